From an optimization exercise on the open Yosys and OpenROAD flow, aimed at small area, a short achievable clock period and few clock cycles per item; shortcuts taken in it are not production practice. Only simulation tests tie the RTL to the original design; equivalence was not proved. Runs are listed by start time; runs that overlapped did not see each other's results, and the first one shown may already differ from the original design. Not every run is shown, and edits may drop behaviour that the tests do not exercise. Power is estimated from default activity; no workload was simulated.

--- flow/design.v ---
module fpu_round (
    input  wire               sign,
    input  wire signed [11:0] exp,      
    input  wire        [47:0] m,        
    input  wire               sticky,
    input  wire        [1:0]  rm,       
    input  wire               ftz,
    output reg         [31:0] result,
    output reg         [3:0]  flags     
);
    localparam NX = 4'b0001, UF = 4'b0010, OF = 4'b0100;
    function round_up;
        input       s;
        input [1:0] mode;
        input       lsb, guard, st;
        begin
            case (mode)
                2'd0:    round_up = guard & (st | lsb);
                2'd1:    round_up = 1'b0;
                2'd2:    round_up = s & (guard | st);
                default: round_up = ~s & (guard | st);
            endcase
        end
    endfunction
    wire [23:0] n_keep  = m[47:24];
    wire        n_guard = m[23];
    wire        n_st    = (|m[22:0]) | sticky;
    wire        n_inx   = n_guard | n_st;
    wire [24:0] n_rnd   = {1'b0, n_keep} + round_up(sign, rm, n_keep[0], n_guard, n_st);
    wire        n_carry = n_rnd[24];
    wire signed [11:0] e_rnd = exp + {11'd0, n_carry};
    wire [22:0] n_frac  = n_carry ? n_rnd[23:1] : n_rnd[22:0];
    wire overflow = e_rnd > 12'sd127;
    wire tiny     = e_rnd < -12'sd126;
    wire signed [12:0] sh_full = -13'sd102 - {exp[11], exp};
    wire        [5:0]  sh      = (sh_full > 13'sd63) ? 6'd63 : sh_full[5:0];
    wire       [111:0] wide    = {m, 64'd0} >> sh;
    wire        [23:0] s_keep  = wide[87:64];
    wire               s_guard = wide[63];
    wire               s_st    = (|wide[62:0]) | sticky;
    wire               s_inx   = s_guard | s_st;
    wire        [23:0] s_rnd   = s_keep + {23'd0, round_up(sign, rm, s_keep[0], s_guard, s_st)};
    always @* begin
        if (overflow) begin
            if (rm == 2'd1 || (rm == 2'd2 && !sign) || (rm == 2'd3 && sign))
                result = {sign, 31'h7F7F_FFFF};
            else
                result = {sign, 31'h7F80_0000};
            flags = OF | NX;
        end else if (tiny) begin
            if (ftz) begin
                result = {sign, 31'd0};
                flags  = UF | NX;
            end else begin
                result = {sign, 7'd0, s_rnd};
                flags  = s_inx ? (UF | NX) : 4'd0;
            end
        end else begin
            result = {sign, e_rnd[7:0] + 8'd127, n_frac};
            flags  = n_inx ? NX : 4'd0;
        end
    end
endmodule
module fpu_unpack (
    input  wire        [31:0] x,
    input  wire               ftz,
    output wire               sign,
    output wire signed [11:0] exp,     
    output wire        [23:0] sig,     
    output wire               is_zero,
    output wire               is_inf,
    output wire               is_nan,
    output wire               is_snan
);
    wire [7:0]  e = x[30:23];
    wire [22:0] f = x[22:0];
    wire        sub = (e == 8'd0) && (f != 23'd0);
    assign sign    = x[31];
    assign is_nan  = (e == 8'hFF) && (f != 23'd0);
    assign is_snan = is_nan && !f[22];
    assign is_inf  = (e == 8'hFF) && (f == 23'd0);
    assign is_zero = (e == 8'd0) && ((f == 23'd0) || ftz);
    assign exp     = (e == 8'd0) ? -12'sd126 : ($signed({4'd0, e}) - 12'sd127);
    assign sig     = is_zero ? 24'd0 : {!sub, f};
endmodule
module fpu_msb48 (
    input  wire [47:0] x,
    output reg  [5:0]  pos
);
    integer i;
    always @* begin
        pos = 6'd0;
        for (i = 0; i < 48; i = i + 1)
            if (x[i]) pos = i[5:0];
    end
endmodule
module fpu_add (
    input  wire [31:0] a,
    input  wire [31:0] b,
    input  wire        sub,
    input  wire [1:0]  rm,
    input  wire        ftz,
    output reg  [31:0] result,
    output reg  [3:0]  flags
);
    localparam NV = 4'b1000;
    localparam [31:0] QNAN = 32'h7FC0_0000;
    wire               sa, sb0, za, zb, ia, ib, na, nb, sna, snb;
    wire signed [11:0] ea, eb;
    wire        [23:0] ma, mb;
    fpu_unpack ua (.x(a), .ftz(ftz), .sign(sa),  .exp(ea), .sig(ma), .is_zero(za),
                   .is_inf(ia), .is_nan(na), .is_snan(sna));
    fpu_unpack ub (.x(b), .ftz(ftz), .sign(sb0), .exp(eb), .sig(mb), .is_zero(zb),
                   .is_inf(ib), .is_nan(nb), .is_snan(snb));
    wire sb = sb0 ^ sub;
    wire        swap = (eb > ea) || (eb == ea && mb > ma);
    wire        sx = swap ? sb : sa;
    wire        sy = swap ? sa : sb;
    wire signed [11:0] ex = swap ? eb : ea;
    wire signed [11:0] ey = swap ? ea : eb;
    wire [23:0] mx = swap ? mb : ma;
    wire [23:0] my = swap ? ma : mb;
    wire [11:0] d_full = ex - ey;
    wire [4:0]  d      = (d_full > 12'd27) ? 5'd27 : d_full[4:0];
    wire [53:0] y_wide = {my, 3'b000, 27'd0} >> d;
    wire [26:0] y_al   = {y_wide[53:28], y_wide[27] | (|y_wide[26:0])};
    wire [26:0] x_al   = {mx, 3'b000};
    wire        eff_sub = sx ^ sy;
    wire [27:0] s       = eff_sub ? ({1'b0, x_al} - {1'b0, y_al}) : ({1'b0, x_al} + {1'b0, y_al});
    wire [5:0]  msb;
    fpu_msb48 u_msb (.x({20'd0, s}), .pos(msb));
    wire [47:0] m_norm = {20'd0, s} << (6'd47 - msb);
    wire signed [11:0] e_norm = ex + $signed({6'd0, msb}) - 12'sd26;
    wire [31:0] r_round;
    wire [3:0]  f_round;
    fpu_round u_round (.sign(sx), .exp(e_norm), .m(m_norm), .sticky(1'b0),
                       .rm(rm), .ftz(ftz), .result(r_round), .flags(f_round));
    always @* begin
        if (na || nb) begin
            result = QNAN;
            flags  = (sna || snb) ? NV : 4'd0;
        end else if (ia && ib) begin
            result = (sa != sb) ? QNAN : {sa, 31'h7F80_0000};
            flags  = (sa != sb) ? NV : 4'd0;
        end else if (ia || ib) begin
            result = {ia ? sa : sb, 31'h7F80_0000};
            flags  = 4'd0;
        end else if (s == 28'd0) begin
            if (za && zb && sa == sb)
                result = {sa, 31'd0};
            else
                result = {rm == 2'd2, 31'd0};
            flags = 4'd0;
        end else begin
            result = r_round;
            flags  = f_round;
        end
    end
endmodule
module fpu_mul (
    input  wire [31:0] a,
    input  wire [31:0] b,
    input  wire [1:0]  rm,
    input  wire        ftz,
    output reg  [31:0] result,
    output reg  [3:0]  flags
);
    localparam NV = 4'b1000;
    localparam [31:0] QNAN = 32'h7FC0_0000;
    wire               sa, sb, za, zb, ia, ib, na, nb, sna, snb;
    wire signed [11:0] ea, eb;
    wire        [23:0] ma, mb;
    fpu_unpack ua (.x(a), .ftz(ftz), .sign(sa), .exp(ea), .sig(ma), .is_zero(za),
                   .is_inf(ia), .is_nan(na), .is_snan(sna));
    fpu_unpack ub (.x(b), .ftz(ftz), .sign(sb), .exp(eb), .sig(mb), .is_zero(zb),
                   .is_inf(ib), .is_nan(nb), .is_snan(snb));
    wire s = sa ^ sb;
    wire [47:0] p = ma * mb;
    wire [5:0]  msb;
    fpu_msb48 u_msb (.x(p), .pos(msb));
    wire [47:0] m_norm = p << (6'd47 - msb);
    wire signed [11:0] e_norm = ea + eb + $signed({6'd0, msb}) - 12'sd46;
    wire [31:0] r_round;
    wire [3:0]  f_round;
    fpu_round u_round (.sign(s), .exp(e_norm), .m(m_norm), .sticky(1'b0),
                       .rm(rm), .ftz(ftz), .result(r_round), .flags(f_round));
    always @* begin
        if (na || nb) begin
            result = QNAN;
            flags  = (sna || snb) ? NV : 4'd0;
        end else if (ia || ib) begin
            result = (za || zb) ? QNAN : {s, 31'h7F80_0000};
            flags  = (za || zb) ? NV : 4'd0;
        end else if (za || zb) begin
            result = {s, 31'd0};
            flags  = 4'd0;
        end else begin
            result = r_round;
            flags  = f_round;
        end
    end
endmodule
module tangram_fpu (
    input  wire        clk,
    input  wire        rst,         
    input  wire        in_valid,
    output wire        in_ready,
    input  wire [3:0]  in_fn,       
    input  wire [31:0] in_a,
    input  wire [31:0] in_b,
    input  wire [1:0]  in_frm,      
    input  wire        in_ftz,
    output reg         out_valid,
    input  wire        out_ready,
    output reg  [31:0] out_result,
    output reg  [3:0]  out_flags    
);
    localparam [3:0] FN_FADD = 4'h0, FN_FSUB = 4'h1, FN_FMUL = 4'h2,
                     FN_FMIN = 4'h6, FN_FMAX = 4'h7, FN_FABS = 4'h8,
                     FN_FNEG = 4'h9, FN_FEQ  = 4'hA, FN_FLT  = 4'hB,
                     FN_FLE  = 4'hC;
    localparam [3:0] NV = 4'b1000;
    localparam [31:0] QNAN = 32'h7FC0_0000;
    wire [31:0] add_r, mul_r;
    wire [3:0]  add_f, mul_f;
    fpu_add u_add (.a(in_a), .b(in_b), .sub(in_fn == FN_FSUB), .rm(in_frm), .ftz(in_ftz),
                   .result(add_r), .flags(add_f));
    fpu_mul u_mul (.a(in_a), .b(in_b), .rm(in_frm), .ftz(in_ftz),
                   .result(mul_r), .flags(mul_f));
    wire               sa, sb, za, zb, ia, ib, na, nb, sna, snb;
    wire signed [11:0] ea, eb;
    wire        [23:0] ma, mb;
    fpu_unpack ua (.x(in_a), .ftz(in_ftz), .sign(sa), .exp(ea), .sig(ma), .is_zero(za),
                   .is_inf(ia), .is_nan(na), .is_snan(sna));
    fpu_unpack ub (.x(in_b), .ftz(in_ftz), .sign(sb), .exp(eb), .sig(mb), .is_zero(zb),
                   .is_inf(ib), .is_nan(nb), .is_snan(snb));
    wire [30:0] mag_a = za ? 31'd0 : in_a[30:0];
    wire [30:0] mag_b = zb ? 31'd0 : in_b[30:0];
    wire        mag_lt = mag_a < mag_b;
    wire        mag_eq = mag_a == mag_b;
    wire a_before_b = (sa != sb) ? sa : (sa ? (!mag_lt && !mag_eq) : mag_lt);
    wire b_before_a = (sa != sb) ? sb : (sa ? mag_lt : (!mag_lt && !mag_eq));
    wire both_zero = mag_a == 31'd0 && mag_b == 31'd0;
    wire cmp_eq    = both_zero || (sa == sb && mag_eq);
    wire cmp_lt    = !both_zero && a_before_b;
    wire [31:0] flush_a = za ? {sa, 31'd0} : in_a;
    wire [31:0] flush_b = zb ? {sb, 31'd0} : in_b;
    wire        any_nan  = na || nb;
    wire        any_snan = sna || snb;
    reg  [31:0] res;
    reg  [3:0]  flg;
    always @* begin
        res = 32'd0;
        flg = 4'd0;
        case (in_fn)
            FN_FADD, FN_FSUB: begin res = add_r; flg = add_f; end
            FN_FMUL:          begin res = mul_r; flg = mul_f; end
            FN_FMIN, FN_FMAX: begin
                if (na && nb)   res = QNAN;
                else if (na)    res = flush_b;
                else if (nb)    res = flush_a;
                else if (in_fn == FN_FMAX) res = a_before_b ? flush_b : flush_a;
                else                       res = b_before_a ? flush_b : flush_a;
                flg = any_snan ? NV : 4'd0;
            end
            FN_FABS: res = {1'b0, in_a[30:0]};
            FN_FNEG: res = {~in_a[31], in_a[30:0]};
            FN_FEQ: begin
                res = {31'd0, !any_nan && cmp_eq};
                flg = any_snan ? NV : 4'd0;
            end
            FN_FLT: begin
                res = {31'd0, !any_nan && cmp_lt};
                flg = any_nan ? NV : 4'd0;
            end
            FN_FLE: begin
                res = {31'd0, !any_nan && (cmp_lt || cmp_eq)};
                flg = any_nan ? NV : 4'd0;
            end
            default: begin res = 32'd0; flg = 4'd0; end
        endcase
    end
    assign in_ready = !out_valid || out_ready;
    always @(posedge clk) begin
        if (rst) begin
            out_valid  <= 1'b0;
            out_result <= 32'd0;
            out_flags  <= 4'd0;
        end else begin
            if (in_valid && in_ready) begin
                out_valid  <= 1'b1;
                out_result <= res;
                out_flags  <= flg;
            end else if (out_ready) begin
                out_valid <= 1'b0;
            end
        end
    end
endmodule
--- flow/run.sh ---
#!/bin/bash
# synth_recipe.tcl (not shown) runs the flow's synth.tcl, then flattens the netlist and writes it again
# the make line also repeats each setting of config.mk as NAME=value (left out here)
make -C /OpenROAD-flow-scripts/flow DESIGN_CONFIG=/design/flow/config.mk WORK_HOME=/design/flow/orfs CLKGATE_MAP_FILE= SYNTH_SCRIPT=/design/flow/synth_recipe.tcl finish
--- flow/config.mk ---
export PLATFORM = sky130hd
export DESIGN_NAME = tangram_fpu
export DESIGN_NICKNAME = tangram_fpu
export VERILOG_FILES = /design/flow/design.v
export SDC_FILE = /design/flow/constraint.sdc
export NUM_CORES = 4
export LEC_CHECK = 0
export CAP_MARGIN = 20
export CORE_MARGIN = 2
export CORE_UTILIZATION = 40
export SLEW_MARGIN = 20
--- flow/constraint.sdc ---
create_clock -name core_clock -period 26.0 [get_ports {clk}]
set_input_delay 5.2000 -clock core_clock [delete_from_list [all_inputs] [get_ports {clk}]]
set_output_delay 5.2000 -clock core_clock [all_outputs]
set_load 0.01 [all_outputs]
==> metrics.md, run 1 <==
| Metric | Value |
|---|---|
| TritonRoute pass-1 iters | 9 |
| Hold slack | 0.507 ns |
| Seq/Total Area, Yosys | 0.0144 |
| Hold depth | 2 |
| Synthesized cell area | roughly 51000 um^2 |
| Drt wl/cell | 31.8 um |
| First-pass GRT wire length | 419000 um |
| RSZ-0062 raised after global routing | yes |
| Post-Syn Instances | 7359 |
| Die ar. | 131000 um^2 |
| CTS Buffer Depth | 2 |
| Dpl ws | -0.702 ns |
| Final Hold Fails | 0 |
| Initial drt markers | 8649 |
| Layout cell share with drive strength beyond 1 | 0.108 |
| Initial antenna violation count | 35 |
| CP Depth | 85 |
| Area Growth Syn to Fin | 10.7% |
| Worst rel slew slack | 0.171 |
| Vias in the first global route | 59400 |
| Crit path largest cell delay | just over 0.6 ns |
| TritonCTS Buffers | 5 |
| Crit path setup slack, layout | 0.528 ns |
| H-tree depth | 2 |
| R2R cell count | 7 |
| Final wirelength | between 200000 and 300000 um |
| Clock slew at reported path FFs | about 0.060 ns |
| DP Area | around 56000 um^2 |
| Worst-Margin Slew | 1.24 ns |
| IO buf count | 112 |
| HPWL after detailed placement | 236000 um |
| Post-synthesis cell type count | around 130 |
| Asr flop ratio synth | 0 |
| Top_reg_cell synth | dfxtp_1 |
| Setup crit end kind | flip-flop |
| Vias | 61500 |
| # Max-Cap Violations | 0 |
| # fillers | 13400 |
| Post-route cell area | 56900 um^2 |
| I/O Pins | ~110 |
| Critical Path Start Type | primary input |
| Total track usage | 0.428 |
| Ys Warns | 5 |
| Critical Path RT | 26.19 ns |
| Die Wd | 362 um |
| Fmax | about 40 MHz |
| Cell repeated most along the worst path | ha_1 |
| Placer Congestion | between 1 and 1.5 |
| Hold-fix buffers, CTS | 0 |
| CTS tree | built |
| Initial Utilization | 0.403 |
| Worst path bufs/invs | 12 |
| Final setup vio count | 0 |
| Layout Nets | 8418 |
| Final min period | ~25 ns |
| Setup CP Type | in2reg |
| Slowest cell on the critical path | or4_4 |
| Crit-path max FO | 32 |
| Synthesized net count | ~8300 |
| Final Cycle Share | 0.980 |
| Core region area | 128000 um^2 |
| Number of synthesized flops with an enable pin | 0 |
| Total gr overflow | 0 |
| Max Slew Vio Count | 0 |
| CTS root buf | clkbuf_16 |
| Synthesized area per cell | 6.98 um^2 |
| Final setup TNS | 0 ns |
| Status | complete, no violations |
| Cell family with most CP delay | simple AND/OR/NAND/NOR gates |
| HP Class | reg2reg |
| Standard-cell rows | 131 |
| # DRC | 0 |
| Number of synthesized register bits | 37 |
| Clock latency (worst-skew pair) | 0.30 ns |
| Largest net degree at the start of global routing | 56 |
| Skew final | 0.00575 ns |
| Post-route ant nets | 0 |
| Chip Height | between 300 and 400 um |
| Vias/cell | 6.72 |
| Critical Path AT | 25.66 ns |
| TritonCTS Sinks | 37 |
## path summary, 6_finish.rpt
check / start / end / slack [ns]
max: in_b[25] / out_result[14] / 0.53
min: out_flags[2] / out_flags[2] / 0.51
max reg2reg: out_valid / out_result[11] / 23.65
min reg2reg: out_flags[2] / out_flags[2] / 0.51
## through the flow
| step | cells | utilization |
|---|---|---|
| floorplan | 7359 | - |
| global placement | 9117 | 0.442 |
| detailed placement | 9118 | 0.442 |
| CTS | 9126 | 0.443 |
| global route | 9150 | 0.446 |
| finish | 9153 | 0.446 |
## sequential cells by signal (all words and copies together), names as in the netlist
name / flops
out_result: 32
out_flags: 4
out_valid: 1
## cell usage after synthesis (25+ instances only)
| master | instances | area [um^2] |
|---|---|---|
| o21a_1 | 29 | 218 |
| o221ai_1 | 38 | 333 |
| o21ai_0 | 349 | 1750 |
| and2_1 | 100 | 626 |
| a22o_1 | 42 | 368 |
| nor2b_1 | 39 | 244 |
| clkbuf_1 | 373 | 1400 |
| mux2i_1 | 120 | 1200 |
| a31oi_1 | 86 | 538 |
| a21oi_1 | 448 | 2240 |
| dfxtp_1 | 37 | 741 |
| mux2_2 | 36 | 405 |
| nand4_1 | 94 | 588 |
| o2111ai_1 | 35 | 307 |
| nor3_1 | 185 | 926 |
| buf_2 | 45 | 225 |
| and3_1 | 55 | 344 |
| o32ai_1 | 25 | 219 |
| a222oi_1 | 30 | 300 |
| o21bai_1 | 41 | 308 |
| or2_2 | 30 | 188 |
| a211o_1 | 32 | 280 |
| nand2_1 | 833 | 3130 |
| a21o_1 | 89 | 668 |
| o21ai_1 | 37 | 185 |
| inv_1 | 724 | 2720 |
| fa_1 | 492 | 9850 |
| or3_1 | 54 | 338 |
| buf_1 | 57 | 214 |
| a211oi_1 | 99 | 743 |
| a22oi_1 | 90 | 676 |
| xor2_1 | 70 | 613 |
| a2111oi_0 | 27 | 236 |
| a221oi_1 | 49 | 429 |
| o31ai_1 | 34 | 255 |
| o211ai_1 | 115 | 863 |
| nand3_1 | 284 | 1420 |
| xnor2_1 | 126 | 1100 |
| nand2b_1 | 49 | 307 |
| o22ai_1 | 75 | 469 |
| nor2_1 | 775 | 2910 |
| ha_1 | 383 | 4790 |
| nor4_1 | 75 | 469 |
## cells by family after synthesis
family          after synthesis  synth area share
buf+inv                    1256            0.0957
mux                         165            0.0348
fa+ha+maj                   876             0.285
flops                        37            0.0144
compound gates             2120             0.289
xor+xnor                    196            0.0334
simple gates               2709             0.248
## repair_timing
item / in CTS / in global routing
endpoints found under the hold margin: 0 / 0
endpoints found under the setup margin: 24 / 26
pin swaps: 0 / 3
gates cloned: 0 / 0
setup buffers: 0 / 5
gates resized for setup: 4 / 70
## worst reg2reg max path, stage by stage (launching register included)
cell and delay (ns):
dfxtp_1 0.32, nand2b_1 0.13, nand2_1 0.07, buf_4 0.28, a222oi_1 0.64, o221ai_1 0.37
a221oi_1 0.34, nor3_1 0.09
## placed cells by master (no fill, tap or decap), types with 42 or more instances in the layout
cell,Yosys,layout
nand2_1,833,831
nor2_1,775,768
inv_1,724,722
fa_1,492,492
buf_4,13,485
a21oi_1,448,443
ha_1,383,382
o21ai_0,349,341
nand3_1,284,281
nor3_1,185,177
xnor2_1,126,122
mux2i_1,120,119
o211ai_1,115,115
clkdlybuf4s50_1,0,108
and2_1,100,97
nand4_1,94,94
a211oi_1,99,94
a21o_1,89,89
a22oi_1,90,89
a31oi_1,86,84
o22ai_1,75,74
nor4_1,75,70
xor2_1,70,70
and3_1,55,55
or3_1,54,54
a221oi_1,49,49
nand2b_1,49,46
o21ai_1,37,43
a22o_1,42,42
## per-layer routing
metal	up-vias	wire, um	track usage
met3	953	33700	0.111
met4	22	21000	0.248
li1	26500	-	-
met1	29900	114000	0.551
met5	-	135	0
met2	4122	122000	0.645
## layout make-up
type,count,area (um^2),area share
inverter,756,2860,0.0503
timing repair buffer,602,4880,0.0857
clock inverter,2,10.0,0.000176
multi-input combinational,6066,46200,0.811
sequential,37,741,0.0130
clock buffer,6,129,0.00226
tap,1662,2080,0.0365
antenna,22,55.1,0.000967
Testbench counts, summed over its fixed seeds: cycles 16,008, items 16,000.
Power of run 1 is not shown: default switching activity piles up to over one toggle a cycle in this logic, so the estimate is an artifact.
==> inputs of run 2 (changes only) <==
==> flow/design.v (replaced) <==
module fpu_round (
    input  wire               sign,
    input  wire signed [9:0]  ebs,      
    input  wire        [25:0] v,
    input  wire               st,
    input  wire        [1:0]  rm,       
    input  wire               ftz,
    input  wire               bypass,   
    input  wire               bnv,      
    input  wire               zero,     
    input  wire               zsign,    
    output reg         [31:0] result,
    output reg         [3:0]  flags     
);
    localparam NX = 4'b0001, UF = 4'b0010, OF = 4'b0100;
    function round_up;
        input       s;
        input [1:0] mode;
        input       lsb, guard, sticky;
        begin
            case (mode)
                2'd0:    round_up = guard & (sticky | lsb);
                2'd1:    round_up = 1'b0;
                2'd2:    round_up = s & (guard | sticky);
                default: round_up = ~s & (guard | sticky);
            endcase
        end
    endfunction
    wire              under = ebs < 10'sd1;
    wire signed [9:0] rs    = 10'sd1 - ebs;
    wire        [4:0] r     = !under ? 5'd0 : (rs > 10'sd31 ? 5'd31 : rs[4:0]);
    wire        [8:0] eb    = under ? 9'd1 : ebs[8:0];
    wire       [25:0] w     = v >> r;
    wire       [25:0] lost  = v & ~({26{1'b1}} << r);
    wire              so    = (|lost) | st;
    wire [23:0] keep  = w[25:2];
    wire        guard = w[1];
    wire        stk   = w[0] | so;
    wire        inx   = guard | stk;
    wire [24:0] rnd   = {1'b0, keep} + {24'd0, round_up(sign, rm, keep[0], guard, stk)};
    wire        carry = rnd[24];
    wire tiny_exc = (&w[24:1]) & round_up(sign, rm, w[1], w[0], so);
    wire tiny     = (eb == 9'd1) && !w[25] && !tiny_exc;
    wire overflow = (eb >= 9'd255) || (eb == 9'd254 && carry);
    wire [7:0] efield = (rnd[23] | carry) ? (eb[7:0] + {7'd0, carry}) : 8'd0;
    always @* begin
        if (bypass) begin
            result = {sign, ebs[7:0], v[25:3]};
            flags  = {bnv, 3'b000};
        end else if (zero) begin
            result = {zsign, 31'd0};
            flags  = 4'd0;
        end else if (overflow) begin
            if (rm == 2'd1 || (rm == 2'd2 && !sign) || (rm == 2'd3 && sign))
                result = {sign, 31'h7F7F_FFFF};
            else
                result = {sign, 31'h7F80_0000};
            flags = OF | NX;
        end else if (tiny && ftz) begin
            result = {sign, 31'd0};
            flags  = UF | NX;
        end else begin
            result = {sign, efield, rnd[22:0]};
            flags  = tiny ? (inx ? (UF | NX) : 4'd0) : (inx ? NX : 4'd0);
        end
    end
endmodule
module fpu_lzc48 (
    input  wire [47:0] x,
    output wire [5:0]  n
);
    wire [63:0] p = {x, 16'hFFFF};
    wire [31:0] z1; wire [31:0] c1;           
    wire [15:0] z2; wire [31:0] c2;           
    wire [7:0]  z3; wire [23:0] c3;           
    wire [3:0]  z4; wire [15:0] c4;           
    wire [1:0]  z5; wire [9:0]  c5;           
    genvar i;
    generate
        for (i = 0; i < 32; i = i + 1) begin : l1
            assign z1[i] = ~p[2*i+1] & ~p[2*i];
            assign c1[i] = ~p[2*i+1];
        end
        for (i = 0; i < 16; i = i + 1) begin : l2
            assign z2[i] = z1[2*i+1] & z1[2*i];
            assign c2[2*i+1:2*i] = z1[2*i+1] ? {1'b1, c1[2*i]} : {1'b0, c1[2*i+1]};
        end
        for (i = 0; i < 8; i = i + 1) begin : l3
            assign z3[i] = z2[2*i+1] & z2[2*i];
            assign c3[3*i+2:3*i] = z2[2*i+1] ? {1'b1, c2[4*i+1:4*i]} : {1'b0, c2[4*i+3:4*i+2]};
        end
        for (i = 0; i < 4; i = i + 1) begin : l4
            assign z4[i] = z3[2*i+1] & z3[2*i];
            assign c4[4*i+3:4*i] = z3[2*i+1] ? {1'b1, c3[6*i+2:6*i]} : {1'b0, c3[6*i+5:6*i+3]};
        end
        for (i = 0; i < 2; i = i + 1) begin : l5
            assign z5[i] = z4[2*i+1] & z4[2*i];
            assign c5[5*i+4:5*i] = z4[2*i+1] ? {1'b1, c4[8*i+3:8*i]} : {1'b0, c4[8*i+7:8*i+4]};
        end
    endgenerate
    assign n = z5[1] ? {1'b1, c5[4:0]} : {1'b0, c5[9:5]};
endmodule
module fpu_norm (
    input  wire        [47:0] x,
    input  wire        [47:0] y,
    input  wire               cin,
    input  wire signed [9:0]  eb47,
    input  wire               hold,
    output wire        [25:0] v,       
    output wire               st,      
    output wire signed [9:0]  ebs,     
    output wire               zero     
);
    wire [47:0] s = x + y + {47'd0, cin};
    assign zero = s == 48'd0;
    wire        lim_zero = hold || eb47 < 10'sd2;
    wire        lim_big  = eb47 > 10'sd48;
    wire [5:0]  stop_pos = 6'd48 - eb47[5:0];
    wire [47:0] stop     = lim_zero ? 48'h8000_0000_0000 :
                           lim_big  ? 48'd0 : (48'd1 << stop_pos);
    wire [5:0]  n;
    fpu_lzc48 u_lzc (.x(s | stop), .n(n));
    wire [47:0] sn = s << n;
    assign v   = sn[47:22];
    assign st  = |sn[21:0];
    assign ebs = eb47 - $signed({4'd0, n});
endmodule
module fpu_mul24 (
    input  wire [23:0] a,
    input  wire [23:0] b,
    output wire [47:0] s,
    output wire [47:0] c
);
    wire one0, two0, neg0;
    wire [24:0] pp0;
    wire one1, two1, neg1;
    wire [24:0] pp1;
    wire one2, two2, neg2;
    wire [24:0] pp2;
    wire one3, two3, neg3;
    wire [24:0] pp3;
    wire one4, two4, neg4;
    wire [24:0] pp4;
    wire one5, two5, neg5;
    wire [24:0] pp5;
    wire one6, two6, neg6;
    wire [24:0] pp6;
    wire one7, two7, neg7;
    wire [24:0] pp7;
    wire one8, two8, neg8;
    wire [24:0] pp8;
    wire one9, two9, neg9;
    wire [24:0] pp9;
    wire one10, two10, neg10;
    wire [24:0] pp10;
    wire one11, two11, neg11;
    wire [24:0] pp11;
    wire one12, two12, neg12;
    wire [24:0] pp12;
    wire s1, c2;
    wire s3, c4;
    wire s5, c6;
    wire s7, c8;
    wire s9, c10;
    wire s11, c12;
    wire s13, c14;
    wire s15, c16;
    wire s17, c18;
    wire s19, c20;
    wire s21, c22;
    wire s23, c24;
    wire s25, c26;
    wire s27, c28;
    wire s29, c30;
    wire s31, c32;
    wire s33, c34;
    wire s35, c36;
    wire s37, c38;
    wire s39, c40;
    wire s41, c42;
    wire s43, c44;
    wire s45, c46;
    wire s47, c48;
    wire s49, c50;
    wire s51, c52;
    wire s53, c54;
    wire s55, c56;
    wire s57, c58;
    wire s59, c60;
    wire s61, c62;
    wire s63, c64;
    wire s65, c66;
    wire s67, c68;
    wire s69, c70;
    wire s71, c72;
    wire s73, c74;
    wire s75, c76;
    wire s77, c78;
    wire s79, c80;
    wire s81, c82;
    wire s83, c84;
    wire s85, c86;
    wire s87, c88;
    wire s89, c90;
    wire s91, c92;
    wire s93, c94;
    wire s95, c96;
    wire s97, c98;
    wire s99, c100;
    wire s101, c102;
    wire s103, c104;
    wire s105, c106;
    wire s107, c108;
    wire s109, c110;
    wire s111, c112;
    wire s113, c114;
    wire s115, c116;
    wire s117, c118;
    wire s119, c120;
    wire s121, c122;
    wire s123, c124;
    wire s125, c126;
    wire s127, c128;
    wire s129, c130;
    wire s131, c132;
    wire s133, c134;
    wire s135, c136;
    wire s137, c138;
    wire s139, c140;
    wire s141, c142;
    wire s143, c144;
    wire s145, c146;
    wire s147, c148;
    wire s149, c150;
    wire s151, c152;
    wire s153, c154;
    wire s155, c156;
    wire s157, c158;
    wire s159, c160;
    wire s161, c162;
    wire s163, c164;
    wire s165, c166;
    wire s167, c168;
    wire s169, c170;
    wire s171, c172;
    wire s173, c174;
    wire s175, c176;
    wire s177, c178;
    wire s179, c180;
    wire s181, c182;
    wire s183, c184;
    wire s185, c186;
    wire s187, c188;
    wire s189, c190;
    wire s191, c192;
    wire s193, c194;
    wire s195, c196;
    wire s197, c198;
    wire s199, c200;
    wire s201, c202;
    wire s203, c204;
    wire s205, c206;
    wire s207, c208;
    wire s209, c210;
    wire s211, c212;
    wire s213, c214;
    wire s215, c216;
    wire s217, c218;
    wire s219, c220;
    wire s221, c222;
    wire s223, c224;
    wire s225, c226;
    wire s227, c228;
    wire s229, c230;
    wire s231, c232;
    wire s233, c234;
    wire s235, c236;
    wire s237, c238;
    wire s239, c240;
    wire s241, c242;
    wire s243, c244;
    wire s245, c246;
    wire s247, c248;
    wire s249, c250;
    wire s251, c252;
    wire s253, c254;
    wire s255, c256;
    wire s257, c258;
    wire s259, c260;
    wire s261, c262;
    wire s263, c264;
    wire s265, c266;
    wire s267, c268;
    wire s269, c270;
    wire s271, c272;
    wire s273, c274;
    wire s275, c276;
    wire s277, c278;
    wire s279, c280;
    wire s281, c282;
    wire s283, c284;
    wire s285, c286;
    wire s287, c288;
    wire s289, c290;
    wire s291, c292;
    wire s293, c294;
    wire s295, c296;
    wire s297, c298;
    wire s299, c300;
    wire s301, c302;
    wire s303, c304;
    wire s305, c306;
    wire s307, c308;
    wire s309, c310;
    wire s311, c312;
    wire s313, c314;
    wire s315, c316;
    wire s317, c318;
    wire s319, c320;
    wire s321, c322;
    wire s323, c324;
    wire s325, c326;
    wire s327, c328;
    wire s329, c330;
    wire s331, c332;
    wire s333, c334;
    wire s335, c336;
    wire s337, c338;
    wire s339, c340;
    wire s341, c342;
    wire s343, c344;
    wire s345, c346;
    wire s347, c348;
    wire s349, c350;
    wire s351, c352;
    wire s353, c354;
    wire s355, c356;
    wire s357, c358;
    wire s359, c360;
    wire s361, c362;
    wire s363, c364;
    wire s365, c366;
    wire s367, c368;
    wire s369, c370;
    wire s371, c372;
    wire s373, c374;
    wire s375, c376;
    wire s377, c378;
    wire s379, c380;
    wire s381, c382;
    wire s383, c384;
    wire s385, c386;
    wire s387, c388;
    wire s389, c390;
    wire s391, c392;
    wire s393, c394;
    wire s395, c396;
    wire s397, c398;
    wire s399, c400;
    wire s401, c402;
    wire s403, c404;
    wire s405, c406;
    wire s407, c408;
    wire s409, c410;
    wire s411, c412;
    wire s413, c414;
    wire s415, c416;
    wire s417, c418;
    wire s419, c420;
    wire s421, c422;
    wire s423, c424;
    wire s425, c426;
    wire s427, c428;
    wire s429, c430;
    wire s431, c432;
    wire s433, c434;
    wire s435, c436;
    wire s437, c438;
    wire s439, c440;
    wire s441, c442;
    wire s443, c444;
    wire s445, c446;
    wire s447, c448;
    wire s449, c450;
    wire s451, c452;
    wire s453, c454;
    wire s455, c456;
    wire s457, c458;
    wire s459, c460;
    wire s461, c462;
    wire s463, c464;
    wire s465, c466;
    wire s467, c468;
    wire s469, c470;
    wire s471, c472;
    wire s473, c474;
    wire s475, c476;
    wire s477, c478;
    wire s479, c480;
    wire s481, c482;
    wire s483, c484;
    wire s485, c486;
    wire s487, c488;
    wire s489, c490;
    wire s491, c492;
    wire s493, c494;
    wire s495, c496;
    wire s497, c498;
    wire s499, c500;
    wire s501, c502;
    wire s503, c504;
    wire s505, c506;
    wire s507, c508;
    wire s509, c510;
    wire s511, c512;
    wire s513, c514;
    wire s515, c516;
    wire s517, c518;
    wire s519, c520;
    wire s521, c522;
    wire s523, c524;
    wire s525, c526;
    wire s527, c528;
    wire s529, c530;
    wire s531, c532;
    wire s533, c534;
    wire s535, c536;
    wire s537, c538;
    wire s539, c540;
    wire s541, c542;
    wire s543, c544;
    wire s545, c546;
    wire s547, c548;
    wire s549, c550;
    wire s551, c552;
    wire s553, c554;
    wire s555, c556;
    wire s557, c558;
    wire s559, c560;
    wire s561, c562;
    wire s563, c564;
    wire s565, c566;
    wire s567, c568;
    wire s569, c570;
    wire s571, c572;
    wire s573, c574;
    wire s575, c576;
    wire s577, c578;
    wire s579, c580;
    wire s581, c582;
    wire s583, c584;
    wire s585, c586;
    wire s587, c588;
    wire s589, c590;
    wire s591, c592;
    wire s593, c594;
    wire s595, c596;
    assign one0 = b[0] ^ 1'b0;
    assign two0 = (b[1] & ~b[0] & ~1'b0) | (~b[1] & b[0] & 1'b0);
    assign neg0 = b[1];
    assign pp0[0] = ((one0 & a[0]) | (two0 & 1'b0)) ^ neg0;
    assign pp0[1] = ((one0 & a[1]) | (two0 & a[0])) ^ neg0;
    assign pp0[2] = ((one0 & a[2]) | (two0 & a[1])) ^ neg0;
    assign pp0[3] = ((one0 & a[3]) | (two0 & a[2])) ^ neg0;
    assign pp0[4] = ((one0 & a[4]) | (two0 & a[3])) ^ neg0;
    assign pp0[5] = ((one0 & a[5]) | (two0 & a[4])) ^ neg0;
    assign pp0[6] = ((one0 & a[6]) | (two0 & a[5])) ^ neg0;
    assign pp0[7] = ((one0 & a[7]) | (two0 & a[6])) ^ neg0;
    assign pp0[8] = ((one0 & a[8]) | (two0 & a[7])) ^ neg0;
    assign pp0[9] = ((one0 & a[9]) | (two0 & a[8])) ^ neg0;
    assign pp0[10] = ((one0 & a[10]) | (two0 & a[9])) ^ neg0;
    assign pp0[11] = ((one0 & a[11]) | (two0 & a[10])) ^ neg0;
    assign pp0[12] = ((one0 & a[12]) | (two0 & a[11])) ^ neg0;
    assign pp0[13] = ((one0 & a[13]) | (two0 & a[12])) ^ neg0;
    assign pp0[14] = ((one0 & a[14]) | (two0 & a[13])) ^ neg0;
    assign pp0[15] = ((one0 & a[15]) | (two0 & a[14])) ^ neg0;
    assign pp0[16] = ((one0 & a[16]) | (two0 & a[15])) ^ neg0;
    assign pp0[17] = ((one0 & a[17]) | (two0 & a[16])) ^ neg0;
    assign pp0[18] = ((one0 & a[18]) | (two0 & a[17])) ^ neg0;
    assign pp0[19] = ((one0 & a[19]) | (two0 & a[18])) ^ neg0;
    assign pp0[20] = ((one0 & a[20]) | (two0 & a[19])) ^ neg0;
    assign pp0[21] = ((one0 & a[21]) | (two0 & a[20])) ^ neg0;
    assign pp0[22] = ((one0 & a[22]) | (two0 & a[21])) ^ neg0;
    assign pp0[23] = ((one0 & a[23]) | (two0 & a[22])) ^ neg0;
    assign pp0[24] = ((one0 & 1'b0) | (two0 & a[23])) ^ neg0;
    assign one1 = b[2] ^ b[1];
    assign two1 = (b[3] & ~b[2] & ~b[1]) | (~b[3] & b[2] & b[1]);
    assign neg1 = b[3];
    assign pp1[0] = ((one1 & a[0]) | (two1 & 1'b0)) ^ neg1;
    assign pp1[1] = ((one1 & a[1]) | (two1 & a[0])) ^ neg1;
    assign pp1[2] = ((one1 & a[2]) | (two1 & a[1])) ^ neg1;
    assign pp1[3] = ((one1 & a[3]) | (two1 & a[2])) ^ neg1;
    assign pp1[4] = ((one1 & a[4]) | (two1 & a[3])) ^ neg1;
    assign pp1[5] = ((one1 & a[5]) | (two1 & a[4])) ^ neg1;
    assign pp1[6] = ((one1 & a[6]) | (two1 & a[5])) ^ neg1;
    assign pp1[7] = ((one1 & a[7]) | (two1 & a[6])) ^ neg1;
    assign pp1[8] = ((one1 & a[8]) | (two1 & a[7])) ^ neg1;
    assign pp1[9] = ((one1 & a[9]) | (two1 & a[8])) ^ neg1;
    assign pp1[10] = ((one1 & a[10]) | (two1 & a[9])) ^ neg1;
    assign pp1[11] = ((one1 & a[11]) | (two1 & a[10])) ^ neg1;
    assign pp1[12] = ((one1 & a[12]) | (two1 & a[11])) ^ neg1;
    assign pp1[13] = ((one1 & a[13]) | (two1 & a[12])) ^ neg1;
    assign pp1[14] = ((one1 & a[14]) | (two1 & a[13])) ^ neg1;
    assign pp1[15] = ((one1 & a[15]) | (two1 & a[14])) ^ neg1;
    assign pp1[16] = ((one1 & a[16]) | (two1 & a[15])) ^ neg1;
    assign pp1[17] = ((one1 & a[17]) | (two1 & a[16])) ^ neg1;
    assign pp1[18] = ((one1 & a[18]) | (two1 & a[17])) ^ neg1;
    assign pp1[19] = ((one1 & a[19]) | (two1 & a[18])) ^ neg1;
    assign pp1[20] = ((one1 & a[20]) | (two1 & a[19])) ^ neg1;
    assign pp1[21] = ((one1 & a[21]) | (two1 & a[20])) ^ neg1;
    assign pp1[22] = ((one1 & a[22]) | (two1 & a[21])) ^ neg1;
    assign pp1[23] = ((one1 & a[23]) | (two1 & a[22])) ^ neg1;
    assign pp1[24] = ((one1 & 1'b0) | (two1 & a[23])) ^ neg1;
    assign one2 = b[4] ^ b[3];
    assign two2 = (b[5] & ~b[4] & ~b[3]) | (~b[5] & b[4] & b[3]);
    assign neg2 = b[5];
    assign pp2[0] = ((one2 & a[0]) | (two2 & 1'b0)) ^ neg2;
    assign pp2[1] = ((one2 & a[1]) | (two2 & a[0])) ^ neg2;
    assign pp2[2] = ((one2 & a[2]) | (two2 & a[1])) ^ neg2;
    assign pp2[3] = ((one2 & a[3]) | (two2 & a[2])) ^ neg2;
    assign pp2[4] = ((one2 & a[4]) | (two2 & a[3])) ^ neg2;
    assign pp2[5] = ((one2 & a[5]) | (two2 & a[4])) ^ neg2;
    assign pp2[6] = ((one2 & a[6]) | (two2 & a[5])) ^ neg2;
    assign pp2[7] = ((one2 & a[7]) | (two2 & a[6])) ^ neg2;
    assign pp2[8] = ((one2 & a[8]) | (two2 & a[7])) ^ neg2;
    assign pp2[9] = ((one2 & a[9]) | (two2 & a[8])) ^ neg2;
    assign pp2[10] = ((one2 & a[10]) | (two2 & a[9])) ^ neg2;
    assign pp2[11] = ((one2 & a[11]) | (two2 & a[10])) ^ neg2;
    assign pp2[12] = ((one2 & a[12]) | (two2 & a[11])) ^ neg2;
    assign pp2[13] = ((one2 & a[13]) | (two2 & a[12])) ^ neg2;
    assign pp2[14] = ((one2 & a[14]) | (two2 & a[13])) ^ neg2;
    assign pp2[15] = ((one2 & a[15]) | (two2 & a[14])) ^ neg2;
    assign pp2[16] = ((one2 & a[16]) | (two2 & a[15])) ^ neg2;
    assign pp2[17] = ((one2 & a[17]) | (two2 & a[16])) ^ neg2;
    assign pp2[18] = ((one2 & a[18]) | (two2 & a[17])) ^ neg2;
    assign pp2[19] = ((one2 & a[19]) | (two2 & a[18])) ^ neg2;
    assign pp2[20] = ((one2 & a[20]) | (two2 & a[19])) ^ neg2;
    assign pp2[21] = ((one2 & a[21]) | (two2 & a[20])) ^ neg2;
    assign pp2[22] = ((one2 & a[22]) | (two2 & a[21])) ^ neg2;
    assign pp2[23] = ((one2 & a[23]) | (two2 & a[22])) ^ neg2;
    assign pp2[24] = ((one2 & 1'b0) | (two2 & a[23])) ^ neg2;
    assign one3 = b[6] ^ b[5];
    assign two3 = (b[7] & ~b[6] & ~b[5]) | (~b[7] & b[6] & b[5]);
    assign neg3 = b[7];
    assign pp3[0] = ((one3 & a[0]) | (two3 & 1'b0)) ^ neg3;
    assign pp3[1] = ((one3 & a[1]) | (two3 & a[0])) ^ neg3;
    assign pp3[2] = ((one3 & a[2]) | (two3 & a[1])) ^ neg3;
    assign pp3[3] = ((one3 & a[3]) | (two3 & a[2])) ^ neg3;
    assign pp3[4] = ((one3 & a[4]) | (two3 & a[3])) ^ neg3;
    assign pp3[5] = ((one3 & a[5]) | (two3 & a[4])) ^ neg3;
    assign pp3[6] = ((one3 & a[6]) | (two3 & a[5])) ^ neg3;
    assign pp3[7] = ((one3 & a[7]) | (two3 & a[6])) ^ neg3;
    assign pp3[8] = ((one3 & a[8]) | (two3 & a[7])) ^ neg3;
    assign pp3[9] = ((one3 & a[9]) | (two3 & a[8])) ^ neg3;
    assign pp3[10] = ((one3 & a[10]) | (two3 & a[9])) ^ neg3;
    assign pp3[11] = ((one3 & a[11]) | (two3 & a[10])) ^ neg3;
    assign pp3[12] = ((one3 & a[12]) | (two3 & a[11])) ^ neg3;
    assign pp3[13] = ((one3 & a[13]) | (two3 & a[12])) ^ neg3;
    assign pp3[14] = ((one3 & a[14]) | (two3 & a[13])) ^ neg3;
    assign pp3[15] = ((one3 & a[15]) | (two3 & a[14])) ^ neg3;
    assign pp3[16] = ((one3 & a[16]) | (two3 & a[15])) ^ neg3;
    assign pp3[17] = ((one3 & a[17]) | (two3 & a[16])) ^ neg3;
    assign pp3[18] = ((one3 & a[18]) | (two3 & a[17])) ^ neg3;
    assign pp3[19] = ((one3 & a[19]) | (two3 & a[18])) ^ neg3;
    assign pp3[20] = ((one3 & a[20]) | (two3 & a[19])) ^ neg3;
    assign pp3[21] = ((one3 & a[21]) | (two3 & a[20])) ^ neg3;
    assign pp3[22] = ((one3 & a[22]) | (two3 & a[21])) ^ neg3;
    assign pp3[23] = ((one3 & a[23]) | (two3 & a[22])) ^ neg3;
    assign pp3[24] = ((one3 & 1'b0) | (two3 & a[23])) ^ neg3;
    assign one4 = b[8] ^ b[7];
    assign two4 = (b[9] & ~b[8] & ~b[7]) | (~b[9] & b[8] & b[7]);
    assign neg4 = b[9];
    assign pp4[0] = ((one4 & a[0]) | (two4 & 1'b0)) ^ neg4;
    assign pp4[1] = ((one4 & a[1]) | (two4 & a[0])) ^ neg4;
    assign pp4[2] = ((one4 & a[2]) | (two4 & a[1])) ^ neg4;
    assign pp4[3] = ((one4 & a[3]) | (two4 & a[2])) ^ neg4;
    assign pp4[4] = ((one4 & a[4]) | (two4 & a[3])) ^ neg4;
    assign pp4[5] = ((one4 & a[5]) | (two4 & a[4])) ^ neg4;
    assign pp4[6] = ((one4 & a[6]) | (two4 & a[5])) ^ neg4;
    assign pp4[7] = ((one4 & a[7]) | (two4 & a[6])) ^ neg4;
    assign pp4[8] = ((one4 & a[8]) | (two4 & a[7])) ^ neg4;
    assign pp4[9] = ((one4 & a[9]) | (two4 & a[8])) ^ neg4;
    assign pp4[10] = ((one4 & a[10]) | (two4 & a[9])) ^ neg4;
    assign pp4[11] = ((one4 & a[11]) | (two4 & a[10])) ^ neg4;
    assign pp4[12] = ((one4 & a[12]) | (two4 & a[11])) ^ neg4;
    assign pp4[13] = ((one4 & a[13]) | (two4 & a[12])) ^ neg4;
    assign pp4[14] = ((one4 & a[14]) | (two4 & a[13])) ^ neg4;
    assign pp4[15] = ((one4 & a[15]) | (two4 & a[14])) ^ neg4;
    assign pp4[16] = ((one4 & a[16]) | (two4 & a[15])) ^ neg4;
    assign pp4[17] = ((one4 & a[17]) | (two4 & a[16])) ^ neg4;
    assign pp4[18] = ((one4 & a[18]) | (two4 & a[17])) ^ neg4;
    assign pp4[19] = ((one4 & a[19]) | (two4 & a[18])) ^ neg4;
    assign pp4[20] = ((one4 & a[20]) | (two4 & a[19])) ^ neg4;
    assign pp4[21] = ((one4 & a[21]) | (two4 & a[20])) ^ neg4;
    assign pp4[22] = ((one4 & a[22]) | (two4 & a[21])) ^ neg4;
    assign pp4[23] = ((one4 & a[23]) | (two4 & a[22])) ^ neg4;
    assign pp4[24] = ((one4 & 1'b0) | (two4 & a[23])) ^ neg4;
    assign one5 = b[10] ^ b[9];
    assign two5 = (b[11] & ~b[10] & ~b[9]) | (~b[11] & b[10] & b[9]);
    assign neg5 = b[11];
    assign pp5[0] = ((one5 & a[0]) | (two5 & 1'b0)) ^ neg5;
    assign pp5[1] = ((one5 & a[1]) | (two5 & a[0])) ^ neg5;
    assign pp5[2] = ((one5 & a[2]) | (two5 & a[1])) ^ neg5;
    assign pp5[3] = ((one5 & a[3]) | (two5 & a[2])) ^ neg5;
    assign pp5[4] = ((one5 & a[4]) | (two5 & a[3])) ^ neg5;
    assign pp5[5] = ((one5 & a[5]) | (two5 & a[4])) ^ neg5;
    assign pp5[6] = ((one5 & a[6]) | (two5 & a[5])) ^ neg5;
    assign pp5[7] = ((one5 & a[7]) | (two5 & a[6])) ^ neg5;
    assign pp5[8] = ((one5 & a[8]) | (two5 & a[7])) ^ neg5;
    assign pp5[9] = ((one5 & a[9]) | (two5 & a[8])) ^ neg5;
    assign pp5[10] = ((one5 & a[10]) | (two5 & a[9])) ^ neg5;
    assign pp5[11] = ((one5 & a[11]) | (two5 & a[10])) ^ neg5;
    assign pp5[12] = ((one5 & a[12]) | (two5 & a[11])) ^ neg5;
    assign pp5[13] = ((one5 & a[13]) | (two5 & a[12])) ^ neg5;
    assign pp5[14] = ((one5 & a[14]) | (two5 & a[13])) ^ neg5;
    assign pp5[15] = ((one5 & a[15]) | (two5 & a[14])) ^ neg5;
    assign pp5[16] = ((one5 & a[16]) | (two5 & a[15])) ^ neg5;
    assign pp5[17] = ((one5 & a[17]) | (two5 & a[16])) ^ neg5;
    assign pp5[18] = ((one5 & a[18]) | (two5 & a[17])) ^ neg5;
    assign pp5[19] = ((one5 & a[19]) | (two5 & a[18])) ^ neg5;
    assign pp5[20] = ((one5 & a[20]) | (two5 & a[19])) ^ neg5;
    assign pp5[21] = ((one5 & a[21]) | (two5 & a[20])) ^ neg5;
    assign pp5[22] = ((one5 & a[22]) | (two5 & a[21])) ^ neg5;
    assign pp5[23] = ((one5 & a[23]) | (two5 & a[22])) ^ neg5;
    assign pp5[24] = ((one5 & 1'b0) | (two5 & a[23])) ^ neg5;
    assign one6 = b[12] ^ b[11];
    assign two6 = (b[13] & ~b[12] & ~b[11]) | (~b[13] & b[12] & b[11]);
    assign neg6 = b[13];
    assign pp6[0] = ((one6 & a[0]) | (two6 & 1'b0)) ^ neg6;
    assign pp6[1] = ((one6 & a[1]) | (two6 & a[0])) ^ neg6;
    assign pp6[2] = ((one6 & a[2]) | (two6 & a[1])) ^ neg6;
    assign pp6[3] = ((one6 & a[3]) | (two6 & a[2])) ^ neg6;
    assign pp6[4] = ((one6 & a[4]) | (two6 & a[3])) ^ neg6;
    assign pp6[5] = ((one6 & a[5]) | (two6 & a[4])) ^ neg6;
    assign pp6[6] = ((one6 & a[6]) | (two6 & a[5])) ^ neg6;
    assign pp6[7] = ((one6 & a[7]) | (two6 & a[6])) ^ neg6;
    assign pp6[8] = ((one6 & a[8]) | (two6 & a[7])) ^ neg6;
    assign pp6[9] = ((one6 & a[9]) | (two6 & a[8])) ^ neg6;
    assign pp6[10] = ((one6 & a[10]) | (two6 & a[9])) ^ neg6;
    assign pp6[11] = ((one6 & a[11]) | (two6 & a[10])) ^ neg6;
    assign pp6[12] = ((one6 & a[12]) | (two6 & a[11])) ^ neg6;
    assign pp6[13] = ((one6 & a[13]) | (two6 & a[12])) ^ neg6;
    assign pp6[14] = ((one6 & a[14]) | (two6 & a[13])) ^ neg6;
    assign pp6[15] = ((one6 & a[15]) | (two6 & a[14])) ^ neg6;
    assign pp6[16] = ((one6 & a[16]) | (two6 & a[15])) ^ neg6;
    assign pp6[17] = ((one6 & a[17]) | (two6 & a[16])) ^ neg6;
    assign pp6[18] = ((one6 & a[18]) | (two6 & a[17])) ^ neg6;
    assign pp6[19] = ((one6 & a[19]) | (two6 & a[18])) ^ neg6;
    assign pp6[20] = ((one6 & a[20]) | (two6 & a[19])) ^ neg6;
    assign pp6[21] = ((one6 & a[21]) | (two6 & a[20])) ^ neg6;
    assign pp6[22] = ((one6 & a[22]) | (two6 & a[21])) ^ neg6;
    assign pp6[23] = ((one6 & a[23]) | (two6 & a[22])) ^ neg6;
    assign pp6[24] = ((one6 & 1'b0) | (two6 & a[23])) ^ neg6;
    assign one7 = b[14] ^ b[13];
    assign two7 = (b[15] & ~b[14] & ~b[13]) | (~b[15] & b[14] & b[13]);
    assign neg7 = b[15];
    assign pp7[0] = ((one7 & a[0]) | (two7 & 1'b0)) ^ neg7;
    assign pp7[1] = ((one7 & a[1]) | (two7 & a[0])) ^ neg7;
    assign pp7[2] = ((one7 & a[2]) | (two7 & a[1])) ^ neg7;
    assign pp7[3] = ((one7 & a[3]) | (two7 & a[2])) ^ neg7;
    assign pp7[4] = ((one7 & a[4]) | (two7 & a[3])) ^ neg7;
    assign pp7[5] = ((one7 & a[5]) | (two7 & a[4])) ^ neg7;
    assign pp7[6] = ((one7 & a[6]) | (two7 & a[5])) ^ neg7;
    assign pp7[7] = ((one7 & a[7]) | (two7 & a[6])) ^ neg7;
    assign pp7[8] = ((one7 & a[8]) | (two7 & a[7])) ^ neg7;
    assign pp7[9] = ((one7 & a[9]) | (two7 & a[8])) ^ neg7;
    assign pp7[10] = ((one7 & a[10]) | (two7 & a[9])) ^ neg7;
    assign pp7[11] = ((one7 & a[11]) | (two7 & a[10])) ^ neg7;
    assign pp7[12] = ((one7 & a[12]) | (two7 & a[11])) ^ neg7;
    assign pp7[13] = ((one7 & a[13]) | (two7 & a[12])) ^ neg7;
    assign pp7[14] = ((one7 & a[14]) | (two7 & a[13])) ^ neg7;
    assign pp7[15] = ((one7 & a[15]) | (two7 & a[14])) ^ neg7;
    assign pp7[16] = ((one7 & a[16]) | (two7 & a[15])) ^ neg7;
    assign pp7[17] = ((one7 & a[17]) | (two7 & a[16])) ^ neg7;
    assign pp7[18] = ((one7 & a[18]) | (two7 & a[17])) ^ neg7;
    assign pp7[19] = ((one7 & a[19]) | (two7 & a[18])) ^ neg7;
    assign pp7[20] = ((one7 & a[20]) | (two7 & a[19])) ^ neg7;
    assign pp7[21] = ((one7 & a[21]) | (two7 & a[20])) ^ neg7;
    assign pp7[22] = ((one7 & a[22]) | (two7 & a[21])) ^ neg7;
    assign pp7[23] = ((one7 & a[23]) | (two7 & a[22])) ^ neg7;
    assign pp7[24] = ((one7 & 1'b0) | (two7 & a[23])) ^ neg7;
    assign one8 = b[16] ^ b[15];
    assign two8 = (b[17] & ~b[16] & ~b[15]) | (~b[17] & b[16] & b[15]);
    assign neg8 = b[17];
    assign pp8[0] = ((one8 & a[0]) | (two8 & 1'b0)) ^ neg8;
    assign pp8[1] = ((one8 & a[1]) | (two8 & a[0])) ^ neg8;
    assign pp8[2] = ((one8 & a[2]) | (two8 & a[1])) ^ neg8;
    assign pp8[3] = ((one8 & a[3]) | (two8 & a[2])) ^ neg8;
    assign pp8[4] = ((one8 & a[4]) | (two8 & a[3])) ^ neg8;
    assign pp8[5] = ((one8 & a[5]) | (two8 & a[4])) ^ neg8;
    assign pp8[6] = ((one8 & a[6]) | (two8 & a[5])) ^ neg8;
    assign pp8[7] = ((one8 & a[7]) | (two8 & a[6])) ^ neg8;
    assign pp8[8] = ((one8 & a[8]) | (two8 & a[7])) ^ neg8;
    assign pp8[9] = ((one8 & a[9]) | (two8 & a[8])) ^ neg8;
    assign pp8[10] = ((one8 & a[10]) | (two8 & a[9])) ^ neg8;
    assign pp8[11] = ((one8 & a[11]) | (two8 & a[10])) ^ neg8;
    assign pp8[12] = ((one8 & a[12]) | (two8 & a[11])) ^ neg8;
    assign pp8[13] = ((one8 & a[13]) | (two8 & a[12])) ^ neg8;
    assign pp8[14] = ((one8 & a[14]) | (two8 & a[13])) ^ neg8;
    assign pp8[15] = ((one8 & a[15]) | (two8 & a[14])) ^ neg8;
    assign pp8[16] = ((one8 & a[16]) | (two8 & a[15])) ^ neg8;
    assign pp8[17] = ((one8 & a[17]) | (two8 & a[16])) ^ neg8;
    assign pp8[18] = ((one8 & a[18]) | (two8 & a[17])) ^ neg8;
    assign pp8[19] = ((one8 & a[19]) | (two8 & a[18])) ^ neg8;
    assign pp8[20] = ((one8 & a[20]) | (two8 & a[19])) ^ neg8;
    assign pp8[21] = ((one8 & a[21]) | (two8 & a[20])) ^ neg8;
    assign pp8[22] = ((one8 & a[22]) | (two8 & a[21])) ^ neg8;
    assign pp8[23] = ((one8 & a[23]) | (two8 & a[22])) ^ neg8;
    assign pp8[24] = ((one8 & 1'b0) | (two8 & a[23])) ^ neg8;
    assign one9 = b[18] ^ b[17];
    assign two9 = (b[19] & ~b[18] & ~b[17]) | (~b[19] & b[18] & b[17]);
    assign neg9 = b[19];
    assign pp9[0] = ((one9 & a[0]) | (two9 & 1'b0)) ^ neg9;
    assign pp9[1] = ((one9 & a[1]) | (two9 & a[0])) ^ neg9;
    assign pp9[2] = ((one9 & a[2]) | (two9 & a[1])) ^ neg9;
    assign pp9[3] = ((one9 & a[3]) | (two9 & a[2])) ^ neg9;
    assign pp9[4] = ((one9 & a[4]) | (two9 & a[3])) ^ neg9;
    assign pp9[5] = ((one9 & a[5]) | (two9 & a[4])) ^ neg9;
    assign pp9[6] = ((one9 & a[6]) | (two9 & a[5])) ^ neg9;
    assign pp9[7] = ((one9 & a[7]) | (two9 & a[6])) ^ neg9;
    assign pp9[8] = ((one9 & a[8]) | (two9 & a[7])) ^ neg9;
    assign pp9[9] = ((one9 & a[9]) | (two9 & a[8])) ^ neg9;
    assign pp9[10] = ((one9 & a[10]) | (two9 & a[9])) ^ neg9;
    assign pp9[11] = ((one9 & a[11]) | (two9 & a[10])) ^ neg9;
    assign pp9[12] = ((one9 & a[12]) | (two9 & a[11])) ^ neg9;
    assign pp9[13] = ((one9 & a[13]) | (two9 & a[12])) ^ neg9;
    assign pp9[14] = ((one9 & a[14]) | (two9 & a[13])) ^ neg9;
    assign pp9[15] = ((one9 & a[15]) | (two9 & a[14])) ^ neg9;
    assign pp9[16] = ((one9 & a[16]) | (two9 & a[15])) ^ neg9;
    assign pp9[17] = ((one9 & a[17]) | (two9 & a[16])) ^ neg9;
    assign pp9[18] = ((one9 & a[18]) | (two9 & a[17])) ^ neg9;
    assign pp9[19] = ((one9 & a[19]) | (two9 & a[18])) ^ neg9;
    assign pp9[20] = ((one9 & a[20]) | (two9 & a[19])) ^ neg9;
    assign pp9[21] = ((one9 & a[21]) | (two9 & a[20])) ^ neg9;
    assign pp9[22] = ((one9 & a[22]) | (two9 & a[21])) ^ neg9;
    assign pp9[23] = ((one9 & a[23]) | (two9 & a[22])) ^ neg9;
    assign pp9[24] = ((one9 & 1'b0) | (two9 & a[23])) ^ neg9;
    assign one10 = b[20] ^ b[19];
    assign two10 = (b[21] & ~b[20] & ~b[19]) | (~b[21] & b[20] & b[19]);
    assign neg10 = b[21];
    assign pp10[0] = ((one10 & a[0]) | (two10 & 1'b0)) ^ neg10;
    assign pp10[1] = ((one10 & a[1]) | (two10 & a[0])) ^ neg10;
    assign pp10[2] = ((one10 & a[2]) | (two10 & a[1])) ^ neg10;
    assign pp10[3] = ((one10 & a[3]) | (two10 & a[2])) ^ neg10;
    assign pp10[4] = ((one10 & a[4]) | (two10 & a[3])) ^ neg10;
    assign pp10[5] = ((one10 & a[5]) | (two10 & a[4])) ^ neg10;
    assign pp10[6] = ((one10 & a[6]) | (two10 & a[5])) ^ neg10;
    assign pp10[7] = ((one10 & a[7]) | (two10 & a[6])) ^ neg10;
    assign pp10[8] = ((one10 & a[8]) | (two10 & a[7])) ^ neg10;
    assign pp10[9] = ((one10 & a[9]) | (two10 & a[8])) ^ neg10;
    assign pp10[10] = ((one10 & a[10]) | (two10 & a[9])) ^ neg10;
    assign pp10[11] = ((one10 & a[11]) | (two10 & a[10])) ^ neg10;
    assign pp10[12] = ((one10 & a[12]) | (two10 & a[11])) ^ neg10;
    assign pp10[13] = ((one10 & a[13]) | (two10 & a[12])) ^ neg10;
    assign pp10[14] = ((one10 & a[14]) | (two10 & a[13])) ^ neg10;
    assign pp10[15] = ((one10 & a[15]) | (two10 & a[14])) ^ neg10;
    assign pp10[16] = ((one10 & a[16]) | (two10 & a[15])) ^ neg10;
    assign pp10[17] = ((one10 & a[17]) | (two10 & a[16])) ^ neg10;
    assign pp10[18] = ((one10 & a[18]) | (two10 & a[17])) ^ neg10;
    assign pp10[19] = ((one10 & a[19]) | (two10 & a[18])) ^ neg10;
    assign pp10[20] = ((one10 & a[20]) | (two10 & a[19])) ^ neg10;
    assign pp10[21] = ((one10 & a[21]) | (two10 & a[20])) ^ neg10;
    assign pp10[22] = ((one10 & a[22]) | (two10 & a[21])) ^ neg10;
    assign pp10[23] = ((one10 & a[23]) | (two10 & a[22])) ^ neg10;
    assign pp10[24] = ((one10 & 1'b0) | (two10 & a[23])) ^ neg10;
    assign one11 = b[22] ^ b[21];
    assign two11 = (b[23] & ~b[22] & ~b[21]) | (~b[23] & b[22] & b[21]);
    assign neg11 = b[23];
    assign pp11[0] = ((one11 & a[0]) | (two11 & 1'b0)) ^ neg11;
    assign pp11[1] = ((one11 & a[1]) | (two11 & a[0])) ^ neg11;
    assign pp11[2] = ((one11 & a[2]) | (two11 & a[1])) ^ neg11;
    assign pp11[3] = ((one11 & a[3]) | (two11 & a[2])) ^ neg11;
    assign pp11[4] = ((one11 & a[4]) | (two11 & a[3])) ^ neg11;
    assign pp11[5] = ((one11 & a[5]) | (two11 & a[4])) ^ neg11;
    assign pp11[6] = ((one11 & a[6]) | (two11 & a[5])) ^ neg11;
    assign pp11[7] = ((one11 & a[7]) | (two11 & a[6])) ^ neg11;
    assign pp11[8] = ((one11 & a[8]) | (two11 & a[7])) ^ neg11;
    assign pp11[9] = ((one11 & a[9]) | (two11 & a[8])) ^ neg11;
    assign pp11[10] = ((one11 & a[10]) | (two11 & a[9])) ^ neg11;
    assign pp11[11] = ((one11 & a[11]) | (two11 & a[10])) ^ neg11;
    assign pp11[12] = ((one11 & a[12]) | (two11 & a[11])) ^ neg11;
    assign pp11[13] = ((one11 & a[13]) | (two11 & a[12])) ^ neg11;
    assign pp11[14] = ((one11 & a[14]) | (two11 & a[13])) ^ neg11;
    assign pp11[15] = ((one11 & a[15]) | (two11 & a[14])) ^ neg11;
    assign pp11[16] = ((one11 & a[16]) | (two11 & a[15])) ^ neg11;
    assign pp11[17] = ((one11 & a[17]) | (two11 & a[16])) ^ neg11;
    assign pp11[18] = ((one11 & a[18]) | (two11 & a[17])) ^ neg11;
    assign pp11[19] = ((one11 & a[19]) | (two11 & a[18])) ^ neg11;
    assign pp11[20] = ((one11 & a[20]) | (two11 & a[19])) ^ neg11;
    assign pp11[21] = ((one11 & a[21]) | (two11 & a[20])) ^ neg11;
    assign pp11[22] = ((one11 & a[22]) | (two11 & a[21])) ^ neg11;
    assign pp11[23] = ((one11 & a[23]) | (two11 & a[22])) ^ neg11;
    assign pp11[24] = ((one11 & 1'b0) | (two11 & a[23])) ^ neg11;
    assign one12 = 1'b0 ^ b[23];
    assign two12 = (1'b0 & ~1'b0 & ~b[23]) | (~1'b0 & 1'b0 & b[23]);
    assign neg12 = 1'b0;
    assign pp12[0] = (one12 & a[0]) | (two12 & 1'b0);
    assign pp12[1] = (one12 & a[1]) | (two12 & a[0]);
    assign pp12[2] = (one12 & a[2]) | (two12 & a[1]);
    assign pp12[3] = (one12 & a[3]) | (two12 & a[2]);
    assign pp12[4] = (one12 & a[4]) | (two12 & a[3]);
    assign pp12[5] = (one12 & a[5]) | (two12 & a[4]);
    assign pp12[6] = (one12 & a[6]) | (two12 & a[5]);
    assign pp12[7] = (one12 & a[7]) | (two12 & a[6]);
    assign pp12[8] = (one12 & a[8]) | (two12 & a[7]);
    assign pp12[9] = (one12 & a[9]) | (two12 & a[8]);
    assign pp12[10] = (one12 & a[10]) | (two12 & a[9]);
    assign pp12[11] = (one12 & a[11]) | (two12 & a[10]);
    assign pp12[12] = (one12 & a[12]) | (two12 & a[11]);
    assign pp12[13] = (one12 & a[13]) | (two12 & a[12]);
    assign pp12[14] = (one12 & a[14]) | (two12 & a[13]);
    assign pp12[15] = (one12 & a[15]) | (two12 & a[14]);
    assign pp12[16] = (one12 & a[16]) | (two12 & a[15]);
    assign pp12[17] = (one12 & a[17]) | (two12 & a[16]);
    assign pp12[18] = (one12 & a[18]) | (two12 & a[17]);
    assign pp12[19] = (one12 & a[19]) | (two12 & a[18]);
    assign pp12[20] = (one12 & a[20]) | (two12 & a[19]);
    assign pp12[21] = (one12 & a[21]) | (two12 & a[20]);
    assign pp12[22] = (one12 & a[22]) | (two12 & a[21]);
    assign pp12[23] = (one12 & a[23]) | (two12 & a[22]);
    assign pp12[24] = (one12 & 1'b0) | (two12 & a[23]);
    assign s1 = 1'b1 ^ ~neg0;
    assign c2 = 1'b1 & ~neg0;
    assign s3 = 1'b1 ^ pp1[24];
    assign c4 = 1'b1 & pp1[24];
    assign s5 = pp0[16] ^ pp1[14];
    assign c6 = pp0[16] & pp1[14];
    assign s7 = pp0[17] ^ pp1[15];
    assign c8 = pp0[17] & pp1[15];
    assign s9 = pp0[18] ^ pp1[16] ^ pp2[14];
    assign c10 = (pp0[18] & pp1[16]) | (pp0[18] & pp2[14]) | (pp1[16] & pp2[14]);
    assign s11 = pp3[12] ^ pp4[10];
    assign c12 = pp3[12] & pp4[10];
    assign s13 = pp0[19] ^ pp1[17] ^ pp2[15];
    assign c14 = (pp0[19] & pp1[17]) | (pp0[19] & pp2[15]) | (pp1[17] & pp2[15]);
    assign s15 = pp3[13] ^ pp4[11];
    assign c16 = pp3[13] & pp4[11];
    assign s17 = pp0[20] ^ pp1[18] ^ pp2[16];
    assign c18 = (pp0[20] & pp1[18]) | (pp0[20] & pp2[16]) | (pp1[18] & pp2[16]);
    assign s19 = pp3[14] ^ pp4[12] ^ pp5[10];
    assign c20 = (pp3[14] & pp4[12]) | (pp3[14] & pp5[10]) | (pp4[12] & pp5[10]);
    assign s21 = pp6[8] ^ pp7[6];
    assign c22 = pp6[8] & pp7[6];
    assign s23 = pp0[21] ^ pp1[19] ^ pp2[17];
    assign c24 = (pp0[21] & pp1[19]) | (pp0[21] & pp2[17]) | (pp1[19] & pp2[17]);
    assign s25 = pp3[15] ^ pp4[13] ^ pp5[11];
    assign c26 = (pp3[15] & pp4[13]) | (pp3[15] & pp5[11]) | (pp4[13] & pp5[11]);
    assign s27 = pp6[9] ^ pp7[7];
    assign c28 = pp6[9] & pp7[7];
    assign s29 = pp0[22] ^ pp1[20] ^ pp2[18];
    assign c30 = (pp0[22] & pp1[20]) | (pp0[22] & pp2[18]) | (pp1[20] & pp2[18]);
    assign s31 = pp3[16] ^ pp4[14] ^ pp5[12];
    assign c32 = (pp3[16] & pp4[14]) | (pp3[16] & pp5[12]) | (pp4[14] & pp5[12]);
    assign s33 = pp6[10] ^ pp7[8] ^ pp8[6];
    assign c34 = (pp6[10] & pp7[8]) | (pp6[10] & pp8[6]) | (pp7[8] & pp8[6]);
    assign s35 = pp9[4] ^ pp10[2];
    assign c36 = pp9[4] & pp10[2];
    assign s37 = pp0[23] ^ pp1[21] ^ pp2[19];
    assign c38 = (pp0[23] & pp1[21]) | (pp0[23] & pp2[19]) | (pp1[21] & pp2[19]);
    assign s39 = pp3[17] ^ pp4[15] ^ pp5[13];
    assign c40 = (pp3[17] & pp4[15]) | (pp3[17] & pp5[13]) | (pp4[15] & pp5[13]);
    assign s41 = pp6[11] ^ pp7[9] ^ pp8[7];
    assign c42 = (pp6[11] & pp7[9]) | (pp6[11] & pp8[7]) | (pp7[9] & pp8[7]);
    assign s43 = pp9[5] ^ pp10[3];
    assign c44 = pp9[5] & pp10[3];
    assign s45 = pp0[24] ^ pp1[22] ^ pp2[20];
    assign c46 = (pp0[24] & pp1[22]) | (pp0[24] & pp2[20]) | (pp1[22] & pp2[20]);
    assign s47 = pp3[18] ^ pp4[16] ^ pp5[14];
    assign c48 = (pp3[18] & pp4[16]) | (pp3[18] & pp5[14]) | (pp4[16] & pp5[14]);
    assign s49 = pp6[12] ^ pp7[10] ^ pp8[8];
    assign c50 = (pp6[12] & pp7[10]) | (pp6[12] & pp8[8]) | (pp7[10] & pp8[8]);
    assign s51 = pp9[6] ^ pp10[4] ^ pp11[2];
    assign c52 = (pp9[6] & pp10[4]) | (pp9[6] & pp11[2]) | (pp10[4] & pp11[2]);
    assign s53 = s1 ^ pp1[23] ^ pp2[21];
    assign c54 = (s1 & pp1[23]) | (s1 & pp2[21]) | (pp1[23] & pp2[21]);
    assign s55 = pp3[19] ^ pp4[17] ^ pp5[15];
    assign c56 = (pp3[19] & pp4[17]) | (pp3[19] & pp5[15]) | (pp4[17] & pp5[15]);
    assign s57 = pp6[13] ^ pp7[11] ^ pp8[9];
    assign c58 = (pp6[13] & pp7[11]) | (pp6[13] & pp8[9]) | (pp7[11] & pp8[9]);
    assign s59 = pp9[7] ^ pp10[5] ^ pp11[3];
    assign c60 = (pp9[7] & pp10[5]) | (pp9[7] & pp11[3]) | (pp10[5] & pp11[3]);
    assign s61 = c2 ^ s3 ^ pp2[22];
    assign c62 = (c2 & s3) | (c2 & pp2[22]) | (s3 & pp2[22]);
    assign s63 = pp3[20] ^ pp4[18] ^ pp5[16];
    assign c64 = (pp3[20] & pp4[18]) | (pp3[20] & pp5[16]) | (pp4[18] & pp5[16]);
    assign s65 = pp6[14] ^ pp7[12] ^ pp8[10];
    assign c66 = (pp6[14] & pp7[12]) | (pp6[14] & pp8[10]) | (pp7[12] & pp8[10]);
    assign s67 = pp9[8] ^ pp10[6] ^ pp11[4];
    assign c68 = (pp9[8] & pp10[6]) | (pp9[8] & pp11[4]) | (pp10[6] & pp11[4]);
    assign s69 = c4 ^ ~neg1 ^ pp2[23];
    assign c70 = (c4 & ~neg1) | (c4 & pp2[23]) | (~neg1 & pp2[23]);
    assign s71 = pp3[21] ^ pp4[19] ^ pp5[17];
    assign c72 = (pp3[21] & pp4[19]) | (pp3[21] & pp5[17]) | (pp4[19] & pp5[17]);
    assign s73 = pp6[15] ^ pp7[13] ^ pp8[11];
    assign c74 = (pp6[15] & pp7[13]) | (pp6[15] & pp8[11]) | (pp7[13] & pp8[11]);
    assign s75 = pp9[9] ^ pp10[7] ^ pp11[5];
    assign c76 = (pp9[9] & pp10[7]) | (pp9[9] & pp11[5]) | (pp10[7] & pp11[5]);
    assign s77 = 1'b1 ^ pp2[24] ^ pp3[22];
    assign c78 = (1'b1 & pp2[24]) | (1'b1 & pp3[22]) | (pp2[24] & pp3[22]);
    assign s79 = pp4[20] ^ pp5[18] ^ pp6[16];
    assign c80 = (pp4[20] & pp5[18]) | (pp4[20] & pp6[16]) | (pp5[18] & pp6[16]);
    assign s81 = pp7[14] ^ pp8[12] ^ pp9[10];
    assign c82 = (pp7[14] & pp8[12]) | (pp7[14] & pp9[10]) | (pp8[12] & pp9[10]);
    assign s83 = pp10[8] ^ pp11[6];
    assign c84 = pp10[8] & pp11[6];
    assign s85 = ~neg2 ^ pp3[23] ^ pp4[21];
    assign c86 = (~neg2 & pp3[23]) | (~neg2 & pp4[21]) | (pp3[23] & pp4[21]);
    assign s87 = pp5[19] ^ pp6[17] ^ pp7[15];
    assign c88 = (pp5[19] & pp6[17]) | (pp5[19] & pp7[15]) | (pp6[17] & pp7[15]);
    assign s89 = pp8[13] ^ pp9[11] ^ pp10[9];
    assign c90 = (pp8[13] & pp9[11]) | (pp8[13] & pp10[9]) | (pp9[11] & pp10[9]);
    assign s91 = 1'b1 ^ pp3[24] ^ pp4[22];
    assign c92 = (1'b1 & pp3[24]) | (1'b1 & pp4[22]) | (pp3[24] & pp4[22]);
    assign s93 = pp5[20] ^ pp6[18] ^ pp7[16];
    assign c94 = (pp5[20] & pp6[18]) | (pp5[20] & pp7[16]) | (pp6[18] & pp7[16]);
    assign s95 = pp8[14] ^ pp9[12];
    assign c96 = pp8[14] & pp9[12];
    assign s97 = ~neg3 ^ pp4[23] ^ pp5[21];
    assign c98 = (~neg3 & pp4[23]) | (~neg3 & pp5[21]) | (pp4[23] & pp5[21]);
    assign s99 = pp6[19] ^ pp7[17] ^ pp8[15];
    assign c100 = (pp6[19] & pp7[17]) | (pp6[19] & pp8[15]) | (pp7[17] & pp8[15]);
    assign s101 = 1'b1 ^ pp4[24] ^ pp5[22];
    assign c102 = (1'b1 & pp4[24]) | (1'b1 & pp5[22]) | (pp4[24] & pp5[22]);
    assign s103 = pp6[20] ^ pp7[18];
    assign c104 = pp6[20] & pp7[18];
    assign s105 = ~neg4 ^ pp5[23] ^ pp6[21];
    assign c106 = (~neg4 & pp5[23]) | (~neg4 & pp6[21]) | (pp5[23] & pp6[21]);
    assign s107 = 1'b1 ^ pp5[24];
    assign c108 = 1'b1 & pp5[24];
    assign s109 = pp0[10] ^ pp1[8];
    assign c110 = pp0[10] & pp1[8];
    assign s111 = pp0[11] ^ pp1[9];
    assign c112 = pp0[11] & pp1[9];
    assign s113 = pp0[12] ^ pp1[10] ^ pp2[8];
    assign c114 = (pp0[12] & pp1[10]) | (pp0[12] & pp2[8]) | (pp1[10] & pp2[8]);
    assign s115 = pp3[6] ^ pp4[4];
    assign c116 = pp3[6] & pp4[4];
    assign s117 = pp0[13] ^ pp1[11] ^ pp2[9];
    assign c118 = (pp0[13] & pp1[11]) | (pp0[13] & pp2[9]) | (pp1[11] & pp2[9]);
    assign s119 = pp3[7] ^ pp4[5];
    assign c120 = pp3[7] & pp4[5];
    assign s121 = pp0[14] ^ pp1[12] ^ pp2[10];
    assign c122 = (pp0[14] & pp1[12]) | (pp0[14] & pp2[10]) | (pp1[12] & pp2[10]);
    assign s123 = pp3[8] ^ pp4[6] ^ pp5[4];
    assign c124 = (pp3[8] & pp4[6]) | (pp3[8] & pp5[4]) | (pp4[6] & pp5[4]);
    assign s125 = pp6[2] ^ pp7[0];
    assign c126 = pp6[2] & pp7[0];
    assign s127 = pp0[15] ^ pp1[13] ^ pp2[11];
    assign c128 = (pp0[15] & pp1[13]) | (pp0[15] & pp2[11]) | (pp1[13] & pp2[11]);
    assign s129 = pp3[9] ^ pp4[7] ^ pp5[5];
    assign c130 = (pp3[9] & pp4[7]) | (pp3[9] & pp5[5]) | (pp4[7] & pp5[5]);
    assign s131 = pp6[3] ^ pp7[1];
    assign c132 = pp6[3] & pp7[1];
    assign s133 = s5 ^ pp2[12] ^ pp3[10];
    assign c134 = (s5 & pp2[12]) | (s5 & pp3[10]) | (pp2[12] & pp3[10]);
    assign s135 = pp4[8] ^ pp5[6] ^ pp6[4];
    assign c136 = (pp4[8] & pp5[6]) | (pp4[8] & pp6[4]) | (pp5[6] & pp6[4]);
    assign s137 = pp7[2] ^ pp8[0] ^ neg8;
    assign c138 = (pp7[2] & pp8[0]) | (pp7[2] & neg8) | (pp8[0] & neg8);
    assign s139 = c6 ^ s7 ^ pp2[13];
    assign c140 = (c6 & s7) | (c6 & pp2[13]) | (s7 & pp2[13]);
    assign s141 = pp3[11] ^ pp4[9] ^ pp5[7];
    assign c142 = (pp3[11] & pp4[9]) | (pp3[11] & pp5[7]) | (pp4[9] & pp5[7]);
    assign s143 = pp6[5] ^ pp7[3] ^ pp8[1];
    assign c144 = (pp6[5] & pp7[3]) | (pp6[5] & pp8[1]) | (pp7[3] & pp8[1]);
    assign s145 = c8 ^ s9 ^ s11;
    assign c146 = (c8 & s9) | (c8 & s11) | (s9 & s11);
    assign s147 = pp5[8] ^ pp6[6] ^ pp7[4];
    assign c148 = (pp5[8] & pp6[6]) | (pp5[8] & pp7[4]) | (pp6[6] & pp7[4]);
    assign s149 = pp8[2] ^ pp9[0] ^ neg9;
    assign c150 = (pp8[2] & pp9[0]) | (pp8[2] & neg9) | (pp9[0] & neg9);
    assign s151 = c10 ^ c12 ^ s13;
    assign c152 = (c10 & c12) | (c10 & s13) | (c12 & s13);
    assign s153 = s15 ^ pp5[9] ^ pp6[7];
    assign c154 = (s15 & pp5[9]) | (s15 & pp6[7]) | (pp5[9] & pp6[7]);
    assign s155 = pp7[5] ^ pp8[3] ^ pp9[1];
    assign c156 = (pp7[5] & pp8[3]) | (pp7[5] & pp9[1]) | (pp8[3] & pp9[1]);
    assign s157 = c14 ^ c16 ^ s17;
    assign c158 = (c14 & c16) | (c14 & s17) | (c16 & s17);
    assign s159 = s19 ^ s21 ^ pp8[4];
    assign c160 = (s19 & s21) | (s19 & pp8[4]) | (s21 & pp8[4]);
    assign s161 = pp9[2] ^ pp10[0] ^ neg10;
    assign c162 = (pp9[2] & pp10[0]) | (pp9[2] & neg10) | (pp10[0] & neg10);
    assign s163 = c18 ^ c20 ^ c22;
    assign c164 = (c18 & c20) | (c18 & c22) | (c20 & c22);
    assign s165 = s23 ^ s25 ^ s27;
    assign c166 = (s23 & s25) | (s23 & s27) | (s25 & s27);
    assign s167 = pp8[5] ^ pp9[3] ^ pp10[1];
    assign c168 = (pp8[5] & pp9[3]) | (pp8[5] & pp10[1]) | (pp9[3] & pp10[1]);
    assign s169 = c24 ^ c26 ^ c28;
    assign c170 = (c24 & c26) | (c24 & c28) | (c26 & c28);
    assign s171 = s29 ^ s31 ^ s33;
    assign c172 = (s29 & s31) | (s29 & s33) | (s31 & s33);
    assign s173 = s35 ^ pp11[0] ^ neg11;
    assign c174 = (s35 & pp11[0]) | (s35 & neg11) | (pp11[0] & neg11);
    assign s175 = c30 ^ c32 ^ c34;
    assign c176 = (c30 & c32) | (c30 & c34) | (c32 & c34);
    assign s177 = c36 ^ s37 ^ s39;
    assign c178 = (c36 & s37) | (c36 & s39) | (s37 & s39);
    assign s179 = s41 ^ s43 ^ pp11[1];
    assign c180 = (s41 & s43) | (s41 & pp11[1]) | (s43 & pp11[1]);
    assign s181 = c38 ^ c40 ^ c42;
    assign c182 = (c38 & c40) | (c38 & c42) | (c40 & c42);
    assign s183 = c44 ^ s45 ^ s47;
    assign c184 = (c44 & s45) | (c44 & s47) | (s45 & s47);
    assign s185 = s49 ^ s51 ^ pp12[0];
    assign c186 = (s49 & s51) | (s49 & pp12[0]) | (s51 & pp12[0]);
    assign s187 = c46 ^ c48 ^ c50;
    assign c188 = (c46 & c48) | (c46 & c50) | (c48 & c50);
    assign s189 = c52 ^ s53 ^ s55;
    assign c190 = (c52 & s53) | (c52 & s55) | (s53 & s55);
    assign s191 = s57 ^ s59 ^ pp12[1];
    assign c192 = (s57 & s59) | (s57 & pp12[1]) | (s59 & pp12[1]);
    assign s193 = c54 ^ c56 ^ c58;
    assign c194 = (c54 & c56) | (c54 & c58) | (c56 & c58);
    assign s195 = c60 ^ s61 ^ s63;
    assign c196 = (c60 & s61) | (c60 & s63) | (s61 & s63);
    assign s197 = s65 ^ s67 ^ pp12[2];
    assign c198 = (s65 & s67) | (s65 & pp12[2]) | (s67 & pp12[2]);
    assign s199 = c62 ^ c64 ^ c66;
    assign c200 = (c62 & c64) | (c62 & c66) | (c64 & c66);
    assign s201 = c68 ^ s69 ^ s71;
    assign c202 = (c68 & s69) | (c68 & s71) | (s69 & s71);
    assign s203 = s73 ^ s75 ^ pp12[3];
    assign c204 = (s73 & s75) | (s73 & pp12[3]) | (s75 & pp12[3]);
    assign s205 = c70 ^ c72 ^ c74;
    assign c206 = (c70 & c72) | (c70 & c74) | (c72 & c74);
    assign s207 = c76 ^ s77 ^ s79;
    assign c208 = (c76 & s77) | (c76 & s79) | (s77 & s79);
    assign s209 = s81 ^ s83 ^ pp12[4];
    assign c210 = (s81 & s83) | (s81 & pp12[4]) | (s83 & pp12[4]);
    assign s211 = c78 ^ c80 ^ c82;
    assign c212 = (c78 & c80) | (c78 & c82) | (c80 & c82);
    assign s213 = c84 ^ s85 ^ s87;
    assign c214 = (c84 & s85) | (c84 & s87) | (s85 & s87);
    assign s215 = s89 ^ pp11[7] ^ pp12[5];
    assign c216 = (s89 & pp11[7]) | (s89 & pp12[5]) | (pp11[7] & pp12[5]);
    assign s217 = c86 ^ c88 ^ c90;
    assign c218 = (c86 & c88) | (c86 & c90) | (c88 & c90);
    assign s219 = s91 ^ s93 ^ s95;
    assign c220 = (s91 & s93) | (s91 & s95) | (s93 & s95);
    assign s221 = pp10[10] ^ pp11[8] ^ pp12[6];
    assign c222 = (pp10[10] & pp11[8]) | (pp10[10] & pp12[6]) | (pp11[8] & pp12[6]);
    assign s223 = c92 ^ c94 ^ c96;
    assign c224 = (c92 & c94) | (c92 & c96) | (c94 & c96);
    assign s225 = s97 ^ s99 ^ pp9[13];
    assign c226 = (s97 & s99) | (s97 & pp9[13]) | (s99 & pp9[13]);
    assign s227 = pp10[11] ^ pp11[9] ^ pp12[7];
    assign c228 = (pp10[11] & pp11[9]) | (pp10[11] & pp12[7]) | (pp11[9] & pp12[7]);
    assign s229 = c98 ^ c100 ^ s101;
    assign c230 = (c98 & c100) | (c98 & s101) | (c100 & s101);
    assign s231 = s103 ^ pp8[16] ^ pp9[14];
    assign c232 = (s103 & pp8[16]) | (s103 & pp9[14]) | (pp8[16] & pp9[14]);
    assign s233 = pp10[12] ^ pp11[10] ^ pp12[8];
    assign c234 = (pp10[12] & pp11[10]) | (pp10[12] & pp12[8]) | (pp11[10] & pp12[8]);
    assign s235 = c102 ^ c104 ^ s105;
    assign c236 = (c102 & c104) | (c102 & s105) | (c104 & s105);
    assign s237 = pp7[19] ^ pp8[17] ^ pp9[15];
    assign c238 = (pp7[19] & pp8[17]) | (pp7[19] & pp9[15]) | (pp8[17] & pp9[15]);
    assign s239 = pp10[13] ^ pp11[11] ^ pp12[9];
    assign c240 = (pp10[13] & pp11[11]) | (pp10[13] & pp12[9]) | (pp11[11] & pp12[9]);
    assign s241 = c106 ^ s107 ^ pp6[22];
    assign c242 = (c106 & s107) | (c106 & pp6[22]) | (s107 & pp6[22]);
    assign s243 = pp7[20] ^ pp8[18] ^ pp9[16];
    assign c244 = (pp7[20] & pp8[18]) | (pp7[20] & pp9[16]) | (pp8[18] & pp9[16]);
    assign s245 = pp10[14] ^ pp11[12] ^ pp12[10];
    assign c246 = (pp10[14] & pp11[12]) | (pp10[14] & pp12[10]) | (pp11[12] & pp12[10]);
    assign s247 = c108 ^ ~neg5 ^ pp6[23];
    assign c248 = (c108 & ~neg5) | (c108 & pp6[23]) | (~neg5 & pp6[23]);
    assign s249 = pp7[21] ^ pp8[19] ^ pp9[17];
    assign c250 = (pp7[21] & pp8[19]) | (pp7[21] & pp9[17]) | (pp8[19] & pp9[17]);
    assign s251 = pp10[15] ^ pp11[13] ^ pp12[11];
    assign c252 = (pp10[15] & pp11[13]) | (pp10[15] & pp12[11]) | (pp11[13] & pp12[11]);
    assign s253 = 1'b1 ^ pp6[24] ^ pp7[22];
    assign c254 = (1'b1 & pp6[24]) | (1'b1 & pp7[22]) | (pp6[24] & pp7[22]);
    assign s255 = pp8[20] ^ pp9[18] ^ pp10[16];
    assign c256 = (pp8[20] & pp9[18]) | (pp8[20] & pp10[16]) | (pp9[18] & pp10[16]);
    assign s257 = pp11[14] ^ pp12[12];
    assign c258 = pp11[14] & pp12[12];
    assign s259 = ~neg6 ^ pp7[23] ^ pp8[21];
    assign c260 = (~neg6 & pp7[23]) | (~neg6 & pp8[21]) | (pp7[23] & pp8[21]);
    assign s261 = pp9[19] ^ pp10[17] ^ pp11[15];
    assign c262 = (pp9[19] & pp10[17]) | (pp9[19] & pp11[15]) | (pp10[17] & pp11[15]);
    assign s263 = 1'b1 ^ pp7[24] ^ pp8[22];
    assign c264 = (1'b1 & pp7[24]) | (1'b1 & pp8[22]) | (pp7[24] & pp8[22]);
    assign s265 = pp9[20] ^ pp10[18];
    assign c266 = pp9[20] & pp10[18];
    assign s267 = ~neg7 ^ pp8[23] ^ pp9[21];
    assign c268 = (~neg7 & pp8[23]) | (~neg7 & pp9[21]) | (pp8[23] & pp9[21]);
    assign s269 = 1'b1 ^ pp8[24];
    assign c270 = 1'b1 & pp8[24];
    assign s271 = pp0[6] ^ pp1[4];
    assign c272 = pp0[6] & pp1[4];
    assign s273 = pp0[7] ^ pp1[5];
    assign c274 = pp0[7] & pp1[5];
    assign s275 = pp0[8] ^ pp1[6] ^ pp2[4];
    assign c276 = (pp0[8] & pp1[6]) | (pp0[8] & pp2[4]) | (pp1[6] & pp2[4]);
    assign s277 = pp3[2] ^ pp4[0];
    assign c278 = pp3[2] & pp4[0];
    assign s279 = pp0[9] ^ pp1[7] ^ pp2[5];
    assign c280 = (pp0[9] & pp1[7]) | (pp0[9] & pp2[5]) | (pp1[7] & pp2[5]);
    assign s281 = pp3[3] ^ pp4[1];
    assign c282 = pp3[3] & pp4[1];
    assign s283 = s109 ^ pp2[6] ^ pp3[4];
    assign c284 = (s109 & pp2[6]) | (s109 & pp3[4]) | (pp2[6] & pp3[4]);
    assign s285 = pp4[2] ^ pp5[0] ^ neg5;
    assign c286 = (pp4[2] & pp5[0]) | (pp4[2] & neg5) | (pp5[0] & neg5);
    assign s287 = c110 ^ s111 ^ pp2[7];
    assign c288 = (c110 & s111) | (c110 & pp2[7]) | (s111 & pp2[7]);
    assign s289 = pp3[5] ^ pp4[3] ^ pp5[1];
    assign c290 = (pp3[5] & pp4[3]) | (pp3[5] & pp5[1]) | (pp4[3] & pp5[1]);
    assign s291 = c112 ^ s113 ^ s115;
    assign c292 = (c112 & s113) | (c112 & s115) | (s113 & s115);
    assign s293 = pp5[2] ^ pp6[0] ^ neg6;
    assign c294 = (pp5[2] & pp6[0]) | (pp5[2] & neg6) | (pp6[0] & neg6);
    assign s295 = c114 ^ c116 ^ s117;
    assign c296 = (c114 & c116) | (c114 & s117) | (c116 & s117);
    assign s297 = s119 ^ pp5[3] ^ pp6[1];
    assign c298 = (s119 & pp5[3]) | (s119 & pp6[1]) | (pp5[3] & pp6[1]);
    assign s299 = c118 ^ c120 ^ s121;
    assign c300 = (c118 & c120) | (c118 & s121) | (c120 & s121);
    assign s301 = s123 ^ s125 ^ neg7;
    assign c302 = (s123 & s125) | (s123 & neg7) | (s125 & neg7);
    assign s303 = c122 ^ c124 ^ c126;
    assign c304 = (c122 & c124) | (c122 & c126) | (c124 & c126);
    assign s305 = s127 ^ s129 ^ s131;
    assign c306 = (s127 & s129) | (s127 & s131) | (s129 & s131);
    assign s307 = c128 ^ c130 ^ c132;
    assign c308 = (c128 & c130) | (c128 & c132) | (c130 & c132);
    assign s309 = s133 ^ s135 ^ s137;
    assign c310 = (s133 & s135) | (s133 & s137) | (s135 & s137);
    assign s311 = c134 ^ c136 ^ c138;
    assign c312 = (c134 & c136) | (c134 & c138) | (c136 & c138);
    assign s313 = s139 ^ s141 ^ s143;
    assign c314 = (s139 & s141) | (s139 & s143) | (s141 & s143);
    assign s315 = c140 ^ c142 ^ c144;
    assign c316 = (c140 & c142) | (c140 & c144) | (c142 & c144);
    assign s317 = s145 ^ s147 ^ s149;
    assign c318 = (s145 & s147) | (s145 & s149) | (s147 & s149);
    assign s319 = c146 ^ c148 ^ c150;
    assign c320 = (c146 & c148) | (c146 & c150) | (c148 & c150);
    assign s321 = s151 ^ s153 ^ s155;
    assign c322 = (s151 & s153) | (s151 & s155) | (s153 & s155);
    assign s323 = c152 ^ c154 ^ c156;
    assign c324 = (c152 & c154) | (c152 & c156) | (c154 & c156);
    assign s325 = s157 ^ s159 ^ s161;
    assign c326 = (s157 & s159) | (s157 & s161) | (s159 & s161);
    assign s327 = c158 ^ c160 ^ c162;
    assign c328 = (c158 & c160) | (c158 & c162) | (c160 & c162);
    assign s329 = s163 ^ s165 ^ s167;
    assign c330 = (s163 & s165) | (s163 & s167) | (s165 & s167);
    assign s331 = c164 ^ c166 ^ c168;
    assign c332 = (c164 & c166) | (c164 & c168) | (c166 & c168);
    assign s333 = s169 ^ s171 ^ s173;
    assign c334 = (s169 & s171) | (s169 & s173) | (s171 & s173);
    assign s335 = c170 ^ c172 ^ c174;
    assign c336 = (c170 & c172) | (c170 & c174) | (c172 & c174);
    assign s337 = s175 ^ s177 ^ s179;
    assign c338 = (s175 & s177) | (s175 & s179) | (s177 & s179);
    assign s339 = c176 ^ c178 ^ c180;
    assign c340 = (c176 & c178) | (c176 & c180) | (c178 & c180);
    assign s341 = s181 ^ s183 ^ s185;
    assign c342 = (s181 & s183) | (s181 & s185) | (s183 & s185);
    assign s343 = c182 ^ c184 ^ c186;
    assign c344 = (c182 & c184) | (c182 & c186) | (c184 & c186);
    assign s345 = s187 ^ s189 ^ s191;
    assign c346 = (s187 & s189) | (s187 & s191) | (s189 & s191);
    assign s347 = c188 ^ c190 ^ c192;
    assign c348 = (c188 & c190) | (c188 & c192) | (c190 & c192);
    assign s349 = s193 ^ s195 ^ s197;
    assign c350 = (s193 & s195) | (s193 & s197) | (s195 & s197);
    assign s351 = c194 ^ c196 ^ c198;
    assign c352 = (c194 & c196) | (c194 & c198) | (c196 & c198);
    assign s353 = s199 ^ s201 ^ s203;
    assign c354 = (s199 & s201) | (s199 & s203) | (s201 & s203);
    assign s355 = c200 ^ c202 ^ c204;
    assign c356 = (c200 & c202) | (c200 & c204) | (c202 & c204);
    assign s357 = s205 ^ s207 ^ s209;
    assign c358 = (s205 & s207) | (s205 & s209) | (s207 & s209);
    assign s359 = c206 ^ c208 ^ c210;
    assign c360 = (c206 & c208) | (c206 & c210) | (c208 & c210);
    assign s361 = s211 ^ s213 ^ s215;
    assign c362 = (s211 & s213) | (s211 & s215) | (s213 & s215);
    assign s363 = c212 ^ c214 ^ c216;
    assign c364 = (c212 & c214) | (c212 & c216) | (c214 & c216);
    assign s365 = s217 ^ s219 ^ s221;
    assign c366 = (s217 & s219) | (s217 & s221) | (s219 & s221);
    assign s367 = c218 ^ c220 ^ c222;
    assign c368 = (c218 & c220) | (c218 & c222) | (c220 & c222);
    assign s369 = s223 ^ s225 ^ s227;
    assign c370 = (s223 & s225) | (s223 & s227) | (s225 & s227);
    assign s371 = c224 ^ c226 ^ c228;
    assign c372 = (c224 & c226) | (c224 & c228) | (c226 & c228);
    assign s373 = s229 ^ s231 ^ s233;
    assign c374 = (s229 & s231) | (s229 & s233) | (s231 & s233);
    assign s375 = c230 ^ c232 ^ c234;
    assign c376 = (c230 & c232) | (c230 & c234) | (c232 & c234);
    assign s377 = s235 ^ s237 ^ s239;
    assign c378 = (s235 & s237) | (s235 & s239) | (s237 & s239);
    assign s379 = c236 ^ c238 ^ c240;
    assign c380 = (c236 & c238) | (c236 & c240) | (c238 & c240);
    assign s381 = s241 ^ s243 ^ s245;
    assign c382 = (s241 & s243) | (s241 & s245) | (s243 & s245);
    assign s383 = c242 ^ c244 ^ c246;
    assign c384 = (c242 & c244) | (c242 & c246) | (c244 & c246);
    assign s385 = s247 ^ s249 ^ s251;
    assign c386 = (s247 & s249) | (s247 & s251) | (s249 & s251);
    assign s387 = c248 ^ c250 ^ c252;
    assign c388 = (c248 & c250) | (c248 & c252) | (c250 & c252);
    assign s389 = s253 ^ s255 ^ s257;
    assign c390 = (s253 & s255) | (s253 & s257) | (s255 & s257);
    assign s391 = c254 ^ c256 ^ c258;
    assign c392 = (c254 & c256) | (c254 & c258) | (c256 & c258);
    assign s393 = s259 ^ s261 ^ pp12[13];
    assign c394 = (s259 & s261) | (s259 & pp12[13]) | (s261 & pp12[13]);
    assign s395 = c260 ^ c262 ^ s263;
    assign c396 = (c260 & c262) | (c260 & s263) | (c262 & s263);
    assign s397 = s265 ^ pp11[16] ^ pp12[14];
    assign c398 = (s265 & pp11[16]) | (s265 & pp12[14]) | (pp11[16] & pp12[14]);
    assign s399 = c264 ^ c266 ^ s267;
    assign c400 = (c264 & c266) | (c264 & s267) | (c266 & s267);
    assign s401 = pp10[19] ^ pp11[17] ^ pp12[15];
    assign c402 = (pp10[19] & pp11[17]) | (pp10[19] & pp12[15]) | (pp11[17] & pp12[15]);
    assign s403 = c268 ^ s269 ^ pp9[22];
    assign c404 = (c268 & s269) | (c268 & pp9[22]) | (s269 & pp9[22]);
    assign s405 = pp10[20] ^ pp11[18] ^ pp12[16];
    assign c406 = (pp10[20] & pp11[18]) | (pp10[20] & pp12[16]) | (pp11[18] & pp12[16]);
    assign s407 = c270 ^ ~neg8 ^ pp9[23];
    assign c408 = (c270 & ~neg8) | (c270 & pp9[23]) | (~neg8 & pp9[23]);
    assign s409 = pp10[21] ^ pp11[19] ^ pp12[17];
    assign c410 = (pp10[21] & pp11[19]) | (pp10[21] & pp12[17]) | (pp11[19] & pp12[17]);
    assign s411 = 1'b1 ^ pp9[24] ^ pp10[22];
    assign c412 = (1'b1 & pp9[24]) | (1'b1 & pp10[22]) | (pp9[24] & pp10[22]);
    assign s413 = pp11[20] ^ pp12[18];
    assign c414 = pp11[20] & pp12[18];
    assign s415 = ~neg9 ^ pp10[23] ^ pp11[21];
    assign c416 = (~neg9 & pp10[23]) | (~neg9 & pp11[21]) | (pp10[23] & pp11[21]);
    assign s417 = 1'b1 ^ pp10[24];
    assign c418 = 1'b1 & pp10[24];
    assign s419 = pp0[4] ^ pp1[2];
    assign c420 = pp0[4] & pp1[2];
    assign s421 = pp0[5] ^ pp1[3];
    assign c422 = pp0[5] & pp1[3];
    assign s423 = s271 ^ pp2[2] ^ pp3[0];
    assign c424 = (s271 & pp2[2]) | (s271 & pp3[0]) | (pp2[2] & pp3[0]);
    assign s425 = c272 ^ s273 ^ pp2[3];
    assign c426 = (c272 & s273) | (c272 & pp2[3]) | (s273 & pp2[3]);
    assign s427 = c274 ^ s275 ^ s277;
    assign c428 = (c274 & s275) | (c274 & s277) | (s275 & s277);
    assign s429 = c276 ^ c278 ^ s279;
    assign c430 = (c276 & c278) | (c276 & s279) | (c278 & s279);
    assign s431 = c280 ^ c282 ^ s283;
    assign c432 = (c280 & c282) | (c280 & s283) | (c282 & s283);
    assign s433 = c284 ^ c286 ^ s287;
    assign c434 = (c284 & c286) | (c284 & s287) | (c286 & s287);
    assign s435 = c288 ^ c290 ^ s291;
    assign c436 = (c288 & c290) | (c288 & s291) | (c290 & s291);
    assign s437 = c292 ^ c294 ^ s295;
    assign c438 = (c292 & c294) | (c292 & s295) | (c294 & s295);
    assign s439 = c296 ^ c298 ^ s299;
    assign c440 = (c296 & c298) | (c296 & s299) | (c298 & s299);
    assign s441 = c300 ^ c302 ^ s303;
    assign c442 = (c300 & c302) | (c300 & s303) | (c302 & s303);
    assign s443 = c304 ^ c306 ^ s307;
    assign c444 = (c304 & c306) | (c304 & s307) | (c306 & s307);
    assign s445 = c308 ^ c310 ^ s311;
    assign c446 = (c308 & c310) | (c308 & s311) | (c310 & s311);
    assign s447 = c312 ^ c314 ^ s315;
    assign c448 = (c312 & c314) | (c312 & s315) | (c314 & s315);
    assign s449 = c316 ^ c318 ^ s319;
    assign c450 = (c316 & c318) | (c316 & s319) | (c318 & s319);
    assign s451 = c320 ^ c322 ^ s323;
    assign c452 = (c320 & c322) | (c320 & s323) | (c322 & s323);
    assign s453 = c324 ^ c326 ^ s327;
    assign c454 = (c324 & c326) | (c324 & s327) | (c326 & s327);
    assign s455 = c328 ^ c330 ^ s331;
    assign c456 = (c328 & c330) | (c328 & s331) | (c330 & s331);
    assign s457 = c332 ^ c334 ^ s335;
    assign c458 = (c332 & c334) | (c332 & s335) | (c334 & s335);
    assign s459 = c336 ^ c338 ^ s339;
    assign c460 = (c336 & c338) | (c336 & s339) | (c338 & s339);
    assign s461 = c340 ^ c342 ^ s343;
    assign c462 = (c340 & c342) | (c340 & s343) | (c342 & s343);
    assign s463 = c344 ^ c346 ^ s347;
    assign c464 = (c344 & c346) | (c344 & s347) | (c346 & s347);
    assign s465 = c348 ^ c350 ^ s351;
    assign c466 = (c348 & c350) | (c348 & s351) | (c350 & s351);
    assign s467 = c352 ^ c354 ^ s355;
    assign c468 = (c352 & c354) | (c352 & s355) | (c354 & s355);
    assign s469 = c356 ^ c358 ^ s359;
    assign c470 = (c356 & c358) | (c356 & s359) | (c358 & s359);
    assign s471 = c360 ^ c362 ^ s363;
    assign c472 = (c360 & c362) | (c360 & s363) | (c362 & s363);
    assign s473 = c364 ^ c366 ^ s367;
    assign c474 = (c364 & c366) | (c364 & s367) | (c366 & s367);
    assign s475 = c368 ^ c370 ^ s371;
    assign c476 = (c368 & c370) | (c368 & s371) | (c370 & s371);
    assign s477 = c372 ^ c374 ^ s375;
    assign c478 = (c372 & c374) | (c372 & s375) | (c374 & s375);
    assign s479 = c376 ^ c378 ^ s379;
    assign c480 = (c376 & c378) | (c376 & s379) | (c378 & s379);
    assign s481 = c380 ^ c382 ^ s383;
    assign c482 = (c380 & c382) | (c380 & s383) | (c382 & s383);
    assign s483 = c384 ^ c386 ^ s387;
    assign c484 = (c384 & c386) | (c384 & s387) | (c386 & s387);
    assign s485 = c388 ^ c390 ^ s391;
    assign c486 = (c388 & c390) | (c388 & s391) | (c390 & s391);
    assign s487 = c392 ^ c394 ^ s395;
    assign c488 = (c392 & c394) | (c392 & s395) | (c394 & s395);
    assign s489 = c396 ^ c398 ^ s399;
    assign c490 = (c396 & c398) | (c396 & s399) | (c398 & s399);
    assign s491 = c400 ^ c402 ^ s403;
    assign c492 = (c400 & c402) | (c400 & s403) | (c402 & s403);
    assign s493 = c404 ^ c406 ^ s407;
    assign c494 = (c404 & c406) | (c404 & s407) | (c406 & s407);
    assign s495 = c408 ^ c410 ^ s411;
    assign c496 = (c408 & c410) | (c408 & s411) | (c410 & s411);
    assign s497 = c412 ^ c414 ^ s415;
    assign c498 = (c412 & c414) | (c412 & s415) | (c414 & s415);
    assign s499 = c416 ^ s417 ^ pp11[22];
    assign c500 = (c416 & s417) | (c416 & pp11[22]) | (s417 & pp11[22]);
    assign s501 = c418 ^ ~neg10 ^ pp11[23];
    assign c502 = (c418 & ~neg10) | (c418 & pp11[23]) | (~neg10 & pp11[23]);
    assign s503 = 1'b1 ^ pp11[24];
    assign c504 = 1'b1 & pp11[24];
    assign s505 = pp0[2] ^ pp1[0];
    assign c506 = pp0[2] & pp1[0];
    assign s507 = pp0[3] ^ pp1[1];
    assign c508 = pp0[3] & pp1[1];
    assign s509 = s419 ^ pp2[0] ^ neg2;
    assign c510 = (s419 & pp2[0]) | (s419 & neg2) | (pp2[0] & neg2);
    assign s511 = c420 ^ s421 ^ pp2[1];
    assign c512 = (c420 & s421) | (c420 & pp2[1]) | (s421 & pp2[1]);
    assign s513 = c422 ^ s423 ^ neg3;
    assign c514 = (c422 & s423) | (c422 & neg3) | (s423 & neg3);
    assign s515 = c424 ^ s425 ^ pp3[1];
    assign c516 = (c424 & s425) | (c424 & pp3[1]) | (s425 & pp3[1]);
    assign s517 = c426 ^ s427 ^ neg4;
    assign c518 = (c426 & s427) | (c426 & neg4) | (s427 & neg4);
    assign s519 = c428 ^ s429 ^ s281;
    assign c520 = (c428 & s429) | (c428 & s281) | (s429 & s281);
    assign s521 = c430 ^ s431 ^ s285;
    assign c522 = (c430 & s431) | (c430 & s285) | (s431 & s285);
    assign s523 = c432 ^ s433 ^ s289;
    assign c524 = (c432 & s433) | (c432 & s289) | (s433 & s289);
    assign s525 = c434 ^ s435 ^ s293;
    assign c526 = (c434 & s435) | (c434 & s293) | (s435 & s293);
    assign s527 = c436 ^ s437 ^ s297;
    assign c528 = (c436 & s437) | (c436 & s297) | (s437 & s297);
    assign s529 = c438 ^ s439 ^ s301;
    assign c530 = (c438 & s439) | (c438 & s301) | (s439 & s301);
    assign s531 = c440 ^ s441 ^ s305;
    assign c532 = (c440 & s441) | (c440 & s305) | (s441 & s305);
    assign s533 = c442 ^ s443 ^ s309;
    assign c534 = (c442 & s443) | (c442 & s309) | (s443 & s309);
    assign s535 = c444 ^ s445 ^ s313;
    assign c536 = (c444 & s445) | (c444 & s313) | (s445 & s313);
    assign s537 = c446 ^ s447 ^ s317;
    assign c538 = (c446 & s447) | (c446 & s317) | (s447 & s317);
    assign s539 = c448 ^ s449 ^ s321;
    assign c540 = (c448 & s449) | (c448 & s321) | (s449 & s321);
    assign s541 = c450 ^ s451 ^ s325;
    assign c542 = (c450 & s451) | (c450 & s325) | (s451 & s325);
    assign s543 = c452 ^ s453 ^ s329;
    assign c544 = (c452 & s453) | (c452 & s329) | (s453 & s329);
    assign s545 = c454 ^ s455 ^ s333;
    assign c546 = (c454 & s455) | (c454 & s333) | (s455 & s333);
    assign s547 = c456 ^ s457 ^ s337;
    assign c548 = (c456 & s457) | (c456 & s337) | (s457 & s337);
    assign s549 = c458 ^ s459 ^ s341;
    assign c550 = (c458 & s459) | (c458 & s341) | (s459 & s341);
    assign s551 = c460 ^ s461 ^ s345;
    assign c552 = (c460 & s461) | (c460 & s345) | (s461 & s345);
    assign s553 = c462 ^ s463 ^ s349;
    assign c554 = (c462 & s463) | (c462 & s349) | (s463 & s349);
    assign s555 = c464 ^ s465 ^ s353;
    assign c556 = (c464 & s465) | (c464 & s353) | (s465 & s353);
    assign s557 = c466 ^ s467 ^ s357;
    assign c558 = (c466 & s467) | (c466 & s357) | (s467 & s357);
    assign s559 = c468 ^ s469 ^ s361;
    assign c560 = (c468 & s469) | (c468 & s361) | (s469 & s361);
    assign s561 = c470 ^ s471 ^ s365;
    assign c562 = (c470 & s471) | (c470 & s365) | (s471 & s365);
    assign s563 = c472 ^ s473 ^ s369;
    assign c564 = (c472 & s473) | (c472 & s369) | (s473 & s369);
    assign s565 = c474 ^ s475 ^ s373;
    assign c566 = (c474 & s475) | (c474 & s373) | (s475 & s373);
    assign s567 = c476 ^ s477 ^ s377;
    assign c568 = (c476 & s477) | (c476 & s377) | (s477 & s377);
    assign s569 = c478 ^ s479 ^ s381;
    assign c570 = (c478 & s479) | (c478 & s381) | (s479 & s381);
    assign s571 = c480 ^ s481 ^ s385;
    assign c572 = (c480 & s481) | (c480 & s385) | (s481 & s385);
    assign s573 = c482 ^ s483 ^ s389;
    assign c574 = (c482 & s483) | (c482 & s389) | (s483 & s389);
    assign s575 = c484 ^ s485 ^ s393;
    assign c576 = (c484 & s485) | (c484 & s393) | (s485 & s393);
    assign s577 = c486 ^ s487 ^ s397;
    assign c578 = (c486 & s487) | (c486 & s397) | (s487 & s397);
    assign s579 = c488 ^ s489 ^ s401;
    assign c580 = (c488 & s489) | (c488 & s401) | (s489 & s401);
    assign s581 = c490 ^ s491 ^ s405;
    assign c582 = (c490 & s491) | (c490 & s405) | (s491 & s405);
    assign s583 = c492 ^ s493 ^ s409;
    assign c584 = (c492 & s493) | (c492 & s409) | (s493 & s409);
    assign s585 = c494 ^ s495 ^ s413;
    assign c586 = (c494 & s495) | (c494 & s413) | (s495 & s413);
    assign s587 = c496 ^ s497 ^ pp12[19];
    assign c588 = (c496 & s497) | (c496 & pp12[19]) | (s497 & pp12[19]);
    assign s589 = c498 ^ s499 ^ pp12[20];
    assign c590 = (c498 & s499) | (c498 & pp12[20]) | (s499 & pp12[20]);
    assign s591 = c500 ^ s501 ^ pp12[21];
    assign c592 = (c500 & s501) | (c500 & pp12[21]) | (s501 & pp12[21]);
    assign s593 = c502 ^ s503 ^ pp12[22];
    assign c594 = (c502 & s503) | (c502 & pp12[22]) | (s503 & pp12[22]);
    assign s595 = c504 ^ ~neg11 ^ pp12[23];
    assign c596 = (c504 & ~neg11) | (c504 & pp12[23]) | (~neg11 & pp12[23]);
    assign s = {c594, c592, c590, c588, c586, c584, c582, c580, c578, c576, c574, c572, c570, c568, c566, c564, c562, c560, c558, c556, c554, c552, c550, c548, c546, c544, c542, c540, c538, c536, c534, c532, c530, c528, c526, c524, c522, c520, c518, c516, c514, c512, c510, c508, c506, s505, pp0[1], pp0[0]};
    assign c = {s595, s593, s591, s589, s587, s585, s583, s581, s579, s577, s575, s573, s571, s569, s567, s565, s563, s561, s559, s557, s555, s553, s551, s549, s547, s545, s543, s541, s539, s537, s535, s533, s531, s529, s527, s525, s523, s521, s519, s517, s515, s513, s511, s509, s507, neg1, 1'b0, neg0};
endmodule
module tangram_fpu (
    input  wire        clk,
    input  wire        rst,         
    input  wire        in_valid,
    output wire        in_ready,
    input  wire [3:0]  in_fn,       
    input  wire [31:0] in_a,
    input  wire [31:0] in_b,
    input  wire [1:0]  in_frm,      
    input  wire        in_ftz,
    output reg         out_valid,
    input  wire        out_ready,
    output reg  [31:0] out_result,
    output reg  [3:0]  out_flags    
);
    localparam [3:0] FN_FADD = 4'h0, FN_FSUB = 4'h1, FN_FMUL = 4'h2,
                     FN_FMIN = 4'h6, FN_FMAX = 4'h7, FN_FABS = 4'h8,
                     FN_FNEG = 4'h9, FN_FEQ  = 4'hA, FN_FLT  = 4'hB,
                     FN_FLE  = 4'hC;
    localparam [31:0] QNAN = 32'h7FC0_0000;
    reg  k_valid;                  
    wire en = !k_valid;            
    assign in_ready = en;
    reg        v0;
    reg [3:0]  fn0;
    reg [31:0] a0, b0;
    reg [1:0]  rm0;
    reg        ftz0;
    always @(posedge clk) begin
        if (en) begin
            fn0 <= in_fn; a0 <= in_a; b0 <= in_b; rm0 <= in_frm; ftz0 <= in_ftz;
        end
        if (rst)     v0 <= 1'b0;
        else if (en) v0 <= in_valid;
    end
    wire [7:0]  ea = a0[30:23], eb = b0[30:23];
    wire [22:0] fa = a0[22:0],  fb = b0[22:0];
    wire a_ez = ea == 8'd0, a_emax = ea == 8'hFF, a_fz = fa == 23'd0;
    wire b_ez = eb == 8'd0, b_emax = eb == 8'hFF, b_fz = fb == 23'd0;
    wire na = a_emax && !a_fz, nb = b_emax && !b_fz;
    wire sna = na && !fa[22], snb = nb && !fb[22];
    wire ia = a_emax && a_fz, ib = b_emax && b_fz;
    wire za = a_ez && (a_fz || ftz0), zb = b_ez && (b_fz || ftz0);
    wire sa = a0[31], sb = b0[31];
    wire [23:0] ma = za ? 24'd0 : {!a_ez, fa};
    wire [23:0] mb = zb ? 24'd0 : {!b_ez, fb};
    wire [7:0]  bea = a_ez ? 8'd1 : ea;           
    wire [7:0]  beb = b_ez ? 8'd1 : eb;
    wire any_nan = na || nb, any_snan = sna || snb;
    wire [30:0] mag_a = za ? 31'd0 : a0[30:0];
    wire [30:0] mag_b = zb ? 31'd0 : b0[30:0];
    wire        mag_lt = mag_a < mag_b;
    wire        mag_eq = mag_a == mag_b;
    wire a_before_b = (sa != sb) ? sa : (sa ? (!mag_lt && !mag_eq) : mag_lt);
    wire b_before_a = (sa != sb) ? sb : (sa ? mag_lt : (!mag_lt && !mag_eq));
    wire both_zero  = mag_a == 31'd0 && mag_b == 31'd0;
    wire cmp_eq     = both_zero || (sa == sb && mag_eq);
    wire cmp_lt     = !both_zero && a_before_b;
    wire [31:0] flush_a = za ? {sa, 31'd0} : a0;
    wire [31:0] flush_b = zb ? {sb, 31'd0} : b0;
    wire is_add = fn0 == FN_FADD || fn0 == FN_FSUB;
    wire is_mul = fn0 == FN_FMUL;
    wire sbe    = sb ^ (fn0 == FN_FSUB);
    wire swap   = mag_lt;
    wire sx     = swap ? sbe : sa;
    wire sy     = swap ? sa : sbe;
    wire [23:0] mx = swap ? mb : ma;
    wire [23:0] my = swap ? ma : mb;
    wire [7:0]  bex = swap ? beb : bea;
    wire [8:0]  d_ab = {1'b0, bea} - {1'b0, beb};
    wire [8:0]  d_ba = {1'b0, beb} - {1'b0, bea};
    wire [8:0]  d    = swap ? d_ba : d_ab;
    wire [4:0]  dc   = (d > 9'd26) ? 5'd26 : d[4:0];
    wire [49:0] y_sh = {my, 26'd0} >> dc;
    wire [47:0] y_al = {1'b0, y_sh[49:4], y_sh[3] | (|y_sh[2:0])};
    wire        eff_sub = sx ^ sy;
    wire [47:0] add_x = {1'b0, mx, 23'd0};
    wire [47:0] add_y = eff_sub ? ~y_al : y_al;
    wire        zsign = (za && zb && sa == sbe) ? sa : (rm0 == 2'd2);
    wire [47:0] mul_s, mul_c;
    fpu_mul24 u_mul (.a(ma), .b(mb), .s(mul_s), .c(mul_c));
    wire signed [9:0] eb47_mul = $signed({2'd0, bea}) + $signed({2'd0, beb}) - 10'sd126;
    wire signed [9:0] eb47_add = $signed({2'd0, bex}) + 10'sd1;
    reg        byp;
    reg [31:0] bval;
    reg        bnv;
    always @* begin
        byp  = 1'b1;
        bval = 32'd0;
        bnv  = 1'b0;
        case (fn0)
            FN_FADD, FN_FSUB: begin
                if (any_nan) begin
                    bval = QNAN; bnv = any_snan;
                end else if (ia && ib) begin
                    bval = (sa != sbe) ? QNAN : {sa, 31'h7F80_0000};
                    bnv  = sa != sbe;
                end else if (ia || ib) begin
                    bval = {ia ? sa : sbe, 31'h7F80_0000};
                end else begin
                    byp = 1'b0;
                end
            end
            FN_FMUL: begin
                if (any_nan) begin
                    bval = QNAN; bnv = any_snan;
                end else if (ia || ib) begin
                    bval = (za || zb) ? QNAN : {sa ^ sb, 31'h7F80_0000};
                    bnv  = za || zb;
                end else if (za || zb) begin
                    bval = {sa ^ sb, 31'd0};
                end else begin
                    byp = 1'b0;
                end
            end
            FN_FMIN, FN_FMAX: begin
                if (na && nb)   bval = QNAN;
                else if (na)    bval = flush_b;
                else if (nb)    bval = flush_a;
                else if (fn0 == FN_FMAX) bval = a_before_b ? flush_b : flush_a;
                else                     bval = b_before_a ? flush_b : flush_a;
                bnv = any_snan;
            end
            FN_FABS: bval = {1'b0, a0[30:0]};
            FN_FNEG: bval = {~a0[31], a0[30:0]};
            FN_FEQ: begin
                bval = {31'd0, !any_nan && cmp_eq};
                bnv  = any_snan;
            end
            FN_FLT: begin
                bval = {31'd0, !any_nan && cmp_lt};
                bnv  = any_nan;
            end
            FN_FLE: begin
                bval = {31'd0, !any_nan && (cmp_lt || cmp_eq)};
                bnv  = any_nan;
            end
            default: ;
        endcase
    end
    reg        v1;
    reg [47:0] x1, y1;
    reg        cin1, byp1, bnv1, sign1, zsign1, add1, ftz1;
    reg [1:0]  rm1;
    reg signed [9:0] eb47_1;
    always @(posedge clk) begin
        if (en) begin
            if (byp) begin
                x1 <= {bval[22:0], 25'd0}; y1 <= 48'd0; cin1 <= 1'b0;
                eb47_1 <= {2'd0, bval[30:23]}; sign1 <= bval[31];
            end else if (is_mul) begin
                x1 <= mul_s; y1 <= mul_c; cin1 <= 1'b0;
                eb47_1 <= eb47_mul; sign1 <= sa ^ sb;
            end else begin
                x1 <= add_x; y1 <= add_y; cin1 <= eff_sub;
                eb47_1 <= eb47_add; sign1 <= sx;
            end
            byp1 <= byp; bnv1 <= bnv; zsign1 <= zsign; add1 <= is_add;
            rm1 <= rm0; ftz1 <= ftz0;
        end
        if (rst)     v1 <= 1'b0;
        else if (en) v1 <= v0;
    end
    wire [25:0] nv;
    wire        nst, nzero;
    wire signed [9:0] nebs;
    fpu_norm u_norm (.x(x1), .y(y1), .cin(cin1), .eb47(eb47_1), .hold(byp1),
                     .v(nv), .st(nst), .ebs(nebs), .zero(nzero));
    reg        v2;
    reg [25:0] v_2;
    reg        st2, byp2, bnv2, sign2, zsign2, zero2, ftz2;
    reg [1:0]  rm2;
    reg signed [9:0] ebs2;
    always @(posedge clk) begin
        if (en) begin
            v_2 <= nv; st2 <= nst; ebs2 <= nebs;
            byp2 <= byp1; bnv2 <= bnv1; sign2 <= sign1; zsign2 <= zsign1;
            zero2 <= add1 && !byp1 && nzero;
            rm2 <= rm1; ftz2 <= ftz1;
        end
        if (rst)     v2 <= 1'b0;
        else if (en) v2 <= v1;
    end
    wire [31:0] c_res;
    wire [3:0]  c_flg;
    fpu_round u_round (.sign(sign2), .ebs(ebs2), .v(v_2), .st(st2), .rm(rm2), .ftz(ftz2),
                       .bypass(byp2), .bnv(bnv2), .zero(zero2), .zsign(zsign2),
                       .result(c_res), .flags(c_flg));
    reg [31:0] k_res;
    reg [3:0]  k_flg;
    wire push = en && v2;
    always @(posedge clk) begin
        if (!k_valid) begin
            k_res <= c_res; k_flg <= c_flg;
        end
        if (!out_valid || out_ready) begin
            out_result <= k_valid ? k_res : c_res;
            out_flags  <= k_valid ? k_flg : c_flg;
        end
        if (rst) begin
            out_valid <= 1'b0;
            k_valid   <= 1'b0;
        end else if (!out_valid || out_ready) begin
            out_valid <= k_valid || push;
            k_valid   <= 1'b0;
        end else if (push) begin
            k_valid   <= 1'b1;
        end
    end
endmodule
==> run 2 against run 1 <==
  * Still clean on timing, DRC and antenna
  * Wire length down 20%
  * Maximum frequency rose to 2.7 times the previous value
  * Utilization down 1.7 points
  * Sequential share of layout area up 16 points
==> metrics.md, run 2 <==
| Metric | Value |
|---|---|
| Layout Nets | 6799 (-19%) |
| Synth top area cells | edfxtp_1, fa_1, a21oi_1 |
| Crit-path max FO | 152 (+380%) |
| Post-route ant nets | 0 (unchanged) |
| Critical Path AT | 9.78 ns (-15.88 ns) |
| Initial drt markers | 7003 (-19%) |
| Area Growth Syn to Fin | 6.70% |
| Asr flop ratio synth | 0 (unchanged) |
| Final setup vio count | 0 (unchanged) |
| Vias/cell | 6.62 (-1.4%) |
| Layout cell share with drive strength beyond 1 | 0.0646 (-0.0433) |
| Post-synthesis cell type count | 98 (-27%) |
| Vias in the first global route | 47800 (-19%) |
| Post-CTS sizing | 0 (-4) |
| Commonest cells after routing, fill and taps aside | a21oi_1, nand2_1, o21ai_0 |
| Final min period | 9.52 ns (-15.96 ns) |
| Skew final | 0.0546 ns (+0.0488 ns) |
| Most common cell after layout, fill and taps aside | a21oi_1 |
| Worst VDD drop | 0.0772 mV |
| Status | complete, no violations |
| Slowest cell on the critical path | buf_4 |
| Final Hold Fails | 0 (unchanged) |
| # fillers | 12600 (-6.1%) |
| Chip Height | 353 um (-2.5%) |
| Synthesized cell area | 48800 um^2 (-5.1%) |
| Critical Path RT | 26.27 ns (+0.08 ns) |
| Number of synthesized register bits | 308 (+730%) |
| Worst-Margin Slew | 1.21 ns (-0.0275 ns) |
| Initial Utilization | 0.402 (-0.00108) |
| Total gr overflow | 0 (unchanged) |
| TritonRoute pass-1 iters | 10 (+1) |
| Final wirelength | 231000 um (-20%) |
| Biggest regs | x1 x48, y1 x48 |
| Die Wd | 353 um (-2.5%) |
| Initial antenna violation count | 17 (-51%) |
| Drt wl/cell | 29.0 um (-8.6%) |
| Setup crit end kind | flip-flop |
| TritonCTS Buffers | 38 (+33) |
| First-pass GRT wire length | 335000 um (-20%) |
| Post-Syn Instances | 6715 (-8.8%) |
| Largest net degree at the start of global routing | 153 (+170%) |
| Placer Congestion | 1.04 (-5.1%) |
| H-tree depth | 2 (unchanged) |
| Final setup TNS | 0 ns (unchanged) |
| Core region area | 121000 um^2 (-4.8%) |
| # DRC | 0 (unchanged) |
| TritonCTS Sinks | 308 (+730%) |
| PnR Total Power | 4.26 mW |
| Synthesized net count | 7201 (-13%) |
| Postcts setup bufs | 0 (unchanged) |
| I/O Pins | 113 (unchanged) |
| Die ar. | 125000 um^2 (-5.0%) |
| Vias | 52800 (-14%) |
| Power per cell area | 81.8 nW/um^2 |
| Hold-fix buffers, CTS | 0 (unchanged) |
| Max Slew Vio Count | 0 (unchanged) |
| Final core utilization | 0.429 (-0.0174) |
| Crit path largest cell delay | 0.68 ns (+0.06 ns) |
| Fmax | 105 MHz (+170%) |
| Seq/Total Area, Yosys | 0.181 (+0.167) |
| CTS tree | built |
| Pleak | 20.2 nW |
| RSZ-0062 raised after global routing | no |
| Setup CP Type | reg2reg |
| HP Class | reg2reg |
| Standard-cell rows | 128 (-2.3%) |
| Ys Warns | 2 (-3) |
| Critical Path Start Type | flip-flop |
| Commonest cells in the netlist | a21oi_1, nand2_1, clkbuf_1 |
| Clock latency (worst-skew pair) | 0.61 ns (+0.31 ns) |
| HPWL after detailed placement | 168000 um (-29%) |
| CTS Buffer Depth | 3 (+1) |
| Yosys top cell by area | edfxtp_1 |
| Cell repeated most along the worst path | buf_4 |
| Total track usage | 0.355 (-0.0736) |
| Synthesized area per cell | 7.27 um^2 (+4.0%) |
| Count leader, synth | a21oi_1 |
| CTS root buf | clkbuf_16 |
| Number of synthesized flops with an enable pin | 267 (+267) |
| # Max-Cap Violations | 0 (unchanged) |
| IO buf count | 112 (unchanged) |
| Worst rel slew slack | 0.187 (+0.0159) |
| Final Cycle Share | 0.366 (-0.614) |
| Multi-input logic area | 36000 um^2 (-22%) |
| Top cell type's share of synthesized area | 0.164 (-0.0273) |
| Register area | 8840 um^2 (+1100%) |
| Clock slew at reported path FFs | 0.07 ns (about the same) |
| Top_reg_cell synth | edfxtp_1 |
## run 2: cell types whose count changed in the layout (fill, tap and decap cells not counted), moves of 223 or more
cell      delta
a21oi_1    +467
buf_4      -307
edfxtp_1   +267
fa_1       -240
ha_1       -223
inv_1      -379
o21ai_0    +268
## run 2: cell families (layout without fill, tap and decap cells)
logic type | after synthesis | in the layout | synth area share
buffers and inverters | 1089 | 717 | 0.0860
and+or+nand+nor | 1972 | 1972 | 0.182
adders and majority gates | 463 | 463 | 0.155
DFF | 308 | 308 | 0.181
AOI/OAI and AO/OA | 2471 | 2471 | 0.313
muxes | 258 | 258 | 0.0557
xor gates and xnor gates | 154 | 154 | 0.0276
other | 0 | 2 | 0
## run 2: where the power goes
part / switching [mW] / total, mW / leakage, nW / internal (mW)
registers: 0.102 / 0.762 / 3.40 / 0.660
logic: 1.91 / 2.92 / 16.2 / 1.01
clock network: 0.251 / 0.573 / 0.633 / 0.322
## run 2: area by class of cell
class | instances | share of cell area
antenna | 2 | 0.0000961
clock buffer | 42 | 0.0187
clock inverter | 28 | 0.00697
inverter | 352 | 0.0256
multi-input combinational | 5318 | 0.691
sequential | 308 | 0.170
tap | 1625 | 0.0391
timing repair buffer | 295 | 0.0491
## run 2: path summary, 6_finish.rpt
kind,from,to,slack (ns),cells past startpoint
hold / removal,zsign1,zsign2,0.42,0
setup / recovery,b0[6],y1[2],16.48,30
hold reg to reg,zsign1,zsign2,0.42,0
setup reg to reg,b0[6],y1[2],16.48,30
## run 2: critical path, delay by kind of cell (launching register included)
family	cells	cell delay, ns
simple gates	8	1.45
flops	1	0.32
fa+ha+maj	1	0.39
compound gates	9	2.16
buf+inv	6	3.01
mux	6	1.67
## run 2: metrics by stage
stage          setup WS, ns  area [um^2]  hold WS, ns  instances
6_report              16.48        52100        0.415       7970
5_1_grt               16.09        52100        0.427       7968
4_1_cts               16.70        52100        0.410       7968
3_5_place_dp          16.81        50700        0.408       7898
3_3_place_gp          16.84        50700        0.404       7898
2_1_floorplan         13.81        48800        0.400       6715
## run 2: metal layers
metal / share of wire / up-vias / global-route usage
met3: 0.095 / 646 / 0.0659
met1: 0.38 / 25500 / 0.445
li1: - / 23600 / -
met5: 0.00045 / - / 0
met2: 0.46 / 3081 / 0.577
met4: 0.064 / 16 / 0.190
Testbench counts for the RTL of run 2, summed over its fixed seeds: cycles 16,032, items 16,000.
==> inputs of run 3 (changes only) <==
--- a/flow/design.v
+++ b/flow/design.v
@@ -1,14 +1,13 @@
 module fpu_round (
-    input  wire               sign,
-    input  wire signed [9:0]  ebs,      
-    input  wire        [25:0] v,
-    input  wire               st,
-    input  wire        [1:0]  rm,       
-    input  wire               ftz,
-    input  wire               bypass,   
-    input  wire               bnv,      
-    input  wire               zero,     
-    input  wire               zsign,    
-    output reg         [31:0] result,
-    output reg         [3:0]  flags     
+    input  wire        sign,
+    input  wire [8:0]  eb,       
+    input  wire [25:0] v,
+    input  wire        st,
+    input  wire [1:0]  rm,       
+    input  wire        ftz,
+    input  wire        bypass,   
+    input  wire        bnv,      
+    input  wire        zero,     
+    output reg  [31:0] result,
+    output reg  [3:0]  flags     
 );
@@ -28,25 +27,21 @@
     endfunction
-    wire              under = ebs < 10'sd1;
-    wire signed [9:0] rs    = 10'sd1 - ebs;
-    wire        [4:0] r     = !under ? 5'd0 : (rs > 10'sd31 ? 5'd31 : rs[4:0]);
-    wire        [8:0] eb    = under ? 9'd1 : ebs[8:0];
-    wire       [25:0] w     = v >> r;
-    wire       [25:0] lost  = v & ~({26{1'b1}} << r);
-    wire              so    = (|lost) | st;
-    wire [23:0] keep  = w[25:2];
-    wire        guard = w[1];
-    wire        stk   = w[0] | so;
+    wire [23:0] keep  = v[25:2];
+    wire        guard = v[1];
+    wire        stk   = v[0] | st;
     wire        inx   = guard | stk;
-    wire [24:0] rnd   = {1'b0, keep} + {24'd0, round_up(sign, rm, keep[0], guard, stk)};
-    wire        carry = rnd[24];
-    wire tiny_exc = (&w[24:1]) & round_up(sign, rm, w[1], w[0], so);
-    wire tiny     = (eb == 9'd1) && !w[25] && !tiny_exc;
+    wire        up    = round_up(sign, rm, keep[0], guard, stk);
+    wire [24:0] keep1 = {1'b0, keep} + 25'd1;
+    wire [24:0] rnd   = up ? keep1 : {1'b0, keep};
+    wire        carry = up & (&keep);
+    wire tiny_exc = (&v[24:1]) & round_up(sign, rm, v[1], v[0], st);
+    wire tiny     = (eb == 9'd1) && !v[25] && !tiny_exc;
     wire overflow = (eb >= 9'd255) || (eb == 9'd254 && carry);
-    wire [7:0] efield = (rnd[23] | carry) ? (eb[7:0] + {7'd0, carry}) : 8'd0;
+    wire [7:0] eb1    = eb[7:0] + 8'd1;
+    wire [7:0] efield = carry ? eb1 : (rnd[23] ? eb[7:0] : 8'd0);
     always @* begin
         if (bypass) begin
-            result = {sign, ebs[7:0], v[25:3]};
+            result = {sign, eb[7:0], v[25:3]};
             flags  = {bnv, 3'b000};
         end else if (zero) begin
-            result = {zsign, 31'd0};
+            result = {rm == 2'd2, 31'd0};
             flags  = 4'd0;
@@ -103,25 +98,23 @@
 module fpu_norm (
-    input  wire        [47:0] x,
-    input  wire        [47:0] y,
-    input  wire               cin,
+    input  wire        [47:0] s,
+    input  wire        [5:0]  stop_pos,
+    input  wire               nostop,
+    input  wire               under,
+    input  wire        [4:0]  r,
     input  wire signed [9:0]  eb47,
-    input  wire               hold,
-    output wire        [25:0] v,       
-    output wire               st,      
-    output wire signed [9:0]  ebs,     
-    output wire               zero     
+    output wire        [25:0] v,
+    output wire               st,
+    output wire        [8:0]  eb
 );
-    wire [47:0] s = x + y + {47'd0, cin};
-    assign zero = s == 48'd0;
-    wire        lim_zero = hold || eb47 < 10'sd2;
-    wire        lim_big  = eb47 > 10'sd48;
-    wire [5:0]  stop_pos = 6'd48 - eb47[5:0];
-    wire [47:0] stop     = lim_zero ? 48'h8000_0000_0000 :
-                           lim_big  ? 48'd0 : (48'd1 << stop_pos);
+    wire [47:0] stop = nostop ? 48'd0 : (48'd1 << stop_pos);
     wire [5:0]  n;
     fpu_lzc48 u_lzc (.x(s | stop), .n(n));
-    wire [47:0] sn = s << n;
-    assign v   = sn[47:22];
-    assign st  = |sn[21:0];
-    assign ebs = eb47 - $signed({4'd0, n});
+    wire [47:0] sn  = s << n;
+    wire        stl = |(s[21:0] & (22'h3F_FFFF >> n));
+    wire [25:0] vr  = s[47:22] >> r;
+    wire        str = (|s[21:0]) | (|(s[47:22] & ~(26'h3FF_FFFF << r)));
+    wire signed [9:0] ebn = eb47 - $signed({4'd0, n});
+    assign v  = under ? vr : sn[47:22];
+    assign st = under ? str : stl;
+    assign eb = under ? 9'd1 : ebn[8:0];
 endmodule
@@ -1441,4 +1434,5 @@
     reg  k_valid;                  
+    reg  rdy;                      
     wire en = !k_valid;            
-    assign in_ready = en;
+    assign in_ready = rdy;
     reg        v0;
@@ -1464,4 +1458,4 @@
     wire sa = a0[31], sb = b0[31];
-    wire [23:0] ma = za ? 24'd0 : {!a_ez, fa};
-    wire [23:0] mb = zb ? 24'd0 : {!b_ez, fb};
+    wire [23:0] ma = {!a_ez, fa};
+    wire [23:0] mb = {!b_ez, fb};
     wire [7:0]  bea = a_ez ? 8'd1 : ea;           
@@ -1469,9 +1463,9 @@
     wire any_nan = na || nb, any_snan = sna || snb;
-    wire [30:0] mag_a = za ? 31'd0 : a0[30:0];
-    wire [30:0] mag_b = zb ? 31'd0 : b0[30:0];
-    wire        mag_lt = mag_a < mag_b;
-    wire        mag_eq = mag_a == mag_b;
+    wire raw_lt = a0[30:0] < b0[30:0];
+    wire raw_eq = a0[30:0] == b0[30:0];
+    wire mag_lt = za ? !zb : (!zb && raw_lt);
+    wire mag_eq = za ? zb  : (!zb && raw_eq);
     wire a_before_b = (sa != sb) ? sa : (sa ? (!mag_lt && !mag_eq) : mag_lt);
     wire b_before_a = (sa != sb) ? sb : (sa ? mag_lt : (!mag_lt && !mag_eq));
-    wire both_zero  = mag_a == 31'd0 && mag_b == 31'd0;
+    wire both_zero  = za && zb;
     wire cmp_eq     = both_zero || (sa == sb && mag_eq);
@@ -1483,3 +1477,3 @@
     wire sbe    = sb ^ (fn0 == FN_FSUB);
-    wire swap   = mag_lt;
+    wire swap   = raw_lt;
     wire sx     = swap ? sbe : sa;
@@ -1493,8 +1487,3 @@
     wire [4:0]  dc   = (d > 9'd26) ? 5'd26 : d[4:0];
-    wire [49:0] y_sh = {my, 26'd0} >> dc;
-    wire [47:0] y_al = {1'b0, y_sh[49:4], y_sh[3] | (|y_sh[2:0])};
     wire        eff_sub = sx ^ sy;
-    wire [47:0] add_x = {1'b0, mx, 23'd0};
-    wire [47:0] add_y = eff_sub ? ~y_al : y_al;
-    wire        zsign = (za && zb && sa == sbe) ? sa : (rm0 == 2'd2);
     wire [47:0] mul_s, mul_c;
@@ -1519,2 +1508,8 @@
                     bval = {ia ? sa : sbe, 31'h7F80_0000};
+                end else if (za && zb) begin
+                    bval = {(sa == sbe) ? sa : (rm0 == 2'd2), 31'd0};
+                end else if (za) begin
+                    bval = {sbe, b0[30:0]};
+                end else if (zb) begin
+                    bval = a0;
                 end else begin
@@ -1562,3 +1557,4 @@
     reg [47:0] x1, y1;
-    reg        cin1, byp1, bnv1, sign1, zsign1, add1, ftz1;
+    reg [4:0]  d1;
+    reg        al1, sub1, byp1, bnv1, sign1, ftz1;
     reg [1:0]  rm1;
@@ -1568,13 +1564,13 @@
             if (byp) begin
-                x1 <= {bval[22:0], 25'd0}; y1 <= 48'd0; cin1 <= 1'b0;
+                x1 <= {bval[22:0], 25'd0}; y1 <= 48'd0;
                 eb47_1 <= {2'd0, bval[30:23]}; sign1 <= bval[31];
             end else if (is_mul) begin
-                x1 <= mul_s; y1 <= mul_c; cin1 <= 1'b0;
+                x1 <= mul_s; y1 <= mul_c;
                 eb47_1 <= eb47_mul; sign1 <= sa ^ sb;
             end else begin
-                x1 <= add_x; y1 <= add_y; cin1 <= eff_sub;
+                x1 <= {1'b0, mx, 22'd0, eff_sub}; y1 <= {1'b0, my, 23'd0};
                 eb47_1 <= eb47_add; sign1 <= sx;
             end
-            byp1 <= byp; bnv1 <= bnv; zsign1 <= zsign; add1 <= is_add;
-            rm1 <= rm0; ftz1 <= ftz0;
+            d1 <= dc; sub1 <= eff_sub; al1 <= is_add && !byp;
+            byp1 <= byp; bnv1 <= bnv; rm1 <= rm0; ftz1 <= ftz0;
         end
@@ -1583,18 +1579,25 @@
     end
-    wire [25:0] nv;
-    wire        nst, nzero;
-    wire signed [9:0] nebs;
-    fpu_norm u_norm (.x(x1), .y(y1), .cin(cin1), .eb47(eb47_1), .hold(byp1),
-                     .v(nv), .st(nst), .ebs(nebs), .zero(nzero));
+    wire [49:0] y_sh  = {y1[46:23], 26'd0} >> d1;
+    wire [47:0] y_al  = {1'b0, y_sh[49:4], y_sh[3] | (|y_sh[2:0])};
+    wire [47:0] y_add = al1 ? (sub1 ? ~y_al : y_al) : y1;
+    wire [47:0] sum   = x1 + y_add;
+    wire signed [9:0] lmax_full = eb47_1 - 10'sd1;
+    wire        lim_zero = byp1 || eb47_1 < 10'sd2;
+    wire        nostop   = !byp1 && eb47_1 > 10'sd48;
+    wire [5:0]  stop_pos = lim_zero ? 6'd47 : (6'd47 - lmax_full[5:0]);
+    wire        under    = !byp1 && eb47_1 < 10'sd1;
+    wire signed [9:0] r_full = 10'sd1 - eb47_1;
+    wire [4:0]  r        = (r_full > 10'sd31) ? 5'd31 : r_full[4:0];
     reg        v2;
-    reg [25:0] v_2;
-    reg        st2, byp2, bnv2, sign2, zsign2, zero2, ftz2;
+    reg [47:0] s2;
+    reg [5:0]  stop2;
+    reg [4:0]  r2;
+    reg        nostop2, under2, al2, byp2, bnv2, sign2, ftz2;
     reg [1:0]  rm2;
-    reg signed [9:0] ebs2;
+    reg signed [9:0] eb47_2;
     always @(posedge clk) begin
         if (en) begin
-            v_2 <= nv; st2 <= nst; ebs2 <= nebs;
-            byp2 <= byp1; bnv2 <= bnv1; sign2 <= sign1; zsign2 <= zsign1;
-            zero2 <= add1 && !byp1 && nzero;
-            rm2 <= rm1; ftz2 <= ftz1;
+            s2 <= sum; stop2 <= stop_pos; nostop2 <= nostop; under2 <= under; r2 <= r;
+            eb47_2 <= eb47_1; al2 <= al1;
+            byp2 <= byp1; bnv2 <= bnv1; sign2 <= sign1; rm2 <= rm1; ftz2 <= ftz1;
         end
@@ -1603,6 +1606,25 @@
     end
+    wire [25:0] nv;
+    wire        nst;
+    wire [8:0]  neb;
+    fpu_norm u_norm (.s(s2), .stop_pos(stop2), .nostop(nostop2), .under(under2), .r(r2),
+                     .eb47(eb47_2), .v(nv), .st(nst), .eb(neb));
+    reg        v3;
+    reg [25:0] v_3;
+    reg [8:0]  eb3;
+    reg        st3, zero3, byp3, bnv3, sign3, ftz3;
+    reg [1:0]  rm3;
+    always @(posedge clk) begin
+        if (en) begin
+            v_3 <= nv; st3 <= nst; eb3 <= neb;
+            zero3 <= al2 && s2 == 48'd0;
+            byp3 <= byp2; bnv3 <= bnv2; sign3 <= sign2; rm3 <= rm2; ftz3 <= ftz2;
+        end
+        if (rst)     v3 <= 1'b0;
+        else if (en) v3 <= v2;
+    end
     wire [31:0] c_res;
     wire [3:0]  c_flg;
-    fpu_round u_round (.sign(sign2), .ebs(ebs2), .v(v_2), .st(st2), .rm(rm2), .ftz(ftz2),
-                       .bypass(byp2), .bnv(bnv2), .zero(zero2), .zsign(zsign2),
+    fpu_round u_round (.sign(sign3), .eb(eb3), .v(v_3), .st(st3), .rm(rm3), .ftz(ftz3),
+                       .bypass(byp3), .bnv(bnv3), .zero(zero3),
                        .result(c_res), .flags(c_flg));
@@ -1610,3 +1632,5 @@
     reg [3:0]  k_flg;
-    wire push = en && v2;
+    wire push   = en && v3;
+    wire take   = !out_valid || out_ready;      
+    wire k_next = !rst && !take && (k_valid || push);
     always @(posedge clk) begin
@@ -1615,3 +1639,3 @@
         end
-        if (!out_valid || out_ready) begin
+        if (take) begin
             out_result <= k_valid ? k_res : c_res;
@@ -1619,11 +1643,6 @@
         end
-        if (rst) begin
-            out_valid <= 1'b0;
-            k_valid   <= 1'b0;
-        end else if (!out_valid || out_ready) begin
-            out_valid <= k_valid || push;
-            k_valid   <= 1'b0;
-        end else if (push) begin
-            k_valid   <= 1'b1;
-        end
+        if (rst)       out_valid <= 1'b0;
+        else if (take) out_valid <= k_valid || push;
+        k_valid <= k_next;
+        rdy     <= !k_next;
     end
--- a/flow/config.mk
+++ b/flow/config.mk
@@ -7,2 +7,3 @@
 export LEC_CHECK = 0
+export ABC_AREA = 1
 export CAP_MARGIN = 20
==> run 3 against run 2 <==
  * Wire length shrank 32%
  * Clock-buffer cell count up 13
  * Utilization up 0.98 points
  * Total power shrank 13%
  * Worst hold slack improved by 0.0030 ns
  * Critical path type is now reg2out
==> metrics.md, run 3 <==
| Metric | Value |
|---|---|
| Pint | 1.98 mW (-0.74%) |
| Power per cell area | 78.7 nW/um^2 (-3.7%) |
| TritonCTS Sinks | 388 (+26%) |
| Post-route ant nets | 0 (unchanged) |
| Status | complete, no violations |
| Biggest regs | s2 x48, x1 x48, y1 x47 |
| Hold-fix buffers, CTS | 0 (unchanged) |
| Postcts setup bufs | 0 (unchanged) |
| Skew final | 0.0542 ns (-0.000350 ns) |
| Layout cell share with drive strength beyond 1 | 0.0427 (-0.0220) |
| Worst-Margin Slew | 1.06 ns (-0.145 ns) |
| Post-Layout Cell Count | 7262 (-8.9%) |
| Final Hold Fails | 0 (unchanged) |
| Cell family with most CP delay | buffers and inverters |
| Final min period | 6.73 ns (-2.79 ns) |
| Standard-cell rows | 120 (-6.3%) |
| Reg2reg start | d1[1] |
| HPWL after detailed placement | 115000 um (-32%) |
| Post-CTS sizing | 0 (unchanged) |
| Die Wd | 333 um (-5.6%) |
| Layout Nets | 6308 (-7.2%) |
| H-tree depth | 2 (unchanged) |
| Sw Pwr | 1.73 mW (-24%) |
| Worst rel slew slack | 0.288 (+0.101) |
| # Max-Cap Violations | 0 (unchanged) |
| Fmax | 149 MHz (+41%) |
| Setup crit end kind | primary output |
| DP Area | 45400 um^2 (-10%) |
| RR Endpoint | s2[44] |
| Critical Path AT | 1.53 ns (-8.25 ns) |
| TritonRoute pass-1 iters | 6 (-4) |
| RSZ-0062 raised after global routing | no |
| Clock slew at reported path FFs | 0.06 ns (about the same) |
| WHS Endpoint | rm3[0] |
| Slowest cell on the critical path | clkdlybuf4s50_1 |
| Core region area | 107000 um^2 (-12%) |
| Synthesized area per cell | 7.31 um^2 (+0.65%) |
| Max Slew Vio Count | 0 (unchanged) |
| CP cell instances | clkdlybuf4s50_1 |
| Top_reg_cell synth | edfxtp_1 |
| Initial drt markers | 4514 (-36%) |
| I/O Pins | 113 (unchanged) |
| Sw frac | 0.466 (-0.0655) |
| Sequential power share | 0.246 (+0.067) |
| Ys Warns | 2 (unchanged) |
| Critical Path RT | 20.80 ns (-5.47 ns) |
| Placed Instances | 7174 (-9.2%) |
| Largest net degree at the start of global routing | 127 (-17%) |
| Yosys top cell by area | edfxtp_1 |
| Initial Utilization | 0.404 (+0.00213) |
| Synthesized cell area | 43400 um^2 (-11%) |
| Drt wl/cell | 21.8 um (-25%) |
| Placer Congestion | 0.971 (-6.9%) |
| Vias in the first global route | 40200 (-16%) |
| Worst VDD drop | 0.0593 mV (-23%) |
| Initial antenna violation count | 3 (-14) |
| Number of synthesized flops with an enable pin | 345 (+29%) |
| Total track usage | 0.277 (-0.0781) |
| Hold Crit Start | rm2[0] |
| Final Cycle Share | 0.259 (-0.107) |
| Vias/cell | 5.80 (-12%) |
| # DRC | 0 (unchanged) |
| Synthesized net count | 6418 (-11%) |
| Commonest cells after routing, fill and taps aside | nand2_1, inv_1, nor2_1 |
| Reg-to-reg slack, setup | 19.76 ns (+3.28 ns) |
| Hold depth | 0 (unchanged) |
| CTS root buf | clkbuf_16 |
| Most common cell after layout, fill and taps aside | nand2_1 |
| Asr flop ratio synth | 0 (unchanged) |
| Chip Height | 333 um (-5.6%) |
| Total gr overflow | 0 (unchanged) |
| Pleak | 21.6 nW (+6.8%) |
| Crit-path max FO | 1 (-99%) |
| Die ar. | 111000 um^2 (-11%) |
| Setup CP Type | reg2out |
| CTS Buffer Depth | 3 (unchanged) |
| Vias | 42100 (-20%) |
| Commonest cells in the netlist | nand2_1, inv_1, nor2_1 |
| Worst path bufs/invs | 1 (-5) |
| Seq/Total Area, Yosys | 0.259 (+0.0775) |
| Final wirelength | 158000 um (-32%) |
| Post-synthesis cell type count | 66 (-33%) |
| Number of synthesized register bits | 388 (+26%) |
| Part of the power in combinational logic | 0.562 (-0.125) |
| CTS tree | built |
| Top cell type's share of synthesized area | 0.239 (+0.0745) |
| R2R cell count | 25 (-17%) |
| Final setup TNS | 0 ns (unchanged) |
| Post-Syn Instances | 5931 (-12%) |
| IO buf count | 112 (unchanged) |
| # fillers | 10900 (-14%) |
| First-pass GRT wire length | 240000 um (-28%) |
| Post-route cell area | 47100 um^2 (-9.5%) |
| Antenna Cells | 0 (-2) |
| Final setup vio count | 0 (unchanged) |
| Synth top area cells | edfxtp_1, fa_1, nand2_1 |
| HP Class | reg2reg |
| Critical Path Start Type | flip-flop |
| Clock latency (worst-skew pair) | 0.68 ns (+0.07 ns) |
| Clk pwr share | 0.192 (+0.058) |
| Area Growth Syn to Fin | 8.57% |
| TritonCTS Buffers | 47 (+24%) |
| Crit path largest cell delay | 0.53 ns (-0.15 ns) |
| Count leader, synth | nand2_1 |
-- run 3: changes by cell type after synthesis, sizes merged, moves of 73 or more --
cell	previous run	this run
xnor2	103	30
mux2i	198	22
clkbuf	632	230
nor3	294	36
a221oi	225	1
nor2	585	479
xor2	51	342
edfxtp	267	345
a21oi	916	350
o21ai	631	447
nand2	657	1164
inv	346	829
nand3	81	418
o22ai	56	332
-- run 3: how the worst max path moves through the flow --
stage,from,to,depth (start not counted)
finish,out_flags[0],out_flags[0],1
global route,d1[1],s2[44],25
global placement,out_ready,out_result[7],4
CTS,out_result[27],out_result[27],1
floorplan,k_valid,a0[0],2
detailed placement,out_ready,out_result[8],4
-- run 3: per-layer routing --
metal | wire length [um] | up-vias | track usage | part of all wire
met5 | 0 | - | 0 | 0
met4 | 8280 | 0 | 0.133 | 0.052
met3 | 13600 | 453 | 0.0436 | 0.086
met2 | 71600 | 2153 | 0.442 | 0.45
met1 | 64700 | 20000 | 0.365 | 0.41
li1 | - | 19600 | - | -
-- run 3: layout make-up --
type	count	area (um^2)	area share
multi-input cells	4335	27500	0.583
clock buffers	55	1220	0.0258
repair buffers	197	1780	0.0378
flip-flops and latches	388	11200	0.238
inverters	852	3210	0.0681
well taps	1403	1760	0.0373
clock inverters	32	454	0.00964
-- run 3: cell families (layout without fill, tap and decap cells) --
kind of cell,after synthesis,after routing,synth area share
AND/OR/NAND/NOR,2204,2204,0.213
AO/OA/AOI/OAI,1324,1324,0.176
flip-flops,388,388,0.259
adder cells (fa/ha/maj),412,412,0.162
buffers and inverters,1208,1136,0.109
multiplexers,23,23,0.00534
XOR/XNOR,372,372,0.0751
-- run 3: metrics by stage --
stage               setup WS, ns  total power, mW  utilization  hold slack (ns)
finish                     19.27             3.71        0.439            0.418
global route               19.18             4.02        0.439            0.424
CTS                        19.21             3.69        0.438            0.417
detailed placement         19.43             2.97        0.423            0.405
global placement           19.43             2.96        0.423            0.402
floorplan                  18.89             2.28            -            0.400
-- run 3: power groups by stage --
stage,logic [mW],registers [mW],clock network (mW)
after floorplan,1.40,0.884,0
after detailed placement,2.05,0.924,0
after CTS,2.05,0.912,0.727
final,2.08,0.913,0.711
after global placement,2.03,0.923,0
after global routing,2.34,0.925,0.748
Testbench counts for the RTL of run 3, summed over its fixed seeds: cycles 16,040, items 16,000.
==> inputs of run 4 (changes only) <==
--- a/flow/design.v
+++ b/flow/design.v
@@ -62,15 +62,14 @@
 endmodule
-module fpu_lzc48 (
-    input  wire [47:0] x,
-    output wire [5:0]  n
+module fpu_lzc26 (
+    input  wire [25:0] x,
+    output wire [4:0]  n
 );
-    wire [63:0] p = {x, 16'hFFFF};
-    wire [31:0] z1; wire [31:0] c1;           
-    wire [15:0] z2; wire [31:0] c2;           
-    wire [7:0]  z3; wire [23:0] c3;           
-    wire [3:0]  z4; wire [15:0] c4;           
-    wire [1:0]  z5; wire [9:0]  c5;           
+    wire [31:0] p = {x, 6'b111111};
+    wire [15:0] z1; wire [15:0] c1;           
+    wire [7:0]  z2; wire [15:0] c2;           
+    wire [3:0]  z3; wire [11:0] c3;           
+    wire [1:0]  z4; wire [7:0]  c4;           
     genvar i;
     generate
-        for (i = 0; i < 32; i = i + 1) begin : l1
+        for (i = 0; i < 16; i = i + 1) begin : l1
             assign z1[i] = ~p[2*i+1] & ~p[2*i];
@@ -78,3 +77,3 @@
         end
-        for (i = 0; i < 16; i = i + 1) begin : l2
+        for (i = 0; i < 8; i = i + 1) begin : l2
             assign z2[i] = z1[2*i+1] & z1[2*i];
@@ -82,3 +81,3 @@
         end
-        for (i = 0; i < 8; i = i + 1) begin : l3
+        for (i = 0; i < 4; i = i + 1) begin : l3
             assign z3[i] = z2[2*i+1] & z2[2*i];
@@ -86,3 +85,3 @@
         end
-        for (i = 0; i < 4; i = i + 1) begin : l4
+        for (i = 0; i < 2; i = i + 1) begin : l4
             assign z4[i] = z3[2*i+1] & z3[2*i];
@@ -90,8 +89,4 @@
         end
-        for (i = 0; i < 2; i = i + 1) begin : l5
-            assign z5[i] = z4[2*i+1] & z4[2*i];
-            assign c5[5*i+4:5*i] = z4[2*i+1] ? {1'b1, c4[8*i+3:8*i]} : {1'b0, c4[8*i+7:8*i+4]};
-        end
     endgenerate
-    assign n = z5[1] ? {1'b1, c5[4:0]} : {1'b0, c5[9:5]};
+    assign n = z4[1] ? {1'b1, c4[3:0]} : {1'b0, c4[7:4]};
 endmodule
@@ -99,4 +94,3 @@
     input  wire        [47:0] s,
-    input  wire        [5:0]  stop_pos,
-    input  wire               nostop,
+    input  wire        [4:0]  n,
     input  wire               under,
@@ -108,5 +102,2 @@
 );
-    wire [47:0] stop = nostop ? 48'd0 : (48'd1 << stop_pos);
-    wire [5:0]  n;
-    fpu_lzc48 u_lzc (.x(s | stop), .n(n));
     wire [47:0] sn  = s << n;
@@ -115,3 +106,3 @@
     wire        str = (|s[21:0]) | (|(s[47:22] & ~(26'h3FF_FFFF << r)));
-    wire signed [9:0] ebn = eb47 - $signed({4'd0, n});
+    wire signed [9:0] ebn = eb47 - $signed({5'd0, n});
     assign v  = under ? vr : sn[47:22];
@@ -120,2 +111,314 @@
 endmodule
+module fpu_add48 (
+    input  wire [47:0] x,
+    input  wire [47:0] y,
+    output wire [47:0] s
+);
+    wire [47:0] g0 = x & y;
+    wire [47:0] p0 = x ^ y;
+    wire g1 = g0[1] | (p0[1] & g0[0]);
+    wire p1 = p0[1] & p0[0];
+    wire g2 = g0[3] | (p0[3] & g0[2]);
+    wire p2 = p0[3] & p0[2];
+    wire g3 = g0[5] | (p0[5] & g0[4]);
+    wire p3 = p0[5] & p0[4];
+    wire g4 = g0[7] | (p0[7] & g0[6]);
+    wire p4 = p0[7] & p0[6];
+    wire g5 = g0[9] | (p0[9] & g0[8]);
+    wire p5 = p0[9] & p0[8];
+    wire g6 = g0[11] | (p0[11] & g0[10]);
+    wire p6 = p0[11] & p0[10];
+    wire g7 = g0[13] | (p0[13] & g0[12]);
+    wire p7 = p0[13] & p0[12];
+    wire g8 = g0[15] | (p0[15] & g0[14]);
+    wire p8 = p0[15] & p0[14];
+    wire g9 = g0[17] | (p0[17] & g0[16]);
+    wire p9 = p0[17] & p0[16];
+    wire g10 = g0[19] | (p0[19] & g0[18]);
+    wire p10 = p0[19] & p0[18];
+    wire g11 = g0[21] | (p0[21] & g0[20]);
+    wire p11 = p0[21] & p0[20];
+    wire g12 = g0[23] | (p0[23] & g0[22]);
+    wire p12 = p0[23] & p0[22];
+    wire g13 = g0[25] | (p0[25] & g0[24]);
+    wire p13 = p0[25] & p0[24];
+    wire g14 = g0[27] | (p0[27] & g0[26]);
+    wire p14 = p0[27] & p0[26];
+    wire g15 = g0[29] | (p0[29] & g0[28]);
+    wire p15 = p0[29] & p0[28];
+    wire g16 = g0[31] | (p0[31] & g0[30]);
+    wire p16 = p0[31] & p0[30];
+    wire g17 = g0[33] | (p0[33] & g0[32]);
+    wire p17 = p0[33] & p0[32];
+    wire g18 = g0[35] | (p0[35] & g0[34]);
+    wire p18 = p0[35] & p0[34];
+    wire g19 = g0[37] | (p0[37] & g0[36]);
+    wire p19 = p0[37] & p0[36];
+    wire g20 = g0[39] | (p0[39] & g0[38]);
+    wire p20 = p0[39] & p0[38];
+    wire g21 = g0[41] | (p0[41] & g0[40]);
+    wire p21 = p0[41] & p0[40];
+    wire g22 = g0[43] | (p0[43] & g0[42]);
+    wire p22 = p0[43] & p0[42];
+    wire g23 = g0[45] | (p0[45] & g0[44]);
+    wire p23 = p0[45] & p0[44];
+    wire g24 = g0[47] | (p0[47] & g0[46]);
+    wire p24 = p0[47] & p0[46];
+    wire g25 = g0[2] | (p0[2] & g1);
+    wire p25 = p0[2] & p1;
+    wire g26 = g2 | (p2 & g1);
+    wire p26 = p2 & p1;
+    wire g27 = g0[6] | (p0[6] & g3);
+    wire p27 = p0[6] & p3;
+    wire g28 = g4 | (p4 & g3);
+    wire p28 = p4 & p3;
+    wire g29 = g0[10] | (p0[10] & g5);
+    wire p29 = p0[10] & p5;
+    wire g30 = g6 | (p6 & g5);
+    wire p30 = p6 & p5;
+    wire g31 = g0[14] | (p0[14] & g7);
+    wire p31 = p0[14] & p7;
+    wire g32 = g8 | (p8 & g7);
+    wire p32 = p8 & p7;
+    wire g33 = g0[18] | (p0[18] & g9);
+    wire p33 = p0[18] & p9;
+    wire g34 = g10 | (p10 & g9);
+    wire p34 = p10 & p9;
+    wire g35 = g0[22] | (p0[22] & g11);
+    wire p35 = p0[22] & p11;
+    wire g36 = g12 | (p12 & g11);
+    wire p36 = p12 & p11;
+    wire g37 = g0[26] | (p0[26] & g13);
+    wire p37 = p0[26] & p13;
+    wire g38 = g14 | (p14 & g13);
+    wire p38 = p14 & p13;
+    wire g39 = g0[30] | (p0[30] & g15);
+    wire p39 = p0[30] & p15;
+    wire g40 = g16 | (p16 & g15);
+    wire p40 = p16 & p15;
+    wire g41 = g0[34] | (p0[34] & g17);
+    wire p41 = p0[34] & p17;
+    wire g42 = g18 | (p18 & g17);
+    wire p42 = p18 & p17;
+    wire g43 = g0[38] | (p0[38] & g19);
+    wire p43 = p0[38] & p19;
+    wire g44 = g20 | (p20 & g19);
+    wire p44 = p20 & p19;
+    wire g45 = g0[42] | (p0[42] & g21);
+    wire p45 = p0[42] & p21;
+    wire g46 = g22 | (p22 & g21);
+    wire p46 = p22 & p21;
+    wire g47 = g0[46] | (p0[46] & g23);
+    wire p47 = p0[46] & p23;
+    wire g48 = g24 | (p24 & g23);
+    wire p48 = p24 & p23;
+    wire g49 = g0[4] | (p0[4] & g26);
+    wire p49 = p0[4] & p26;
+    wire g50 = g3 | (p3 & g26);
+    wire p50 = p3 & p26;
+    wire g51 = g27 | (p27 & g26);
+    wire p51 = p27 & p26;
+    wire g52 = g28 | (p28 & g26);
+    wire p52 = p28 & p26;
+    wire g53 = g0[12] | (p0[12] & g30);
+    wire p53 = p0[12] & p30;
+    wire g54 = g7 | (p7 & g30);
+    wire p54 = p7 & p30;
+    wire g55 = g31 | (p31 & g30);
+    wire p55 = p31 & p30;
+    wire g56 = g32 | (p32 & g30);
+    wire p56 = p32 & p30;
+    wire g57 = g0[20] | (p0[20] & g34);
+    wire p57 = p0[20] & p34;
+    wire g58 = g11 | (p11 & g34);
+    wire p58 = p11 & p34;
+    wire g59 = g35 | (p35 & g34);
+    wire p59 = p35 & p34;
+    wire g60 = g36 | (p36 & g34);
+    wire p60 = p36 & p34;
+    wire g61 = g0[28] | (p0[28] & g38);
+    wire p61 = p0[28] & p38;
+    wire g62 = g15 | (p15 & g38);
+    wire p62 = p15 & p38;
+    wire g63 = g39 | (p39 & g38);
+    wire p63 = p39 & p38;
+    wire g64 = g40 | (p40 & g38);
+    wire p64 = p40 & p38;
+    wire g65 = g0[36] | (p0[36] & g42);
+    wire p65 = p0[36] & p42;
+    wire g66 = g19 | (p19 & g42);
+    wire p66 = p19 & p42;
+    wire g67 = g43 | (p43 & g42);
+    wire p67 = p43 & p42;
+    wire g68 = g44 | (p44 & g42);
+    wire p68 = p44 & p42;
+    wire g69 = g0[44] | (p0[44] & g46);
+    wire p69 = p0[44] & p46;
+    wire g70 = g23 | (p23 & g46);
+    wire p70 = p23 & p46;
+    wire g71 = g47 | (p47 & g46);
+    wire p71 = p47 & p46;
+    wire g72 = g48 | (p48 & g46);
+    wire p72 = p48 & p46;
+    wire g73 = g0[8] | (p0[8] & g52);
+    wire p73 = p0[8] & p52;
+    wire g74 = g5 | (p5 & g52);
+    wire p74 = p5 & p52;
+    wire g75 = g29 | (p29 & g52);
+    wire p75 = p29 & p52;
+    wire g76 = g30 | (p30 & g52);
+    wire p76 = p30 & p52;
+    wire g77 = g53 | (p53 & g52);
+    wire p77 = p53 & p52;
+    wire g78 = g54 | (p54 & g52);
+    wire p78 = p54 & p52;
+    wire g79 = g55 | (p55 & g52);
+    wire p79 = p55 & p52;
+    wire g80 = g56 | (p56 & g52);
+    wire p80 = p56 & p52;
+    wire g81 = g0[24] | (p0[24] & g60);
+    wire p81 = p0[24] & p60;
+    wire g82 = g13 | (p13 & g60);
+    wire p82 = p13 & p60;
+    wire g83 = g37 | (p37 & g60);
+    wire p83 = p37 & p60;
+    wire g84 = g38 | (p38 & g60);
+    wire p84 = p38 & p60;
+    wire g85 = g61 | (p61 & g60);
+    wire p85 = p61 & p60;
+    wire g86 = g62 | (p62 & g60);
+    wire p86 = p62 & p60;
+    wire g87 = g63 | (p63 & g60);
+    wire p87 = p63 & p60;
+    wire g88 = g64 | (p64 & g60);
+    wire p88 = p64 & p60;
+    wire g89 = g0[40] | (p0[40] & g68);
+    wire p89 = p0[40] & p68;
+    wire g90 = g21 | (p21 & g68);
+    wire p90 = p21 & p68;
+    wire g91 = g45 | (p45 & g68);
+    wire p91 = p45 & p68;
+    wire g92 = g46 | (p46 & g68);
+    wire p92 = p46 & p68;
+    wire g93 = g69 | (p69 & g68);
+    wire p93 = p69 & p68;
+    wire g94 = g70 | (p70 & g68);
+    wire p94 = p70 & p68;
+    wire g95 = g71 | (p71 & g68);
+    wire p95 = p71 & p68;
+    wire g96 = g72 | (p72 & g68);
+    wire p96 = p72 & p68;
+    wire g97 = g0[16] | (p0[16] & g80);
+    wire p97 = p0[16] & p80;
+    wire g98 = g9 | (p9 & g80);
+    wire p98 = p9 & p80;
+    wire g99 = g33 | (p33 & g80);
+    wire p99 = p33 & p80;
+    wire g100 = g34 | (p34 & g80);
+    wire p100 = p34 & p80;
+    wire g101 = g57 | (p57 & g80);
+    wire p101 = p57 & p80;
+    wire g102 = g58 | (p58 & g80);
+    wire p102 = p58 & p80;
+    wire g103 = g59 | (p59 & g80);
+    wire p103 = p59 & p80;
+    wire g104 = g60 | (p60 & g80);
+    wire p104 = p60 & p80;
+    wire g105 = g81 | (p81 & g80);
+    wire p105 = p81 & p80;
+    wire g106 = g82 | (p82 & g80);
+    wire p106 = p82 & p80;
+    wire g107 = g83 | (p83 & g80);
+    wire p107 = p83 & p80;
+    wire g108 = g84 | (p84 & g80);
+    wire p108 = p84 & p80;
+    wire g109 = g85 | (p85 & g80);
+    wire p109 = p85 & p80;
+    wire g110 = g86 | (p86 & g80);
+    wire p110 = p86 & p80;
+    wire g111 = g87 | (p87 & g80);
+    wire p111 = p87 & p80;
+    wire g112 = g88 | (p88 & g80);
+    wire p112 = p88 & p80;
+    wire g113 = g0[32] | (p0[32] & g112);
+    wire p113 = p0[32] & p112;
+    wire g114 = g17 | (p17 & g112);
+    wire p114 = p17 & p112;
+    wire g115 = g41 | (p41 & g112);
+    wire p115 = p41 & p112;
+    wire g116 = g42 | (p42 & g112);
+    wire p116 = p42 & p112;
+    wire g117 = g65 | (p65 & g112);
+    wire p117 = p65 & p112;
+    wire g118 = g66 | (p66 & g112);
+    wire p118 = p66 & p112;
+    wire g119 = g67 | (p67 & g112);
+    wire p119 = p67 & p112;
+    wire g120 = g68 | (p68 & g112);
+    wire p120 = p68 & p112;
+    wire g121 = g89 | (p89 & g112);
+    wire p121 = p89 & p112;
+    wire g122 = g90 | (p90 & g112);
+    wire p122 = p90 & p112;
+    wire g123 = g91 | (p91 & g112);
+    wire p123 = p91 & p112;
+    wire g124 = g92 | (p92 & g112);
+    wire p124 = p92 & p112;
+    wire g125 = g93 | (p93 & g112);
+    wire p125 = p93 & p112;
+    wire g126 = g94 | (p94 & g112);
+    wire p126 = p94 & p112;
+    wire g127 = g95 | (p95 & g112);
+    wire p127 = p95 & p112;
+    wire g128 = g96 | (p96 & g112);
+    wire p128 = p96 & p112;
+    assign s[0] = p0[0];
+    assign s[1] = p0[1] ^ g0[0];
+    assign s[2] = p0[2] ^ g1;
+    assign s[3] = p0[3] ^ g25;
+    assign s[4] = p0[4] ^ g26;
+    assign s[5] = p0[5] ^ g49;
+    assign s[6] = p0[6] ^ g50;
+    assign s[7] = p0[7] ^ g51;
+    assign s[8] = p0[8] ^ g52;
+    assign s[9] = p0[9] ^ g73;
+    assign s[10] = p0[10] ^ g74;
+    assign s[11] = p0[11] ^ g75;
+    assign s[12] = p0[12] ^ g76;
+    assign s[13] = p0[13] ^ g77;
+    assign s[14] = p0[14] ^ g78;
+    assign s[15] = p0[15] ^ g79;
+    assign s[16] = p0[16] ^ g80;
+    assign s[17] = p0[17] ^ g97;
+    assign s[18] = p0[18] ^ g98;
+    assign s[19] = p0[19] ^ g99;
+    assign s[20] = p0[20] ^ g100;
+    assign s[21] = p0[21] ^ g101;
+    assign s[22] = p0[22] ^ g102;
+    assign s[23] = p0[23] ^ g103;
+    assign s[24] = p0[24] ^ g104;
+    assign s[25] = p0[25] ^ g105;
+    assign s[26] = p0[26] ^ g106;
+    assign s[27] = p0[27] ^ g107;
+    assign s[28] = p0[28] ^ g108;
+    assign s[29] = p0[29] ^ g109;
+    assign s[30] = p0[30] ^ g110;
+    assign s[31] = p0[31] ^ g111;
+    assign s[32] = p0[32] ^ g112;
+    assign s[33] = p0[33] ^ g113;
+    assign s[34] = p0[34] ^ g114;
+    assign s[35] = p0[35] ^ g115;
+    assign s[36] = p0[36] ^ g116;
+    assign s[37] = p0[37] ^ g117;
+    assign s[38] = p0[38] ^ g118;
+    assign s[39] = p0[39] ^ g119;
+    assign s[40] = p0[40] ^ g120;
+    assign s[41] = p0[41] ^ g121;
+    assign s[42] = p0[42] ^ g122;
+    assign s[43] = p0[43] ^ g123;
+    assign s[44] = p0[44] ^ g124;
+    assign s[45] = p0[45] ^ g125;
+    assign s[46] = p0[46] ^ g126;
+    assign s[47] = p0[47] ^ g127;
+endmodule
 module fpu_mul24 (
@@ -814,598 +1117,300 @@
     assign pp12[24] = (one12 & 1'b0) | (two12 & a[23]);
-    assign s1 = 1'b1 ^ ~neg0;
-    assign c2 = 1'b1 & ~neg0;
-    assign s3 = 1'b1 ^ pp1[24];
-    assign c4 = 1'b1 & pp1[24];
-    assign s5 = pp0[16] ^ pp1[14];
-    assign c6 = pp0[16] & pp1[14];
-    assign s7 = pp0[17] ^ pp1[15];
-    assign c8 = pp0[17] & pp1[15];
-    assign s9 = pp0[18] ^ pp1[16] ^ pp2[14];
-    assign c10 = (pp0[18] & pp1[16]) | (pp0[18] & pp2[14]) | (pp1[16] & pp2[14]);
-    assign s11 = pp3[12] ^ pp4[10];
-    assign c12 = pp3[12] & pp4[10];
-    assign s13 = pp0[19] ^ pp1[17] ^ pp2[15];
-    assign c14 = (pp0[19] & pp1[17]) | (pp0[19] & pp2[15]) | (pp1[17] & pp2[15]);
-    assign s15 = pp3[13] ^ pp4[11];
-    assign c16 = pp3[13] & pp4[11];
-    assign s17 = pp0[20] ^ pp1[18] ^ pp2[16];
-    assign c18 = (pp0[20] & pp1[18]) | (pp0[20] & pp2[16]) | (pp1[18] & pp2[16]);
-    assign s19 = pp3[14] ^ pp4[12] ^ pp5[10];
-    assign c20 = (pp3[14] & pp4[12]) | (pp3[14] & pp5[10]) | (pp4[12] & pp5[10]);
-    assign s21 = pp6[8] ^ pp7[6];
-    assign c22 = pp6[8] & pp7[6];
-    assign s23 = pp0[21] ^ pp1[19] ^ pp2[17];
-    assign c24 = (pp0[21] & pp1[19]) | (pp0[21] & pp2[17]) | (pp1[19] & pp2[17]);
-    assign s25 = pp3[15] ^ pp4[13] ^ pp5[11];
-    assign c26 = (pp3[15] & pp4[13]) | (pp3[15] & pp5[11]) | (pp4[13] & pp5[11]);
-    assign s27 = pp6[9] ^ pp7[7];
-    assign c28 = pp6[9] & pp7[7];
-    assign s29 = pp0[22] ^ pp1[20] ^ pp2[18];
-    assign c30 = (pp0[22] & pp1[20]) | (pp0[22] & pp2[18]) | (pp1[20] & pp2[18]);
-    assign s31 = pp3[16] ^ pp4[14] ^ pp5[12];
-    assign c32 = (pp3[16] & pp4[14]) | (pp3[16] & pp5[12]) | (pp4[14] & pp5[12]);
-    assign s33 = pp6[10] ^ pp7[8] ^ pp8[6];
-    assign c34 = (pp6[10] & pp7[8]) | (pp6[10] & pp8[6]) | (pp7[8] & pp8[6]);
-    assign s35 = pp9[4] ^ pp10[2];
-    assign c36 = pp9[4] & pp10[2];
-    assign s37 = pp0[23] ^ pp1[21] ^ pp2[19];
-    assign c38 = (pp0[23] & pp1[21]) | (pp0[23] & pp2[19]) | (pp1[21] & pp2[19]);
-    assign s39 = pp3[17] ^ pp4[15] ^ pp5[13];
-    assign c40 = (pp3[17] & pp4[15]) | (pp3[17] & pp5[13]) | (pp4[15] & pp5[13]);
-    assign s41 = pp6[11] ^ pp7[9] ^ pp8[7];
-    assign c42 = (pp6[11] & pp7[9]) | (pp6[11] & pp8[7]) | (pp7[9] & pp8[7]);
-    assign s43 = pp9[5] ^ pp10[3];
-    assign c44 = pp9[5] & pp10[3];
-    assign s45 = pp0[24] ^ pp1[22] ^ pp2[20];
-    assign c46 = (pp0[24] & pp1[22]) | (pp0[24] & pp2[20]) | (pp1[22] & pp2[20]);
-    assign s47 = pp3[18] ^ pp4[16] ^ pp5[14];
-    assign c48 = (pp3[18] & pp4[16]) | (pp3[18] & pp5[14]) | (pp4[16] & pp5[14]);
-    assign s49 = pp6[12] ^ pp7[10] ^ pp8[8];
-    assign c50 = (pp6[12] & pp7[10]) | (pp6[12] & pp8[8]) | (pp7[10] & pp8[8]);
-    assign s51 = pp9[6] ^ pp10[4] ^ pp11[2];
-    assign c52 = (pp9[6] & pp10[4]) | (pp9[6] & pp11[2]) | (pp10[4] & pp11[2]);
-    assign s53 = s1 ^ pp1[23] ^ pp2[21];
-    assign c54 = (s1 & pp1[23]) | (s1 & pp2[21]) | (pp1[23] & pp2[21]);
-    assign s55 = pp3[19] ^ pp4[17] ^ pp5[15];
-    assign c56 = (pp3[19] & pp4[17]) | (pp3[19] & pp5[15]) | (pp4[17] & pp5[15]);
-    assign s57 = pp6[13] ^ pp7[11] ^ pp8[9];
-    assign c58 = (pp6[13] & pp7[11]) | (pp6[13] & pp8[9]) | (pp7[11] & pp8[9]);
-    assign s59 = pp9[7] ^ pp10[5] ^ pp11[3];
-    assign c60 = (pp9[7] & pp10[5]) | (pp9[7] & pp11[3]) | (pp10[5] & pp11[3]);
-    assign s61 = c2 ^ s3 ^ pp2[22];
-    assign c62 = (c2 & s3) | (c2 & pp2[22]) | (s3 & pp2[22]);
-    assign s63 = pp3[20] ^ pp4[18] ^ pp5[16];
-    assign c64 = (pp3[20] & pp4[18]) | (pp3[20] & pp5[16]) | (pp4[18] & pp5[16]);
-    assign s65 = pp6[14] ^ pp7[12] ^ pp8[10];
-    assign c66 = (pp6[14] & pp7[12]) | (pp6[14] & pp8[10]) | (pp7[12] & pp8[10]);
-    assign s67 = pp9[8] ^ pp10[6] ^ pp11[4];
-    assign c68 = (pp9[8] & pp10[6]) | (pp9[8] & pp11[4]) | (pp10[6] & pp11[4]);
-    assign s69 = c4 ^ ~neg1 ^ pp2[23];
-    assign c70 = (c4 & ~neg1) | (c4 & pp2[23]) | (~neg1 & pp2[23]);
-    assign s71 = pp3[21] ^ pp4[19] ^ pp5[17];
-    assign c72 = (pp3[21] & pp4[19]) | (pp3[21] & pp5[17]) | (pp4[19] & pp5[17]);
-    assign s73 = pp6[15] ^ pp7[13] ^ pp8[11];
-    assign c74 = (pp6[15] & pp7[13]) | (pp6[15] & pp8[11]) | (pp7[13] & pp8[11]);
-    assign s75 = pp9[9] ^ pp10[7] ^ pp11[5];
-    assign c76 = (pp9[9] & pp10[7]) | (pp9[9] & pp11[5]) | (pp10[7] & pp11[5]);
-    assign s77 = 1'b1 ^ pp2[24] ^ pp3[22];
-    assign c78 = (1'b1 & pp2[24]) | (1'b1 & pp3[22]) | (pp2[24] & pp3[22]);
-    assign s79 = pp4[20] ^ pp5[18] ^ pp6[16];
-    assign c80 = (pp4[20] & pp5[18]) | (pp4[20] & pp6[16]) | (pp5[18] & pp6[16]);
-    assign s81 = pp7[14] ^ pp8[12] ^ pp9[10];
-    assign c82 = (pp7[14] & pp8[12]) | (pp7[14] & pp9[10]) | (pp8[12] & pp9[10]);
-    assign s83 = pp10[8] ^ pp11[6];
-    assign c84 = pp10[8] & pp11[6];
-    assign s85 = ~neg2 ^ pp3[23] ^ pp4[21];
-    assign c86 = (~neg2 & pp3[23]) | (~neg2 & pp4[21]) | (pp3[23] & pp4[21]);
-    assign s87 = pp5[19] ^ pp6[17] ^ pp7[15];
-    assign c88 = (pp5[19] & pp6[17]) | (pp5[19] & pp7[15]) | (pp6[17] & pp7[15]);
-    assign s89 = pp8[13] ^ pp9[11] ^ pp10[9];
-    assign c90 = (pp8[13] & pp9[11]) | (pp8[13] & pp10[9]) | (pp9[11] & pp10[9]);
-    assign s91 = 1'b1 ^ pp3[24] ^ pp4[22];
-    assign c92 = (1'b1 & pp3[24]) | (1'b1 & pp4[22]) | (pp3[24] & pp4[22]);
-    assign s93 = pp5[20] ^ pp6[18] ^ pp7[16];
-    assign c94 = (pp5[20] & pp6[18]) | (pp5[20] & pp7[16]) | (pp6[18] & pp7[16]);
-    assign s95 = pp8[14] ^ pp9[12];
-    assign c96 = pp8[14] & pp9[12];
-    assign s97 = ~neg3 ^ pp4[23] ^ pp5[21];
-    assign c98 = (~neg3 & pp4[23]) | (~neg3 & pp5[21]) | (pp4[23] & pp5[21]);
-    assign s99 = pp6[19] ^ pp7[17] ^ pp8[15];
-    assign c100 = (pp6[19] & pp7[17]) | (pp6[19] & pp8[15]) | (pp7[17] & pp8[15]);
-    assign s101 = 1'b1 ^ pp4[24] ^ pp5[22];
-    assign c102 = (1'b1 & pp4[24]) | (1'b1 & pp5[22]) | (pp4[24] & pp5[22]);
-    assign s103 = pp6[20] ^ pp7[18];
-    assign c104 = pp6[20] & pp7[18];
-    assign s105 = ~neg4 ^ pp5[23] ^ pp6[21];
-    assign c106 = (~neg4 & pp5[23]) | (~neg4 & pp6[21]) | (pp5[23] & pp6[21]);
-    assign s107 = 1'b1 ^ pp5[24];
-    assign c108 = 1'b1 & pp5[24];
-    assign s109 = pp0[10] ^ pp1[8];
-    assign c110 = pp0[10] & pp1[8];
-    assign s111 = pp0[11] ^ pp1[9];
-    assign c112 = pp0[11] & pp1[9];
-    assign s113 = pp0[12] ^ pp1[10] ^ pp2[8];
-    assign c114 = (pp0[12] & pp1[10]) | (pp0[12] & pp2[8]) | (pp1[10] & pp2[8]);
-    assign s115 = pp3[6] ^ pp4[4];
-    assign c116 = pp3[6] & pp4[4];
-    assign s117 = pp0[13] ^ pp1[11] ^ pp2[9];
-    assign c118 = (pp0[13] & pp1[11]) | (pp0[13] & pp2[9]) | (pp1[11] & pp2[9]);
-    assign s119 = pp3[7] ^ pp4[5];
-    assign c120 = pp3[7] & pp4[5];
-    assign s121 = pp0[14] ^ pp1[12] ^ pp2[10];
-    assign c122 = (pp0[14] & pp1[12]) | (pp0[14] & pp2[10]) | (pp1[12] & pp2[10]);
-    assign s123 = pp3[8] ^ pp4[6] ^ pp5[4];
-    assign c124 = (pp3[8] & pp4[6]) | (pp3[8] & pp5[4]) | (pp4[6] & pp5[4]);
-    assign s125 = pp6[2] ^ pp7[0];
-    assign c126 = pp6[2] & pp7[0];
-    assign s127 = pp0[15] ^ pp1[13] ^ pp2[11];
-    assign c128 = (pp0[15] & pp1[13]) | (pp0[15] & pp2[11]) | (pp1[13] & pp2[11]);
-    assign s129 = pp3[9] ^ pp4[7] ^ pp5[5];
-    assign c130 = (pp3[9] & pp4[7]) | (pp3[9] & pp5[5]) | (pp4[7] & pp5[5]);
-    assign s131 = pp6[3] ^ pp7[1];
-    assign c132 = pp6[3] & pp7[1];
-    assign s133 = s5 ^ pp2[12] ^ pp3[10];
-    assign c134 = (s5 & pp2[12]) | (s5 & pp3[10]) | (pp2[12] & pp3[10]);
-    assign s135 = pp4[8] ^ pp5[6] ^ pp6[4];
-    assign c136 = (pp4[8] & pp5[6]) | (pp4[8] & pp6[4]) | (pp5[6] & pp6[4]);
-    assign s137 = pp7[2] ^ pp8[0] ^ neg8;
-    assign c138 = (pp7[2] & pp8[0]) | (pp7[2] & neg8) | (pp8[0] & neg8);
-    assign s139 = c6 ^ s7 ^ pp2[13];
-    assign c140 = (c6 & s7) | (c6 & pp2[13]) | (s7 & pp2[13]);
-    assign s141 = pp3[11] ^ pp4[9] ^ pp5[7];
-    assign c142 = (pp3[11] & pp4[9]) | (pp3[11] & pp5[7]) | (pp4[9] & pp5[7]);
-    assign s143 = pp6[5] ^ pp7[3] ^ pp8[1];
-    assign c144 = (pp6[5] & pp7[3]) | (pp6[5] & pp8[1]) | (pp7[3] & pp8[1]);
-    assign s145 = c8 ^ s9 ^ s11;
-    assign c146 = (c8 & s9) | (c8 & s11) | (s9 & s11);
-    assign s147 = pp5[8] ^ pp6[6] ^ pp7[4];
-    assign c148 = (pp5[8] & pp6[6]) | (pp5[8] & pp7[4]) | (pp6[6] & pp7[4]);
-    assign s149 = pp8[2] ^ pp9[0] ^ neg9;
-    assign c150 = (pp8[2] & pp9[0]) | (pp8[2] & neg9) | (pp9[0] & neg9);
-    assign s151 = c10 ^ c12 ^ s13;
-    assign c152 = (c10 & c12) | (c10 & s13) | (c12 & s13);
-    assign s153 = s15 ^ pp5[9] ^ pp6[7];
-    assign c154 = (s15 & pp5[9]) | (s15 & pp6[7]) | (pp5[9] & pp6[7]);
-    assign s155 = pp7[5] ^ pp8[3] ^ pp9[1];
-    assign c156 = (pp7[5] & pp8[3]) | (pp7[5] & pp9[1]) | (pp8[3] & pp9[1]);
-    assign s157 = c14 ^ c16 ^ s17;
-    assign c158 = (c14 & c16) | (c14 & s17) | (c16 & s17);
-    assign s159 = s19 ^ s21 ^ pp8[4];
-    assign c160 = (s19 & s21) | (s19 & pp8[4]) | (s21 & pp8[4]);
-    assign s161 = pp9[2] ^ pp10[0] ^ neg10;
-    assign c162 = (pp9[2] & pp10[0]) | (pp9[2] & neg10) | (pp10[0] & neg10);
-    assign s163 = c18 ^ c20 ^ c22;
-    assign c164 = (c18 & c20) | (c18 & c22) | (c20 & c22);
-    assign s165 = s23 ^ s25 ^ s27;
-    assign c166 = (s23 & s25) | (s23 & s27) | (s25 & s27);
-    assign s167 = pp8[5] ^ pp9[3] ^ pp10[1];
-    assign c168 = (pp8[5] & pp9[3]) | (pp8[5] & pp10[1]) | (pp9[3] & pp10[1]);
-    assign s169 = c24 ^ c26 ^ c28;
-    assign c170 = (c24 & c26) | (c24 & c28) | (c26 & c28);
-    assign s171 = s29 ^ s31 ^ s33;
-    assign c172 = (s29 & s31) | (s29 & s33) | (s31 & s33);
-    assign s173 = s35 ^ pp11[0] ^ neg11;
-    assign c174 = (s35 & pp11[0]) | (s35 & neg11) | (pp11[0] & neg11);
-    assign s175 = c30 ^ c32 ^ c34;
-    assign c176 = (c30 & c32) | (c30 & c34) | (c32 & c34);
-    assign s177 = c36 ^ s37 ^ s39;
-    assign c178 = (c36 & s37) | (c36 & s39) | (s37 & s39);
-    assign s179 = s41 ^ s43 ^ pp11[1];
-    assign c180 = (s41 & s43) | (s41 & pp11[1]) | (s43 & pp11[1]);
-    assign s181 = c38 ^ c40 ^ c42;
-    assign c182 = (c38 & c40) | (c38 & c42) | (c40 & c42);
-    assign s183 = c44 ^ s45 ^ s47;
-    assign c184 = (c44 & s45) | (c44 & s47) | (s45 & s47);
-    assign s185 = s49 ^ s51 ^ pp12[0];
-    assign c186 = (s49 & s51) | (s49 & pp12[0]) | (s51 & pp12[0]);
-    assign s187 = c46 ^ c48 ^ c50;
-    assign c188 = (c46 & c48) | (c46 & c50) | (c48 & c50);
-    assign s189 = c52 ^ s53 ^ s55;
-    assign c190 = (c52 & s53) | (c52 & s55) | (s53 & s55);
-    assign s191 = s57 ^ s59 ^ pp12[1];
-    assign c192 = (s57 & s59) | (s57 & pp12[1]) | (s59 & pp12[1]);
-    assign s193 = c54 ^ c56 ^ c58;
-    assign c194 = (c54 & c56) | (c54 & c58) | (c56 & c58);
-    assign s195 = c60 ^ s61 ^ s63;
-    assign c196 = (c60 & s61) | (c60 & s63) | (s61 & s63);
-    assign s197 = s65 ^ s67 ^ pp12[2];
-    assign c198 = (s65 & s67) | (s65 & pp12[2]) | (s67 & pp12[2]);
-    assign s199 = c62 ^ c64 ^ c66;
-    assign c200 = (c62 & c64) | (c62 & c66) | (c64 & c66);
-    assign s201 = c68 ^ s69 ^ s71;
-    assign c202 = (c68 & s69) | (c68 & s71) | (s69 & s71);
-    assign s203 = s73 ^ s75 ^ pp12[3];
-    assign c204 = (s73 & s75) | (s73 & pp12[3]) | (s75 & pp12[3]);
-    assign s205 = c70 ^ c72 ^ c74;
-    assign c206 = (c70 & c72) | (c70 & c74) | (c72 & c74);
-    assign s207 = c76 ^ s77 ^ s79;
-    assign c208 = (c76 & s77) | (c76 & s79) | (s77 & s79);
-    assign s209 = s81 ^ s83 ^ pp12[4];
-    assign c210 = (s81 & s83) | (s81 & pp12[4]) | (s83 & pp12[4]);
-    assign s211 = c78 ^ c80 ^ c82;
-    assign c212 = (c78 & c80) | (c78 & c82) | (c80 & c82);
-    assign s213 = c84 ^ s85 ^ s87;
-    assign c214 = (c84 & s85) | (c84 & s87) | (s85 & s87);
-    assign s215 = s89 ^ pp11[7] ^ pp12[5];
-    assign c216 = (s89 & pp11[7]) | (s89 & pp12[5]) | (pp11[7] & pp12[5]);
-    assign s217 = c86 ^ c88 ^ c90;
-    assign c218 = (c86 & c88) | (c86 & c90) | (c88 & c90);
-    assign s219 = s91 ^ s93 ^ s95;
-    assign c220 = (s91 & s93) | (s91 & s95) | (s93 & s95);
-    assign s221 = pp10[10] ^ pp11[8] ^ pp12[6];
-    assign c222 = (pp10[10] & pp11[8]) | (pp10[10] & pp12[6]) | (pp11[8] & pp12[6]);
-    assign s223 = c92 ^ c94 ^ c96;
-    assign c224 = (c92 & c94) | (c92 & c96) | (c94 & c96);
-    assign s225 = s97 ^ s99 ^ pp9[13];
-    assign c226 = (s97 & s99) | (s97 & pp9[13]) | (s99 & pp9[13]);
-    assign s227 = pp10[11] ^ pp11[9] ^ pp12[7];
-    assign c228 = (pp10[11] & pp11[9]) | (pp10[11] & pp12[7]) | (pp11[9] & pp12[7]);
-    assign s229 = c98 ^ c100 ^ s101;
-    assign c230 = (c98 & c100) | (c98 & s101) | (c100 & s101);
-    assign s231 = s103 ^ pp8[16] ^ pp9[14];
-    assign c232 = (s103 & pp8[16]) | (s103 & pp9[14]) | (pp8[16] & pp9[14]);
-    assign s233 = pp10[12] ^ pp11[10] ^ pp12[8];
-    assign c234 = (pp10[12] & pp11[10]) | (pp10[12] & pp12[8]) | (pp11[10] & pp12[8]);
-    assign s235 = c102 ^ c104 ^ s105;
-    assign c236 = (c102 & c104) | (c102 & s105) | (c104 & s105);
-    assign s237 = pp7[19] ^ pp8[17] ^ pp9[15];
-    assign c238 = (pp7[19] & pp8[17]) | (pp7[19] & pp9[15]) | (pp8[17] & pp9[15]);
-    assign s239 = pp10[13] ^ pp11[11] ^ pp12[9];
-    assign c240 = (pp10[13] & pp11[11]) | (pp10[13] & pp12[9]) | (pp11[11] & pp12[9]);
-    assign s241 = c106 ^ s107 ^ pp6[22];
-    assign c242 = (c106 & s107) | (c106 & pp6[22]) | (s107 & pp6[22]);
-    assign s243 = pp7[20] ^ pp8[18] ^ pp9[16];
-    assign c244 = (pp7[20] & pp8[18]) | (pp7[20] & pp9[16]) | (pp8[18] & pp9[16]);
-    assign s245 = pp10[14] ^ pp11[12] ^ pp12[10];
-    assign c246 = (pp10[14] & pp11[12]) | (pp10[14] & pp12[10]) | (pp11[12] & pp12[10]);
-    assign s247 = c108 ^ ~neg5 ^ pp6[23];
-    assign c248 = (c108 & ~neg5) | (c108 & pp6[23]) | (~neg5 & pp6[23]);
-    assign s249 = pp7[21] ^ pp8[19] ^ pp9[17];
-    assign c250 = (pp7[21] & pp8[19]) | (pp7[21] & pp9[17]) | (pp8[19] & pp9[17]);
-    assign s251 = pp10[15] ^ pp11[13] ^ pp12[11];
-    assign c252 = (pp10[15] & pp11[13]) | (pp10[15] & pp12[11]) | (pp11[13] & pp12[11]);
-    assign s253 = 1'b1 ^ pp6[24] ^ pp7[22];
-    assign c254 = (1'b1 & pp6[24]) | (1'b1 & pp7[22]) | (pp6[24] & pp7[22]);
-    assign s255 = pp8[20] ^ pp9[18] ^ pp10[16];
-    assign c256 = (pp8[20] & pp9[18]) | (pp8[20] & pp10[16]) | (pp9[18] & pp10[16]);
-    assign s257 = pp11[14] ^ pp12[12];
-    assign c258 = pp11[14] & pp12[12];
-    assign s259 = ~neg6 ^ pp7[23] ^ pp8[21];
-    assign c260 = (~neg6 & pp7[23]) | (~neg6 & pp8[21]) | (pp7[23] & pp8[21]);
-    assign s261 = pp9[19] ^ pp10[17] ^ pp11[15];
-    assign c262 = (pp9[19] & pp10[17]) | (pp9[19] & pp11[15]) | (pp10[17] & pp11[15]);
-    assign s263 = 1'b1 ^ pp7[24] ^ pp8[22];
-    assign c264 = (1'b1 & pp7[24]) | (1'b1 & pp8[22]) | (pp7[24] & pp8[22]);
-    assign s265 = pp9[20] ^ pp10[18];
-    assign c266 = pp9[20] & pp10[18];
-    assign s267 = ~neg7 ^ pp8[23] ^ pp9[21];
-    assign c268 = (~neg7 & pp8[23]) | (~neg7 & pp9[21]) | (pp8[23] & pp9[21]);
-    assign s269 = 1'b1 ^ pp8[24];
-    assign c270 = 1'b1 & pp8[24];
-    assign s271 = pp0[6] ^ pp1[4];
-    assign c272 = pp0[6] & pp1[4];
-    assign s273 = pp0[7] ^ pp1[5];
-    assign c274 = pp0[7] & pp1[5];
-    assign s275 = pp0[8] ^ pp1[6] ^ pp2[4];
-    assign c276 = (pp0[8] & pp1[6]) | (pp0[8] & pp2[4]) | (pp1[6] & pp2[4]);
-    assign s277 = pp3[2] ^ pp4[0];
-    assign c278 = pp3[2] & pp4[0];
-    assign s279 = pp0[9] ^ pp1[7] ^ pp2[5];
-    assign c280 = (pp0[9] & pp1[7]) | (pp0[9] & pp2[5]) | (pp1[7] & pp2[5]);
-    assign s281 = pp3[3] ^ pp4[1];
-    assign c282 = pp3[3] & pp4[1];
-    assign s283 = s109 ^ pp2[6] ^ pp3[4];
-    assign c284 = (s109 & pp2[6]) | (s109 & pp3[4]) | (pp2[6] & pp3[4]);
-    assign s285 = pp4[2] ^ pp5[0] ^ neg5;
-    assign c286 = (pp4[2] & pp5[0]) | (pp4[2] & neg5) | (pp5[0] & neg5);
-    assign s287 = c110 ^ s111 ^ pp2[7];
-    assign c288 = (c110 & s111) | (c110 & pp2[7]) | (s111 & pp2[7]);
-    assign s289 = pp3[5] ^ pp4[3] ^ pp5[1];
-    assign c290 = (pp3[5] & pp4[3]) | (pp3[5] & pp5[1]) | (pp4[3] & pp5[1]);
-    assign s291 = c112 ^ s113 ^ s115;
-    assign c292 = (c112 & s113) | (c112 & s115) | (s113 & s115);
-    assign s293 = pp5[2] ^ pp6[0] ^ neg6;
-    assign c294 = (pp5[2] & pp6[0]) | (pp5[2] & neg6) | (pp6[0] & neg6);
-    assign s295 = c114 ^ c116 ^ s117;
-    assign c296 = (c114 & c116) | (c114 & s117) | (c116 & s117);
-    assign s297 = s119 ^ pp5[3] ^ pp6[1];
-    assign c298 = (s119 & pp5[3]) | (s119 & pp6[1]) | (pp5[3] & pp6[1]);
-    assign s299 = c118 ^ c120 ^ s121;
-    assign c300 = (c118 & c120) | (c118 & s121) | (c120 & s121);
-    assign s301 = s123 ^ s125 ^ neg7;
-    assign c302 = (s123 & s125) | (s123 & neg7) | (s125 & neg7);
-    assign s303 = c122 ^ c124 ^ c126;
-    assign c304 = (c122 & c124) | (c122 & c126) | (c124 & c126);
-    assign s305 = s127 ^ s129 ^ s131;
-    assign c306 = (s127 & s129) | (s127 & s131) | (s129 & s131);
-    assign s307 = c128 ^ c130 ^ c132;
-    assign c308 = (c128 & c130) | (c128 & c132) | (c130 & c132);
-    assign s309 = s133 ^ s135 ^ s137;
-    assign c310 = (s133 & s135) | (s133 & s137) | (s135 & s137);
-    assign s311 = c134 ^ c136 ^ c138;
-    assign c312 = (c134 & c136) | (c134 & c138) | (c136 & c138);
-    assign s313 = s139 ^ s141 ^ s143;
-    assign c314 = (s139 & s141) | (s139 & s143) | (s141 & s143);
-    assign s315 = c140 ^ c142 ^ c144;
-    assign c316 = (c140 & c142) | (c140 & c144) | (c142 & c144);
-    assign s317 = s145 ^ s147 ^ s149;
-    assign c318 = (s145 & s147) | (s145 & s149) | (s147 & s149);
-    assign s319 = c146 ^ c148 ^ c150;
-    assign c320 = (c146 & c148) | (c146 & c150) | (c148 & c150);
-    assign s321 = s151 ^ s153 ^ s155;
-    assign c322 = (s151 & s153) | (s151 & s155) | (s153 & s155);
-    assign s323 = c152 ^ c154 ^ c156;
-    assign c324 = (c152 & c154) | (c152 & c156) | (c154 & c156);
-    assign s325 = s157 ^ s159 ^ s161;
-    assign c326 = (s157 & s159) | (s157 & s161) | (s159 & s161);
-    assign s327 = c158 ^ c160 ^ c162;
-    assign c328 = (c158 & c160) | (c158 & c162) | (c160 & c162);
-    assign s329 = s163 ^ s165 ^ s167;
-    assign c330 = (s163 & s165) | (s163 & s167) | (s165 & s167);
-    assign s331 = c164 ^ c166 ^ c168;
-    assign c332 = (c164 & c166) | (c164 & c168) | (c166 & c168);
-    assign s333 = s169 ^ s171 ^ s173;
-    assign c334 = (s169 & s171) | (s169 & s173) | (s171 & s173);
-    assign s335 = c170 ^ c172 ^ c174;
-    assign c336 = (c170 & c172) | (c170 & c174) | (c172 & c174);
-    assign s337 = s175 ^ s177 ^ s179;
-    assign c338 = (s175 & s177) | (s175 & s179) | (s177 & s179);
-    assign s339 = c176 ^ c178 ^ c180;
-    assign c340 = (c176 & c178) | (c176 & c180) | (c178 & c180);
-    assign s341 = s181 ^ s183 ^ s185;
-    assign c342 = (s181 & s183) | (s181 & s185) | (s183 & s185);
-    assign s343 = c182 ^ c184 ^ c186;
-    assign c344 = (c182 & c184) | (c182 & c186) | (c184 & c186);
-    assign s345 = s187 ^ s189 ^ s191;
-    assign c346 = (s187 & s189) | (s187 & s191) | (s189 & s191);
-    assign s347 = c188 ^ c190 ^ c192;
-    assign c348 = (c188 & c190) | (c188 & c192) | (c190 & c192);
-    assign s349 = s193 ^ s195 ^ s197;
-    assign c350 = (s193 & s195) | (s193 & s197) | (s195 & s197);
-    assign s351 = c194 ^ c196 ^ c198;
-    assign c352 = (c194 & c196) | (c194 & c198) | (c196 & c198);
-    assign s353 = s199 ^ s201 ^ s203;
-    assign c354 = (s199 & s201) | (s199 & s203) | (s201 & s203);
-    assign s355 = c200 ^ c202 ^ c204;
-    assign c356 = (c200 & c202) | (c200 & c204) | (c202 & c204);
-    assign s357 = s205 ^ s207 ^ s209;
-    assign c358 = (s205 & s207) | (s205 & s209) | (s207 & s209);
-    assign s359 = c206 ^ c208 ^ c210;
-    assign c360 = (c206 & c208) | (c206 & c210) | (c208 & c210);
-    assign s361 = s211 ^ s213 ^ s215;
-    assign c362 = (s211 & s213) | (s211 & s215) | (s213 & s215);
-    assign s363 = c212 ^ c214 ^ c216;
-    assign c364 = (c212 & c214) | (c212 & c216) | (c214 & c216);
-    assign s365 = s217 ^ s219 ^ s221;
-    assign c366 = (s217 & s219) | (s217 & s221) | (s219 & s221);
-    assign s367 = c218 ^ c220 ^ c222;
-    assign c368 = (c218 & c220) | (c218 & c222) | (c220 & c222);
-    assign s369 = s223 ^ s225 ^ s227;
-    assign c370 = (s223 & s225) | (s223 & s227) | (s225 & s227);
-    assign s371 = c224 ^ c226 ^ c228;
-    assign c372 = (c224 & c226) | (c224 & c228) | (c226 & c228);
-    assign s373 = s229 ^ s231 ^ s233;
-    assign c374 = (s229 & s231) | (s229 & s233) | (s231 & s233);
-    assign s375 = c230 ^ c232 ^ c234;
-    assign c376 = (c230 & c232) | (c230 & c234) | (c232 & c234);
-    assign s377 = s235 ^ s237 ^ s239;
-    assign c378 = (s235 & s237) | (s235 & s239) | (s237 & s239);
-    assign s379 = c236 ^ c238 ^ c240;
-    assign c380 = (c236 & c238) | (c236 & c240) | (c238 & c240);
-    assign s381 = s241 ^ s243 ^ s245;
-    assign c382 = (s241 & s243) | (s241 & s245) | (s243 & s245);
-    assign s383 = c242 ^ c244 ^ c246;
-    assign c384 = (c242 & c244) | (c242 & c246) | (c244 & c246);
-    assign s385 = s247 ^ s249 ^ s251;
-    assign c386 = (s247 & s249) | (s247 & s251) | (s249 & s251);
-    assign s387 = c248 ^ c250 ^ c252;
-    assign c388 = (c248 & c250) | (c248 & c252) | (c250 & c252);
-    assign s389 = s253 ^ s255 ^ s257;
-    assign c390 = (s253 & s255) | (s253 & s257) | (s255 & s257);
-    assign s391 = c254 ^ c256 ^ c258;
-    assign c392 = (c254 & c256) | (c254 & c258) | (c256 & c258);
-    assign s393 = s259 ^ s261 ^ pp12[13];
-    assign c394 = (s259 & s261) | (s259 & pp12[13]) | (s261 & pp12[13]);
-    assign s395 = c260 ^ c262 ^ s263;
-    assign c396 = (c260 & c262) | (c260 & s263) | (c262 & s263);
-    assign s397 = s265 ^ pp11[16] ^ pp12[14];
-    assign c398 = (s265 & pp11[16]) | (s265 & pp12[14]) | (pp11[16] & pp12[14]);
-    assign s399 = c264 ^ c266 ^ s267;
-    assign c400 = (c264 & c266) | (c264 & s267) | (c266 & s267);
-    assign s401 = pp10[19] ^ pp11[17] ^ pp12[15];
-    assign c402 = (pp10[19] & pp11[17]) | (pp10[19] & pp12[15]) | (pp11[17] & pp12[15]);
-    assign s403 = c268 ^ s269 ^ pp9[22];
-    assign c404 = (c268 & s269) | (c268 & pp9[22]) | (s269 & pp9[22]);
-    assign s405 = pp10[20] ^ pp11[18] ^ pp12[16];
-    assign c406 = (pp10[20] & pp11[18]) | (pp10[20] & pp12[16]) | (pp11[18] & pp12[16]);
-    assign s407 = c270 ^ ~neg8 ^ pp9[23];
-    assign c408 = (c270 & ~neg8) | (c270 & pp9[23]) | (~neg8 & pp9[23]);
-    assign s409 = pp10[21] ^ pp11[19] ^ pp12[17];
-    assign c410 = (pp10[21] & pp11[19]) | (pp10[21] & pp12[17]) | (pp11[19] & pp12[17]);
-    assign s411 = 1'b1 ^ pp9[24] ^ pp10[22];
-    assign c412 = (1'b1 & pp9[24]) | (1'b1 & pp10[22]) | (pp9[24] & pp10[22]);
-    assign s413 = pp11[20] ^ pp12[18];
-    assign c414 = pp11[20] & pp12[18];
-    assign s415 = ~neg9 ^ pp10[23] ^ pp11[21];
-    assign c416 = (~neg9 & pp10[23]) | (~neg9 & pp11[21]) | (pp10[23] & pp11[21]);
-    assign s417 = 1'b1 ^ pp10[24];
-    assign c418 = 1'b1 & pp10[24];
-    assign s419 = pp0[4] ^ pp1[2];
-    assign c420 = pp0[4] & pp1[2];
-    assign s421 = pp0[5] ^ pp1[3];
-    assign c422 = pp0[5] & pp1[3];
-    assign s423 = s271 ^ pp2[2] ^ pp3[0];
-    assign c424 = (s271 & pp2[2]) | (s271 & pp3[0]) | (pp2[2] & pp3[0]);
-    assign s425 = c272 ^ s273 ^ pp2[3];
-    assign c426 = (c272 & s273) | (c272 & pp2[3]) | (s273 & pp2[3]);
-    assign s427 = c274 ^ s275 ^ s277;
-    assign c428 = (c274 & s275) | (c274 & s277) | (s275 & s277);
-    assign s429 = c276 ^ c278 ^ s279;
-    assign c430 = (c276 & c278) | (c276 & s279) | (c278 & s279);
-    assign s431 = c280 ^ c282 ^ s283;
-    assign c432 = (c280 & c282) | (c280 & s283) | (c282 & s283);
-    assign s433 = c284 ^ c286 ^ s287;
-    assign c434 = (c284 & c286) | (c284 & s287) | (c286 & s287);
-    assign s435 = c288 ^ c290 ^ s291;
-    assign c436 = (c288 & c290) | (c288 & s291) | (c290 & s291);
-    assign s437 = c292 ^ c294 ^ s295;
-    assign c438 = (c292 & c294) | (c292 & s295) | (c294 & s295);
-    assign s439 = c296 ^ c298 ^ s299;
-    assign c440 = (c296 & c298) | (c296 & s299) | (c298 & s299);
-    assign s441 = c300 ^ c302 ^ s303;
-    assign c442 = (c300 & c302) | (c300 & s303) | (c302 & s303);
-    assign s443 = c304 ^ c306 ^ s307;
-    assign c444 = (c304 & c306) | (c304 & s307) | (c306 & s307);
-    assign s445 = c308 ^ c310 ^ s311;
-    assign c446 = (c308 & c310) | (c308 & s311) | (c310 & s311);
-    assign s447 = c312 ^ c314 ^ s315;
-    assign c448 = (c312 & c314) | (c312 & s315) | (c314 & s315);
-    assign s449 = c316 ^ c318 ^ s319;
-    assign c450 = (c316 & c318) | (c316 & s319) | (c318 & s319);
-    assign s451 = c320 ^ c322 ^ s323;
-    assign c452 = (c320 & c322) | (c320 & s323) | (c322 & s323);
-    assign s453 = c324 ^ c326 ^ s327;
-    assign c454 = (c324 & c326) | (c324 & s327) | (c326 & s327);
-    assign s455 = c328 ^ c330 ^ s331;
-    assign c456 = (c328 & c330) | (c328 & s331) | (c330 & s331);
-    assign s457 = c332 ^ c334 ^ s335;
-    assign c458 = (c332 & c334) | (c332 & s335) | (c334 & s335);
-    assign s459 = c336 ^ c338 ^ s339;
-    assign c460 = (c336 & c338) | (c336 & s339) | (c338 & s339);
-    assign s461 = c340 ^ c342 ^ s343;
-    assign c462 = (c340 & c342) | (c340 & s343) | (c342 & s343);
-    assign s463 = c344 ^ c346 ^ s347;
-    assign c464 = (c344 & c346) | (c344 & s347) | (c346 & s347);
-    assign s465 = c348 ^ c350 ^ s351;
-    assign c466 = (c348 & c350) | (c348 & s351) | (c350 & s351);
-    assign s467 = c352 ^ c354 ^ s355;
-    assign c468 = (c352 & c354) | (c352 & s355) | (c354 & s355);
-    assign s469 = c356 ^ c358 ^ s359;
-    assign c470 = (c356 & c358) | (c356 & s359) | (c358 & s359);
-    assign s471 = c360 ^ c362 ^ s363;
-    assign c472 = (c360 & c362) | (c360 & s363) | (c362 & s363);
-    assign s473 = c364 ^ c366 ^ s367;
-    assign c474 = (c364 & c366) | (c364 & s367) | (c366 & s367);
-    assign s475 = c368 ^ c370 ^ s371;
-    assign c476 = (c368 & c370) | (c368 & s371) | (c370 & s371);
-    assign s477 = c372 ^ c374 ^ s375;
-    assign c478 = (c372 & c374) | (c372 & s375) | (c374 & s375);
-    assign s479 = c376 ^ c378 ^ s379;
-    assign c480 = (c376 & c378) | (c376 & s379) | (c378 & s379);
-    assign s481 = c380 ^ c382 ^ s383;
-    assign c482 = (c380 & c382) | (c380 & s383) | (c382 & s383);
-    assign s483 = c384 ^ c386 ^ s387;
-    assign c484 = (c384 & c386) | (c384 & s387) | (c386 & s387);
-    assign s485 = c388 ^ c390 ^ s391;
-    assign c486 = (c388 & c390) | (c388 & s391) | (c390 & s391);
-    assign s487 = c392 ^ c394 ^ s395;
-    assign c488 = (c392 & c394) | (c392 & s395) | (c394 & s395);
-    assign s489 = c396 ^ c398 ^ s399;
-    assign c490 = (c396 & c398) | (c396 & s399) | (c398 & s399);
-    assign s491 = c400 ^ c402 ^ s403;
-    assign c492 = (c400 & c402) | (c400 & s403) | (c402 & s403);
-    assign s493 = c404 ^ c406 ^ s407;
-    assign c494 = (c404 & c406) | (c404 & s407) | (c406 & s407);
-    assign s495 = c408 ^ c410 ^ s411;
-    assign c496 = (c408 & c410) | (c408 & s411) | (c410 & s411);
-    assign s497 = c412 ^ c414 ^ s415;
-    assign c498 = (c412 & c414) | (c412 & s415) | (c414 & s415);
-    assign s499 = c416 ^ s417 ^ pp11[22];
-    assign c500 = (c416 & s417) | (c416 & pp11[22]) | (s417 & pp11[22]);
-    assign s501 = c418 ^ ~neg10 ^ pp11[23];
-    assign c502 = (c418 & ~neg10) | (c418 & pp11[23]) | (~neg10 & pp11[23]);
-    assign s503 = 1'b1 ^ pp11[24];
-    assign c504 = 1'b1 & pp11[24];
-    assign s505 = pp0[2] ^ pp1[0];
-    assign c506 = pp0[2] & pp1[0];
-    assign s507 = pp0[3] ^ pp1[1];
-    assign c508 = pp0[3] & pp1[1];
-    assign s509 = s419 ^ pp2[0] ^ neg2;
-    assign c510 = (s419 & pp2[0]) | (s419 & neg2) | (pp2[0] & neg2);
-    assign s511 = c420 ^ s421 ^ pp2[1];
-    assign c512 = (c420 & s421) | (c420 & pp2[1]) | (s421 & pp2[1]);
-    assign s513 = c422 ^ s423 ^ neg3;
-    assign c514 = (c422 & s423) | (c422 & neg3) | (s423 & neg3);
-    assign s515 = c424 ^ s425 ^ pp3[1];
-    assign c516 = (c424 & s425) | (c424 & pp3[1]) | (s425 & pp3[1]);
-    assign s517 = c426 ^ s427 ^ neg4;
-    assign c518 = (c426 & s427) | (c426 & neg4) | (s427 & neg4);
-    assign s519 = c428 ^ s429 ^ s281;
-    assign c520 = (c428 & s429) | (c428 & s281) | (s429 & s281);
-    assign s521 = c430 ^ s431 ^ s285;
-    assign c522 = (c430 & s431) | (c430 & s285) | (s431 & s285);
-    assign s523 = c432 ^ s433 ^ s289;
-    assign c524 = (c432 & s433) | (c432 & s289) | (s433 & s289);
-    assign s525 = c434 ^ s435 ^ s293;
-    assign c526 = (c434 & s435) | (c434 & s293) | (s435 & s293);
-    assign s527 = c436 ^ s437 ^ s297;
-    assign c528 = (c436 & s437) | (c436 & s297) | (s437 & s297);
-    assign s529 = c438 ^ s439 ^ s301;
-    assign c530 = (c438 & s439) | (c438 & s301) | (s439 & s301);
-    assign s531 = c440 ^ s441 ^ s305;
-    assign c532 = (c440 & s441) | (c440 & s305) | (s441 & s305);
-    assign s533 = c442 ^ s443 ^ s309;
-    assign c534 = (c442 & s443) | (c442 & s309) | (s443 & s309);
-    assign s535 = c444 ^ s445 ^ s313;
-    assign c536 = (c444 & s445) | (c444 & s313) | (s445 & s313);
-    assign s537 = c446 ^ s447 ^ s317;
-    assign c538 = (c446 & s447) | (c446 & s317) | (s447 & s317);
-    assign s539 = c448 ^ s449 ^ s321;
-    assign c540 = (c448 & s449) | (c448 & s321) | (s449 & s321);
-    assign s541 = c450 ^ s451 ^ s325;
-    assign c542 = (c450 & s451) | (c450 & s325) | (s451 & s325);
-    assign s543 = c452 ^ s453 ^ s329;
-    assign c544 = (c452 & s453) | (c452 & s329) | (s453 & s329);
-    assign s545 = c454 ^ s455 ^ s333;
-    assign c546 = (c454 & s455) | (c454 & s333) | (s455 & s333);
-    assign s547 = c456 ^ s457 ^ s337;
-    assign c548 = (c456 & s457) | (c456 & s337) | (s457 & s337);
-    assign s549 = c458 ^ s459 ^ s341;
-    assign c550 = (c458 & s459) | (c458 & s341) | (s459 & s341);
-    assign s551 = c460 ^ s461 ^ s345;
-    assign c552 = (c460 & s461) | (c460 & s345) | (s461 & s345);
-    assign s553 = c462 ^ s463 ^ s349;
-    assign c554 = (c462 & s463) | (c462 & s349) | (s463 & s349);
-    assign s555 = c464 ^ s465 ^ s353;
-    assign c556 = (c464 & s465) | (c464 & s353) | (s465 & s353);
-    assign s557 = c466 ^ s467 ^ s357;
-    assign c558 = (c466 & s467) | (c466 & s357) | (s467 & s357);
-    assign s559 = c468 ^ s469 ^ s361;
-    assign c560 = (c468 & s469) | (c468 & s361) | (s469 & s361);
-    assign s561 = c470 ^ s471 ^ s365;
-    assign c562 = (c470 & s471) | (c470 & s365) | (s471 & s365);
-    assign s563 = c472 ^ s473 ^ s369;
-    assign c564 = (c472 & s473) | (c472 & s369) | (s473 & s369);
-    assign s565 = c474 ^ s475 ^ s373;
-    assign c566 = (c474 & s475) | (c474 & s373) | (s475 & s373);
-    assign s567 = c476 ^ s477 ^ s377;
-    assign c568 = (c476 & s477) | (c476 & s377) | (s477 & s377);
-    assign s569 = c478 ^ s479 ^ s381;
-    assign c570 = (c478 & s479) | (c478 & s381) | (s479 & s381);
-    assign s571 = c480 ^ s481 ^ s385;
-    assign c572 = (c480 & s481) | (c480 & s385) | (s481 & s385);
-    assign s573 = c482 ^ s483 ^ s389;
-    assign c574 = (c482 & s483) | (c482 & s389) | (s483 & s389);
-    assign s575 = c484 ^ s485 ^ s393;
-    assign c576 = (c484 & s485) | (c484 & s393) | (s485 & s393);
-    assign s577 = c486 ^ s487 ^ s397;
-    assign c578 = (c486 & s487) | (c486 & s397) | (s487 & s397);
-    assign s579 = c488 ^ s489 ^ s401;
-    assign c580 = (c488 & s489) | (c488 & s401) | (s489 & s401);
-    assign s581 = c490 ^ s491 ^ s405;
-    assign c582 = (c490 & s491) | (c490 & s405) | (s491 & s405);
-    assign s583 = c492 ^ s493 ^ s409;
-    assign c584 = (c492 & s493) | (c492 & s409) | (s493 & s409);
-    assign s585 = c494 ^ s495 ^ s413;
-    assign c586 = (c494 & s495) | (c494 & s413) | (s495 & s413);
-    assign s587 = c496 ^ s497 ^ pp12[19];
-    assign c588 = (c496 & s497) | (c496 & pp12[19]) | (s497 & pp12[19]);
-    assign s589 = c498 ^ s499 ^ pp12[20];
-    assign c590 = (c498 & s499) | (c498 & pp12[20]) | (s499 & pp12[20]);
-    assign s591 = c500 ^ s501 ^ pp12[21];
-    assign c592 = (c500 & s501) | (c500 & pp12[21]) | (s501 & pp12[21]);
-    assign s593 = c502 ^ s503 ^ pp12[22];
-    assign c594 = (c502 & s503) | (c502 & pp12[22]) | (s503 & pp12[22]);
-    assign s595 = c504 ^ ~neg11 ^ pp12[23];
-    assign c596 = (c504 & ~neg11) | (c504 & pp12[23]) | (~neg11 & pp12[23]);
+    assign {c2, s1} = {1'b0, 1'b1} + {1'b0, ~neg0};
+    assign {c4, s3} = {1'b0, 1'b1} + {1'b0, pp1[24]};
+    assign {c6, s5} = {1'b0, pp0[16]} + {1'b0, pp1[14]};
+    assign {c8, s7} = {1'b0, pp0[17]} + {1'b0, pp1[15]};
+    assign {c10, s9} = {1'b0, pp0[18]} + {1'b0, pp1[16]} + {1'b0, pp2[14]};
+    assign {c12, s11} = {1'b0, pp3[12]} + {1'b0, pp4[10]};
+    assign {c14, s13} = {1'b0, pp0[19]} + {1'b0, pp1[17]} + {1'b0, pp2[15]};
+    assign {c16, s15} = {1'b0, pp3[13]} + {1'b0, pp4[11]};
+    assign {c18, s17} = {1'b0, pp0[20]} + {1'b0, pp1[18]} + {1'b0, pp2[16]};
+    assign {c20, s19} = {1'b0, pp3[14]} + {1'b0, pp4[12]} + {1'b0, pp5[10]};
+    assign {c22, s21} = {1'b0, pp6[8]} + {1'b0, pp7[6]};
+    assign {c24, s23} = {1'b0, pp0[21]} + {1'b0, pp1[19]} + {1'b0, pp2[17]};
+    assign {c26, s25} = {1'b0, pp3[15]} + {1'b0, pp4[13]} + {1'b0, pp5[11]};
+    assign {c28, s27} = {1'b0, pp6[9]} + {1'b0, pp7[7]};
+    assign {c30, s29} = {1'b0, pp0[22]} + {1'b0, pp1[20]} + {1'b0, pp2[18]};
+    assign {c32, s31} = {1'b0, pp3[16]} + {1'b0, pp4[14]} + {1'b0, pp5[12]};
+    assign {c34, s33} = {1'b0, pp6[10]} + {1'b0, pp7[8]} + {1'b0, pp8[6]};
+    assign {c36, s35} = {1'b0, pp9[4]} + {1'b0, pp10[2]};
+    assign {c38, s37} = {1'b0, pp0[23]} + {1'b0, pp1[21]} + {1'b0, pp2[19]};
+    assign {c40, s39} = {1'b0, pp3[17]} + {1'b0, pp4[15]} + {1'b0, pp5[13]};
+    assign {c42, s41} = {1'b0, pp6[11]} + {1'b0, pp7[9]} + {1'b0, pp8[7]};
+    assign {c44, s43} = {1'b0, pp9[5]} + {1'b0, pp10[3]};
+    assign {c46, s45} = {1'b0, pp0[24]} + {1'b0, pp1[22]} + {1'b0, pp2[20]};
+    assign {c48, s47} = {1'b0, pp3[18]} + {1'b0, pp4[16]} + {1'b0, pp5[14]};
+    assign {c50, s49} = {1'b0, pp6[12]} + {1'b0, pp7[10]} + {1'b0, pp8[8]};
+    assign {c52, s51} = {1'b0, pp9[6]} + {1'b0, pp10[4]} + {1'b0, pp11[2]};
+    assign {c54, s53} = {1'b0, s1} + {1'b0, pp1[23]} + {1'b0, pp2[21]};
+    assign {c56, s55} = {1'b0, pp3[19]} + {1'b0, pp4[17]} + {1'b0, pp5[15]};
+    assign {c58, s57} = {1'b0, pp6[13]} + {1'b0, pp7[11]} + {1'b0, pp8[9]};
+    assign {c60, s59} = {1'b0, pp9[7]} + {1'b0, pp10[5]} + {1'b0, pp11[3]};
+    assign {c62, s61} = {1'b0, c2} + {1'b0, s3} + {1'b0, pp2[22]};
+    assign {c64, s63} = {1'b0, pp3[20]} + {1'b0, pp4[18]} + {1'b0, pp5[16]};
+    assign {c66, s65} = {1'b0, pp6[14]} + {1'b0, pp7[12]} + {1'b0, pp8[10]};
+    assign {c68, s67} = {1'b0, pp9[8]} + {1'b0, pp10[6]} + {1'b0, pp11[4]};
+    assign {c70, s69} = {1'b0, c4} + {1'b0, ~neg1} + {1'b0, pp2[23]};
+    assign {c72, s71} = {1'b0, pp3[21]} + {1'b0, pp4[19]} + {1'b0, pp5[17]};
+    assign {c74, s73} = {1'b0, pp6[15]} + {1'b0, pp7[13]} + {1'b0, pp8[11]};
+    assign {c76, s75} = {1'b0, pp9[9]} + {1'b0, pp10[7]} + {1'b0, pp11[5]};
+    assign {c78, s77} = {1'b0, 1'b1} + {1'b0, pp2[24]} + {1'b0, pp3[22]};
+    assign {c80, s79} = {1'b0, pp4[20]} + {1'b0, pp5[18]} + {1'b0, pp6[16]};
+    assign {c82, s81} = {1'b0, pp7[14]} + {1'b0, pp8[12]} + {1'b0, pp9[10]};
+    assign {c84, s83} = {1'b0, pp10[8]} + {1'b0, pp11[6]};
+    assign {c86, s85} = {1'b0, ~neg2} + {1'b0, pp3[23]} + {1'b0, pp4[21]};
+    assign {c88, s87} = {1'b0, pp5[19]} + {1'b0, pp6[17]} + {1'b0, pp7[15]};
+    assign {c90, s89} = {1'b0, pp8[13]} + {1'b0, pp9[11]} + {1'b0, pp10[9]};
+    assign {c92, s91} = {1'b0, 1'b1} + {1'b0, pp3[24]} + {1'b0, pp4[22]};
+    assign {c94, s93} = {1'b0, pp5[20]} + {1'b0, pp6[18]} + {1'b0, pp7[16]};
+    assign {c96, s95} = {1'b0, pp8[14]} + {1'b0, pp9[12]};
+    assign {c98, s97} = {1'b0, ~neg3} + {1'b0, pp4[23]} + {1'b0, pp5[21]};
+    assign {c100, s99} = {1'b0, pp6[19]} + {1'b0, pp7[17]} + {1'b0, pp8[15]};
+    assign {c102, s101} = {1'b0, 1'b1} + {1'b0, pp4[24]} + {1'b0, pp5[22]};
+    assign {c104, s103} = {1'b0, pp6[20]} + {1'b0, pp7[18]};
+    assign {c106, s105} = {1'b0, ~neg4} + {1'b0, pp5[23]} + {1'b0, pp6[21]};
+    assign {c108, s107} = {1'b0, 1'b1} + {1'b0, pp5[24]};
+    assign {c110, s109} = {1'b0, pp0[10]} + {1'b0, pp1[8]};
+    assign {c112, s111} = {1'b0, pp0[11]} + {1'b0, pp1[9]};
+    assign {c114, s113} = {1'b0, pp0[12]} + {1'b0, pp1[10]} + {1'b0, pp2[8]};
+    assign {c116, s115} = {1'b0, pp3[6]} + {1'b0, pp4[4]};
+    assign {c118, s117} = {1'b0, pp0[13]} + {1'b0, pp1[11]} + {1'b0, pp2[9]};
+    assign {c120, s119} = {1'b0, pp3[7]} + {1'b0, pp4[5]};
+    assign {c122, s121} = {1'b0, pp0[14]} + {1'b0, pp1[12]} + {1'b0, pp2[10]};
+    assign {c124, s123} = {1'b0, pp3[8]} + {1'b0, pp4[6]} + {1'b0, pp5[4]};
+    assign {c126, s125} = {1'b0, pp6[2]} + {1'b0, pp7[0]};
+    assign {c128, s127} = {1'b0, pp0[15]} + {1'b0, pp1[13]} + {1'b0, pp2[11]};
+    assign {c130, s129} = {1'b0, pp3[9]} + {1'b0, pp4[7]} + {1'b0, pp5[5]};
+    assign {c132, s131} = {1'b0, pp6[3]} + {1'b0, pp7[1]};
+    assign {c134, s133} = {1'b0, s5} + {1'b0, pp2[12]} + {1'b0, pp3[10]};
+    assign {c136, s135} = {1'b0, pp4[8]} + {1'b0, pp5[6]} + {1'b0, pp6[4]};
+    assign {c138, s137} = {1'b0, pp7[2]} + {1'b0, pp8[0]} + {1'b0, neg8};
+    assign {c140, s139} = {1'b0, c6} + {1'b0, s7} + {1'b0, pp2[13]};
+    assign {c142, s141} = {1'b0, pp3[11]} + {1'b0, pp4[9]} + {1'b0, pp5[7]};
+    assign {c144, s143} = {1'b0, pp6[5]} + {1'b0, pp7[3]} + {1'b0, pp8[1]};
+    assign {c146, s145} = {1'b0, c8} + {1'b0, s9} + {1'b0, s11};
+    assign {c148, s147} = {1'b0, pp5[8]} + {1'b0, pp6[6]} + {1'b0, pp7[4]};
+    assign {c150, s149} = {1'b0, pp8[2]} + {1'b0, pp9[0]} + {1'b0, neg9};
+    assign {c152, s151} = {1'b0, c10} + {1'b0, c12} + {1'b0, s13};
+    assign {c154, s153} = {1'b0, s15} + {1'b0, pp5[9]} + {1'b0, pp6[7]};
+    assign {c156, s155} = {1'b0, pp7[5]} + {1'b0, pp8[3]} + {1'b0, pp9[1]};
+    assign {c158, s157} = {1'b0, c14} + {1'b0, c16} + {1'b0, s17};
+    assign {c160, s159} = {1'b0, s19} + {1'b0, s21} + {1'b0, pp8[4]};
+    assign {c162, s161} = {1'b0, pp9[2]} + {1'b0, pp10[0]} + {1'b0, neg10};
+    assign {c164, s163} = {1'b0, c18} + {1'b0, c20} + {1'b0, c22};
+    assign {c166, s165} = {1'b0, s23} + {1'b0, s25} + {1'b0, s27};
+    assign {c168, s167} = {1'b0, pp8[5]} + {1'b0, pp9[3]} + {1'b0, pp10[1]};
+    assign {c170, s169} = {1'b0, c24} + {1'b0, c26} + {1'b0, c28};
+    assign {c172, s171} = {1'b0, s29} + {1'b0, s31} + {1'b0, s33};
+    assign {c174, s173} = {1'b0, s35} + {1'b0, pp11[0]} + {1'b0, neg11};
+    assign {c176, s175} = {1'b0, c30} + {1'b0, c32} + {1'b0, c34};
+    assign {c178, s177} = {1'b0, c36} + {1'b0, s37} + {1'b0, s39};
+    assign {c180, s179} = {1'b0, s41} + {1'b0, s43} + {1'b0, pp11[1]};
+    assign {c182, s181} = {1'b0, c38} + {1'b0, c40} + {1'b0, c42};
+    assign {c184, s183} = {1'b0, c44} + {1'b0, s45} + {1'b0, s47};
+    assign {c186, s185} = {1'b0, s49} + {1'b0, s51} + {1'b0, pp12[0]};
+    assign {c188, s187} = {1'b0, c46} + {1'b0, c48} + {1'b0, c50};
+    assign {c190, s189} = {1'b0, c52} + {1'b0, s53} + {1'b0, s55};
+    assign {c192, s191} = {1'b0, s57} + {1'b0, s59} + {1'b0, pp12[1]};
+    assign {c194, s193} = {1'b0, c54} + {1'b0, c56} + {1'b0, c58};
+    assign {c196, s195} = {1'b0, c60} + {1'b0, s61} + {1'b0, s63};
+    assign {c198, s197} = {1'b0, s65} + {1'b0, s67} + {1'b0, pp12[2]};
+    assign {c200, s199} = {1'b0, c62} + {1'b0, c64} + {1'b0, c66};
+    assign {c202, s201} = {1'b0, c68} + {1'b0, s69} + {1'b0, s71};
+    assign {c204, s203} = {1'b0, s73} + {1'b0, s75} + {1'b0, pp12[3]};
+    assign {c206, s205} = {1'b0, c70} + {1'b0, c72} + {1'b0, c74};
+    assign {c208, s207} = {1'b0, c76} + {1'b0, s77} + {1'b0, s79};
+    assign {c210, s209} = {1'b0, s81} + {1'b0, s83} + {1'b0, pp12[4]};
+    assign {c212, s211} = {1'b0, c78} + {1'b0, c80} + {1'b0, c82};
+    assign {c214, s213} = {1'b0, c84} + {1'b0, s85} + {1'b0, s87};
+    assign {c216, s215} = {1'b0, s89} + {1'b0, pp11[7]} + {1'b0, pp12[5]};
+    assign {c218, s217} = {1'b0, c86} + {1'b0, c88} + {1'b0, c90};
+    assign {c220, s219} = {1'b0, s91} + {1'b0, s93} + {1'b0, s95};
+    assign {c222, s221} = {1'b0, pp10[10]} + {1'b0, pp11[8]} + {1'b0, pp12[6]};
+    assign {c224, s223} = {1'b0, c92} + {1'b0, c94} + {1'b0, c96};
+    assign {c226, s225} = {1'b0, s97} + {1'b0, s99} + {1'b0, pp9[13]};
+    assign {c228, s227} = {1'b0, pp10[11]} + {1'b0, pp11[9]} + {1'b0, pp12[7]};
+    assign {c230, s229} = {1'b0, c98} + {1'b0, c100} + {1'b0, s101};
+    assign {c232, s231} = {1'b0, s103} + {1'b0, pp8[16]} + {1'b0, pp9[14]};
+    assign {c234, s233} = {1'b0, pp10[12]} + {1'b0, pp11[10]} + {1'b0, pp12[8]};
+    assign {c236, s235} = {1'b0, c102} + {1'b0, c104} + {1'b0, s105};
+    assign {c238, s237} = {1'b0, pp7[19]} + {1'b0, pp8[17]} + {1'b0, pp9[15]};
+    assign {c240, s239} = {1'b0, pp10[13]} + {1'b0, pp11[11]} + {1'b0, pp12[9]};
+    assign {c242, s241} = {1'b0, c106} + {1'b0, s107} + {1'b0, pp6[22]};
+    assign {c244, s243} = {1'b0, pp7[20]} + {1'b0, pp8[18]} + {1'b0, pp9[16]};
+    assign {c246, s245} = {1'b0, pp10[14]} + {1'b0, pp11[12]} + {1'b0, pp12[10]};
+    assign {c248, s247} = {1'b0, c108} + {1'b0, ~neg5} + {1'b0, pp6[23]};
+    assign {c250, s249} = {1'b0, pp7[21]} + {1'b0, pp8[19]} + {1'b0, pp9[17]};
+    assign {c252, s251} = {1'b0, pp10[15]} + {1'b0, pp11[13]} + {1'b0, pp12[11]};
+    assign {c254, s253} = {1'b0, 1'b1} + {1'b0, pp6[24]} + {1'b0, pp7[22]};
+    assign {c256, s255} = {1'b0, pp8[20]} + {1'b0, pp9[18]} + {1'b0, pp10[16]};
+    assign {c258, s257} = {1'b0, pp11[14]} + {1'b0, pp12[12]};
+    assign {c260, s259} = {1'b0, ~neg6} + {1'b0, pp7[23]} + {1'b0, pp8[21]};
+    assign {c262, s261} = {1'b0, pp9[19]} + {1'b0, pp10[17]} + {1'b0, pp11[15]};
+    assign {c264, s263} = {1'b0, 1'b1} + {1'b0, pp7[24]} + {1'b0, pp8[22]};
+    assign {c266, s265} = {1'b0, pp9[20]} + {1'b0, pp10[18]};
+    assign {c268, s267} = {1'b0, ~neg7} + {1'b0, pp8[23]} + {1'b0, pp9[21]};
+    assign {c270, s269} = {1'b0, 1'b1} + {1'b0, pp8[24]};
+    assign {c272, s271} = {1'b0, pp0[6]} + {1'b0, pp1[4]};
+    assign {c274, s273} = {1'b0, pp0[7]} + {1'b0, pp1[5]};
+    assign {c276, s275} = {1'b0, pp0[8]} + {1'b0, pp1[6]} + {1'b0, pp2[4]};
+    assign {c278, s277} = {1'b0, pp3[2]} + {1'b0, pp4[0]};
+    assign {c280, s279} = {1'b0, pp0[9]} + {1'b0, pp1[7]} + {1'b0, pp2[5]};
+    assign {c282, s281} = {1'b0, pp3[3]} + {1'b0, pp4[1]};
+    assign {c284, s283} = {1'b0, s109} + {1'b0, pp2[6]} + {1'b0, pp3[4]};
+    assign {c286, s285} = {1'b0, pp4[2]} + {1'b0, pp5[0]} + {1'b0, neg5};
+    assign {c288, s287} = {1'b0, c110} + {1'b0, s111} + {1'b0, pp2[7]};
+    assign {c290, s289} = {1'b0, pp3[5]} + {1'b0, pp4[3]} + {1'b0, pp5[1]};
+    assign {c292, s291} = {1'b0, c112} + {1'b0, s113} + {1'b0, s115};
+    assign {c294, s293} = {1'b0, pp5[2]} + {1'b0, pp6[0]} + {1'b0, neg6};
+    assign {c296, s295} = {1'b0, c114} + {1'b0, c116} + {1'b0, s117};
+    assign {c298, s297} = {1'b0, s119} + {1'b0, pp5[3]} + {1'b0, pp6[1]};
+    assign {c300, s299} = {1'b0, c118} + {1'b0, c120} + {1'b0, s121};
+    assign {c302, s301} = {1'b0, s123} + {1'b0, s125} + {1'b0, neg7};
+    assign {c304, s303} = {1'b0, c122} + {1'b0, c124} + {1'b0, c126};
+    assign {c306, s305} = {1'b0, s127} + {1'b0, s129} + {1'b0, s131};
+    assign {c308, s307} = {1'b0, c128} + {1'b0, c130} + {1'b0, c132};
+    assign {c310, s309} = {1'b0, s133} + {1'b0, s135} + {1'b0, s137};
+    assign {c312, s311} = {1'b0, c134} + {1'b0, c136} + {1'b0, c138};
+    assign {c314, s313} = {1'b0, s139} + {1'b0, s141} + {1'b0, s143};
+    assign {c316, s315} = {1'b0, c140} + {1'b0, c142} + {1'b0, c144};
+    assign {c318, s317} = {1'b0, s145} + {1'b0, s147} + {1'b0, s149};
+    assign {c320, s319} = {1'b0, c146} + {1'b0, c148} + {1'b0, c150};
+    assign {c322, s321} = {1'b0, s151} + {1'b0, s153} + {1'b0, s155};
+    assign {c324, s323} = {1'b0, c152} + {1'b0, c154} + {1'b0, c156};
+    assign {c326, s325} = {1'b0, s157} + {1'b0, s159} + {1'b0, s161};
+    assign {c328, s327} = {1'b0, c158} + {1'b0, c160} + {1'b0, c162};
+    assign {c330, s329} = {1'b0, s163} + {1'b0, s165} + {1'b0, s167};
+    assign {c332, s331} = {1'b0, c164} + {1'b0, c166} + {1'b0, c168};
+    assign {c334, s333} = {1'b0, s169} + {1'b0, s171} + {1'b0, s173};
+    assign {c336, s335} = {1'b0, c170} + {1'b0, c172} + {1'b0, c174};
+    assign {c338, s337} = {1'b0, s175} + {1'b0, s177} + {1'b0, s179};
+    assign {c340, s339} = {1'b0, c176} + {1'b0, c178} + {1'b0, c180};
+    assign {c342, s341} = {1'b0, s181} + {1'b0, s183} + {1'b0, s185};
+    assign {c344, s343} = {1'b0, c182} + {1'b0, c184} + {1'b0, c186};
+    assign {c346, s345} = {1'b0, s187} + {1'b0, s189} + {1'b0, s191};
+    assign {c348, s347} = {1'b0, c188} + {1'b0, c190} + {1'b0, c192};
+    assign {c350, s349} = {1'b0, s193} + {1'b0, s195} + {1'b0, s197};
+    assign {c352, s351} = {1'b0, c194} + {1'b0, c196} + {1'b0, c198};
+    assign {c354, s353} = {1'b0, s199} + {1'b0, s201} + {1'b0, s203};
+    assign {c356, s355} = {1'b0, c200} + {1'b0, c202} + {1'b0, c204};
+    assign {c358, s357} = {1'b0, s205} + {1'b0, s207} + {1'b0, s209};
+    assign {c360, s359} = {1'b0, c206} + {1'b0, c208} + {1'b0, c210};
+    assign {c362, s361} = {1'b0, s211} + {1'b0, s213} + {1'b0, s215};
+    assign {c364, s363} = {1'b0, c212} + {1'b0, c214} + {1'b0, c216};
+    assign {c366, s365} = {1'b0, s217} + {1'b0, s219} + {1'b0, s221};
+    assign {c368, s367} = {1'b0, c218} + {1'b0, c220} + {1'b0, c222};
+    assign {c370, s369} = {1'b0, s223} + {1'b0, s225} + {1'b0, s227};
+    assign {c372, s371} = {1'b0, c224} + {1'b0, c226} + {1'b0, c228};
+    assign {c374, s373} = {1'b0, s229} + {1'b0, s231} + {1'b0, s233};
+    assign {c376, s375} = {1'b0, c230} + {1'b0, c232} + {1'b0, c234};
+    assign {c378, s377} = {1'b0, s235} + {1'b0, s237} + {1'b0, s239};
+    assign {c380, s379} = {1'b0, c236} + {1'b0, c238} + {1'b0, c240};
+    assign {c382, s381} = {1'b0, s241} + {1'b0, s243} + {1'b0, s245};
+    assign {c384, s383} = {1'b0, c242} + {1'b0, c244} + {1'b0, c246};
+    assign {c386, s385} = {1'b0, s247} + {1'b0, s249} + {1'b0, s251};
+    assign {c388, s387} = {1'b0, c248} + {1'b0, c250} + {1'b0, c252};
+    assign {c390, s389} = {1'b0, s253} + {1'b0, s255} + {1'b0, s257};
+    assign {c392, s391} = {1'b0, c254} + {1'b0, c256} + {1'b0, c258};
+    assign {c394, s393} = {1'b0, s259} + {1'b0, s261} + {1'b0, pp12[13]};
+    assign {c396, s395} = {1'b0, c260} + {1'b0, c262} + {1'b0, s263};
+    assign {c398, s397} = {1'b0, s265} + {1'b0, pp11[16]} + {1'b0, pp12[14]};
+    assign {c400, s399} = {1'b0, c264} + {1'b0, c266} + {1'b0, s267};
+    assign {c402, s401} = {1'b0, pp10[19]} + {1'b0, pp11[17]} + {1'b0, pp12[15]};
+    assign {c404, s403} = {1'b0, c268} + {1'b0, s269} + {1'b0, pp9[22]};
+    assign {c406, s405} = {1'b0, pp10[20]} + {1'b0, pp11[18]} + {1'b0, pp12[16]};
+    assign {c408, s407} = {1'b0, c270} + {1'b0, ~neg8} + {1'b0, pp9[23]};
+    assign {c410, s409} = {1'b0, pp10[21]} + {1'b0, pp11[19]} + {1'b0, pp12[17]};
+    assign {c412, s411} = {1'b0, 1'b1} + {1'b0, pp9[24]} + {1'b0, pp10[22]};
+    assign {c414, s413} = {1'b0, pp11[20]} + {1'b0, pp12[18]};
+    assign {c416, s415} = {1'b0, ~neg9} + {1'b0, pp10[23]} + {1'b0, pp11[21]};
+    assign {c418, s417} = {1'b0, 1'b1} + {1'b0, pp10[24]};
+    assign {c420, s419} = {1'b0, pp0[4]} + {1'b0, pp1[2]};
+    assign {c422, s421} = {1'b0, pp0[5]} + {1'b0, pp1[3]};
+    assign {c424, s423} = {1'b0, s271} + {1'b0, pp2[2]} + {1'b0, pp3[0]};
+    assign {c426, s425} = {1'b0, c272} + {1'b0, s273} + {1'b0, pp2[3]};
+    assign {c428, s427} = {1'b0, c274} + {1'b0, s275} + {1'b0, s277};
+    assign {c430, s429} = {1'b0, c276} + {1'b0, c278} + {1'b0, s279};
+    assign {c432, s431} = {1'b0, c280} + {1'b0, c282} + {1'b0, s283};
+    assign {c434, s433} = {1'b0, c284} + {1'b0, c286} + {1'b0, s287};
+    assign {c436, s435} = {1'b0, c288} + {1'b0, c290} + {1'b0, s291};
+    assign {c438, s437} = {1'b0, c292} + {1'b0, c294} + {1'b0, s295};
+    assign {c440, s439} = {1'b0, c296} + {1'b0, c298} + {1'b0, s299};
+    assign {c442, s441} = {1'b0, c300} + {1'b0, c302} + {1'b0, s303};
+    assign {c444, s443} = {1'b0, c304} + {1'b0, c306} + {1'b0, s307};
+    assign {c446, s445} = {1'b0, c308} + {1'b0, c310} + {1'b0, s311};
+    assign {c448, s447} = {1'b0, c312} + {1'b0, c314} + {1'b0, s315};
+    assign {c450, s449} = {1'b0, c316} + {1'b0, c318} + {1'b0, s319};
+    assign {c452, s451} = {1'b0, c320} + {1'b0, c322} + {1'b0, s323};
+    assign {c454, s453} = {1'b0, c324} + {1'b0, c326} + {1'b0, s327};
+    assign {c456, s455} = {1'b0, c328} + {1'b0, c330} + {1'b0, s331};
+    assign {c458, s457} = {1'b0, c332} + {1'b0, c334} + {1'b0, s335};
+    assign {c460, s459} = {1'b0, c336} + {1'b0, c338} + {1'b0, s339};
+    assign {c462, s461} = {1'b0, c340} + {1'b0, c342} + {1'b0, s343};
+    assign {c464, s463} = {1'b0, c344} + {1'b0, c346} + {1'b0, s347};
+    assign {c466, s465} = {1'b0, c348} + {1'b0, c350} + {1'b0, s351};
+    assign {c468, s467} = {1'b0, c352} + {1'b0, c354} + {1'b0, s355};
+    assign {c470, s469} = {1'b0, c356} + {1'b0, c358} + {1'b0, s359};
+    assign {c472, s471} = {1'b0, c360} + {1'b0, c362} + {1'b0, s363};
+    assign {c474, s473} = {1'b0, c364} + {1'b0, c366} + {1'b0, s367};
+    assign {c476, s475} = {1'b0, c368} + {1'b0, c370} + {1'b0, s371};
+    assign {c478, s477} = {1'b0, c372} + {1'b0, c374} + {1'b0, s375};
+    assign {c480, s479} = {1'b0, c376} + {1'b0, c378} + {1'b0, s379};
+    assign {c482, s481} = {1'b0, c380} + {1'b0, c382} + {1'b0, s383};
+    assign {c484, s483} = {1'b0, c384} + {1'b0, c386} + {1'b0, s387};
+    assign {c486, s485} = {1'b0, c388} + {1'b0, c390} + {1'b0, s391};
+    assign {c488, s487} = {1'b0, c392} + {1'b0, c394} + {1'b0, s395};
+    assign {c490, s489} = {1'b0, c396} + {1'b0, c398} + {1'b0, s399};
+    assign {c492, s491} = {1'b0, c400} + {1'b0, c402} + {1'b0, s403};
+    assign {c494, s493} = {1'b0, c404} + {1'b0, c406} + {1'b0, s407};
+    assign {c496, s495} = {1'b0, c408} + {1'b0, c410} + {1'b0, s411};
+    assign {c498, s497} = {1'b0, c412} + {1'b0, c414} + {1'b0, s415};
+    assign {c500, s499} = {1'b0, c416} + {1'b0, s417} + {1'b0, pp11[22]};
+    assign {c502, s501} = {1'b0, c418} + {1'b0, ~neg10} + {1'b0, pp11[23]};
+    assign {c504, s503} = {1'b0, 1'b1} + {1'b0, pp11[24]};
+    assign {c506, s505} = {1'b0, pp0[2]} + {1'b0, pp1[0]};
+    assign {c508, s507} = {1'b0, pp0[3]} + {1'b0, pp1[1]};
+    assign {c510, s509} = {1'b0, s419} + {1'b0, pp2[0]} + {1'b0, neg2};
+    assign {c512, s511} = {1'b0, c420} + {1'b0, s421} + {1'b0, pp2[1]};
+    assign {c514, s513} = {1'b0, c422} + {1'b0, s423} + {1'b0, neg3};
+    assign {c516, s515} = {1'b0, c424} + {1'b0, s425} + {1'b0, pp3[1]};
+    assign {c518, s517} = {1'b0, c426} + {1'b0, s427} + {1'b0, neg4};
+    assign {c520, s519} = {1'b0, c428} + {1'b0, s429} + {1'b0, s281};
+    assign {c522, s521} = {1'b0, c430} + {1'b0, s431} + {1'b0, s285};
+    assign {c524, s523} = {1'b0, c432} + {1'b0, s433} + {1'b0, s289};
+    assign {c526, s525} = {1'b0, c434} + {1'b0, s435} + {1'b0, s293};
+    assign {c528, s527} = {1'b0, c436} + {1'b0, s437} + {1'b0, s297};
+    assign {c530, s529} = {1'b0, c438} + {1'b0, s439} + {1'b0, s301};
+    assign {c532, s531} = {1'b0, c440} + {1'b0, s441} + {1'b0, s305};
+    assign {c534, s533} = {1'b0, c442} + {1'b0, s443} + {1'b0, s309};
+    assign {c536, s535} = {1'b0, c444} + {1'b0, s445} + {1'b0, s313};
+    assign {c538, s537} = {1'b0, c446} + {1'b0, s447} + {1'b0, s317};
+    assign {c540, s539} = {1'b0, c448} + {1'b0, s449} + {1'b0, s321};
+    assign {c542, s541} = {1'b0, c450} + {1'b0, s451} + {1'b0, s325};
+    assign {c544, s543} = {1'b0, c452} + {1'b0, s453} + {1'b0, s329};
+    assign {c546, s545} = {1'b0, c454} + {1'b0, s455} + {1'b0, s333};
+    assign {c548, s547} = {1'b0, c456} + {1'b0, s457} + {1'b0, s337};
+    assign {c550, s549} = {1'b0, c458} + {1'b0, s459} + {1'b0, s341};
+    assign {c552, s551} = {1'b0, c460} + {1'b0, s461} + {1'b0, s345};
+    assign {c554, s553} = {1'b0, c462} + {1'b0, s463} + {1'b0, s349};
+    assign {c556, s555} = {1'b0, c464} + {1'b0, s465} + {1'b0, s353};
+    assign {c558, s557} = {1'b0, c466} + {1'b0, s467} + {1'b0, s357};
+    assign {c560, s559} = {1'b0, c468} + {1'b0, s469} + {1'b0, s361};
+    assign {c562, s561} = {1'b0, c470} + {1'b0, s471} + {1'b0, s365};
+    assign {c564, s563} = {1'b0, c472} + {1'b0, s473} + {1'b0, s369};
+    assign {c566, s565} = {1'b0, c474} + {1'b0, s475} + {1'b0, s373};
+    assign {c568, s567} = {1'b0, c476} + {1'b0, s477} + {1'b0, s377};
+    assign {c570, s569} = {1'b0, c478} + {1'b0, s479} + {1'b0, s381};
+    assign {c572, s571} = {1'b0, c480} + {1'b0, s481} + {1'b0, s385};
+    assign {c574, s573} = {1'b0, c482} + {1'b0, s483} + {1'b0, s389};
+    assign {c576, s575} = {1'b0, c484} + {1'b0, s485} + {1'b0, s393};
+    assign {c578, s577} = {1'b0, c486} + {1'b0, s487} + {1'b0, s397};
+    assign {c580, s579} = {1'b0, c488} + {1'b0, s489} + {1'b0, s401};
+    assign {c582, s581} = {1'b0, c490} + {1'b0, s491} + {1'b0, s405};
+    assign {c584, s583} = {1'b0, c492} + {1'b0, s493} + {1'b0, s409};
+    assign {c586, s585} = {1'b0, c494} + {1'b0, s495} + {1'b0, s413};
+    assign {c588, s587} = {1'b0, c496} + {1'b0, s497} + {1'b0, pp12[19]};
+    assign {c590, s589} = {1'b0, c498} + {1'b0, s499} + {1'b0, pp12[20]};
+    assign {c592, s591} = {1'b0, c500} + {1'b0, s501} + {1'b0, pp12[21]};
+    assign {c594, s593} = {1'b0, c502} + {1'b0, s503} + {1'b0, pp12[22]};
+    assign {c596, s595} = {1'b0, c504} + {1'b0, ~neg11} + {1'b0, pp12[23]};
     assign s = {c594, c592, c590, c588, c586, c584, c582, c580, c578, c576, c574, c572, c570, c568, c566, c564, c562, c560, c558, c556, c554, c552, c550, c548, c546, c544, c542, c540, c538, c536, c534, c532, c530, c528, c526, c524, c522, c520, c518, c516, c514, c512, c510, c508, c506, s505, pp0[1], pp0[0]};
@@ -1442,2 +1447,3 @@
     reg        ftz0;
+    reg        a_hid, b_hid;           
     always @(posedge clk) begin
@@ -1445,2 +1451,3 @@
             fn0 <= in_fn; a0 <= in_a; b0 <= in_b; rm0 <= in_frm; ftz0 <= in_ftz;
+            a_hid <= |in_a[30:23]; b_hid <= |in_b[30:23];
         end
@@ -1451,4 +1458,4 @@
     wire [22:0] fa = a0[22:0],  fb = b0[22:0];
-    wire a_ez = ea == 8'd0, a_emax = ea == 8'hFF, a_fz = fa == 23'd0;
-    wire b_ez = eb == 8'd0, b_emax = eb == 8'hFF, b_fz = fb == 23'd0;
+    wire a_ez = !a_hid, a_emax = ea == 8'hFF, a_fz = fa == 23'd0;
+    wire b_ez = !b_hid, b_emax = eb == 8'hFF, b_fz = fb == 23'd0;
     wire na = a_emax && !a_fz, nb = b_emax && !b_fz;
@@ -1458,4 +1465,4 @@
     wire sa = a0[31], sb = b0[31];
-    wire [23:0] ma = {!a_ez, fa};
-    wire [23:0] mb = {!b_ez, fb};
+    wire [23:0] ma = {a_hid, fa};
+    wire [23:0] mb = {b_hid, fb};
     wire [7:0]  bea = a_ez ? 8'd1 : ea;           
@@ -1488,2 +1495,4 @@
     wire        eff_sub = sx ^ sy;
+    wire [49:0] y_sh  = {my, 26'd0} >> dc;
+    wire [47:0] y_al  = {1'b0, y_sh[49:4], y_sh[3] | (|y_sh[2:0])};
     wire [47:0] mul_s, mul_c;
@@ -1557,4 +1566,3 @@
     reg [47:0] x1, y1;
-    reg [4:0]  d1;
-    reg        al1, sub1, byp1, bnv1, sign1, ftz1;
+    reg        al1, byp1, bnv1, sign1, ftz1;
     reg [1:0]  rm1;
@@ -1570,6 +1578,6 @@
             end else begin
-                x1 <= {1'b0, mx, 22'd0, eff_sub}; y1 <= {1'b0, my, 23'd0};
+                x1 <= {1'b0, mx, 22'd0, eff_sub}; y1 <= eff_sub ? ~y_al : y_al;
                 eb47_1 <= eb47_add; sign1 <= sx;
             end
-            d1 <= dc; sub1 <= eff_sub; al1 <= is_add && !byp;
+            al1 <= is_add && !byp;
             byp1 <= byp; bnv1 <= bnv; rm1 <= rm0; ftz1 <= ftz0;
@@ -1579,6 +1587,4 @@
     end
-    wire [49:0] y_sh  = {y1[46:23], 26'd0} >> d1;
-    wire [47:0] y_al  = {1'b0, y_sh[49:4], y_sh[3] | (|y_sh[2:0])};
-    wire [47:0] y_add = al1 ? (sub1 ? ~y_al : y_al) : y1;
-    wire [47:0] sum   = x1 + y_add;
+    wire [47:0] sum;
+    fpu_add48 u_add (.x(x1), .y(y1), .s(sum));
     wire signed [9:0] lmax_full = eb47_1 - 10'sd1;
@@ -1587,10 +1593,9 @@
     wire [5:0]  stop_pos = lim_zero ? 6'd47 : (6'd47 - lmax_full[5:0]);
-    wire        under    = !byp1 && eb47_1 < 10'sd1;
-    wire signed [9:0] r_full = 10'sd1 - eb47_1;
-    wire [4:0]  r        = (r_full > 10'sd31) ? 5'd31 : r_full[4:0];
+    wire [47:0] stop     = nostop ? 48'd0 : (48'd1 << stop_pos);
+    wire [4:0]  nsh;
+    fpu_lzc26 u_lzc (.x(sum[47:22] | stop[47:22]), .n(nsh));
     reg        v2;
     reg [47:0] s2;
-    reg [5:0]  stop2;
-    reg [4:0]  r2;
-    reg        nostop2, under2, al2, byp2, bnv2, sign2, ftz2;
+    reg [4:0]  n2;
+    reg        al2, byp2, bnv2, sign2, ftz2;
     reg [1:0]  rm2;
@@ -1599,3 +1604,3 @@
         if (en) begin
-            s2 <= sum; stop2 <= stop_pos; nostop2 <= nostop; under2 <= under; r2 <= r;
+            s2 <= sum; n2 <= nsh;
             eb47_2 <= eb47_1; al2 <= al1;
@@ -1606,2 +1611,5 @@
     end
+    wire        under = !byp2 && eb47_2 < 10'sd1;
+    wire signed [9:0] r_full = 10'sd1 - eb47_2;
+    wire [4:0]  r = (r_full > 10'sd31) ? 5'd31 : r_full[4:0];
     wire [25:0] nv;
@@ -1609,4 +1617,4 @@
     wire [8:0]  neb;
-    fpu_norm u_norm (.s(s2), .stop_pos(stop2), .nostop(nostop2), .under(under2), .r(r2),
-                     .eb47(eb47_2), .v(nv), .st(nst), .eb(neb));
+    fpu_norm u_norm (.s(s2), .n(n2), .under(under), .r(r), .eb47(eb47_2),
+                     .v(nv), .st(nst), .eb(neb));
     reg        v3;
==> flow/flow/run.sh (new file) <==
#!/bin/bash
# The standard layout, with the port buffers that buffer_ports inserts made
# sky130_fd_sc_hd__buf_2 instead of its default pick (a delay buffer).
set -euo pipefail
export BUFFER_PORTS_ARGS="-buffer_cell sky130_fd_sc_hd__buf_2"
bash standard.sh > standard.log 2>&1
==> flow/standard.sh (new file) <==
#!/bin/bash
# synth_recipe.tcl (not shown) runs the flow's synth.tcl, then flattens the netlist and writes it again
# the make line also repeats each setting of config.mk as NAME=value (left out here)
make -C /OpenROAD-flow-scripts/flow DESIGN_CONFIG=/design/flow/config.mk WORK_HOME=/design/flow/orfs CLKGATE_MAP_FILE= SYNTH_SCRIPT=/design/flow/synth_recipe.tcl "${@:-finish}"
--- a/flow/config.mk
+++ b/flow/config.mk
@@ -10,3 +10,3 @@
 export CORE_MARGIN = 2
-export CORE_UTILIZATION = 40
+export CORE_UTILIZATION = 50
 export SLEW_MARGIN = 20
removed: flow/run.sh
==> run 4 against run 3 <==
  * Still clean
  * Register-to-register slack better by 0.12 ns
  * Utilization is 10 points higher
  * Final area decreased by 5.4%
  * Critical path depth unchanged
  * Wire length fell by 3.0%
  * Sequential share of layout area grew 0.68 points
  * Combinational power is 16% higher
  * Maximum frequency rose by 5.0%
  * Global-route usage grew 7.6 points
  * First-iteration DRC count up 1.7%
  * Synthesized cell count shrank 5.5%
  * Clock power decreased by 3.7%
  * Largest cell class unchanged
  * Largest power group unchanged
==> metrics.md, run 4 <==
| Metric | Value |
|---|---|
| IO buf count | 112 (unchanged) |
| Hold Crit Start | rm1[1] |
| Die ar. | 85700 um^2 (-23%) |
| Synthesized cell area | 41700 um^2 (-3.9%) |
| CTS tree | built |
| Crit path largest cell delay | 0.42 ns (-0.11 ns) |
| Commonest cells after routing, fill and taps aside | nand2_1, inv_1, o21ai_0 |
| Worst path bufs/invs | 1 (unchanged) |
| Cell family with most CP delay | flip-flops |
| HP Class | reg2reg |
| Highest routed layer | met5 |
| Area Growth Syn to Fin | 6.90% |
| Layout cell share with drive strength beyond 1 | 0.0664 (+0.0238) |
| Final setup TNS | 0 ns (unchanged) |
| Clock latency (worst-skew pair) | 0.65 ns (-0.03 ns) |
| Skew final | 0.0367 ns (-0.0175 ns) |
| Reg2reg start | b0[11] |
| Setup crit end kind | primary output |
| TritonCTS Sinks | 378 (-2.6%) |
| Layout Nets | 6022 (-4.5%) |
| Met2 wire len | 67500 um (-5.7%) |
| Initial Utilization | 0.506 (+0.102) |
| Total track usage | 0.353 (+0.0761) |
| Asr flop ratio synth | 0 (unchanged) |
| CP cell instances | buf_2 |
| RSZ-0062 raised after global routing | no |
| Post-CTS sizing | 0 (unchanged) |
| Critical Path AT | 1.20 ns (-0.33 ns) |
| Max Slew Vio Count | 0 (unchanged) |
| Post-Syn Instances | 5607 (-5.5%) |
| H-tree depth | 2 (unchanged) |
| M1 WL | 60900 um (-5.9%) |
| First-pass GRT wire length | 230000 um (-4.2%) |
| Number of synthesized flops with an enable pin | 335 (-2.9%) |
| Final Cycle Share | 0.246 (-0.0124) |
| I/O Pins | 113 (unchanged) |
| Commonest cells in the netlist | nand2_1, inv_1, o21ai_0 |
| Post-synthesis cell type count | 68 (+3.0%) |
| # Max-Cap Violations | 0 (unchanged) |
| CTS Buffer Depth | 3 (unchanged) |
| Postcts setup bufs | 0 (unchanged) |
| Power per cell area | 90.8 nW/um^2 (+15%) |
| Final core utilization | 0.541 (+0.102) |
| Seq/Total Area, Yosys | 0.262 (+0.00333) |
| Pleak | 20.9 nW (-3.3%) |
| Critical Path Start Type | flip-flop |
| Standard-cell rows | 105 (-13%) |
| Vias | 40000 (-5.1%) |
| Slowest cell on the critical path | edfxtp_1 |
| Top_reg_cell synth | edfxtp_1 |
| Placer Congestion | 1.00 (+3.0%) |
| Post-route ant nets | 0 (unchanged) |
| Synthesized net count | 6097 (-5.0%) |
| Worst rel slew slack | 0.206 (-0.0825) |
| Final min period | 6.40 ns (-0.322 ns) |
| HPWL after detailed placement | 110000 um (-3.9%) |
| Top cell type's share of synthesized area | 0.241 (+0.00252) |
| Crit-path max FO | 1 (unchanged) |
| Count leader, synth | nand2_1 |
| # DRC | 0 (unchanged) |
| Final Hold Fails | 0 (unchanged) |
| TritonRoute pass-1 iters | 8 (+2) |
| Worst setup path start | out_result[1] |
| Initial antenna violation count | 4 (+1) |
| Synth top area cells | edfxtp_1, fa_1, nand2_1 |
| Clock slew at reported path FFs | 0.06 ns (about the same) |
| Number of synthesized register bits | 378 (-2.6%) |
| Vias in the first global route | 37800 (-6.0%) |
| Critical Path RT | 20.80 ns (about the same) |
| Final wirelength | 153000 um (-3.0%) |
| Fmax | 156 MHz (+5.0%) |
| Yosys top cell by area | edfxtp_1 |
| Initial drt markers | 4592 (+1.7%) |
| Largest net degree at the start of global routing | 118 (-7.1%) |
| Worst-Margin Slew | 1.18 ns (+0.120 ns) |
| Final setup vio count | 0 (unchanged) |
| Status | complete, no violations |
| Drt wl/cell | 23.1 um (+6.1%) |
| Setup CP Type | reg2out |
| Wire length on met3 | 16000 um (+18%) |
| Biggest regs | s2 x48, x1 x48, y1 x48 |
| Synthesized area per cell | 7.43 um^2 (+1.6%) |
| Most common cell after layout, fill and taps aside | nand2_1 |
| Hold-fix buffers, CTS | 0 (unchanged) |
| TritonCTS Buffers | 45 (-4.3%) |
| Chip Height | 293 um (-12%) |
| Ys Warns | 2 (unchanged) |
| CTS root buf | clkbuf_16 |
| Worst VDD drop | 0.0883 mV (+49%) |
| Antenna Cells | 0 (unchanged) |
| Total gr overflow | 0 (unchanged) |
| Vias/cell | 6.03 (+3.8%) |
| Die Wd | 293 um (-12%) |
| Core region area | 82400 um^2 (-23%) |
-- run 4: report_power, final --
group | switching [mW] | total, mW | internal [mW]
Clock | 0.284 | 0.685 | 0.401
Sequential | 0.104 | 0.943 | 0.840
Combinational | 1.57 | 2.42 | 0.851
Total | 1.95 | 4.05 | 2.09
-- run 4: per-layer routing --
layer / vias to the layer above / track usage
met1: 18700 / 0.462
met3: 501 / 0.0764
met4: 4 / 0.178
li1: 18600 / -
met2: 2165 / 0.551
met5: - / 0
-- run 4: final timing paths --
kind                            depth (start not counted)             to  slack, ns
worst max-delay path                                    1  out_result[1]      19.60
worst min-delay path                                    0         rm2[1]       0.41
worst max register to register                         25         y1[41]      19.88
worst min register to register                          0         rm2[1]       0.41
-- run 4: area by class of cell --
| class | instances | area, um^2 |
|---|---|---|
| repair buffers | 210 | 1300 |
| fillers | 8047 | 37800 |
| multi-input cells | 4090 | 26300 |
| clock buffers | 54 | 1220 |
| inverters | 807 | 3050 |
| flip-flops and latches | 378 | 10900 |
| well taps | 1070 | 1340 |
| clock inverters | 30 | 394 |
-- run 4: logic make-up after synthesis --
logic type               count (synthesis)  synth area share
AND/OR/NAND/NOR                       2043             0.207
multiplexers                            33           0.00792
adder cells (fa/ha/maj)                415             0.171
AO/OA/AOI/OAI                         1259             0.174
flip-flops                             378             0.262
buffers and inverters                 1139             0.107
XOR/XNOR                               340            0.0714
-- run 4: stage by stage --
stage / instances / hold slack, ns / worst slack [ns] / power (mW) / cell area [um^2]
floorplan: 5607 / 0.400 / 18.40 / 2.40 / 41700
global placement: 6555 / 0.400 / 19.80 / 3.27 / 42900
detailed placement: 6555 / 0.405 / 19.79 / 3.30 / 42900
CTS: 6639 / 0.418 / 19.57 / 3.99 / 44600
global route: 6639 / 0.425 / 19.35 / 4.33 / 44600
finish: 6639 / 0.414 / 19.60 / 4.05 / 44600
Testbench counts for the RTL of run 4, summed over its fixed seeds: cycles 16,040, items 16,000.
==> inputs of run 5 (changes only) <==
==> flow/run.sh (new file) <==
#!/bin/bash
# synth_recipe.tcl (not shown) runs the flow's synth.tcl, then flattens the netlist and writes it again
# the make line also repeats each setting of config.mk as NAME=value (left out here)
make -C /OpenROAD-flow-scripts/flow DESIGN_CONFIG=/design/flow/config.mk WORK_HOME=/design/flow/orfs CLKGATE_MAP_FILE= SYNTH_SCRIPT=/design/flow/synth_recipe.tcl finish
removed: flow/flow/run.sh
removed: flow/standard.sh
==> run 5 against run 4 <==
  * Final cell count about the same
  * Flip-flop and latch count unchanged
  * Register-to-register slack improved by 0.08 ns
  * Largest cell class unchanged
  * Sequential power about the same
  * Final area increased by 1.0%
  * Still clean
==> metrics.md, run 5 <==
| Metric | Value |
|---|---|
| Final setup vio count | 0 (unchanged) |
| Top_reg_cell synth | edfxtp_1 |
| Vias/cell | 6.02 (about the same) |
| Reg2reg start | b0[11] |
| Final Hold Fails | 0 (unchanged) |
| Chip Height | 293 um (unchanged) |
| Slowest cell on the critical path | clkdlybuf4s50_1 |
| Placer Congestion | 0.970 (-3.0%) |
| Commonest cells after routing, fill and taps aside | nand2_1, inv_1, o21ai_0 |
| Yosys top cell by area | edfxtp_1 |
| Hold slack | 0.412 ns (-0.00248 ns) |
| Synth top area cells | edfxtp_1, fa_1, nand2_1 |
| Number of synthesized flops with an enable pin | 335 (unchanged) |
| Hold-fix buffers, CTS | 0 (unchanged) |
| Post-route ant nets | 0 (unchanged) |
| Skew final | 0.0264 ns (-0.0104 ns) |
| Number of synthesized register bits | 378 (unchanged) |
| Synthesized net count | 6097 (unchanged) |
| Synthesized cell area | 41700 um^2 (unchanged) |
| Critical Path AT | 1.50 ns (+0.30 ns) |
| Standard-cell rows | 105 (unchanged) |
| Fmax | 149 MHz (-4.5%) |
| Core region area | 82400 um^2 (unchanged) |
| Initial antenna violation count | 1 (-3) |
| Max Slew Vio Count | 0 (unchanged) |
| Worst rel slew slack | 0.274 (+0.0679) |
| Largest net degree at the start of global routing | 103 (-13%) |
| RSZ-0062 raised after global routing | no |
| Register area | 10900 um^2 (about the same) |
| Critical Path Start Type | flip-flop |
| # Max-Cap Violations | 0 (unchanged) |
| Top cell type's share of synthesized area | 0.241 (unchanged) |
| CTS tree | built |
| Clock latency (worst-skew pair) | 0.64 ns (about the same) |
| TritonCTS Buffers | 46 (+2.2%) |
| Crit-path max FO | 1 (unchanged) |
| H-tree depth | 2 (unchanged) |
| Seq/Total Area, Yosys | 0.262 (unchanged) |
| I/O Pins | 113 (unchanged) |
| Final Cycle Share | 0.258 (+0.0115) |
| Die ar. | 85700 um^2 (unchanged) |
| Post-Syn Instances | 5607 (unchanged) |
| TritonRoute pass-1 iters | 6 (-2) |
| Status | complete, no violations |
| Vias in the first global route | 37800 (+0.20%) |
| Vias | 40000 (-0.067%) |
| Post-synthesis cell type count | 68 (unchanged) |
| Clock slew at reported path FFs | 0.06 ns (about the same) |
| Crit path largest cell delay | 0.54 ns (+0.12 ns) |
| Hold Crit Start | sign2 |
| Total track usage | 0.354 (+0.00130) |
| Most common cell after layout, fill and taps aside | nand2_1 |
| Antenna Cells | 0 (unchanged) |
| Die Wd | 293 um (unchanged) |
| Multi-input logic area | 26300 um^2 (about the same) |
| Drt wl/cell | 23.1 um (-0.18%) |
| HPWL after detailed placement | 110000 um (+0.30%) |
| DP Area | 43500 um^2 (+1.3%) |
| CTS Buffer Depth | 3 (unchanged) |
| Final wirelength | 153000 um (-0.15%) |
| Postcts setup bufs | 0 (unchanged) |
| Worst setup path start | out_result[29] |
| Final setup TNS | 0 ns (unchanged) |
| Post-CTS sizing | 0 (unchanged) |
| Ys Warns | 2 (unchanged) |
| Setup CP Type | reg2out |
| Total gr overflow | 0 (unchanged) |
| Final min period | 6.70 ns (+0.298 ns) |
| TritonCTS Sinks | 378 (unchanged) |
| Commonest cells in the netlist | nand2_1, inv_1, o21ai_0 |
| HP Class | reg2reg |
| Critical Path RT | 20.80 ns (about the same) |
| # fillers | 7977 (-0.87%) |
| Count leader, synth | nand2_1 |
| # DRC | 0 (unchanged) |
| Worst-Margin Slew | 1.09 ns (-0.0958 ns) |
| Synthesized area per cell | 7.43 um^2 (unchanged) |
| Asr flop ratio synth | 0 (unchanged) |
| CP cell instances | clkdlybuf4s50_1 |
| First-pass GRT wire length | 231000 um (+0.39%) |
| Post-route cell area | 45000 um^2 (+1.0%) |
| Cell family with most CP delay | buffers and inverters |
| CTS root buf | clkbuf_16 |
| Worst VDD drop | 0.116 mV (+31%) |
| Initial Utilization | 0.506 (unchanged) |
| Biggest regs | s2 x48, x1 x48, y1 x48 |
| Layout Nets | 6025 (+0.050%) |
| Pleak | 20.8 nW (-0.34%) |
| IO buf count | 112 (unchanged) |
| Area Growth Syn to Fin | 8.02% |
| Final core utilization | 0.547 (+0.00567) |
| Power per cell area | 89.4 nW/um^2 (-1.6%) |
| Initial drt markers | 4408 (-4.0%) |
| Setup crit end kind | primary output |
| Worst path bufs/invs | 1 (unchanged) |
| Layout cell share with drive strength beyond 1 | 0.0452 (-0.0212) |
-- run 5: per-layer routing --
metal	vias to the layer above	track usage	routed length, um
li1	18600	-	-
met1	18800	0.465	61200
met2	2101	0.553	67800
met3	483	0.0691	14700
met4	2	0.188	9530
met5	-	0	11
-- run 5: final cells by class --
cell class,count,share of cell area
clock inverter,25,0.00550
tap,1070,0.0297
timing repair buffer,212,0.0417
multi-input combinational,4090,0.585
clock buffer,59,0.0280
sequential,378,0.243
inverter,807,0.0677
-- run 5: metrics by stage --
step / total power, mW / cells / setup WS (ns)
finish: 4.02 / 6641 / 19.30
global route: 4.32 / 6641 / 19.25
CTS: 3.97 / 6640 / 19.27
detailed placement: 3.32 / 6556 / 19.46
global placement: 3.30 / 6556 / 19.45
floorplan: 2.40 / 5607 / 18.40
-- run 5: cells by family after synthesis --
logic type,synth area share
buf+inv,0.107
mux,0.00792
xor+xnor,0.0714
fa+ha+maj,0.171
flops,0.262
simple gates,0.207
compound gates,0.174
-- run 5: final timing paths --
check	endpoint	slack, ns	cells past startpoint
worst max-delay path	out_result[29]	19.30	1
worst min-delay path	sign3	0.41	0
worst max register to register	x1[32]	19.96	16
worst min register to register	sign3	0.41	0
-- run 5: where the power goes --
part | total, mW | switching, mW | internal (mW)
Clock | 0.641 | 0.281 | 0.360
Combinational | 2.44 | 1.57 | 0.875
Sequential | 0.940 | 0.100 | 0.839
Total | 4.02 | 1.95 | 2.07
==> inputs of run 6 (changes only) <==
==> flow/flow/run.sh (new file) <==
#!/bin/bash
# The standard layout, with the port buffers that buffer_ports inserts made
# sky130_fd_sc_hd__buf_2 instead of its default pick (a delay buffer).
set -euo pipefail
export BUFFER_PORTS_ARGS="-buffer_cell sky130_fd_sc_hd__buf_2"
bash standard.sh > standard.log 2>&1
==> flow/standard.sh (new file) <==
#!/bin/bash
# synth_recipe.tcl (not shown) runs the flow's synth.tcl, then flattens the netlist and writes it again
# the make line also repeats each setting of config.mk as NAME=value (left out here)
make -C /OpenROAD-flow-scripts/flow DESIGN_CONFIG=/design/flow/config.mk WORK_HOME=/design/flow/orfs CLKGATE_MAP_FILE= SYNTH_SCRIPT=/design/flow/synth_recipe.tcl "${@:-finish}"
--- a/flow/config.mk
+++ b/flow/config.mk
@@ -10,3 +10,3 @@
 export CORE_MARGIN = 2
-export CORE_UTILIZATION = 50
+export CORE_UTILIZATION = 65
 export SLEW_MARGIN = 20
removed: flow/run.sh
==> run 6 against run 5 <==
  * Clock skew is 0.0014 ns higher
  * Global-route usage is 8.6 points higher
  * Critical path depth unchanged
  * Via count grew 3.7%
  * Total power barely moved
  * Final cell count is 3.6% lower
  * Maximum frequency up 5.8%
  * Critical endpoint is now out_result[19]
==> metrics.md, run 6 <==
| Metric | Value |
|---|---|
| Status | complete, no violations |
| Crit-path max FO | 1 (unchanged) |
| XOR/XNOR Fraction of Synth Area | 0.0714 (unchanged) |
| Post-CTS sizing | 0 (unchanged) |
| Standard-cell rows | 92 (-12%) |
| Commonest cells in the netlist | nand2_1, inv_1, o21ai_0 |
| Hold Crit Start | sign1 |
| Synthesized area per cell | 7.43 um^2 (unchanged) |
| # fillers | 5313 (-33%) |
| Cell family with most CP delay | flip-flops |
| Critical Path RT | 20.80 ns (about the same) |
| CP cell instances | buf_2 |
| Count leader, synth | nand2_1 |
| Final Cycle Share | 0.244 (-0.0142) |
| Core region area | 63200 um^2 (-23%) |
| Area fraction in and, or, nand and nor cells after synthesis | 0.207 (unchanged) |
| HPWL after detailed placement | 104000 um (-6.2%) |
| TritonCTS Sinks | 378 (unchanged) |
| Asr flop ratio synth | 0 (unchanged) |
| Chip Height | 257 um (-12%) |
| Layout Nets | 6011 (-0.23%) |
| Drt wl/cell | 23.1 um (+0.15%) |
| Met1 GRT Util | 0.544 (+0.0791) |
| Post-Syn Instances | 5607 (unchanged) |
| Worst VDD drop | 0.127 mV (+9.6%) |
| Hold-fix buffers, CTS | 0 (unchanged) |
| Final Hold Fails | 0 (unchanged) |
| Met3 global-route usage | 0.126 (+0.0566) |
| Clock latency (worst-skew pair) | 0.63 ns (about the same) |
| Worst path bufs/invs | 1 (unchanged) |
| Post-Layout Cell Count | 6401 (-3.6%) |
| Fmax | 158 MHz (+5.8%) |
| Seq/Total Area, Yosys | 0.262 (unchanged) |
| Total track usage | 0.440 (+0.0859) |
| # Max-Cap Violations | 0 (unchanged) |
| Ys Warns | 2 (unchanged) |
| Top_reg_cell synth | edfxtp_1 |
| Multi-input logic area | 26300 um^2 (about the same) |
| Reg2reg start | b0[7] |
| H-tree depth | 2 (unchanged) |
| Post-route ant nets | 0 (unchanged) |
| Synthesized net count | 6097 (unchanged) |
| Total gr overflow | 0 (unchanged) |
| Slowest cell on the critical path | edfxtp_1 |
| RSZ-0062 raised after global routing | no |
| Met2 GRT Util | 0.679 (+0.126) |
| CTS root buf | clkbuf_16 |
| Power per cell area | 91.3 nW/um^2 (+2.2%) |
| Max Slew Vio Count | 0 (unchanged) |
| Placed Instances | 6320 (-3.6%) |
| # DRC | 0 (unchanged) |
| Most common cell after layout, fill and taps aside | nand2_1 |
| Register area | 10900 um^2 (unchanged) |
| Number of synthesized register bits | 378 (unchanged) |
| Number of synthesized flops with an enable pin | 335 (unchanged) |
| TritonRoute pass-1 iters | 8 (+2) |
| First-pass GRT wire length | 225000 um (-2.7%) |
| Critical Path Start Type | flip-flop |
| Adder and majority gate portion of the synthesized area | 0.171 (unchanged) |
| Reg-to-reg slack, setup | 19.78 ns (-0.18 ns) |
| Post-synthesis cell type count | 68 (unchanged) |
| Post-synthesis compound-gate area fraction | 0.174 (unchanged) |
| CTS Buffer Depth | 3 (unchanged) |
| Die ar. | 66200 um^2 (-23%) |
| Worst-Margin Slew | 1.21 ns (+0.118 ns) |
| Vias | 41400 (+3.7%) |
| Post-synthesis mux area share | 0.00792 (unchanged) |
| Largest family of logic cells by synthesized area | simple AND/OR/NAND/NOR gates |
| HP Class | reg2reg |
| Layout cell share with drive strength beyond 1 | 0.0634 (+0.0181) |
| TritonCTS Buffers | 43 (-6.5%) |
| Clock slew at reported path FFs | 0.06 ns (about the same) |
| Final wirelength | 148000 um (-3.5%) |
| Worst setup path start | out_result[19] |
| Critical Path AT | 1.13 ns (-0.37 ns) |
| Vias in the first global route | 39600 (+4.7%) |
| Synth top area cells | edfxtp_1, fa_1, nand2_1 |
| Final min period | 6.33 ns (-0.369 ns) |
| Die Wd | 257 um (-12%) |
| Postcts setup bufs | 0 (unchanged) |
| Pleak | 20.8 nW (-0.17%) |
| Skew final | 0.0278 ns (+0.00142 ns) |
| Biggest regs | s2 x48, x1 x48, y1 x48 |
| Initial drt markers | 6302 (+43%) |
| Setup CP Type | reg2out |
| Final setup TNS | 0 ns (unchanged) |
| Placer Congestion | 1.03 (+5.9%) |
| Area Growth Syn to Fin | 5.77% |
| GRT Max-Usage Layer | met2 |
| CTS tree | built |
| Vias/cell | 6.47 (+7.6%) |
| Initial Utilization | 0.660 (+0.154) |
| I/O Pins | 113 (unchanged) |
| IO buf count | 112 (unchanged) |
| Worst rel slew slack | 0.195 (-0.0787) |
| Final setup vio count | 0 (unchanged) |
| Largest net degree at the start of global routing | 122 (+18%) |
| Setup crit end kind | primary output |
| Crit path largest cell delay | 0.38 ns (-0.16 ns) |
| Initial antenna violation count | 5 (+4) |
| Synthesized cell area | 41700 um^2 (unchanged) |
| Commonest cells after routing, fill and taps aside | nand2_1, inv_1, o21ai_0 |
| Top cell type's share of synthesized area | 0.241 (unchanged) |
| Yosys top cell by area | edfxtp_1 |
[run 6: logic make-up after synthesis]
| group | Yosys count |
|---|---|
| xor+xnor | 340 |
| compound gates | 1259 |
| flops | 378 |
| simple gates | 2043 |
| buf+inv | 1139 |
| mux | 33 |
| fa+ha+maj | 415 |
[run 6: worst paths after layout]
check / to / cells after the start
worst max register to register: y1[16] / 24
worst max-delay path: out_result[19] / 1
worst min-delay path: sign2 / 0
worst min register to register: sign2 / 0
[run 6: per-layer routing]
layer | routed length (um) | vias to the layer above | share of wire
met2 | 63900 | 3029 | 0.43
met5 | 27 | - | 0.00018
li1 | - | 18600 | -
met3 | 19800 | 803 | 0.13
met1 | 52900 | 19000 | 0.36
met4 | 11300 | 4 | 0.077
[run 6: report_power, final]
part	internal, mW	switching [mW]
clock network	0.362	0.277
logic	0.852	1.59
registers	0.840	0.106
total	2.05	1.97
[run 6: cell type report]
cell class / instances / share of cell area
Inverter: 807 / 0.0691
Sequential cell: 378 / 0.248
Timing Repair Buffer: 201 / 0.0283
Antenna cell: 1 / 0.0000568
Clock buffer: 51 / 0.0260
Multi-Input combinational cell: 4090 / 0.597
Clock inverter: 27 / 0.00729
Tap cell: 846 / 0.0240
[run 6: per-stage QoR]
stage,utilization,hold WS (ns),setup slack [ns],cell area (um^2),power (mW)
after floorplan,-,0.400,18.40,41700,2.40
final,0.698,0.417,19.67,44100,4.03
after CTS,0.697,0.419,19.64,44000,3.91
after global placement,0.674,0.401,19.83,42600,3.21
after global routing,0.698,0.423,19.40,44100,4.25
after detailed placement,0.674,0.405,19.81,42600,3.27
==> inputs of run 7 (changes only) <==
--- a/flow/design.v
+++ b/flow/design.v
@@ -95,4 +95,2 @@
     input  wire        [4:0]  n,
-    input  wire               under,
-    input  wire        [4:0]  r,
     input  wire signed [9:0]  eb47,
@@ -103,9 +101,6 @@
     wire [47:0] sn  = s << n;
-    wire        stl = |(s[21:0] & (22'h3F_FFFF >> n));
-    wire [25:0] vr  = s[47:22] >> r;
-    wire        str = (|s[21:0]) | (|(s[47:22] & ~(26'h3FF_FFFF << r)));
     wire signed [9:0] ebn = eb47 - $signed({5'd0, n});
-    assign v  = under ? vr : sn[47:22];
-    assign st = under ? str : stl;
-    assign eb = under ? 9'd1 : ebn[8:0];
+    assign v  = sn[47:22];
+    assign st = |(s[21:0] & (22'h3F_FFFF >> n));
+    assign eb = ebn[8:0];
 endmodule
@@ -1596,2 +1591,9 @@
     fpu_lzc26 u_lzc (.x(sum[47:22] | stop[47:22]), .n(nsh));
+    wire        under  = !byp1 && eb47_1 < 10'sd1;
+    wire signed [9:0] r_full = 10'sd1 - eb47_1;
+    wire [4:0]  r      = (r_full > 10'sd31) ? 5'd31 : r_full[4:0];
+    wire [25:0] sum_r  = sum[47:22] >> r;
+    wire        st_r   = (|sum[21:0]) | (|(sum[47:22] & ~(26'h3FF_FFFF << r)));
+    wire [47:0] sum_d  = under ? {sum_r, 21'd0, st_r} : sum;
+    wire signed [9:0] eb47_d = under ? 10'sd1 : eb47_1;
     reg        v2;
@@ -1604,4 +1606,4 @@
         if (en) begin
-            s2 <= sum; n2 <= nsh;
-            eb47_2 <= eb47_1; al2 <= al1;
+            s2 <= sum_d; n2 <= nsh;
+            eb47_2 <= eb47_d; al2 <= al1;
             byp2 <= byp1; bnv2 <= bnv1; sign2 <= sign1; rm2 <= rm1; ftz2 <= ftz1;
@@ -1611,5 +1613,2 @@
     end
-    wire        under = !byp2 && eb47_2 < 10'sd1;
-    wire signed [9:0] r_full = 10'sd1 - eb47_2;
-    wire [4:0]  r = (r_full > 10'sd31) ? 5'd31 : r_full[4:0];
     wire [25:0] nv;
@@ -1617,22 +1616,8 @@
     wire [8:0]  neb;
-    fpu_norm u_norm (.s(s2), .n(n2), .under(under), .r(r), .eb47(eb47_2),
-                     .v(nv), .st(nst), .eb(neb));
-    reg        v3;
-    reg [25:0] v_3;
-    reg [8:0]  eb3;
-    reg        st3, zero3, byp3, bnv3, sign3, ftz3;
-    reg [1:0]  rm3;
-    always @(posedge clk) begin
-        if (en) begin
-            v_3 <= nv; st3 <= nst; eb3 <= neb;
-            zero3 <= al2 && s2 == 48'd0;
-            byp3 <= byp2; bnv3 <= bnv2; sign3 <= sign2; rm3 <= rm2; ftz3 <= ftz2;
-        end
-        if (rst)     v3 <= 1'b0;
-        else if (en) v3 <= v2;
-    end
+    fpu_norm u_norm (.s(s2), .n(n2), .eb47(eb47_2), .v(nv), .st(nst), .eb(neb));
+    wire        zero2 = al2 && s2 == 48'd0;
     wire [31:0] c_res;
     wire [3:0]  c_flg;
-    fpu_round u_round (.sign(sign3), .eb(eb3), .v(v_3), .st(st3), .rm(rm3), .ftz(ftz3),
-                       .bypass(byp3), .bnv(bnv3), .zero(zero3),
+    fpu_round u_round (.sign(sign2), .eb(neb), .v(nv), .st(nst), .rm(rm2), .ftz(ftz2),
+                       .bypass(byp2), .bnv(bnv2), .zero(zero2),
                        .result(c_res), .flags(c_flg));
@@ -1640,3 +1625,3 @@
     reg [3:0]  k_flg;
-    wire push   = en && v3;
+    wire push   = en && v2;
     wire take   = !out_valid || out_ready;      
--- a/flow/config.mk
+++ b/flow/config.mk
@@ -10,3 +10,3 @@
 export CORE_MARGIN = 2
-export CORE_UTILIZATION = 65
+export CORE_UTILIZATION = 50
 export SLEW_MARGIN = 20
==> run 7 against run 6 <==
  * Still clean
  * First-iteration DRC count is 25% lower
  * Synthesized area hardly changed
  * Clock power is 0.9% lower
  * Utilization is 16 points lower
  * Critical path type unchanged
  * Largest power group unchanged
==> metrics.md, run 7 <==
| Metric | Value |
|---|---|
| CP Depth | 1 (unchanged) |
| Largest net degree at the start of global routing | 119 (-2.5%) |
| Setup crit end kind | primary output |
| Critical Path AT | 1.20 ns (+0.07 ns) |
| Pleak | 21.0 nW (+1.1%) |
| Clock latency (worst-skew pair) | 0.66 ns (+0.03 ns) |
| TritonCTS Buffers | 43 (unchanged) |
| RSZ-0062 raised after global routing | no |
| Final min period | 6.40 ns (+0.0661 ns) |
| Most common cell after layout, fill and taps aside | nand2_1 |
| Seq/Total Area, Yosys | 0.230 (-0.0324) |
| Vias | 41700 (+0.73%) |
| Worst VDD drop | 0.0613 mV (-52%) |
| Ys Warns | 2 (unchanged) |
| Commonest cells after routing, fill and taps aside | nand2_1, inv_1, nand3_1 |
| Vias/cell | 6.09 (-5.9%) |
| Postcts setup bufs | 0 (unchanged) |
| Core region area | 82400 um^2 (+30%) |
| Total gr overflow | 0 (unchanged) |
| PnR Total Power | 4.29 mW (+6.6%) |
| Hold-fix buffers, CTS | 0 (unchanged) |
| Post-Syn Instances | 5845 (+4.2%) |
| CTS tree | built |
| Asr flop ratio synth | 0 (unchanged) |
| CP cell instances | buf_2 |
| Sw Pwr | 2.25 mW (+14%) |
| Hold depth | 0 (unchanged) |
| Power per cell area | 96.9 nW/um^2 (+6.1%) |
| TritonCTS Sinks | 333 (-12%) |
| Final Hold Fails | 0 (unchanged) |
| Placer Congestion | 0.976 (-5.0%) |
| Layout Nets | 6238 (+3.8%) |
| Multi-input logic area | 27700 um^2 (+5.1%) |
| Initial Utilization | 0.506 (-0.153) |
| Post-route ant nets | 0 (unchanged) |
| Area Growth Syn to Fin | 6.16% |
| Post-CTS sizing | 0 (unchanged) |
| Die ar. | 85800 um^2 (+30%) |
| Total track usage | 0.376 (-0.0642) |
| Crit path largest cell delay | 0.40 ns (+0.02 ns) |
| Drt wl/cell | 23.8 um (+2.8%) |
| HP Class | reg2reg |
| Synthesized area per cell | 7.14 um^2 (-4.0%) |
| First-pass GRT wire length | 245000 um (+8.8%) |
| I/O Pins | 113 (unchanged) |
| Clk pwr share | 0.147 (-0.012) |
| Vias in the first global route | 39600 (+0.10%) |
| Final Cycle Share | 0.246 (+0.00254) |
| Top_reg_cell synth | edfxtp_1 |
| # fillers | 8241 (+55%) |
| Yosys top cell by area | edfxtp_1 |
| Part of the power in combinational logic | 0.665 (+0.059) |
| CTS Buffer Depth | 3 (unchanged) |
| # DRC | 0 (unchanged) |
| Final wirelength | 163000 um (+10%) |
| Initial drt markers | 4758 (-25%) |
| CTS root buf | clkbuf_16 |
| Biggest regs | s2 x48, x1 x48, y1 x48 |
| TritonRoute pass-1 iters | 7 (-1) |
| Synth top area cells | edfxtp_1, fa_1, nand2_1 |
| Crit-path max FO | 1 (unchanged) |
| Number of synthesized flops with an enable pin | 291 (-13%) |
| Number of synthesized register bits | 333 (-12%) |
| Sequential power share | 0.188 (-0.047) |
| Worst path bufs/invs | 1 (unchanged) |
| Initial antenna violation count | 7 (+2) |
| H-tree depth | 2 (unchanged) |
| Pint | 2.05 mW (-0.33%) |
| Clock slew at reported path FFs | 0.06 ns (about the same) |
| Worst-Margin Slew | 1.14 ns (-0.0695 ns) |
| Skew final | 0.0589 ns (+0.0311 ns) |
| Setup CP Type | reg2out |
| Fmax | 156 MHz (-1.0%) |
| HPWL after detailed placement | 120000 um (+16%) |
| Register area | 9580 um^2 (-12%) |
| Synthesized cell area | 41700 um^2 (about the same) |
| R2R cell count | 23 (-4.2%) |
| Sw frac | 0.523 (+0.0331) |
| Critical Path Start Type | flip-flop |
| IO buf count | 112 (unchanged) |
| # Max-Cap Violations | 0 (unchanged) |
| Final setup vio count | 0 (unchanged) |
| Die Wd | 293 um (+14%) |
| Layout cell share with drive strength beyond 1 | 0.0718 (+0.00840) |
| Cell family with most CP delay | flip-flops |
| Standard-cell rows | 105 (+14%) |
| Max Slew Vio Count | 0 (unchanged) |
| Critical Path RT | 20.80 ns (about the same) |
| Final setup TNS | 0 ns (unchanged) |
| Commonest cells in the netlist | nand2_1, inv_1, nand3_1 |
| Post-synthesis cell type count | 70 (+2.9%) |
| Count leader, synth | nand2_1 |
| Status | complete, no violations |
| Top cell type's share of synthesized area | 0.209 (-0.0319) |
| Slowest cell on the critical path | edfxtp_1 |
| Worst rel slew slack | 0.242 (+0.0464) |
| Chip Height | 293 um (+14%) |
| Synthesized net count | 6335 (+3.9%) |
[run 7: cell count changes in the layout (fill, tap and decap cells not counted), moves of 22 or more]
cell,before,now
nand3_1,385,619
nand2_1,1130,1258
o21ai_0,410,290
a21oi_1,307,252
o21ai_1,46,91
edfxtp_1,335,291
inv_1,753,720
nor2_1,338,371
a22oi_1,8,39
mux2i_1,33,7
a31oi_1,33,9
o221ai_1,25,3
[run 7: path summary, 6_finish.rpt]
check                 startpoint        endpoint  slack [ns]
setup / recovery  out_result[18]  out_result[18]       19.60
hold / removal              ftz1            ftz2        0.42
setup reg to reg          b0[15]          y1[22]       19.63
hold reg to reg             ftz1            ftz2        0.42
[run 7: layout make-up]
cell class                      instances  share of cell area
Multi-Input combinational cell       4392               0.625
Sequential cell                       333               0.216
Inverter                              767              0.0654
Tap cell                             1070              0.0302
Timing Repair Buffer                  211              0.0294
Clock buffer                           51              0.0254
Clock inverter                         28             0.00802
Antenna cell                            2            0.000113
[run 7: cells by family after synthesis]
logic type | Yosys count | synth area share
compound gates | 1127 | 0.157
xor+xnor | 351 | 0.0737
fa+ha+maj | 415 | 0.171
buf+inv | 1120 | 0.108
flops | 333 | 0.230
mux | 7 | 0.00168
simple gates | 2492 | 0.259
[run 7: power groups by stage]
stage               Sequential, mW  Combinational [mW]  Clock (mW)
floorplan                    0.790                1.78           0
global placement             0.814                2.75           0
detailed placement           0.813                2.76           0
CTS                          0.803                2.77       0.645
global route                 0.815                3.11       0.661
finish                       0.805                2.85       0.633
[run 7: per-layer routing]
metal / vias up / share of wire / global-route usage
met4: 2 / 0.051 / 0.176
met5: - / 0.000092 / 0
met2: 2271 / 0.45 / 0.593
li1: 19300 / - / -
met1: 19800 / 0.40 / 0.495
met3: 429 / 0.10 / 0.0763
[run 7: per-stage QoR]
stage / area [um^2] / setup WS (ns) / std cells / utilization / hold slack (ns)
5_1_grt: 44300 / 19.12 / 6852 / 0.538 / 0.440
3_5_place_dp: 42800 / 19.78 / 6773 / 0.520 / 0.405
4_1_cts: 44300 / 19.55 / 6852 / 0.538 / 0.418
6_report: 44300 / 19.60 / 6854 / 0.538 / 0.422
3_3_place_gp: 42800 / 19.82 / 6773 / 0.520 / 0.405
2_1_floorplan: 41700 / 19.64 / 5845 / - / 0.400
[run 7: worst register-to-register path: cells and delay by family (launching register included)]
family | cells | cell delay, ns
flip-flops | 1 | 0.83
AND/OR/NAND/NOR | 16 | 2.98
adder cells (fa/ha/maj) | 1 | 0.34
buffers and inverters | 6 | 1.90
Testbench counts for the RTL of run 7, summed over its fixed seeds: cycles 16,032, items 16,000.
==> inputs of run 8 (changes only) <==
--- a/flow/design.v
+++ b/flow/design.v
@@ -161,210 +161,130 @@
     wire p24 = p0[47] & p0[46];
-    wire g25 = g0[2] | (p0[2] & g1);
-    wire p25 = p0[2] & p1;
-    wire g26 = g2 | (p2 & g1);
-    wire p26 = p2 & p1;
-    wire g27 = g0[6] | (p0[6] & g3);
-    wire p27 = p0[6] & p3;
-    wire g28 = g4 | (p4 & g3);
-    wire p28 = p4 & p3;
-    wire g29 = g0[10] | (p0[10] & g5);
-    wire p29 = p0[10] & p5;
-    wire g30 = g6 | (p6 & g5);
-    wire p30 = p6 & p5;
-    wire g31 = g0[14] | (p0[14] & g7);
-    wire p31 = p0[14] & p7;
-    wire g32 = g8 | (p8 & g7);
-    wire p32 = p8 & p7;
-    wire g33 = g0[18] | (p0[18] & g9);
-    wire p33 = p0[18] & p9;
-    wire g34 = g10 | (p10 & g9);
-    wire p34 = p10 & p9;
-    wire g35 = g0[22] | (p0[22] & g11);
-    wire p35 = p0[22] & p11;
-    wire g36 = g12 | (p12 & g11);
-    wire p36 = p12 & p11;
-    wire g37 = g0[26] | (p0[26] & g13);
-    wire p37 = p0[26] & p13;
-    wire g38 = g14 | (p14 & g13);
-    wire p38 = p14 & p13;
-    wire g39 = g0[30] | (p0[30] & g15);
-    wire p39 = p0[30] & p15;
-    wire g40 = g16 | (p16 & g15);
-    wire p40 = p16 & p15;
-    wire g41 = g0[34] | (p0[34] & g17);
-    wire p41 = p0[34] & p17;
-    wire g42 = g18 | (p18 & g17);
-    wire p42 = p18 & p17;
-    wire g43 = g0[38] | (p0[38] & g19);
-    wire p43 = p0[38] & p19;
-    wire g44 = g20 | (p20 & g19);
-    wire p44 = p20 & p19;
-    wire g45 = g0[42] | (p0[42] & g21);
-    wire p45 = p0[42] & p21;
-    wire g46 = g22 | (p22 & g21);
-    wire p46 = p22 & p21;
-    wire g47 = g0[46] | (p0[46] & g23);
-    wire p47 = p0[46] & p23;
-    wire g48 = g24 | (p24 & g23);
-    wire p48 = p24 & p23;
-    wire g49 = g0[4] | (p0[4] & g26);
-    wire p49 = p0[4] & p26;
-    wire g50 = g3 | (p3 & g26);
-    wire p50 = p3 & p26;
-    wire g51 = g27 | (p27 & g26);
-    wire p51 = p27 & p26;
-    wire g52 = g28 | (p28 & g26);
-    wire p52 = p28 & p26;
-    wire g53 = g0[12] | (p0[12] & g30);
-    wire p53 = p0[12] & p30;
-    wire g54 = g7 | (p7 & g30);
-    wire p54 = p7 & p30;
-    wire g55 = g31 | (p31 & g30);
-    wire p55 = p31 & p30;
-    wire g56 = g32 | (p32 & g30);
-    wire p56 = p32 & p30;
-    wire g57 = g0[20] | (p0[20] & g34);
-    wire p57 = p0[20] & p34;
-    wire g58 = g11 | (p11 & g34);
-    wire p58 = p11 & p34;
-    wire g59 = g35 | (p35 & g34);
-    wire p59 = p35 & p34;
-    wire g60 = g36 | (p36 & g34);
-    wire p60 = p36 & p34;
-    wire g61 = g0[28] | (p0[28] & g38);
-    wire p61 = p0[28] & p38;
-    wire g62 = g15 | (p15 & g38);
-    wire p62 = p15 & p38;
-    wire g63 = g39 | (p39 & g38);
-    wire p63 = p39 & p38;
-    wire g64 = g40 | (p40 & g38);
-    wire p64 = p40 & p38;
-    wire g65 = g0[36] | (p0[36] & g42);
-    wire p65 = p0[36] & p42;
-    wire g66 = g19 | (p19 & g42);
-    wire p66 = p19 & p42;
-    wire g67 = g43 | (p43 & g42);
-    wire p67 = p43 & p42;
-    wire g68 = g44 | (p44 & g42);
-    wire p68 = p44 & p42;
-    wire g69 = g0[44] | (p0[44] & g46);
-    wire p69 = p0[44] & p46;
-    wire g70 = g23 | (p23 & g46);
-    wire p70 = p23 & p46;
-    wire g71 = g47 | (p47 & g46);
-    wire p71 = p47 & p46;
-    wire g72 = g48 | (p48 & g46);
-    wire p72 = p48 & p46;
-    wire g73 = g0[8] | (p0[8] & g52);
-    wire p73 = p0[8] & p52;
-    wire g74 = g5 | (p5 & g52);
-    wire p74 = p5 & p52;
-    wire g75 = g29 | (p29 & g52);
-    wire p75 = p29 & p52;
-    wire g76 = g30 | (p30 & g52);
-    wire p76 = p30 & p52;
-    wire g77 = g53 | (p53 & g52);
-    wire p77 = p53 & p52;
-    wire g78 = g54 | (p54 & g52);
-    wire p78 = p54 & p52;
-    wire g79 = g55 | (p55 & g52);
-    wire p79 = p55 & p52;
-    wire g80 = g56 | (p56 & g52);
-    wire p80 = p56 & p52;
-    wire g81 = g0[24] | (p0[24] & g60);
-    wire p81 = p0[24] & p60;
-    wire g82 = g13 | (p13 & g60);
-    wire p82 = p13 & p60;
-    wire g83 = g37 | (p37 & g60);
-    wire p83 = p37 & p60;
-    wire g84 = g38 | (p38 & g60);
-    wire p84 = p38 & p60;
-    wire g85 = g61 | (p61 & g60);
-    wire p85 = p61 & p60;
-    wire g86 = g62 | (p62 & g60);
-    wire p86 = p62 & p60;
-    wire g87 = g63 | (p63 & g60);
-    wire p87 = p63 & p60;
-    wire g88 = g64 | (p64 & g60);
-    wire p88 = p64 & p60;
-    wire g89 = g0[40] | (p0[40] & g68);
-    wire p89 = p0[40] & p68;
-    wire g90 = g21 | (p21 & g68);
-    wire p90 = p21 & p68;
-    wire g91 = g45 | (p45 & g68);
-    wire p91 = p45 & p68;
-    wire g92 = g46 | (p46 & g68);
-    wire p92 = p46 & p68;
-    wire g93 = g69 | (p69 & g68);
-    wire p93 = p69 & p68;
-    wire g94 = g70 | (p70 & g68);
-    wire p94 = p70 & p68;
-    wire g95 = g71 | (p71 & g68);
-    wire p95 = p71 & p68;
-    wire g96 = g72 | (p72 & g68);
-    wire p96 = p72 & p68;
-    wire g97 = g0[16] | (p0[16] & g80);
-    wire p97 = p0[16] & p80;
-    wire g98 = g9 | (p9 & g80);
-    wire p98 = p9 & p80;
-    wire g99 = g33 | (p33 & g80);
-    wire p99 = p33 & p80;
-    wire g100 = g34 | (p34 & g80);
-    wire p100 = p34 & p80;
-    wire g101 = g57 | (p57 & g80);
-    wire p101 = p57 & p80;
-    wire g102 = g58 | (p58 & g80);
-    wire p102 = p58 & p80;
-    wire g103 = g59 | (p59 & g80);
-    wire p103 = p59 & p80;
-    wire g104 = g60 | (p60 & g80);
-    wire p104 = p60 & p80;
-    wire g105 = g81 | (p81 & g80);
-    wire p105 = p81 & p80;
-    wire g106 = g82 | (p82 & g80);
-    wire p106 = p82 & p80;
-    wire g107 = g83 | (p83 & g80);
-    wire p107 = p83 & p80;
-    wire g108 = g84 | (p84 & g80);
-    wire p108 = p84 & p80;
-    wire g109 = g85 | (p85 & g80);
-    wire p109 = p85 & p80;
-    wire g110 = g86 | (p86 & g80);
-    wire p110 = p86 & p80;
-    wire g111 = g87 | (p87 & g80);
-    wire p111 = p87 & p80;
-    wire g112 = g88 | (p88 & g80);
-    wire p112 = p88 & p80;
-    wire g113 = g0[32] | (p0[32] & g112);
-    wire p113 = p0[32] & p112;
-    wire g114 = g17 | (p17 & g112);
-    wire p114 = p17 & p112;
-    wire g115 = g41 | (p41 & g112);
-    wire p115 = p41 & p112;
-    wire g116 = g42 | (p42 & g112);
-    wire p116 = p42 & p112;
-    wire g117 = g65 | (p65 & g112);
-    wire p117 = p65 & p112;
-    wire g118 = g66 | (p66 & g112);
-    wire p118 = p66 & p112;
-    wire g119 = g67 | (p67 & g112);
-    wire p119 = p67 & p112;
-    wire g120 = g68 | (p68 & g112);
-    wire p120 = p68 & p112;
-    wire g121 = g89 | (p89 & g112);
-    wire p121 = p89 & p112;
-    wire g122 = g90 | (p90 & g112);
-    wire p122 = p90 & p112;
-    wire g123 = g91 | (p91 & g112);
-    wire p123 = p91 & p112;
-    wire g124 = g92 | (p92 & g112);
-    wire p124 = p92 & p112;
-    wire g125 = g93 | (p93 & g112);
-    wire p125 = p93 & p112;
-    wire g126 = g94 | (p94 & g112);
-    wire p126 = p94 & p112;
-    wire g127 = g95 | (p95 & g112);
-    wire p127 = p95 & p112;
-    wire g128 = g96 | (p96 & g112);
-    wire p128 = p96 & p112;
+    wire g25 = g2 | (p2 & g1);
+    wire p25 = p2 & p1;
+    wire g26 = g4 | (p4 & g3);
+    wire p26 = p4 & p3;
+    wire g27 = g6 | (p6 & g5);
+    wire p27 = p6 & p5;
+    wire g28 = g8 | (p8 & g7);
+    wire p28 = p8 & p7;
+    wire g29 = g10 | (p10 & g9);
+    wire p29 = p10 & p9;
+    wire g30 = g12 | (p12 & g11);
+    wire p30 = p12 & p11;
+    wire g31 = g14 | (p14 & g13);
+    wire p31 = p14 & p13;
+    wire g32 = g16 | (p16 & g15);
+    wire p32 = p16 & p15;
+    wire g33 = g18 | (p18 & g17);
+    wire p33 = p18 & p17;
+    wire g34 = g20 | (p20 & g19);
+    wire p34 = p20 & p19;
+    wire g35 = g22 | (p22 & g21);
+    wire p35 = p22 & p21;
+    wire g36 = g24 | (p24 & g23);
+    wire p36 = p24 & p23;
+    wire g37 = g26 | (p26 & g25);
+    wire p37 = p26 & p25;
+    wire g38 = g28 | (p28 & g27);
+    wire p38 = p28 & p27;
+    wire g39 = g30 | (p30 & g29);
+    wire p39 = p30 & p29;
+    wire g40 = g32 | (p32 & g31);
+    wire p40 = p32 & p31;
+    wire g41 = g34 | (p34 & g33);
+    wire p41 = p34 & p33;
+    wire g42 = g36 | (p36 & g35);
+    wire p42 = p36 & p35;
+    wire g43 = g38 | (p38 & g37);
+    wire p43 = p38 & p37;
+    wire g44 = g40 | (p40 & g39);
+    wire p44 = p40 & p39;
+    wire g45 = g42 | (p42 & g41);
+    wire p45 = p42 & p41;
+    wire g46 = g44 | (p44 & g43);
+    wire p46 = p44 & p43;
+    wire g47 = g45 | (p45 & g46);
+    wire p47 = p45 & p46;
+    wire g48 = g39 | (p39 & g43);
+    wire p48 = p39 & p43;
+    wire g49 = g41 | (p41 & g46);
+    wire p49 = p41 & p46;
+    wire g50 = g27 | (p27 & g37);
+    wire p50 = p27 & p37;
+    wire g51 = g29 | (p29 & g43);
+    wire p51 = p29 & p43;
+    wire g52 = g31 | (p31 & g48);
+    wire p52 = p31 & p48;
+    wire g53 = g33 | (p33 & g46);
+    wire p53 = p33 & p46;
+    wire g54 = g35 | (p35 & g49);
+    wire p54 = p35 & p49;
+    wire g55 = g3 | (p3 & g25);
+    wire p55 = p3 & p25;
+    wire g56 = g5 | (p5 & g37);
+    wire p56 = p5 & p37;
+    wire g57 = g7 | (p7 & g50);
+    wire p57 = p7 & p50;
+    wire g58 = g9 | (p9 & g43);
+    wire p58 = p9 & p43;
+    wire g59 = g11 | (p11 & g51);
+    wire p59 = p11 & p51;
+    wire g60 = g13 | (p13 & g48);
+    wire p60 = p13 & p48;
+    wire g61 = g15 | (p15 & g52);
+    wire p61 = p15 & p52;
+    wire g62 = g17 | (p17 & g46);
+    wire p62 = p17 & p46;
+    wire g63 = g19 | (p19 & g53);
+    wire p63 = p19 & p53;
+    wire g64 = g21 | (p21 & g49);
+    wire p64 = p21 & p49;
+    wire g65 = g23 | (p23 & g54);
+    wire p65 = p23 & p54;
+    wire g66 = g0[2] | (p0[2] & g1);
+    wire p66 = p0[2] & p1;
+    wire g67 = g0[4] | (p0[4] & g25);
+    wire p67 = p0[4] & p25;
+    wire g68 = g0[6] | (p0[6] & g55);
+    wire p68 = p0[6] & p55;
+    wire g69 = g0[8] | (p0[8] & g37);
+    wire p69 = p0[8] & p37;
+    wire g70 = g0[10] | (p0[10] & g56);
+    wire p70 = p0[10] & p56;
+    wire g71 = g0[12] | (p0[12] & g50);
+    wire p71 = p0[12] & p50;
+    wire g72 = g0[14] | (p0[14] & g57);
+    wire p72 = p0[14] & p57;
+    wire g73 = g0[16] | (p0[16] & g43);
+    wire p73 = p0[16] & p43;
+    wire g74 = g0[18] | (p0[18] & g58);
+    wire p74 = p0[18] & p58;
+    wire g75 = g0[20] | (p0[20] & g51);
+    wire p75 = p0[20] & p51;
+    wire g76 = g0[22] | (p0[22] & g59);
+    wire p76 = p0[22] & p59;
+    wire g77 = g0[24] | (p0[24] & g48);
+    wire p77 = p0[24] & p48;
+    wire g78 = g0[26] | (p0[26] & g60);
+    wire p78 = p0[26] & p60;
+    wire g79 = g0[28] | (p0[28] & g52);
+    wire p79 = p0[28] & p52;
+    wire g80 = g0[30] | (p0[30] & g61);
+    wire p80 = p0[30] & p61;
+    wire g81 = g0[32] | (p0[32] & g46);
+    wire p81 = p0[32] & p46;
+    wire g82 = g0[34] | (p0[34] & g62);
+    wire p82 = p0[34] & p62;
+    wire g83 = g0[36] | (p0[36] & g53);
+    wire p83 = p0[36] & p53;
+    wire g84 = g0[38] | (p0[38] & g63);
+    wire p84 = p0[38] & p63;
+    wire g85 = g0[40] | (p0[40] & g49);
+    wire p85 = p0[40] & p49;
+    wire g86 = g0[42] | (p0[42] & g64);
+    wire p86 = p0[42] & p64;
+    wire g87 = g0[44] | (p0[44] & g54);
+    wire p87 = p0[44] & p54;
+    wire g88 = g0[46] | (p0[46] & g65);
+    wire p88 = p0[46] & p65;
     assign s[0] = p0[0];
@@ -372,47 +292,47 @@
     assign s[2] = p0[2] ^ g1;
-    assign s[3] = p0[3] ^ g25;
-    assign s[4] = p0[4] ^ g26;
-    assign s[5] = p0[5] ^ g49;
-    assign s[6] = p0[6] ^ g50;
-    assign s[7] = p0[7] ^ g51;
-    assign s[8] = p0[8] ^ g52;
-    assign s[9] = p0[9] ^ g73;
-    assign s[10] = p0[10] ^ g74;
-    assign s[11] = p0[11] ^ g75;
-    assign s[12] = p0[12] ^ g76;
-    assign s[13] = p0[13] ^ g77;
-    assign s[14] = p0[14] ^ g78;
-    assign s[15] = p0[15] ^ g79;
-    assign s[16] = p0[16] ^ g80;
-    assign s[17] = p0[17] ^ g97;
-    assign s[18] = p0[18] ^ g98;
-    assign s[19] = p0[19] ^ g99;
-    assign s[20] = p0[20] ^ g100;
-    assign s[21] = p0[21] ^ g101;
-    assign s[22] = p0[22] ^ g102;
-    assign s[23] = p0[23] ^ g103;
-    assign s[24] = p0[24] ^ g104;
-    assign s[25] = p0[25] ^ g105;
-    assign s[26] = p0[26] ^ g106;
-    assign s[27] = p0[27] ^ g107;
-    assign s[28] = p0[28] ^ g108;
-    assign s[29] = p0[29] ^ g109;
-    assign s[30] = p0[30] ^ g110;
-    assign s[31] = p0[31] ^ g111;
-    assign s[32] = p0[32] ^ g112;
-    assign s[33] = p0[33] ^ g113;
-    assign s[34] = p0[34] ^ g114;
-    assign s[35] = p0[35] ^ g115;
-    assign s[36] = p0[36] ^ g116;
-    assign s[37] = p0[37] ^ g117;
-    assign s[38] = p0[38] ^ g118;
-    assign s[39] = p0[39] ^ g119;
-    assign s[40] = p0[40] ^ g120;
-    assign s[41] = p0[41] ^ g121;
-    assign s[42] = p0[42] ^ g122;
-    assign s[43] = p0[43] ^ g123;
-    assign s[44] = p0[44] ^ g124;
-    assign s[45] = p0[45] ^ g125;
-    assign s[46] = p0[46] ^ g126;
-    assign s[47] = p0[47] ^ g127;
+    assign s[3] = p0[3] ^ g66;
+    assign s[4] = p0[4] ^ g25;
+    assign s[5] = p0[5] ^ g67;
+    assign s[6] = p0[6] ^ g55;
+    assign s[7] = p0[7] ^ g68;
+    assign s[8] = p0[8] ^ g37;
+    assign s[9] = p0[9] ^ g69;
+    assign s[10] = p0[10] ^ g56;
+    assign s[11] = p0[11] ^ g70;
+    assign s[12] = p0[12] ^ g50;
+    assign s[13] = p0[13] ^ g71;
+    assign s[14] = p0[14] ^ g57;
+    assign s[15] = p0[15] ^ g72;
+    assign s[16] = p0[16] ^ g43;
+    assign s[17] = p0[17] ^ g73;
+    assign s[18] = p0[18] ^ g58;
+    assign s[19] = p0[19] ^ g74;
+    assign s[20] = p0[20] ^ g51;
+    assign s[21] = p0[21] ^ g75;
+    assign s[22] = p0[22] ^ g59;
+    assign s[23] = p0[23] ^ g76;
+    assign s[24] = p0[24] ^ g48;
+    assign s[25] = p0[25] ^ g77;
+    assign s[26] = p0[26] ^ g60;
+    assign s[27] = p0[27] ^ g78;
+    assign s[28] = p0[28] ^ g52;
+    assign s[29] = p0[29] ^ g79;
+    assign s[30] = p0[30] ^ g61;
+    assign s[31] = p0[31] ^ g80;
+    assign s[32] = p0[32] ^ g46;
+    assign s[33] = p0[33] ^ g81;
+    assign s[34] = p0[34] ^ g62;
+    assign s[35] = p0[35] ^ g82;
+    assign s[36] = p0[36] ^ g53;
+    assign s[37] = p0[37] ^ g83;
+    assign s[38] = p0[38] ^ g63;
+    assign s[39] = p0[39] ^ g84;
+    assign s[40] = p0[40] ^ g49;
+    assign s[41] = p0[41] ^ g85;
+    assign s[42] = p0[42] ^ g64;
+    assign s[43] = p0[43] ^ g86;
+    assign s[44] = p0[44] ^ g54;
+    assign s[45] = p0[45] ^ g87;
+    assign s[46] = p0[46] ^ g65;
+    assign s[47] = p0[47] ^ g88;
 endmodule
--- a/flow/config.mk
+++ b/flow/config.mk
@@ -10,3 +10,3 @@
 export CORE_MARGIN = 2
-export CORE_UTILIZATION = 50
+export CORE_UTILIZATION = 65
 export SLEW_MARGIN = 20
==> run 8 against run 7 <==
  * Worst hold slack improved by 0.00089 ns
  * Flip-flop and latch count is the same
  * Synthesized area is 2.8% lower
  * Clock power down 6.0%
  * Register-to-register slack got worse by 0.19 ns
  * Global-route usage up 8.1 points
  * Via count is 2.4% lower
  * Setup slack got worse by 0.16 ns
  * First-iteration DRC count is 20% higher
  * Total power decreased by 13%
  * Sequential power down 5.7%
  * Highest routed layer unchanged
==> metrics.md, run 8 <==
| Metric | Value |
|---|---|
| Status | complete, no violations |
| CTS tree | built |
| Layout cell share with drive strength beyond 1 | 0.0665 (-0.00524) |
| Hold Crit Start | rm1[1] |
| Multi-input logic area | 26600 um^2 (-3.9%) |
| PnR Total Power | 3.74 mW (-13%) |
| TritonCTS Sinks | 333 (unchanged) |
| Layout Nets | 5949 (-4.6%) |
| Drt wl/cell | 23.5 um (-1.2%) |
| Seq/Total Area, Yosys | 0.236 (+0.00656) |
| Antenna Cells | 0 (-2) |
| Post-synthesis mux area share | 0.00271 (+0.00104) |
| Largest net degree at the start of global routing | 125 (+5.0%) |
| Crit-path max FO | 99 (+98) |
| Top_reg_cell synth | edfxtp_1 |
| Hold depth | 0 (unchanged) |
| Reg2reg start | b0[13] |
| Max Slew Vio Count | 0 (unchanged) |
| Fmax | 153 MHz (-2.4%) |
| Chip Height | 254 um (-13%) |
| CTS Buffer Depth | 3 (unchanged) |
| Largest family of logic cells by synthesized area | simple AND/OR/NAND/NOR gates |
| Hold-fix buffers, CTS | 0 (unchanged) |
| RSZ-0062 raised after global routing | no |
| Vias in the first global route | 38400 (-3.2%) |
| Initial antenna violation count | 2 (-5) |
| Die Wd | 254 um (-13%) |
| Worst VDD drop | 0.0884 mV (+44%) |
| Pleak | 20.0 nW (-4.5%) |
| Register area | 9580 um^2 (unchanged) |
| Dpl ws | 19.81 ns (+0.0389 ns) |
| TritonRoute pass-1 iters | 7 (unchanged) |
| Adder and majority gate portion of the synthesized area | 0.184 (+0.0134) |
| Initial drt markers | 5692 (+20%) |
| Slowest cell on the critical path | edfxtp_1 |
| Cell repeated most along the worst path | nand2_1 |
| Critical Path Start Type | flip-flop |
| DP Area | 41400 um^2 (-3.4%) |
| Placed Instances | 6238 (-7.9%) |
| Setup CP Type | reg2reg |
| I/O Pins | 113 (unchanged) |
| Post-Syn Instances | 5546 (-5.1%) |
| # fillers | 5305 (-36%) |
| RR Endpoint | y1[4] |
| # Max-Cap Violations | 0 (unchanged) |
| Post-synthesis compound-gate area fraction | 0.169 (+0.0119) |
| Reg-to-reg slack, setup | 19.44 ns (-0.19 ns) |
| CTS root buf | clkbuf_16 |
| Worst rel slew slack | 0.285 (+0.0433) |
| Area fraction in and, or, nand and nor cells after synthesis | 0.222 (-0.0370) |
| Worst-Margin Slew | 1.07 ns (-0.0649 ns) |
| Setup crit end kind | flip-flop |
| Top cell type's share of synthesized area | 0.215 (+0.00598) |
| HPWL after detailed placement | 108000 um (-10%) |
| Clock slew at reported path FFs | 0.07 ns (about the same) |
| Total track usage | 0.457 (+0.0815) |
| Final min period | 6.56 ns (+0.156 ns) |
| Synthesized cell area | 40600 um^2 (-2.8%) |
| Postcts setup bufs | 0 (unchanged) |
| IO buf count | 112 (unchanged) |
| WHS Endpoint | rm2[1] |
| # DRC | 0 (unchanged) |
| Final Hold Fails | 0 (unchanged) |
| Post-route cell area | 42700 um^2 (-3.5%) |
| Cell family with most CP delay | simple AND/OR/NAND/NOR gates |
| XOR/XNOR Fraction of Synth Area | 0.0771 (+0.00340) |
| Post-CTS sizing | 0 (unchanged) |
| First-pass GRT wire length | 223000 um (-8.8%) |
| Biggest regs | s2 x48, x1 x48, y1 x48 |
| Synthesized area per cell | 7.31 um^2 (+2.5%) |
| Ys Warns | 2 (unchanged) |
| Final Cycle Share | 0.252 (+0.00600) |
| Synth top area cells | edfxtp_1, fa_1, nand2_1 |
| Yosys top cell by area | edfxtp_1 |
| Final setup TNS | 0 ns (unchanged) |
| Commonest cells after routing, fill and taps aside | nand2_1, inv_1, nand3_1 |
| Critical Path RT | 26.37 ns (+5.57 ns) |
| Final wirelength | 148000 um (-9.1%) |
| Most common cell after layout, fill and taps aside | nand2_1 |
| Power per cell area | 87.5 nW/um^2 (-9.7%) |
| Crit path largest cell delay | 1.01 ns (+0.61 ns) |
| HP Class | reg2reg |
| Critical Path AT | 6.93 ns (+5.73 ns) |
| Vias/cell | 6.46 (+6.0%) |
| TritonCTS Buffers | 39 (-9.3%) |
| Number of synthesized flops with an enable pin | 291 (unchanged) |
| R2R cell count | 26 (+13%) |
| Final setup vio count | 0 (unchanged) |
| Post-route ant nets | 0 (unchanged) |
| Commonest cells in the netlist | nand2_1, inv_1, nand3_1 |
| Placer Congestion | 1.04 (+6.9%) |
| Skew final | 0.0412 ns (-0.0177 ns) |
| Standard-cell rows | 91 (-13%) |
| Total gr overflow | 0 (unchanged) |
| Vias | 40700 (-2.4%) |
| Number of synthesized register bits | 333 (unchanged) |
| Synthesized net count | 6053 (-4.5%) |
| Clock latency (worst-skew pair) | 0.63 ns (-0.03 ns) |
| Asr flop ratio synth | 0 (unchanged) |
| Core region area | 61700 um^2 (-25%) |
| Count leader, synth | nand2_1 |
| H-tree depth | 2 (unchanged) |
| Crit path setup slack, layout | 19.44 ns (-0.156 ns) |
| Post-synthesis cell type count | 67 (-4.3%) |
| Post-Layout Cell Count | 6308 (-8.0%) |
| Area Growth Syn to Fin | 5.35% |
| Worst path bufs/invs | 5 (+4) |
| Die ar. | 64400 um^2 (-25%) |
| Initial Utilization | 0.657 (+0.151) |
==> run 8: how the worst max path moves through the flow <==
stage | cells after the start | startpoint | to
after floorplan | 2 | k_valid | a0[0]
after global placement | 4 | out_ready | out_result[0]
after detailed placement | 26 | b0[13] | y1[4]
after CTS | 1 | out_result[16] | out_result[16]
after global routing | 28 | b0[13] | y1[18]
final | 26 | b0[13] | y1[4]
==> run 8: worst reg2reg max path: cells and delay by family (launching register included) <==
kind / cells / cell delay, ns
compound gates: 1 / 0.13
fa+ha+maj: 1 / 0.33
buf+inv: 5 / 1.51
flops: 1 / 1.01
simple gates: 19 / 3.33
==> run 8: cell families after synthesis <==
| logic type | count (synthesis) |
|---|---|
| AO/OA/AOI/OAI | 1186 |
| XOR/XNOR | 357 |
| adder cells (fa/ha/maj) | 432 |
| buffers and inverters | 1112 |
| flip-flops | 333 |
| multiplexers | 11 |
| AND/OR/NAND/NOR | 2115 |
==> run 8: metal layers <==
metal  up-vias  global-route usage  wire length [um]
met4         4               0.301             12200
met2      3024               0.697             63000
met1     18700               0.562             52100
met5         -                   0                26
met3       801               0.138             20700
li1      18200                   -                 -
==> run 8: metrics by stage <==
step | hold slack [ns] | utilization
floorplan | 0.400 | -
CTS | 0.425 | 0.692
global route | 0.439 | 0.692
finish | 0.422 | 0.692
global placement | 0.404 | 0.670
detailed placement | 0.414 | 0.670
==> run 8: cell type report <==
| class | count | area share |
|---|---|---|
| inverters | 763 | 0.0673 |
| clock buffers | 45 | 0.0246 |
| multi-input cells | 4101 | 0.623 |
| clock inverters | 25 | 0.00750 |
| repair buffers | 204 | 0.0293 |
| flip-flops and latches | 333 | 0.224 |
| well taps | 837 | 0.0245 |
==> run 8: power breakdown <==
group          internal (mW)  leakage [nW]  switching, mW  total, mW
Combinational          0.825          15.7           1.56       2.39
Clock                  0.337         0.672          0.258      0.595
Sequential             0.692          3.69         0.0663      0.759
Testbench counts for the RTL of run 8, summed over its fixed seeds: cycles 16,032, items 16,000.
==> inputs of run 9 (changes only) <==
--- a/flow/design.v
+++ b/flow/design.v
@@ -1401,3 +1401,2 @@
     wire sx     = swap ? sbe : sa;
-    wire sy     = swap ? sa : sbe;
     wire [23:0] mx = swap ? mb : ma;
@@ -1405,9 +1404,12 @@
     wire [7:0]  bex = swap ? beb : bea;
-    wire [8:0]  d_ab = {1'b0, bea} - {1'b0, beb};
-    wire [8:0]  d_ba = {1'b0, beb} - {1'b0, bea};
-    wire [8:0]  d    = swap ? d_ba : d_ab;
-    wire [4:0]  dc   = (d > 9'd26) ? 5'd26 : d[4:0];
-    wire        eff_sub = sx ^ sy;
-    wire [49:0] y_sh  = {my, 26'd0} >> dc;
-    wire [47:0] y_al  = {1'b0, y_sh[49:4], y_sh[3] | (|y_sh[2:0])};
+    wire        eff_sub = sa ^ sbe;
+    wire [8:0]  d_ab  = {1'b0, bea} - {1'b0, beb};
+    wire [8:0]  d_ba  = {1'b0, beb} - {1'b0, bea};
+    wire        e_swp = d_ab[8];                      
+    wire [8:0]  d     = e_swp ? d_ba : d_ab;
+    wire [4:0]  dc    = (d > 9'd26) ? 5'd26 : d[4:0];
+    wire [23:0] ys    = e_swp ? ma : mb;
+    wire [49:0] y_sh  = {ys, 26'd0} >> dc;
+    wire [47:0] y_al  = (d == 9'd0) ? {1'b0, my, 23'd0}
+                                     : {1'b0, y_sh[49:4], y_sh[3] | (|y_sh[2:0])};
     wire [47:0] mul_s, mul_c;
==> run 9 against run 8 <==
  * Clock power is essentially flat
  * Clock skew increased by 0.0063 ns
  * Clock-buffer cell count unchanged
  * Global-route usage rose by 0.71 points
  * Register-to-register slack better by 0.23 ns
  * Sequential share of layout area fell by 0.54 points
  * Critical path type is now reg2out
  * Highest routed layer unchanged
==> metrics.md, run 9 <==
| Metric | Value |
|---|---|
| Initial antenna violation count | 3 (+1) |
| Fmax | 158 MHz (+3.4%) |
| Final min period | 6.34 ns (-0.215 ns) |
| Reg2reg start | b_hid |
| Clock slew at reported path FFs | 0.06 ns (about the same) |
| Crit-path max FO | 1 (-99%) |
| Reg-to-reg slack, setup | 19.67 ns (+0.23 ns) |
| Standard-cell rows | 92 (+1.1%) |
| CTS tree | built |
| Seq/Total Area, Yosys | 0.231 (-0.00554) |
| Area Growth Syn to Fin | 5.41% (about the same) |
| Total gr overflow | 0 (unchanged) |
| Initial Utilization | 0.658 (+0.00119) |
| Worst setup path start | out_flags[2] |
| Core region area | 63100 um^2 (+2.2%) |
| HP Class | reg2reg |
| TritonCTS Sinks | 333 (unchanged) |
| CTS Buffer Depth | 3 (unchanged) |
| TritonRoute pass-1 iters | 9 (+2) |
| Pleak | 21.0 nW (+4.8%) |
| Setup crit end kind | primary output |
| Synthesized net count | 6291 (+3.9%) |
| Top cell type's share of synthesized area | 0.210 (-0.00506) |
| Placer Congestion | 1.05 (+0.82%) |
| Crit path to | out_flags[2] |
| Synth top area cells | edfxtp_1, fa_1, nand2_1 |
| Largest net degree at the start of global routing | 117 (-6.4%) |
| Worst rel slew slack | 0.211 (-0.0740) |
| CTS root buf | clkbuf_16 |
| Post-route ant nets | 0 (unchanged) |
| TritonCTS Buffers | 41 (+5.1%) |
| IO buf count | 112 (unchanged) |
| PnR Total Power | 4.12 mW (+10%) |
| Die ar. | 65900 um^2 (+2.4%) |
| Critical Path AT | 1.14 ns (-5.79 ns) |
| Power per cell area | 94.1 nW/um^2 (+7.5%) |
| # fillers | 5436 (+2.5%) |
| CP Depth | 1 (-96%) |
| Yosys top cell by area | edfxtp_1 |
| Crit path largest cell delay | 0.38 ns (-0.63 ns) |
| Synthesized area per cell | 7.18 um^2 (-1.9%) |
| Vias | 42900 (+5.3%) |
| # DRC | 0 (unchanged) |
| Hold-fix buffers, CTS | 0 (unchanged) |
| Number of synthesized register bits | 333 (unchanged) |
| Register area | 9580 um^2 (about the same) |
| Count leader, synth | nand2_1 |
| Ys Warns | 2 (unchanged) |
| Max Slew Vio Count | 0 (unchanged) |
| Asr flop ratio synth | 0 (unchanged) |
| Vias/cell | 6.52 (+0.99%) |
| Clock latency (worst-skew pair) | 0.63 ns (about the same) |
| Cell family with most CP delay | flip-flops |
| HPWL after detailed placement | 112000 um (+4.4%) |
| H-tree depth | 2 (unchanged) |
| Final setup TNS | 0 ns (unchanged) |
| Die Wd | 257 um (+1.2%) |
| Final Hold Fails | 0 (unchanged) |
| Worst-Margin Slew | 1.18 ns (+0.112 ns) |
| Number of synthesized flops with an enable pin | 291 (unchanged) |
| Multi-input logic area | 27400 um^2 (+3.1%) |
| Synthesized cell area | 41500 um^2 (+2.4%) |
| Worst VDD drop | 0.105 mV (+19%) |
| Layout cell share with drive strength beyond 1 | 0.0678 (+0.00123) |
| Post-synthesis cell type count | 71 (+6.0%) |
| Final setup vio count | 0 (unchanged) |
| Final Cycle Share | 0.244 (-0.00828) |
| Commonest cells after routing, fill and taps aside | nand2_1, inv_1, nand3_1 |
| Total track usage | 0.464 (+0.00710) |
| # Max-Cap Violations | 0 (unchanged) |
| Top_reg_cell synth | edfxtp_1 |
| Critical Path Start Type | flip-flop |
| Postcts setup bufs | 0 (unchanged) |
| Hold slack | 0.420 ns (-0.00267 ns) |
| Critical Path RT | 20.80 ns (-5.57 ns) |
| Biggest regs | s2 x48, x1 x48, y1 x48 |
| RR Endpoint | y1[41] |
| Slowest cell on the critical path | edfxtp_1 |
| Skew final | 0.0475 ns (+0.00632 ns) |
| Final wirelength | 157000 um (+6.0%) |
| Worst path bufs/invs | 1 (-4) |
| Chip Height | 257 um (+1.2%) |
| Commonest cells in the netlist | nand2_1, inv_1, nand3_1 |
| CP cell instances | buf_2 |
| I/O Pins | 113 (unchanged) |
| R2R cell count | 24 (-7.7%) |
| Post-Syn Instances | 5787 (+4.3%) |
| Post-CTS sizing | 0 (unchanged) |
| Layout Nets | 6198 (+4.2%) |
| Most common cell after layout, fill and taps aside | nand2_1 |
| Vias in the first global route | 40200 (+4.9%) |
| RSZ-0062 raised after global routing | no |
| Drt wl/cell | 23.9 um (+1.7%) |
| First-pass GRT wire length | 237000 um (+5.9%) |
| Initial drt markers | 6869 (+21%) |
| Setup CP Type | reg2out |
| Status | complete, no violations |
run 9: cell count changes after synthesis, moves of 11 or more:
cell | before | now
o21ai_1 | 80 | 52
o211ai_1 | 57 | 73
a22oi_1 | 46 | 35
nand2_1 | 1174 | 1362
nor2_1 | 316 | 343
inv_1 | 717 | 744
nor3_1 | 26 | 41
a21oi_1 | 234 | 214
clkinv_1 | 16 | 27
run 9: kinds of logic (layout without fill, tap and decap cells):
kind of cell               Yosys count  after routing  share of synthesized area
adders and majority gates          429            429                      0.179
DFF                                333            333                      0.231
buffers and inverters             1145           1084                      0.110
muxes                                5              5                    0.00121
AOI/OAI and AO/OA                 1143           1143                      0.161
other                                0              3                          0
xor gates and xnor gates           360            360                     0.0759
and+or+nand+nor                   2372           2372                      0.243
run 9: worst min path at each step:
stage | depth (start not counted) | end | slack (ns) | from
5_1_grt | 0 | rm2[1] | 0.43 | rm1[1]
4_1_cts | 0 | rm2[1] | 0.42 | rm1[1]
2_1_floorplan | 0 | al2 | 0.40 | al1
3_5_place_dp | 0 | rm2[1] | 0.41 | rm1[1]
3_3_place_gp | 0 | rm2[0] | 0.40 | rm1[0]
6_report | 0 | rm2[1] | 0.42 | rm1[1]
run 9: where the power goes:
part | leakage, nW | internal [mW] | switching, mW
sequential | 3.68 | 0.731 | 0.0784
clock | 0.653 | 0.334 | 0.262
combinational | 16.7 | 0.917 | 1.80
total | 21.0 | 1.98 | 2.14
run 9: per-stage QoR:
step	worst slack, ns	cells	util	instance area (um^2)
finish	19.66	6575	0.694	43800
global route	19.41	6573	0.694	43800
CTS	19.63	6570	0.693	43700
detailed placement	19.85	6495	0.672	42400
global placement	19.87	6495	0.672	42400
floorplan	18.58	5787	-	41500
run 9: per-layer routing:
| layer | vias to the layer above | track usage | part of all wire |
|---|---|---|---|
| met1 | 19500 | 0.564 | 0.34 |
| li1 | 18900 | - | - |
| met4 | 6 | 0.303 | 0.086 |
| met3 | 976 | 0.157 | 0.15 |
| met5 | - | 0.0154 | 0.00091 |
| met2 | 3475 | 0.703 | 0.42 |
run 9: worst register-to-register path, delay by kind of cell (launching register included):
| family | cells | cell delay [ns] |
|---|---|---|
| buf+inv | 5 | 1.29 |
| flops | 1 | 0.35 |
| simple gates | 17 | 3.84 |
| fa+ha+maj | 2 | 0.61 |
run 9: final cells by class:
type,count,area share
timing repair buffer,211,0.0305
clock inverter,30,0.00720
tap,846,0.0242
multi-input combinational,4309,0.627
sequential,333,0.219
antenna,3,0.000171
inverter,798,0.0688
clock buffer,45,0.0238
Testbench counts for the RTL of run 9, summed over its fixed seeds: cycles 16,032, items 16,000.
==> inputs of run 10 (changes only) <==
--- a/flow/config.mk
+++ b/flow/config.mk
@@ -11,2 +11,3 @@
 export CORE_UTILIZATION = 65
+export PLACE_DENSITY = 0.85
 export SLEW_MARGIN = 20
==> run 10 against run 9 <==
  * Utilization fell by 0.14 points
  * Largest cell class unchanged
  * Still clean
  * Combinational power fell by 3%
  * Flip-flop and latch count did not move
  * Via count barely moved
  * Setup slack got worse by 0.12 ns
  * Wire length fell by 4.2%
  * Critical path type is now reg2reg
  * Global-route usage fell by 1.7 points
  * Non-clock buffer count fell by 3
  * First-iteration DRC count fell by 1.3%
==> metrics.md, run 10 <==
| Metric | Value |
|---|---|
| Commonest cells after routing, fill and taps aside | nand2_1, inv_1, nand3_1 |
| H-tree depth | 2 (unchanged) |
| R2R cell count | 24 (unchanged) |
| Skew final | 0.0322 ns (-0.0153 ns) |
| Core region area | 63100 um^2 (unchanged) |
| Synthesized net count | 6291 (unchanged) |
| # Max-Cap Violations | 0 (unchanged) |
| Total track usage | 0.447 (-0.0175) |
| Worst VDD drop | 0.0912 mV (-13%) |
| TritonCTS Sinks | 333 (unchanged) |
| Vias in the first global route | 40900 (+1.7%) |
| Post-route cell area | 43700 um^2 (-0.20%) |
| CTS root buf | clkbuf_16 |
| Worst rel slew slack | 0.167 (-0.0436) |
| Worst-Margin Slew | 1.25 ns (+0.0641 ns) |
| Pint | 1.95 mW (-1.4%) |
| Die ar. | 65900 um^2 (unchanged) |
| Number of synthesized register bits | 333 (unchanged) |
| Layout cell share with drive strength beyond 1 | 0.0678 (about the same) |
| HP Class | reg2reg |
| Die Wd | 257 um (unchanged) |
| Total gr overflow | 0 (unchanged) |
| Seq/Total Area, Yosys | 0.231 (unchanged) |
| Max Slew Vio Count | 0 (unchanged) |
| Most common cell after layout, fill and taps aside | nand2_1 |
| Initial Utilization | 0.658 (unchanged) |
| Top cell type's share of synthesized area | 0.210 (unchanged) |
| TritonCTS Buffers | 40 (-2.4%) |
| Layout Nets | 6194 (-0.065%) |
| Synthesized cell area | 41500 um^2 (unchanged) |
| Initial drt markers | 6781 (-1.3%) |
| Sw frac | 0.514 (-0.00547) |
| HPWL after detailed placement | 107000 um (-4.7%) |
| Clock slew at reported path FFs | 0.06 ns (about the same) |
| Status | complete, no violations |
| Final setup vio count | 0 (unchanged) |
| Critical Path RT | 26.34 ns (+5.54 ns) |
| Count leader, synth | nand2_1 |
| Clk pwr share | 0.140 (-0.005) |
| # DRC | 0 (unchanged) |
| Final min period | 6.46 ns (+0.119 ns) |
| Sw Pwr | 2.06 mW (-3.5%) |
| Post-Syn Instances | 5787 (unchanged) |
| First-pass GRT wire length | 229000 um (-3.2%) |
| Vias/cell | 6.52 (about the same) |
| Clock latency (worst-skew pair) | 0.61 ns (-0.02 ns) |
| Placer Congestion | 1.05 (+0.27%) |
| Synth top area cells | edfxtp_1, fa_1, nand2_1 |
| CTS Buffer Depth | 3 (unchanged) |
| Chip Height | 257 um (unchanged) |
| Post-synthesis cell type count | 71 (unchanged) |
| Yosys top cell by area | edfxtp_1 |
| # fillers | 5273 (-3.0%) |
| Final wirelength | 150000 um (-4.2%) |
| Final Cycle Share | 0.248 (+0.00458) |
| Postcts setup bufs | 0 (unchanged) |
| TritonRoute pass-1 iters | 10 (+1) |
| Synthesized area per cell | 7.18 um^2 (unchanged) |
| Initial antenna violation count | 5 (+2) |
| Final Hold Fails | 0 (unchanged) |
| RSZ-0062 raised after global routing | no |
| Sequential power share | 0.201 (+0.005) |
| Biggest regs | s2 x48, x1 x48, y1 x48 |
| Number of synthesized flops with an enable pin | 291 (unchanged) |
| CTS tree | built |
| Final setup TNS | 0 ns (unchanged) |
| Drt wl/cell | 22.9 um (-4.1%) |
| Hold depth | 0 (unchanged) |
| Setup crit end kind | flip-flop |
| Critical Path Start Type | flip-flop |
| Ys Warns | 2 (unchanged) |
| Vias | 42800 (-0.079%) |
| Top_reg_cell synth | edfxtp_1 |
| Area Growth Syn to Fin | 5.20% |
| PnR Total Power | 4.02 mW (-2.5%) |
| Setup CP Type | reg2reg |
| IO buf count | 112 (unchanged) |
| Critical Path AT | 6.80 ns (+5.66 ns) |
| Post-CTS sizing | 0 (unchanged) |
| Part of the power in combinational logic | 0.659 (about the same) |
| Standard-cell rows | 92 (unchanged) |
| Hold-fix buffers, CTS | 0 (unchanged) |
| Power per cell area | 91.9 nW/um^2 (-2.3%) |
| Pleak | 20.9 nW (-0.24%) |
| Commonest cells in the netlist | nand2_1, inv_1, nand3_1 |
| Largest net degree at the start of global routing | 115 (-1.7%) |
| Fmax | 155 MHz (-1.8%) |
| I/O Pins | 113 (unchanged) |
| Crit-path max FO | 55 (+54) |
| Asr flop ratio synth | 0 (unchanged) |
| Post-route ant nets | 0 (unchanged) |
| DP Area | 42400 um^2 (about the same) |
[run 10: cell counts after synthesis]
Identical to the previous run, type by type.
[run 10: worst max-delay path, stage by stage (launching register included)]
cell and delay, ns:
edfxtp_1 0.32, buf_4 0.51, clkinv_1 0.19, nor2_1 0.22, inv_1 0.10, ha_1 0.23
fa_1 0.38, inv_1 0.17, nand3_4 0.10, nand2_2 0.12, nand2_2 0.08, nand2_4 0.39
nand2_1 0.13, nand2_2 0.14, nand2_1 0.09, nand2_2 0.09, nand2_2 0.07, nand2_4 0.09
nand2_4 0.07, nor2_2 0.59, inv_2 0.51, nor2_2 0.98, nand4_1 0.29, nand3_1 0.18
nand3_1 0.11
[run 10: final timing paths]
kind / from / end / slack, ns
worst min-delay path: rm1[1] / rm2[1] / 0.42
worst max register to register: b_hid / y1[39] / 19.54
worst max-delay path: b_hid / y1[39] / 19.54
worst min register to register: rm1[1] / rm2[1] / 0.42
[run 10: cells by family (layout without fill, tap and decap cells)]
group / Yosys count / after routing / share of synthesized area
xor+xnor: 360 / 360 / 0.0759
other cells: 0 / 1 / 0
buf+inv: 1145 / 1079 / 0.110
simple gates: 2372 / 2372 / 0.243
mux: 5 / 5 / 0.00121
flops: 333 / 333 / 0.231
fa+ha+maj: 429 / 429 / 0.179
compound gates: 1143 / 1143 / 0.161
[run 10: layout make-up]
| cell class | instances | area [um^2] | share of cell area |
|---|---|---|---|
| Sequential cell | 333 | 9580 | 0.219 |
| Inverter | 798 | 3010 | 0.0690 |
| Timing Repair Buffer | 208 | 1290 | 0.0296 |
| Antenna cell | 1 | 2.50 | 0.0000573 |
| Clock inverter | 25 | 255 | 0.00584 |
| Multi-Input combinational cell | 4309 | 27400 | 0.628 |
| Clock buffer | 48 | 1050 | 0.0241 |
| Tap cell | 846 | 1060 | 0.0242 |
[run 10: metal layers]
metal | GRT usage | up-vias | share of wire | wire [um]
li1 | - | 18900 | - | -
met4 | 0.292 | 8 | 0.088 | 13200
met5 | 0 | - | 0.00038 | 57
met1 | 0.538 | 19300 | 0.34 | 51100
met2 | 0.677 | 3530 | 0.42 | 63400
met3 | 0.159 | 1051 | 0.15 | 22600
[run 10: through the flow]
stage	util	setup WS (ns)	hold WS [ns]	cells
global route	0.693	19.22	0.420	6567
global placement	0.671	19.87	0.402	6493
CTS	0.692	19.66	0.419	6566
floorplan	-	18.58	0.400	5787
finish	0.693	19.54	0.417	6568
detailed placement	0.671	19.86	0.407	6493
[run 10: power by group through the flow]
stage	clock (mW)	combinational (mW)	sequential (mW)
after floorplan	0	1.71	0.795
after global placement	0	2.47	0.812
after detailed placement	0	2.52	0.814
after CTS	0.564	2.53	0.804
after global routing	0.582	2.88	0.815
final	0.563	2.65	0.809
==> inputs of run 11 (changes only) <==
--- a/flow/config.mk
+++ b/flow/config.mk
@@ -11,3 +11,2 @@
 export CORE_UTILIZATION = 65
-export PLACE_DENSITY = 0.85
-export SLEW_MARGIN = 20
+export SLEW_MARGIN = 60
==> run 11 against run 10 <==
  * Utilization up 0.77 points
  * Worst hold slack better by 0.0018 ns
  * Maximum frequency up 2.0%
  * Clock skew up 0.0050 ns
  * Largest cell class unchanged
  * Global-route usage up 1.6 points
  * Non-clock buffer count up 20
  * Synthesized cell count unchanged
  * Flip-flop and latch count unchanged
  * Critical endpoint is now out_flags[2]
  * Total power up 2.9%
  * Combinational power up 3%
==> metrics.md, run 11 <==
| Metric | Value |
|---|---|
| Vias in the first global route | 40100 (-1.9%) |
| Layout cell share with drive strength beyond 1 | 0.0775 (+0.00967) |
| Vias | 42900 (+0.18%) |
| HP Class | reg2reg |
| Total track usage | 0.463 (+0.0160) |
| CTS tree | built |
| Worst rel slew slack | 0.554 (+0.387) |
| Post-route ant nets | 0 (unchanged) |
| Crit path setup slack, layout | 19.67 ns (+0.129 ns) |
| Final Cycle Share | 0.244 (-0.00495) |
| Final setup TNS | 0 ns (unchanged) |
| Layout Nets | 6215 (+0.34%) |
| I/O Pins | 113 (unchanged) |
| TritonCTS Buffers | 41 (+2.5%) |
| Worst VDD drop | 0.107 mV (+18%) |
| Area Growth Syn to Fin | 6.37% |
| RSZ-0062 raised after global routing | no |
| Fmax | 158 MHz (+2.0%) |
| Post-Syn Instances | 5787 (unchanged) |
| Worst path bufs/invs | 1 (-4) |
| Synthesized cell area | 41500 um^2 (unchanged) |
| Drt wl/cell | 23.8 um (+3.8%) |
| Critical Path RT | 20.80 ns (-5.54 ns) |
| Top_reg_cell synth | edfxtp_1 |
| Final Hold Fails | 0 (unchanged) |
| Yosys top cell by area | edfxtp_1 |
| Synth top area cells | edfxtp_1, fa_1, nand2_1 |
| Post-CTS sizing | 0 (unchanged) |
| Postcts setup bufs | 0 (unchanged) |
| Setup crit end kind | primary output |
| IO buf count | 112 (unchanged) |
| TritonCTS Sinks | 333 (unchanged) |
| Core region area | 63100 um^2 (unchanged) |
| Number of synthesized flops with an enable pin | 291 (unchanged) |
| Power per cell area | 93.6 nW/um^2 (+1.8%) |
| Die Wd | 257 um (unchanged) |
| Commonest cells in the netlist | nand2_1, inv_1, nand3_1 |
| Synthesized area per cell | 7.18 um^2 (unchanged) |
| Number of synthesized register bits | 333 (unchanged) |
| Crit-path max FO | 1 (-98%) |
| Slowest cell on the critical path | edfxtp_1 |
| Commonest cells after routing, fill and taps aside | nand2_1, inv_1, nand3_1 |
| Count leader, synth | nand2_1 |
| Chip Height | 257 um (unchanged) |
| Vias/cell | 6.51 (-0.17%) |
| Placer Congestion | 1.05 (-0.27%) |
| Most common cell after layout, fill and taps aside | nand2_1 |
| DP Area | 42700 um^2 (+0.76%) |
| Initial antenna violation count | 0 (-5) |
| Synthesized net count | 6291 (unchanged) |
| # DRC | 0 (unchanged) |
| Crit path largest cell delay | 0.38 ns (-0.60 ns) |
| Total gr overflow | 0 (unchanged) |
| Seq/Total Area, Yosys | 0.231 (unchanged) |
| CP cell instances | buf_2 |
| # Max-Cap Violations | 0 (unchanged) |
| Clock slew at reported path FFs | 0.06 ns (about the same) |
| Clock latency (worst-skew pair) | 0.62 ns (about the same) |
| Dpl ws | 19.85 ns (-0.0123 ns) |
| Final setup vio count | 0 (unchanged) |
| Biggest regs | s2 x48, x1 x48, y1 x48 |
| Pleak | 21.1 nW (+0.97%) |
| CTS root buf | clkbuf_16 |
| Standard-cell rows | 92 (unchanged) |
| Asr flop ratio synth | 0 (unchanged) |
| First-pass GRT wire length | 236000 um (+3.0%) |
| Critical Path AT | 1.13 ns (-5.67 ns) |
| Max Slew Vio Count | 0 (unchanged) |
| HPWL after detailed placement | 113000 um (+5.6%) |
| Critical Path Start Type | flip-flop |
| Ys Warns | 2 (unchanged) |
| H-tree depth | 2 (unchanged) |
| Top cell type's share of synthesized area | 0.210 (unchanged) |
| Largest net degree at the start of global routing | 117 (+1.7%) |
| Final wirelength | 157000 um (+4.2%) |
| Post-synthesis cell type count | 71 (unchanged) |
| Hold-fix buffers, CTS | 0 (unchanged) |
| Final min period | 6.33 ns (-0.129 ns) |
| TritonRoute pass-1 iters | 11 (+1) |
| Cell family with most CP delay | flip-flops |
| Setup CP Type | reg2out |
| Die ar. | 65900 um^2 (unchanged) |
| Skew final | 0.0372 ns (+0.00500 ns) |
| Initial Utilization | 0.658 (unchanged) |
| CTS Buffer Depth | 3 (unchanged) |
| Post-route cell area | 44200 um^2 (+1.1%) |
| Initial drt markers | 6762 (-0.28%) |
| Status | complete, no violations |
| Worst-Margin Slew | 0.665 ns (-0.582 ns) |
==> run 11: cell counts after synthesis <==
Identical to the previous run, type by type.
==> run 11: power by group <==
group	leakage, nW	total [mW]	switching [mW]	internal, mW
clock network	0.664	0.603	0.259	0.344
registers	3.68	0.808	0.0770	0.731
logic	16.8	2.72	1.80	0.924
total	21.1	4.13	2.14	2.00
==> run 11: through the flow <==
step                      cells  hold WS (ns)  power (mW)   util
final                      6591         0.419        4.13  0.700
after global routing       6589         0.430        4.39  0.700
after CTS                  6585         0.421        4.00  0.698
after detailed placement   6510         0.407        3.39  0.676
after global placement     6495         0.403        3.36  0.672
after floorplan            5787         0.400        2.51      -
==> run 11: final cells by class <==
class / count / area (um^2)
Clock buffer: 47 / 1050
Timing Repair Buffer: 228 / 1530
Inverter: 798 / 3030
Multi-Input combinational cell: 4309 / 27600
Fill cell: 5363 / 18900
Clock inverter: 28 / 329
Antenna cell: 2 / 5.00
Tap cell: 846 / 1060
Sequential cell: 333 / 9580
==> run 11: worst register-to-register path: cells and delay by family (launching register included) <==
family	cells	cell delay [ns]
and+or+nand+nor	17	2.15
AOI/OAI and AO/OA	6	1.33
adders and majority gates	3	0.86
xor gates and xnor gates	1	0.46
buffers and inverters	3	0.43
DFF	1	0.40
==> run 11: final timing paths <==
kind | startpoint | endpoint | slack, ns | cells after the start
worst max-delay path | out_flags[2] | out_flags[2] | 19.67 | 1
worst max register to register | x1[0] | n2[1] | 20.15 | 30
worst min-delay path | rm1[1] | rm2[1] | 0.42 | 0
worst min register to register | rm1[1] | rm2[1] | 0.42 | 0
==> run 11: layer usage <==
| metal | GRT usage | part of all wire |
|---|---|---|
| met5 | 0 | 0 |
| met1 | 0.569 | 0.35 |
| met3 | 0.157 | 0.15 |
| met2 | 0.692 | 0.42 |
| met4 | 0.306 | 0.086 |
==> run 11: cells by family after synthesis <==
logic type / share of synthesized area
xor gates and xnor gates: 0.0759
muxes: 0.00121
DFF: 0.231
and+or+nand+nor: 0.243
buffers and inverters: 0.110
adders and majority gates: 0.179
AOI/OAI and AO/OA: 0.161
==> inputs of run 12 (changes only) <==
--- a/flow/design.v
+++ b/flow/design.v
@@ -1401,2 +1401,3 @@
     wire sx     = swap ? sbe : sa;
+    wire sy     = swap ? sa : sbe;
     wire [23:0] mx = swap ? mb : ma;
@@ -1404,12 +1405,9 @@
     wire [7:0]  bex = swap ? beb : bea;
-    wire        eff_sub = sa ^ sbe;
-    wire [8:0]  d_ab  = {1'b0, bea} - {1'b0, beb};
-    wire [8:0]  d_ba  = {1'b0, beb} - {1'b0, bea};
-    wire        e_swp = d_ab[8];                      
-    wire [8:0]  d     = e_swp ? d_ba : d_ab;
-    wire [4:0]  dc    = (d > 9'd26) ? 5'd26 : d[4:0];
-    wire [23:0] ys    = e_swp ? ma : mb;
-    wire [49:0] y_sh  = {ys, 26'd0} >> dc;
-    wire [47:0] y_al  = (d == 9'd0) ? {1'b0, my, 23'd0}
-                                     : {1'b0, y_sh[49:4], y_sh[3] | (|y_sh[2:0])};
+    wire [8:0]  d_ab = {1'b0, bea} - {1'b0, beb};
+    wire [8:0]  d_ba = {1'b0, beb} - {1'b0, bea};
+    wire [8:0]  d    = swap ? d_ba : d_ab;
+    wire [4:0]  dc   = (d > 9'd26) ? 5'd26 : d[4:0];
+    wire        eff_sub = sx ^ sy;
+    wire [49:0] y_sh  = {my, 26'd0} >> dc;
+    wire [47:0] y_al  = {1'b0, y_sh[49:4], y_sh[3] | (|y_sh[2:0])};
     wire [47:0] mul_s, mul_c;
==> run 12 against run 11 <==
  * Still clean on timing, DRC and antenna
  * Die area shrank 2.3%
  * Clock-buffer cell count shrank 4
  * Worst hold slack better by 0.0073 ns
  * Synthesized cell count down 4.2%
  * Global-route usage shrank 0.61 points
  * Non-clock buffer count decreased by 13
  * Final area is 2.5% lower
  * Maximum frequency up 0.19%
  * Register-to-register slack got worse by 0.07 ns
==> metrics.md, run 12 <==
| Metric | Value |
|---|---|
| Initial drt markers | 5553 (-18%) |
| Post-route ant nets | 0 (unchanged) |
| I/O Pins | 113 (unchanged) |
| Final min period | 6.32 ns (-0.0119 ns) |
| Vias | 40700 (-5.1%) |
| TritonCTS Sinks | 333 (unchanged) |
| Die Wd | 254 um (-1.2%) |
| Critical Path AT | 1.12 ns (about the same) |
| Final wirelength | 148000 um (-5.7%) |
| Biggest regs | s2 x48, x1 x48, y1 x48 |
| Clock latency (worst-skew pair) | 0.61 ns (about the same) |
| CTS Buffer Depth | 3 (unchanged) |
| Standard-cell rows | 91 (-1.1%) |
| Critical Path Start Type | flip-flop |
| Synth top area cells | edfxtp_1, fa_1, nand2_1 |
| Final setup vio count | 0 (unchanged) |
| Final Hold Fails | 0 (unchanged) |
| R2R cell count | 28 (-6.7%) |
| Drt wl/cell | 23.3 um (-1.8%) |
| Worst-Margin Slew | 0.657 ns (-0.00869 ns) |
| Placer Congestion | 1.04 (-0.81%) |
| Initial Utilization | 0.657 (-0.00119) |
| Die ar. | 64400 um^2 (-2.3%) |
| Skew final | 0.0442 ns (+0.00700 ns) |
| CTS tree | built |
| # DRC | 0 (unchanged) |
| Commonest cells after routing, fill and taps aside | nand2_1, inv_1, nand3_1 |
| Area Growth Syn to Fin | 6.15% |
| Hold depth | 0 (unchanged) |
| Top cell type's share of synthesized area | 0.215 (+0.00506) |
| HPWL after detailed placement | 108000 um (-4.4%) |
| Vias/cell | 6.44 (-1.1%) |
| Crit path largest cell delay | 0.38 ns (about the same) |
| Crit-path max FO | 1 (unchanged) |
| Max Slew Vio Count | 0 (unchanged) |
| Layout Nets | 5961 (-4.1%) |
| Clock slew at reported path FFs | 0.06 ns (about the same) |
| TritonCTS Buffers | 40 (-2.4%) |
| Synthesized net count | 6053 (-3.8%) |
| Total track usage | 0.457 (-0.00614) |
| Postcts setup bufs | 0 (unchanged) |
| Core region area | 61700 um^2 (-2.2%) |
| Worst path bufs/invs | 1 (unchanged) |
| Final setup TNS | 0 ns (unchanged) |
| Commonest cells in the netlist | nand2_1, inv_1, nand3_1 |
| Post-CTS sizing | 0 (unchanged) |
| Synthesized area per cell | 7.31 um^2 (+1.9%) |
| CP cell instances | buf_2 |
| Power per cell area | 86.9 nW/um^2 (-7.1%) |
| Largest net degree at the start of global routing | 125 (+6.8%) |
| Hold-fix buffers, CTS | 0 (unchanged) |
| Cell family with most CP delay | flip-flops |
| Ys Warns | 2 (unchanged) |
| Worst rel slew slack | 0.562 (+0.00775) |
| Post-synthesis cell type count | 67 (-5.6%) |
| CP Depth | 1 (unchanged) |
| Count leader, synth | nand2_1 |
| CTS root buf | clkbuf_16 |
| Number of synthesized register bits | 333 (unchanged) |
| Pleak | 20.1 nW (-4.8%) |
| Total gr overflow | 0 (unchanged) |
| Worst VDD drop | 0.0923 mV (-14%) |
| Vias in the first global route | 38400 (-4.3%) |
| Chip Height | 254 um (-1.2%) |
| Synthesized cell area | 40600 um^2 (-2.3%) |
| Status | complete, no violations |
| Most common cell after layout, fill and taps aside | nand2_1 |
| # Max-Cap Violations | 0 (unchanged) |
| Critical Path RT | 20.80 ns (about the same) |
| RSZ-0062 raised after global routing | no |
| Setup crit end kind | primary output |
| TritonRoute pass-1 iters | 7 (-4) |
| IO buf count | 112 (unchanged) |
| Seq/Total Area, Yosys | 0.236 (+0.00554) |
| DP Area | 41600 um^2 (-2.6%) |
| Setup CP Type | reg2out |
| Slowest cell on the critical path | edfxtp_1 |
| Initial antenna violation count | 6 (+6) |
| Fmax | 158 MHz (+0.19%) |
| Post-Syn Instances | 5546 (-4.2%) |
| Post-route cell area | 43100 um^2 (-2.5%) |
| Top_reg_cell synth | edfxtp_1 |
| Asr flop ratio synth | 0 (unchanged) |
| Yosys top cell by area | edfxtp_1 |
| HP Class | reg2reg |
| First-pass GRT wire length | 223000 um (-5.4%) |
| H-tree depth | 2 (unchanged) |
| Final Cycle Share | 0.243 (-0.000458) |
| Layout cell share with drive strength beyond 1 | 0.0737 (-0.00383) |
| Number of synthesized flops with an enable pin | 291 (unchanged) |
==> run 12: cell types whose count changed after synthesis, moves of 7 or more <==
cell      previous run  this run
clkinv_1            27        16
nand2_1           1362      1174
inv_1              744       717
o22ai_1            293       300
o211ai_1            73        57
nor2_2              15         8
buf_2               59        66
nor2_1             343       316
a221oi_1            13         4
a22oi_1             35        46
o21ai_1             52        80
nor4_1              24        33
nor3_1              41        26
a21oi_1            214       234
==> run 12: worst paths after layout <==
path / start / endpoint / slack (ns)
worst max-delay path: out_result[27] / out_result[27] / 19.68
worst max register to register: x1[0] / s2[24] / 20.08
worst min-delay path: rm1[1] / rm2[1] / 0.43
worst min register to register: rm1[1] / rm2[1] / 0.43
==> run 12: power by group <==
part	leakage [nW]	switching, mW	internal [mW]	total (mW)
sequential	3.69	0.0654	0.692	0.758
clock	0.662	0.258	0.333	0.590
combinational	15.8	1.56	0.829	2.39
total	20.1	1.89	1.85	3.74
==> run 12: metrics by stage <==
stage	instances	utilization	total power [mW]	setup WS [ns]	hold slack, ns
2_1_floorplan	5546	-	2.23	18.54	0.400
3_3_place_gp	6238	0.670	3.01	19.87	0.404
3_5_place_dp	6246	0.673	3.05	19.86	0.414
4_1_cts	6319	0.696	3.64	19.66	0.424
5_1_grt	6324	0.698	3.97	19.63	0.437
6_report	6326	0.698	3.74	19.68	0.426
==> run 12: cell type report <==
cell class / instances / area (um^2)
antenna: 4 / 10.0
clock buffer: 43 / 1020
clock inverter: 30 / 347
fill: 5257 / 18700
inverter: 763 / 2910
multi-input combinational: 4101 / 26700
sequential: 333 / 9580
tap: 837 / 1050
timing repair buffer: 215 / 1440
==> run 12: cell families (layout without fill, tap and decap cells) <==
logic type / count (synthesis) / after routing / synth area share
AOI/OAI and AO/OA: 1186 / 1186 / 0.169
xor gates and xnor gates: 357 / 357 / 0.0771
adders and majority gates: 432 / 432 / 0.184
buffers and inverters: 1112 / 1051 / 0.109
DFF: 333 / 333 / 0.236
muxes: 11 / 11 / 0.00271
other: 0 / 4 / 0
and+or+nand+nor: 2115 / 2115 / 0.222
==> run 12: layer usage <==
| metal | GRT usage | up-vias | part of all wire |
|---|---|---|---|
| li1 | - | 18300 | - |
| met1 | 0.555 | 18600 | 0.35 |
| met2 | 0.689 | 2936 | 0.42 |
| met3 | 0.150 | 846 | 0.14 |
| met4 | 0.312 | 4 | 0.086 |
| met5 | 0 | - | 0.00017 |
Testbench counts for the RTL of run 12, summed over its fixed seeds: cycles 16,032, items 16,000.

-- port drivers added, routing unchanged --
The results above use ideal ports. As a check the final layouts listed here were re-extracted and re-timed, cells and wires unchanged.
Step 1, drivers: a clkbuf_16 drives clk and a buf_2 each remaining input, both assumed.
Step 2, shift: input delay + t, output delay - t, t = (earliest + latest rising clock arrival at the registers) / 2. This alone moves slack from input paths to output paths.
Three values: ideal, step 1, step 2; two values: the first two.
run	shift t [ns]	slack for setup (ns)	cell pins on the clock port's net
run 1	0.339	0.528 / 0.469 / 0.130	1
run 2	0.653	16.485 / 16.485 / 16.485	1
run 3	0.717	19.273 / 19.206 / 19.432	1
run 4	0.697	19.595 / 19.524 / 19.778	1
run 5	0.693	19.297 / 19.227 / 19.438	1
run 6	0.678	19.666 / 19.601 / 19.759	1
run 7	0.703	19.600 / 19.529 / 19.625	1
run 8	0.679	19.444 / 19.444 / 19.444	1
run 9	0.676	19.659 / 19.588 / 19.666	1
run 10	0.665	19.540 / 19.540 / 19.540	1
run 11	0.667	19.669 / 19.599 / 19.830	1
run 12	0.665	19.681 / 19.609 / 19.856	1
After both steps every run listed still meets setup and hold. The setup slack of run 1, which loses most, moves by -0.059 ns with the drivers and by -0.398 ns with both steps.
